This is an optimization exercise on Yosys and OpenROAD, whose aim is small area and a short achievable clock period, not a production implementation. At most, simulation tests tie the RTL to the original design; equivalence was not proved. Runs are listed by start time; runs that overlapped did not see each other's results, and the first one shown may already differ from the original design. Not every run is shown, and edits may drop behaviour that the tests do not exercise. Function not checked in runs 4 to 9: the RTL went through the layout flow alone.

===== flow/run.sh =====
#!/bin/bash
# synth_recipe.tcl (not shown) runs the flow's synth.tcl, then flattens the netlist and writes it again
# the make line also repeats each setting of config.mk as NAME=value (left out here)
make -C /OpenROAD-flow-scripts/flow DESIGN_CONFIG=/design/flow/config.mk WORK_HOME=/design/flow/orfs CLKGATE_MAP_FILE= SYNTH_SCRIPT=/design/flow/synth_recipe.tcl finish

===== flow/config.mk =====
export PLATFORM = sky130hd
export DESIGN_NAME = ctr_decoder
export DESIGN_NICKNAME = ctr_decoder
export VERILOG_FILES = /design/flow/design.v
export SDC_FILE = /design/flow/constraint.sdc
export NUM_CORES = 4
export LEC_CHECK = 0
export CAP_MARGIN = 20
export CORE_MARGIN = 2
export CORE_UTILIZATION = 40
export SLEW_MARGIN = 20

===== flow/constraint.sdc =====
create_clock -name core_clock -period 18.0 [get_ports {clk}]
set_input_delay 3.6000 -clock core_clock [delete_from_list [all_inputs] [get_ports {clk}]]
set_output_delay 3.6000 -clock core_clock [all_outputs]
set_load 0.01 [all_outputs]

===== flow/design.v =====
module ctr_decoder (
    input  wire        clk,
    input  wire        rst,
    input  wire        in_valid,
    input  wire [63:0] in_container,
    input  wire [35:0] in_addr,
    output reg         out_valid,
    output reg  [1:0]  out_outcome,    
    output reg  [47:0] out_data,
    output reg         out_poison,
    output reg  [63:0] out_container,  
    output reg  [6:0]  out_pos0,       
    output reg  [6:0]  out_pos1,       
    output reg         out_p,          
    output reg  [5:0]  out_s1,         
    output reg  [5:0]  out_s3          
);
    localparam [1:0] CLEAN = 2'd0, CORRECTED = 2'd1, UNCORR = 2'd2, ADDRESS = 2'd3;
    localparam [12:0] GPOLY = 13'h1539;  
    function automatic [5:0] gf_exp(input integer k);
        integer i;
        reg [6:0] v;
        begin
            v = 7'd1;
            for (i = 0; i < (k % 63); i = i + 1) begin
                v = v << 1;
                if (v[6]) v = v ^ 7'h43;
            end
            gf_exp = v[5:0];
        end
    endfunction
    function automatic [5:0] gf_mul(input [5:0] a, input [5:0] b);
        integer i;
        reg [6:0] aa;
        reg [5:0] r;
        begin
            aa = {1'b0, a};
            r  = 6'd0;
            for (i = 0; i < 6; i = i + 1) begin
                if (b[i]) r = r ^ aa[5:0];
                aa = aa << 1;
                if (aa[6]) aa = aa ^ 7'h43;
            end
            gf_mul = r;
        end
    endfunction
    function automatic [63:0] to_cw(input [63:0] c);
        to_cw = {c[60], c[61], c[63], c[62], c[47:0], c[59:48]};
    endfunction
    function automatic [63:0] to_container(input [63:0] w);
        to_container = {w[61], w[60], w[62], w[63], w[11:0], w[59:12]};
    endfunction
    function automatic [63:0] encode(input [47:0] data, input poison, input tag);
        integer j;
        reg [62:0] m;
        reg [62:0] r;
        reg [63:0] w;
        begin
            m = 63'd0;
            m[59:12] = data;
            m[60]    = poison;
            m[62]    = tag;
            r = m;
            for (j = 62; j >= 12; j = j - 1)
                if (r[j]) r = r ^ ({50'd0, GPOLY} << (j - 12));
            w = {1'b0, m | {51'd0, r[11:0]}};
            w[63] = ^w[62:0];
            encode = to_container(w);
        end
    endfunction
    reg        v1;
    reg [63:0] c1;
    reg [35:0] a1;
    always @(posedge clk) begin
        if (rst) v1 <= 1'b0;
        else     v1 <= in_valid;
        c1 <= in_container;
        a1 <= in_addr;
    end
    reg [63:0] cw, cwc, flip;
    reg [5:0]  s1, s3, cube, s1inv, sig2, lg, x;
    reg        p, tag;
    reg [62:0] root;
    reg [6:0]  r0, r1;
    reg        found;
    reg [1:0]  outcome;
    reg [6:0]  pos0, pos1;
    integer    j;
    always @(*) begin
        cw  = to_cw(c1);
        p   = ^c1;
        tag = ^a1;
        s1 = 6'd0;
        s3 = 6'd0;
        for (j = 0; j < 63; j = j + 1)
            if (cw[j]) begin
                s1 = s1 ^ gf_exp(j);
                s3 = s3 ^ gf_exp(3 * j);
            end
        cube = gf_mul(s1, gf_mul(s1, s1));
        lg    = 6'd0;
        s1inv = 6'd0;
        for (j = 0; j < 63; j = j + 1)
            if (gf_exp(j) == s1) begin
                lg    = j[5:0];
                s1inv = gf_exp(63 - j);
            end
        sig2 = gf_mul(s3, s1inv) ^ gf_mul(s1, s1);
        root = 63'd0;
        for (j = 0; j < 63; j = j + 1) begin
            x = gf_exp(63 - j);
            root[j] = ((6'd1 ^ gf_mul(s1, x) ^ gf_mul(sig2, gf_mul(x, x))) == 6'd0);
        end
        found = |root;
        r0 = 7'd127;
        r1 = 7'd127;
        for (j = 62; j >= 0; j = j - 1)
            if (root[j]) r0 = j[6:0];
        for (j = 0; j < 63; j = j + 1)
            if (root[j]) r1 = j[6:0];
        flip    = 64'd0;
        outcome = CORRECTED;
        pos0    = 7'd127;
        pos1    = 7'd127;
        if (s1 == 6'd0 && s3 == 6'd0) begin
            if (!p) outcome = CLEAN;
            else begin
                flip[63] = 1'b1;
                pos0     = 7'd63;
            end
        end else if (p) begin
            if (s3 == cube) begin
                flip[lg] = 1'b1;
                pos0     = {1'b0, lg};
            end else
                outcome = UNCORR;
        end else if (s1 == 6'd0) begin
            outcome = UNCORR;
        end else if (s3 == cube) begin
            flip[lg] = 1'b1;
            flip[63] = 1'b1;
            pos0     = {1'b0, lg};
            pos1     = 7'd63;
        end else if (found) begin
            flip[r0] = 1'b1;
            flip[r1] = 1'b1;
            pos0     = r0;
            pos1     = r1;
        end else
            outcome = UNCORR;
        cwc = cw ^ flip;
        if (outcome != UNCORR && cwc[62] != tag)
            outcome = ADDRESS;
    end
    always @(posedge clk) begin
        if (rst) out_valid <= 1'b0;
        else     out_valid <= v1;
        out_outcome <= outcome;
        out_pos0    <= pos0;
        out_pos1    <= pos1;
        out_p       <= p;
        out_s1      <= s1;
        out_s3      <= s3;
        case (outcome)
            CLEAN: begin
                out_data      <= c1[47:0];
                out_poison    <= c1[62];
                out_container <= c1;
            end
            CORRECTED: begin
                out_data      <= cwc[59:12];
                out_poison    <= cwc[60];
                out_container <= to_container(cwc);
            end
            default: begin
                out_data      <= c1[47:0];
                out_poison    <= 1'b1;
                out_container <= encode(c1[47:0], 1'b1, tag);
            end
        endcase
    end
endmodule

==> impl_metrics.yaml, run 1 <==
status:
  status: "complete, no violations"
worst_hold_path:
  min_path_type: "register to register"
  whs_endpoint: "out_valid$_SDFF_PP0_"
  whs_path_depth: 1
  hp-start: "v1$_SDFF_PP0_"
placement:
  dpl.hpwl_mm: 91.6
  place.gp.congestion: 1.02
  io_buffers: 245
critical_path:
  cp-startpoint: "c1[38]$_DFF_P_"
  r2r-end: "out_container[50]$_DFF_P_"
  crit_type: "register to register"
  r2r-start: "c1[38]$_DFF_P_"
  crit_top_cell: "xnor3_1"
  ff2ff_setup_slack_ns: 2.71
  reg2reg_depth: 38
  end_kind: "register"
  cp-start-kind: "register"
  max_stage_delay_ns: 1.00
  cp_max_fo: 26
  slowest_stage: "a2111oi_1"
  worstPathRequired_ns: 18.44
  worstPathArrival_ns: 15.73
sta:
  setup_tns_ns: 0
  rsz0062_at_grt: "false"
  layout_min_cycle_time_ns: 15.29
  fin_crit_sh_pct: 84.9
  setup_violations: 0
  hold_viol_final: 0
  max_freq_mhz: 65.4
  worst_pin_slew_ns: 1.22
  slew_violations: 0
  relSlewSlack_pct: 17.8
  skew_ns: 0.0166
clock_network:
  cts_tree: "done"
  post_cts_buffers: 0
  insertion_delay_ns: 0.56
  cts_buffers: 25
  clock-sinks: 243
  clk_pin_slew_ns: 0.07
  cts-htree-levels: 1
  cts_hold_buffers: 0
  clock_path_buffers: 3
  cts_root_buf: "clkbuf_16"
  cts_resized: 0
grt:
  antenna_found_initial: 1
  grtUsageTotal_pct: 31.6
  grt_max_degree: 49
  grt_pass1_wl_mm: 169
  grt_pass1_vias: 24500
  overflow: 0
synthesis:
  synthDistinctLibCells: 110
  avgSynthCellArea_sq_um: 8.40
  ys.flop_type: "dfxtp_1"
  synth-edff-count: 0
  synth_fp_nets: 3434
  ys_ff_latch: 243
  ys_seq_area_share_pct: 17.5
  netlist_area_sq_um: 27800
  syn_inst: 3309
  ys.warnings.count: 1
  async_flop_share_pct: 0
cells_and_area:
  fin_nets: 3585
  syn2layout_area_growth_pct: 15.3
  drive_above_1_share_pct: 6.96
  antenna_cells: 0
route:
  drt_iter0_markers: 3661
  wl_per_cell_um: 26.7
  vias: 26500
  drc: 0
  drtPass1Iterations: 7
  routed_wl_mm: 118
  postRouteAntennaNets: 0
  vias_per_cell: 6.02
floorplanning:
  die_x_um: 268
  fp.coreArea_sq_um: 68700
  die_h_um: 268
  rows: 96
  die_area_sq_um: 71600
  start_util_pct: 40.5
  ios: 246
flow_run:
  drv_cap: 0
[sequential cells by signal (all words and copies together), names as in the netlist, 2 cells and up]
register and cells:
out_pos0 7, out_outcome 2, c1 64, out_s1 6, out_data 48, out_s3 6, out_pos1 7, a1 36
out_container 64
[cell usage in the layout, fill, tap and decap left out, drive strengths merged, types with 23 or more instances in the layout]
cell	count
xnor2	784
xor2	259
clkdlybuf4s50	245
dfxtp	243
nand2	242
nor2	214
nand3	135
a21oi	117
xnor3	98
buf	90
nor3	89
o21ai	81
and3	68
inv	61
and2	48
mux2i	45
or3	41
a31oi	33
nand2b	31
clkbuf	30
a211oi	27
nand4	26
nor2b	26
or2	23
[per-stage QoR]
| step | cells | hold WS (ns) | cell area [sq um] | util, % | setup WS [ns] |
|---|---|---|---|---|---|
| floorplan | 3309 | 0.414 | 27800 | - | 6.64 |
| global placement | 4363 | 0.423 | 31100 | 45.3 | 3.12 |
| detailed placement | 4363 | 0.421 | 31100 | 45.3 | 3.20 |
| CTS | 4408 | 0.437 | 32100 | 46.7 | 3.10 |
| global route | 4409 | 0.450 | 32100 | 46.7 | 1.85 |
| finish | 4409 | 0.437 | 32100 | 46.7 | 2.71 |
[logic make-up (layout without fill, tap and decap cells)]
kind of cell | Yosys count | in the layout | synth area share, %
muxes | 50 | 50 | 1.82
DFF | 243 | 243 | 17.5
buffers and inverters | 269 | 438 | 4.57
adders and majority gates | 22 | 22 | 0.990
and+or+nand+nor | 1011 | 1011 | 18.2
AOI/OAI and AO/OA | 563 | 563 | 14.8
xor gates and xnor gates | 1151 | 1151 | 42.1
[worst max-delay path, delay by kind of cell (launching register included)]
kind            cells  cell delay [ns]
buf+inv             3             0.90
compound gates     12             4.74
xor+xnor           10             4.88
fa+ha+maj           2             0.92
flops               1             0.69
mux                 2             0.60
simple gates        9             2.36
[cells in the mapped netlist (all sizes together), types with 23 or more instances]
| master | instances | share of area, % |
|---|---|---|
| xor2 | 259 | 8.2 |
| buf | 124 | 2.6 |
| mux2i | 45 | 1.6 |
| or3 | 41 | 0.92 |
| nand3 | 135 | 2.5 |
| dfxtp | 243 | 17 |
| or2 | 23 | 0.52 |
| a211oi | 27 | 0.75 |
| and3 | 68 | 1.5 |
| clkbuf | 87 | 1.2 |
| inv | 57 | 0.77 |
| a21oi | 117 | 2.2 |
| a31oi | 33 | 0.74 |
| o21ai | 81 | 1.5 |
| nand4 | 26 | 0.58 |
| and2 | 48 | 1.1 |
| nor3 | 89 | 1.6 |
| nand2 | 242 | 3.3 |
| nand2b | 31 | 0.70 |
| nor2 | 214 | 2.9 |
| xnor2 | 784 | 25 |
| nor2b | 26 | 0.61 |
| xnor3 | 98 | 8.0 |
[worst max-delay path by stage]
stage | endpoint
floorplan | out_container[40]$_DFF_P_
global placement | out_container[50]$_DFF_P_
detailed placement | out_container[50]$_DFF_P_
CTS | out_container[50]$_DFF_P_
global route | out_data[15]$_DFF_P_
finish | out_container[50]$_DFF_P_
[final cells by class]
cell class	count	area (sq um)
tap	931	1160
clock inverter	15	236
multi-input combinational	2797	21800
sequential	243	4860
clock buffer	30	684
inverter	58	218
timing repair buffer	335	3130
fill	6830	36600
[routing by layer]
metal | vias up | global-route usage, % | part of all wire, %
met5 | - | 0 | 0.011
met2 | 1700 | 48.5 | 43
met4 | 2 | 11.4 | 4.5
met3 | 310 | 5.04 | 10
li1 | 11800 | - | -
met1 | 12700 | 44.7 | 42
Power of run 1 is left out: the tool's default activity adds up to more than one toggle a clock period on the data nets, which glitch-free logic cannot reach.
==> run 2, diff against run 1 <==
==> flow/design.v (replaced) <==
module ctr_decoder (
    input  wire        clk,
    input  wire        rst,
    input  wire        in_valid,
    input  wire [63:0] in_container,
    input  wire [35:0] in_addr,
    output wire        out_valid,
    output wire [1:0]  out_outcome,    
    output wire [47:0] out_data,
    output wire        out_poison,
    output wire [63:0] out_container,  
    output wire [6:0]  out_pos0,       
    output wire [6:0]  out_pos1,       
    output wire        out_p,          
    output wire [5:0]  out_s1,         
    output wire [5:0]  out_s3          
);
    function automatic [5:0] gf_mul(input [5:0] a, input [5:0] b);
        integer i;
        reg [6:0] aa;
        reg [5:0] r;
        begin
            aa = {1'b0, a};
            r  = 6'd0;
            for (i = 0; i < 6; i = i + 1) begin
                if (b[i]) r = r ^ aa[5:0];
                aa = aa << 1;
                if (aa[6]) aa = aa ^ 7'h43;
            end
            gf_mul = r;
        end
    endfunction
    function automatic [5:0] invcube(input [5:0] a);
        case (a)
            6'd0: invcube = 6'd0;
            6'd1: invcube = 6'd1;
            6'd2: invcube = 6'd57;
            6'd3: invcube = 6'd25;
            6'd4: invcube = 6'd62;
            6'd5: invcube = 6'd14;
            6'd6: invcube = 6'd58;
            6'd7: invcube = 6'd13;
            6'd8: invcube = 6'd23;
            6'd9: invcube = 6'd51;
            6'd10: invcube = 6'd17;
            6'd11: invcube = 6'd59;
            6'd12: invcube = 6'd54;
            6'd13: invcube = 6'd25;
            6'd14: invcube = 6'd25;
            6'd15: invcube = 6'd24;
            6'd16: invcube = 6'd43;
            6'd17: invcube = 6'd23;
            6'd18: invcube = 6'd14;
            6'd19: invcube = 6'd40;
            6'd20: invcube = 6'd59;
            6'd21: invcube = 6'd18;
            6'd22: invcube = 6'd15;
            6'd23: invcube = 6'd14;
            6'd24: invcube = 6'd22;
            6'd25: invcube = 6'd23;
            6'd26: invcube = 6'd58;
            6'd27: invcube = 6'd5;
            6'd28: invcube = 6'd58;
            6'd29: invcube = 6'd8;
            6'd30: invcube = 6'd3;
            6'd31: invcube = 6'd59;
            6'd32: invcube = 6'd13;
            6'd33: invcube = 6'd8;
            6'd34: invcube = 6'd43;
            6'd35: invcube = 6'd51;
            6'd36: invcube = 6'd17;
            6'd37: invcube = 6'd18;
            6'd38: invcube = 6'd5;
            6'd39: invcube = 6'd13;
            6'd40: invcube = 6'd15;
            6'd41: invcube = 6'd62;
            6'd42: invcube = 6'd51;
            6'd43: invcube = 6'd22;
            6'd44: invcube = 6'd40;
            6'd45: invcube = 6'd62;
            6'd46: invcube = 6'd17;
            6'd47: invcube = 6'd3;
            6'd48: invcube = 6'd18;
            6'd49: invcube = 6'd3;
            6'd50: invcube = 6'd43;
            6'd51: invcube = 6'd22;
            6'd52: invcube = 6'd54;
            6'd53: invcube = 6'd57;
            6'd54: invcube = 6'd24;
            6'd55: invcube = 6'd57;
            6'd56: invcube = 6'd54;
            6'd57: invcube = 6'd24;
            6'd58: invcube = 6'd1;
            6'd59: invcube = 6'd1;
            6'd60: invcube = 6'd8;
            6'd61: invcube = 6'd5;
            6'd62: invcube = 6'd15;
            6'd63: invcube = 6'd40;
            default: invcube = 6'd0;
        endcase
    endfunction
    function automatic [5:0] gf_log(input [5:0] a);
        case (a)
            6'd0: gf_log = 6'd63;
            6'd1: gf_log = 6'd0;
            6'd2: gf_log = 6'd1;
            6'd3: gf_log = 6'd6;
            6'd4: gf_log = 6'd2;
            6'd5: gf_log = 6'd12;
            6'd6: gf_log = 6'd7;
            6'd7: gf_log = 6'd26;
            6'd8: gf_log = 6'd3;
            6'd9: gf_log = 6'd32;
            6'd10: gf_log = 6'd13;
            6'd11: gf_log = 6'd35;
            6'd12: gf_log = 6'd8;
            6'd13: gf_log = 6'd48;
            6'd14: gf_log = 6'd27;
            6'd15: gf_log = 6'd18;
            6'd16: gf_log = 6'd4;
            6'd17: gf_log = 6'd24;
            6'd18: gf_log = 6'd33;
            6'd19: gf_log = 6'd16;
            6'd20: gf_log = 6'd14;
            6'd21: gf_log = 6'd52;
            6'd22: gf_log = 6'd36;
            6'd23: gf_log = 6'd54;
            6'd24: gf_log = 6'd9;
            6'd25: gf_log = 6'd45;
            6'd26: gf_log = 6'd49;
            6'd27: gf_log = 6'd38;
            6'd28: gf_log = 6'd28;
            6'd29: gf_log = 6'd41;
            6'd30: gf_log = 6'd19;
            6'd31: gf_log = 6'd56;
            6'd32: gf_log = 6'd5;
            6'd33: gf_log = 6'd62;
            6'd34: gf_log = 6'd25;
            6'd35: gf_log = 6'd11;
            6'd36: gf_log = 6'd34;
            6'd37: gf_log = 6'd31;
            6'd38: gf_log = 6'd17;
            6'd39: gf_log = 6'd47;
            6'd40: gf_log = 6'd15;
            6'd41: gf_log = 6'd23;
            6'd42: gf_log = 6'd53;
            6'd43: gf_log = 6'd51;
            6'd44: gf_log = 6'd37;
            6'd45: gf_log = 6'd44;
            6'd46: gf_log = 6'd55;
            6'd47: gf_log = 6'd40;
            6'd48: gf_log = 6'd10;
            6'd49: gf_log = 6'd61;
            6'd50: gf_log = 6'd46;
            6'd51: gf_log = 6'd30;
            6'd52: gf_log = 6'd50;
            6'd53: gf_log = 6'd22;
            6'd54: gf_log = 6'd39;
            6'd55: gf_log = 6'd43;
            6'd56: gf_log = 6'd29;
            6'd57: gf_log = 6'd60;
            6'd58: gf_log = 6'd42;
            6'd59: gf_log = 6'd21;
            6'd60: gf_log = 6'd20;
            6'd61: gf_log = 6'd59;
            6'd62: gf_log = 6'd57;
            6'd63: gf_log = 6'd58;
            default: gf_log = 6'd0;
        endcase
    endfunction
    reg v_1;
    reg v_2;
    reg v_3;
    always @(posedge clk) begin
        if (rst) begin
            v_1 <= 1'b0;
            v_2 <= 1'b0;
            v_3 <= 1'b0;
        end else begin
            v_1 <= in_valid;
            v_2 <= v_1;
            v_3 <= v_2;
        end
    end
    assign out_valid = v_3;
    wire [63:0] c_0 = in_container;
    wire [0:0] tg_0 = {in_addr[0] ^ in_addr[1] ^ in_addr[2] ^ in_addr[3] ^ in_addr[4] ^ in_addr[5] ^ in_addr[6] ^ in_addr[7] ^ in_addr[8] ^ in_addr[9] ^ in_addr[10] ^ in_addr[11] ^ in_addr[12] ^ in_addr[13] ^ in_addr[14] ^ in_addr[15] ^ in_addr[16] ^ in_addr[17] ^ in_addr[18] ^ in_addr[19] ^ in_addr[20] ^ in_addr[21] ^ in_addr[22] ^ in_addr[23] ^ in_addr[24] ^ in_addr[25] ^ in_addr[26] ^ in_addr[27] ^ in_addr[28] ^ in_addr[29] ^ in_addr[30] ^ in_addr[31] ^ in_addr[32] ^ in_addr[33] ^ in_addr[34] ^ in_addr[35]};
    reg  [63:0] c_1;
    always @(posedge clk) c_1 <= c_0;
    reg  [0:0] tg_1;
    always @(posedge clk) tg_1 <= tg_0;
    wire [0:0] tag_1 = ^tg_1;
    wire [0:0] p_1 = ^c_1;
    wire [5:0] s1_1 = {(c_1[53] ^ c_1[58] ^ c_1[59] ^ c_1[3] ^ c_1[5] ^ c_1[8] ^ c_1[9] ^ c_1[10] ^ c_1[11] ^ c_1[13] ^ c_1[17] ^ c_1[18] ^ c_1[19] ^ c_1[22] ^ c_1[25] ^ c_1[27] ^ c_1[28] ^ c_1[30] ^ c_1[31] ^ c_1[32] ^ c_1[34] ^ c_1[35] ^ c_1[38] ^ c_1[39] ^ c_1[41] ^ c_1[43] ^ c_1[45] ^ c_1[46] ^ c_1[47] ^ c_1[62] ^ c_1[63] ^ c_1[61]), (c_1[52] ^ c_1[57] ^ c_1[58] ^ c_1[2] ^ c_1[4] ^ c_1[7] ^ c_1[8] ^ c_1[9] ^ c_1[10] ^ c_1[12] ^ c_1[16] ^ c_1[17] ^ c_1[18] ^ c_1[21] ^ c_1[24] ^ c_1[26] ^ c_1[27] ^ c_1[29] ^ c_1[30] ^ c_1[31] ^ c_1[33] ^ c_1[34] ^ c_1[37] ^ c_1[38] ^ c_1[40] ^ c_1[42] ^ c_1[44] ^ c_1[45] ^ c_1[46] ^ c_1[47] ^ c_1[62] ^ c_1[63]), (c_1[51] ^ c_1[56] ^ c_1[57] ^ c_1[1] ^ c_1[3] ^ c_1[6] ^ c_1[7] ^ c_1[8] ^ c_1[9] ^ c_1[11] ^ c_1[15] ^ c_1[16] ^ c_1[17] ^ c_1[20] ^ c_1[23] ^ c_1[25] ^ c_1[26] ^ c_1[28] ^ c_1[29] ^ c_1[30] ^ c_1[32] ^ c_1[33] ^ c_1[36] ^ c_1[37] ^ c_1[39] ^ c_1[41] ^ c_1[43] ^ c_1[44] ^ c_1[45] ^ c_1[46] ^ c_1[47] ^ c_1[62]), (c_1[50] ^ c_1[55] ^ c_1[56] ^ c_1[0] ^ c_1[2] ^ c_1[5] ^ c_1[6] ^ c_1[7] ^ c_1[8] ^ c_1[10] ^ c_1[14] ^ c_1[15] ^ c_1[16] ^ c_1[19] ^ c_1[22] ^ c_1[24] ^ c_1[25] ^ c_1[27] ^ c_1[28] ^ c_1[29] ^ c_1[31] ^ c_1[32] ^ c_1[35] ^ c_1[36] ^ c_1[38] ^ c_1[40] ^ c_1[42] ^ c_1[43] ^ c_1[44] ^ c_1[45] ^ c_1[46] ^ c_1[47]), (c_1[49] ^ c_1[54] ^ c_1[55] ^ c_1[59] ^ c_1[1] ^ c_1[4] ^ c_1[5] ^ c_1[6] ^ c_1[7] ^ c_1[9] ^ c_1[13] ^ c_1[14] ^ c_1[15] ^ c_1[18] ^ c_1[21] ^ c_1[23] ^ c_1[24] ^ c_1[26] ^ c_1[27] ^ c_1[28] ^ c_1[30] ^ c_1[31] ^ c_1[34] ^ c_1[35] ^ c_1[37] ^ c_1[39] ^ c_1[41] ^ c_1[42] ^ c_1[43] ^ c_1[44] ^ c_1[45] ^ c_1[46]), (c_1[48] ^ c_1[54] ^ c_1[59] ^ c_1[0] ^ c_1[4] ^ c_1[6] ^ c_1[9] ^ c_1[10] ^ c_1[11] ^ c_1[12] ^ c_1[14] ^ c_1[18] ^ c_1[19] ^ c_1[20] ^ c_1[23] ^ c_1[26] ^ c_1[28] ^ c_1[29] ^ c_1[31] ^ c_1[32] ^ c_1[33] ^ c_1[35] ^ c_1[36] ^ c_1[39] ^ c_1[40] ^ c_1[42] ^ c_1[44] ^ c_1[46] ^ c_1[47] ^ c_1[62] ^ c_1[63] ^ c_1[61])};
    wire [5:0] s3_1 = {(c_1[53] ^ c_1[55] ^ c_1[58] ^ c_1[1] ^ c_1[2] ^ c_1[5] ^ c_1[7] ^ c_1[8] ^ c_1[14] ^ c_1[16] ^ c_1[19] ^ c_1[22] ^ c_1[23] ^ c_1[26] ^ c_1[28] ^ c_1[29] ^ c_1[35] ^ c_1[37] ^ c_1[40] ^ c_1[43] ^ c_1[44] ^ c_1[47] ^ c_1[63] ^ c_1[61]), (c_1[51] ^ c_1[55] ^ c_1[56] ^ c_1[58] ^ c_1[59] ^ c_1[0] ^ c_1[1] ^ c_1[2] ^ c_1[3] ^ c_1[6] ^ c_1[7] ^ c_1[8] ^ c_1[12] ^ c_1[16] ^ c_1[17] ^ c_1[19] ^ c_1[20] ^ c_1[21] ^ c_1[22] ^ c_1[23] ^ c_1[24] ^ c_1[27] ^ c_1[28] ^ c_1[29] ^ c_1[33] ^ c_1[37] ^ c_1[38] ^ c_1[40] ^ c_1[41] ^ c_1[42] ^ c_1[43] ^ c_1[44] ^ c_1[45] ^ c_1[62] ^ c_1[63] ^ c_1[61]), (c_1[49] ^ c_1[51] ^ c_1[53] ^ c_1[54] ^ c_1[55] ^ c_1[57] ^ c_1[2] ^ c_1[3] ^ c_1[4] ^ c_1[5] ^ c_1[7] ^ c_1[8] ^ c_1[10] ^ c_1[12] ^ c_1[14] ^ c_1[15] ^ c_1[16] ^ c_1[18] ^ c_1[23] ^ c_1[24] ^ c_1[25] ^ c_1[26] ^ c_1[28] ^ c_1[29] ^ c_1[31] ^ c_1[33] ^ c_1[35] ^ c_1[36] ^ c_1[37] ^ c_1[39] ^ c_1[44] ^ c_1[45] ^ c_1[46] ^ c_1[47] ^ c_1[63] ^ c_1[61]), (c_1[52] ^ c_1[54] ^ c_1[57] ^ c_1[0] ^ c_1[1] ^ c_1[4] ^ c_1[6] ^ c_1[7] ^ c_1[13] ^ c_1[15] ^ c_1[18] ^ c_1[21] ^ c_1[22] ^ c_1[25] ^ c_1[27] ^ c_1[28] ^ c_1[34] ^ c_1[36] ^ c_1[39] ^ c_1[42] ^ c_1[43] ^ c_1[46] ^ c_1[62] ^ c_1[63]), (c_1[50] ^ c_1[54] ^ c_1[55] ^ c_1[57] ^ c_1[58] ^ c_1[59] ^ c_1[0] ^ c_1[1] ^ c_1[2] ^ c_1[5] ^ c_1[6] ^ c_1[7] ^ c_1[11] ^ c_1[15] ^ c_1[16] ^ c_1[18] ^ c_1[19] ^ c_1[20] ^ c_1[21] ^ c_1[22] ^ c_1[23] ^ c_1[26] ^ c_1[27] ^ c_1[28] ^ c_1[32] ^ c_1[36] ^ c_1[37] ^ c_1[39] ^ c_1[40] ^ c_1[41] ^ c_1[42] ^ c_1[43] ^ c_1[44] ^ c_1[47] ^ c_1[62] ^ c_1[63]), (c_1[48] ^ c_1[50] ^ c_1[52] ^ c_1[54] ^ c_1[55] ^ c_1[56] ^ c_1[58] ^ c_1[3] ^ c_1[4] ^ c_1[5] ^ c_1[6] ^ c_1[8] ^ c_1[9] ^ c_1[11] ^ c_1[13] ^ c_1[15] ^ c_1[16] ^ c_1[17] ^ c_1[19] ^ c_1[24] ^ c_1[25] ^ c_1[26] ^ c_1[27] ^ c_1[29] ^ c_1[30] ^ c_1[32] ^ c_1[34] ^ c_1[36] ^ c_1[37] ^ c_1[38] ^ c_1[40] ^ c_1[45] ^ c_1[46] ^ c_1[47] ^ c_1[62] ^ c_1[61])};
    wire [5:0] u_1 = invcube(s1_1);
    wire [5:0] d_1 = gf_mul(s3_1, u_1);
    reg  [63:0] c_2;
    always @(posedge clk) c_2 <= c_1;
    reg  [0:0] tag_2;
    always @(posedge clk) tag_2 <= tag_1;
    reg  [0:0] p_2;
    always @(posedge clk) p_2 <= p_1;
    reg  [5:0] s1_2;
    always @(posedge clk) s1_2 <= s1_1;
    reg  [5:0] s3_2;
    always @(posedge clk) s3_2 <= s3_1;
    reg  [5:0] d_2;
    always @(posedge clk) d_2 <= d_1;
    wire [0:0] s1z_2 = ~|s1_2;
    wire [0:0] s3z_2 = ~|s3_2;
    wire [0:0] d1_2 = (d_2 == 6'd1);
    wire [0:0] trd_2 = d_2[5];
    wire [5:0] z_2 = {(~d_2[0] ^ d_2[1] ^ d_2[2] ^ d_2[4]), (~d_2[0] ^ d_2[3]), (~d_2[0]), (d_2[1] ^ d_2[2] ^ d_2[3]), (~d_2[0] ^ d_2[1]), (1'b0)};
    wire [5:0] x1_2 = gf_mul(s1_2, z_2);
    wire [5:0] x2_2 = x1_2 ^ s1_2;
    wire [5:0] lg1_2 = gf_log(x1_2);
    wire [5:0] lg2_2 = gf_log(x2_2);
    wire [0:0] lt_2 = (lg1_2 < lg2_2);
    wire [5:0] mn_2 = lt_2 ? lg1_2 : lg2_2;
    wire [5:0] mx_2 = lt_2 ? lg2_2 : lg1_2;
    wire [62:0] f_2 = {((x1_2 == 6'd33) | (x2_2 == 6'd33)), ((x1_2 == 6'd49) | (x2_2 == 6'd49)), ((x1_2 == 6'd57) | (x2_2 == 6'd57)), ((x1_2 == 6'd61) | (x2_2 == 6'd61)), ((x1_2 == 6'd63) | (x2_2 == 6'd63)), ((x1_2 == 6'd62) | (x2_2 == 6'd62)), ((x1_2 == 6'd31) | (x2_2 == 6'd31)), ((x1_2 == 6'd46) | (x2_2 == 6'd46)), ((x1_2 == 6'd23) | (x2_2 == 6'd23)), ((x1_2 == 6'd42) | (x2_2 == 6'd42)), ((x1_2 == 6'd21) | (x2_2 == 6'd21)), ((x1_2 == 6'd43) | (x2_2 == 6'd43)), ((x1_2 == 6'd52) | (x2_2 == 6'd52)), ((x1_2 == 6'd26) | (x2_2 == 6'd26)), ((x1_2 == 6'd13) | (x2_2 == 6'd13)), ((x1_2 == 6'd39) | (x2_2 == 6'd39)), ((x1_2 == 6'd50) | (x2_2 == 6'd50)), ((x1_2 == 6'd25) | (x2_2 == 6'd25)), ((x1_2 == 6'd45) | (x2_2 == 6'd45)), ((x1_2 == 6'd55) | (x2_2 == 6'd55)), ((x1_2 == 6'd58) | (x2_2 == 6'd58)), ((x1_2 == 6'd29) | (x2_2 == 6'd29)), ((x1_2 == 6'd47) | (x2_2 == 6'd47)), ((x1_2 == 6'd54) | (x2_2 == 6'd54)), ((x1_2 == 6'd27) | (x2_2 == 6'd27)), ((x1_2 == 6'd44) | (x2_2 == 6'd44)), ((x1_2 == 6'd22) | (x2_2 == 6'd22)), ((x1_2 == 6'd11) | (x2_2 == 6'd11)), ((x1_2 == 6'd36) | (x2_2 == 6'd36)), ((x1_2 == 6'd18) | (x2_2 == 6'd18)), ((x1_2 == 6'd9) | (x2_2 == 6'd9)), ((x1_2 == 6'd37) | (x2_2 == 6'd37)), ((x1_2 == 6'd51) | (x2_2 == 6'd51)), ((x1_2 == 6'd56) | (x2_2 == 6'd56)), ((x1_2 == 6'd28) | (x2_2 == 6'd28)), ((x1_2 == 6'd14) | (x2_2 == 6'd14)), ((x1_2 == 6'd7) | (x2_2 == 6'd7)), ((x1_2 == 6'd34) | (x2_2 == 6'd34)), ((x1_2 == 6'd17) | (x2_2 == 6'd17)), ((x1_2 == 6'd41) | (x2_2 == 6'd41)), ((x1_2 == 6'd53) | (x2_2 == 6'd53)), ((x1_2 == 6'd59) | (x2_2 == 6'd59)), ((x1_2 == 6'd60) | (x2_2 == 6'd60)), ((x1_2 == 6'd30) | (x2_2 == 6'd30)), ((x1_2 == 6'd15) | (x2_2 == 6'd15)), ((x1_2 == 6'd38) | (x2_2 == 6'd38)), ((x1_2 == 6'd19) | (x2_2 == 6'd19)), ((x1_2 == 6'd40) | (x2_2 == 6'd40)), ((x1_2 == 6'd20) | (x2_2 == 6'd20)), ((x1_2 == 6'd10) | (x2_2 == 6'd10)), ((x1_2 == 6'd5) | (x2_2 == 6'd5)), ((x1_2 == 6'd35) | (x2_2 == 6'd35)), ((x1_2 == 6'd48) | (x2_2 == 6'd48)), ((x1_2 == 6'd24) | (x2_2 == 6'd24)), ((x1_2 == 6'd12) | (x2_2 == 6'd12)), ((x1_2 == 6'd6) | (x2_2 == 6'd6)), ((x1_2 == 6'd3) | (x2_2 == 6'd3)), ((x1_2 == 6'd32) | (x2_2 == 6'd32)), ((x1_2 == 6'd16) | (x2_2 == 6'd16)), ((x1_2 == 6'd8) | (x2_2 == 6'd8)), ((x1_2 == 6'd4) | (x2_2 == 6'd4)), ((x1_2 == 6'd2) | (x2_2 == 6'd2)), ((x1_2 == 6'd1) | (x2_2 == 6'd1))};
    wire [0:0] clean_2 = s1z_2 & s3z_2 & ~p_2;
    wire [0:0] qonly_2 = s1z_2 & s3z_2 & p_2;
    wire [0:0] single_2 = d1_2;
    wire [0:0] dbl_2 = ~s1z_2 & ~d1_2 & ~p_2 & ~trd_2;
    wire [0:0] good_2 = s1z_2 & s3z_2 | d1_2 | dbl_2;
    wire [0:0] fq_2 = qonly_2 | d1_2 & ~p_2;
    wire [0:0] addr_2 = good_2 & (c_2[61] ^ f_2[62] ^ tag_2);
    wire [0:0] ok_2 = good_2 & ~addr_2;
    wire [11:0] sv_2 = {(s3_2[5] ^ c_2[63] ^ c_2[61] ^ tag_2), (s3_2[4] ^ ~c_2[62] ^ c_2[63] ^ c_2[61] ^ tag_2), (s3_2[3] ^ c_2[63] ^ c_2[61] ^ tag_2), (s3_2[2] ^ ~c_2[62] ^ c_2[63]), (s3_2[1] ^ ~c_2[62] ^ c_2[63]), (s3_2[0] ^ ~c_2[62] ^ c_2[61] ^ tag_2), (s1_2[5] ^ ~c_2[62] ^ c_2[63] ^ c_2[61] ^ tag_2), (s1_2[4] ^ ~c_2[62] ^ c_2[63]), (s1_2[3] ^ ~c_2[62]), (s1_2[2]), (s1_2[1]), (s1_2[0] ^ ~c_2[62] ^ c_2[63] ^ c_2[61] ^ tag_2)};
    wire [11:0] k_2 = {(sv_2[1] ^ sv_2[2] ^ sv_2[4] ^ sv_2[7] ^ sv_2[8] ^ sv_2[9] ^ sv_2[10] ^ sv_2[11]), (sv_2[0] ^ sv_2[1] ^ sv_2[3] ^ sv_2[5] ^ sv_2[6] ^ sv_2[7] ^ sv_2[8] ^ sv_2[9]), (sv_2[0] ^ sv_2[1] ^ sv_2[6] ^ sv_2[7] ^ sv_2[8] ^ sv_2[9] ^ sv_2[10] ^ sv_2[11]), (sv_2[0] ^ sv_2[6] ^ sv_2[7] ^ sv_2[8]), (sv_2[1] ^ sv_2[2] ^ sv_2[4] ^ sv_2[5] ^ sv_2[7] ^ sv_2[8] ^ sv_2[9] ^ sv_2[10]), (sv_2[0] ^ sv_2[1] ^ sv_2[3] ^ sv_2[4] ^ sv_2[5] ^ sv_2[6] ^ sv_2[7] ^ sv_2[9]), (sv_2[0] ^ sv_2[2] ^ sv_2[3] ^ sv_2[4] ^ sv_2[6] ^ sv_2[10] ^ sv_2[11]), (sv_2[3] ^ sv_2[4] ^ sv_2[5] ^ sv_2[10] ^ sv_2[11]), (sv_2[1] ^ sv_2[3] ^ sv_2[9] ^ sv_2[10] ^ sv_2[11]), (sv_2[0] ^ sv_2[1] ^ sv_2[4] ^ sv_2[5] ^ sv_2[6] ^ sv_2[9] ^ sv_2[10]), (sv_2[0] ^ sv_2[3] ^ sv_2[4] ^ sv_2[6] ^ sv_2[7] ^ sv_2[9] ^ sv_2[11]), (sv_2[2] ^ sv_2[3] ^ sv_2[5] ^ sv_2[6] ^ sv_2[8] ^ sv_2[10] ^ sv_2[11])};
    wire [0:0] qnew_2 = ~(p_2 ^ c_2[62] ^ c_2[63] ^ c_2[61] ^ c_2[60] ^ tag_2 ^ (^k_2));
    wire [63:0] oc_2 = {(ok_2 & (c_2[63] ^ f_2[61])), (~ok_2 | c_2[62] ^ f_2[60]), (tag_2), (ok_2 ? c_2[60] ^ fq_2 : qnew_2), (c_2[59] ^ (ok_2 ? f_2[11] : k_2[11])), (c_2[58] ^ (ok_2 ? f_2[10] : k_2[10])), (c_2[57] ^ (ok_2 ? f_2[9] : k_2[9])), (c_2[56] ^ (ok_2 ? f_2[8] : k_2[8])), (c_2[55] ^ (ok_2 ? f_2[7] : k_2[7])), (c_2[54] ^ (ok_2 ? f_2[6] : k_2[6])), (c_2[53] ^ (ok_2 ? f_2[5] : k_2[5])), (c_2[52] ^ (ok_2 ? f_2[4] : k_2[4])), (c_2[51] ^ (ok_2 ? f_2[3] : k_2[3])), (c_2[50] ^ (ok_2 ? f_2[2] : k_2[2])), (c_2[49] ^ (ok_2 ? f_2[1] : k_2[1])), (c_2[48] ^ (ok_2 ? f_2[0] : k_2[0])), (c_2[47] ^ (ok_2 & f_2[59])), (c_2[46] ^ (ok_2 & f_2[58])), (c_2[45] ^ (ok_2 & f_2[57])), (c_2[44] ^ (ok_2 & f_2[56])), (c_2[43] ^ (ok_2 & f_2[55])), (c_2[42] ^ (ok_2 & f_2[54])), (c_2[41] ^ (ok_2 & f_2[53])), (c_2[40] ^ (ok_2 & f_2[52])), (c_2[39] ^ (ok_2 & f_2[51])), (c_2[38] ^ (ok_2 & f_2[50])), (c_2[37] ^ (ok_2 & f_2[49])), (c_2[36] ^ (ok_2 & f_2[48])), (c_2[35] ^ (ok_2 & f_2[47])), (c_2[34] ^ (ok_2 & f_2[46])), (c_2[33] ^ (ok_2 & f_2[45])), (c_2[32] ^ (ok_2 & f_2[44])), (c_2[31] ^ (ok_2 & f_2[43])), (c_2[30] ^ (ok_2 & f_2[42])), (c_2[29] ^ (ok_2 & f_2[41])), (c_2[28] ^ (ok_2 & f_2[40])), (c_2[27] ^ (ok_2 & f_2[39])), (c_2[26] ^ (ok_2 & f_2[38])), (c_2[25] ^ (ok_2 & f_2[37])), (c_2[24] ^ (ok_2 & f_2[36])), (c_2[23] ^ (ok_2 & f_2[35])), (c_2[22] ^ (ok_2 & f_2[34])), (c_2[21] ^ (ok_2 & f_2[33])), (c_2[20] ^ (ok_2 & f_2[32])), (c_2[19] ^ (ok_2 & f_2[31])), (c_2[18] ^ (ok_2 & f_2[30])), (c_2[17] ^ (ok_2 & f_2[29])), (c_2[16] ^ (ok_2 & f_2[28])), (c_2[15] ^ (ok_2 & f_2[27])), (c_2[14] ^ (ok_2 & f_2[26])), (c_2[13] ^ (ok_2 & f_2[25])), (c_2[12] ^ (ok_2 & f_2[24])), (c_2[11] ^ (ok_2 & f_2[23])), (c_2[10] ^ (ok_2 & f_2[22])), (c_2[9] ^ (ok_2 & f_2[21])), (c_2[8] ^ (ok_2 & f_2[20])), (c_2[7] ^ (ok_2 & f_2[19])), (c_2[6] ^ (ok_2 & f_2[18])), (c_2[5] ^ (ok_2 & f_2[17])), (c_2[4] ^ (ok_2 & f_2[16])), (c_2[3] ^ (ok_2 & f_2[15])), (c_2[2] ^ (ok_2 & f_2[14])), (c_2[1] ^ (ok_2 & f_2[13])), (c_2[0] ^ (ok_2 & f_2[12]))};
    wire [1:0] ooc_2 = {~ok_2, good_2 & (~clean_2 | addr_2)};
    wire [0:0] none0_2 = ~good_2 | clean_2;
    wire [0:0] none1_2 = ~good_2 | clean_2 | p_2;
    wire [6:0] opos0_2 = {none0_2, mn_2 | {6{none0_2}}};
    wire [6:0] opos1_2 = {none1_2, mx_2 | {6{none1_2}}};
    wire [0:0] op_2 = p_2;
    wire [5:0] os1_2 = s1_2;
    wire [5:0] os3_2 = s3_2;
    reg  [63:0] oc_3;
    always @(posedge clk) oc_3 <= oc_2;
    reg  [1:0] ooc_3;
    always @(posedge clk) ooc_3 <= ooc_2;
    reg  [6:0] opos0_3;
    always @(posedge clk) opos0_3 <= opos0_2;
    reg  [6:0] opos1_3;
    always @(posedge clk) opos1_3 <= opos1_2;
    reg  [0:0] op_3;
    always @(posedge clk) op_3 <= op_2;
    reg  [5:0] os1_3;
    always @(posedge clk) os1_3 <= os1_2;
    reg  [5:0] os3_3;
    always @(posedge clk) os3_3 <= os3_2;
    assign out_outcome = ooc_3;
    assign out_container = oc_3;
    assign out_pos0 = opos0_3;
    assign out_pos1 = opos1_3;
    assign out_p = op_3;
    assign out_s1 = os1_3;
    assign out_s3 = os3_3;
    assign out_data = oc_3[47:0];
    assign out_poison = oc_3[62];
endmodule
==> run 2 against run 1 <==
Against the previous run:
- non-clock buffer count fell by 78
- first-iteration DRC count fell by 74%
- die area fell by 51%
- clock-buffer cell count rose by 3
- clock skew rose by 0.0034 ns
- sequential share of layout area rose by 14 points
- final cell count fell by 53%
- worst setup slack improved by 9.1 ns
- core utilization rose by 4.0 points
- worst hold slack got worse by 0.11 ns
- via count fell by 60%
- critical path type unchanged
- highest routed layer is now met4
==> impl_metrics.yaml, run 2 <==
status:
  status: "complete, no violations"
cells_and_area:
  layout_commonest_cell: "xnor2_1"
  layout_common_cells: "xnor2_1, dfxtp_1, clkdlybuf4s50_1, nand2_1, xor2_1"
  reg_top3: "c_1: 64 flops, c_2: 64 flops, oc_3: 64 flops"
  syn2layout_area_growth_pct: 25.1
  antenna_cells: 0
  fin_nets: 1733
  drive_above_1_share_pct: 6.53
synthesis:
  synth_top_cell_by_area: "dfxtp_1"
  synth_top_cell_area_share_pct: 36.2
  synthDistinctLibCells: 82
  ys_seq_area_share_pct: 36.2
  synth-edff-count: 0
  avgSynthCellArea_sq_um: 9.44
  yosysMostFrequentCell: "xnor2_1"
  netlist_area_sq_um: 13600
  ys.warnings.count: 1
  async_flop_share_pct: 0
  ys_top_cells_by_count: "xnor2_1, dfxtp_1, nand2_1, xor2_1"
  ys_ff_latch: 245
  syn_inst: 1437
  ys.flop_type: "dfxtp_1"
  synth.area.top_cells: "dfxtp_1, xnor2_1, nand2_1"
  synth_fp_nets: 1567
sta:
  slew_violations: 0
  layout_min_cycle_time_ns: 6.17
  setup_violations: 0
  fin_ws_ns: 11.83
  skew_ns: 0.0200
  hold_viol_final: 0
  setup_tns_ns: 0
  rsz0062_at_grt: "false"
  worst_pin_slew_ns: 1.10
  max_freq_mhz: 162
  relSlewSlack_pct: 26.0
  fin_crit_sh_pct: 34.3
critical_path:
  worstPathArrival_ns: 6.61
  worstPathRequired_ns: 18.44
  cp-start-kind: "register"
  max_stage_delay_ns: 0.61
  crit_top_cell: "ha_1"
  crit_chain: "ha_1 -> xnor2_1 -> nand2_1 -> xnor2_1 -> xnor2_2 -> inv_1 -> xnor2_2 -> inv_1 -> ha_1 -> nand2b_1 -> nor2_1 -> a211oi_1 -> a21oi_1 -> a311oi_1 -> a31o_2 -> ha_1 -> o2111ai_1 -> a21oi_2 -> nor2_4 -> mux2_1"
  critical_path_depth: 20
  end_kind: "register"
  slowest_stage: "dfxtp_1"
  crit_type: "register to register"
  cp_max_fo: 15
  crit_family: "XOR/XNOR gates"
  reg2reg_depth: 20
  critPathBufInv: 2
route:
  wl_met1_mm: 18.0
  drtPass1Iterations: 5
  wl_per_cell_um: 19.7
  routed_wl_mm: 40.8
  vias: 10700
  routed-wl-met3_mm: 2.70
  route.met2.wl_mm: 19.3
  vias_per_cell: 5.17
  top_layer: "met4"
  drt_iter0_markers: 937
  drc: 0
  postRouteAntennaNets: 0
grt:
  grt_max_degree: 75
  overflow: 0
  antenna_found_initial: 1
  grt_pass1_wl_mm: 62.0
  grt_pass1_vias: 10500
  grtUsageTotal_pct: 22.6
clock_network:
  cts_resized: 0
  post_cts_buffers: 0
  cts_hold_buffers: 0
  clk_pin_slew_ns: 0.06
  cts_tree: "done"
  cts_buffers: 27
  cts-htree-levels: 1
  cts_root_buf: "clkbuf_16"
  clock_path_buffers: 3
  insertion_delay_ns: 0.57
  clock-sinks: 245
placement:
  io_buffers: 245
  place.gp.congestion: 0.915
  dp_slack_ns: 11.56
  dpl.hpwl_mm: 31.1
floorplanning:
  start_util_pct: 40.5
  die_x_um: 188
  die_h_um: 188
  fp.coreArea_sq_um: 33400
  ios: 246
  die_area_sq_um: 35400
  rows: 67
worst_hold_path:
  min_path_type: "register to register"
  whs_path_depth: 0
flow_run:
  drv_cap: 0
## run 2: cell count changes after synthesis, sizes merged, moves of 66 or more
cell   change
nor2     -154
nor3      -77
and3      -66
nand3    -119
xnor3     -73
xor2     -186
a21oi     -72
xnor2    -483
## run 2: layout make-up
class	instances	area (sq um)
inverters	34	128
flip-flops and latches	245	4900
clock buffers	33	728
multi-input cells	1038	7860
fillers	3094	16500
repair buffers	257	2540
clock inverters	17	245
well taps	448	561
## run 2: path summary, 6_finish.rpt
path	start	slack, ns	endpoint
setup / recovery	d_2[0]$_DFF_P_	11.83	opos1_3[5]$_DFF_P_
hold reg to reg	tg_1$_DFF_P_	0.33	tag_2$_DFF_P_
setup reg to reg	d_2[0]$_DFF_P_	11.83	opos1_3[5]$_DFF_P_
hold / removal	tg_1$_DFF_P_	0.33	tag_2$_DFF_P_
## run 2: routing by layer
layer  GRT usage (%)  up-vias
met4            5.27        0
met2            37.5      406
met1            30.7     5101
met3            3.82       55
li1                -     5152
met5               0        -
## run 2: stage by stage
stage / hold slack [ns] / utilization [%] / std cells / cell area, sq um
2_1_floorplan: 0.310 / - / 1437 / 13600
3_3_place_gp: 0.311 / 47.8 / 2021 / 16000
3_5_place_dp: 0.317 / 47.8 / 2021 / 16000
4_1_cts: 0.331 / 50.7 / 2071 / 17000
5_1_grt: 0.355 / 50.7 / 2072 / 17000
6_report: 0.329 / 50.7 / 2072 / 17000
## run 2: logic make-up (layout without fill, tap and decap cells)
| family | after synthesis | count (layout) | share of synthesized area, % |
|---|---|---|---|
| DFF | 245 | 245 | 36.2 |
| buffers and inverters | 154 | 341 | 5.99 |
| adders and majority gates | 27 | 27 | 2.49 |
| xor gates and xnor gates | 400 | 400 | 29.9 |
| AOI/OAI and AO/OA | 272 | 272 | 13.6 |
| muxes | 22 | 22 | 1.77 |
| and+or+nand+nor | 317 | 317 | 10.1 |
Power of run 2 is left out for the same reason.
==> run 3, diff against run 2 <==
==> flow/design.v (replaced) <==
module ctr_decoder (
    input  wire        clk,
    input  wire        rst,
    input  wire        in_valid,
    input  wire [63:0] in_container,
    input  wire [35:0] in_addr,
    output wire        out_valid,
    output wire [1:0]  out_outcome,    
    output wire [47:0] out_data,
    output wire        out_poison,
    output wire [63:0] out_container,  
    output wire [6:0]  out_pos0,       
    output wire [6:0]  out_pos1,       
    output wire        out_p,          
    output wire [5:0]  out_s1,         
    output wire [5:0]  out_s3          
);
    function automatic [5:0] gf_mul(input [5:0] a, input [5:0] b);
        integer i;
        reg [6:0] aa;
        reg [5:0] r;
        begin
            aa = {1'b0, a};
            r  = 6'd0;
            for (i = 0; i < 6; i = i + 1) begin
                if (b[i]) r = r ^ aa[5:0];
                aa = aa << 1;
                if (aa[6]) aa = aa ^ 7'h43;
            end
            gf_mul = r;
        end
    endfunction
    function automatic [5:0] invcube(input [5:0] a);
        case (a)
            6'd0: invcube = 6'd0;
            6'd1: invcube = 6'd1;
            6'd2: invcube = 6'd57;
            6'd3: invcube = 6'd25;
            6'd4: invcube = 6'd62;
            6'd5: invcube = 6'd14;
            6'd6: invcube = 6'd58;
            6'd7: invcube = 6'd13;
            6'd8: invcube = 6'd23;
            6'd9: invcube = 6'd51;
            6'd10: invcube = 6'd17;
            6'd11: invcube = 6'd59;
            6'd12: invcube = 6'd54;
            6'd13: invcube = 6'd25;
            6'd14: invcube = 6'd25;
            6'd15: invcube = 6'd24;
            6'd16: invcube = 6'd43;
            6'd17: invcube = 6'd23;
            6'd18: invcube = 6'd14;
            6'd19: invcube = 6'd40;
            6'd20: invcube = 6'd59;
            6'd21: invcube = 6'd18;
            6'd22: invcube = 6'd15;
            6'd23: invcube = 6'd14;
            6'd24: invcube = 6'd22;
            6'd25: invcube = 6'd23;
            6'd26: invcube = 6'd58;
            6'd27: invcube = 6'd5;
            6'd28: invcube = 6'd58;
            6'd29: invcube = 6'd8;
            6'd30: invcube = 6'd3;
            6'd31: invcube = 6'd59;
            6'd32: invcube = 6'd13;
            6'd33: invcube = 6'd8;
            6'd34: invcube = 6'd43;
            6'd35: invcube = 6'd51;
            6'd36: invcube = 6'd17;
            6'd37: invcube = 6'd18;
            6'd38: invcube = 6'd5;
            6'd39: invcube = 6'd13;
            6'd40: invcube = 6'd15;
            6'd41: invcube = 6'd62;
            6'd42: invcube = 6'd51;
            6'd43: invcube = 6'd22;
            6'd44: invcube = 6'd40;
            6'd45: invcube = 6'd62;
            6'd46: invcube = 6'd17;
            6'd47: invcube = 6'd3;
            6'd48: invcube = 6'd18;
            6'd49: invcube = 6'd3;
            6'd50: invcube = 6'd43;
            6'd51: invcube = 6'd22;
            6'd52: invcube = 6'd54;
            6'd53: invcube = 6'd57;
            6'd54: invcube = 6'd24;
            6'd55: invcube = 6'd57;
            6'd56: invcube = 6'd54;
            6'd57: invcube = 6'd24;
            6'd58: invcube = 6'd1;
            6'd59: invcube = 6'd1;
            6'd60: invcube = 6'd8;
            6'd61: invcube = 6'd5;
            6'd62: invcube = 6'd15;
            6'd63: invcube = 6'd40;
            default: invcube = 6'd0;
        endcase
    endfunction
    function automatic [5:0] gf_log(input [5:0] a);
        case (a)
            6'd0: gf_log = 6'd63;
            6'd1: gf_log = 6'd0;
            6'd2: gf_log = 6'd1;
            6'd3: gf_log = 6'd6;
            6'd4: gf_log = 6'd2;
            6'd5: gf_log = 6'd12;
            6'd6: gf_log = 6'd7;
            6'd7: gf_log = 6'd26;
            6'd8: gf_log = 6'd3;
            6'd9: gf_log = 6'd32;
            6'd10: gf_log = 6'd13;
            6'd11: gf_log = 6'd35;
            6'd12: gf_log = 6'd8;
            6'd13: gf_log = 6'd48;
            6'd14: gf_log = 6'd27;
            6'd15: gf_log = 6'd18;
            6'd16: gf_log = 6'd4;
            6'd17: gf_log = 6'd24;
            6'd18: gf_log = 6'd33;
            6'd19: gf_log = 6'd16;
            6'd20: gf_log = 6'd14;
            6'd21: gf_log = 6'd52;
            6'd22: gf_log = 6'd36;
            6'd23: gf_log = 6'd54;
            6'd24: gf_log = 6'd9;
            6'd25: gf_log = 6'd45;
            6'd26: gf_log = 6'd49;
            6'd27: gf_log = 6'd38;
            6'd28: gf_log = 6'd28;
            6'd29: gf_log = 6'd41;
            6'd30: gf_log = 6'd19;
            6'd31: gf_log = 6'd56;
            6'd32: gf_log = 6'd5;
            6'd33: gf_log = 6'd62;
            6'd34: gf_log = 6'd25;
            6'd35: gf_log = 6'd11;
            6'd36: gf_log = 6'd34;
            6'd37: gf_log = 6'd31;
            6'd38: gf_log = 6'd17;
            6'd39: gf_log = 6'd47;
            6'd40: gf_log = 6'd15;
            6'd41: gf_log = 6'd23;
            6'd42: gf_log = 6'd53;
            6'd43: gf_log = 6'd51;
            6'd44: gf_log = 6'd37;
            6'd45: gf_log = 6'd44;
            6'd46: gf_log = 6'd55;
            6'd47: gf_log = 6'd40;
            6'd48: gf_log = 6'd10;
            6'd49: gf_log = 6'd61;
            6'd50: gf_log = 6'd46;
            6'd51: gf_log = 6'd30;
            6'd52: gf_log = 6'd50;
            6'd53: gf_log = 6'd22;
            6'd54: gf_log = 6'd39;
            6'd55: gf_log = 6'd43;
            6'd56: gf_log = 6'd29;
            6'd57: gf_log = 6'd60;
            6'd58: gf_log = 6'd42;
            6'd59: gf_log = 6'd21;
            6'd60: gf_log = 6'd20;
            6'd61: gf_log = 6'd59;
            6'd62: gf_log = 6'd57;
            6'd63: gf_log = 6'd58;
            default: gf_log = 6'd0;
        endcase
    endfunction
    reg v_1;
    reg v_2;
    always @(posedge clk) begin
        if (rst) begin
            v_1 <= 1'b0;
            v_2 <= 1'b0;
        end else begin
            v_1 <= in_valid;
            v_2 <= v_1;
        end
    end
    assign out_valid = v_2;
    wire [63:0] c_0 = in_container;
    wire [0:0] tg_0 = {in_addr[0] ^ in_addr[1] ^ in_addr[2] ^ in_addr[3] ^ in_addr[4] ^ in_addr[5] ^ in_addr[6] ^ in_addr[7] ^ in_addr[8] ^ in_addr[9] ^ in_addr[10] ^ in_addr[11] ^ in_addr[12] ^ in_addr[13] ^ in_addr[14] ^ in_addr[15] ^ in_addr[16] ^ in_addr[17] ^ in_addr[18] ^ in_addr[19] ^ in_addr[20] ^ in_addr[21] ^ in_addr[22] ^ in_addr[23] ^ in_addr[24] ^ in_addr[25] ^ in_addr[26] ^ in_addr[27] ^ in_addr[28] ^ in_addr[29] ^ in_addr[30] ^ in_addr[31] ^ in_addr[32] ^ in_addr[33] ^ in_addr[34] ^ in_addr[35]};
    reg  [63:0] c_1;
    always @(posedge clk) c_1 <= c_0;
    reg  [0:0] tg_1;
    always @(posedge clk) tg_1 <= tg_0;
    wire [0:0] tag_1 = ^tg_1;
    wire [0:0] p_1 = ^c_1;
    wire [5:0] s1_1 = {(c_1[53] ^ c_1[58] ^ c_1[59] ^ c_1[3] ^ c_1[5] ^ c_1[8] ^ c_1[9] ^ c_1[10] ^ c_1[11] ^ c_1[13] ^ c_1[17] ^ c_1[18] ^ c_1[19] ^ c_1[22] ^ c_1[25] ^ c_1[27] ^ c_1[28] ^ c_1[30] ^ c_1[31] ^ c_1[32] ^ c_1[34] ^ c_1[35] ^ c_1[38] ^ c_1[39] ^ c_1[41] ^ c_1[43] ^ c_1[45] ^ c_1[46] ^ c_1[47] ^ c_1[62] ^ c_1[63] ^ c_1[61]), (c_1[52] ^ c_1[57] ^ c_1[58] ^ c_1[2] ^ c_1[4] ^ c_1[7] ^ c_1[8] ^ c_1[9] ^ c_1[10] ^ c_1[12] ^ c_1[16] ^ c_1[17] ^ c_1[18] ^ c_1[21] ^ c_1[24] ^ c_1[26] ^ c_1[27] ^ c_1[29] ^ c_1[30] ^ c_1[31] ^ c_1[33] ^ c_1[34] ^ c_1[37] ^ c_1[38] ^ c_1[40] ^ c_1[42] ^ c_1[44] ^ c_1[45] ^ c_1[46] ^ c_1[47] ^ c_1[62] ^ c_1[63]), (c_1[51] ^ c_1[56] ^ c_1[57] ^ c_1[1] ^ c_1[3] ^ c_1[6] ^ c_1[7] ^ c_1[8] ^ c_1[9] ^ c_1[11] ^ c_1[15] ^ c_1[16] ^ c_1[17] ^ c_1[20] ^ c_1[23] ^ c_1[25] ^ c_1[26] ^ c_1[28] ^ c_1[29] ^ c_1[30] ^ c_1[32] ^ c_1[33] ^ c_1[36] ^ c_1[37] ^ c_1[39] ^ c_1[41] ^ c_1[43] ^ c_1[44] ^ c_1[45] ^ c_1[46] ^ c_1[47] ^ c_1[62]), (c_1[50] ^ c_1[55] ^ c_1[56] ^ c_1[0] ^ c_1[2] ^ c_1[5] ^ c_1[6] ^ c_1[7] ^ c_1[8] ^ c_1[10] ^ c_1[14] ^ c_1[15] ^ c_1[16] ^ c_1[19] ^ c_1[22] ^ c_1[24] ^ c_1[25] ^ c_1[27] ^ c_1[28] ^ c_1[29] ^ c_1[31] ^ c_1[32] ^ c_1[35] ^ c_1[36] ^ c_1[38] ^ c_1[40] ^ c_1[42] ^ c_1[43] ^ c_1[44] ^ c_1[45] ^ c_1[46] ^ c_1[47]), (c_1[49] ^ c_1[54] ^ c_1[55] ^ c_1[59] ^ c_1[1] ^ c_1[4] ^ c_1[5] ^ c_1[6] ^ c_1[7] ^ c_1[9] ^ c_1[13] ^ c_1[14] ^ c_1[15] ^ c_1[18] ^ c_1[21] ^ c_1[23] ^ c_1[24] ^ c_1[26] ^ c_1[27] ^ c_1[28] ^ c_1[30] ^ c_1[31] ^ c_1[34] ^ c_1[35] ^ c_1[37] ^ c_1[39] ^ c_1[41] ^ c_1[42] ^ c_1[43] ^ c_1[44] ^ c_1[45] ^ c_1[46]), (c_1[48] ^ c_1[54] ^ c_1[59] ^ c_1[0] ^ c_1[4] ^ c_1[6] ^ c_1[9] ^ c_1[10] ^ c_1[11] ^ c_1[12] ^ c_1[14] ^ c_1[18] ^ c_1[19] ^ c_1[20] ^ c_1[23] ^ c_1[26] ^ c_1[28] ^ c_1[29] ^ c_1[31] ^ c_1[32] ^ c_1[33] ^ c_1[35] ^ c_1[36] ^ c_1[39] ^ c_1[40] ^ c_1[42] ^ c_1[44] ^ c_1[46] ^ c_1[47] ^ c_1[62] ^ c_1[63] ^ c_1[61])};
    wire [5:0] s3_1 = {(c_1[53] ^ c_1[55] ^ c_1[58] ^ c_1[1] ^ c_1[2] ^ c_1[5] ^ c_1[7] ^ c_1[8] ^ c_1[14] ^ c_1[16] ^ c_1[19] ^ c_1[22] ^ c_1[23] ^ c_1[26] ^ c_1[28] ^ c_1[29] ^ c_1[35] ^ c_1[37] ^ c_1[40] ^ c_1[43] ^ c_1[44] ^ c_1[47] ^ c_1[63] ^ c_1[61]), (c_1[51] ^ c_1[55] ^ c_1[56] ^ c_1[58] ^ c_1[59] ^ c_1[0] ^ c_1[1] ^ c_1[2] ^ c_1[3] ^ c_1[6] ^ c_1[7] ^ c_1[8] ^ c_1[12] ^ c_1[16] ^ c_1[17] ^ c_1[19] ^ c_1[20] ^ c_1[21] ^ c_1[22] ^ c_1[23] ^ c_1[24] ^ c_1[27] ^ c_1[28] ^ c_1[29] ^ c_1[33] ^ c_1[37] ^ c_1[38] ^ c_1[40] ^ c_1[41] ^ c_1[42] ^ c_1[43] ^ c_1[44] ^ c_1[45] ^ c_1[62] ^ c_1[63] ^ c_1[61]), (c_1[49] ^ c_1[51] ^ c_1[53] ^ c_1[54] ^ c_1[55] ^ c_1[57] ^ c_1[2] ^ c_1[3] ^ c_1[4] ^ c_1[5] ^ c_1[7] ^ c_1[8] ^ c_1[10] ^ c_1[12] ^ c_1[14] ^ c_1[15] ^ c_1[16] ^ c_1[18] ^ c_1[23] ^ c_1[24] ^ c_1[25] ^ c_1[26] ^ c_1[28] ^ c_1[29] ^ c_1[31] ^ c_1[33] ^ c_1[35] ^ c_1[36] ^ c_1[37] ^ c_1[39] ^ c_1[44] ^ c_1[45] ^ c_1[46] ^ c_1[47] ^ c_1[63] ^ c_1[61]), (c_1[52] ^ c_1[54] ^ c_1[57] ^ c_1[0] ^ c_1[1] ^ c_1[4] ^ c_1[6] ^ c_1[7] ^ c_1[13] ^ c_1[15] ^ c_1[18] ^ c_1[21] ^ c_1[22] ^ c_1[25] ^ c_1[27] ^ c_1[28] ^ c_1[34] ^ c_1[36] ^ c_1[39] ^ c_1[42] ^ c_1[43] ^ c_1[46] ^ c_1[62] ^ c_1[63]), (c_1[50] ^ c_1[54] ^ c_1[55] ^ c_1[57] ^ c_1[58] ^ c_1[59] ^ c_1[0] ^ c_1[1] ^ c_1[2] ^ c_1[5] ^ c_1[6] ^ c_1[7] ^ c_1[11] ^ c_1[15] ^ c_1[16] ^ c_1[18] ^ c_1[19] ^ c_1[20] ^ c_1[21] ^ c_1[22] ^ c_1[23] ^ c_1[26] ^ c_1[27] ^ c_1[28] ^ c_1[32] ^ c_1[36] ^ c_1[37] ^ c_1[39] ^ c_1[40] ^ c_1[41] ^ c_1[42] ^ c_1[43] ^ c_1[44] ^ c_1[47] ^ c_1[62] ^ c_1[63]), (c_1[48] ^ c_1[50] ^ c_1[52] ^ c_1[54] ^ c_1[55] ^ c_1[56] ^ c_1[58] ^ c_1[3] ^ c_1[4] ^ c_1[5] ^ c_1[6] ^ c_1[8] ^ c_1[9] ^ c_1[11] ^ c_1[13] ^ c_1[15] ^ c_1[16] ^ c_1[17] ^ c_1[19] ^ c_1[24] ^ c_1[25] ^ c_1[26] ^ c_1[27] ^ c_1[29] ^ c_1[30] ^ c_1[32] ^ c_1[34] ^ c_1[36] ^ c_1[37] ^ c_1[38] ^ c_1[40] ^ c_1[45] ^ c_1[46] ^ c_1[47] ^ c_1[62] ^ c_1[61])};
    wire [5:0] u_1 = invcube(s1_1);
    wire [5:0] d_1 = gf_mul(s3_1, u_1);
    wire [0:0] s1z_1 = ~|s1_1;
    wire [0:0] s3z_1 = ~|s3_1;
    wire [0:0] d1_1 = (d_1 == 6'd1);
    wire [0:0] trd_1 = d_1[5];
    wire [5:0] z_1 = {(~d_1[0] ^ d_1[1] ^ d_1[2] ^ d_1[4]), (~d_1[0] ^ d_1[3]), (~d_1[0]), (d_1[1] ^ d_1[2] ^ d_1[3]), (~d_1[0] ^ d_1[1]), (1'b0)};
    wire [5:0] x1_1 = gf_mul(s1_1, z_1);
    wire [5:0] x2_1 = x1_1 ^ s1_1;
    wire [5:0] lg1_1 = gf_log(x1_1);
    wire [5:0] lg2_1 = gf_log(x2_1);
    wire [0:0] lt_1 = (lg1_1 < lg2_1);
    wire [5:0] mn_1 = lt_1 ? lg1_1 : lg2_1;
    wire [5:0] mx_1 = lt_1 ? lg2_1 : lg1_1;
    wire [62:0] f_1 = {((x1_1 == 6'd33) | (x2_1 == 6'd33)), ((x1_1 == 6'd49) | (x2_1 == 6'd49)), ((x1_1 == 6'd57) | (x2_1 == 6'd57)), ((x1_1 == 6'd61) | (x2_1 == 6'd61)), ((x1_1 == 6'd63) | (x2_1 == 6'd63)), ((x1_1 == 6'd62) | (x2_1 == 6'd62)), ((x1_1 == 6'd31) | (x2_1 == 6'd31)), ((x1_1 == 6'd46) | (x2_1 == 6'd46)), ((x1_1 == 6'd23) | (x2_1 == 6'd23)), ((x1_1 == 6'd42) | (x2_1 == 6'd42)), ((x1_1 == 6'd21) | (x2_1 == 6'd21)), ((x1_1 == 6'd43) | (x2_1 == 6'd43)), ((x1_1 == 6'd52) | (x2_1 == 6'd52)), ((x1_1 == 6'd26) | (x2_1 == 6'd26)), ((x1_1 == 6'd13) | (x2_1 == 6'd13)), ((x1_1 == 6'd39) | (x2_1 == 6'd39)), ((x1_1 == 6'd50) | (x2_1 == 6'd50)), ((x1_1 == 6'd25) | (x2_1 == 6'd25)), ((x1_1 == 6'd45) | (x2_1 == 6'd45)), ((x1_1 == 6'd55) | (x2_1 == 6'd55)), ((x1_1 == 6'd58) | (x2_1 == 6'd58)), ((x1_1 == 6'd29) | (x2_1 == 6'd29)), ((x1_1 == 6'd47) | (x2_1 == 6'd47)), ((x1_1 == 6'd54) | (x2_1 == 6'd54)), ((x1_1 == 6'd27) | (x2_1 == 6'd27)), ((x1_1 == 6'd44) | (x2_1 == 6'd44)), ((x1_1 == 6'd22) | (x2_1 == 6'd22)), ((x1_1 == 6'd11) | (x2_1 == 6'd11)), ((x1_1 == 6'd36) | (x2_1 == 6'd36)), ((x1_1 == 6'd18) | (x2_1 == 6'd18)), ((x1_1 == 6'd9) | (x2_1 == 6'd9)), ((x1_1 == 6'd37) | (x2_1 == 6'd37)), ((x1_1 == 6'd51) | (x2_1 == 6'd51)), ((x1_1 == 6'd56) | (x2_1 == 6'd56)), ((x1_1 == 6'd28) | (x2_1 == 6'd28)), ((x1_1 == 6'd14) | (x2_1 == 6'd14)), ((x1_1 == 6'd7) | (x2_1 == 6'd7)), ((x1_1 == 6'd34) | (x2_1 == 6'd34)), ((x1_1 == 6'd17) | (x2_1 == 6'd17)), ((x1_1 == 6'd41) | (x2_1 == 6'd41)), ((x1_1 == 6'd53) | (x2_1 == 6'd53)), ((x1_1 == 6'd59) | (x2_1 == 6'd59)), ((x1_1 == 6'd60) | (x2_1 == 6'd60)), ((x1_1 == 6'd30) | (x2_1 == 6'd30)), ((x1_1 == 6'd15) | (x2_1 == 6'd15)), ((x1_1 == 6'd38) | (x2_1 == 6'd38)), ((x1_1 == 6'd19) | (x2_1 == 6'd19)), ((x1_1 == 6'd40) | (x2_1 == 6'd40)), ((x1_1 == 6'd20) | (x2_1 == 6'd20)), ((x1_1 == 6'd10) | (x2_1 == 6'd10)), ((x1_1 == 6'd5) | (x2_1 == 6'd5)), ((x1_1 == 6'd35) | (x2_1 == 6'd35)), ((x1_1 == 6'd48) | (x2_1 == 6'd48)), ((x1_1 == 6'd24) | (x2_1 == 6'd24)), ((x1_1 == 6'd12) | (x2_1 == 6'd12)), ((x1_1 == 6'd6) | (x2_1 == 6'd6)), ((x1_1 == 6'd3) | (x2_1 == 6'd3)), ((x1_1 == 6'd32) | (x2_1 == 6'd32)), ((x1_1 == 6'd16) | (x2_1 == 6'd16)), ((x1_1 == 6'd8) | (x2_1 == 6'd8)), ((x1_1 == 6'd4) | (x2_1 == 6'd4)), ((x1_1 == 6'd2) | (x2_1 == 6'd2)), ((x1_1 == 6'd1) | (x2_1 == 6'd1))};
    wire [0:0] clean_1 = s1z_1 & s3z_1 & ~p_1;
    wire [0:0] qonly_1 = s1z_1 & s3z_1 & p_1;
    wire [0:0] single_1 = d1_1;
    wire [0:0] dbl_1 = ~s1z_1 & ~d1_1 & ~p_1 & ~trd_1;
    wire [0:0] good_1 = s1z_1 & s3z_1 | d1_1 | dbl_1;
    wire [0:0] fq_1 = qonly_1 | d1_1 & ~p_1;
    wire [0:0] addr_1 = good_1 & (c_1[61] ^ f_1[62] ^ tag_1);
    wire [0:0] ok_1 = good_1 & ~addr_1;
    wire [11:0] sv_1 = {(s3_1[5] ^ c_1[63] ^ c_1[61] ^ tag_1), (s3_1[4] ^ ~c_1[62] ^ c_1[63] ^ c_1[61] ^ tag_1), (s3_1[3] ^ c_1[63] ^ c_1[61] ^ tag_1), (s3_1[2] ^ ~c_1[62] ^ c_1[63]), (s3_1[1] ^ ~c_1[62] ^ c_1[63]), (s3_1[0] ^ ~c_1[62] ^ c_1[61] ^ tag_1), (s1_1[5] ^ ~c_1[62] ^ c_1[63] ^ c_1[61] ^ tag_1), (s1_1[4] ^ ~c_1[62] ^ c_1[63]), (s1_1[3] ^ ~c_1[62]), (s1_1[2]), (s1_1[1]), (s1_1[0] ^ ~c_1[62] ^ c_1[63] ^ c_1[61] ^ tag_1)};
    wire [11:0] k_1 = {(sv_1[1] ^ sv_1[2] ^ sv_1[4] ^ sv_1[7] ^ sv_1[8] ^ sv_1[9] ^ sv_1[10] ^ sv_1[11]), (sv_1[0] ^ sv_1[1] ^ sv_1[3] ^ sv_1[5] ^ sv_1[6] ^ sv_1[7] ^ sv_1[8] ^ sv_1[9]), (sv_1[0] ^ sv_1[1] ^ sv_1[6] ^ sv_1[7] ^ sv_1[8] ^ sv_1[9] ^ sv_1[10] ^ sv_1[11]), (sv_1[0] ^ sv_1[6] ^ sv_1[7] ^ sv_1[8]), (sv_1[1] ^ sv_1[2] ^ sv_1[4] ^ sv_1[5] ^ sv_1[7] ^ sv_1[8] ^ sv_1[9] ^ sv_1[10]), (sv_1[0] ^ sv_1[1] ^ sv_1[3] ^ sv_1[4] ^ sv_1[5] ^ sv_1[6] ^ sv_1[7] ^ sv_1[9]), (sv_1[0] ^ sv_1[2] ^ sv_1[3] ^ sv_1[4] ^ sv_1[6] ^ sv_1[10] ^ sv_1[11]), (sv_1[3] ^ sv_1[4] ^ sv_1[5] ^ sv_1[10] ^ sv_1[11]), (sv_1[1] ^ sv_1[3] ^ sv_1[9] ^ sv_1[10] ^ sv_1[11]), (sv_1[0] ^ sv_1[1] ^ sv_1[4] ^ sv_1[5] ^ sv_1[6] ^ sv_1[9] ^ sv_1[10]), (sv_1[0] ^ sv_1[3] ^ sv_1[4] ^ sv_1[6] ^ sv_1[7] ^ sv_1[9] ^ sv_1[11]), (sv_1[2] ^ sv_1[3] ^ sv_1[5] ^ sv_1[6] ^ sv_1[8] ^ sv_1[10] ^ sv_1[11])};
    wire [0:0] qnew_1 = ~(p_1 ^ c_1[62] ^ c_1[63] ^ c_1[61] ^ c_1[60] ^ tag_1 ^ (^k_1));
    wire [63:0] oc_1 = {(ok_1 & (c_1[63] ^ f_1[61])), (~ok_1 | c_1[62] ^ f_1[60]), (tag_1), (ok_1 ? c_1[60] ^ fq_1 : qnew_1), (c_1[59] ^ (ok_1 ? f_1[11] : k_1[11])), (c_1[58] ^ (ok_1 ? f_1[10] : k_1[10])), (c_1[57] ^ (ok_1 ? f_1[9] : k_1[9])), (c_1[56] ^ (ok_1 ? f_1[8] : k_1[8])), (c_1[55] ^ (ok_1 ? f_1[7] : k_1[7])), (c_1[54] ^ (ok_1 ? f_1[6] : k_1[6])), (c_1[53] ^ (ok_1 ? f_1[5] : k_1[5])), (c_1[52] ^ (ok_1 ? f_1[4] : k_1[4])), (c_1[51] ^ (ok_1 ? f_1[3] : k_1[3])), (c_1[50] ^ (ok_1 ? f_1[2] : k_1[2])), (c_1[49] ^ (ok_1 ? f_1[1] : k_1[1])), (c_1[48] ^ (ok_1 ? f_1[0] : k_1[0])), (c_1[47] ^ (ok_1 & f_1[59])), (c_1[46] ^ (ok_1 & f_1[58])), (c_1[45] ^ (ok_1 & f_1[57])), (c_1[44] ^ (ok_1 & f_1[56])), (c_1[43] ^ (ok_1 & f_1[55])), (c_1[42] ^ (ok_1 & f_1[54])), (c_1[41] ^ (ok_1 & f_1[53])), (c_1[40] ^ (ok_1 & f_1[52])), (c_1[39] ^ (ok_1 & f_1[51])), (c_1[38] ^ (ok_1 & f_1[50])), (c_1[37] ^ (ok_1 & f_1[49])), (c_1[36] ^ (ok_1 & f_1[48])), (c_1[35] ^ (ok_1 & f_1[47])), (c_1[34] ^ (ok_1 & f_1[46])), (c_1[33] ^ (ok_1 & f_1[45])), (c_1[32] ^ (ok_1 & f_1[44])), (c_1[31] ^ (ok_1 & f_1[43])), (c_1[30] ^ (ok_1 & f_1[42])), (c_1[29] ^ (ok_1 & f_1[41])), (c_1[28] ^ (ok_1 & f_1[40])), (c_1[27] ^ (ok_1 & f_1[39])), (c_1[26] ^ (ok_1 & f_1[38])), (c_1[25] ^ (ok_1 & f_1[37])), (c_1[24] ^ (ok_1 & f_1[36])), (c_1[23] ^ (ok_1 & f_1[35])), (c_1[22] ^ (ok_1 & f_1[34])), (c_1[21] ^ (ok_1 & f_1[33])), (c_1[20] ^ (ok_1 & f_1[32])), (c_1[19] ^ (ok_1 & f_1[31])), (c_1[18] ^ (ok_1 & f_1[30])), (c_1[17] ^ (ok_1 & f_1[29])), (c_1[16] ^ (ok_1 & f_1[28])), (c_1[15] ^ (ok_1 & f_1[27])), (c_1[14] ^ (ok_1 & f_1[26])), (c_1[13] ^ (ok_1 & f_1[25])), (c_1[12] ^ (ok_1 & f_1[24])), (c_1[11] ^ (ok_1 & f_1[23])), (c_1[10] ^ (ok_1 & f_1[22])), (c_1[9] ^ (ok_1 & f_1[21])), (c_1[8] ^ (ok_1 & f_1[20])), (c_1[7] ^ (ok_1 & f_1[19])), (c_1[6] ^ (ok_1 & f_1[18])), (c_1[5] ^ (ok_1 & f_1[17])), (c_1[4] ^ (ok_1 & f_1[16])), (c_1[3] ^ (ok_1 & f_1[15])), (c_1[2] ^ (ok_1 & f_1[14])), (c_1[1] ^ (ok_1 & f_1[13])), (c_1[0] ^ (ok_1 & f_1[12]))};
    wire [1:0] ooc_1 = {~ok_1, good_1 & (~clean_1 | addr_1)};
    wire [0:0] none0_1 = ~good_1 | clean_1;
    wire [0:0] none1_1 = ~good_1 | clean_1 | p_1;
    wire [6:0] opos0_1 = {none0_1, mn_1 | {6{none0_1}}};
    wire [6:0] opos1_1 = {none1_1, mx_1 | {6{none1_1}}};
    wire [0:0] op_1 = p_1;
    wire [5:0] os1_1 = s1_1;
    wire [5:0] os3_1 = s3_1;
    reg  [63:0] oc_2;
    always @(posedge clk) oc_2 <= oc_1;
    reg  [1:0] ooc_2;
    always @(posedge clk) ooc_2 <= ooc_1;
    reg  [6:0] opos0_2;
    always @(posedge clk) opos0_2 <= opos0_1;
    reg  [6:0] opos1_2;
    always @(posedge clk) opos1_2 <= opos1_1;
    reg  [0:0] op_2;
    always @(posedge clk) op_2 <= op_1;
    reg  [5:0] os1_2;
    always @(posedge clk) os1_2 <= os1_1;
    reg  [5:0] os3_2;
    always @(posedge clk) os3_2 <= os3_1;
    assign out_outcome = ooc_2;
    assign out_container = oc_2;
    assign out_pos0 = opos0_2;
    assign out_pos1 = opos1_2;
    assign out_p = op_2;
    assign out_s1 = os1_2;
    assign out_s3 = os3_2;
    assign out_data = oc_2[47:0];
    assign out_poison = oc_2[62];
endmodule
==> run 3 against run 2 <==
Against the previous run:
- first-iteration DRC count is 27% higher
- final cell count fell by 4.9%
- synthesized area fell by 8.2%
- critical path depth increased by 14
- synthesized cell count shrank 0.84%
- worst hold slack better by 0.12 ns
- sequential cell count is 85 lower
- clock-buffer cell count shrank 13
- non-clock buffer count is 3 lower
- die area decreased by 8.0%
- register-to-register slack worse by 5.1 ns
- critical path type unchanged
- critical endpoint is now opos0_2[5]$_DFF_P_
==> impl_metrics.yaml, run 3 <==
status:
  status: "complete, no violations"
sta:
  hold_viol_final: 0
  skew_ns: 0.0156
  setup_tns_ns: 0
  max_freq_mhz: 89.0
  fin_crit_sh_pct: 62.4
  layout_min_cycle_time_ns: 11.24
  relSlewSlack_pct: 35.9
  slew_violations: 0
  rsz0062_at_grt: "false"
  setup_violations: 0
  worst_pin_slew_ns: 0.954
grt:
  grtUsageTotal_pct: 25.2
  overflow: 0
  grt_pass1_wl_mm: 63.5
  grt_max_degree: 77
  grt_pass1_vias: 10700
  antenna_found_initial: 0
worst_hold_path:
  hp-start: "v_1$_SDFF_PP0_"
  min_path_type: "register to register"
synthesis:
  netlist_area_sq_um: 12500
  ys.flop_type: "dfxtp_1"
  syn_inst: 1425
  yosysMostFrequentCell: "xnor2_1"
  synthDistinctLibCells: 78
  ys_ff_latch: 160
  synth_top_cell_by_area: "dfxtp_1"
  synth_top_cell_area_share_pct: 25.7
  ys_seq_area_share_pct: 25.7
  ys.warnings.count: 1
  synth-edff-count: 0
  synth_fp_nets: 1564
  avgSynthCellArea_sq_um: 8.74
  synth.area.top_cells: "dfxtp_1, xnor2_1, xnor3_1"
  ys_top_cells_by_count: "xnor2_1, nand2_1, dfxtp_1, nor2_1, a21oi_1"
  async_flop_share_pct: 0
route:
  drc: 0
  vias: 10900
  wl_per_cell_um: 21.2
  drt_iter0_markers: 1187
  drtPass1Iterations: 6
  postRouteAntennaNets: 0
  vias_per_cell: 5.52
  routed_wl_mm: 41.8
clock_network:
  clock-sinks: 160
  cts_resized: 0
  clock_path_buffers: 2
  cts_buffers: 17
  cts_root_buf: "clkbuf_16"
  post_cts_buffers: 0
  cts_hold_buffers: 0
  cts_tree: "done"
  clk_pin_slew_ns: 0.07
  insertion_delay_ns: 0.45
  cts-htree-levels: 4
cells_and_area:
  reg_top3: "c_1: 64 flops, oc_2: 64 flops"
  fin_nets: 1700
  drive_above_1_share_pct: 5.21
  layout_common_cells: "xnor2_1, clkdlybuf4s50_1, nand2_1, dfxtp_1, nor2_1"
  syn2layout_area_growth_pct: 22.7
  layout_commonest_cell: "xnor2_1"
  fillers: 2914
  antenna_cells: 0
flow_run:
  drv_cap: 0
critical_path:
  critPathBufInv: 5
  worstPathArrival_ns: 11.62
  r2r-start: "c_1[18]$_DFF_P_"
  cp-start-kind: "register"
  slowest_stage: "a21oi_1"
  crit_type: "register to register"
  cp-startpoint: "c_1[18]$_DFF_P_"
  end_kind: "register"
  worstPathRequired_ns: 18.38
  max_stage_delay_ns: 0.75
  crit_family: "XOR/XNOR gates"
  cp_max_fo: 25
floorplanning:
  rows: 64
  die_h_um: 180
  start_util_pct: 40.7
  die_area_sq_um: 32600
  die_x_um: 180
  fp.coreArea_sq_um: 30600
  ios: 246
placement:
  place.gp.congestion: 0.935
  io_buffers: 245
  dpl.hpwl_mm: 32.2
==> run 3: cell count changes after synthesis, moves of 17 or more <==
cell / delta
o21ai_0: +20
xor2_1: -17
a21oi_1: +18
o21ai_1: +17
dfxtp_1: -85
==> run 3: cell families (layout without fill, tap and decap cells) <==
logic type,after synthesis,count (layout),share of synthesized area (%)
xor+xnor,398,398,34.0
simple gates,330,330,11.4
compound gates,315,315,16.7
buf+inv,174,323,7.34
flops,160,160,25.7
fa+ha+maj,36,36,3.62
mux,12,12,1.13
==> run 3: area by class of cell <==
type,instances,area [sq um],share of cell area [%]
clock buffers,20,457,2.99
clock inverters,12,100,0.655
inverters,37,140,0.918
multi-input cells,1091,8360,54.7
flip-flops and latches,160,3200,21.0
well taps,396,495,3.24
repair buffers,254,2520,16.5
==> run 3: worst paths after layout <==
| path | to | slack (ns) | cells after the start |
|---|---|---|---|
| max | opos0_2[5]$_DFF_P_ | 6.76 | 34 |
| min | v_2$_SDFF_PP0_ | 0.45 | 1 |
| max reg2reg | opos0_2[5]$_DFF_P_ | 6.76 | 34 |
| min reg2reg | v_2$_SDFF_PP0_ | 0.45 | 1 |
==> run 3: layer usage <==
metal  part of all wire, %  vias to the layer above  global-route usage [%]  wire length, um
li1                      -                     5082                       -                -
met1                    41                     5147                    31.5            17200
met2                    47                      557                    42.4            19900
met3                   7.3                       86                    4.55             3060
met4                   4.2                        0                    11.2             1760
met5                     0                        -                       0                0
==> run 3: metrics by stage <==
| stage | instances | instance area [sq um] | setup WS, ns | util [%] | hold slack, ns |
|---|---|---|---|---|---|
| floorplan | 1425 | 12500 | 9.25 | - | 0.414 |
| global placement | 1938 | 14700 | 6.77 | 48.1 | 0.436 |
| detailed placement | 1938 | 14700 | 6.68 | 48.1 | 0.446 |
| CTS | 1970 | 15300 | 6.66 | 49.9 | 0.457 |
| global route | 1970 | 15300 | 6.25 | 49.9 | 0.474 |
| finish | 1970 | 15300 | 6.76 | 49.9 | 0.451 |
==> run 3: worst register-to-register path: cells and delay by family, from the launching register on <==
family / cells / cell delay, ns
AO/OA/AOI/OAI: 11 / 3.07
XOR/XNOR: 8 / 3.30
adder cells (fa/ha/maj): 4 / 1.60
buffers and inverters: 5 / 1.47
flip-flops: 1 / 0.51
AND/OR/NAND/NOR: 6 / 1.22
Power of run 3 is left out for the same reason.
==> run 4, diff against run 3 <==
==> flow/design.v (replaced) <==
module ctr_decoder (
    input  wire        clk,
    input  wire        rst,
    input  wire        in_valid,
    input  wire [63:0] in_container,
    input  wire [35:0] in_addr,
    output wire        out_valid,
    output wire [1:0]  out_outcome,    
    output wire [47:0] out_data,
    output wire        out_poison,
    output wire [63:0] out_container,  
    output wire [6:0]  out_pos0,       
    output wire [6:0]  out_pos1,       
    output wire        out_p,          
    output wire [5:0]  out_s1,         
    output wire [5:0]  out_s3          
);
    function automatic [5:0] gf_mul(input [5:0] a, input [5:0] b);
        integer i;
        reg [6:0] aa;
        reg [5:0] r;
        begin
            aa = {1'b0, a};
            r  = 6'd0;
            for (i = 0; i < 6; i = i + 1) begin
                if (b[i]) r = r ^ aa[5:0];
                aa = aa << 1;
                if (aa[6]) aa = aa ^ 7'h43;
            end
            gf_mul = r;
        end
    endfunction
    localparam [383:0] T_INVCUBE = 384'ha0f148041636e58e765ab0d20d1fa85b3f8f345491ceb20dec323a17a5d638f4bba0e5eb619676ed1cd737a3be679040;
    function automatic [5:0] invcube(input [5:0] a);
        invcube = T_INVCUBE[a * 6 +: 6];
    endfunction
    localparam [383:0] T_GF_LOG = 384'heb9ed456af1dae75b27aef4aa37b25cf55cfbd17e22d9f85e13a5c9b1b49da4d0e42160449bc088cd80368730218103f;
    function automatic [5:0] gf_log(input [5:0] a);
        gf_log = T_GF_LOG[a * 6 +: 6];
    endfunction
    localparam [383:0] T_TAB_A = 384'h9c813584fc9b6490b91d417192528db833b705d89345c02a9c813584fc9b6490b91d417192528db833b705d89345c02a;
    function automatic [5:0] tab_a(input [5:0] a);
        tab_a = T_TAB_A[a * 6 +: 6];
    endfunction
    localparam [383:0] T_TAB_B = 384'haf06334175922ed33a6bbfa6dacf637a0d281bc7f8be9015af06334175922ed33a6bbfa6dacf637a0d281bc7f8be9015;
    function automatic [5:0] tab_b(input [5:0] a);
        tab_b = T_TAB_B[a * 6 +: 6];
    endfunction
    localparam [63:0] T_TAB_ALTB = 64'he47ef6dce47ef6dc;
    function automatic [0:0] tab_altb(input [5:0] a);
        tab_altb = T_TAB_ALTB[a * 1 +: 1];
    endfunction
    reg v_1;
    reg v_2;
    reg v_3;
    always @(posedge clk) begin
        if (rst) begin
            v_1 <= 1'b0;
            v_2 <= 1'b0;
            v_3 <= 1'b0;
        end else begin
            v_1 <= in_valid;
            v_2 <= v_1;
            v_3 <= v_2;
        end
    end
    assign out_valid = v_3;
    wire [63:0] c_0 = in_container;
    wire [0:0] tg_0 = {in_addr[0] ^ in_addr[1] ^ in_addr[2] ^ in_addr[3] ^ in_addr[4] ^ in_addr[5] ^ in_addr[6] ^ in_addr[7] ^ in_addr[8] ^ in_addr[9] ^ in_addr[10] ^ in_addr[11] ^ in_addr[12] ^ in_addr[13] ^ in_addr[14] ^ in_addr[15] ^ in_addr[16] ^ in_addr[17] ^ in_addr[18] ^ in_addr[19] ^ in_addr[20] ^ in_addr[21] ^ in_addr[22] ^ in_addr[23] ^ in_addr[24] ^ in_addr[25] ^ in_addr[26] ^ in_addr[27] ^ in_addr[28] ^ in_addr[29] ^ in_addr[30] ^ in_addr[31] ^ in_addr[32] ^ in_addr[33] ^ in_addr[34] ^ in_addr[35]};
    reg  [63:0] c_1;
    always @(posedge clk) c_1 <= c_0;
    reg  [0:0] tg_1;
    always @(posedge clk) tg_1 <= tg_0;
    wire [0:0] tag_1 = ^tg_1;
    wire [0:0] p_1 = ^c_1;
    wire [5:0] s1_1 = {(c_1[53] ^ c_1[58] ^ c_1[59] ^ c_1[3] ^ c_1[5] ^ c_1[8] ^ c_1[9] ^ c_1[10] ^ c_1[11] ^ c_1[13] ^ c_1[17] ^ c_1[18] ^ c_1[19] ^ c_1[22] ^ c_1[25] ^ c_1[27] ^ c_1[28] ^ c_1[30] ^ c_1[31] ^ c_1[32] ^ c_1[34] ^ c_1[35] ^ c_1[38] ^ c_1[39] ^ c_1[41] ^ c_1[43] ^ c_1[45] ^ c_1[46] ^ c_1[47] ^ c_1[62] ^ c_1[63] ^ c_1[61]), (c_1[52] ^ c_1[57] ^ c_1[58] ^ c_1[2] ^ c_1[4] ^ c_1[7] ^ c_1[8] ^ c_1[9] ^ c_1[10] ^ c_1[12] ^ c_1[16] ^ c_1[17] ^ c_1[18] ^ c_1[21] ^ c_1[24] ^ c_1[26] ^ c_1[27] ^ c_1[29] ^ c_1[30] ^ c_1[31] ^ c_1[33] ^ c_1[34] ^ c_1[37] ^ c_1[38] ^ c_1[40] ^ c_1[42] ^ c_1[44] ^ c_1[45] ^ c_1[46] ^ c_1[47] ^ c_1[62] ^ c_1[63]), (c_1[51] ^ c_1[56] ^ c_1[57] ^ c_1[1] ^ c_1[3] ^ c_1[6] ^ c_1[7] ^ c_1[8] ^ c_1[9] ^ c_1[11] ^ c_1[15] ^ c_1[16] ^ c_1[17] ^ c_1[20] ^ c_1[23] ^ c_1[25] ^ c_1[26] ^ c_1[28] ^ c_1[29] ^ c_1[30] ^ c_1[32] ^ c_1[33] ^ c_1[36] ^ c_1[37] ^ c_1[39] ^ c_1[41] ^ c_1[43] ^ c_1[44] ^ c_1[45] ^ c_1[46] ^ c_1[47] ^ c_1[62]), (c_1[50] ^ c_1[55] ^ c_1[56] ^ c_1[0] ^ c_1[2] ^ c_1[5] ^ c_1[6] ^ c_1[7] ^ c_1[8] ^ c_1[10] ^ c_1[14] ^ c_1[15] ^ c_1[16] ^ c_1[19] ^ c_1[22] ^ c_1[24] ^ c_1[25] ^ c_1[27] ^ c_1[28] ^ c_1[29] ^ c_1[31] ^ c_1[32] ^ c_1[35] ^ c_1[36] ^ c_1[38] ^ c_1[40] ^ c_1[42] ^ c_1[43] ^ c_1[44] ^ c_1[45] ^ c_1[46] ^ c_1[47]), (c_1[49] ^ c_1[54] ^ c_1[55] ^ c_1[59] ^ c_1[1] ^ c_1[4] ^ c_1[5] ^ c_1[6] ^ c_1[7] ^ c_1[9] ^ c_1[13] ^ c_1[14] ^ c_1[15] ^ c_1[18] ^ c_1[21] ^ c_1[23] ^ c_1[24] ^ c_1[26] ^ c_1[27] ^ c_1[28] ^ c_1[30] ^ c_1[31] ^ c_1[34] ^ c_1[35] ^ c_1[37] ^ c_1[39] ^ c_1[41] ^ c_1[42] ^ c_1[43] ^ c_1[44] ^ c_1[45] ^ c_1[46]), (c_1[48] ^ c_1[54] ^ c_1[59] ^ c_1[0] ^ c_1[4] ^ c_1[6] ^ c_1[9] ^ c_1[10] ^ c_1[11] ^ c_1[12] ^ c_1[14] ^ c_1[18] ^ c_1[19] ^ c_1[20] ^ c_1[23] ^ c_1[26] ^ c_1[28] ^ c_1[29] ^ c_1[31] ^ c_1[32] ^ c_1[33] ^ c_1[35] ^ c_1[36] ^ c_1[39] ^ c_1[40] ^ c_1[42] ^ c_1[44] ^ c_1[46] ^ c_1[47] ^ c_1[62] ^ c_1[63] ^ c_1[61])};
    wire [5:0] s3_1 = {(c_1[53] ^ c_1[55] ^ c_1[58] ^ c_1[1] ^ c_1[2] ^ c_1[5] ^ c_1[7] ^ c_1[8] ^ c_1[14] ^ c_1[16] ^ c_1[19] ^ c_1[22] ^ c_1[23] ^ c_1[26] ^ c_1[28] ^ c_1[29] ^ c_1[35] ^ c_1[37] ^ c_1[40] ^ c_1[43] ^ c_1[44] ^ c_1[47] ^ c_1[63] ^ c_1[61]), (c_1[51] ^ c_1[55] ^ c_1[56] ^ c_1[58] ^ c_1[59] ^ c_1[0] ^ c_1[1] ^ c_1[2] ^ c_1[3] ^ c_1[6] ^ c_1[7] ^ c_1[8] ^ c_1[12] ^ c_1[16] ^ c_1[17] ^ c_1[19] ^ c_1[20] ^ c_1[21] ^ c_1[22] ^ c_1[23] ^ c_1[24] ^ c_1[27] ^ c_1[28] ^ c_1[29] ^ c_1[33] ^ c_1[37] ^ c_1[38] ^ c_1[40] ^ c_1[41] ^ c_1[42] ^ c_1[43] ^ c_1[44] ^ c_1[45] ^ c_1[62] ^ c_1[63] ^ c_1[61]), (c_1[49] ^ c_1[51] ^ c_1[53] ^ c_1[54] ^ c_1[55] ^ c_1[57] ^ c_1[2] ^ c_1[3] ^ c_1[4] ^ c_1[5] ^ c_1[7] ^ c_1[8] ^ c_1[10] ^ c_1[12] ^ c_1[14] ^ c_1[15] ^ c_1[16] ^ c_1[18] ^ c_1[23] ^ c_1[24] ^ c_1[25] ^ c_1[26] ^ c_1[28] ^ c_1[29] ^ c_1[31] ^ c_1[33] ^ c_1[35] ^ c_1[36] ^ c_1[37] ^ c_1[39] ^ c_1[44] ^ c_1[45] ^ c_1[46] ^ c_1[47] ^ c_1[63] ^ c_1[61]), (c_1[52] ^ c_1[54] ^ c_1[57] ^ c_1[0] ^ c_1[1] ^ c_1[4] ^ c_1[6] ^ c_1[7] ^ c_1[13] ^ c_1[15] ^ c_1[18] ^ c_1[21] ^ c_1[22] ^ c_1[25] ^ c_1[27] ^ c_1[28] ^ c_1[34] ^ c_1[36] ^ c_1[39] ^ c_1[42] ^ c_1[43] ^ c_1[46] ^ c_1[62] ^ c_1[63]), (c_1[50] ^ c_1[54] ^ c_1[55] ^ c_1[57] ^ c_1[58] ^ c_1[59] ^ c_1[0] ^ c_1[1] ^ c_1[2] ^ c_1[5] ^ c_1[6] ^ c_1[7] ^ c_1[11] ^ c_1[15] ^ c_1[16] ^ c_1[18] ^ c_1[19] ^ c_1[20] ^ c_1[21] ^ c_1[22] ^ c_1[23] ^ c_1[26] ^ c_1[27] ^ c_1[28] ^ c_1[32] ^ c_1[36] ^ c_1[37] ^ c_1[39] ^ c_1[40] ^ c_1[41] ^ c_1[42] ^ c_1[43] ^ c_1[44] ^ c_1[47] ^ c_1[62] ^ c_1[63]), (c_1[48] ^ c_1[50] ^ c_1[52] ^ c_1[54] ^ c_1[55] ^ c_1[56] ^ c_1[58] ^ c_1[3] ^ c_1[4] ^ c_1[5] ^ c_1[6] ^ c_1[8] ^ c_1[9] ^ c_1[11] ^ c_1[13] ^ c_1[15] ^ c_1[16] ^ c_1[17] ^ c_1[19] ^ c_1[24] ^ c_1[25] ^ c_1[26] ^ c_1[27] ^ c_1[29] ^ c_1[30] ^ c_1[32] ^ c_1[34] ^ c_1[36] ^ c_1[37] ^ c_1[38] ^ c_1[40] ^ c_1[45] ^ c_1[46] ^ c_1[47] ^ c_1[62] ^ c_1[61])};
    wire [5:0] u_1 = invcube(s1_1);
    wire [5:0] d_1 = gf_mul(s3_1, u_1);
    wire [5:0] ls1_1 = gf_log(s1_1);
    reg  [63:0] c_2;
    always @(posedge clk) c_2 <= c_1;
    reg  [0:0] tag_2;
    always @(posedge clk) tag_2 <= tag_1;
    reg  [0:0] p_2;
    always @(posedge clk) p_2 <= p_1;
    reg  [5:0] s1_2;
    always @(posedge clk) s1_2 <= s1_1;
    reg  [5:0] s3_2;
    always @(posedge clk) s3_2 <= s3_1;
    reg  [5:0] d_2;
    always @(posedge clk) d_2 <= d_1;
    reg  [5:0] ls1_2;
    always @(posedge clk) ls1_2 <= ls1_1;
    wire [0:0] s1z_2 = ~|s1_2;
    wire [0:0] s3z_2 = ~|s3_2;
    wire [0:0] d1_2 = (d_2 == 6'd1);
    wire [0:0] trd_2 = d_2[5];
    wire [5:0] z_2 = {(~d_2[0] ^ d_2[1] ^ d_2[2] ^ d_2[4]), (~d_2[0] ^ d_2[3]), (~d_2[0]), (d_2[1] ^ d_2[2] ^ d_2[3]), (~d_2[0] ^ d_2[1]), (1'b0)};
    wire [5:0] x1_2 = gf_mul(s1_2, z_2);
    wire [5:0] x2_2 = x1_2 ^ s1_2;
    wire [5:0] ta_2 = tab_a(d_2);
    wire [5:0] tb_2 = tab_b(d_2);
    wire [0:0] altb_2 = tab_altb(d_2);
    wire [6:0] sa_2 = {1'b0, ls1_2} + {1'b0, ta_2};
    wire [6:0] sa1_2 = {1'b0, ls1_2} + {1'b0, ta_2} + 7'd1;
    wire [6:0] sb_2 = {1'b0, ls1_2} + {1'b0, tb_2};
    wire [6:0] sb1_2 = {1'b0, ls1_2} + {1'b0, tb_2} + 7'd1;
    wire [0:0] wa_2 = sa1_2[6];
    wire [0:0] wb_2 = sb1_2[6];
    wire [5:0] lg1_2 = wa_2 ? sa1_2[5:0] : sa_2[5:0];
    wire [5:0] lg2_2 = wb_2 ? sb1_2[5:0] : sb_2[5:0];
    wire [0:0] lt_2 = altb_2 ? ~(wb_2 & ~wa_2) : (wa_2 & ~wb_2);
    wire [5:0] mn_2 = lt_2 ? lg1_2 : lg2_2;
    wire [5:0] mx_2 = lt_2 ? lg2_2 : lg1_2;
    wire [62:0] f_2 = {((x1_2 == 6'd33) | (x2_2 == 6'd33)), ((x1_2 == 6'd49) | (x2_2 == 6'd49)), ((x1_2 == 6'd57) | (x2_2 == 6'd57)), ((x1_2 == 6'd61) | (x2_2 == 6'd61)), ((x1_2 == 6'd63) | (x2_2 == 6'd63)), ((x1_2 == 6'd62) | (x2_2 == 6'd62)), ((x1_2 == 6'd31) | (x2_2 == 6'd31)), ((x1_2 == 6'd46) | (x2_2 == 6'd46)), ((x1_2 == 6'd23) | (x2_2 == 6'd23)), ((x1_2 == 6'd42) | (x2_2 == 6'd42)), ((x1_2 == 6'd21) | (x2_2 == 6'd21)), ((x1_2 == 6'd43) | (x2_2 == 6'd43)), ((x1_2 == 6'd52) | (x2_2 == 6'd52)), ((x1_2 == 6'd26) | (x2_2 == 6'd26)), ((x1_2 == 6'd13) | (x2_2 == 6'd13)), ((x1_2 == 6'd39) | (x2_2 == 6'd39)), ((x1_2 == 6'd50) | (x2_2 == 6'd50)), ((x1_2 == 6'd25) | (x2_2 == 6'd25)), ((x1_2 == 6'd45) | (x2_2 == 6'd45)), ((x1_2 == 6'd55) | (x2_2 == 6'd55)), ((x1_2 == 6'd58) | (x2_2 == 6'd58)), ((x1_2 == 6'd29) | (x2_2 == 6'd29)), ((x1_2 == 6'd47) | (x2_2 == 6'd47)), ((x1_2 == 6'd54) | (x2_2 == 6'd54)), ((x1_2 == 6'd27) | (x2_2 == 6'd27)), ((x1_2 == 6'd44) | (x2_2 == 6'd44)), ((x1_2 == 6'd22) | (x2_2 == 6'd22)), ((x1_2 == 6'd11) | (x2_2 == 6'd11)), ((x1_2 == 6'd36) | (x2_2 == 6'd36)), ((x1_2 == 6'd18) | (x2_2 == 6'd18)), ((x1_2 == 6'd9) | (x2_2 == 6'd9)), ((x1_2 == 6'd37) | (x2_2 == 6'd37)), ((x1_2 == 6'd51) | (x2_2 == 6'd51)), ((x1_2 == 6'd56) | (x2_2 == 6'd56)), ((x1_2 == 6'd28) | (x2_2 == 6'd28)), ((x1_2 == 6'd14) | (x2_2 == 6'd14)), ((x1_2 == 6'd7) | (x2_2 == 6'd7)), ((x1_2 == 6'd34) | (x2_2 == 6'd34)), ((x1_2 == 6'd17) | (x2_2 == 6'd17)), ((x1_2 == 6'd41) | (x2_2 == 6'd41)), ((x1_2 == 6'd53) | (x2_2 == 6'd53)), ((x1_2 == 6'd59) | (x2_2 == 6'd59)), ((x1_2 == 6'd60) | (x2_2 == 6'd60)), ((x1_2 == 6'd30) | (x2_2 == 6'd30)), ((x1_2 == 6'd15) | (x2_2 == 6'd15)), ((x1_2 == 6'd38) | (x2_2 == 6'd38)), ((x1_2 == 6'd19) | (x2_2 == 6'd19)), ((x1_2 == 6'd40) | (x2_2 == 6'd40)), ((x1_2 == 6'd20) | (x2_2 == 6'd20)), ((x1_2 == 6'd10) | (x2_2 == 6'd10)), ((x1_2 == 6'd5) | (x2_2 == 6'd5)), ((x1_2 == 6'd35) | (x2_2 == 6'd35)), ((x1_2 == 6'd48) | (x2_2 == 6'd48)), ((x1_2 == 6'd24) | (x2_2 == 6'd24)), ((x1_2 == 6'd12) | (x2_2 == 6'd12)), ((x1_2 == 6'd6) | (x2_2 == 6'd6)), ((x1_2 == 6'd3) | (x2_2 == 6'd3)), ((x1_2 == 6'd32) | (x2_2 == 6'd32)), ((x1_2 == 6'd16) | (x2_2 == 6'd16)), ((x1_2 == 6'd8) | (x2_2 == 6'd8)), ((x1_2 == 6'd4) | (x2_2 == 6'd4)), ((x1_2 == 6'd2) | (x2_2 == 6'd2)), ((x1_2 == 6'd1) | (x2_2 == 6'd1))};
    wire [0:0] clean_2 = s1z_2 & s3z_2 & ~p_2;
    wire [0:0] qonly_2 = s1z_2 & s3z_2 & p_2;
    wire [0:0] single_2 = d1_2;
    wire [0:0] dbl_2 = ~s1z_2 & ~d1_2 & ~p_2 & ~trd_2;
    wire [0:0] good_2 = s1z_2 & s3z_2 | d1_2 | dbl_2;
    wire [0:0] fq_2 = qonly_2 | d1_2 & ~p_2;
    wire [0:0] addr_2 = good_2 & (c_2[61] ^ f_2[62] ^ tag_2);
    wire [0:0] ok_2 = good_2 & ~addr_2;
    wire [11:0] sv_2 = {(s3_2[5] ^ c_2[63] ^ c_2[61] ^ tag_2), (s3_2[4] ^ ~c_2[62] ^ c_2[63] ^ c_2[61] ^ tag_2), (s3_2[3] ^ c_2[63] ^ c_2[61] ^ tag_2), (s3_2[2] ^ ~c_2[62] ^ c_2[63]), (s3_2[1] ^ ~c_2[62] ^ c_2[63]), (s3_2[0] ^ ~c_2[62] ^ c_2[61] ^ tag_2), (s1_2[5] ^ ~c_2[62] ^ c_2[63] ^ c_2[61] ^ tag_2), (s1_2[4] ^ ~c_2[62] ^ c_2[63]), (s1_2[3] ^ ~c_2[62]), (s1_2[2]), (s1_2[1]), (s1_2[0] ^ ~c_2[62] ^ c_2[63] ^ c_2[61] ^ tag_2)};
    wire [11:0] k_2 = {(sv_2[1] ^ sv_2[2] ^ sv_2[4] ^ sv_2[7] ^ sv_2[8] ^ sv_2[9] ^ sv_2[10] ^ sv_2[11]), (sv_2[0] ^ sv_2[1] ^ sv_2[3] ^ sv_2[5] ^ sv_2[6] ^ sv_2[7] ^ sv_2[8] ^ sv_2[9]), (sv_2[0] ^ sv_2[1] ^ sv_2[6] ^ sv_2[7] ^ sv_2[8] ^ sv_2[9] ^ sv_2[10] ^ sv_2[11]), (sv_2[0] ^ sv_2[6] ^ sv_2[7] ^ sv_2[8]), (sv_2[1] ^ sv_2[2] ^ sv_2[4] ^ sv_2[5] ^ sv_2[7] ^ sv_2[8] ^ sv_2[9] ^ sv_2[10]), (sv_2[0] ^ sv_2[1] ^ sv_2[3] ^ sv_2[4] ^ sv_2[5] ^ sv_2[6] ^ sv_2[7] ^ sv_2[9]), (sv_2[0] ^ sv_2[2] ^ sv_2[3] ^ sv_2[4] ^ sv_2[6] ^ sv_2[10] ^ sv_2[11]), (sv_2[3] ^ sv_2[4] ^ sv_2[5] ^ sv_2[10] ^ sv_2[11]), (sv_2[1] ^ sv_2[3] ^ sv_2[9] ^ sv_2[10] ^ sv_2[11]), (sv_2[0] ^ sv_2[1] ^ sv_2[4] ^ sv_2[5] ^ sv_2[6] ^ sv_2[9] ^ sv_2[10]), (sv_2[0] ^ sv_2[3] ^ sv_2[4] ^ sv_2[6] ^ sv_2[7] ^ sv_2[9] ^ sv_2[11]), (sv_2[2] ^ sv_2[3] ^ sv_2[5] ^ sv_2[6] ^ sv_2[8] ^ sv_2[10] ^ sv_2[11])};
    wire [0:0] qnew_2 = ~(p_2 ^ c_2[62] ^ c_2[63] ^ c_2[61] ^ c_2[60] ^ tag_2 ^ (^k_2));
    wire [63:0] oc_2 = {(ok_2 & (c_2[63] ^ f_2[61])), (~ok_2 | c_2[62] ^ f_2[60]), (tag_2), (ok_2 ? c_2[60] ^ fq_2 : qnew_2), (c_2[59] ^ (ok_2 ? f_2[11] : k_2[11])), (c_2[58] ^ (ok_2 ? f_2[10] : k_2[10])), (c_2[57] ^ (ok_2 ? f_2[9] : k_2[9])), (c_2[56] ^ (ok_2 ? f_2[8] : k_2[8])), (c_2[55] ^ (ok_2 ? f_2[7] : k_2[7])), (c_2[54] ^ (ok_2 ? f_2[6] : k_2[6])), (c_2[53] ^ (ok_2 ? f_2[5] : k_2[5])), (c_2[52] ^ (ok_2 ? f_2[4] : k_2[4])), (c_2[51] ^ (ok_2 ? f_2[3] : k_2[3])), (c_2[50] ^ (ok_2 ? f_2[2] : k_2[2])), (c_2[49] ^ (ok_2 ? f_2[1] : k_2[1])), (c_2[48] ^ (ok_2 ? f_2[0] : k_2[0])), (c_2[47] ^ (ok_2 & f_2[59])), (c_2[46] ^ (ok_2 & f_2[58])), (c_2[45] ^ (ok_2 & f_2[57])), (c_2[44] ^ (ok_2 & f_2[56])), (c_2[43] ^ (ok_2 & f_2[55])), (c_2[42] ^ (ok_2 & f_2[54])), (c_2[41] ^ (ok_2 & f_2[53])), (c_2[40] ^ (ok_2 & f_2[52])), (c_2[39] ^ (ok_2 & f_2[51])), (c_2[38] ^ (ok_2 & f_2[50])), (c_2[37] ^ (ok_2 & f_2[49])), (c_2[36] ^ (ok_2 & f_2[48])), (c_2[35] ^ (ok_2 & f_2[47])), (c_2[34] ^ (ok_2 & f_2[46])), (c_2[33] ^ (ok_2 & f_2[45])), (c_2[32] ^ (ok_2 & f_2[44])), (c_2[31] ^ (ok_2 & f_2[43])), (c_2[30] ^ (ok_2 & f_2[42])), (c_2[29] ^ (ok_2 & f_2[41])), (c_2[28] ^ (ok_2 & f_2[40])), (c_2[27] ^ (ok_2 & f_2[39])), (c_2[26] ^ (ok_2 & f_2[38])), (c_2[25] ^ (ok_2 & f_2[37])), (c_2[24] ^ (ok_2 & f_2[36])), (c_2[23] ^ (ok_2 & f_2[35])), (c_2[22] ^ (ok_2 & f_2[34])), (c_2[21] ^ (ok_2 & f_2[33])), (c_2[20] ^ (ok_2 & f_2[32])), (c_2[19] ^ (ok_2 & f_2[31])), (c_2[18] ^ (ok_2 & f_2[30])), (c_2[17] ^ (ok_2 & f_2[29])), (c_2[16] ^ (ok_2 & f_2[28])), (c_2[15] ^ (ok_2 & f_2[27])), (c_2[14] ^ (ok_2 & f_2[26])), (c_2[13] ^ (ok_2 & f_2[25])), (c_2[12] ^ (ok_2 & f_2[24])), (c_2[11] ^ (ok_2 & f_2[23])), (c_2[10] ^ (ok_2 & f_2[22])), (c_2[9] ^ (ok_2 & f_2[21])), (c_2[8] ^ (ok_2 & f_2[20])), (c_2[7] ^ (ok_2 & f_2[19])), (c_2[6] ^ (ok_2 & f_2[18])), (c_2[5] ^ (ok_2 & f_2[17])), (c_2[4] ^ (ok_2 & f_2[16])), (c_2[3] ^ (ok_2 & f_2[15])), (c_2[2] ^ (ok_2 & f_2[14])), (c_2[1] ^ (ok_2 & f_2[13])), (c_2[0] ^ (ok_2 & f_2[12]))};
    wire [1:0] ooc_2 = {~ok_2, good_2 & (~clean_2 | addr_2)};
    wire [0:0] none0_2 = ~good_2 | clean_2;
    wire [0:0] none1_2 = ~good_2 | clean_2 | p_2;
    wire [6:0] opos0_2 = {none0_2, (qonly_2 ? 6'd63 : d1_2 ? lg2_2 : mn_2) | {6{none0_2}}};
    wire [6:0] opos1_2 = {none1_2, (d1_2 ? 6'd63 : mx_2) | {6{none1_2}}};
    wire [0:0] op_2 = p_2;
    wire [5:0] os1_2 = s1_2;
    wire [5:0] os3_2 = s3_2;
    reg  [63:0] oc_3;
    always @(posedge clk) oc_3 <= oc_2;
    reg  [1:0] ooc_3;
    always @(posedge clk) ooc_3 <= ooc_2;
    reg  [6:0] opos0_3;
    always @(posedge clk) opos0_3 <= opos0_2;
    reg  [6:0] opos1_3;
    always @(posedge clk) opos1_3 <= opos1_2;
    reg  [0:0] op_3;
    always @(posedge clk) op_3 <= op_2;
    reg  [5:0] os1_3;
    always @(posedge clk) os1_3 <= os1_2;
    reg  [5:0] os3_3;
    always @(posedge clk) os3_3 <= os3_2;
    assign out_outcome = ooc_3;
    assign out_container = oc_3;
    assign out_pos0 = opos0_3;
    assign out_pos1 = opos1_3;
    assign out_p = op_3;
    assign out_s1 = os1_3;
    assign out_s3 = os3_3;
    assign out_data = oc_3[47:0];
    assign out_poison = oc_3[62];
endmodule
==> run 4 against run 3 <==
Against the previous run:
- worst setup slack better by 5.4 ns
- via count is 3.9% higher
- first-iteration DRC count is 32% lower
- final cell count is 11% higher
- critical path depth is 16 lower
- die area is 15% higher
- wire length hardly changed
==> impl_metrics.yaml, run 4 <==
route:
  wl_per_cell_um: 19.1
  drtPass1Iterations: 6
  drc: 0
  vias: 11300
  postRouteAntennaNets: 0
  routed_wl_mm: 41.9
  vias_per_cell: 5.16
  drt_iter0_markers: 805
sta:
  worst_pin_slew_ns: 0.986
  layout_min_cycle_time_ns: 5.84
  setup_violations: 0
  max_freq_mhz: 171
  relSlewSlack_pct: 34.2
  rsz0062_at_grt: "false"
  skew_ns: 0.00943
  setup_tns_ns: 0
  slew_violations: 0
  fin_crit_sh_pct: 32.4
  hold_viol_final: 0
  fin_ws_ns: 12.16
synthesis:
  ys_ff_latch: 251
  yosysMostFrequentCell: "xnor2_1"
  synth_top_cell_area_share_pct: 35.1
  async_flop_share_pct: 0
  ys_top_cells_by_count: "xnor2_1, dfxtp_1, nand2_1, nor2_1, xor2_1"
  avgSynthCellArea_sq_um: 9.33
  synth_fp_nets: 1678
  syn_inst: 1536
  ys_seq_area_share_pct: 35.1
  synth-edff-count: 0
  synth.area.top_cells: "dfxtp_1, xnor2_1, xor2_1"
  synthDistinctLibCells: 80
  netlist_area_sq_um: 14300
  ys.warnings.count: 1
  synth_top_cell_by_area: "dfxtp_1"
  ys.flop_type: "dfxtp_1"
cells_and_area:
  layout_commonest_cell: "xnor2_1"
  fin_nets: 1851
  syn2layout_area_growth_pct: 23.7
  multiInputGateArea_sq_um: 8500
  drive_above_1_share_pct: 5.55
  fillers: 3364
  utilization_pct: 50.1
  reg_top3: "c_1: 64 flops, c_2: 64 flops, oc_3: 64 flops"
  fin_cells: 2190
  antenna_cells: 0
  seqCellArea_sq_um: 5020
  layout_common_cells: "xnor2_1, dfxtp_1, clkdlybuf4s50_1, nand2_1, nor2_1"
clock_network:
  post_cts_buffers: 0
  cts_resized: 0
  cts_hold_buffers: 0
  cts_tree: "done"
  cts_buffers: 27
  clock_path_buffers: 3
  cts-htree-levels: 1
  clock-sinks: 251
  insertion_delay_ns: 0.54
  cts_root_buf: "clkbuf_16"
  clk_pin_slew_ns: 0.06
floorplanning:
  fp.coreArea_sq_um: 35400
  die_x_um: 193
  start_util_pct: 40.5
  rows: 69
  die_h_um: 193
  ios: 246
  die_area_sq_um: 37300
critical_path:
  critPathBufInv: 4
  end_kind: "register"
  crit_chain: "buf_4 -> inv_1 -> ha_1 -> ha_1 -> xor2_1 -> nor2_1 -> xnor3_1 -> xnor2_1 -> xnor2_1 -> nand2_1 -> nor3_1 -> a22oi_1 -> xnor2_1 -> a21oi_2 -> buf_4 -> inv_2 -> mux2i_1 -> xor2_1"
  cp_max_fo: 35
  crit_family: "XOR/XNOR gates"
  max_stage_delay_ns: 0.61
  slowest_stage: "ha_1"
  worstPathRequired_ns: 18.47
  crit_type: "register to register"
  worstPathArrival_ns: 6.31
  crit_top_cell: "xnor2_1"
  cp-start-kind: "register"
placement:
  dp_cells: 2141
  dpl.hpwl_mm: 33.2
  io_buffers: 245
  dp_slack_ns: 12.21
  place.gp.congestion: 0.935
status:
  status: "complete, no violations"
grt:
  grtUsageTotal_pct: 21.6
  grt_max_degree: 55
  antenna_found_initial: 0
  grt_pass1_wl_mm: 64.1
  grt_pass1_vias: 10900
  overflow: 0
flow_run:
  drv_cap: 0
worst_hold_path:
  min_path_type: "register to register"
-- run 4: cell count changes after synthesis, moves of 16 or more --
| cell | delta |
|---|---|
| nand2_1 | -37 |
| mux2i_1 | +24 |
| dfxtp_1 | +91 |
| nor2_1 | +61 |
| buf_2 | -17 |
| a22oi_1 | +27 |
| xnor3_1 | -18 |
| o21ai_0 | -16 |
| xor2_1 | +52 |
| o21ai_1 | -27 |
-- run 4: final timing paths --
path | startpoint | to | slack (ns) | cells past startpoint
max reg2reg | d_2[0]$_DFF_P_ | oc_3[57]$_DFF_P_ | 12.16 | 18
max | d_2[0]$_DFF_P_ | oc_3[57]$_DFF_P_ | 12.16 | 18
min reg2reg | tg_1$_DFF_P_ | tag_2$_DFF_P_ | 0.34 | 0
min | tg_1$_DFF_P_ | tag_2$_DFF_P_ | 0.34 | 0
-- run 4: stage by stage --
step                      cell area (sq um)  hold WS, ns
after floorplan                       14300        0.310
after global placement                16800        0.314
after detailed placement              16800        0.324
after CTS                             17700        0.345
after global routing                  17700        0.348
final                                 17700        0.338
-- run 4: cell families after synthesis --
logic type      Yosys count  synth area share [%]
xor+xnor                426                  28.9
flops                   251                  35.1
fa+ha+maj                40                  3.58
buf+inv                 152                  5.68
compound gates          264                  12.5
simple gates            363                  11.1
mux                      40                  3.21
-- run 4: worst reg2reg max path: cells and delay by family (launching register included) --
kind	cells	cell delay, ns
mux	1	0.31
buf+inv	4	1.34
compound gates	2	0.19
xor+xnor	6	2.01
simple gates	3	0.65
flops	1	0.31
fa+ha+maj	2	0.96
-- run 4: cell type report --
cell class / count / share of cell area [%]
Tap cell: 461 / 3.25
Inverter: 41 / 0.883
Clock buffer: 33 / 4.17
Sequential cell: 251 / 28.4
Clock inverter: 16 / 1.14
Multi-Input combinational cell: 1133 / 47.9
Timing Repair Buffer: 255 / 14.3
-- run 4: per-layer routing --
metal / track usage, % / vias to the layer above / wire [um]
met5: 0 / - / 0
met4: 4.24 / 0 / 736
met3: 4.11 / 38 / 3400
met2: 34.6 / 464 / 18800
met1: 30.5 / 5289 / 18900
li1: - / 5508 / -
Power of run 4 is left out for the same reason.
==> run 5, diff against run 4 <==
--- a/flow/design.v
+++ b/flow/design.v
@@ -72,9 +72,67 @@
     reg  [0:0] tg_1;
     always @(posedge clk) tg_1 <= tg_0;
     wire [0:0] tag_1 = ^tg_1;
-    wire [0:0] p_1 = ^c_1;
-    wire [5:0] s1_1 = {(c_1[53] ^ c_1[58] ^ c_1[59] ^ c_1[3] ^ c_1[5] ^ c_1[8] ^ c_1[9] ^ c_1[10] ^ c_1[11] ^ c_1[13] ^ c_1[17] ^ c_1[18] ^ c_1[19] ^ c_1[22] ^ c_1[25] ^ c_1[27] ^ c_1[28] ^ c_1[30] ^ c_1[31] ^ c_1[32] ^ c_1[34] ^ c_1[35] ^ c_1[38] ^ c_1[39] ^ c_1[41] ^ c_1[43] ^ c_1[45] ^ c_1[46] ^ c_1[47] ^ c_1[62] ^ c_1[63] ^ c_1[61]), (c_1[52] ^ c_1[57] ^ c_1[58] ^ c_1[2] ^ c_1[4] ^ c_1[7] ^ c_1[8] ^ c_1[9] ^ c_1[10] ^ c_1[12] ^ c_1[16] ^ c_1[17] ^ c_1[18] ^ c_1[21] ^ c_1[24] ^ c_1[26] ^ c_1[27] ^ c_1[29] ^ c_1[30] ^ c_1[31] ^ c_1[33] ^ c_1[34] ^ c_1[37] ^ c_1[38] ^ c_1[40] ^ c_1[42] ^ c_1[44] ^ c_1[45] ^ c_1[46] ^ c_1[47] ^ c_1[62] ^ c_1[63]), (c_1[51] ^ c_1[56] ^ c_1[57] ^ c_1[1] ^ c_1[3] ^ c_1[6] ^ c_1[7] ^ c_1[8] ^ c_1[9] ^ c_1[11] ^ c_1[15] ^ c_1[16] ^ c_1[17] ^ c_1[20] ^ c_1[23] ^ c_1[25] ^ c_1[26] ^ c_1[28] ^ c_1[29] ^ c_1[30] ^ c_1[32] ^ c_1[33] ^ c_1[36] ^ c_1[37] ^ c_1[39] ^ c_1[41] ^ c_1[43] ^ c_1[44] ^ c_1[45] ^ c_1[46] ^ c_1[47] ^ c_1[62]), (c_1[50] ^ c_1[55] ^ c_1[56] ^ c_1[0] ^ c_1[2] ^ c_1[5] ^ c_1[6] ^ c_1[7] ^ c_1[8] ^ c_1[10] ^ c_1[14] ^ c_1[15] ^ c_1[16] ^ c_1[19] ^ c_1[22] ^ c_1[24] ^ c_1[25] ^ c_1[27] ^ c_1[28] ^ c_1[29] ^ c_1[31] ^ c_1[32] ^ c_1[35] ^ c_1[36] ^ c_1[38] ^ c_1[40] ^ c_1[42] ^ c_1[43] ^ c_1[44] ^ c_1[45] ^ c_1[46] ^ c_1[47]), (c_1[49] ^ c_1[54] ^ c_1[55] ^ c_1[59] ^ c_1[1] ^ c_1[4] ^ c_1[5] ^ c_1[6] ^ c_1[7] ^ c_1[9] ^ c_1[13] ^ c_1[14] ^ c_1[15] ^ c_1[18] ^ c_1[21] ^ c_1[23] ^ c_1[24] ^ c_1[26] ^ c_1[27] ^ c_1[28] ^ c_1[30] ^ c_1[31] ^ c_1[34] ^ c_1[35] ^ c_1[37] ^ c_1[39] ^ c_1[41] ^ c_1[42] ^ c_1[43] ^ c_1[44] ^ c_1[45] ^ c_1[46]), (c_1[48] ^ c_1[54] ^ c_1[59] ^ c_1[0] ^ c_1[4] ^ c_1[6] ^ c_1[9] ^ c_1[10] ^ c_1[11] ^ c_1[12] ^ c_1[14] ^ c_1[18] ^ c_1[19] ^ c_1[20] ^ c_1[23] ^ c_1[26] ^ c_1[28] ^ c_1[29] ^ c_1[31] ^ c_1[32] ^ c_1[33] ^ c_1[35] ^ c_1[36] ^ c_1[39] ^ c_1[40] ^ c_1[42] ^ c_1[44] ^ c_1[46] ^ c_1[47] ^ c_1[62] ^ c_1[63] ^ c_1[61])};
-    wire [5:0] s3_1 = {(c_1[53] ^ c_1[55] ^ c_1[58] ^ c_1[1] ^ c_1[2] ^ c_1[5] ^ c_1[7] ^ c_1[8] ^ c_1[14] ^ c_1[16] ^ c_1[19] ^ c_1[22] ^ c_1[23] ^ c_1[26] ^ c_1[28] ^ c_1[29] ^ c_1[35] ^ c_1[37] ^ c_1[40] ^ c_1[43] ^ c_1[44] ^ c_1[47] ^ c_1[63] ^ c_1[61]), (c_1[51] ^ c_1[55] ^ c_1[56] ^ c_1[58] ^ c_1[59] ^ c_1[0] ^ c_1[1] ^ c_1[2] ^ c_1[3] ^ c_1[6] ^ c_1[7] ^ c_1[8] ^ c_1[12] ^ c_1[16] ^ c_1[17] ^ c_1[19] ^ c_1[20] ^ c_1[21] ^ c_1[22] ^ c_1[23] ^ c_1[24] ^ c_1[27] ^ c_1[28] ^ c_1[29] ^ c_1[33] ^ c_1[37] ^ c_1[38] ^ c_1[40] ^ c_1[41] ^ c_1[42] ^ c_1[43] ^ c_1[44] ^ c_1[45] ^ c_1[62] ^ c_1[63] ^ c_1[61]), (c_1[49] ^ c_1[51] ^ c_1[53] ^ c_1[54] ^ c_1[55] ^ c_1[57] ^ c_1[2] ^ c_1[3] ^ c_1[4] ^ c_1[5] ^ c_1[7] ^ c_1[8] ^ c_1[10] ^ c_1[12] ^ c_1[14] ^ c_1[15] ^ c_1[16] ^ c_1[18] ^ c_1[23] ^ c_1[24] ^ c_1[25] ^ c_1[26] ^ c_1[28] ^ c_1[29] ^ c_1[31] ^ c_1[33] ^ c_1[35] ^ c_1[36] ^ c_1[37] ^ c_1[39] ^ c_1[44] ^ c_1[45] ^ c_1[46] ^ c_1[47] ^ c_1[63] ^ c_1[61]), (c_1[52] ^ c_1[54] ^ c_1[57] ^ c_1[0] ^ c_1[1] ^ c_1[4] ^ c_1[6] ^ c_1[7] ^ c_1[13] ^ c_1[15] ^ c_1[18] ^ c_1[21] ^ c_1[22] ^ c_1[25] ^ c_1[27] ^ c_1[28] ^ c_1[34] ^ c_1[36] ^ c_1[39] ^ c_1[42] ^ c_1[43] ^ c_1[46] ^ c_1[62] ^ c_1[63]), (c_1[50] ^ c_1[54] ^ c_1[55] ^ c_1[57] ^ c_1[58] ^ c_1[59] ^ c_1[0] ^ c_1[1] ^ c_1[2] ^ c_1[5] ^ c_1[6] ^ c_1[7] ^ c_1[11] ^ c_1[15] ^ c_1[16] ^ c_1[18] ^ c_1[19] ^ c_1[20] ^ c_1[21] ^ c_1[22] ^ c_1[23] ^ c_1[26] ^ c_1[27] ^ c_1[28] ^ c_1[32] ^ c_1[36] ^ c_1[37] ^ c_1[39] ^ c_1[40] ^ c_1[41] ^ c_1[42] ^ c_1[43] ^ c_1[44] ^ c_1[47] ^ c_1[62] ^ c_1[63]), (c_1[48] ^ c_1[50] ^ c_1[52] ^ c_1[54] ^ c_1[55] ^ c_1[56] ^ c_1[58] ^ c_1[3] ^ c_1[4] ^ c_1[5] ^ c_1[6] ^ c_1[8] ^ c_1[9] ^ c_1[11] ^ c_1[13] ^ c_1[15] ^ c_1[16] ^ c_1[17] ^ c_1[19] ^ c_1[24] ^ c_1[25] ^ c_1[26] ^ c_1[27] ^ c_1[29] ^ c_1[30] ^ c_1[32] ^ c_1[34] ^ c_1[36] ^ c_1[37] ^ c_1[38] ^ c_1[40] ^ c_1[45] ^ c_1[46] ^ c_1[47] ^ c_1[62] ^ c_1[61])};
+    wire [0:0] xn64_1 = c_1[7] ^ c_1[44];
+    wire [0:0] xn65_1 = c_1[28] ^ c_1[43];
+    wire [0:0] xn66_1 = c_1[16] ^ c_1[37];
+    wire [0:0] xn67_1 = c_1[8] ^ c_1[47];
+    wire [0:0] xn68_1 = c_1[45] ^ c_1[46];
+    wire [0:0] xn69_1 = c_1[15] ^ c_1[36];
+    wire [0:0] xn70_1 = c_1[27] ^ c_1[62];
+    wire [0:0] xn71_1 = c_1[19] ^ c_1[40];
+    wire [0:0] xn72_1 = c_1[5] ^ c_1[55];
+    wire [0:0] xn73_1 = c_1[6] ^ c_1[42];
+    wire [0:0] xn74_1 = c_1[18] ^ c_1[63];
+    wire [0:0] xn75_1 = c_1[23] ^ c_1[26];
+    wire [0:0] xn76_1 = c_1[29] ^ xn67_1;
+    wire [0:0] xn77_1 = c_1[22] ^ xn65_1;
+    wire [0:0] xn78_1 = c_1[2] ^ xn64_1;
+    wire [0:0] xn79_1 = c_1[14] ^ c_1[35];
+    wire [0:0] xn80_1 = c_1[9] ^ c_1[30];
+    wire [0:0] xn81_1 = c_1[4] ^ c_1[54];
+    wire [0:0] xn82_1 = c_1[10] ^ c_1[31];
+    wire [0:0] xn83_1 = c_1[11] ^ c_1[32];
+    wire [0:0] xn84_1 = c_1[24] ^ xn68_1;
+    wire [0:0] xn85_1 = c_1[25] ^ xn69_1;
+    wire [0:0] xn86_1 = c_1[39] ^ xn75_1;
+    wire [0:0] xn87_1 = c_1[0] ^ xn73_1;
+    wire [0:0] xn88_1 = c_1[58] ^ xn70_1;
+    wire [0:0] xn89_1 = xn66_1 ^ xn76_1;
+    wire [0:0] xn90_1 = c_1[1] ^ c_1[21];
+    wire [0:0] xn91_1 = c_1[13] ^ c_1[34];
+    wire [0:0] xn92_1 = c_1[3] ^ c_1[61];
+    wire [0:0] xn93_1 = c_1[17] ^ c_1[38];
+    wire [0:0] xn94_1 = c_1[41] ^ c_1[59];
+    wire [0:0] xn95_1 = c_1[12] ^ c_1[33];
+    wire [0:0] xn96_1 = xn72_1 ^ xn79_1;
+    wire [0:0] xn97_1 = xn74_1 ^ xn82_1;
+    wire [0:0] xn98_1 = xn71_1 ^ xn87_1;
+    wire [0:0] xn99_1 = xn77_1 ^ xn78_1;
+    wire [0:0] xn100_1 = xn88_1 ^ xn93_1;
+    wire [0:0] xn101_1 = xn80_1 ^ xn91_1;
+    wire [0:0] xn102_1 = c_1[20] ^ xn83_1;
+    wire [0:0] xn103_1 = xn90_1 ^ xn94_1;
+    wire [0:0] xn104_1 = c_1[56] ^ xn85_1;
+    wire [0:0] xn105_1 = xn86_1 ^ xn102_1;
+    wire [0:0] xn106_1 = xn84_1 ^ xn96_1;
+    wire [0:0] xn107_1 = xn95_1 ^ xn97_1;
+    wire [0:0] xn108_1 = c_1[51] ^ c_1[57];
+    wire [0:0] xn109_1 = c_1[49] ^ xn81_1;
+    wire [0:0] xn110_1 = c_1[53] ^ xn92_1;
+    wire [0:0] xn111_1 = c_1[48] ^ c_1[50];
+    wire [0:0] xn112_1 = c_1[26] ^ c_1[52];
+    wire [0:0] xn113_1 = xn64_1 ^ xn65_1;
+    wire [0:0] xn114_1 = c_1[57] ^ xn74_1;
+    wire [0:0] xn115_1 = c_1[46] ^ xn81_1;
+    wire [0:0] xn116_1 = xn101_1 ^ xn109_1;
+    wire [0:0] xn117_1 = xn83_1 ^ xn101_1;
+    wire [0:0] xn118_1 = xn84_1 ^ xn112_1;
+    wire [0:0] xn119_1 = xn66_1 ^ xn103_1;
+    wire [0:0] xn120_1 = xn108_1 ^ xn110_1;
+    wire [0:0] xn121_1 = c_1[39] ^ xn77_1;
+    wire [5:0] s1_1 = {(((((c_1[35] ^ c_1[5]) ^ xn110_1) ^ (xn97_1 ^ (xn67_1 ^ xn68_1))) ^ (((xn94_1 ^ (c_1[19] ^ c_1[25])) ^ xn100_1) ^ (xn117_1 ^ xn121_1)))), (((xn89_1 ^ (xn78_1 ^ (xn80_1 ^ (c_1[21] ^ c_1[34])))) ^ ((((c_1[40] ^ c_1[42]) ^ (c_1[4] ^ c_1[57])) ^ xn100_1) ^ (xn107_1 ^ xn118_1)))), (((((c_1[41] ^ c_1[62]) ^ xn113_1) ^ ((c_1[6] ^ xn108_1) ^ (xn68_1 ^ xn80_1))) ^ ((((c_1[17] ^ c_1[1]) ^ (c_1[33] ^ c_1[3])) ^ xn104_1) ^ (xn105_1 ^ xn89_1)))), (((xn99_1 ^ (xn76_1 ^ (c_1[50] ^ xn82_1))) ^ ((((c_1[16] ^ c_1[27]) ^ (c_1[32] ^ c_1[38])) ^ xn104_1) ^ (xn106_1 ^ xn98_1)))), (((xn116_1 ^ (xn103_1 ^ xn113_1)) ^ ((xn86_1 ^ (c_1[37] ^ xn73_1)) ^ (((c_1[15] ^ c_1[18]) ^ (c_1[27] ^ c_1[31])) ^ xn106_1)))), (((xn98_1 ^ (xn115_1 ^ (xn79_1 ^ (c_1[28] ^ c_1[29])))) ^ ((((c_1[36] ^ c_1[44]) ^ (c_1[47] ^ c_1[48])) ^ ((c_1[59] ^ c_1[61]) ^ (c_1[62] ^ c_1[9]))) ^ (xn105_1 ^ xn107_1))))};
+    wire [5:0] s3_1 = {(((xn89_1 ^ xn99_1) ^ (((c_1[58] ^ c_1[61]) ^ xn96_1) ^ ((c_1[63] ^ xn71_1) ^ (xn75_1 ^ (c_1[1] ^ c_1[53])))))), (((((c_1[63] ^ c_1[8]) ^ (xn92_1 ^ xn95_1)) ^ (((c_1[20] ^ c_1[23]) ^ (c_1[24] ^ c_1[29])) ^ ((c_1[45] ^ c_1[51]) ^ (c_1[55] ^ c_1[56])))) ^ ((xn100_1 ^ xn119_1) ^ (xn98_1 ^ xn99_1)))), ((((xn78_1 ^ xn85_1) ^ (xn86_1 ^ xn106_1)) ^ ((xn107_1 ^ xn120_1) ^ (xn89_1 ^ (c_1[28] ^ xn109_1))))), (((xn121_1 ^ (xn114_1 ^ xn115_1)) ^ ((xn85_1 ^ xn87_1) ^ ((xn70_1 ^ xn90_1) ^ (xn91_1 ^ (c_1[52] ^ c_1[7])))))), ((((xn114_1 ^ xn88_1) ^ ((c_1[54] ^ xn69_1) ^ (xn72_1 ^ (c_1[47] ^ c_1[50])))) ^ ((xn105_1 ^ xn119_1) ^ (xn98_1 ^ xn99_1)))), (((((c_1[6] ^ xn111_1) ^ (xn71_1 ^ xn72_1)) ^ ((xn81_1 ^ xn92_1) ^ xn100_1)) ^ ((xn104_1 ^ xn117_1) ^ (xn118_1 ^ xn89_1))))};
+    wire [0:0] p_1 = (((xn120_1 ^ xn89_1) ^ (xn98_1 ^ xn99_1)) ^ (((xn103_1 ^ (xn111_1 ^ (c_1[52] ^ c_1[60]))) ^ (xn100_1 ^ xn104_1)) ^ ((xn105_1 ^ xn106_1) ^ (xn107_1 ^ xn116_1))));
     wire [5:0] u_1 = invcube(s1_1);
     wire [5:0] d_1 = gf_mul(s3_1, u_1);
     wire [5:0] ls1_1 = gf_log(s1_1);
@@ -82,12 +140,12 @@
     always @(posedge clk) c_2 <= c_1;
     reg  [0:0] tag_2;
     always @(posedge clk) tag_2 <= tag_1;
-    reg  [0:0] p_2;
-    always @(posedge clk) p_2 <= p_1;
     reg  [5:0] s1_2;
     always @(posedge clk) s1_2 <= s1_1;
     reg  [5:0] s3_2;
     always @(posedge clk) s3_2 <= s3_1;
+    reg  [0:0] p_2;
+    always @(posedge clk) p_2 <= p_1;
     reg  [5:0] d_2;
     always @(posedge clk) d_2 <= d_1;
     reg  [5:0] ls1_2;
==> run 5 against run 4 <==
Against the previous run:
- via count fell by 4.6%
- fmax fell by 1.4%
- first-iteration DRC count rose by 2.5%
- sequential share of layout area rose by 0.47 points
- highest routed layer is now met5
- critical path type unchanged
- wire length fell by 2.8%
==> impl_metrics.yaml, run 5 <==
sta:
  whs_ns: 0.328
  layout_min_cycle_time_ns: 5.92
  skew_ns: 0.0234
  hold_viol_final: 0
  relSlewSlack_pct: 35.1
  fin_crit_sh_pct: 32.9
  rsz0062_at_grt: "false"
  max_freq_mhz: 169
  slew_violations: 0
  setup_violations: 0
  setup_tns_ns: 0
  worst_pin_slew_ns: 0.965
synthesis:
  synth-edff-count: 0
  ys_top_cells_by_count: "xnor2_1, dfxtp_1, nand2_1, nor2_1, o22ai_1"
  avgSynthCellArea_sq_um: 9.62
  netlist_area_sq_um: 14100
  synth.area.top_cells: "dfxtp_1, xnor2_1, nand2_1"
  ys.flop_type: "dfxtp_1"
  ys_seq_area_share_pct: 35.7
  ys_ff_latch: 251
  synth_top_cell_area_share_pct: 35.7
  yosysMostFrequentCell: "xnor2_1"
  syn_inst: 1464
  ys.warnings.count: 1
  synthDistinctLibCells: 73
  synth_top_cell_by_area: "dfxtp_1"
  synth_fp_nets: 1606
  async_flop_share_pct: 0
route:
  drtPass1Iterations: 6
  drt_iter0_markers: 825
  routed_wl_mm: 40.7
  vias_per_cell: 5.13
  postRouteAntennaNets: 0
  wl_per_cell_um: 19.3
  drc: 0
  vias: 10800
grt:
  grtUsageTotal_pct: 22.0
  grt_pass1_vias: 10200
  grt_max_degree: 65
  overflow: 0
  antenna_found_initial: 4
  grt_pass1_wl_mm: 61.4
flow_run:
  drv_cap: 0
worst_hold_path:
  min_path_type: "register to register"
cells_and_area:
  layout_common_cells: "xnor2_1, dfxtp_1, clkdlybuf4s50_1, nand2_1, nor2_1"
  reg_top3: "c_1: 64 flops, c_2: 64 flops, oc_3: 64 flops"
  syn2layout_area_growth_pct: 23.8
  layout_commonest_cell: "xnor2_1"
  antenna_cells: 0
  drive_above_1_share_pct: 5.82
  fin_nets: 1770
clock_network:
  clock_path_buffers: 3
  cts_resized: 0
  insertion_delay_ns: 0.57
  clk_pin_slew_ns: 0.06
  cts-htree-levels: 1
  clock-sinks: 251
  cts_tree: "done"
  cts_buffers: 27
  post_cts_buffers: 0
  cts_hold_buffers: 0
  cts_root_buf: "clkbuf_16"
placement:
  place.gp.congestion: 0.954
  dpl.hpwl_mm: 31.6
  io_buffers: 245
floorplanning:
  rows: 68
  start_util_pct: 40.7
  die_area_sq_um: 36700
  die_h_um: 192
  ios: 246
  fp.coreArea_sq_um: 34600
  die_x_um: 192
critical_path:
  end_kind: "register"
  cp_max_fo: 64
  cp-start-kind: "register"
  worstPathRequired_ns: 18.49
  crit_type: "register to register"
  worstPathArrival_ns: 6.41
status:
  status: "complete, no violations"
[run 5: logic make-up after synthesis]
kind of cell,after synthesis,share of synthesized area (%)
AOI/OAI and AO/OA,237,11.1
buffers and inverters,156,6.02
xor gates and xnor gates,403,29.2
DFF,251,35.7
and+or+nand+nor,324,9.78
muxes,53,4.53
adders and majority gates,40,3.64
[run 5: worst paths after layout]
path / slack, ns / depth (start not counted) / end / start
worst max-delay path: 12.08 / 16 / oc_3[53]$_DFF_P_ / d_2[0]$_DFF_P_
worst min-delay path: 0.33 / 0 / tag_2$_DFF_P_ / tg_1$_DFF_P_
worst max register to register: 12.08 / 16 / oc_3[53]$_DFF_P_ / d_2[0]$_DFF_P_
worst min register to register: 0.33 / 0 / tag_2$_DFF_P_ / tg_1$_DFF_P_
[run 5: per-layer routing]
| layer | part of all wire (%) | global-route usage, % |
|---|---|---|
| met1 | 47 | 32.5 |
| met2 | 43 | 33.5 |
| met3 | 7.6 | 3.33 |
| met4 | 2.0 | 5.06 |
| met5 | 0.032 | 0 |
[run 5: through the flow]
| step | utilization [%] | setup WS, ns | cell area [sq um] | std cells |
|---|---|---|---|---|
| 3_3_place_gp | 47.6 | 12.25 | 16500 | 2054 |
| 3_5_place_dp | 47.6 | 12.17 | 16500 | 2054 |
| 4_1_cts | 50.3 | 12.15 | 17400 | 2104 |
| 2_1_floorplan | - | 12.98 | 14100 | 1464 |
| 6_report | 50.3 | 12.08 | 17400 | 2104 |
| 5_1_grt | 50.3 | 11.56 | 17400 | 2104 |
[run 5: area by class of cell]
cell class                 count  area (sq um)
fill                        3192         17200
multi-input combinational   1057          8230
sequential                   251          5020
timing repair buffer         252          2500
clock buffer                  31           721
tap                          455           569
clock inverter                19           235
inverter                      39           146
[run 5: worst max-delay path: stages, from the launching register on]
cell	delay [ns]
dfxtp_1	0.89
inv_1	0.30
ha_1	0.61
ha_1	0.34
xnor2_1	0.26
nand2_1	0.11
xor2_1	0.18
xnor2_1	0.14
xnor2_1	0.45
xnor2_1	0.20
nand2_1	0.38
o22ai_1	0.32
xnor2_1	0.16
a21oi_4	0.16
buf_4	0.55
mux2i_1	0.55
xnor2_1	0.18
Power of run 5 is left out for the same reason.
==> run 6, diff against run 5 <==
--- a/flow/design.v
+++ b/flow/design.v
@@ -171,19 +171,26 @@
     wire [0:0] lt_2 = altb_2 ? ~(wb_2 & ~wa_2) : (wa_2 & ~wb_2);
     wire [5:0] mn_2 = lt_2 ? lg1_2 : lg2_2;
     wire [5:0] mx_2 = lt_2 ? lg2_2 : lg1_2;
-    wire [62:0] f_2 = {((x1_2 == 6'd33) | (x2_2 == 6'd33)), ((x1_2 == 6'd49) | (x2_2 == 6'd49)), ((x1_2 == 6'd57) | (x2_2 == 6'd57)), ((x1_2 == 6'd61) | (x2_2 == 6'd61)), ((x1_2 == 6'd63) | (x2_2 == 6'd63)), ((x1_2 == 6'd62) | (x2_2 == 6'd62)), ((x1_2 == 6'd31) | (x2_2 == 6'd31)), ((x1_2 == 6'd46) | (x2_2 == 6'd46)), ((x1_2 == 6'd23) | (x2_2 == 6'd23)), ((x1_2 == 6'd42) | (x2_2 == 6'd42)), ((x1_2 == 6'd21) | (x2_2 == 6'd21)), ((x1_2 == 6'd43) | (x2_2 == 6'd43)), ((x1_2 == 6'd52) | (x2_2 == 6'd52)), ((x1_2 == 6'd26) | (x2_2 == 6'd26)), ((x1_2 == 6'd13) | (x2_2 == 6'd13)), ((x1_2 == 6'd39) | (x2_2 == 6'd39)), ((x1_2 == 6'd50) | (x2_2 == 6'd50)), ((x1_2 == 6'd25) | (x2_2 == 6'd25)), ((x1_2 == 6'd45) | (x2_2 == 6'd45)), ((x1_2 == 6'd55) | (x2_2 == 6'd55)), ((x1_2 == 6'd58) | (x2_2 == 6'd58)), ((x1_2 == 6'd29) | (x2_2 == 6'd29)), ((x1_2 == 6'd47) | (x2_2 == 6'd47)), ((x1_2 == 6'd54) | (x2_2 == 6'd54)), ((x1_2 == 6'd27) | (x2_2 == 6'd27)), ((x1_2 == 6'd44) | (x2_2 == 6'd44)), ((x1_2 == 6'd22) | (x2_2 == 6'd22)), ((x1_2 == 6'd11) | (x2_2 == 6'd11)), ((x1_2 == 6'd36) | (x2_2 == 6'd36)), ((x1_2 == 6'd18) | (x2_2 == 6'd18)), ((x1_2 == 6'd9) | (x2_2 == 6'd9)), ((x1_2 == 6'd37) | (x2_2 == 6'd37)), ((x1_2 == 6'd51) | (x2_2 == 6'd51)), ((x1_2 == 6'd56) | (x2_2 == 6'd56)), ((x1_2 == 6'd28) | (x2_2 == 6'd28)), ((x1_2 == 6'd14) | (x2_2 == 6'd14)), ((x1_2 == 6'd7) | (x2_2 == 6'd7)), ((x1_2 == 6'd34) | (x2_2 == 6'd34)), ((x1_2 == 6'd17) | (x2_2 == 6'd17)), ((x1_2 == 6'd41) | (x2_2 == 6'd41)), ((x1_2 == 6'd53) | (x2_2 == 6'd53)), ((x1_2 == 6'd59) | (x2_2 == 6'd59)), ((x1_2 == 6'd60) | (x2_2 == 6'd60)), ((x1_2 == 6'd30) | (x2_2 == 6'd30)), ((x1_2 == 6'd15) | (x2_2 == 6'd15)), ((x1_2 == 6'd38) | (x2_2 == 6'd38)), ((x1_2 == 6'd19) | (x2_2 == 6'd19)), ((x1_2 == 6'd40) | (x2_2 == 6'd40)), ((x1_2 == 6'd20) | (x2_2 == 6'd20)), ((x1_2 == 6'd10) | (x2_2 == 6'd10)), ((x1_2 == 6'd5) | (x2_2 == 6'd5)), ((x1_2 == 6'd35) | (x2_2 == 6'd35)), ((x1_2 == 6'd48) | (x2_2 == 6'd48)), ((x1_2 == 6'd24) | (x2_2 == 6'd24)), ((x1_2 == 6'd12) | (x2_2 == 6'd12)), ((x1_2 == 6'd6) | (x2_2 == 6'd6)), ((x1_2 == 6'd3) | (x2_2 == 6'd3)), ((x1_2 == 6'd32) | (x2_2 == 6'd32)), ((x1_2 == 6'd16) | (x2_2 == 6'd16)), ((x1_2 == 6'd8) | (x2_2 == 6'd8)), ((x1_2 == 6'd4) | (x2_2 == 6'd4)), ((x1_2 == 6'd2) | (x2_2 == 6'd2)), ((x1_2 == 6'd1) | (x2_2 == 6'd1))};
     wire [0:0] clean_2 = s1z_2 & s3z_2 & ~p_2;
     wire [0:0] qonly_2 = s1z_2 & s3z_2 & p_2;
     wire [0:0] single_2 = d1_2;
     wire [0:0] dbl_2 = ~s1z_2 & ~d1_2 & ~p_2 & ~trd_2;
     wire [0:0] good_2 = s1z_2 & s3z_2 | d1_2 | dbl_2;
     wire [0:0] fq_2 = qonly_2 | d1_2 & ~p_2;
-    wire [0:0] addr_2 = good_2 & (c_2[61] ^ f_2[62] ^ tag_2);
+    wire [5:0] y_2 = gf_mul(s1_2, 6'd2);
+    wire [5:0] y2_2 = gf_mul(y_2, y_2);
+    wire [0:0] f62_2 = ((6'd1 ^ y_2 ^ gf_mul(y2_2, d_2 ^ 6'd1)) == 6'd0);
+    wire [0:0] addr_2 = good_2 & (c_2[61] ^ f62_2 ^ tag_2);
     wire [0:0] ok_2 = good_2 & ~addr_2;
+    wire [7:0] x1lo_2 = {(x1_2[2:0] == 3'd7), (x1_2[2:0] == 3'd6), (x1_2[2:0] == 3'd5), (x1_2[2:0] == 3'd4), (x1_2[2:0] == 3'd3), (x1_2[2:0] == 3'd2), (x1_2[2:0] == 3'd1), (x1_2[2:0] == 3'd0)};
+    wire [7:0] x1hi_2 = {(x1_2[5:3] == 3'd7) & ok_2, (x1_2[5:3] == 3'd6) & ok_2, (x1_2[5:3] == 3'd5) & ok_2, (x1_2[5:3] == 3'd4) & ok_2, (x1_2[5:3] == 3'd3) & ok_2, (x1_2[5:3] == 3'd2) & ok_2, (x1_2[5:3] == 3'd1) & ok_2, (x1_2[5:3] == 3'd0) & ok_2};
+    wire [7:0] x2lo_2 = {(x2_2[2:0] == 3'd7), (x2_2[2:0] == 3'd6), (x2_2[2:0] == 3'd5), (x2_2[2:0] == 3'd4), (x2_2[2:0] == 3'd3), (x2_2[2:0] == 3'd2), (x2_2[2:0] == 3'd1), (x2_2[2:0] == 3'd0)};
+    wire [7:0] x2hi_2 = {(x2_2[5:3] == 3'd7) & ok_2, (x2_2[5:3] == 3'd6) & ok_2, (x2_2[5:3] == 3'd5) & ok_2, (x2_2[5:3] == 3'd4) & ok_2, (x2_2[5:3] == 3'd3) & ok_2, (x2_2[5:3] == 3'd2) & ok_2, (x2_2[5:3] == 3'd1) & ok_2, (x2_2[5:3] == 3'd0) & ok_2};
+    wire [62:0] f_2 = {(x1lo_2[1] & x1hi_2[4] | x2lo_2[1] & x2hi_2[4]), (x1lo_2[1] & x1hi_2[6] | x2lo_2[1] & x2hi_2[6]), (x1lo_2[1] & x1hi_2[7] | x2lo_2[1] & x2hi_2[7]), (x1lo_2[5] & x1hi_2[7] | x2lo_2[5] & x2hi_2[7]), (x1lo_2[7] & x1hi_2[7] | x2lo_2[7] & x2hi_2[7]), (x1lo_2[6] & x1hi_2[7] | x2lo_2[6] & x2hi_2[7]), (x1lo_2[7] & x1hi_2[3] | x2lo_2[7] & x2hi_2[3]), (x1lo_2[6] & x1hi_2[5] | x2lo_2[6] & x2hi_2[5]), (x1lo_2[7] & x1hi_2[2] | x2lo_2[7] & x2hi_2[2]), (x1lo_2[2] & x1hi_2[5] | x2lo_2[2] & x2hi_2[5]), (x1lo_2[5] & x1hi_2[2] | x2lo_2[5] & x2hi_2[2]), (x1lo_2[3] & x1hi_2[5] | x2lo_2[3] & x2hi_2[5]), (x1lo_2[4] & x1hi_2[6] | x2lo_2[4] & x2hi_2[6]), (x1lo_2[2] & x1hi_2[3] | x2lo_2[2] & x2hi_2[3]), (x1lo_2[5] & x1hi_2[1] | x2lo_2[5] & x2hi_2[1]), (x1lo_2[7] & x1hi_2[4] | x2lo_2[7] & x2hi_2[4]), (x1lo_2[2] & x1hi_2[6] | x2lo_2[2] & x2hi_2[6]), (x1lo_2[1] & x1hi_2[3] | x2lo_2[1] & x2hi_2[3]), (x1lo_2[5] & x1hi_2[5] | x2lo_2[5] & x2hi_2[5]), (x1lo_2[7] & x1hi_2[6] | x2lo_2[7] & x2hi_2[6]), (x1lo_2[2] & x1hi_2[7] | x2lo_2[2] & x2hi_2[7]), (x1lo_2[5] & x1hi_2[3] | x2lo_2[5] & x2hi_2[3]), (x1lo_2[7] & x1hi_2[5] | x2lo_2[7] & x2hi_2[5]), (x1lo_2[6] & x1hi_2[6] | x2lo_2[6] & x2hi_2[6]), (x1lo_2[3] & x1hi_2[3] | x2lo_2[3] & x2hi_2[3]), (x1lo_2[4] & x1hi_2[5] | x2lo_2[4] & x2hi_2[5]), (x1lo_2[6] & x1hi_2[2] | x2lo_2[6] & x2hi_2[2]), (x1lo_2[3] & x1hi_2[1] | x2lo_2[3] & x2hi_2[1]), (x1lo_2[4] & x1hi_2[4] | x2lo_2[4] & x2hi_2[4]), (x1lo_2[2] & x1hi_2[2] | x2lo_2[2] & x2hi_2[2]), (x1lo_2[1] & x1hi_2[1] | x2lo_2[1] & x2hi_2[1]), (x1lo_2[5] & x1hi_2[4] | x2lo_2[5] & x2hi_2[4]), (x1lo_2[3] & x1hi_2[6] | x2lo_2[3] & x2hi_2[6]), (x1lo_2[0] & x1hi_2[7] | x2lo_2[0] & x2hi_2[7]), (x1lo_2[4] & x1hi_2[3] | x2lo_2[4] & x2hi_2[3]), (x1lo_2[6] & x1hi_2[1] | x2lo_2[6] & x2hi_2[1]), (x1lo_2[7] & x1hi_2[0] | x2lo_2[7] & x2hi_2[0]), (x1lo_2[2] & x1hi_2[4] | x2lo_2[2] & x2hi_2[4]), (x1lo_2[1] & x1hi_2[2] | x2lo_2[1] & x2hi_2[2]), (x1lo_2[1] & x1hi_2[5] | x2lo_2[1] & x2hi_2[5]), (x1lo_2[5] & x1hi_2[6] | x2lo_2[5] & x2hi_2[6]), (x1lo_2[3] & x1hi_2[7] | x2lo_2[3] & x2hi_2[7]), (x1lo_2[4] & x1hi_2[7] | x2lo_2[4] & x2hi_2[7]), (x1lo_2[6] & x1hi_2[3] | x2lo_2[6] & x2hi_2[3]), (x1lo_2[7] & x1hi_2[1] | x2lo_2[7] & x2hi_2[1]), (x1lo_2[6] & x1hi_2[4] | x2lo_2[6] & x2hi_2[4]), (x1lo_2[3] & x1hi_2[2] | x2lo_2[3] & x2hi_2[2]), (x1lo_2[0] & x1hi_2[5] | x2lo_2[0] & x2hi_2[5]), (x1lo_2[4] & x1hi_2[2] | x2lo_2[4] & x2hi_2[2]), (x1lo_2[2] & x1hi_2[1] | x2lo_2[2] & x2hi_2[1]), (x1lo_2[5] & x1hi_2[0] | x2lo_2[5] & x2hi_2[0]), (x1lo_2[3] & x1hi_2[4] | x2lo_2[3] & x2hi_2[4]), (x1lo_2[0] & x1hi_2[6] | x2lo_2[0] & x2hi_2[6]), (x1lo_2[0] & x1hi_2[3] | x2lo_2[0] & x2hi_2[3]), (x1lo_2[4] & x1hi_2[1] | x2lo_2[4] & x2hi_2[1]), (x1lo_2[6] & x1hi_2[0] | x2lo_2[6] & x2hi_2[0]), (x1lo_2[3] & x1hi_2[0] | x2lo_2[3] & x2hi_2[0]), (x1lo_2[0] & x1hi_2[4] | x2lo_2[0] & x2hi_2[4]), (x1lo_2[0] & x1hi_2[2] | x2lo_2[0] & x2hi_2[2]), (x1lo_2[0] & x1hi_2[1] | x2lo_2[0] & x2hi_2[1]), (x1lo_2[4] & x1hi_2[0] | x2lo_2[4] & x2hi_2[0]), (x1lo_2[2] & x1hi_2[0] | x2lo_2[2] & x2hi_2[0]), (x1lo_2[1] & x1hi_2[0] | x2lo_2[1] & x2hi_2[0])};
     wire [11:0] sv_2 = {(s3_2[5] ^ c_2[63] ^ c_2[61] ^ tag_2), (s3_2[4] ^ ~c_2[62] ^ c_2[63] ^ c_2[61] ^ tag_2), (s3_2[3] ^ c_2[63] ^ c_2[61] ^ tag_2), (s3_2[2] ^ ~c_2[62] ^ c_2[63]), (s3_2[1] ^ ~c_2[62] ^ c_2[63]), (s3_2[0] ^ ~c_2[62] ^ c_2[61] ^ tag_2), (s1_2[5] ^ ~c_2[62] ^ c_2[63] ^ c_2[61] ^ tag_2), (s1_2[4] ^ ~c_2[62] ^ c_2[63]), (s1_2[3] ^ ~c_2[62]), (s1_2[2]), (s1_2[1]), (s1_2[0] ^ ~c_2[62] ^ c_2[63] ^ c_2[61] ^ tag_2)};
     wire [11:0] k_2 = {(sv_2[1] ^ sv_2[2] ^ sv_2[4] ^ sv_2[7] ^ sv_2[8] ^ sv_2[9] ^ sv_2[10] ^ sv_2[11]), (sv_2[0] ^ sv_2[1] ^ sv_2[3] ^ sv_2[5] ^ sv_2[6] ^ sv_2[7] ^ sv_2[8] ^ sv_2[9]), (sv_2[0] ^ sv_2[1] ^ sv_2[6] ^ sv_2[7] ^ sv_2[8] ^ sv_2[9] ^ sv_2[10] ^ sv_2[11]), (sv_2[0] ^ sv_2[6] ^ sv_2[7] ^ sv_2[8]), (sv_2[1] ^ sv_2[2] ^ sv_2[4] ^ sv_2[5] ^ sv_2[7] ^ sv_2[8] ^ sv_2[9] ^ sv_2[10]), (sv_2[0] ^ sv_2[1] ^ sv_2[3] ^ sv_2[4] ^ sv_2[5] ^ sv_2[6] ^ sv_2[7] ^ sv_2[9]), (sv_2[0] ^ sv_2[2] ^ sv_2[3] ^ sv_2[4] ^ sv_2[6] ^ sv_2[10] ^ sv_2[11]), (sv_2[3] ^ sv_2[4] ^ sv_2[5] ^ sv_2[10] ^ sv_2[11]), (sv_2[1] ^ sv_2[3] ^ sv_2[9] ^ sv_2[10] ^ sv_2[11]), (sv_2[0] ^ sv_2[1] ^ sv_2[4] ^ sv_2[5] ^ sv_2[6] ^ sv_2[9] ^ sv_2[10]), (sv_2[0] ^ sv_2[3] ^ sv_2[4] ^ sv_2[6] ^ sv_2[7] ^ sv_2[9] ^ sv_2[11]), (sv_2[2] ^ sv_2[3] ^ sv_2[5] ^ sv_2[6] ^ sv_2[8] ^ sv_2[10] ^ sv_2[11])};
     wire [0:0] qnew_2 = ~(p_2 ^ c_2[62] ^ c_2[63] ^ c_2[61] ^ c_2[60] ^ tag_2 ^ (^k_2));
-    wire [63:0] oc_2 = {(ok_2 & (c_2[63] ^ f_2[61])), (~ok_2 | c_2[62] ^ f_2[60]), (tag_2), (ok_2 ? c_2[60] ^ fq_2 : qnew_2), (c_2[59] ^ (ok_2 ? f_2[11] : k_2[11])), (c_2[58] ^ (ok_2 ? f_2[10] : k_2[10])), (c_2[57] ^ (ok_2 ? f_2[9] : k_2[9])), (c_2[56] ^ (ok_2 ? f_2[8] : k_2[8])), (c_2[55] ^ (ok_2 ? f_2[7] : k_2[7])), (c_2[54] ^ (ok_2 ? f_2[6] : k_2[6])), (c_2[53] ^ (ok_2 ? f_2[5] : k_2[5])), (c_2[52] ^ (ok_2 ? f_2[4] : k_2[4])), (c_2[51] ^ (ok_2 ? f_2[3] : k_2[3])), (c_2[50] ^ (ok_2 ? f_2[2] : k_2[2])), (c_2[49] ^ (ok_2 ? f_2[1] : k_2[1])), (c_2[48] ^ (ok_2 ? f_2[0] : k_2[0])), (c_2[47] ^ (ok_2 & f_2[59])), (c_2[46] ^ (ok_2 & f_2[58])), (c_2[45] ^ (ok_2 & f_2[57])), (c_2[44] ^ (ok_2 & f_2[56])), (c_2[43] ^ (ok_2 & f_2[55])), (c_2[42] ^ (ok_2 & f_2[54])), (c_2[41] ^ (ok_2 & f_2[53])), (c_2[40] ^ (ok_2 & f_2[52])), (c_2[39] ^ (ok_2 & f_2[51])), (c_2[38] ^ (ok_2 & f_2[50])), (c_2[37] ^ (ok_2 & f_2[49])), (c_2[36] ^ (ok_2 & f_2[48])), (c_2[35] ^ (ok_2 & f_2[47])), (c_2[34] ^ (ok_2 & f_2[46])), (c_2[33] ^ (ok_2 & f_2[45])), (c_2[32] ^ (ok_2 & f_2[44])), (c_2[31] ^ (ok_2 & f_2[43])), (c_2[30] ^ (ok_2 & f_2[42])), (c_2[29] ^ (ok_2 & f_2[41])), (c_2[28] ^ (ok_2 & f_2[40])), (c_2[27] ^ (ok_2 & f_2[39])), (c_2[26] ^ (ok_2 & f_2[38])), (c_2[25] ^ (ok_2 & f_2[37])), (c_2[24] ^ (ok_2 & f_2[36])), (c_2[23] ^ (ok_2 & f_2[35])), (c_2[22] ^ (ok_2 & f_2[34])), (c_2[21] ^ (ok_2 & f_2[33])), (c_2[20] ^ (ok_2 & f_2[32])), (c_2[19] ^ (ok_2 & f_2[31])), (c_2[18] ^ (ok_2 & f_2[30])), (c_2[17] ^ (ok_2 & f_2[29])), (c_2[16] ^ (ok_2 & f_2[28])), (c_2[15] ^ (ok_2 & f_2[27])), (c_2[14] ^ (ok_2 & f_2[26])), (c_2[13] ^ (ok_2 & f_2[25])), (c_2[12] ^ (ok_2 & f_2[24])), (c_2[11] ^ (ok_2 & f_2[23])), (c_2[10] ^ (ok_2 & f_2[22])), (c_2[9] ^ (ok_2 & f_2[21])), (c_2[8] ^ (ok_2 & f_2[20])), (c_2[7] ^ (ok_2 & f_2[19])), (c_2[6] ^ (ok_2 & f_2[18])), (c_2[5] ^ (ok_2 & f_2[17])), (c_2[4] ^ (ok_2 & f_2[16])), (c_2[3] ^ (ok_2 & f_2[15])), (c_2[2] ^ (ok_2 & f_2[14])), (c_2[1] ^ (ok_2 & f_2[13])), (c_2[0] ^ (ok_2 & f_2[12]))};
+    wire [63:0] oc_2 = {(ok_2 & (c_2[63] ^ f_2[61])), (~ok_2 | (c_2[62] ^ f_2[60])), (tag_2), (ok_2 ? c_2[60] ^ fq_2 : qnew_2), (c_2[59] ^ (f_2[11] | ~ok_2 & k_2[11])), (c_2[58] ^ (f_2[10] | ~ok_2 & k_2[10])), (c_2[57] ^ (f_2[9] | ~ok_2 & k_2[9])), (c_2[56] ^ (f_2[8] | ~ok_2 & k_2[8])), (c_2[55] ^ (f_2[7] | ~ok_2 & k_2[7])), (c_2[54] ^ (f_2[6] | ~ok_2 & k_2[6])), (c_2[53] ^ (f_2[5] | ~ok_2 & k_2[5])), (c_2[52] ^ (f_2[4] | ~ok_2 & k_2[4])), (c_2[51] ^ (f_2[3] | ~ok_2 & k_2[3])), (c_2[50] ^ (f_2[2] | ~ok_2 & k_2[2])), (c_2[49] ^ (f_2[1] | ~ok_2 & k_2[1])), (c_2[48] ^ (f_2[0] | ~ok_2 & k_2[0])), (c_2[47] ^ f_2[59]), (c_2[46] ^ f_2[58]), (c_2[45] ^ f_2[57]), (c_2[44] ^ f_2[56]), (c_2[43] ^ f_2[55]), (c_2[42] ^ f_2[54]), (c_2[41] ^ f_2[53]), (c_2[40] ^ f_2[52]), (c_2[39] ^ f_2[51]), (c_2[38] ^ f_2[50]), (c_2[37] ^ f_2[49]), (c_2[36] ^ f_2[48]), (c_2[35] ^ f_2[47]), (c_2[34] ^ f_2[46]), (c_2[33] ^ f_2[45]), (c_2[32] ^ f_2[44]), (c_2[31] ^ f_2[43]), (c_2[30] ^ f_2[42]), (c_2[29] ^ f_2[41]), (c_2[28] ^ f_2[40]), (c_2[27] ^ f_2[39]), (c_2[26] ^ f_2[38]), (c_2[25] ^ f_2[37]), (c_2[24] ^ f_2[36]), (c_2[23] ^ f_2[35]), (c_2[22] ^ f_2[34]), (c_2[21] ^ f_2[33]), (c_2[20] ^ f_2[32]), (c_2[19] ^ f_2[31]), (c_2[18] ^ f_2[30]), (c_2[17] ^ f_2[29]), (c_2[16] ^ f_2[28]), (c_2[15] ^ f_2[27]), (c_2[14] ^ f_2[26]), (c_2[13] ^ f_2[25]), (c_2[12] ^ f_2[24]), (c_2[11] ^ f_2[23]), (c_2[10] ^ f_2[22]), (c_2[9] ^ f_2[21]), (c_2[8] ^ f_2[20]), (c_2[7] ^ f_2[19]), (c_2[6] ^ f_2[18]), (c_2[5] ^ f_2[17]), (c_2[4] ^ f_2[16]), (c_2[3] ^ f_2[15]), (c_2[2] ^ f_2[14]), (c_2[1] ^ f_2[13]), (c_2[0] ^ f_2[12])};
     wire [1:0] ooc_2 = {~ok_2, good_2 & (~clean_2 | addr_2)};
     wire [0:0] none0_2 = ~good_2 | clean_2;
     wire [0:0] none1_2 = ~good_2 | clean_2 | p_2;
==> run 6 against run 5 <==
Against the previous run:
- still clean on timing, DRC and antenna
- synthesized cell count rose by 8.6%
- synthesized area rose by 6.7%
- via count is 9.2% higher
- core utilization shrank 0.23 points
- worst setup slack worse by 0.64 ns
- fmax fell by 9.7%
- non-clock buffer count rose by 7
- wire length increased by 8.4%
- final area grew 5.7%
- critical endpoint is now oc_3[52]$_DFF_P_
- largest cell class unchanged
- highest routed layer is now met4
==> impl_metrics.yaml, run 6 <==
synthesis:
  synth_top_cell_area_share_pct: 33.5
  ys.flop_type: "dfxtp_1"
  syn_inst: 1590
  ys.warnings.count: 1
  yosysMostFrequentCell: "xnor2_1"
  synth_top_cell_by_area: "dfxtp_1"
  synth_fp_nets: 1738
  ys_ff_latch: 251
  synth.area.top_cells: "dfxtp_1, xnor2_1, xor2_1"
  async_flop_share_pct: 0
  ys_seq_area_share_pct: 33.5
  ys_top_cells_by_count: "xnor2_1, dfxtp_1, nor2_1, xor2_1, nand2_1"
  avgSynthCellArea_sq_um: 9.45
  synthDistinctLibCells: 81
  synth-edff-count: 0
  netlist_area_sq_um: 15000
clock_network:
  cts_hold_buffers: 0
  clock-sinks: 251
  cts_root_buf: "clkbuf_16"
  cts_tree: "done"
  cts_buffers: 28
  post_cts_buffers: 0
  cts_resized: 0
  cts-htree-levels: 1
  insertion_delay_ns: 0.60
  clock_path_buffers: 3
  clk_pin_slew_ns: 0.06
sta:
  worst_pin_slew_ns: 0.994
  setup_tns_ns: 0
  hold_viol_final: 0
  setup_violations: 0
  layout_min_cycle_time_ns: 6.56
  relSlewSlack_pct: 33.2
  max_freq_mhz: 153
  fin_crit_sh_pct: 36.4
  skew_ns: 0.0576
  slew_violations: 0
  rsz0062_at_grt: "false"
cells_and_area:
  layout_common_cells: "xnor2_1, dfxtp_1, clkdlybuf4s50_1, nor2_1, xor2_1"
  reg_top3: "c_1: 64 flops, c_2: 64 flops, oc_3: 64 flops"
  syn2layout_area_growth_pct: 22.7
  fillers: 3447
  antenna_cells: 0
  layout_commonest_cell: "xnor2_1"
  drive_above_1_share_pct: 5.59
  fin_nets: 1903
floorplanning:
  die_h_um: 198
  die_area_sq_um: 39100
  rows: 70
  die_x_um: 198
  start_util_pct: 40.8
  ios: 246
  fp.coreArea_sq_um: 36800
route:
  drtPass1Iterations: 6
  drt_iter0_markers: 1072
  routed_wl_mm: 44.1
  wl_per_cell_um: 19.7
  postRouteAntennaNets: 0
  vias: 11800
  vias_per_cell: 5.26
  drc: 0
grt:
  grt_max_degree: 64
  overflow: 0
  grt_pass1_wl_mm: 66.9
  antenna_found_initial: 1
  grt_pass1_vias: 11200
  grtUsageTotal_pct: 22.3
status:
  status: "complete, no violations"
placement:
  io_buffers: 245
  place.gp.congestion: 0.905
  dpl.hpwl_mm: 33.9
critical_path:
  ff2ff_setup_slack_ns: 11.44
  worstPathRequired_ns: 18.51
  cp_max_fo: 38
  end_kind: "register"
  worstPathArrival_ns: 7.07
  crit_type: "register to register"
  cp-start-kind: "register"
worst_hold_path:
  min_path_type: "register to register"
flow_run:
  drv_cap: 0
[run 6: cell count changes after synthesis, moves of 17 or more]
cell and change:
xnor2_1 -21, nor2_1 +60, o22ai_1 -60, nand2_1 -76
xor2_1 +49, a22oi_1 +37, nor3_1 +17
[run 6: worst paths after layout]
kind	from	endpoint	cells past startpoint
min	tg_1$_DFF_P_	tag_2$_DFF_P_	0
max	s1_2[4]$_DFF_P_	oc_3[52]$_DFF_P_	15
max reg2reg	s1_2[4]$_DFF_P_	oc_3[52]$_DFF_P_	15
min reg2reg	tg_1$_DFF_P_	tag_2$_DFF_P_	0
[run 6: critical path: stages, from the launching register on]
cell	delay [ns]
dfxtp_1	0.87
clkinv_1	0.44
ha_1	0.71
nand2_1	0.16
xor2_2	0.39
xnor3_1	0.47
nand2_1	0.11
xnor3_1	0.41
xnor2_1	0.14
o211ai_1	0.16
nor4_4	0.48
xor2_2	0.21
nor2_2	0.77
inv_2	0.59
o21ai_0	0.40
xor2_1	0.18
[run 6: kinds of logic after synthesis]
family | Yosys count | share of synthesized area [%]
compound gates | 280 | 12.7
xor+xnor | 436 | 29.7
fa+ha+maj | 46 | 3.92
buf+inv | 165 | 5.83
flops | 251 | 33.5
mux | 46 | 3.22
simple gates | 366 | 11.2
[run 6: metal layers]
layer | vias up | track usage (%) | share of wire [%]
li1 | 5704 | - | -
met1 | 5579 | 31.5 | 47
met2 | 438 | 35.8 | 45
met3 | 51 | 3.20 | 6.6
met4 | 0 | 5.32 | 1.9
met5 | - | 0 | 0
[run 6: final cells by class]
| type | count | area (sq um) | share of cell area (%) |
|---|---|---|---|
| clock inverters | 15 | 220 | 1.19 |
| flip-flops and latches | 251 | 5020 | 27.3 |
| multi-input cells | 1174 | 9140 | 49.6 |
| well taps | 468 | 586 | 3.18 |
| clock buffers | 32 | 746 | 4.05 |
| inverters | 41 | 159 | 0.862 |
| repair buffers | 259 | 2560 | 13.9 |
[run 6: per-stage QoR]
stage                     hold WS (ns)  utilization, %  cell area, sq um  setup WS [ns]  instances
after floorplan                  0.310               -             15000          12.58       1590
after global routing             0.335            50.1             18400          11.04       2240
after global placement           0.313            47.5             17500          11.83       2193
final                            0.325            50.1             18400          11.44       2240
after CTS                        0.328            50.1             18400          11.54       2240
after detailed placement         0.314            47.5             17500          11.52       2193
Power of run 6 is left out for the same reason.
==> run 7, diff against run 6 <==
==> flow/design.v: back to that of run 5 <==
==> flow/flow/run.sh (new file) <==
#!/bin/bash
bash standard.sh SETUP_SLACK_MARGIN=13 finish > standard.log 2>&1
==> flow/standard.sh (new file) <==
#!/bin/bash
# synth_recipe.tcl (not shown) runs the flow's synth.tcl, then flattens the netlist and writes it again
# the make line also repeats each setting of config.mk as NAME=value (left out here)
make -C /OpenROAD-flow-scripts/flow DESIGN_CONFIG=/design/flow/config.mk WORK_HOME=/design/flow/orfs CLKGATE_MAP_FILE= SYNTH_SCRIPT=/design/flow/synth_recipe.tcl "${@:-finish}"
removed: flow/run.sh
==> run 7 against run 6 <==
Against the previous run:
- still clean on timing, DRC and antenna
- final cell count decreased by 5.9%
- clock-buffer cell count grew 3
- die area down 6.1%
- worst setup slack gained 1.7 ns
- via count down 8.1%
- core utilization up 0.31 points
- global-route usage decreased by 0.21 points
- sequential cell count is the same
- non-clock buffer count shrank 1
- synthesized area fell by 6.2%
==> impl_metrics.yaml, run 7 <==
cells_and_area:
  utilization_pct: 50.4
  syn2layout_area_growth_pct: 24.0
  drive_above_1_share_pct: 7.20
  reg_top3: "c_1: 64 flops, c_2: 64 flops, oc_3: 64 flops"
  antenna_cells: 0
  layout_common_cells: "xnor2_1, dfxtp_1, nand2_1, dlygate4sd2_1, clkdlybuf4s50_1"
  fin_nets: 1775
  layout_commonest_cell: "xnor2_1"
  design_area_sq_um: 17500
critical_path:
  critPathBufInv: 1
  worstPathArrival_ns: 1.22
  cp_max_fo: 2
  worstPathRequired_ns: 14.40
  r2r-start: "c_1[26]$_DFF_P_"
  crit_type: "register to output port"
  reg2reg_depth: 16
  max_stage_delay_ns: 0.37
  cp-start-kind: "register"
  ff2ff_setup_slack_ns: 13.24
  crit_family: "flip-flops"
  slowest_stage: "dfxtp_1"
  r2r-end: "d_2[2]$_DFF_P_"
  crit_chain: "dlygate4sd2_1"
  end_kind: "output port"
synthesis:
  ys_seq_area_share_pct: 35.7
  async_flop_share_pct: 0
  ys.warnings.count: 1
  synth.area.top_cells: "dfxtp_1, xnor2_1, nand2_1"
  yosysMostFrequentCell: "xnor2_1"
  ys.flop_type: "dfxtp_1"
  synth_top_cell_area_share_pct: 35.7
  synth-edff-count: 0
  ys_ff_latch: 251
  ys_top_cells_by_count: "xnor2_1, dfxtp_1, nand2_1, nor2_1, o22ai_1"
  synthDistinctLibCells: 73
  syn_inst: 1464
  netlist_area_sq_um: 14100
  synth_top_cell_by_area: "dfxtp_1"
  avgSynthCellArea_sq_um: 9.62
  synth_fp_nets: 1606
placement:
  io_buffers: 245
  dpl_cell_area_sq_um: 16500
  place.gp.congestion: 0.919
  dp_slack_ns: 12.08
  dpl.hpwl_mm: 31.3
sta:
  setup_tns_ns: 0
  slew_violations: 0
  rsz0062_at_grt: "false"
  hold_viol_final: 0
  fin_crit_sh_pct: 26.8
  layout_min_cycle_time_ns: 4.82
  setup_violations: 0
  max_freq_mhz: 207
  fin_ws_ns: 13.18
  skew_ns: 0.0349
  worst_pin_slew_ns: 0.940
  relSlewSlack_pct: 37.3
worst_hold_path:
  whs_endpoint: "tag_2$_DFF_P_"
  min_path_type: "register to register"
  whs_path_depth: 0
  hp-start: "tg_1$_DFF_P_"
status:
  status: "complete, no violations"
grt:
  gr-usage-met2_pct: 34.8
  grtUsageTotal_pct: 22.1
  grt_pass1_wl_mm: 62.0
  antenna_found_initial: 1
  grt_busiest_layer: "met2"
  met3_usage_pct: 2.72
  grt_util_met1_pct: 32.2
  overflow: 0
  grt_pass1_vias: 10300
  grt_max_degree: 65
route:
  vias_per_cell: 5.13
  drc: 0
  routed_wl_mm: 40.9
  postRouteAntennaNets: 0
  drt_iter0_markers: 911
  wl_per_cell_um: 19.4
  vias: 10800
  drtPass1Iterations: 5
floorplanning:
  ios: 246
  fp.coreArea_sq_um: 34600
  die_h_um: 192
  start_util_pct: 40.7
  rows: 68
  die_x_um: 192
  die_area_sq_um: 36700
clock_network:
  clock-sinks: 251
  cts_tree: "done"
  clk_pin_slew_ns: 0.06
  clock_path_buffers: 3
  insertion_delay_ns: 0.57
  cts-htree-levels: 1
  cts_root_buf: "clkbuf_16"
  cts_buffers: 26
flow_run:
  drv_cap: 0
==> run 7: changes by cell type in the layout (fill, tap and decap cells not counted), sizes merged, moves of 12 or more <==
| cell | change |
|---|---|
| clkdlybuf4s50 | -143 |
| dlygate4sd2 | +131 |
| nand2 | +76 |
| nor2 | -62 |
| o22ai | +60 |
| xor2 | -51 |
| a22oi | -37 |
| xnor2 | +23 |
| nor3 | -17 |
| a21oi | -14 |
| a32oi | -14 |
| o21ai | -14 |
| dlymetal6s2s | +12 |
==> run 7: kinds of logic after synthesis <==
group / share of synthesized area, %
AOI/OAI and AO/OA: 11.1
adders and majority gates: 3.64
muxes: 4.53
buffers and inverters: 6.02
DFF: 35.7
and+or+nand+nor: 9.78
xor gates and xnor gates: 29.2
==> run 7: per-stage QoR <==
stage	hold WS [ns]	std cells
5_1_grt	0.348	2108
4_1_cts	0.328	2104
2_1_floorplan	0.310	1464
3_3_place_gp	0.314	2055
6_report	0.325	2108
3_5_place_dp	0.315	2055
==> run 7: layer usage <==
| metal | vias to the layer above | share of wire [%] |
|---|---|---|
| met5 | - | 0 |
| met4 | 0 | 1.8 |
| met3 | 43 | 7.2 |
| met2 | 467 | 44 |
| met1 | 5100 | 47 |
| li1 | 5207 | - |
==> run 7: how the worst max path moves through the flow <==
stage | from | endpoint | slack [ns] | cells after the start
floorplan | d_2[0]$_DFF_P_ | opos0_3[1]$_DFF_P_ | 13.08 | 24
global placement | d_2[0]$_DFF_P_ | oc_3[53]$_DFF_P_ | 12.23 | 16
detailed placement | d_2[0]$_DFF_P_ | oc_3[58]$_DFF_P_ | 12.08 | 16
CTS | c_1[23]$_DFF_P_ | d_2[0]$_DFF_P_ | 13.00 | 13
global route | d_2[3]$_DFF_P_ | opos0_3[3]$_DFF_P_ | 12.99 | 19
finish | oc_3[36]$_DFF_P_ | out_container[36] | 13.18 | 1
==> run 7: layout make-up <==
cell class | count | area, sq um
sequential | 251 | 5030
fill | 3227 | 17200
timing repair buffer | 258 | 2430
tap | 455 | 569
clock buffer | 35 | 744
inverter | 39 | 155
clock inverter | 13 | 150
multi-input combinational | 1057 | 8380
==> run 7: repair_timing <==
| item | in CTS | in global routing |
|---|---|---|
| setup buffers | 1 | 3 |
| cloned | 0 | 0 |
| endpoints found under the setup margin | 213 | 58 |
| pin swaps | 1 | 0 |
| hold buffers | 0 | 0 |
| endpoints found under the hold margin | 0 | 0 |
| resized for setup | 143 | 34 |
Power of run 7 is left out for the same reason.
==> run 8, diff against run 7 <==
==> flow/flow/run.sh (replaced) <==
#!/bin/bash
bash standard.sh SETUP_SLACK_MARGIN=14 finish > standard.log 2>&1
==> run 8 against run 7 <==
Against the previous run:
- non-clock buffer count is 122 higher
- largest cell class unchanged
- fmax is 4.0% higher
- worst setup slack better by 0.19 ns
- synthesized cell count stayed put
- critical path depth stayed put
- critical endpoint is now out_container[29]
- die area stayed put
- register-to-register slack better by 0.63 ns
- critical path type unchanged
- core utilization is 8.1 points higher
==> impl_metrics.yaml, run 8 <==
synthesis:
  synth_fp_nets: 1606
  syn_inst: 1464
  ys.warnings.count: 1
  ys_seq_area_share_pct: 35.7
  synth.area.top_cells: "dfxtp_1, xnor2_1, nand2_1"
  synth_top_cell_by_area: "dfxtp_1"
  netlist_area_sq_um: 14100
  synthDistinctLibCells: 73
  ys_top_cells_by_count: "xnor2_1, dfxtp_1, nand2_1, nor2_1, o22ai_1"
  yosysMostFrequentCell: "xnor2_1"
  ys_ff_latch: 251
  ys.flop_type: "dfxtp_1"
  avgSynthCellArea_sq_um: 9.62
  synth-edff-count: 0
  async_flop_share_pct: 0
  synth_top_cell_area_share_pct: 35.7
route:
  drc: 0
  vias_per_cell: 5.27
  vias: 11800
  drt_iter0_markers: 1218
  routed_wl_mm: 45.8
  postRouteAntennaNets: 0
  wl_per_cell_um: 20.5
  drtPass1Iterations: 5
clock_network:
  insertion_delay_ns: 0.56
  cts-htree-levels: 1
  clock-sinks: 251
  clock_path_buffers: 3
  cts_tree: "done"
  cts_hold_buffers: 0
  clk_pin_slew_ns: 0.07
  cts_root_buf: "clkbuf_16"
  cts_buffers: 27
sta:
  layout_min_cycle_time_ns: 4.64
  rsz0062_at_grt: "true"
  skew_ns: 0.0167
  fin_crit_sh_pct: 25.8
  setup_violations: 0
  relSlewSlack_pct: 17.5
  setup_tns_ns: 0
  worst_pin_slew_ns: 1.23
  hold_viol_final: 0
  fin_ws_ns: 13.36
  max_freq_mhz: 216
  slew_violations: 0
floorplanning:
  die_x_um: 192
  fp.coreArea_sq_um: 34600
  die_h_um: 192
  ios: 246
  start_util_pct: 40.7
  rows: 68
  die_area_sq_um: 36700
status:
  status: "complete, no violations"
cells_and_area:
  layout_common_cells: "xnor2_1, nand2_1, dfxtp_1, buf_6, buf_4"
  reg_top3: "c_1: 64 flops, c_2: 64 flops, oc_3: 64 flops"
  design_area_sq_um: 20300
  layout_commonest_cell: "xnor2_1"
  fin_nets: 1902
  antenna_cells: 0
  fillers: 2932
  syn2layout_area_growth_pct: 43.9
  utilization_pct: 58.5
  drive_above_1_share_pct: 36.6
placement:
  io_buffers: 245
  dpl_cell_area_sq_um: 16600
  place.gp.congestion: 0.939
  dpl.hpwl_mm: 31.6
  dp_slack_ns: 12.79
grt:
  grt_pass1_vias: 10900
  grtUsageTotal_pct: 23.1
  grt_max_degree: 44
  overflow: 0
  grt_pass1_wl_mm: 64.3
  antenna_found_initial: 0
critical_path:
  crit_family: "flip-flops"
  worstPathArrival_ns: 1.04
  slowest_stage: "dfxtp_2"
  critPathBufInv: 1
  end_kind: "output port"
  crit_type: "register to output port"
  crit_chain: "buf_6"
  worstPathRequired_ns: 14.40
  cp-start-kind: "register"
  max_stage_delay_ns: 0.36
  cp_max_fo: 2
flow_run:
  drv_cap: 0
worst_hold_path:
  min_path_type: "register to register"
[run 8: final timing paths]
check	slack, ns	from	depth (start not counted)	to
hold / removal	0.33	tg_1$_DFF_P_	0	tag_2$_DFF_P_
hold reg to reg	0.33	tg_1$_DFF_P_	0	tag_2$_DFF_P_
setup reg to reg	13.87	c_1[26]$_DFF_P_	17	d_2[2]$_DFF_P_
setup / recovery	13.36	oc_3[29]$_DFF_P_	1	out_container[29]
[run 8: metal layers]
layer	wire length (um)	GRT usage, %	share of wire [%]	vias to the layer above
li1	-	-	-	5474
met1	19700	32.5	43	5594
met2	20800	36.3	45	612
met3	3960	4.17	8.6	100
met4	1320	6.09	2.9	0
met5	0	0	0	-
[run 8: logic make-up after synthesis]
| kind of cell | Yosys count | synth area share (%) |
|---|---|---|
| xor gates and xnor gates | 403 | 29.2 |
| muxes | 53 | 4.53 |
| and+or+nand+nor | 324 | 9.78 |
| AOI/OAI and AO/OA | 237 | 11.1 |
| buffers and inverters | 156 | 6.02 |
| DFF | 251 | 35.7 |
| adders and majority gates | 40 | 3.64 |
[run 8: final cells by class]
type                       count  area, sq um  share of cell area [%]
sequential                   251         5170                    25.5
timing repair inverter         2         20.0                  0.0988
timing repair buffer         380         3810                    18.8
multi-input combinational   1059         9540                    47.1
tap                          455          569                    2.81
clock buffer                  38          767                    3.79
inverter                      39          230                    1.14
clock inverter                11          153                   0.753
[run 8: metrics by stage]
step | instances | hold slack (ns)
2_1_floorplan | 1464 | 0.310
3_3_place_gp | 2056 | 0.314
3_5_place_dp | 2056 | 0.316
4_1_cts | 2164 | 0.332
5_1_grt | 2235 | 0.336
6_report | 2235 | 0.328
[run 8: repair_timing]
item,in CTS,in global routing
setup buffers,54,64
pin swaps,67,107
cloned,5,7
setup endpoints to repair,233,226
resized for setup,916,199
Power of run 8 is left out for the same reason.
==> run 9, diff against run 8 <==
==> flow/flow/run.sh (replaced) <==
#!/bin/bash
bash standard.sh SETUP_SLACK_MARGIN=15 finish > standard.log 2>&1
==> run 9 against run 8 <==
Against the previous run:
- die area unchanged
- sequential share of layout area down 1.8 points
- first-iteration DRC count down 22%
- wire length down 0.17%
==> impl_metrics.yaml, run 9 <==
status:
  status: "complete, no violations"
placement:
  dpl.hpwl_mm: 31.5
  io_buffers: 245
  place.gp.congestion: 0.928
clock_network:
  cts_tree: "done"
  cts_root_buf: "clkbuf_16"
  cts-htree-levels: 1
  clock-sinks: 251
  clk_pin_slew_ns: 0.06
  clock_path_buffers: 3
  insertion_delay_ns: 0.56
  cts_buffers: 26
cells_and_area:
  fin_nets: 1943
  fillers: 2729
  syn2layout_area_growth_pct: 56.5
  drive_above_1_share_pct: 49.9
  antenna_cells: 0
  layout_commonest_cell: "buf_6"
  layout_common_cells: "buf_6, xnor2_1, dfxtp_1, dfxtp_2"
  reg_top3: "c_1: 64 flops, c_2: 64 flops, oc_3: 64 flops"
  seqCellArea_sq_um: 5230
  multiInputGateArea_sq_um: 10500
route:
  drtPass1Iterations: 7
  routed_wl_mm: 45.7
  postRouteAntennaNets: 0
  vias: 11900
  vias_per_cell: 5.21
  drc: 0
  wl_per_cell_um: 20.1
  drt_iter0_markers: 945
sta:
  setup_violations: 0
  rsz0062_at_grt: "true"
  setup_tns_ns: 0
  hold_viol_final: 0
  layout_min_cycle_time_ns: 4.63
  max_freq_mhz: 216
  worst_pin_slew_ns: 1.29
  relSlewSlack_pct: 13.5
  slew_violations: 0
  skew_ns: 0.0235
  fin_crit_sh_pct: 25.7
synthesis:
  ys_seq_area_share_pct: 35.7
  synth_fp_nets: 1606
  netlist_area_sq_um: 14100
  yosys.area_share.simple_pct: 9.78
  synth_top_cell_area_share_pct: 35.7
  async_flop_share_pct: 0
  synth_xor_xnor_area_share_pct: 29.2
  ys_top_cells_by_count: "xnor2_1, dfxtp_1, nand2_1, nor2_1, o22ai_1"
  synthDistinctLibCells: 73
  ys.flop_type: "dfxtp_1"
  ys_ff_latch: 251
  yosysMostFrequentCell: "xnor2_1"
  synth_top_cell_by_area: "dfxtp_1"
  synth-compound-area-share_pct: 11.1
  ys.warnings.count: 1
  syn_inst: 1464
  synth_comb_area_leader: "XOR/XNOR gates"
  synth.area.top_cells: "dfxtp_1, xnor2_1, nand2_1"
  muxShareOfSynthArea_pct: 4.53
  synth-edff-count: 0
  synth_fa_ha_area_share_pct: 3.64
  avgSynthCellArea_sq_um: 9.62
grt:
  overflow: 0
  antenna_found_initial: 2
  grt_max_degree: 44
  grt_pass1_vias: 11400
  grt_pass1_wl_mm: 66.2
  grtUsageTotal_pct: 23.8
critical_path:
  slowest_stage: "dfxtp_2"
  worstPathRequired_ns: 14.40
  cp-start-kind: "register"
  crit_type: "register to output port"
  max_stage_delay_ns: 0.36
  worstPathArrival_ns: 1.03
  critPathBufInv: 1
  ff2ff_setup_slack_ns: 14.00
  cp_max_fo: 2
  end_kind: "output port"
  crit_family: "flip-flops"
  crit_chain: "buf_6"
floorplanning:
  die_h_um: 192
  rows: 68
  start_util_pct: 40.7
  fp.coreArea_sq_um: 34600
  die_area_sq_um: 36700
  die_x_um: 192
  ios: 246
flow_run:
  drv_cap: 0
worst_hold_path:
  min_path_type: "register to register"
[run 9: cell counts after synthesis]
Identical to the previous run, type by type.
[run 9: final timing paths]
| path | start | endpoint | depth (start not counted) |
|---|---|---|---|
| max | oc_3[21]$_DFF_P_ | out_data[21] | 1 |
| max reg2reg | c_1[10]$_DFF_P_ | d_2[3]$_DFF_P_ | 18 |
| min reg2reg | tg_1$_DFF_P_ | tag_2$_DFF_P_ | 0 |
| min | tg_1$_DFF_P_ | tag_2$_DFF_P_ | 0 |
[run 9: cells by family after synthesis]
kind of cell,count (synthesis)
mux,53
buf+inv,156
flops,251
compound gates,237
fa+ha+maj,40
xor+xnor,403
simple gates,324
[run 9: through the flow]
stage	utilization [%]	std cells	hold WS [ns]	instance area [sq um]	worst slack (ns)
after floorplan	-	1464	0.310	15100	13.46
after global placement	49.6	2058	0.318	17200	12.91
after detailed placement	49.6	2058	0.314	17200	12.93
after CTS	59.6	2233	0.327	20600	13.35
after global routing	63.6	2275	0.335	22000	13.33
final	63.6	2275	0.325	22000	13.37
[run 9: layer usage]
layer  vias to the layer above  GRT usage [%]  routed length (um)
met4                         0           7.37                1200
li1                       5568              -                   -
met2                       558           37.1               21200
met1                      5649           32.6               19200
met5                         -              0                   0
met3                        76           5.39                4040
[run 9: final cells by class]
class / count / area share [%]
clock buffer: 37 / 3.51
clock inverter: 10 / 0.449
inverter: 39 / 1.07
multi-input combinational: 1058 / 47.7
sequential: 251 / 23.7
tap: 455 / 2.58
timing repair buffer: 424 / 20.9
timing repair inverter: 1 / 0.0397
[run 9: timing repair]
action / in CTS / in global routing
hold buffers: 0 / 0
cloned: 9 / 3
setup buffers: 119 / 39
setup endpoints to repair: 303 / 301
pin swaps: 138 / 116
gates resized for setup: 1360 / 183
Power of run 9 is left out for the same reason.
==> run 10, diff against run 9 <==
--- a/flow/design.v
+++ b/flow/design.v
@@ -37,18 +37,6 @@
     localparam [383:0] T_GF_LOG = 384'heb9ed456af1dae75b27aef4aa37b25cf55cfbd17e22d9f85e13a5c9b1b49da4d0e42160449bc088cd80368730218103f;
     function automatic [5:0] gf_log(input [5:0] a);
         gf_log = T_GF_LOG[a * 6 +: 6];
-    endfunction
-    localparam [383:0] T_TAB_A = 384'h9c813584fc9b6490b91d417192528db833b705d89345c02a9c813584fc9b6490b91d417192528db833b705d89345c02a;
-    function automatic [5:0] tab_a(input [5:0] a);
-        tab_a = T_TAB_A[a * 6 +: 6];
-    endfunction
-    localparam [383:0] T_TAB_B = 384'haf06334175922ed33a6bbfa6dacf637a0d281bc7f8be9015af06334175922ed33a6bbfa6dacf637a0d281bc7f8be9015;
-    function automatic [5:0] tab_b(input [5:0] a);
-        tab_b = T_TAB_B[a * 6 +: 6];
-    endfunction
-    localparam [63:0] T_TAB_ALTB = 64'he47ef6dce47ef6dc;
-    function automatic [0:0] tab_altb(input [5:0] a);
-        tab_altb = T_TAB_ALTB[a * 1 +: 1];
     endfunction
     reg v_1;
     reg v_2;
@@ -135,7 +123,6 @@
     wire [0:0] p_1 = (((xn120_1 ^ xn89_1) ^ (xn98_1 ^ xn99_1)) ^ (((xn103_1 ^ (xn111_1 ^ (c_1[52] ^ c_1[60]))) ^ (xn100_1 ^ xn104_1)) ^ ((xn105_1 ^ xn106_1) ^ (xn107_1 ^ xn116_1))));
     wire [5:0] u_1 = invcube(s1_1);
     wire [5:0] d_1 = gf_mul(s3_1, u_1);
-    wire [5:0] ls1_1 = gf_log(s1_1);
     reg  [63:0] c_2;
     always @(posedge clk) c_2 <= c_1;
     reg  [0:0] tag_2;
@@ -148,8 +135,6 @@
     always @(posedge clk) p_2 <= p_1;
     reg  [5:0] d_2;
     always @(posedge clk) d_2 <= d_1;
-    reg  [5:0] ls1_2;
-    always @(posedge clk) ls1_2 <= ls1_1;
     wire [0:0] s1z_2 = ~|s1_2;
     wire [0:0] s3z_2 = ~|s3_2;
     wire [0:0] d1_2 = (d_2 == 6'd1);
@@ -157,18 +142,9 @@
     wire [5:0] z_2 = {(~d_2[0] ^ d_2[1] ^ d_2[2] ^ d_2[4]), (~d_2[0] ^ d_2[3]), (~d_2[0]), (d_2[1] ^ d_2[2] ^ d_2[3]), (~d_2[0] ^ d_2[1]), (1'b0)};
     wire [5:0] x1_2 = gf_mul(s1_2, z_2);
     wire [5:0] x2_2 = x1_2 ^ s1_2;
-    wire [5:0] ta_2 = tab_a(d_2);
-    wire [5:0] tb_2 = tab_b(d_2);
-    wire [0:0] altb_2 = tab_altb(d_2);
-    wire [6:0] sa_2 = {1'b0, ls1_2} + {1'b0, ta_2};
-    wire [6:0] sa1_2 = {1'b0, ls1_2} + {1'b0, ta_2} + 7'd1;
-    wire [6:0] sb_2 = {1'b0, ls1_2} + {1'b0, tb_2};
-    wire [6:0] sb1_2 = {1'b0, ls1_2} + {1'b0, tb_2} + 7'd1;
-    wire [0:0] wa_2 = sa1_2[6];
-    wire [0:0] wb_2 = sb1_2[6];
-    wire [5:0] lg1_2 = wa_2 ? sa1_2[5:0] : sa_2[5:0];
-    wire [5:0] lg2_2 = wb_2 ? sb1_2[5:0] : sb_2[5:0];
-    wire [0:0] lt_2 = altb_2 ? ~(wb_2 & ~wa_2) : (wa_2 & ~wb_2);
+    wire [5:0] lg1_2 = gf_log(x1_2);
+    wire [5:0] lg2_2 = gf_log(x2_2);
+    wire [0:0] lt_2 = (lg1_2 < lg2_2);
     wire [5:0] mn_2 = lt_2 ? lg1_2 : lg2_2;
     wire [5:0] mx_2 = lt_2 ? lg2_2 : lg1_2;
     wire [62:0] f_2 = {((x1_2 == 6'd33) | (x2_2 == 6'd33)), ((x1_2 == 6'd49) | (x2_2 == 6'd49)), ((x1_2 == 6'd57) | (x2_2 == 6'd57)), ((x1_2 == 6'd61) | (x2_2 == 6'd61)), ((x1_2 == 6'd63) | (x2_2 == 6'd63)), ((x1_2 == 6'd62) | (x2_2 == 6'd62)), ((x1_2 == 6'd31) | (x2_2 == 6'd31)), ((x1_2 == 6'd46) | (x2_2 == 6'd46)), ((x1_2 == 6'd23) | (x2_2 == 6'd23)), ((x1_2 == 6'd42) | (x2_2 == 6'd42)), ((x1_2 == 6'd21) | (x2_2 == 6'd21)), ((x1_2 == 6'd43) | (x2_2 == 6'd43)), ((x1_2 == 6'd52) | (x2_2 == 6'd52)), ((x1_2 == 6'd26) | (x2_2 == 6'd26)), ((x1_2 == 6'd13) | (x2_2 == 6'd13)), ((x1_2 == 6'd39) | (x2_2 == 6'd39)), ((x1_2 == 6'd50) | (x2_2 == 6'd50)), ((x1_2 == 6'd25) | (x2_2 == 6'd25)), ((x1_2 == 6'd45) | (x2_2 == 6'd45)), ((x1_2 == 6'd55) | (x2_2 == 6'd55)), ((x1_2 == 6'd58) | (x2_2 == 6'd58)), ((x1_2 == 6'd29) | (x2_2 == 6'd29)), ((x1_2 == 6'd47) | (x2_2 == 6'd47)), ((x1_2 == 6'd54) | (x2_2 == 6'd54)), ((x1_2 == 6'd27) | (x2_2 == 6'd27)), ((x1_2 == 6'd44) | (x2_2 == 6'd44)), ((x1_2 == 6'd22) | (x2_2 == 6'd22)), ((x1_2 == 6'd11) | (x2_2 == 6'd11)), ((x1_2 == 6'd36) | (x2_2 == 6'd36)), ((x1_2 == 6'd18) | (x2_2 == 6'd18)), ((x1_2 == 6'd9) | (x2_2 == 6'd9)), ((x1_2 == 6'd37) | (x2_2 == 6'd37)), ((x1_2 == 6'd51) | (x2_2 == 6'd51)), ((x1_2 == 6'd56) | (x2_2 == 6'd56)), ((x1_2 == 6'd28) | (x2_2 == 6'd28)), ((x1_2 == 6'd14) | (x2_2 == 6'd14)), ((x1_2 == 6'd7) | (x2_2 == 6'd7)), ((x1_2 == 6'd34) | (x2_2 == 6'd34)), ((x1_2 == 6'd17) | (x2_2 == 6'd17)), ((x1_2 == 6'd41) | (x2_2 == 6'd41)), ((x1_2 == 6'd53) | (x2_2 == 6'd53)), ((x1_2 == 6'd59) | (x2_2 == 6'd59)), ((x1_2 == 6'd60) | (x2_2 == 6'd60)), ((x1_2 == 6'd30) | (x2_2 == 6'd30)), ((x1_2 == 6'd15) | (x2_2 == 6'd15)), ((x1_2 == 6'd38) | (x2_2 == 6'd38)), ((x1_2 == 6'd19) | (x2_2 == 6'd19)), ((x1_2 == 6'd40) | (x2_2 == 6'd40)), ((x1_2 == 6'd20) | (x2_2 == 6'd20)), ((x1_2 == 6'd10) | (x2_2 == 6'd10)), ((x1_2 == 6'd5) | (x2_2 == 6'd5)), ((x1_2 == 6'd35) | (x2_2 == 6'd35)), ((x1_2 == 6'd48) | (x2_2 == 6'd48)), ((x1_2 == 6'd24) | (x2_2 == 6'd24)), ((x1_2 == 6'd12) | (x2_2 == 6'd12)), ((x1_2 == 6'd6) | (x2_2 == 6'd6)), ((x1_2 == 6'd3) | (x2_2 == 6'd3)), ((x1_2 == 6'd32) | (x2_2 == 6'd32)), ((x1_2 == 6'd16) | (x2_2 == 6'd16)), ((x1_2 == 6'd8) | (x2_2 == 6'd8)), ((x1_2 == 6'd4) | (x2_2 == 6'd4)), ((x1_2 == 6'd2) | (x2_2 == 6'd2)), ((x1_2 == 6'd1) | (x2_2 == 6'd1))};
@@ -187,8 +163,8 @@
     wire [1:0] ooc_2 = {~ok_2, good_2 & (~clean_2 | addr_2)};
     wire [0:0] none0_2 = ~good_2 | clean_2;
     wire [0:0] none1_2 = ~good_2 | clean_2 | p_2;
-    wire [6:0] opos0_2 = {none0_2, (qonly_2 ? 6'd63 : d1_2 ? lg2_2 : mn_2) | {6{none0_2}}};
-    wire [6:0] opos1_2 = {none1_2, (d1_2 ? 6'd63 : mx_2) | {6{none1_2}}};
+    wire [6:0] opos0_2 = {none0_2, mn_2 | {6{none0_2}}};
+    wire [6:0] opos1_2 = {none1_2, mx_2 | {6{none1_2}}};
     wire [0:0] op_2 = p_2;
     wire [5:0] os1_2 = s1_2;
     wire [5:0] os3_2 = s3_2;
==> flow/flow/run.sh (replaced) <==
#!/bin/bash
bash standard.sh SETUP_SLACK_MARGIN=13 finish > standard.log 2>&1
==> run 10 against run 9 <==
Against the previous run:
- still clean
- sequential share of layout area is 5.2 points higher
- global-route usage is 1.7 points lower
- final cell count is 9.0% lower
- final area is 23% lower
- worst setup slack worse by 0.33 ns
- via count is 12% lower
- sequential cell count is 6 lower
- worst hold slack better by 0.013 ns
- critical path type unchanged
==> impl_metrics.yaml, run 10 <==
synthesis:
  synth.area.top_cells: "dfxtp_1, xnor2_1, nand2_1"
  yosys.area_share.simple_pct: 11.2
  synth_fp_nets: 1547
  syn_inst: 1417
  synth-edff-count: 0
  muxShareOfSynthArea_pct: 2.38
  synth_comb_area_leader: "XOR/XNOR gates"
  synth_top_cell_area_share_pct: 36.5
  synth-compound-area-share_pct: 11.8
  ys_ff_latch: 245
  avgSynthCellArea_sq_um: 9.48
  ys_seq_area_share_pct: 36.5
  synth_xor_xnor_area_share_pct: 29.2
  ys_top_cells_by_count: "xnor2_1, dfxtp_1, nand2_1, o22ai_1"
  yosysMostFrequentCell: "xnor2_1"
  ys.warnings.count: 1
  synth_top_cell_by_area: "dfxtp_1"
  netlist_area_sq_um: 13400
  ys.flop_type: "dfxtp_1"
  async_flop_share_pct: 0
  synth_fa_ha_area_share_pct: 2.51
  synthDistinctLibCells: 81
clock_network:
  cts_tree: "done"
  cts_buffers: 26
  cts_root_buf: "clkbuf_16"
  clock-sinks: 245
  clock_path_buffers: 3
  cts-htree-levels: 1
  clk_pin_slew_ns: 0.07
  insertion_delay_ns: 0.56
critical_path:
  crit_type: "register to output port"
  cp-start-kind: "register"
  crit_chain: "clkdlybuf4s50_1"
  cp_max_fo: 1
  end_kind: "output port"
  worstPathArrival_ns: 1.37
  slowest_stage: "clkdlybuf4s50_1"
  critPathBufInv: 1
  crit_family: "buffers and inverters"
  max_stage_delay_ns: 0.52
  worstPathRequired_ns: 14.40
floorplanning:
  die_area_sq_um: 35100
  ios: 246
  rows: 67
  start_util_pct: 40.4
  die_x_um: 187
  fp.coreArea_sq_um: 33300
  die_h_um: 187
cells_and_area:
  drive_above_1_share_pct: 10.4
  antenna_cells: 0
  reg_top3: "c_1: 64 flops, c_2: 64 flops, oc_3: 64 flops"
  layout_commonest_cell: "xnor2_1"
  layout_common_cells: "xnor2_1, dfxtp_1, nand2_1, dlygate4sd2_1, clkdlybuf4s50_1"
  fin_nets: 1734
  syn2layout_area_growth_pct: 26.6
route:
  drt_iter0_markers: 816
  wl_per_cell_um: 19.3
  postRouteAntennaNets: 0
  routed_wl_mm: 40.0
  drtPass1Iterations: 8
  vias_per_cell: 5.04
  vias: 10400
  drc: 0
grt:
  grt_pass1_wl_mm: 60.0
  grt_max_degree: 75
  antenna_found_initial: 2
  overflow: 0
  grtUsageTotal_pct: 22.1
  grt_pass1_vias: 9910
sta:
  hold_viol_final: 0
  rsz0062_at_grt: "false"
  worst_pin_slew_ns: 0.971
  fin_ws_ns: 13.03
  max_freq_mhz: 201
  layout_min_cycle_time_ns: 4.97
  relSlewSlack_pct: 35.0
  fin_crit_sh_pct: 27.6
  slew_violations: 0
  setup_tns_ns: 0
  skew_ns: 0.0175
  setup_violations: 0
worst_hold_path:
  min_path_type: "register to register"
placement:
  dpl.hpwl_mm: 30.6
  io_buffers: 245
  dp_slack_ns: 12.10
  place.gp.congestion: 0.917
flow_run:
  drv_cap: 0
status:
  status: "complete, no violations"
-- run 10: cell types whose count changed in the layout (fill, tap and decap cells not counted), moves of 88 or more --
cell,before,now
buf_6,256,3
clkdlybuf4s50_1,0,103
dfxtp_1,118,236
dfxtp_2,116,4
dlygate4sd2_1,6,132
nand2_1,110,198
-- run 10: cell type report --
type | count | area, sq um
Inverter | 32 | 125
Clock buffer | 34 | 721
Sequential cell | 245 | 4930
Tap cell | 448 | 561
Timing Repair Buffer | 278 | 2580
Fill cell | 3213 | 16300
Multi-Input combinational cell | 1021 | 7930
Clock inverter | 13 | 168
-- run 10: path summary, 6_finish.rpt --
check / from / to / slack [ns] / cells past startpoint
max: opos1_3[2]$_DFF_P_ / out_pos1[2] / 13.03 / 1
min: tg_1$_DFF_P_ / tag_2$_DFF_P_ / 0.34 / 0
max reg2reg: c_1[6]$_DFF_P_ / d_2[1]$_DFF_P_ / 13.20 / 16
min reg2reg: tg_1$_DFF_P_ / tag_2$_DFF_P_ / 0.34 / 0
-- run 10: stage by stage --
step / instance area [sq um] / utilization (%) / std cells / hold WS (ns)
5_1_grt: 17000 / 51.1 / 2071 / 0.351
3_5_place_dp: 15900 / 47.7 / 2002 / 0.315
4_1_cts: 16800 / 50.5 / 2062 / 0.339
3_3_place_gp: 15900 / 47.6 / 2002 / 0.311
2_1_floorplan: 13500 / - / 1417 / 0.310
6_report: 17000 / 51.1 / 2071 / 0.338
-- run 10: cells by family (layout without fill, tap and decap cells) --
family                     after synthesis  in the layout
xor gates and xnor gates               382            383
AOI/OAI and AO/OA                      241            241
buffers and inverters                  152            357
and+or+nand+nor                        345            345
adders and majority gates               27             27
muxes                                   25             25
DFF                                    245            245
-- run 10: routing by layer --
metal	up-vias	share of wire (%)	track usage (%)
li1	5067	-	-
met1	4926	45	31.0
met2	409	46	36.4
met3	44	7.3	2.98
met4	0	1.5	4.43
met5	-	0	0
-- run 10: timing repair --
action	in CTS	in global routing
hold buffers	0	0
resized for setup	163	37
setup buffers	13	8
gates cloned	0	1
pin swaps	6	7
setup endpoints to repair	153	33
Power of run 10 is left out for the same reason.
==> run 11, diff against run 10 <==
==> flow/flow/run.sh (replaced) <==
#!/bin/bash
bash standard.sh SETUP_SLACK_MARGIN=13.3 finish > standard.log 2>&1
==> run 11 against run 10 <==
Against the previous run:
- worst hold slack got worse by 0.010 ns
- via count is 3.6% higher
- synthesized cell count stayed put
- sequential share of layout area is 0.46 points lower
- global-route usage is 0.34 points higher
- final cell count increased by 2.7%
- highest routed layer unchanged
- core utilization increased by 1.3 points
- critical path depth stayed put
- first-iteration DRC count shrank 3.4%
- final area is 2.6% higher
==> impl_metrics.yaml, run 11 <==
synthesis:
  ys.flop_type: "dfxtp_1"
  ys.warnings.count: 1
  synth_top_cell_by_area: "dfxtp_1"
  ys_top_cells_by_count: "xnor2_1, dfxtp_1, nand2_1, o22ai_1"
  synthDistinctLibCells: 81
  synth.area.top_cells: "dfxtp_1, xnor2_1, nand2_1"
  avgSynthCellArea_sq_um: 9.48
  synth_fp_nets: 1547
  ys_seq_area_share_pct: 36.5
  synth-edff-count: 0
  netlist_area_sq_um: 13400
  async_flop_share_pct: 0
  synth_top_cell_area_share_pct: 36.5
  yosysMostFrequentCell: "xnor2_1"
  syn_inst: 1417
  ys_ff_latch: 245
worst_hold_path:
  whs_path_depth: 0
  min_path_type: "register to register"
  hp-start: "tg_1$_DFF_P_"
  whs_endpoint: "tag_2$_DFF_P_"
sta:
  setup_tns_ns: 0
  hold_viol_final: 0
  relSlewSlack_pct: 34.5
  worst_pin_slew_ns: 0.980
  rsz0062_at_grt: "true"
  layout_min_cycle_time_ns: 4.68
  max_freq_mhz: 214
  slew_violations: 0
  fin_crit_sh_pct: 26.0
  skew_ns: 0.0117
  setup_violations: 0
floorplanning:
  die_area_sq_um: 35100
  start_util_pct: 40.4
  rows: 67
  die_h_um: 187
  fp.coreArea_sq_um: 33300
  die_x_um: 187
  ios: 246
critical_path:
  slowest_stage: "dfxtp_1"
  critPathBufInv: 1
  r2r-start: "s1_2[4]$_DFF_P_"
  worstPathArrival_ns: 1.08
  cp-startpoint: "oc_3[29]$_DFF_P_"
  crit_family: "flip-flops"
  crit_chain: "buf_2"
  end_kind: "output port"
  ff2ff_setup_slack_ns: 13.36
  cp_max_fo: 2
  cp-start-kind: "register"
  worstPathRequired_ns: 14.40
  reg2reg_depth: 20
  crit_type: "register to output port"
  max_stage_delay_ns: 0.36
  r2r-end: "opos0_3[5]$_DFF_P_"
clock_network:
  clock_path_buffers: 3
  cts_root_buf: "clkbuf_16"
  clock-sinks: 245
  cts-htree-levels: 1
  insertion_delay_ns: 0.54
  cts_tree: "done"
  cts_buffers: 27
  clk_pin_slew_ns: 0.06
  cts_hold_buffers: 0
grt:
  grt_pass1_wl_mm: 61.1
  grt_max_degree: 75
  grt_pass1_vias: 10300
  grtUsageTotal_pct: 22.4
  antenna_found_initial: 0
  overflow: 0
route:
  vias: 10800
  drc: 0
  routed_wl_mm: 41.1
  drt_iter0_markers: 788
  vias_per_cell: 5.09
  drtPass1Iterations: 5
  postRouteAntennaNets: 0
  wl_per_cell_um: 19.3
cells_and_area:
  fin_nets: 1790
  drive_above_1_share_pct: 25.6
  antenna_cells: 0
  layout_commonest_cell: "xnor2_1"
  fillers: 3114
  seqCellArea_sq_um: 4970
  layout_common_cells: "xnor2_1, dfxtp_1, nand2_1, buf_2, clkdlybuf4s50_1"
  multiInputGateArea_sq_um: 8280
  syn2layout_area_growth_pct: 29.8
  reg_top3: "c_1: 64 flops, c_2: 64 flops, oc_3: 64 flops"
placement:
  dpl.hpwl_mm: 30.4
  place.gp.congestion: 0.922
  io_buffers: 245
flow_run:
  drv_cap: 0
status:
  status: "complete, no violations"
run 11: cell counts after synthesis:
No cell type changed its count.
run 11: per-layer routing:
metal | global-route usage (%) | wire length [um] | vias to the layer above
li1 | - | - | 5187
met3 | 3.81 | 2860 | 77
met5 | 0 | 0 | -
met1 | 30.5 | 17900 | 5102
met4 | 7.11 | 1380 | 0
met2 | 36.3 | 19000 | 451
run 11: cell type report:
type,instances,area share (%)
multi-input cells,1021,47.4
flip-flops and latches,245,28.5
repair buffers,333,14.7
clock buffers,35,4.33
well taps,448,3.21
clock inverters,12,1.01
inverters,32,0.782
run 11: how the worst max path moves through the flow:
stage,end,slack (ns),cells after the start
2_1_floorplan,opos0_3[0]$_DFF_P_,13.30,23
3_3_place_gp,opos0_3[5]$_DFF_P_,11.69,20
3_5_place_dp,opos0_3[1]$_DFF_P_,11.86,21
4_1_cts,out_data[27],13.23,1
5_1_grt,opos0_3[3]$_DFF_P_,13.20,21
6_report,out_container[29],13.32,1
run 11: cells by family after synthesis:
| group | after synthesis | share of synthesized area, % |
|---|---|---|
| fa+ha+maj | 27 | 2.51 |
| mux | 25 | 2.38 |
| simple gates | 345 | 11.2 |
| compound gates | 241 | 11.8 |
| buf+inv | 152 | 6.35 |
| xor+xnor | 382 | 29.2 |
| flops | 245 | 36.5 |
run 11: repair_timing:
action	in CTS	in global routing
gates cloned	2	0
setup buffers	35	39
setup endpoints to repair	225	69
resized for setup	593	101
pin swaps	18	30
run 11: per-stage QoR:
stage	hold WS, ns	util (%)	instances	area, sq um	setup slack (ns)
after floorplan	0.310	-	1417	13500	13.30
after global placement	0.310	47.7	2002	15900	11.69
after detailed placement	0.315	47.7	2003	15900	11.86
after CTS	0.328	51.4	2087	17100	13.23
after global routing	0.330	52.4	2126	17400	13.20
final	0.328	52.4	2126	17400	13.32
Power of run 11 is left out for the same reason.
==> run 12, diff against run 11 <==
==> flow/flow/run.sh (replaced) <==
#!/bin/bash
# The standard layout (standard synthesis, floorplan, placement, CTS, routing), with:
# - the post-CTS and post-global-route timing repair aiming for a setup slack of 13.3 ns
#   at the design's 18 ns clock, so the resizer works on the design's real critical paths;
bash standard.sh SETUP_SLACK_MARGIN=13.3 CTS_BUF_LIST=sky130_fd_sc_hd__clkbuf_8 finish > standard.log 2>&1
==> run 12 against run 11 <==
Against the previous run:
- still clean
- final area shrank 1.4%
- final cell count increased by 1.2%
- core utilization fell by 0.74 points
- clock-buffer cell count up 14
- sequential cell count unchanged
==> impl_metrics.yaml, run 12 <==
status:
  status: "complete, no violations"
synthesis:
  synthDistinctLibCells: 81
  ys_ff_latch: 245
  synth-edff-count: 0
  ys_seq_area_share_pct: 36.5
  syn_inst: 1417
  ys_top_cells_by_count: "xnor2_1, dfxtp_1, nand2_1, o22ai_1"
  ys.warnings.count: 1
  netlist_area_sq_um: 13400
  ys.flop_type: "dfxtp_1"
  synth_fp_nets: 1547
  avgSynthCellArea_sq_um: 9.48
  async_flop_share_pct: 0
  yosysMostFrequentCell: "xnor2_1"
  synth_top_cell_area_share_pct: 36.5
  synth_top_cell_by_area: "dfxtp_1"
  synth.area.top_cells: "dfxtp_1, xnor2_1, nand2_1"
placement:
  dpl.hpwl_mm: 30.4
  dpl_cell_area_sq_um: 15900
  io_buffers: 245
  place.gp.congestion: 0.922
  dp_slack_ns: 11.86
clock_network:
  clk_pin_slew_ns: 0.06
  cts-htree-levels: 2
  cts_root_buf: "clkbuf_8"
  cts_tree: "done"
  clock-sinks: 245
  cts_buffers: 41
  cts_hold_buffers: 0
  clock_path_buffers: 3
  insertion_delay_ns: 0.58
route:
  drt_iter0_markers: 893
  wl_per_cell_um: 19.2
  postRouteAntennaNets: 0
  drc: 0
  routed_wl_mm: 41.3
  vias: 10900
  vias_per_cell: 5.09
  drtPass1Iterations: 9
sta:
  slew_violations: 0
  layout_min_cycle_time_ns: 4.66
  fin_ws_ns: 13.34
  skew_ns: 0.0626
  whs_ns: 0.329
  worst_pin_slew_ns: 0.979
  max_freq_mhz: 214
  relSlewSlack_pct: 34.5
  hold_viol_final: 0
  rsz0062_at_grt: "false"
  fin_crit_sh_pct: 25.9
  setup_violations: 0
  setup_tns_ns: 0
floorplanning:
  die_x_um: 187
  rows: 67
  die_h_um: 187
  start_util_pct: 40.4
  ios: 246
  die_area_sq_um: 35100
  fp.coreArea_sq_um: 33300
critical_path:
  cp-startpoint: "v_3$_SDFF_PP0_"
  crit_chain: "clkdlybuf4s15_2"
  cp_max_fo: 1
  critPathBufInv: 1
  max_stage_delay_ns: 0.30
  cp-start-kind: "register"
  r2r-start: "d_2[0]$_DFF_P_"
  worstPathArrival_ns: 1.07
  end_kind: "output port"
  slowest_stage: "dfxtp_1"
  crit_family: "flip-flops"
  crit_type: "register to output port"
  worstPathRequired_ns: 14.40
cells_and_area:
  seqCellArea_sq_um: 4970
  antenna_cells: 0
  design_area_sq_um: 17200
  layout_commonest_cell: "xnor2_1"
  fin_nets: 1807
  drive_above_1_share_pct: 26.8
  multiInputGateArea_sq_um: 8250
  fillers: 3155
  syn2layout_area_growth_pct: 28.0
  reg_top3: "c_1: 64 flops, c_2: 64 flops, oc_3: 64 flops"
  layout_common_cells: "xnor2_1, dfxtp_1, nand2_1, buf_2, clkdlybuf4s50_1"
grt:
  grt_max_degree: 75
  antenna_found_initial: 0
  grtUsageTotal_pct: 22.7
  grt_pass1_vias: 10500
  overflow: 0
  grt_pass1_wl_mm: 61.8
worst_hold_path:
  min_path_type: "register to register"
  hp-start: "tg_1$_DFF_P_"
flow_run:
  drv_cap: 0
-- run 12: cell types whose count changed in the layout (fill, tap and decap cells not counted), moves of 5 or more --
cell             before  now
buf_2               116  132
clkbuf_16            27    0
clkbuf_8              5   49
clkdlybuf4s15_1      10    1
clkdlybuf4s15_2       7    2
inv_1                22   33
-- run 12: metrics by stage --
| step | util [%] | instances |
|---|---|---|
| CTS | 50.2 | 2106 |
| finish | 51.7 | 2152 |
| detailed placement | 47.7 | 2003 |
| global placement | 47.7 | 2002 |
| global route | 51.7 | 2152 |
| floorplan | - | 1417 |
-- run 12: area by class of cell --
type	count	area share (%)
Multi-Input combinational cell	1021	48.0
Sequential cell	245	28.9
Timing Repair Buffer	336	14.6
Clock buffer	49	3.92
Tap cell	448	3.26
Inverter	32	0.757
Clock inverter	21	0.575
-- run 12: kinds of logic after synthesis --
| kind of cell | share of synthesized area, % |
|---|---|
| buffers and inverters | 6.35 |
| multiplexers | 2.38 |
| AO/OA/AOI/OAI | 11.8 |
| adder cells (fa/ha/maj) | 2.51 |
| AND/OR/NAND/NOR | 11.2 |
| XOR/XNOR | 29.2 |
| flip-flops | 36.5 |
-- run 12: worst paths after layout --
kind                             end  slack [ns]  cells past startpoint
setup reg to reg  opos0_3[0]$_DFF_P_       13.46                     19
hold reg to reg        tag_2$_DFF_P_        0.33                      0
setup / recovery           out_valid       13.34                      1
hold / removal         tag_2$_DFF_P_        0.33                      0
-- run 12: routing by layer --
metal	vias to the layer above	share of wire (%)	track usage, %
met1	5143	43	30.4
met2	479	46	36.7
met4	0	3.4	7.60
li1	5232	-	-
met3	93	7.1	4.39
met5	-	0	0
-- run 12: timing repair --
item / 4_1_cts / 5_1_grt
pin swaps: 16 / 34
setup buffers: 31 / 46
endpoints found under the setup margin: 225 / 53
endpoints found under the hold margin: 0 / 0
resized for setup: 642 / 73
gates cloned: 2 / 0
Power of run 12 is left out for the same reason.
==> run 13, diff against run 12 <==
==> flow/flow/run.sh (replaced) <==
#!/bin/bash
# The standard layout (standard synthesis, floorplan, placement, CTS, routing), with:
# - the post-CTS and post-global-route timing repair aiming for a setup slack of 13.3 ns
#   at the design's 18 ns clock, so the resizer works on the design's real critical paths;
bash standard.sh SETUP_SLACK_MARGIN=13.3 "BUFFER_PORTS_ARGS=-buffer_cell sky130_fd_sc_hd__buf_1" finish > standard.log 2>&1
==> run 13 against run 12 <==
Against the previous run:
- still clean on timing, DRC and antenna
- core utilization down 3.0 points
- sequential share of layout area up 1.5 points
- clock skew decreased by 0.034 ns
- die area stayed put
- register-to-register slack lost 0.20 ns
- non-clock buffer count shrank 13
- critical endpoint is now opos1_3[5]$_DFF_P_
==> impl_metrics.yaml, run 13 <==
status:
  status: "complete, no violations"
critical_path:
  slowest_stage: "dfxtp_4"
  cp-start-kind: "register"
  cp-startpoint: "s1_2[4]$_DFF_P_"
  crit_type: "register to register"
  crit_chain: "clkinvlp_4 -> ha_4 -> o21ai_0 -> a22oi_2 -> xor2_2 -> buf_4 -> xor2_2 -> buf_6 -> xnor2_1 -> buf_6 -> nor2_4 -> nor2_1 -> a222oi_1 -> nor2_1 -> nor4_4 -> ha_1 -> o21a_1 -> o211ai_1 -> a21oi_2 -> a211oi_4 -> buf_4 -> buf_12 -> mux2_4"
  r2r-start: "s1_2[4]$_DFF_P_"
  worstPathArrival_ns: 5.17
  ff2ff_setup_slack_ns: 13.26
  crit_end: "opos1_3[5]$_DFF_P_"
  r2r-end: "opos1_3[5]$_DFF_P_"
  reg2reg_depth: 23
  end_kind: "register"
  max_stage_delay_ns: 0.43
  cp_max_fo: 7
  worstPathRequired_ns: 18.43
route:
  drtPass1Iterations: 5
  postRouteAntennaNets: 0
  vias_per_cell: 5.09
  wl_per_cell_um: 18.7
  drt_iter0_markers: 915
  vias: 10700
  drc: 0
  routed_wl_mm: 39.4
placement:
  dp_slack_ns: 12.12
  io_buffers: 245
  dpl.hpwl_mm: 29.5
  place.gp.congestion: 0.948
  dp_cells: 2004
clock_network:
  cts_tree: "done"
  cts_buffers: 27
  cts_root_buf: "clkbuf_16"
  clock-sinks: 245
  clock_path_buffers: 3
  cts-htree-levels: 1
  cts_hold_buffers: 0
  insertion_delay_ns: 0.54
  clk_pin_slew_ns: 0.06
synthesis:
  synth_top_cell_by_area: "dfxtp_1"
  ys_seq_area_share_pct: 36.5
  syn_inst: 1417
  ys_ff_latch: 245
  netlist_area_sq_um: 13400
  async_flop_share_pct: 0
  ys.warnings.count: 1
  synthDistinctLibCells: 81
  ys_top_cells_by_count: "xnor2_1, dfxtp_1, nand2_1, o22ai_1"
  synth_top_cell_area_share_pct: 36.5
  avgSynthCellArea_sq_um: 9.48
  synth_fp_nets: 1547
  synth.area.top_cells: "dfxtp_1, xnor2_1, nand2_1"
  ys.flop_type: "dfxtp_1"
  synth-edff-count: 0
  yosysMostFrequentCell: "xnor2_1"
floorplanning:
  ios: 246
  die_x_um: 187
  rows: 67
  die_h_um: 187
  fp.coreArea_sq_um: 33300
  die_area_sq_um: 35100
  start_util_pct: 40.4
cells_and_area:
  syn2layout_area_growth_pct: 20.6
  seqCellArea_sq_um: 4930
  fin_cells: 2112
  drive_above_1_share_pct: 15.0
  multiInputGateArea_sq_um: 8120
  fin_nets: 1779
  reg_top3: "c_1: 64 flops, c_2: 64 flops, oc_3: 64 flops"
  layout_commonest_cell: "xnor2_1"
  antenna_cells: 0
  layout_common_cells: "xnor2_1, buf_1, dfxtp_1, nand2_1, buf_4"
  utilization_pct: 48.7
  fillers: 3167
grt:
  grt_max_degree: 75
  antenna_found_initial: 1
  grt_busiest_layer: "met2"
  grt_pass1_wl_mm: 59.1
  met3_usage_pct: 3.64
  grt_util_met1_pct: 29.4
  gr-usage-met2_pct: 34.8
  grtUsageTotal_pct: 21.5
  grt_pass1_vias: 10300
  overflow: 0
sta:
  max_freq_mhz: 211
  fin_crit_sh_pct: 26.4
  worst_pin_slew_ns: 0.992
  fin_ws_ns: 13.26
  rsz0062_at_grt: "true"
  hold_viol_final: 0
  setup_violations: 0
  skew_ns: 0.0284
  relSlewSlack_pct: 33.6
  slew_violations: 0
  setup_tns_ns: 0
  layout_min_cycle_time_ns: 4.74
flow_run:
  drv_cap: 0
worst_hold_path:
  hp-start: "tg_1$_DFF_P_"
  min_path_type: "register to register"
-- run 13: cell counts after synthesis --
Identical to the previous run, type by type.
-- run 13: kinds of logic after synthesis --
logic type | synth area share (%)
XOR/XNOR | 29.2
AND/OR/NAND/NOR | 11.2
flip-flops | 36.5
AO/OA/AOI/OAI | 11.8
buffers and inverters | 6.35
adder cells (fa/ha/maj) | 2.51
multiplexers | 2.38
-- run 13: routing by layer --
layer	vias up	wire length [um]
li1	5159	-
met3	81	2890
met2	457	17900
met1	5043	17400
met4	0	1220
met5	-	0
-- run 13: repair_timing --
action	in CTS	in global routing
hold endpoints to repair	0	0
setup buffers	40	22
setup endpoints to repair	87	28
resized for setup	72	33
cloned	2	0
pin swaps	20	19
-- run 13: cell type report --
| type | instances | share of cell area (%) |
|---|---|---|
| clock buffer | 33 | 4.50 |
| clock inverter | 11 | 0.881 |
| inverter | 32 | 0.788 |
| multi-input combinational | 1020 | 50.1 |
| sequential | 245 | 30.4 |
| tap | 448 | 3.46 |
| timing repair buffer | 323 | 9.81 |
-- run 13: worst min path at each step --
stage                          to  cells after the start
floorplan           tag_2$_DFF_P_                      0
global placement    tag_2$_DFF_P_                      0
detailed placement  tag_2$_DFF_P_                      0
CTS                 tag_2$_DFF_P_                      0
global route        tag_2$_DFF_P_                      0
finish              tag_2$_DFF_P_                      0
-- run 13: critical path, delay by kind of cell, from the launching register on --
kind	cells	cell delay (ns)
buffers and inverters	6	0.90
adders and majority gates	2	0.65
AOI/OAI and AO/OA	7	1.18
muxes	1	0.30
xor gates and xnor gates	3	0.42
and+or+nand+nor	4	0.74
DFF	1	0.43
-- run 13: per-stage QoR --
stage	hold WS (ns)	cell area [sq um]
4_1_cts	0.325	15900
2_1_floorplan	0.310	13500
6_report	0.325	16200
5_1_grt	0.350	16200
3_5_place_dp	0.312	14400
3_3_place_gp	0.310	14400
Power of run 13 is left out for the same reason.
==> run 14, diff against run 13 <==
==> flow/flow/run.sh (replaced) <==
#!/bin/bash
# The standard layout (standard synthesis, floorplan, placement, CTS, routing), with:
# - the post-CTS and post-global-route timing repair aiming for a setup slack of 13.3 ns
#   at the design's 18 ns clock, so the resizer works on the design's real critical paths;
# - the port buffers (one per input and output port, as standard) made with buf_1;
bash standard.sh SETUP_SLACK_MARGIN=13.3 "BUFFER_PORTS_ARGS=-buffer_cell sky130_fd_sc_hd__buf_1" \
    CTS_BUF_LIST=sky130_fd_sc_hd__clkbuf_8 finish > standard.log 2>&1
==> run 14 against run 13 <==
Against the previous run:
- critical endpoint is now out_s1[5]
- non-clock buffer count decreased by 4
- largest cell class unchanged
- die area did not move
- global-route usage grew 0.11 points
- worst setup slack gained 0.069 ns
==> impl_metrics.yaml, run 14 <==
sta:
  rsz0062_at_grt: "true"
  fin_crit_sh_pct: 26.0
  max_freq_mhz: 214
  skew_ns: 0.0497
  worst_pin_slew_ns: 1.01
  setup_violations: 0
  setup_tns_ns: 0
  layout_min_cycle_time_ns: 4.68
  slew_violations: 0
  relSlewSlack_pct: 32.5
  hold_viol_final: 0
clock_network:
  insertion_delay_ns: 0.57
  cts_root_buf: "clkbuf_8"
  clk_pin_slew_ns: 0.06
  cts_hold_buffers: 0
  clock_path_buffers: 3
  cts-htree-levels: 2
  cts_tree: "done"
  clock-sinks: 245
  cts_buffers: 41
critical_path:
  crit_type: "register to output port"
  max_stage_delay_ns: 0.38
  slowest_stage: "dfxtp_1"
  cp_max_fo: 1
  crit_chain: "clkbuf_2"
  end_kind: "output port"
  worstPathRequired_ns: 14.40
  crit_family: "flip-flops"
  critPathBufInv: 1
  cp-start-kind: "register"
  worstPathArrival_ns: 1.08
floorplanning:
  fp.coreArea_sq_um: 33300
  start_util_pct: 40.4
  die_x_um: 187
  rows: 67
  ios: 246
  die_area_sq_um: 35100
  die_h_um: 187
grt:
  grt_pass1_vias: 10300
  overflow: 0
  grt_pass1_wl_mm: 59.1
  antenna_found_initial: 1
  grt_max_degree: 75
  grtUsageTotal_pct: 21.6
status:
  status: "complete, no violations"
synthesis:
  synth.area.top_cells: "dfxtp_1, xnor2_1, nand2_1"
  avgSynthCellArea_sq_um: 9.48
  synth_top_cell_by_area: "dfxtp_1"
  synth_top_cell_area_share_pct: 36.5
  netlist_area_sq_um: 13400
  yosysMostFrequentCell: "xnor2_1"
  synthDistinctLibCells: 81
  ys_top_cells_by_count: "xnor2_1, dfxtp_1, nand2_1, o22ai_1"
  syn_inst: 1417
  synth_fp_nets: 1547
  synth-edff-count: 0
  async_flop_share_pct: 0
  ys.warnings.count: 1
  ys.flop_type: "dfxtp_1"
  ys_seq_area_share_pct: 36.5
  ys_ff_latch: 245
placement:
  dpl.hpwl_mm: 29.5
  io_buffers: 245
  place.gp.congestion: 0.948
route:
  postRouteAntennaNets: 0
  vias: 10900
  routed_wl_mm: 39.6
  drc: 0
  wl_per_cell_um: 18.5
  drtPass1Iterations: 6
  drt_iter0_markers: 952
  vias_per_cell: 5.10
cells_and_area:
  reg_top3: "c_1: 64 flops, c_2: 64 flops, oc_3: 64 flops"
  fin_nets: 1789
  layout_commonest_cell: "xnor2_1"
  multiInputGateArea_sq_um: 8110
  syn2layout_area_growth_pct: 21.1
  seqCellArea_sq_um: 4940
  drive_above_1_share_pct: 16.8
  layout_common_cells: "xnor2_1, dfxtp_1, buf_1, nand2_1, o22ai_1"
  fillers: 3168
  antenna_cells: 0
flow_run:
  drv_cap: 0
worst_hold_path:
  min_path_type: "register to register"
==> run 14: cell counts after synthesis <==
Identical to the previous run, type by type.
==> run 14: logic make-up after synthesis <==
family | count (synthesis) | share of synthesized area, %
buf+inv | 152 | 6.35
flops | 245 | 36.5
compound gates | 241 | 11.8
mux | 25 | 2.38
simple gates | 345 | 11.2
xor+xnor | 382 | 29.2
fa+ha+maj | 27 | 2.51
==> run 14: worst paths after layout <==
kind         slack, ns            endpoint  cells past startpoint             start
max              13.32           out_s1[5]                      1  os1_3[5]$_DFF_P_
min               0.33       tag_2$_DFF_P_                      0      tg_1$_DFF_P_
max reg2reg      13.36  opos1_3[2]$_DFF_P_                     20    d_2[3]$_DFF_P_
min reg2reg       0.33       tag_2$_DFF_P_                      0      tg_1$_DFF_P_
==> run 14: repair_timing <==
| action | 4_1_cts | 5_1_grt |
|---|---|---|
| gates cloned | 2 | 0 |
| endpoints found under the setup margin | 93 | 34 |
| resized for setup | 75 | 58 |
| setup buffers | 23 | 35 |
| pin swaps | 13 | 22 |
==> run 14: routing by layer <==
metal	share of wire, %	vias up	track usage [%]	routed length, um
met5	0.19	-	1.51	75
met4	3.0	2	6.75	1180
met3	7.3	82	3.75	2880
met2	46	490	34.9	18100
met1	44	5124	29.3	17300
li1	-	5197	-	-
==> run 14: layout make-up <==
cell class                      instances  share of cell area [%]
Multi-Input combinational cell       1020                    49.8
Sequential cell                       245                    30.4
Timing Repair Buffer                  319                    9.89
Clock buffer                           53                    4.48
Tap cell                              448                    3.44
Clock inverter                         18                    1.16
Inverter                               32                   0.823
==> run 14: metrics by stage <==
stage          setup WS (ns)  instances  hold WS [ns]  cell area (sq um)  util (%)
6_report               13.32       2135         0.325              16300      48.9
5_1_grt                13.20       2135         0.361              16300      48.9
4_1_cts                13.29       2100         0.327              15800      47.4
3_5_place_dp           12.12       2004         0.312              14400      43.2
3_3_place_gp           11.85       2004         0.310              14400      43.1
2_1_floorplan          13.30       1417         0.310              13500         -
Power of run 14 is left out for the same reason.
==> run 15, diff against run 14 <==
==> flow/flow/run.sh (replaced) <==
#!/bin/bash
# The standard layout (standard synthesis, floorplan, placement, CTS, routing), with:
# - the post-CTS and post-global-route timing repair aiming for a setup slack of 13 ns
#   at the design's 18 ns clock, so the resizer works on the design's real critical paths;
bash standard.sh SETUP_SLACK_MARGIN=13 "BUFFER_PORTS_ARGS=-buffer_cell sky130_fd_sc_hd__buf_1" finish > standard.log 2>&1
==> run 15 against run 14 <==
Against the previous run:
- register-to-register slack worse by 0.14 ns
- synthesized cell count unchanged
- wire length fell by 3.7%
- fmax shrank 2.1%
- critical path depth increased by 15
- still clean
- via count is 3.9% lower
- final area fell by 4.4%
- sequential cell count unchanged
- worst hold slack better by 0.0080 ns
- die area unchanged
- synthesized area is the same
==> impl_metrics.yaml, run 15 <==
clock_network:
  cts-htree-levels: 1
  clk_pin_slew_ns: 0.06
  cts_buffers: 26
  insertion_delay_ns: 0.56
  cts_tree: "done"
  cts_root_buf: "clkbuf_16"
  clock_path_buffers: 3
  cts_hold_buffers: 0
  clock-sinks: 245
flow_run:
  drv_cap: 0
sta:
  hold_viol_final: 0
  fin_crit_sh_pct: 26.5
  setup_tns_ns: 0
  worst_pin_slew_ns: 0.989
  rsz0062_at_grt: "false"
  layout_min_cycle_time_ns: 4.78
  max_freq_mhz: 209
  slew_violations: 0
  setup_violations: 0
  relSlewSlack_pct: 33.9
  skew_ns: 0.0298
synthesis:
  ys.flop_type: "dfxtp_1"
  synth-edff-count: 0
  synth.area.top_cells: "dfxtp_1, xnor2_1, nand2_1"
  ys_seq_area_share_pct: 36.5
  netlist_area_sq_um: 13400
  synth_top_cell_by_area: "dfxtp_1"
  async_flop_share_pct: 0
  synth_top_cell_area_share_pct: 36.5
  ys_ff_latch: 245
  synth_fp_nets: 1547
  yosysMostFrequentCell: "xnor2_1"
  synthDistinctLibCells: 81
  syn_inst: 1417
  ys_top_cells_by_count: "xnor2_1, dfxtp_1, nand2_1, o22ai_1"
  ys.warnings.count: 1
  avgSynthCellArea_sq_um: 9.48
critical_path:
  cp-start-kind: "register"
  crit_type: "register to register"
  worstPathArrival_ns: 5.21
  cp_max_fo: 13
  worstPathRequired_ns: 18.44
  end_kind: "register"
route:
  drc: 0
  drtPass1Iterations: 6
  drt_iter0_markers: 934
  vias_per_cell: 5.06
  wl_per_cell_um: 18.4
  vias: 10500
  routed_wl_mm: 38.1
  postRouteAntennaNets: 0
floorplanning:
  die_area_sq_um: 35100
  die_x_um: 187
  ios: 246
  fp.coreArea_sq_um: 33300
  die_h_um: 187
  rows: 67
  start_util_pct: 40.4
cells_and_area:
  layout_common_cells: "xnor2_1, buf_1, dfxtp_1, nand2_1, o22ai_1"
  drive_above_1_share_pct: 10.5
  fin_nets: 1731
  syn2layout_area_growth_pct: 15.8
  layout_commonest_cell: "xnor2_1"
  fillers: 3207
  reg_top3: "c_1: 64 flops, c_2: 64 flops, oc_3: 64 flops"
grt:
  grt_max_degree: 75
  grt_pass1_wl_mm: 57.5
  grt_pass1_vias: 9800
  antenna_found_initial: 1
  grtUsageTotal_pct: 21.1
  overflow: 0
worst_hold_path:
  min_path_type: "register to register"
placement:
  place.gp.congestion: 0.922
  dpl.hpwl_mm: 29.2
  io_buffers: 245
status:
  status: "complete, no violations"
-- run 15: final cells by class --
class	count	area (sq um)	area share (%)
tap	448	561	3.60
clock buffer	30	696	4.47
inverter	32	121	0.780
sequential	245	4920	31.6
antenna	1	2.50	0.0161
multi-input combinational	1021	7940	51.0
clock inverter	18	168	1.08
timing repair buffer	275	1160	7.43
-- run 15: final timing paths --
path | from | to | slack [ns] | depth (start not counted)
max | c_1[6]$_DFF_P_ | d_2[1]$_DFF_P_ | 13.22 | 16
min | tg_1$_DFF_P_ | tag_2$_DFF_P_ | 0.33 | 0
max reg2reg | c_1[6]$_DFF_P_ | d_2[1]$_DFF_P_ | 13.22 | 16
min reg2reg | tg_1$_DFF_P_ | tag_2$_DFF_P_ | 0.33 | 0
-- run 15: timing repair --
item | 4_1_cts | 5_1_grt
endpoints found under the setup margin | 24 | 24
gates resized for setup | 30 | 24
pin swaps | 4 | 9
cloned | 0 | 1
setup buffers | 8 | 8
-- run 15: critical path: stages, from the launching register on --
cell and delay [ns]:
dfxtp_1 0.50, xnor3_1 0.50, xnor2_2 0.32, xnor3_1 0.44, xnor3_2 0.54, inv_1 0.25
ha_1 0.27, inv_1 0.09, mux4_1 0.48, nand2_1 0.08, o31ai_1 0.08, a21bo_2 0.34
nand3_1 0.11, nand3_1 0.07, a21oi_1 0.22, xnor2_1 0.11, xnor2_1 0.23
-- run 15: metal layers --
layer / track usage, % / wire length [um] / vias up
met5: 0 / 0 / -
met4: 5.49 / 1020 / 0
met3: 3.66 / 2790 / 64
met2: 34.0 / 17500 / 438
met1: 29.3 / 16800 / 4892
li1: - / - / 5075
-- run 15: metrics by stage --
| step | worst slack (ns) | util (%) | area (sq um) | hold WS, ns | instances |
|---|---|---|---|---|---|
| floorplan | 13.08 | - | 13500 | 0.310 | 1417 |
| global placement | 11.88 | 43.0 | 14300 | 0.311 | 2002 |
| detailed placement | 12.14 | 43.1 | 14300 | 0.318 | 2004 |
| CTS | 13.05 | 46.2 | 15400 | 0.335 | 2060 |
| global route | 13.00 | 46.8 | 15600 | 0.346 | 2069 |
| finish | 13.22 | 46.8 | 15600 | 0.333 | 2070 |
-- run 15: kinds of logic (layout without fill, tap and decap cells) --
kind of cell               count (synthesis)  in the layout  share of synthesized area [%]
AOI/OAI and AO/OA                        241            241                           11.8
other                                      0              1                              0
xor gates and xnor gates                 382            383                           29.2
adders and majority gates                 27             27                           2.51
DFF                                      245            245                           36.5
and+or+nand+nor                          345            345                           11.2
muxes                                     25             25                           2.38
buffers and inverters                    152            355                           6.35
Power of run 15 is left out for the same reason.
==> run 16, diff against run 15 <==
==> flow/flow/run.sh (replaced) <==
#!/bin/bash
# The standard layout (standard synthesis, floorplan, placement, CTS, routing), with:
# - the post-CTS and post-global-route timing repair aiming for a setup slack of 13 ns
#   at the design's 18 ns clock, so the resizer works on the design's real critical paths;
# - the port buffers (one per input and output port, as standard) made with buf_1;
bash standard.sh SETUP_SLACK_MARGIN=13 "BUFFER_PORTS_ARGS=-buffer_cell sky130_fd_sc_hd__buf_1" \
    CTS_BUF_LIST=sky130_fd_sc_hd__clkbuf_8 finish > standard.log 2>&1
==> run 16 against run 15 <==
Against the previous run:
- still clean on timing, DRC and antenna
- via count grew 0.53%
- fmax is 0.69% lower
- first-iteration DRC count up 0.54%
- die area unchanged
- synthesized area unchanged
- synthesized cell count unchanged
- global-route usage grew 0.32 points
- final area rose by 0.43%
- clock skew is 0.011 ns higher
- non-clock buffer count unchanged
- critical path type unchanged
- largest cell class unchanged
==> impl_metrics.yaml, run 16 <==
status:
  status: "complete, no violations"
critical_path:
  cp-start-kind: "register"
  end_kind: "register"
  reg2reg_depth: 16
  crit_chain: "xnor3_1 -> xnor2_2 -> xnor3_1 -> xnor3_2 -> inv_1 -> ha_1 -> inv_1 -> mux4_1 -> nand2_1 -> o31ai_1 -> a21bo_2 -> nand3_1 -> nand3_1 -> a21oi_1 -> xnor2_1 -> xnor2_1"
  cp_max_fo: 13
  ff2ff_setup_slack_ns: 13.19
  worstPathArrival_ns: 5.27
  crit_type: "register to register"
  max_stage_delay_ns: 0.54
  worstPathRequired_ns: 18.46
  r2r-start: "c_1[6]$_DFF_P_"
  slowest_stage: "xnor3_2"
  r2r-end: "d_2[1]$_DFF_P_"
floorplanning:
  die_area_sq_um: 35100
  die_h_um: 187
  die_x_um: 187
  fp.coreArea_sq_um: 33300
  rows: 67
  start_util_pct: 40.4
  ios: 246
synthesis:
  synth_top_cell_area_share_pct: 36.5
  syn_inst: 1417
  netlist_area_sq_um: 13400
  ys_ff_latch: 245
  synthDistinctLibCells: 81
  ys_top_cells_by_count: "xnor2_1, dfxtp_1, nand2_1, o22ai_1"
  synth.area.top_cells: "dfxtp_1, xnor2_1, nand2_1"
  avgSynthCellArea_sq_um: 9.48
  ys_seq_area_share_pct: 36.5
  async_flop_share_pct: 0
  ys.warnings.count: 1
  ys.flop_type: "dfxtp_1"
  synth_fp_nets: 1547
  synth_top_cell_by_area: "dfxtp_1"
  yosysMostFrequentCell: "xnor2_1"
  synth-edff-count: 0
placement:
  dpl.hpwl_mm: 29.2
  io_buffers: 245
  place.gp.congestion: 0.922
route:
  routed-wl-met3_mm: 2.94
  drtPass1Iterations: 6
  drt_iter0_markers: 939
  postRouteAntennaNets: 0
  wl_met1_mm: 17.0
  wl_per_cell_um: 18.3
  vias: 10500
  vias_per_cell: 5.03
  drc: 0
  routed_wl_mm: 38.4
  route.met2.wl_mm: 17.7
  top_layer: "met4"
sta:
  fin_crit_sh_pct: 26.7
  layout_min_cycle_time_ns: 4.81
  hold_viol_final: 0
  worst_pin_slew_ns: 0.949
  slew_violations: 0
  max_freq_mhz: 208
  setup_tns_ns: 0
  setup_violations: 0
  relSlewSlack_pct: 36.5
  rsz0062_at_grt: "false"
  skew_ns: 0.0404
worst_hold_path:
  whs_path_depth: 0
  hp-start: "tg_1$_DFF_P_"
  min_path_type: "register to register"
  whs_endpoint: "tag_2$_DFF_P_"
clock_network:
  insertion_delay_ns: 0.59
  clk_pin_slew_ns: 0.06
  cts_buffers: 40
  cts_tree: "done"
  clock_path_buffers: 3
  clock-sinks: 245
  cts-htree-levels: 2
  cts_hold_buffers: 0
  cts_root_buf: "clkbuf_8"
cells_and_area:
  fin_nets: 1746
  layout_common_cells: "xnor2_1, buf_1, dfxtp_1, nand2_1, o22ai_1"
  antenna_cells: 0
  syn2layout_area_growth_pct: 16.3
  drive_above_1_share_pct: 11.5
  fillers: 3228
  layout_commonest_cell: "xnor2_1"
  reg_top3: "c_1: 64 flops, c_2: 64 flops, oc_3: 64 flops"
grt:
  grt_pass1_vias: 10100
  grt_max_degree: 75
  grtUsageTotal_pct: 21.4
  grt_pass1_wl_mm: 58.3
  overflow: 0
  antenna_found_initial: 1
flow_run:
  drv_cap: 0
[run 16: kinds of logic (layout without fill, tap and decap cells)]
logic type | after synthesis | count (layout) | synth area share (%)
AO/OA/AOI/OAI | 241 | 241 | 11.8
XOR/XNOR | 382 | 384 | 29.2
adder cells (fa/ha/maj) | 27 | 27 | 2.51
buffers and inverters | 152 | 379 | 6.35
flip-flops | 245 | 245 | 36.5
multiplexers | 25 | 25 | 2.38
AND/OR/NAND/NOR | 345 | 345 | 11.2
[run 16: worst max path at each step]
| stage | startpoint | endpoint | slack, ns |
|---|---|---|---|
| final | c_1[6]$_DFF_P_ | d_2[1]$_DFF_P_ | 13.19 |
| after floorplan | d_2[3]$_DFF_P_ | opos0_3[0]$_DFF_P_ | 13.08 |
| after CTS | s1_2[4]$_DFF_P_ | opos0_3[3]$_DFF_P_ | 13.00 |
| after global placement | s1_2[4]$_DFF_P_ | opos1_3[5]$_DFF_P_ | 11.88 |
| after global routing | d_2[2]$_DFF_P_ | opos0_3[3]$_DFF_P_ | 12.98 |
| after detailed placement | s1_2[4]$_DFF_P_ | opos0_3[3]$_DFF_P_ | 12.14 |
[run 16: layout make-up]
cell class / instances / area [sq um] / area share (%)
tap: 448 / 561 / 3.59
sequential: 245 / 4920 / 31.5
timing repair buffer: 275 / 1170 / 7.49
clock buffer: 50 / 688 / 4.40
multi-input combinational: 1022 / 7960 / 50.9
clock inverter: 22 / 203 / 1.30
inverter: 32 / 121 / 0.776
[run 16: worst max-delay path, delay by kind of cell (launching register included)]
family                   cells  cell delay [ns]
AO/OA/AOI/OAI                3             0.64
XOR/XNOR                     6             2.20
adder cells (fa/ha/maj)      1             0.26
buffers and inverters        2             0.34
flip-flops                   1             0.49
multiplexers                 1             0.48
AND/OR/NAND/NOR              3             0.26
[run 16: what timing repair did]
item                       in CTS  in global routing
resized for setup              28                 31
pin swaps                       6                  9
gates cloned                    1                  1
setup endpoints to repair      23                 25
setup buffers                   9                  7
[run 16: stage by stage]
| step | utilization [%] | instance area (sq um) | cells | worst slack (ns) | hold WS, ns |
|---|---|---|---|---|---|
| 5_1_grt | 47.0 | 15600 | 2094 | 12.98 | 0.338 |
| 3_3_place_gp | 43.0 | 14300 | 2002 | 11.88 | 0.311 |
| 3_5_place_dp | 43.1 | 14300 | 2004 | 12.14 | 0.318 |
| 6_report | 47.0 | 15600 | 2094 | 13.19 | 0.325 |
| 4_1_cts | 46.4 | 15400 | 2086 | 13.00 | 0.328 |
| 2_1_floorplan | - | 13500 | 1417 | 13.08 | 0.310 |
[run 16: routing by layer]
layer / vias to the layer above / track usage [%]
li1: 5111 / -
met1: 4944 / 29.8
met2: 431 / 34.2
met3: 38 / 3.92
met4: 0 / 5.62
met5: - / 0
Power of run 16 is left out for the same reason.
==> run 17, diff against run 16 <==
==> flow/flow/run.sh (replaced) <==
#!/bin/bash
# The standard layout (standard synthesis, floorplan, placement, CTS, routing), with:
# - the post-CTS and post-global-route timing repair aiming for a setup slack of 12.7 ns
#   at the design's 18 ns clock, so the resizer works on the design's real critical paths;
bash standard.sh SETUP_SLACK_MARGIN=12.7 "BUFFER_PORTS_ARGS=-buffer_cell sky130_fd_sc_hd__buf_1" finish > standard.log 2>&1
==> run 17 against run 16 <==
Against the previous run:
- non-clock buffer count decreased by 8
- fmax decreased by 5.1%
- synthesized cell count unchanged
- synthesized area unchanged
- wire length increased by 1.0%
- clock-buffer cell count decreased by 14
- via count increased by 0.11%
- highest routed layer unchanged
- sequential cell count unchanged
- clock skew decreased by 0.030 ns
==> impl_metrics.yaml, run 17 <==
status:
  status: "complete, no violations"
critical_path:
  slowest_stage: "nor4_1"
  crit_chain: "inv_1 -> ha_2 -> o21ai_0 -> a22oi_2 -> xor2_2 -> xor2_2 -> buf_8 -> xnor2_1 -> buf_4 -> nor2_4 -> nor2_1 -> or2_2 -> a31oi_1 -> nor4_1 -> ha_1 -> o31ai_1 -> a21oi_1 -> a211oi_4 -> buf_4 -> mux2_2"
  r2r-start: "s1_2[4]$_DFF_P_"
  max_stage_delay_ns: 0.62
  critPathBufInv: 4
  cp_max_fo: 24
  crit_type: "register to register"
  ff2ff_setup_slack_ns: 12.93
  cp-startpoint: "s1_2[4]$_DFF_P_"
  worstPathRequired_ns: 18.42
  worstPathArrival_ns: 5.49
  end_kind: "register"
  cp-start-kind: "register"
  crit_family: "simple AND/OR/NAND/NOR gates"
sta:
  worst_pin_slew_ns: 1.12
  layout_min_cycle_time_ns: 5.07
  skew_ns: 0.0108
  setup_tns_ns: 0
  fin_crit_sh_pct: 28.1
  rsz0062_at_grt: "true"
  max_freq_mhz: 197
  whs_ns: 0.330
  slew_violations: 0
  relSlewSlack_pct: 25.1
  setup_violations: 0
  hold_viol_final: 0
synthesis:
  netlist_area_sq_um: 13400
  synth_fp_nets: 1547
  yosysMostFrequentCell: "xnor2_1"
  ys.warnings.count: 1
  synth_top_cell_by_area: "dfxtp_1"
  ys_ff_latch: 245
  synthDistinctLibCells: 81
  ys_seq_area_share_pct: 36.5
  synth_top_cell_area_share_pct: 36.5
  synth.area.top_cells: "dfxtp_1, xnor2_1, nand2_1"
  ys.flop_type: "dfxtp_1"
  async_flop_share_pct: 0
  syn_inst: 1417
  avgSynthCellArea_sq_um: 9.48
  synth-edff-count: 0
  ys_top_cells_by_count: "xnor2_1, dfxtp_1, nand2_1, o22ai_1"
floorplanning:
  fp.coreArea_sq_um: 33300
  rows: 67
  ios: 246
  die_h_um: 187
  die_x_um: 187
  start_util_pct: 40.4
  die_area_sq_um: 35100
route:
  vias: 10500
  postRouteAntennaNets: 0
  drtPass1Iterations: 7
  routed_wl_mm: 38.8
  wl_per_cell_um: 18.8
  vias_per_cell: 5.11
  drc: 0
  drt_iter0_markers: 792
placement:
  io_buffers: 245
  dpl.hpwl_mm: 29.5
  place.gp.congestion: 0.902
cells_and_area:
  seqCellArea_sq_um: 4920
  syn2layout_area_growth_pct: 15.0
  fillers: 3248
  multiInputGateArea_sq_um: 7830
  drive_above_1_share_pct: 8.93
  utilization_pct: 46.4
  layout_common_cells: "xnor2_1, buf_1, dfxtp_1, nand2_1, o22ai_1"
  antenna_cells: 0
  layout_commonest_cell: "xnor2_1"
  fin_nets: 1723
  reg_top3: "c_1: 64 flops, c_2: 64 flops, oc_3: 64 flops"
grt:
  grt_pass1_wl_mm: 58.1
  antenna_found_initial: 0
  grt_pass1_vias: 9881
  grt_max_degree: 75
  grtUsageTotal_pct: 21.3
  overflow: 0
clock_network:
  clock-sinks: 245
  insertion_delay_ns: 0.53
  cts_root_buf: "clkbuf_16"
  clock_path_buffers: 3
  cts_hold_buffers: 0
  cts_tree: "done"
  clk_pin_slew_ns: 0.06
  cts-htree-levels: 1
  cts_buffers: 27
flow_run:
  drv_cap: 0
worst_hold_path:
  min_path_type: "register to register"
  hp-start: "tg_1$_DFF_P_"
run 17: cell counts after synthesis:
No cell type changed its count.
run 17: layout make-up:
cell class,instances,area share (%)
inverter,32,0.785
multi-input combinational,1020,50.6
timing repair buffer,267,7.07
clock inverter,12,1.02
tap,448,3.63
sequential,245,31.8
clock buffer,36,5.04
run 17: final timing paths:
path                              to  cells past startpoint
setup / recovery  opos0_3[5]$_DFF_P_                     20
hold / removal         tag_2$_DFF_P_                      0
setup reg to reg  opos0_3[5]$_DFF_P_                     20
hold reg to reg        tag_2$_DFF_P_                      0
run 17: timing repair:
action | in CTS | in global routing
pin swaps | 2 | 3
resized for setup | 11 | 24
setup endpoints to repair | 20 | 15
setup buffers | 4 | 6
run 17: logic make-up after synthesis:
family | Yosys count | synth area share, %
compound gates | 241 | 11.8
buf+inv | 152 | 6.35
mux | 25 | 2.38
fa+ha+maj | 27 | 2.51
xor+xnor | 382 | 29.2
flops | 245 | 36.5
simple gates | 345 | 11.2
run 17: through the flow:
| stage | setup WS [ns] | cell area, sq um | instances |
|---|---|---|---|
| after floorplan | 12.75 | 13400 | 1417 |
| after global placement | 11.55 | 14300 | 2002 |
| after detailed placement | 11.75 | 14300 | 2002 |
| after CTS | 12.71 | 15300 | 2054 |
| after global routing | 12.69 | 15500 | 2060 |
| final | 12.93 | 15500 | 2060 |
run 17: layer usage:
metal  vias to the layer above  share of wire (%)  global-route usage (%)  wire (um)
li1                       5059                  -                       -          -
met1                      4973                 45                    30.0      17500
met2                       448                 46                    34.7      17800
met3                        56                6.6                    2.53       2570
met4                         0                2.3                    5.01        903
met5                         -                  0                       0          0
Power of run 17 is left out for the same reason.
==> run 18, diff against run 17 <==
==> flow/flow/run.sh (replaced) <==
#!/bin/bash
# The standard layout (standard synthesis, floorplan, placement, CTS, routing), with:
# - the post-CTS and post-global-route timing repair aiming for a setup slack of 13 ns
#   at the design's 18 ns clock, so the resizer works on the design's real critical paths;
bash standard.sh SETUP_SLACK_MARGIN=13 "BUFFER_PORTS_ARGS=-buffer_cell sky130_fd_sc_hd__buf_1" finish > standard.log 2>&1
--- a/flow/config.mk
+++ b/flow/config.mk
@@ -7,5 +7,5 @@
 export LEC_CHECK = 0
 export CAP_MARGIN = 20
 export CORE_MARGIN = 2
-export CORE_UTILIZATION = 40
+export CORE_UTILIZATION = 55
 export SLEW_MARGIN = 20
==> run 18 against run 17 <==
Against the previous run:
- synthesized cell count unchanged
- worst hold slack got worse by 0.00051 ns
- fmax increased by 5.9%
- sequential cell count unchanged
- wire length decreased by 4.7%
- clock-buffer cell count increased by 1
- synthesized area unchanged
- core utilization increased by 18 points
- critical path type unchanged
==> impl_metrics.yaml, run 18 <==
worst_hold_path:
  min_path_type: "register to register"
clock_network:
  cts_tree: "done"
  cts_root_buf: "clkbuf_16"
  cts-htree-levels: 1
  clk_pin_slew_ns: 0.06
  clock-sinks: 245
  cts_buffers: 26
  clock_path_buffers: 3
  insertion_delay_ns: 0.55
placement:
  io_buffers: 245
  place.gp.congestion: 0.930
  dpl.hpwl_mm: 27.4
  dpl_cell_area_sq_um: 14200
cells_and_area:
  drive_above_1_share_pct: 11.5
  reg_top3: "c_1: 64 flops, c_2: 64 flops, oc_3: 64 flops"
  layout_common_cells: "xnor2_1, buf_1, dfxtp_1, nand2_1, o22ai_1"
  fin_nets: 1736
  syn2layout_area_growth_pct: 16.7
  layout_commonest_cell: "xnor2_1"
  antenna_cells: 0
  design_area_sq_um: 15700
synthesis:
  ys_top_cells_by_count: "xnor2_1, dfxtp_1, nand2_1, o22ai_1"
  async_flop_share_pct: 0
  netlist_area_sq_um: 13400
  synthDistinctLibCells: 81
  synth_top_cell_by_area: "dfxtp_1"
  ys.flop_type: "dfxtp_1"
  synth-edff-count: 0
  synth_fp_nets: 1547
  syn_inst: 1417
  ys.warnings.count: 1
  yosysMostFrequentCell: "xnor2_1"
  synth.area.top_cells: "dfxtp_1, xnor2_1, nand2_1"
  ys_ff_latch: 245
  synth_top_cell_area_share_pct: 36.5
  avgSynthCellArea_sq_um: 9.48
  ys_seq_area_share_pct: 36.5
flow_run:
  drv_cap: 0
floorplanning:
  rows: 57
  die_area_sq_um: 25700
  fp.coreArea_sq_um: 24200
  die_x_um: 160
  start_util_pct: 55.6
  die_h_um: 160
  ios: 246
route:
  drtPass1Iterations: 6
  vias: 10500
  drc: 0
  routed_wl_mm: 37.0
  vias_per_cell: 5.41
  wl_per_cell_um: 19.0
  postRouteAntennaNets: 0
  drt_iter0_markers: 864
critical_path:
  crit_type: "register to register"
  worstPathRequired_ns: 18.42
  max_stage_delay_ns: 0.41
  crit_family: "compound AO/OA/AOI/OAI gates"
  worstPathArrival_ns: 5.21
  cp_max_fo: 9
  crit_chain: "inv_1 -> ha_4 -> xor3_2 -> nand2b_1 -> xnor3_2 -> xor2_4 -> xnor2_4 -> inv_4 -> ha_4 -> o21ai_1 -> a21oi_1 -> a2bb2oi_1 -> or3_4 -> ha_1 -> o21a_1 -> o211ai_1 -> a21oi_1 -> a211oi_4 -> buf_12 -> mux2_2"
  slowest_stage: "or3_4"
  critPathBufInv: 3
  cp-start-kind: "register"
  end_kind: "register"
sta:
  setup_tns_ns: 0
  layout_min_cycle_time_ns: 4.79
  fin_crit_sh_pct: 26.6
  rsz0062_at_grt: "false"
  skew_ns: 0.0254
  setup_violations: 0
  worst_pin_slew_ns: 1.02
  max_freq_mhz: 209
  hold_viol_final: 0
  slew_violations: 0
  relSlewSlack_pct: 31.6
grt:
  grt_pass1_vias: 9774
  grt_max_degree: 75
  grt_pass1_wl_mm: 55.4
  overflow: 0
  grtUsageTotal_pct: 27.7
  antenna_found_initial: 0
status:
  status: "complete, no violations"
==> run 18: cell type report <==
class | count | area (sq um)
repair buffers | 279 | 1200
clock inverters | 9 | 143
flip-flops and latches | 245 | 4930
inverters | 32 | 128
fillers | 2063 | 8500
clock buffers | 37 | 772
well taps | 324 | 405
multi-input cells | 1022 | 8100
==> run 18: cells by family after synthesis <==
logic type	synth area share (%)
xor gates and xnor gates	29.2
and+or+nand+nor	11.2
DFF	36.5
buffers and inverters	6.35
muxes	2.38
AOI/OAI and AO/OA	11.8
adders and majority gates	2.51
==> run 18: per-layer routing <==
layer | vias to the layer above | part of all wire (%) | global-route usage (%) | routed length [um]
li1 | 5085 | - | - | -
met1 | 4897 | 43 | 38.4 | 16000
met2 | 490 | 46 | 45.2 | 17000
met3 | 68 | 7.8 | 4.65 | 2900
met4 | 0 | 2.8 | 7.53 | 1040
met5 | - | 0 | 0 | 0
==> run 18: worst reg2reg max path, cell delays in order, from the launching register on <==
cell,delay (ns)
dfxtp_1,0.34
inv_1,0.07
ha_4,0.34
xor3_2,0.34
nand2b_1,0.11
xnor3_2,0.30
xor2_4,0.20
xnor2_4,0.24
inv_4,0.10
ha_4,0.29
o21ai_1,0.18
a21oi_1,0.09
a2bb2oi_1,0.16
or3_4,0.41
ha_1,0.31
o21a_1,0.18
o211ai_1,0.16
a21oi_1,0.10
a211oi_4,0.27
buf_12,0.17
mux2_2,0.33
==> run 18: worst paths after layout <==
path	start	slack (ns)	depth (start not counted)	endpoint
max	d_2[1]$_DFF_P_	13.21	20	opos0_3[5]$_DFF_P_
min	tg_1$_DFF_P_	0.33	0	tag_2$_DFF_P_
max reg2reg	d_2[1]$_DFF_P_	13.21	20	opos0_3[5]$_DFF_P_
min reg2reg	tg_1$_DFF_P_	0.33	0	tag_2$_DFF_P_
==> run 18: timing repair <==
action	4_1_cts	5_1_grt
setup buffers	13	10
hold endpoints to repair	0	0
resized for setup	33	48
pin swaps	6	10
setup endpoints to repair	76	48
hold buffers	0	0
gates cloned	1	1
==> run 18: through the flow <==
| step | setup WS (ns) | cells | utilization [%] | hold WS, ns |
|---|---|---|---|---|
| 2_1_floorplan | 13.08 | 1417 | - | 0.310 |
| 4_1_cts | 13.01 | 1937 | 63.5 | 0.331 |
| 3_3_place_gp | 11.87 | 1877 | 58.5 | 0.312 |
| 5_1_grt | 13.02 | 1948 | 64.8 | 0.331 |
| 3_5_place_dp | 11.64 | 1877 | 58.5 | 0.316 |
| 6_report | 13.21 | 1948 | 64.8 | 0.329 |
Power of run 18 is left out for the same reason.
==> run 19, diff against run 18 <==
--- a/flow/config.mk
+++ b/flow/config.mk
@@ -7,5 +7,6 @@
 export LEC_CHECK = 0
 export CAP_MARGIN = 20
 export CORE_MARGIN = 2
-export CORE_UTILIZATION = 55
+export CORE_UTILIZATION = 40
+export GPL_TIMING_DRIVEN = 1
 export SLEW_MARGIN = 20
==> run 19 against run 18 <==
Against the previous run:
- sequential cell count is the same
- die area grew 36%
- wire length grew 3.1%
- highest routed layer unchanged
- non-clock buffer count shrank 4
- synthesized cell count is the same
- register-to-register slack is essentially flat
- worst setup slack gained 0.010 ns
- via count shrank 0.67%
- final area shrank 0.73%
- sequential share of layout area grew 0.20 points
- still clean
- fmax grew 0.21%
- global-route usage shrank 6.6 points
==> impl_metrics.yaml, run 19 <==
status:
  status: "complete, no violations"
sta:
  skew_ns: 0.0298
  relSlewSlack_pct: 33.9
  fin_crit_sh_pct: 26.5
  setup_violations: 0
  hold_viol_final: 0
  max_freq_mhz: 209
  worst_pin_slew_ns: 0.989
  setup_tns_ns: 0
  layout_min_cycle_time_ns: 4.78
  rsz0062_at_grt: "false"
  slew_violations: 0
clock_network:
  cts-htree-levels: 1
  cts_hold_buffers: 0
  insertion_delay_ns: 0.56
  cts_root_buf: "clkbuf_16"
  cts_buffers: 26
  clock_path_buffers: 3
  clk_pin_slew_ns: 0.06
  cts_tree: "done"
  clock-sinks: 245
floorplanning:
  die_h_um: 187
  die_x_um: 187
  fp.coreArea_sq_um: 33300
  rows: 67
  ios: 246
  start_util_pct: 40.4
  die_area_sq_um: 35100
synthesis:
  synth_top_cell_by_area: "dfxtp_1"
  syn_inst: 1417
  synth_top_cell_area_share_pct: 36.5
  avgSynthCellArea_sq_um: 9.48
  ys.flop_type: "dfxtp_1"
  ys_seq_area_share_pct: 36.5
  ys.warnings.count: 1
  netlist_area_sq_um: 13400
  synth.area.top_cells: "dfxtp_1, xnor2_1, nand2_1"
  synth-edff-count: 0
  synthDistinctLibCells: 81
  ys_top_cells_by_count: "xnor2_1, dfxtp_1, nand2_1, o22ai_1"
  yosysMostFrequentCell: "xnor2_1"
  ys_ff_latch: 245
  async_flop_share_pct: 0
  synth_fp_nets: 1547
route:
  routed_wl_mm: 38.1
  postRouteAntennaNets: 0
  drtPass1Iterations: 6
  drt_iter0_markers: 934
  drc: 0
  vias_per_cell: 5.06
  vias: 10500
  wl_per_cell_um: 18.4
placement:
  io_buffers: 245
  place.gp.congestion: 0.922
  dpl.hpwl_mm: 29.2
critical_path:
  worstPathArrival_ns: 5.21
  reg2reg_depth: 16
  cp_max_fo: 13
  crit_type: "register to register"
  cp-start-kind: "register"
  worstPathRequired_ns: 18.44
  end_kind: "register"
cells_and_area:
  utilization_pct: 46.8
  fillers: 3207
  syn2layout_area_growth_pct: 15.8
  layout_common_cells: "xnor2_1, buf_1, dfxtp_1, nand2_1, o22ai_1"
  fin_nets: 1731
  layout_commonest_cell: "xnor2_1"
  drive_above_1_share_pct: 10.5
  reg_top3: "c_1: 64 flops, c_2: 64 flops, oc_3: 64 flops"
grt:
  grtUsageTotal_pct: 21.1
  grt_pass1_wl_mm: 57.5
  grt_max_degree: 75
  overflow: 0
  antenna_found_initial: 1
  grt_pass1_vias: 9800
worst_hold_path:
  min_path_type: "register to register"
  whs_path_depth: 0
flow_run:
  drv_cap: 0
run 19: layer usage:
metal,GRT usage [%],share of wire [%]
met1,29.3,44
met2,34.0,46
met3,3.66,7.3
met4,5.49,2.7
met5,0,0
run 19: path summary, 6_finish.rpt:
check,startpoint,endpoint,slack (ns)
worst max-delay path,c_1[6]$_DFF_P_,d_2[1]$_DFF_P_,13.22
worst min-delay path,tg_1$_DFF_P_,tag_2$_DFF_P_,0.33
worst max register to register,c_1[6]$_DFF_P_,d_2[1]$_DFF_P_,13.22
worst min register to register,tg_1$_DFF_P_,tag_2$_DFF_P_,0.33
run 19: repair_timing:
| item | 4_1_cts | 5_1_grt |
|---|---|---|
| setup buffers | 8 | 8 |
| resized for setup | 30 | 24 |
| hold endpoints to repair | 0 | 0 |
| pin swaps | 4 | 9 |
| gates cloned | 0 | 1 |
| endpoints found under the setup margin | 24 | 24 |
run 19: logic make-up after synthesis:
logic type                 share of synthesized area [%]
AOI/OAI and AO/OA                                   11.8
buffers and inverters                               6.35
adders and majority gates                           2.51
muxes                                               2.38
and+or+nand+nor                                     11.2
xor gates and xnor gates                            29.2
DFF                                                 36.5
run 19: layout make-up:
| type | instances | area [sq um] | area share [%] |
|---|---|---|---|
| clock buffer | 30 | 696 | 4.47 |
| multi-input combinational | 1021 | 7940 | 51.0 |
| clock inverter | 18 | 168 | 1.08 |
| inverter | 32 | 121 | 0.780 |
| timing repair buffer | 275 | 1160 | 7.43 |
| sequential | 245 | 4920 | 31.6 |
| tap | 448 | 561 | 3.60 |
| antenna | 1 | 2.50 | 0.0161 |
run 19: through the flow:
| step | area (sq um) | setup slack, ns | instances | hold slack, ns |
|---|---|---|---|---|
| after floorplan | 13500 | 13.08 | 1417 | 0.310 |
| after global placement | 14300 | 11.88 | 2002 | 0.311 |
| after detailed placement | 14300 | 12.14 | 2004 | 0.318 |
| after CTS | 15400 | 13.05 | 2060 | 0.335 |
| after global routing | 15600 | 13.00 | 2069 | 0.346 |
| final | 15600 | 13.22 | 2070 | 0.333 |
run 19: critical path, cell delays in order, from the launching register on:
cell	delay (ns)
dfxtp_1	0.50
xnor3_1	0.50
xnor2_2	0.32
xnor3_1	0.44
xnor3_2	0.54
inv_1	0.25
ha_1	0.27
inv_1	0.09
mux4_1	0.48
nand2_1	0.08
o31ai_1	0.08
a21bo_2	0.34
nand3_1	0.11
nand3_1	0.07
a21oi_1	0.22
xnor2_1	0.11
xnor2_1	0.23
Power of run 19 is left out for the same reason.
==> run 20, diff against run 19 <==
==> flow/flow/run.sh (replaced) <==
#!/bin/bash
set -e
cp -r "$FLOW_HOME/scripts" scripts_synth
cp flow/abc_map.script scripts_synth/abc_speed.script
bash standard.sh SCRIPTS_DIR="$PWD/scripts_synth" synth > synth.log 2>&1
bash standard.sh SETUP_SLACK_MARGIN=13 "BUFFER_PORTS_ARGS=-buffer_cell sky130_fd_sc_hd__buf_1" finish > standard.log 2>&1
==> flow/flow/abc_map.script (new file) <==
&get -n
&st
&dch
&nf
&st
&syn2
&if -g -K 6
&synch2
&nf
&st
&syn2
&if -g -K 6
&synch2
&nf
&st
&dch -f
&nf -R 1000
&put
topo
stime -c
--- a/flow/config.mk
+++ b/flow/config.mk
@@ -8,5 +8,4 @@
 export CAP_MARGIN = 20
 export CORE_MARGIN = 2
 export CORE_UTILIZATION = 40
-export GPL_TIMING_DRIVEN = 1
 export SLEW_MARGIN = 20
==> run 20 against run 19 <==
Against the previous run:
- sequential cell count unchanged
- synthesized cell count decreased by 5.2%
- worst hold slack got worse by 0.0048 ns
- final area down 1.8%
- fmax increased by 0.15%
- wire length up 0.46%
- final cell count fell by 1.6%
- critical path depth rose by 8
- register-to-register slack hardly changed
- synthesized area fell by 8.1%
- critical path type unchanged
- core utilization increased by 3.3 points
- non-clock buffer count is 20 higher
==> impl_metrics.yaml, run 20 <==
synthesis:
  ys_top_cells_by_count: "xnor2_1, dfxtp_1, nand2_1, xor2_1, nor2_1"
  synth_xor_xnor_area_share_pct: 29.4
  synth_fp_nets: 1474
  async_flop_share_pct: 0
  ys_seq_area_share_pct: 39.7
  ys_ff_latch: 245
  ys.flop_type: "dfxtp_1"
  ys.warnings.count: 1
  netlist_area_sq_um: 12400
  synth_fa_ha_area_share_pct: 2.74
  synth-compound-area-share_pct: 11.9
  synth-edff-count: 0
  yosys.area_share.simple_pct: 11.3
  avgSynthCellArea_sq_um: 9.19
  syn_inst: 1344
  synth_top_cell_area_share_pct: 39.7
  synth_comb_area_leader: "XOR/XNOR gates"
  yosysMostFrequentCell: "xnor2_1"
  synthDistinctLibCells: 44
  synth.area.top_cells: "dfxtp_1, xnor2_1, xor2_1"
  muxShareOfSynthArea_pct: 1.00
  synth_top_cell_by_area: "dfxtp_1"
critical_path:
  cp_max_fo: 7
  crit_family: "simple AND/OR/NAND/NOR gates"
  max_stage_delay_ns: 0.40
  worstPathArrival_ns: 5.17
  ff2ff_setup_slack_ns: 13.23
  end_kind: "register"
  critPathBufInv: 5
  crit_top_cell: "a21oi_1"
  slowest_stage: "dfxtp_4"
  cp-start-kind: "register"
  worstPathRequired_ns: 18.41
  crit_type: "register to register"
  crit_chain: "clkinv_1 -> ha_4 -> or3_1 -> a21oi_1 -> a21oi_1 -> xor2_2 -> xor2_4 -> buf_12 -> xnor2_4 -> buf_4 -> or3_4 -> nand2_1 -> a211oi_1 -> nor3_1 -> o21ai_2 -> inv_2 -> ha_1 -> a21o_1 -> a21oi_1 -> o21ai_1 -> a21oi_4 -> buf_4 -> mux2i_1 -> nand2_1"
placement:
  place.gp.congestion: 0.929
  io_buffers: 245
  dpl.hpwl_mm: 28.8
  dp_cells: 1951
cells_and_area:
  syn2layout_area_growth_pct: 23.7
  seqCellArea_sq_um: 4920
  fin_nets: 1749
  drive_above_1_share_pct: 10.6
  fin_cells: 2036
  fillers: 2894
  utilization_pct: 50.1
  reg_top3: "c_1: 64 flops, c_2: 64 flops, oc_3: 64 flops"
  layout_commonest_cell: "xnor2_1"
  multiInputGateArea_sq_um: 7500
  layout_common_cells: "xnor2_1, buf_1, dfxtp_1, nand2_1, xor2_1"
status:
  status: "complete, no violations"
route:
  postRouteAntennaNets: 0
  vias_per_cell: 5.08
  wl_per_cell_um: 18.8
  drtPass1Iterations: 6
  drt_iter0_markers: 889
  drc: 0
  routed_wl_mm: 38.3
  vias: 10400
clock_network:
  cts-htree-levels: 1
  clock-sinks: 245
  cts_root_buf: "clkbuf_16"
  cts_tree: "done"
  clock_path_buffers: 3
  insertion_delay_ns: 0.55
  cts_buffers: 25
  clk_pin_slew_ns: 0.06
flow_run:
  drv_cap: 0
floorplanning:
  rows: 64
  die_h_um: 180
  start_util_pct: 40.5
  die_x_um: 180
  ios: 246
  die_area_sq_um: 32300
  fp.coreArea_sq_um: 30500
grt:
  overflow: 0
  grt_max_degree: 74
  grtUsageTotal_pct: 22.7
  grt_pass1_vias: 9902
  grt_pass1_wl_mm: 58.0
  antenna_found_initial: 2
sta:
  hold_viol_final: 0
  layout_min_cycle_time_ns: 4.77
  fin_crit_sh_pct: 26.5
  worst_pin_slew_ns: 1.07
  relSlewSlack_pct: 28.0
  setup_tns_ns: 0
  max_freq_mhz: 210
  rsz0062_at_grt: "true"
  setup_violations: 0
  slew_violations: 0
  skew_ns: 0.0129
worst_hold_path:
  min_path_type: "register to register"
-- run 20: cell type report --
type	count	share of cell area [%]
inverters	32	0.901
well taps	396	3.24
flip-flops and latches	245	32.2
diodes	2	0.0327
multi-input cells	1020	49.1
clock buffers	26	4.18
repair buffers	295	8.60
clock inverters	20	1.74
-- run 20: kinds of logic (layout without fill, tap and decap cells) --
family,after synthesis,after routing
AOI/OAI and AO/OA,237,237
muxes,11,11
other,0,2
adders and majority gates,27,27
buffers and inverters,81,373
xor gates and xnor gates,414,416
and+or+nand+nor,329,329
DFF,245,245
-- run 20: worst register-to-register path: stages, from the launching register on --
cell and delay [ns]:
dfxtp_4 0.40, clkinv_1 0.15, ha_4 0.31, or3_1 0.38
a21oi_1 0.14, a21oi_1 0.08, xor2_2 0.25, xor2_4 0.20
buf_12 0.14, xnor2_4 0.11, buf_4 0.16, or3_4 0.38
nand2_1 0.08, a211oi_1 0.05, nor3_1 0.29, o21ai_2 0.14
inv_2 0.08, ha_1 0.24, a21o_1 0.16, a21oi_1 0.12
o21ai_1 0.12, a21oi_4 0.19, buf_4 0.17, mux2i_1 0.20
nand2_1 0.08
-- run 20: final timing paths --
path                                 startpoint            endpoint  cells past startpoint
worst min register to register     tg_1$_DFF_P_       tag_2$_DFF_P_                      0
worst min-delay path               tg_1$_DFF_P_       tag_2$_DFF_P_                      0
worst max register to register  s1_2[4]$_DFF_P_  opos1_3[0]$_DFF_P_                     24
worst max-delay path            s1_2[4]$_DFF_P_  opos1_3[0]$_DFF_P_                     24
-- run 20: layer usage --
layer	track usage, %	part of all wire, %	wire [um]	vias up
li1	-	-	-	5039
met1	31.5	45	17100	4752
met5	0	0	0	-
met4	6.28	2.4	920	0
met3	2.80	6.6	2540	62
met2	37.3	46	17700	497
-- run 20: metrics by stage --
step	hold slack, ns	setup WS [ns]	cell area [sq um]
3_5_place_dp	0.318	11.94	13700
5_1_grt	0.345	12.99	15300
6_report	0.328	13.23	15300
2_1_floorplan	0.310	13.05	12500
4_1_cts	0.333	12.99	14900
3_3_place_gp	0.315	12.02	13700
-- run 20: what timing repair did --
item                       CTS  global route
gates resized for setup     38            53
hold endpoints to repair     0             0
setup endpoints to repair   79            29
cloned                       2             0
pin swaps                    9            10
setup buffers               16            19
hold buffers                 0             0
Power of run 20 is left out for the same reason.
==> run 21, diff against run 20 <==
==> flow/flow/run.sh (replaced) <==
#!/bin/bash
set -e
cp -r "$FLOW_HOME/scripts" scripts_synth
cp flow/abc_map.script scripts_synth/abc_speed.script
bash standard.sh SCRIPTS_DIR="$PWD/scripts_synth" synth > synth.log 2>&1
bash standard.sh SETUP_SLACK_MARGIN=13 CTS_CLUSTER_SIZE=28 CTS_CLUSTER_DIAMETER=120 "BUFFER_PORTS_ARGS=-buffer_cell sky130_fd_sc_hd__buf_1" finish > standard.log 2>&1
==> run 21 against run 20 <==
Against the previous run:
- core utilization fell by 1.8 points
- via count fell by 0.91%
- critical path depth fell by 3
- clock-buffer cell count fell by 14
- final area fell by 3.5%
- clock skew rose by 0.022 ns
- final cell count fell by 1.7%
- sequential share of layout area rose by 1.2 points
- non-clock buffer count fell by 1
- critical endpoint is now opos1_3[4]$_DFF_P_
- highest routed layer unchanged
==> impl_metrics.yaml, run 21 <==
synthesis:
  ys.warnings.count: 1
  ys_top_cells_by_count: "xnor2_1, dfxtp_1, nand2_1, xor2_1, nor2_1"
  synthDistinctLibCells: 44
  ys.flop_type: "dfxtp_1"
  async_flop_share_pct: 0
  synth_top_cell_area_share_pct: 39.7
  synth-edff-count: 0
  synth_top_cell_by_area: "dfxtp_1"
  netlist_area_sq_um: 12400
  avgSynthCellArea_sq_um: 9.19
  syn_inst: 1344
  ys_seq_area_share_pct: 39.7
  synth.area.top_cells: "dfxtp_1, xnor2_1, xor2_1"
  yosysMostFrequentCell: "xnor2_1"
  synth_fp_nets: 1474
  ys_ff_latch: 245
sta:
  whs_ns: 0.342
  layout_min_cycle_time_ns: 4.77
  relSlewSlack_pct: 27.9
  skew_ns: 0.0345
  max_freq_mhz: 210
  slew_violations: 0
  worst_pin_slew_ns: 1.07
  hold_viol_final: 0
  rsz0062_at_grt: "false"
  fin_crit_sh_pct: 26.5
  setup_violations: 0
  setup_tns_ns: 0
critical_path:
  cp_max_fo: 16
  worstPathRequired_ns: 18.36
  r2r-start: "s1_2[5]$_DFF_P_"
  crit_type: "register to register"
  worstPathArrival_ns: 5.13
  cp-startpoint: "s1_2[5]$_DFF_P_"
  cp-start-kind: "register"
  end_kind: "register"
grt:
  grtUsageTotal_pct: 22.5
  grt_max_degree: 74
  grt_pass1_wl_mm: 57.2
  overflow: 0
  antenna_found_initial: 0
  grt_pass1_vias: 9716
route:
  drc: 0
  wl_per_cell_um: 18.9
  drt_iter0_markers: 861
  routed_wl_mm: 37.9
  drtPass1Iterations: 5
  postRouteAntennaNets: 0
  vias_per_cell: 5.12
  vias: 10300
floorplanning:
  start_util_pct: 40.5
  die_h_um: 180
  rows: 64
  die_x_um: 180
  fp.coreArea_sq_um: 30500
  ios: 246
  die_area_sq_um: 32300
placement:
  place.gp.congestion: 0.929
  io_buffers: 245
  dpl.hpwl_mm: 28.8
  dpl_cell_area_sq_um: 13700
cells_and_area:
  antenna_cells: 0
  reg_top3: "c_1: 64 flops, c_2: 64 flops, oc_3: 64 flops"
  drive_above_1_share_pct: 8.97
  syn2layout_area_growth_pct: 19.4
  layout_commonest_cell: "xnor2_1"
  fillers: 2955
  design_area_sq_um: 14700
  fin_nets: 1736
  layout_common_cells: "xnor2_1, buf_1, dfxtp_1, nand2_1, xor2_1"
status:
  status: "complete, no violations"
worst_hold_path:
  min_path_type: "register to register"
  hp-start: "tg_1$_DFF_P_"
clock_network:
  clock-sinks: 245
  cts-htree-levels: 1
  clock_path_buffers: 3
  cts_hold_buffers: 0
  cts_buffers: 12
  clk_pin_slew_ns: 0.11
  cts_root_buf: "clkbuf_16"
  insertion_delay_ns: 0.51
  cts_tree: "done"
flow_run:
  drv_cap: 0
==> run 21: area by class of cell <==
class                   count  area [sq um]  share of cell area [%]
well taps                 396           495                    3.36
clock inverters             2          25.0                   0.170
inverters                  32           139                   0.942
clock buffers              12           300                    2.04
multi-input cells        1021          7520                    51.0
flip-flops and latches    245          4930                    33.4
repair buffers            294          1340                    9.10
==> run 21: cell families (layout without fill, tap and decap cells) <==
group | after synthesis | count (layout) | synth area share (%)
XOR/XNOR | 414 | 417 | 29.4
AND/OR/NAND/NOR | 329 | 329 | 11.3
adder cells (fa/ha/maj) | 27 | 27 | 2.73
multiplexers | 11 | 11 | 1.00
AO/OA/AOI/OAI | 237 | 237 | 11.9
buffers and inverters | 81 | 340 | 3.95
flip-flops | 245 | 245 | 39.7
==> run 21: path summary, 6_finish.rpt <==
kind              slack [ns]  cells past startpoint            endpoint
setup reg to reg       13.23                     21  opos1_3[4]$_DFF_P_
setup / recovery       13.23                     21  opos1_3[4]$_DFF_P_
hold reg to reg         0.34                      0       tag_2$_DFF_P_
hold / removal          0.34                      0       tag_2$_DFF_P_
==> run 21: critical path, cell delays in order (launching register included) <==
cell and delay [ns]:
dfxtp_4 0.43, clkinv_2 0.11, ha_2 0.34, or3_1 0.40, a21oi_1 0.14, a21oi_1 0.08, xor2_2 0.26, buf_4 0.16
xnor2_1 0.06, buf_4 0.22, nor2_1 0.34, nand2_1 0.27, o211ai_1 0.17, o221ai_1 0.16, a21oi_1 0.33, ha_1 0.32
a21oi_1 0.12, o21ai_1 0.12, a21oi_4 0.20, buf_4 0.17, mux2i_1 0.18, nand2_1 0.07
==> run 21: what timing repair did <==
action	4_1_cts	5_1_grt
pin swaps	12	11
endpoints found under the setup margin	79	31
resized for setup	42	53
setup buffers	17	17
cloned	2	1
==> run 21: per-stage QoR <==
stage                     std cells  setup WS (ns)  utilization, %
final                          2002          13.23            48.3
after global routing           2002          12.99            48.3
after CTS                      1984          13.00            47.0
after detailed placement       1951          11.94            44.7
after global placement         1951          12.02            44.7
after floorplan                1344          13.05               -
==> run 21: layer usage <==
| layer | up-vias | GRT usage (%) | wire length [um] |
|---|---|---|---|
| met2 | 429 | 36.4 | 17400 |
| li1 | 4989 | - | - |
| met4 | 0 | 6.83 | 1270 |
| met5 | - | 0 | 0 |
| met1 | 4772 | 31.4 | 16900 |
| met3 | 66 | 2.71 | 2370 |
Power of run 21 is left out for the same reason.
==> run 22, diff against run 21 <==
==> flow/flow/run.sh (replaced) <==
#!/bin/bash
set -e
cp -r "$FLOW_HOME/scripts" scripts_synth
cp flow/abc_map.script scripts_synth/abc_speed.script
bash standard.sh SCRIPTS_DIR="$PWD/scripts_synth" synth > synth.log 2>&1
bash standard.sh SETUP_SLACK_MARGIN=13.15 CTS_CLUSTER_SIZE=28 CTS_CLUSTER_DIAMETER=120 "BUFFER_PORTS_ARGS=-buffer_cell sky130_fd_sc_hd__buf_1" finish > standard.log 2>&1
==> flow/flow/abc_map.script (replaced) <==
&get -n
&st
&dch
&nf
&st
&syn2
&if -g -K 6
&synch2
&nf
&st
&syn2
&if -g -K 6
&synch2
&nf
&st
&dch -f
&nf -R 1000
&st
&dch -f
&nf -R 1000
&st
&dch -f
&nf -R 1000
&put
topo
stime -c
==> run 22 against run 21 <==
Against the previous run:
- still clean
- core utilization is 0.41 points higher
- register-to-register slack better by 0.12 ns
- clock skew is 0.0030 ns higher
- global-route usage is 0.15 points lower
- critical path type is now register to output port
- largest cell class unchanged
==> impl_metrics.yaml, run 22 <==
sta:
  setup_tns_ns: 0
  fin_crit_sh_pct: 26.5
  worst_pin_slew_ns: 1.04
  skew_ns: 0.0374
  max_freq_mhz: 209
  relSlewSlack_pct: 29.9
  slew_violations: 0
  layout_min_cycle_time_ns: 4.77
  hold_viol_final: 0
  setup_violations: 0
  rsz0062_at_grt: "false"
placement:
  dpl.hpwl_mm: 28.6
  io_buffers: 245
  place.gp.congestion: 0.961
flow_run:
  drv_cap: 0
synthesis:
  synth.area.top_cells: "dfxtp_1, xnor2_1, xor2_1"
  synthDistinctLibCells: 46
  syn_inst: 1350
  ys_top_cells_by_count: "xnor2_1, dfxtp_1, nand2_1, nor2_1, xor2_1"
  ys_seq_area_share_pct: 39.8
  async_flop_share_pct: 0
  synth_comb_area_leader: "XOR/XNOR gates"
  yosys.area_share.simple_pct: 11.0
  ys.warnings.count: 1
  avgSynthCellArea_sq_um: 9.12
  synth_fp_nets: 1480
  netlist_area_sq_um: 12300
  ys.flop_type: "dfxtp_1"
  synth_top_cell_by_area: "dfxtp_1"
  muxShareOfSynthArea_pct: 0.742
  synth_fa_ha_area_share_pct: 2.74
  synth_xor_xnor_area_share_pct: 29.2
  yosysMostFrequentCell: "xnor2_1"
  ys_ff_latch: 245
  synth_top_cell_area_share_pct: 39.8
  synth-compound-area-share_pct: 12.4
  synth-edff-count: 0
clock_network:
  insertion_delay_ns: 0.52
  cts_hold_buffers: 0
  cts_tree: "done"
  cts-htree-levels: 1
  cts_root_buf: "clkbuf_16"
  clock_path_buffers: 3
  cts_buffers: 13
  clk_pin_slew_ns: 0.11
  clock-sinks: 245
floorplanning:
  die_h_um: 179
  die_area_sq_um: 32200
  die_x_um: 179
  start_util_pct: 40.5
  rows: 64
  fp.coreArea_sq_um: 30400
  ios: 246
critical_path:
  crit_chain: "buf_1"
  max_stage_delay_ns: 0.47
  end_kind: "output port"
  slowest_stage: "dfxtp_1"
  cp-start-kind: "register"
  crit_family: "flip-flops"
  crit_type: "register to output port"
  critPathBufInv: 1
  cp_max_fo: 2
  worstPathArrival_ns: 1.17
  ff2ff_setup_slack_ns: 13.35
  worstPathRequired_ns: 14.40
cells_and_area:
  syn2layout_area_growth_pct: 20.5
  drive_above_1_share_pct: 9.95
  layout_commonest_cell: "xnor2_1"
  multiInputGateArea_sq_um: 7510
  reg_top3: "c_1: 64 flops, c_2: 64 flops, oc_3: 64 flops"
  fin_nets: 1746
  fillers: 2951
  antenna_cells: 0
  utilization_pct: 48.7
  layout_common_cells: "xnor2_1, buf_1, dfxtp_1, nand2_1, nor2_1"
  seqCellArea_sq_um: 4930
grt:
  grt_max_degree: 76
  grtUsageTotal_pct: 22.3
  grt_pass1_wl_mm: 57.3
  antenna_found_initial: 0
  overflow: 0
  grt_pass1_vias: 9991
route:
  vias_per_cell: 5.15
  wl_per_cell_um: 18.7
  postRouteAntennaNets: 0
  drt_iter0_markers: 754
  vias: 10400
  drtPass1Iterations: 5
  drc: 0
  routed_wl_mm: 37.6
status:
  status: "complete, no violations"
worst_hold_path:
  min_path_type: "register to register"
run 22: changes by cell type after synthesis, moves of 6 or more:
cell     before  now
nor2_1       66  123
nand2_1     188  155
a21oi_1      50   59
xnor2_1     320  311
a31oi_1      10    4
xor2_1       94  100
run 22: layout make-up:
| class | count | area share (%) |
|---|---|---|
| Clock buffer | 14 | 2.22 |
| Clock inverter | 3 | 0.304 |
| Inverter | 35 | 1.00 |
| Multi-Input combinational cell | 1022 | 50.6 |
| Sequential cell | 245 | 33.2 |
| Tap cell | 396 | 3.34 |
| Timing Repair Buffer | 299 | 9.27 |
run 22: repair_timing:
action                                  in CTS  in global routing
gates resized for setup                     46                 59
pin swaps                                   11                  9
cloned                                       0                  1
endpoints found under the hold margin        0                  0
endpoints found under the setup margin      80                 38
setup buffers                               21                 22
run 22: cell families after synthesis:
logic type / Yosys count
buf+inv: 84
flops: 245
xor+xnor: 411
mux: 9
fa+ha+maj: 27
simple gates: 330
compound gates: 244
run 22: final timing paths:
path	startpoint	end	depth (start not counted)
worst min register to register	tg_1$_DFF_P_	tag_2$_DFF_P_	0
worst min-delay path	tg_1$_DFF_P_	tag_2$_DFF_P_	0
worst max-delay path	oc_3[30]$_DFF_P_	out_data[30]	1
worst max register to register	s1_2[4]$_DFF_P_	opos0_3[0]$_DFF_P_	23
run 22: through the flow:
| stage | area [sq um] | hold slack, ns | std cells | setup slack (ns) |
|---|---|---|---|---|
| after floorplan | 12400 | 0.310 | 1350 | 13.16 |
| after global placement | 13600 | 0.318 | 1953 | 12.08 |
| after detailed placement | 13600 | 0.324 | 1953 | 12.07 |
| after CTS | 14400 | 0.345 | 1991 | 13.16 |
| after global routing | 14800 | 0.358 | 2014 | 13.10 |
| final | 14800 | 0.342 | 2014 | 13.23 |
run 22: metal layers:
metal | GRT usage [%] | routed length [um] | up-vias
li1 | - | - | 5001
met1 | 30.1 | 16000 | 4784
met2 | 36.8 | 17500 | 513
met3 | 3.02 | 2680 | 79
met4 | 7.67 | 1320 | 0
met5 | 0 | 0 | -
Power of run 22 is left out for the same reason.
==> run 23, diff against run 22 <==
==> flow/flow/run.sh (replaced) <==
#!/bin/bash
set -e
cp -r "$FLOW_HOME/scripts" scripts_synth
cp flow/abc_map.script scripts_synth/abc_speed.script
bash standard.sh SCRIPTS_DIR="$PWD/scripts_synth" synth > synth.log 2>&1
bash standard.sh SETUP_SLACK_MARGIN=13 CTS_CLUSTER_SIZE=22 CTS_CLUSTER_DIAMETER=90 "BUFFER_PORTS_ARGS=-buffer_cell sky130_fd_sc_hd__buf_1" finish > standard.log 2>&1
==> run 23 against run 22 <==
Against the previous run:
- clock skew about the same
- sequential share of layout area increased by 0.28 points
- global-route usage fell by 0.24 points
- final area shrank 0.88%
- fmax fell by 0.67%
- critical endpoint is now out_data[25]
==> impl_metrics.yaml, run 23 <==
status:
  status: "complete, no violations"
critical_path:
  worstPathArrival_ns: 1.21
  crit_family: "flip-flops"
  end_kind: "output port"
  slowest_stage: "dfxtp_1"
  max_stage_delay_ns: 0.50
  worstPathRequired_ns: 14.40
  cp-start-kind: "register"
  cp_max_fo: 2
  critPathBufInv: 1
  crit_type: "register to output port"
  crit_chain: "buf_1"
route:
  vias: 10300
  drt_iter0_markers: 837
  drc: 0
  postRouteAntennaNets: 0
  routed_wl_mm: 37.3
  wl_per_cell_um: 18.5
  vias_per_cell: 5.14
  drtPass1Iterations: 5
synthesis:
  synth_top_cell_area_share_pct: 39.8
  ys_ff_latch: 245
  synthDistinctLibCells: 46
  yosysMostFrequentCell: "xnor2_1"
  syn_inst: 1350
  avgSynthCellArea_sq_um: 9.12
  ys.flop_type: "dfxtp_1"
  ys_top_cells_by_count: "xnor2_1, dfxtp_1, nand2_1, nor2_1, xor2_1"
  ys_seq_area_share_pct: 39.8
  synth.area.top_cells: "dfxtp_1, xnor2_1, xor2_1"
  synth_fp_nets: 1480
  async_flop_share_pct: 0
  synth_top_cell_by_area: "dfxtp_1"
  synth-edff-count: 0
  ys.warnings.count: 1
  netlist_area_sq_um: 12300
cells_and_area:
  reg_top3: "c_1: 64 flops, c_2: 64 flops, oc_3: 64 flops"
  layout_commonest_cell: "xnor2_1"
  syn2layout_area_growth_pct: 19.4
  fin_nets: 1742
  drive_above_1_share_pct: 8.61
  layout_common_cells: "xnor2_1, buf_1, dfxtp_1, nand2_1, nor2_1"
grt:
  grt_pass1_wl_mm: 56.4
  antenna_found_initial: 1
  overflow: 0
  grtUsageTotal_pct: 22.1
  grt_pass1_vias: 9826
  grt_max_degree: 76
clock_network:
  cts-htree-levels: 1
  clock-sinks: 245
  cts_buffers: 16
  clk_pin_slew_ns: 0.09
  insertion_delay_ns: 0.52
  clock_path_buffers: 3
  cts_root_buf: "clkbuf_16"
  cts_tree: "done"
sta:
  hold_viol_final: 0
  setup_tns_ns: 0
  rsz0062_at_grt: "true"
  layout_min_cycle_time_ns: 4.81
  relSlewSlack_pct: 45.3
  max_freq_mhz: 208
  worst_pin_slew_ns: 0.814
  skew_ns: 0.0370
  slew_violations: 0
  setup_violations: 0
  fin_crit_sh_pct: 26.7
placement:
  io_buffers: 245
  place.gp.congestion: 0.928
  dpl.hpwl_mm: 28.8
flow_run:
  drv_cap: 0
worst_hold_path:
  min_path_type: "register to register"
floorplanning:
  fp.coreArea_sq_um: 30400
  start_util_pct: 40.5
  ios: 246
  die_x_um: 179
  die_area_sq_um: 32200
  die_h_um: 179
  rows: 64
-- run 23: stage by stage --
step / instances / cell area, sq um / utilization, % / worst slack [ns] / hold slack [ns]
after floorplan: 1350 / 12400 / - / 13.01 / 0.310
after global routing: 2011 / 14700 / 48.3 / 12.87 / 0.347
after CTS: 1992 / 14300 / 47.1 / 13.00 / 0.335
after detailed placement: 1958 / 13600 / 44.6 / 11.97 / 0.315
after global placement: 1958 / 13600 / 44.6 / 11.87 / 0.332
final: 2012 / 14700 / 48.3 / 13.19 / 0.332
-- run 23: final cells by class --
type / count / area, sq um
Timing Repair Buffer: 293 / 1330
Clock buffer: 16 / 400
Multi-Input combinational cell: 1021 / 7340
Inverter: 35 / 149
Clock inverter: 5 / 63.8
Sequential cell: 245 / 4920
Antenna cell: 1 / 2.50
Tap cell: 396 / 495
Fill cell: 2988 / 15700
-- run 23: kinds of logic after synthesis --
family	Yosys count	synth area share (%)
xor+xnor	411	29.2
simple gates	330	11.0
flops	245	39.8
compound gates	244	12.4
buf+inv	84	4.06
fa+ha+maj	27	2.74
mux	9	0.742
-- run 23: routing by layer --
metal | track usage (%) | wire [um]
met4 | 6.15 | 1010
met5 | 0 | 0
met3 | 3.26 | 2390
met1 | 29.7 | 16500
met2 | 36.9 | 17400
-- run 23: final timing paths --
kind	from	endpoint	slack, ns	cells after the start
setup / recovery	oc_3[25]$_DFF_P_	out_data[25]	13.19	1
hold / removal	tg_1$_DFF_P_	tag_2$_DFF_P_	0.33	0
setup reg to reg	s1_2[2]$_DFF_P_	opos1_3[2]$_DFF_P_	13.24	25
hold reg to reg	tg_1$_DFF_P_	tag_2$_DFF_P_	0.33	0
-- run 23: what timing repair did --
item	CTS	global route
setup buffers	13	19
hold endpoints to repair	0	0
resized for setup	39	43
hold buffers	0	0
pin swaps	7	9
setup endpoints to repair	76	44
Power of run 23 is left out for the same reason.
==> run 24, diff against run 23 <==
==> flow/flow/run.sh (replaced) <==
#!/bin/bash
set -e
cp -r "$FLOW_HOME/scripts" scripts_synth
cp flow/abc_map.script scripts_synth/abc_speed.script
bash standard.sh SCRIPTS_DIR="$PWD/scripts_synth" synth > synth.log 2>&1
bash standard.sh SETUP_SLACK_MARGIN=13 CTS_CLUSTER_SIZE=28 CTS_CLUSTER_DIAMETER=120 "BUFFER_PORTS_ARGS=-buffer_cell sky130_fd_sc_hd__buf_1" finish > standard.log 2>&1
==> run 24 against run 23 <==
Against the previous run:
- worst hold slack improved by 0.0015 ns
- sequential cell count did not move
- non-clock buffer count shrank 3
==> impl_metrics.yaml, run 24 <==
status:
  status: "complete, no violations"
synthesis:
  avgSynthCellArea_sq_um: 9.12
  ys_top_cells_by_count: "xnor2_1, dfxtp_1, nand2_1, nor2_1, xor2_1"
  synth_top_cell_area_share_pct: 39.8
  yosysMostFrequentCell: "xnor2_1"
  syn_inst: 1350
  synth_top_cell_by_area: "dfxtp_1"
  ys_ff_latch: 245
  ys.flop_type: "dfxtp_1"
  synth_fp_nets: 1480
  ys_seq_area_share_pct: 39.8
  async_flop_share_pct: 0
  synth-edff-count: 0
  netlist_area_sq_um: 12300
  synth.area.top_cells: "dfxtp_1, xnor2_1, xor2_1"
  synthDistinctLibCells: 46
  ys.warnings.count: 1
placement:
  dpl.hpwl_mm: 28.8
  place.gp.congestion: 0.928
  io_buffers: 245
  dp_cells: 1958
clock_network:
  cts-htree-levels: 1
  insertion_delay_ns: 0.50
  clock_path_buffers: 3
  cts_buffers: 13
  cts_tree: "done"
  cts_hold_buffers: 0
  clk_pin_slew_ns: 0.10
  clock-sinks: 245
  cts_root_buf: "clkbuf_16"
grt:
  grt_max_degree: 76
  antenna_found_initial: 1
  grt_pass1_wl_mm: 56.3
  grtUsageTotal_pct: 22.1
  overflow: 0
  grt_pass1_vias: 9827
sta:
  slew_violations: 0
  fin_crit_sh_pct: 26.6
  layout_min_cycle_time_ns: 4.79
  setup_violations: 0
  hold_viol_final: 0
  setup_tns_ns: 0
  rsz0062_at_grt: "false"
  max_freq_mhz: 209
  relSlewSlack_pct: 43.8
  worst_pin_slew_ns: 0.833
  skew_ns: 0.0171
route:
  wl_per_cell_um: 18.6
  drc: 0
  vias_per_cell: 5.13
  routed_wl_mm: 37.2
  drt_iter0_markers: 952
  drtPass1Iterations: 5
  postRouteAntennaNets: 0
  vias: 10300
critical_path:
  critical_path_depth: 1
  slowest_stage: "dfxtp_1"
  ff2ff_setup_slack_ns: 13.27
  crit_end: "out_data[25]"
  reg2reg_depth: 25
  critPathBufInv: 1
  max_stage_delay_ns: 0.50
  cp-startpoint: "oc_3[25]$_DFF_P_"
  crit_family: "flip-flops"
  worstPathArrival_ns: 1.19
  worstPathRequired_ns: 14.40
  end_kind: "output port"
  r2r-start: "s1_2[2]$_DFF_P_"
  crit_type: "register to output port"
  cp_max_fo: 2
  r2r-end: "opos1_3[4]$_DFF_P_"
  crit_chain: "buf_1"
  cp-start-kind: "register"
cells_and_area:
  fin_cells: 2004
  reg_top3: "c_1: 64 flops, c_2: 64 flops, oc_3: 64 flops"
  drive_above_1_share_pct: 8.21
  fin_nets: 1737
  syn2layout_area_growth_pct: 18.4
  layout_commonest_cell: "xnor2_1"
  fillers: 2995
  layout_common_cells: "xnor2_1, buf_1, dfxtp_1, nand2_1, nor2_1"
  antenna_cells: 0
floorplanning:
  die_x_um: 179
  die_area_sq_um: 32200
  fp.coreArea_sq_um: 30400
  rows: 64
  start_util_pct: 40.5
  ios: 246
  die_h_um: 179
flow_run:
  drv_cap: 0
worst_hold_path:
  min_path_type: "register to register"
[run 24: area by class of cell]
class | count | area (sq um) | area share (%)
well taps | 396 | 495 | 3.40
flip-flops and latches | 245 | 4920 | 33.8
multi-input cells | 1022 | 7350 | 50.4
repair buffers | 290 | 1290 | 8.85
clock inverters | 3 | 45.0 | 0.309
clock buffers | 13 | 325 | 2.23
inverters | 35 | 149 | 1.02
[run 24: kinds of logic after synthesis]
family          after synthesis  synth area share, %
mux                           9                0.742
flops                       245                 39.8
xor+xnor                    411                 29.2
compound gates              244                 12.4
simple gates                330                 11.0
buf+inv                      84                 4.06
fa+ha+maj                    27                 2.74
[run 24: worst min path at each step]
stage                     cells past startpoint             to         start
after floorplan                               0  tag_2$_DFF_P_  tg_1$_DFF_P_
after global routing                          0  tag_2$_DFF_P_  tg_1$_DFF_P_
final                                         0  tag_2$_DFF_P_  tg_1$_DFF_P_
after global placement                        0  tag_2$_DFF_P_  tg_1$_DFF_P_
after detailed placement                      0  tag_2$_DFF_P_  tg_1$_DFF_P_
after CTS                                     0  tag_2$_DFF_P_  tg_1$_DFF_P_
[run 24: stage by stage]
stage                     setup WS (ns)  area, sq um  hold slack, ns  utilization, %
after detailed placement          11.97        13600           0.315            44.6
after global routing              12.96        14600           0.349            47.9
after global placement            11.87        13600           0.332            44.6
after floorplan                   13.01        12400           0.310               -
after CTS                         13.00        14200           0.336            46.7
final                             13.21        14600           0.333            47.9
[run 24: per-layer routing]
layer | track usage, % | up-vias | wire (um)
li1 | - | 4990 | -
met1 | 29.8 | 4741 | 16400
met2 | 36.7 | 473 | 17200
met3 | 3.20 | 75 | 2380
met4 | 6.34 | 0 | 1170
met5 | 0 | - | 0
[run 24: repair_timing]
action,CTS,global route
cloned,0,1
gates resized for setup,35,47
endpoints found under the setup margin,76,46
setup buffers,14,15
pin swaps,8,8
Power of run 24 is left out for the same reason.
==> run 25, diff against run 24 <==
==> flow/flow/run.sh (replaced) <==
#!/bin/bash
set -e
cp -r "$FLOW_HOME/scripts" scripts_synth
cp flow/abc_map.script scripts_synth/abc_speed.script
bash standard.sh SCRIPTS_DIR="$PWD/scripts_synth" synth > synth.log 2>&1
bash standard.sh SETUP_SLACK_MARGIN=13 PLACE_DENSITY=0.8 CTS_CLUSTER_SIZE=28 CTS_CLUSTER_DIAMETER=120 "BUFFER_PORTS_ARGS=-buffer_cell sky130_fd_sc_hd__buf_1" finish > standard.log 2>&1
==> run 25 against run 24 <==
Against the previous run:
- final cell count about the same
- die area did not move
- still clean on timing, DRC and antenna
- core utilization about the same
- worst setup slack improved by 0.0088 ns
- fmax increased by 0.18%
- register-to-register slack worse by 0.05 ns
- sequential share of layout area is essentially flat
- critical path type is now register to register
- via count grew 3.8%
- non-clock buffer count grew 3
- clock-buffer cell count fell by 1
- wire length is 0.43% higher
==> impl_metrics.yaml, run 25 <==
sta:
  hold_viol_final: 0
  rsz0062_at_grt: "false"
  slew_violations: 0
  layout_min_cycle_time_ns: 4.78
  fin_crit_sh_pct: 26.6
  max_freq_mhz: 209
  whs_ns: 0.344
  skew_ns: 0.0258
  setup_tns_ns: 0
  setup_violations: 0
  worst_pin_slew_ns: 0.886
  relSlewSlack_pct: 40.2
status:
  status: "complete, no violations"
cells_and_area:
  layout_commonest_cell: "xnor2_1"
  design_area_sq_um: 14600
  drive_above_1_share_pct: 8.27
  antenna_cells: 0
  layout_common_cells: "xnor2_1, buf_1, dfxtp_1, nand2_1, nor2_1"
  reg_top3: "c_1: 64 flops, c_2: 64 flops, oc_3: 64 flops"
  syn2layout_area_growth_pct: 18.5
  fin_nets: 1739
synthesis:
  avgSynthCellArea_sq_um: 9.12
  yosysMostFrequentCell: "xnor2_1"
  synth-edff-count: 0
  ys_seq_area_share_pct: 39.8
  synthDistinctLibCells: 46
  synth.area.top_cells: "dfxtp_1, xnor2_1, xor2_1"
  synth_top_cell_area_share_pct: 39.8
  async_flop_share_pct: 0
  synth_fp_nets: 1480
  ys.warnings.count: 1
  ys.flop_type: "dfxtp_1"
  synth_top_cell_by_area: "dfxtp_1"
  ys_top_cells_by_count: "xnor2_1, dfxtp_1, nand2_1, nor2_1, xor2_1"
  syn_inst: 1350
  ys_ff_latch: 245
  netlist_area_sq_um: 12300
clock_network:
  clock_path_buffers: 3
  cts_hold_buffers: 0
  cts-htree-levels: 1
  cts_root_buf: "clkbuf_16"
  cts_buffers: 12
  cts_tree: "done"
  clk_pin_slew_ns: 0.11
  insertion_delay_ns: 0.51
  clock-sinks: 245
route:
  postRouteAntennaNets: 0
  vias_per_cell: 5.32
  wl_per_cell_um: 18.6
  drtPass1Iterations: 6
  vias: 10700
  routed_wl_mm: 37.3
  drc: 0
  drt_iter0_markers: 1219
floorplanning:
  start_util_pct: 40.5
  die_h_um: 179
  die_x_um: 179
  die_area_sq_um: 32200
  rows: 64
  fp.coreArea_sq_um: 30400
  ios: 246
critical_path:
  cp-start-kind: "register"
  worstPathRequired_ns: 18.37
  r2r-end: "opos1_3[0]$_DFF_P_"
  end_kind: "register"
  r2r-start: "s1_2[4]$_DFF_P_"
  cp_max_fo: 8
  slowest_stage: "or4_4"
  ff2ff_setup_slack_ns: 13.22
  crit_type: "register to register"
  max_stage_delay_ns: 0.59
  crit_top_cell: "nor2_1"
  crit_chain: "clkinv_2 -> ha_2 -> nor2_1 -> xor2_1 -> a22oi_2 -> xor2_2 -> xor2_4 -> buf_12 -> xnor2_4 -> nor2_1 -> nand2_2 -> a31oi_1 -> or4_4 -> clkinv_1 -> ha_1 -> a21o_1 -> a21oi_1 -> o21ai_1 -> a21oi_4 -> buf_4 -> mux2i_1 -> nand2_1"
  reg2reg_depth: 22
  worstPathArrival_ns: 5.15
grt:
  grt_pass1_wl_mm: 56.4
  overflow: 0
  grt_max_degree: 77
  grt_pass1_vias: 10000
  grtUsageTotal_pct: 21.7
  antenna_found_initial: 0
worst_hold_path:
  hp-start: "tg_1$_DFF_P_"
  min_path_type: "register to register"
  whs_path_depth: 0
  whs_endpoint: "tag_2$_DFF_P_"
placement:
  dpl.hpwl_mm: 28.2
  io_buffers: 245
  dpl_cell_area_sq_um: 13500
  place.gp.congestion: 0.967
flow_run:
  drv_cap: 0
-- run 25: how the worst max path moves through the flow --
stage / from / endpoint / slack, ns / cells past startpoint
6_report: s1_2[4]$_DFF_P_ / opos1_3[0]$_DFF_P_ / 13.22 / 22
5_1_grt: s1_2[4]$_DFF_P_ / opos0_3[0]$_DFF_P_ / 12.94 / 22
4_1_cts: s1_2[1]$_DFF_P_ / opos1_3[0]$_DFF_P_ / 13.02 / 20
3_5_place_dp: s1_2[4]$_DFF_P_ / opos0_3[5]$_DFF_P_ / 12.09 / 21
3_3_place_gp: s1_2[4]$_DFF_P_ / opos1_3[2]$_DFF_P_ / 12.19 / 21
2_1_floorplan: s1_2[4]$_DFF_P_ / opos1_3[3]$_DFF_P_ / 13.01 / 21
-- run 25: worst max-delay path: cells and delay by family (launching register included) --
family                     cells  cell delay, ns
and+or+nand+nor                5            1.05
xor gates and xnor gates       4            0.89
AOI/OAI and AO/OA              6            0.88
adders and majority gates      2            0.65
buffers and inverters          4            0.55
DFF                            1            0.43
muxes                          1            0.19
-- run 25: stage by stage --
step | worst slack, ns | cells | util (%)
floorplan | 13.01 | 1350 | -
global placement | 12.19 | 1951 | 44.4
detailed placement | 12.09 | 1951 | 44.4
CTS | 13.02 | 1985 | 46.8
global route | 12.94 | 2005 | 47.9
finish | 13.22 | 2005 | 47.9
-- run 25: repair_timing --
action / in CTS / in global routing
setup buffers: 20 / 19
pin swaps: 9 / 9
cloned: 0 / 1
gates resized for setup: 43 / 40
setup endpoints to repair: 82 / 28
-- run 25: routing by layer --
metal,global-route usage (%),part of all wire (%),vias up
met5,0,0,-
met4,5.63,2.9,0
met3,2.23,8.4,84
met2,36.6,47,612
met1,29.8,42,4969
li1,-,-,5002
-- run 25: layout make-up --
cell class | instances | area (sq um)
Multi-Input combinational cell | 1022 | 7370
Clock buffer | 12 | 300
Timing Repair Buffer | 293 | 1320
Inverter | 35 | 150
Sequential cell | 245 | 4920
Fill cell | 2867 | 15800
Tap cell | 396 | 495
Clock inverter | 2 | 25.0
-- run 25: cell families (layout without fill, tap and decap cells) --
logic type                 Yosys count  after routing  synth area share [%]
AOI/OAI and AO/OA                  244            244                  12.4
xor gates and xnor gates           411            412                  29.2
adders and majority gates           27             27                  2.74
buffers and inverters               84            342                  4.06
DFF                                245            245                  39.8
muxes                                9              9                 0.742
and+or+nand+nor                    330            330                  11.0
Power of run 25 is left out for the same reason.

port drivers added, routing unchanged:
How much do the figures lean on ideal ports? The routed layouts below were timed once more, with nothing changed but the port constraints.
Step 1 sets driving cells, clkbuf_16 on the clock port and buf_2 on the other inputs (assumed; they add their load-dependent delay and slew).
Step 2 adds t to the input delays and takes it off the output delays; t is the mean of the earliest and latest rising clock arrival at the registers after step 1. Input paths then give back, and output paths get back, about the clock's delay inside the block.
Three values: no drivers, after step 1, after step 2; two values: the first two.
run	t (ns)	slack for setup (ns)	latest minus earliest clock arrival (ns)	slew at the worst register clock pin (ns)	cell pins on the clock port's net
run 1	0.605	2.710 / 2.710 / 2.710	0.017 / 0.017	0.07 / 0.07	1
run 2	0.610	11.832 / 11.832 / 11.832	0.021 / 0.020	0.07 / 0.07	1
run 3	0.492	6.761 / 6.761 / 6.761	0.016 / 0.016	0.07 / 0.07	1
run 4	0.587	12.163 / 12.163 / 12.163	0.010 / 0.009	0.06 / 0.06	1
run 5	0.605	12.079 / 12.079 / 12.079	0.024 / 0.024	0.07 / 0.07	1
run 6	0.620	11.443 / 11.443 / 11.443	0.058 / 0.058	0.07 / 0.07	1
run 7	0.601	13.177 / 13.129 / 12.882	0.035 / 0.035	0.07 / 0.07	1
run 8	0.605	13.365 / 13.314 / 13.258	0.017 / 0.017	0.07 / 0.07	1
run 9	0.601	13.368 / 13.317 / 13.269	0.024 / 0.025	0.06 / 0.06	1
run 10	0.598	13.034 / 12.981 / 12.919	0.020 / 0.020	0.07 / 0.07	1
run 11	0.590	13.318 / 13.267 / 12.898	0.012 / 0.012	0.07 / 0.07	1
run 12	0.595	13.335 / 13.285 / 12.874	0.064 / 0.064	0.08 / 0.08	1
run 13	0.579	13.255 / 13.255 / 13.222	0.029 / 0.030	0.06 / 0.06	1
run 14	0.597	13.325 / 13.275 / 13.216	0.051 / 0.051	0.07 / 0.07	1
run 15	0.595	13.225 / 13.225 / 13.225	0.030 / 0.030	0.07 / 0.07	1
run 16	0.613	13.191 / 13.191 / 13.191	0.042 / 0.042	0.07 / 0.07	1
run 17	0.579	12.934 / 12.934 / 12.934	0.011 / 0.011	0.06 / 0.06	1
run 18	0.592	13.215 / 13.215 / 13.215	0.026 / 0.026	0.06 / 0.06	1
run 19	0.595	13.225 / 13.225 / 13.225	0.030 / 0.030	0.07 / 0.07	1
run 20	0.591	13.232 / 13.195 / 13.232	0.015 / 0.015	0.07 / 0.07	1
run 21	0.547	13.227 / 13.227 / 13.227	0.036 / 0.036	0.11 / 0.11	1
run 22	0.549	13.226 / 13.175 / 13.266	0.038 / 0.038	0.11 / 0.11	1
run 23	0.547	13.194 / 13.146 / 13.245	0.039 / 0.039	0.09 / 0.09	1
run 24	0.541	13.210 / 13.160 / 13.268	0.018 / 0.018	0.10 / 0.10	1
run 25	0.536	13.219 / 13.219 / 13.186	0.027 / 0.027	0.11 / 0.11	1
After both steps setup and hold are still met in every run listed. For run 12, which loses most, drivers alone change the setup slack by -0.050 ns; drivers and shift together by -0.461 ns.
